From an optimization exercise on the open Yosys and OpenROAD flow, aimed at small area, a short achievable clock period and few clock cycles per item; shortcuts taken in it are not production practice. Where RTL was checked, it was by simulation tests only, not by an equivalence proof against the original. Order is by start time. A run may have started before the one above it ended, and the first run may already hold edits. Not every run is shown, and edits may drop behaviour that the tests do not exercise. Only the layout flow was run in runs 1 to 5, 8, 10 to 13, 25 and 26; the RTL was not checked for function there.

[config.mk]
export PLATFORM = sky130hd
export DESIGN_NAME = aes_core
export DESIGN_NICKNAME = aes_core
export VERILOG_FILES = /design/flow/design.v
export SDC_FILE = /design/flow/constraint.sdc
export NUM_CORES = 8
export LEC_CHECK = 0
export CAP_MARGIN = 20
export CORE_MARGIN = 2
export CORE_UTILIZATION = 30
export SLEW_MARGIN = 20
[run.sh]
#!/bin/bash
# synth_recipe.tcl (not shown) runs the flow's synth.tcl, then flattens the netlist and writes it again
# the make line also repeats each setting of config.mk as NAME=value (left out here)
make -C /OpenROAD-flow-scripts/flow DESIGN_CONFIG=/design/flow/config.mk WORK_HOME=/design/flow/orfs CLKGATE_MAP_FILE= SYNTH_SCRIPT=/design/flow/synth_recipe.tcl finish
[constraint.sdc]
create_clock -name core_clock -period 12.0 [get_ports {clk}]
set_input_delay 2.4000 -clock core_clock [delete_from_list [all_inputs] [get_ports {clk}]]
set_output_delay 2.4000 -clock core_clock [all_outputs]
set_load 0.01 [all_outputs]
[design.v]
module aes_sbox_ed_a (
    input  wire [7:0]  a,
    input  wire        dec,
    output wire [21:0] m
);
    wire M1, M2, M3, M4, M5, M6, M7, M8, M9, M10, M11, M12, M13, M14, M15, M16, M17, M18, M19, M20, M21, M22, M23, M24, M25, M26, M27, M28, M29, M30, M31, M32, M33, M34, M35, M36, M37, M38, M39, M40, T1, T2, T3, T4, T5, T6, T7, T8, T9, T10, T11, T12, T13, T14, T15, T16, T17, T18, T19, T20, T21, T22, T23, T24, T25, T26, T27, U0, U1, U2, U3, U4, U5, U6, U7;
    wire [7:0] ai;
    assign ai[0] = ~(a[2] ^ a[5] ^ a[7]);
    assign ai[1] = a[0] ^ a[3] ^ a[6];
    assign ai[2] = ~(a[1] ^ a[4] ^ a[7]);
    assign ai[3] = a[0] ^ a[2] ^ a[5];
    assign ai[4] = a[1] ^ a[3] ^ a[6];
    assign ai[5] = a[2] ^ a[4] ^ a[7];
    assign ai[6] = a[0] ^ a[3] ^ a[5];
    assign ai[7] = a[1] ^ a[4] ^ a[6];
    wire [7:0] u = dec ? ai : a;
    assign U0 = u[7];
    assign U1 = u[6];
    assign U2 = u[5];
    assign U3 = u[4];
    assign U4 = u[3];
    assign U5 = u[2];
    assign U6 = u[1];
    assign U7 = u[0];
    assign T1 = U0 ^ U3;
    assign T2 = U0 ^ U5;
    assign T3 = U0 ^ U6;
    assign T4 = U3 ^ U5;
    assign T5 = U4 ^ U6;
    assign T6 = T1 ^ T5;
    assign T7 = U1 ^ U2;
    assign T8 = U7 ^ T6;
    assign T9 = U7 ^ T7;
    assign T10 = T6 ^ T7;
    assign T11 = U1 ^ U5;
    assign T12 = U2 ^ U5;
    assign T13 = T3 ^ T4;
    assign T14 = T6 ^ T11;
    assign T15 = T5 ^ T11;
    assign T16 = T5 ^ T12;
    assign T17 = T9 ^ T16;
    assign T18 = U3 ^ U7;
    assign T19 = T7 ^ T18;
    assign T20 = T1 ^ T19;
    assign T21 = U6 ^ U7;
    assign T22 = T7 ^ T21;
    assign T23 = T2 ^ T22;
    assign T24 = T2 ^ T10;
    assign T25 = T20 ^ T17;
    assign T26 = T3 ^ T16;
    assign T27 = T1 ^ T12;
    assign M1 = T13 & T6;
    assign M2 = T23 & T8;
    assign M3 = T14 ^ M1;
    assign M4 = T19 & U7;
    assign M5 = M4 ^ M1;
    assign M6 = T3 & T16;
    assign M7 = T22 & T9;
    assign M8 = T26 ^ M6;
    assign M9 = T20 & T17;
    assign M10 = M9 ^ M6;
    assign M11 = T1 & T15;
    assign M12 = T4 & T27;
    assign M13 = M12 ^ M11;
    assign M14 = T2 & T10;
    assign M15 = M14 ^ M11;
    assign M16 = M3 ^ M2;
    assign M17 = M5 ^ T24;
    assign M18 = M8 ^ M7;
    assign M19 = M10 ^ M15;
    assign M20 = M16 ^ M13;
    assign M21 = M17 ^ M15;
    assign M22 = M18 ^ M13;
    assign M23 = M19 ^ T25;
    assign M24 = M22 ^ M23;
    assign M25 = M22 & M20;
    assign M26 = M21 ^ M25;
    assign M27 = M20 ^ M21;
    assign M28 = M23 ^ M25;
    assign M29 = M28 & M27;
    assign M30 = M26 & M24;
    assign M31 = M20 & M23;
    assign M32 = M27 & M31;
    assign M33 = M27 ^ M25;
    assign M34 = M21 & M22;
    assign M35 = M24 & M34;
    assign M36 = M24 ^ M25;
    assign M37 = M21 ^ M29;
    assign M38 = M32 ^ M33;
    assign M39 = M23 ^ M30;
    assign M40 = M35 ^ M36;
    assign m = {M37, M38, M39, M40, T1, T2, T3, T4, T6, T8, T9, T10, T13, T15, T16, T17, T19, T20, T22, T23, T27, U7};
endmodule
module aes_sbox_ed_b (
    input  wire [21:0] m,
    input  wire        dec,
    output wire [7:0]  y
);
    wire L0, L1, L2, L3, L4, L5, L6, L7, L8, L9, L10, L11, L12, L13, L14, L15, L16, L17, L18, L19, L20, L21, L22, L23, L24, L25, L26, L27, L28, L29, M37, M38, M39, M40, M41, M42, M43, M44, M45, M46, M47, M48, M49, M50, M51, M52, M53, M54, M55, M56, M57, M58, M59, M60, M61, M62, M63, T1, T2, T3, T4, T6, T8, T9, T10, T13, T15, T16, T17, T19, T20, T22, T23, T27, U7;
    assign {M37, M38, M39, M40, T1, T2, T3, T4, T6, T8, T9, T10, T13, T15, T16, T17, T19, T20, T22, T23, T27, U7} = m;
    assign M41 = M38 ^ M40;
    assign M42 = M37 ^ M39;
    assign M43 = M37 ^ M38;
    assign M44 = M39 ^ M40;
    assign M45 = M42 ^ M41;
    assign M46 = M44 & T6;
    assign M47 = M40 & T8;
    assign M48 = M39 & U7;
    assign M49 = M43 & T16;
    assign M50 = M38 & T9;
    assign M51 = M37 & T17;
    assign M52 = M42 & T15;
    assign M53 = M45 & T27;
    assign M54 = M41 & T10;
    assign M55 = M44 & T13;
    assign M56 = M40 & T23;
    assign M57 = M39 & T19;
    assign M58 = M43 & T3;
    assign M59 = M38 & T22;
    assign M60 = M37 & T20;
    assign M61 = M42 & T1;
    assign M62 = M45 & T4;
    assign M63 = M41 & T2;
    assign L0 = M61 ^ M62;
    assign L1 = M50 ^ M56;
    assign L2 = M46 ^ M48;
    assign L3 = M47 ^ M55;
    assign L4 = M54 ^ M58;
    assign L5 = M49 ^ M61;
    assign L6 = M62 ^ L5;
    assign L7 = M46 ^ L3;
    assign L8 = M51 ^ M59;
    assign L9 = M52 ^ M53;
    assign L10 = M53 ^ L4;
    assign L11 = M60 ^ L2;
    assign L12 = M48 ^ M51;
    assign L13 = M50 ^ L0;
    assign L14 = M52 ^ M61;
    assign L15 = M55 ^ L1;
    assign L16 = M56 ^ L0;
    assign L17 = M57 ^ L1;
    assign L18 = M58 ^ L8;
    assign L19 = M63 ^ L4;
    assign L20 = L0 ^ L1;
    assign L21 = L1 ^ L7;
    assign L22 = L3 ^ L12;
    assign L23 = L18 ^ L2;
    assign L24 = L15 ^ L9;
    assign L25 = L6 ^ L10;
    assign L26 = L7 ^ L9;
    assign L27 = L8 ^ L10;
    assign L28 = L11 ^ L14;
    assign L29 = L11 ^ L17;
    wire [7:0] yf;
    assign yf[7] = L6 ^ L24;
    assign yf[6] = ~(L16 ^ L26);
    assign yf[5] = ~(L19 ^ L28);
    assign yf[4] = L6 ^ L21;
    assign yf[3] = L20 ^ L22;
    assign yf[2] = L25 ^ L29;
    assign yf[1] = ~(L13 ^ L27);
    assign yf[0] = ~(L6 ^ L23);
    wire [7:0] yi;
    assign yi[7] = M49 ^ M51 ^ M52 ^ M54 ^ M58 ^ M59 ^ M61 ^ M62;
    assign yi[6] = M47 ^ M48 ^ M49 ^ M50 ^ M52 ^ M54 ^ M55 ^ M56 ^ M59 ^ M60 ^ M61 ^ M63;
    assign yi[5] = M47 ^ M48 ^ M49 ^ M50 ^ M52 ^ M54 ^ M56 ^ M57 ^ M58 ^ M60 ^ M61 ^ M62;
    assign yi[4] = M46 ^ M48 ^ M52 ^ M54 ^ M58 ^ M59 ^ M61 ^ M62;
    assign yi[3] = M46 ^ M48 ^ M50 ^ M51 ^ M52 ^ M53 ^ M56 ^ M57 ^ M58 ^ M59 ^ M61 ^ M63;
    assign yi[2] = M46 ^ M47 ^ M50 ^ M51 ^ M52 ^ M54 ^ M58 ^ M59 ^ M61 ^ M62;
    assign yi[1] = M49 ^ M50 ^ M52 ^ M53 ^ M58 ^ M59 ^ M61 ^ M62;
    assign yi[0] = M55 ^ M57 ^ M61 ^ M63;
    assign y = dec ? yi : yf;
endmodule
module aes_sbox_f_a (
    input  wire [7:0]  a,
    output wire [21:0] m
);
    wire M1, M2, M3, M4, M5, M6, M7, M8, M9, M10, M11, M12, M13, M14, M15, M16, M17, M18, M19, M20, M21, M22, M23, M24, M25, M26, M27, M28, M29, M30, M31, M32, M33, M34, M35, M36, M37, M38, M39, M40, T1, T2, T3, T4, T5, T6, T7, T8, T9, T10, T11, T12, T13, T14, T15, T16, T17, T18, T19, T20, T21, T22, T23, T24, T25, T26, T27, U0, U1, U2, U3, U4, U5, U6, U7;
    wire [7:0] u = a;
    assign U0 = u[7];
    assign U1 = u[6];
    assign U2 = u[5];
    assign U3 = u[4];
    assign U4 = u[3];
    assign U5 = u[2];
    assign U6 = u[1];
    assign U7 = u[0];
    assign T1 = U0 ^ U3;
    assign T2 = U0 ^ U5;
    assign T3 = U0 ^ U6;
    assign T4 = U3 ^ U5;
    assign T5 = U4 ^ U6;
    assign T6 = T1 ^ T5;
    assign T7 = U1 ^ U2;
    assign T8 = U7 ^ T6;
    assign T9 = U7 ^ T7;
    assign T10 = T6 ^ T7;
    assign T11 = U1 ^ U5;
    assign T12 = U2 ^ U5;
    assign T13 = T3 ^ T4;
    assign T14 = T6 ^ T11;
    assign T15 = T5 ^ T11;
    assign T16 = T5 ^ T12;
    assign T17 = T9 ^ T16;
    assign T18 = U3 ^ U7;
    assign T19 = T7 ^ T18;
    assign T20 = T1 ^ T19;
    assign T21 = U6 ^ U7;
    assign T22 = T7 ^ T21;
    assign T23 = T2 ^ T22;
    assign T24 = T2 ^ T10;
    assign T25 = T20 ^ T17;
    assign T26 = T3 ^ T16;
    assign T27 = T1 ^ T12;
    assign M1 = T13 & T6;
    assign M2 = T23 & T8;
    assign M3 = T14 ^ M1;
    assign M4 = T19 & U7;
    assign M5 = M4 ^ M1;
    assign M6 = T3 & T16;
    assign M7 = T22 & T9;
    assign M8 = T26 ^ M6;
    assign M9 = T20 & T17;
    assign M10 = M9 ^ M6;
    assign M11 = T1 & T15;
    assign M12 = T4 & T27;
    assign M13 = M12 ^ M11;
    assign M14 = T2 & T10;
    assign M15 = M14 ^ M11;
    assign M16 = M3 ^ M2;
    assign M17 = M5 ^ T24;
    assign M18 = M8 ^ M7;
    assign M19 = M10 ^ M15;
    assign M20 = M16 ^ M13;
    assign M21 = M17 ^ M15;
    assign M22 = M18 ^ M13;
    assign M23 = M19 ^ T25;
    assign M24 = M22 ^ M23;
    assign M25 = M22 & M20;
    assign M26 = M21 ^ M25;
    assign M27 = M20 ^ M21;
    assign M28 = M23 ^ M25;
    assign M29 = M28 & M27;
    assign M30 = M26 & M24;
    assign M31 = M20 & M23;
    assign M32 = M27 & M31;
    assign M33 = M27 ^ M25;
    assign M34 = M21 & M22;
    assign M35 = M24 & M34;
    assign M36 = M24 ^ M25;
    assign M37 = M21 ^ M29;
    assign M38 = M32 ^ M33;
    assign M39 = M23 ^ M30;
    assign M40 = M35 ^ M36;
    assign m = {M37, M38, M39, M40, T1, T2, T3, T4, T6, T8, T9, T10, T13, T15, T16, T17, T19, T20, T22, T23, T27, U7};
endmodule
module aes_sbox_f_b (
    input  wire [21:0] m,
    output wire [7:0]  y
);
    wire L0, L1, L2, L3, L4, L5, L6, L7, L8, L9, L10, L11, L12, L13, L14, L15, L16, L17, L18, L19, L20, L21, L22, L23, L24, L25, L26, L27, L28, L29, M37, M38, M39, M40, M41, M42, M43, M44, M45, M46, M47, M48, M49, M50, M51, M52, M53, M54, M55, M56, M57, M58, M59, M60, M61, M62, M63, T1, T2, T3, T4, T6, T8, T9, T10, T13, T15, T16, T17, T19, T20, T22, T23, T27, U7;
    assign {M37, M38, M39, M40, T1, T2, T3, T4, T6, T8, T9, T10, T13, T15, T16, T17, T19, T20, T22, T23, T27, U7} = m;
    assign M41 = M38 ^ M40;
    assign M42 = M37 ^ M39;
    assign M43 = M37 ^ M38;
    assign M44 = M39 ^ M40;
    assign M45 = M42 ^ M41;
    assign M46 = M44 & T6;
    assign M47 = M40 & T8;
    assign M48 = M39 & U7;
    assign M49 = M43 & T16;
    assign M50 = M38 & T9;
    assign M51 = M37 & T17;
    assign M52 = M42 & T15;
    assign M53 = M45 & T27;
    assign M54 = M41 & T10;
    assign M55 = M44 & T13;
    assign M56 = M40 & T23;
    assign M57 = M39 & T19;
    assign M58 = M43 & T3;
    assign M59 = M38 & T22;
    assign M60 = M37 & T20;
    assign M61 = M42 & T1;
    assign M62 = M45 & T4;
    assign M63 = M41 & T2;
    assign L0 = M61 ^ M62;
    assign L1 = M50 ^ M56;
    assign L2 = M46 ^ M48;
    assign L3 = M47 ^ M55;
    assign L4 = M54 ^ M58;
    assign L5 = M49 ^ M61;
    assign L6 = M62 ^ L5;
    assign L7 = M46 ^ L3;
    assign L8 = M51 ^ M59;
    assign L9 = M52 ^ M53;
    assign L10 = M53 ^ L4;
    assign L11 = M60 ^ L2;
    assign L12 = M48 ^ M51;
    assign L13 = M50 ^ L0;
    assign L14 = M52 ^ M61;
    assign L15 = M55 ^ L1;
    assign L16 = M56 ^ L0;
    assign L17 = M57 ^ L1;
    assign L18 = M58 ^ L8;
    assign L19 = M63 ^ L4;
    assign L20 = L0 ^ L1;
    assign L21 = L1 ^ L7;
    assign L22 = L3 ^ L12;
    assign L23 = L18 ^ L2;
    assign L24 = L15 ^ L9;
    assign L25 = L6 ^ L10;
    assign L26 = L7 ^ L9;
    assign L27 = L8 ^ L10;
    assign L28 = L11 ^ L14;
    assign L29 = L11 ^ L17;
    wire [7:0] yf;
    assign yf[7] = L6 ^ L24;
    assign yf[6] = ~(L16 ^ L26);
    assign yf[5] = ~(L19 ^ L28);
    assign yf[4] = L6 ^ L21;
    assign yf[3] = L20 ^ L22;
    assign yf[2] = L25 ^ L29;
    assign yf[1] = ~(L13 ^ L27);
    assign yf[0] = ~(L6 ^ L23);
    assign y = yf;
endmodule
module aes_core (
    input  wire         clk,
    input  wire         rst,          
    input  wire         key_load,     
    input  wire         key_len256,   
    input  wire [255:0] key_in,
    input  wire         start,        
    input  wire         decrypt,      
    input  wire [127:0] din,
    output wire         ready,
    output reg          done,         
    output wire [127:0] dout
);
    localparam integer SW = 22;       
    localparam integer KW = 22;       
    function automatic [7:0] xtime(input [7:0] b);
        xtime = {b[6:0], 1'b0} ^ (b[7] ? 8'h1b : 8'h00);
    endfunction
    function automatic [31:0] mix_col(input [31:0] c);
        reg [7:0] a0, a1, a2, a3, t;
        begin
            a0 = c[31:24]; a1 = c[23:16]; a2 = c[15:8]; a3 = c[7:0];
            t = a0 ^ a1 ^ a2 ^ a3;
            mix_col[31:24] = a0 ^ t ^ xtime(a0 ^ a1);
            mix_col[23:16] = a1 ^ t ^ xtime(a1 ^ a2);
            mix_col[15:8]  = a2 ^ t ^ xtime(a2 ^ a3);
            mix_col[7:0]   = a3 ^ t ^ xtime(a3 ^ a0);
        end
    endfunction
    function automatic [31:0] pre_inv(input [31:0] c);
        reg [7:0] a0, a1, a2, a3, u, v;
        begin
            a0 = c[31:24]; a1 = c[23:16]; a2 = c[15:8]; a3 = c[7:0];
            u = xtime(xtime(a0 ^ a2));
            v = xtime(xtime(a1 ^ a3));
            pre_inv = {a0 ^ u, a1 ^ v, a2 ^ u, a3 ^ v};
        end
    endfunction
    function automatic [7:0] rcon_of(input [3:0] i);
        case (i)
            4'd1:    rcon_of = 8'h01;
            4'd2:    rcon_of = 8'h02;
            4'd3:    rcon_of = 8'h04;
            4'd4:    rcon_of = 8'h08;
            4'd5:    rcon_of = 8'h10;
            4'd6:    rcon_of = 8'h20;
            4'd7:    rcon_of = 8'h40;
            4'd8:    rcon_of = 8'h80;
            4'd9:    rcon_of = 8'h1b;
            4'd10:   rcon_of = 8'h36;
            default: rcon_of = 8'h00;
        endcase
    endfunction
    reg  [255:0] k0;           
    reg  [255:0] klast;        
    reg          kl_valid;     
    reg          cur_k256;     
    reg          sreg;
    reg          dreg;
    reg  [127:0] din_r;
    reg          v0, d0, k2560, x0, c0;
    reg  [3:0]   r0;
    reg  [127:0] s0;
    reg  [255:0] w0;
    reg          v1, d1, k2561, x1, c1, l1;
    reg  [3:0]   r1;
    reg  [16*SW-1:0] m1;
    reg  [255:0] w1;
    reg  [KW*4-1:0]  km1;
    reg  [127:0] dout_r;
    assign dout = dout_r;
    wire [127:0] sh;           
    wire [16*SW-1:0] m_a;
    genvar gi;
    generate
        for (gi = 0; gi < 16; gi = gi + 1) begin : g_a
            localparam integer R  = gi % 4;
            localparam integer C  = gi / 4;
            localparam integer FW = 4 * ((C + R) % 4) + R;       
            localparam integer BW = 4 * ((C + 4 - R) % 4) + R;   
            assign sh[127 - 8*gi -: 8] = d0 ? s0[127 - 8*BW -: 8] : s0[127 - 8*FW -: 8];
            aes_sbox_ed_a u_sa (
                .a   (sh[127 - 8*gi -: 8]),
                .dec (d0),
                .m   (m_a[SW*gi +: SW])
            );
        end
    endgenerate
    wire [31:0] ks_in = k2560 ? w0[31:0]
                      : (d0 && !x0) ? (w0[159:128] ^ w0[191:160]) : w0[159:128];
    wire [KW*4-1:0] km_a;
    generate
        for (gi = 0; gi < 4; gi = gi + 1) begin : g_ka
            aes_sbox_f_a u_ka (
                .a (ks_in[31 - 8*gi -: 8]),
                .m (km_a[KW*gi +: KW])
            );
        end
    endgenerate
    wire [3:0] r_next = r0 + 4'd1;
    wire       l_next = (r_next == (k2560 ? 4'd14 : 4'd10));
    wire        kdec = d1 && !x1;    
    wire [31:0] ksub;
    generate
        for (gi = 0; gi < 4; gi = gi + 1) begin : g_kb
            aes_sbox_f_b u_kb (
                .m (km1[KW*gi +: KW]),
                .y (ksub[31 - 8*gi -: 8])
            );
        end
    endgenerate
    wire       krot = !k2561 || r1[0];
    reg  [3:0] rci;
    always @(*) begin
        case ({k2561, kdec})
            2'b00:   rci = r1;                        
            2'b10:   rci = (r1 + 4'd1) >> 1;          
            2'b01:   rci = 4'd11 - r1;                
            default: rci = (4'd15 - r1) >> 1;         
        endcase
    end
    wire [31:0] kg = krot ? ({ksub[23:0], ksub[31:24]} ^ {rcon_of(rci), 24'h0}) : ksub;
    wire [31:0] ka0 = w1[255:224], ka1 = w1[223:192], ka2 = w1[191:160], ka3 = w1[159:128];
    wire [127:0] kn = kdec ? {ka0 ^ kg, ka1 ^ ka0, ka2 ^ ka1, ka3 ^ ka2}
                           : {ka0 ^ kg, ka0 ^ ka1 ^ kg, ka0 ^ ka1 ^ ka2 ^ kg, ka0 ^ ka1 ^ ka2 ^ ka3 ^ kg};
    wire [255:0] wn = {k2561 ? w1[127:0] : kn, kn};
    wire [127:0] rk = wn[255:128];              
    wire [127:0] sb;
    generate
        for (gi = 0; gi < 16; gi = gi + 1) begin : g_b
            aes_sbox_ed_b u_sb (
                .m   (m1[SW*gi +: SW]),
                .dec (d1),
                .y   (sb[127 - 8*gi -: 8])
            );
        end
    endgenerate
    wire [127:0] t  = d1 ? (sb ^ rk) : sb;
    wire [127:0] tp, tm;
    generate
        for (gi = 0; gi < 4; gi = gi + 1) begin : g_mix
            assign tp[127 - 32*gi -: 32] = pre_inv(t[127 - 32*gi -: 32]);
        end
    endgenerate
    wire [127:0] u  = (d1 && !l1) ? tp : t;
    generate
        for (gi = 0; gi < 4; gi = gi + 1) begin : g_mix2
            assign tm[127 - 32*gi -: 32] = mix_col(u[127 - 32*gi -: 32]);
        end
    endgenerate
    wire [127:0] vv = l1 ? u : tm;
    wire [127:0] y  = d1 ? vv : (vv ^ rk);
    wire fin      = v1 && l1;                    
    wire res      = fin && !x1;                  
    wire expdone  = fin && x1;                   
    wire pend     = (v0 && x0) || (v1 && x1);    
    wire park     = sreg && dreg && !kl_valid;   
    wire slotfree = !v0 || (l_next && !x0);
    wire order    = v1 && !l1 && (k2561 != cur_k256);
    assign ready  = slotfree && !pend && !park && !order;
    wire acc_k    = key_load && ready && !rst;
    wire acc_s    = start && ready && !rst;
    wire clr_cap  = acc_k || park;
    wire capture  = res && !d1 && c1 && !clr_cap;
    wire [255:0] kl_new = {rk, w1[255:128]};
    wire [255:0] wnew = (dreg && kl_valid) ? klast : k0;
    always @(posedge clk) begin
        sreg  <= acc_s;
        dreg  <= decrypt;
        din_r <= din;
        if (acc_k) begin
            k0       <= key_in;
            cur_k256 <= key_len256;
        end
        v1    <= v0 && !rst;
        d1    <= d0;
        k2561 <= k2560;
        x1    <= x0;
        c1    <= c0 && !clr_cap;
        r1    <= r_next;
        l1    <= l_next;
        m1    <= m_a;
        km1   <= km_a;
        w1    <= w0;
        dout_r <= y;
        done   <= res && !rst;
        if (sreg) begin
            v0    <= !rst;
            d0    <= dreg;
            k2560 <= cur_k256;
            x0    <= park;
            c0    <= !dreg && !kl_valid && !acc_k;
            r0    <= 4'd0;
            s0    <= din_r ^ wnew[255:128];
            w0    <= wnew;
        end else if (expdone) begin
            v0    <= !rst;
            d0    <= 1'b1;
            k2560 <= k2561;
            x0    <= 1'b0;
            c0    <= 1'b0;
            r0    <= 4'd0;
            s0    <= klast[127:0] ^ rk;
            w0    <= kl_new;
        end else begin
            v0    <= v1 && !l1 && !rst;
            d0    <= d1;
            k2560 <= k2561;
            x0    <= x1;
            c0    <= c1 && !clr_cap;
            r0    <= r1;
            s0    <= y;
            w0    <= wn;
        end
        if (park) begin
            klast[127:0] <= din_r;
        end else if (capture || expdone) begin
            klast <= kl_new;
        end
        if (rst || acc_k || park)
            kl_valid <= 1'b0;
        else if (capture || expdone)
            kl_valid <= 1'b1;
    end
endmodule
==> impl_metrics.csv, run 1 <==
group,metric,value,unit
status,outcome,"no timing/DRC/antenna violations",
detailed_routing,drtIter0Drc,12343,
worst_setup_path,critPathTopFamily,"simple AND/OR/NAND/NOR gates",
worst_setup_path,endpoint,"s0[34]$_DFF_P_",
finish,finalNonFillerCells,18246,
detailed_routing,route.met3.wl,51.5,mm
worst_setup_path,worstSetupStartpoint,"x1$_DFF_P_",
timing,rsz0062_at_grt,"false",
worst_setup_path,crit_path_start_kind,"flip-flop",
logic_synthesis,synth.avg_cell_area,9.29,µm²
cts,cts_hold_buf,0,
timing,worstMarginPinSlew,1420,ps
floorplan,die_h,628,µm
worst_setup_path,crit_required,12800,ps
detailed_routing,wl_met2,214,mm
logic_synthesis,synth_ff_type,"dfxtp_1",
cts,cts_max_level,4,
finish,utilization,0.347,
timing,hold_ws,279,ps
cts,cts_root_buffer,"clkbuf_16",
worst_setup_path,critPathSlowestCell,"a31oi_1",
global_routing,grt_max_degree,157,
logic_synthesis,ys_async_sr_fraction,0,
timing,layout_min_cycle_time,7890,ps
detailed_routing,antenna_left,0,
worst_setup_path,cp_max_fo,54,
placement,routabilityCongestion,1.04,
detailed_routing,drcViolationCount,0,
global_routing,grt_pass1_vias,87759,
logic_synthesis,synth_cell_type_count,125,
worst_setup_path,rr_startpoint,"x1$_DFF_P_",
logic_synthesis,syn_nets,13025,
worst_setup_path,r2r-end,"s0[34]$_DFF_P_",
worst_setup_path,arrival,8690,ps
global_routing,grt_util_all_layers,0.252,
cts,cts.sinks,1872,
floorplan,io_pins,520,
worst_setup_path,crit_cells,17,
worst_setup_path,max_stage_delay,810,ps
cts,cts_setup_buffers,0,
timing,drv_slew,0,
finish,nets,13228,
logic_synthesis,synthCells,12588,
timing,fin_skew,112,ps
detailed_routing,vias,95182,
floorplan,coreArea,389000,µm²
detailed_routing,drt-met1-wl,206,mm
worst_setup_path,r2r_setup_slack,4110,ps
detailed_routing,wl_per_cell,28.5,µm
worst_setup_path,worstRegToRegCells,17,
floorplan,fp.dieW,628,µm
floorplan,std_cell_rows,229,
logic_synthesis,synth_area,117000,µm²
flow_run,drv_cap,0,
floorplan,die_area,395000,µm²
global_routing,antenna_found_initial,58,
worst_setup_path,crit_buf_inv,2,
worst_setup_path,crit_chain,"nand2b_4 > buf_4 > buf_4 > nor2_1 > o2bb2ai_1 > or3_1 > a31oi_1 > mux4_2 > and2_1 > xnor2_1 > nand2_1 > xor2_1 > xnor3_1 > mux2i_1 > xnor2_1 > a21oi_1 > a21oi_1",
logic_synthesis,yosys_warnings,1,
timing,fmax,127,MHz
logic_synthesis,yosys_register_bits,1872,
floorplan,start_util,0.301,
detailed_routing,via_per_inst,5.22,
finish,drive_above_1_share,0.0698,
worst_setup_path,worstSetupEndpointType,"flip-flop",
detailed_routing,drt-pass1-iter-count,8,
global_routing,grt_overflow_total,0,
hold_path,worstHoldPathType,"flip-flop to flip-flop",
cts,path_clk_slew,70,ps
cts,cts_resized,0,
placement,dp_hpwl,415,mm
cts,clock_latency,970,ps
timing,period_share,0.658,
cts,cts_tree,"done",
cts,cts.path.max_buffers,4,
timing,relSlewSlack,0.0493,
worst_setup_path,crit_type,"flip-flop to flip-flop",
placement,dpl.cell_count,17776,
timing,timing_hold_violations_final,0,
logic_synthesis,synth-edff-count,513,
timing,fin_tns_setup,0,ps
finish,area_delta_synth_final,15.2,%
detailed_routing,highest_layer,"met5",
global_routing,grt_pass1_wl,704,mm
placement,port_buffers,519,
timing,setup_viol,0,
detailed_routing,routed_wirelength,521,mm
logic_synthesis,synth_seq_area_share,0.364,
cts,cts_inserted_buffers,209,
[cells in the mapped netlist (15+ instances only)]
| cell type | count | area, µm² |
|---|---|---|
| xnor3_1 | 115 | 2590 |
| o31ai_1 | 15 | 113 |
| mux2_2 | 169 | 1900 |
| a21o_1 | 42 | 315 |
| nor3b_1 | 46 | 345 |
| o21ai_0 | 423 | 2120 |
| clkbuf_1 | 494 | 1850 |
| a211oi_1 | 55 | 413 |
| dfxtp_1 | 1359 | 27200 |
| o21ai_1 | 41 | 205 |
| inv_1 | 367 | 1380 |
| ha_1 | 47 | 588 |
| xor3_1 | 23 | 547 |
| nor3_1 | 112 | 561 |
| xnor2_1 | 2380 | 20800 |
| nand2_1 | 1384 | 5190 |
| a21oi_1 | 619 | 3100 |
| mux2i_1 | 512 | 5120 |
| a22o_1 | 46 | 403 |
| and3_1 | 67 | 419 |
| a21boi_0 | 46 | 345 |
| nor4_1 | 20 | 125 |
| a221oi_1 | 25 | 219 |
| o211ai_1 | 48 | 360 |
| a32oi_1 | 16 | 140 |
| buf_2 | 40 | 200 |
| or2_2 | 21 | 131 |
| xor2_2 | 17 | 277 |
| and2_1 | 42 | 263 |
| xnor2_2 | 34 | 553 |
| o22ai_1 | 81 | 507 |
| buf_1 | 138 | 518 |
| nand3_1 | 145 | 726 |
| nand2b_1 | 107 | 669 |
| nand3b_1 | 21 | 158 |
| nor2b_1 | 78 | 488 |
| a211o_1 | 24 | 210 |
| a31oi_1 | 159 | 995 |
| o221ai_1 | 60 | 526 |
| edfxtp_1 | 513 | 15400 |
| nor2_1 | 898 | 3370 |
| o21a_1 | 44 | 330 |
| xor2_1 | 1135 | 9940 |
| a22oi_1 | 146 | 1100 |
| or3_1 | 54 | 338 |
[registers in the layout (all words and copies together), names as in the netlist, 4 cells and up]
signal and count:
s0 128, dout_r 128, w1 256, km1 88, din_r 128, r0 4, m1 352, klast 256
w0 256, k0 256, r1 4
[layer usage]
layer / GRT usage / up-vias
li1: - / 42905
met1: 0.321 / 46286
met2: 0.364 / 4937
met3: 0.0570 / 1034
met4: 0.204 / 20
met5: 0 / -
[placed cells by master (no fill, tap or decap), types with 105 or more instances in the layout]
| cell | instances |
|---|---|
| xnor2_1 | 2374 |
| nand2_1 | 1378 |
| dfxtp_1 | 1353 |
| xor2_1 | 1135 |
| nor2_1 | 890 |
| a21oi_1 | 614 |
| clkdlybuf4s50_1 | 519 |
| edfxtp_1 | 513 |
| mux2i_1 | 510 |
| o21ai_0 | 420 |
| inv_1 | 364 |
| clkbuf_16 | 213 |
| mux2_2 | 169 |
| a31oi_1 | 158 |
| buf_4 | 152 |
| a22oi_1 | 146 |
| nand3_1 | 145 |
| xnor3_1 | 115 |
| nor3_1 | 112 |
| nand2b_1 | 105 |
[cell type report]
cell class,instances,area [µm²]
Clock inverter,106,1230
Clock buffer,271,5780
Antenna cell,92,230
Fill cell,40019,254000
Tap cell,5197,6500
Inverter,380,1440
Timing Repair Buffer,679,6500
Sequential cell,1872,42600
Multi-Input combinational cell,9649,70400
[cell families after synthesis]
group,share of synthesized area
AO/OA/AOI/OAI,0.116
XOR/XNOR,0.301
adder cells (fa/ha/maj),0.00503
buffers and inverters,0.0354
flip-flops,0.364
multiplexers,0.0628
AND/OR/NAND/NOR,0.115
[through the flow]
step	cell area, µm²	setup WS [ps]
global route	135000	4080
floorplan	117000	876
detailed placement	127000	4530
global placement	127000	4580
finish	135000	4110
CTS	134000	4500
[how the worst min path moves through the flow]
| stage | startpoint | endpoint | slack [ps] | cells past startpoint |
|---|---|---|---|---|
| floorplan | w0[100]$_DFF_P_ | w1[100]$_DFF_P_ | 310 | 0 |
| global placement | w0[50]$_DFF_P_ | w1[50]$_DFF_P_ | 310 | 0 |
| detailed placement | w0[251]$_DFF_P_ | w1[251]$_DFF_P_ | 310 | 0 |
| CTS | w0[114]$_DFF_P_ | w1[114]$_DFF_P_ | 280 | 0 |
| global route | w0[114]$_DFF_P_ | w1[114]$_DFF_P_ | 290 | 0 |
| finish | w0[33]$_DFF_P_ | w1[33]$_DFF_P_ | 280 | 0 |
Power of run 1 is not shown: default switching activity piles up to over one toggle a cycle in this logic, so the estimate is an artifact.
==> run 2: changes to the inputs <==
--- a/config.mk
+++ b/config.mk
@@ -8,4 +8,5 @@
 export CAP_MARGIN = 20
 export CORE_MARGIN = 2
 export CORE_UTILIZATION = 30
+export SETUP_SLACK_MARGIN = 5
 export SLEW_MARGIN = 20
==> impl_metrics.csv, run 2 <==
group,metric,value,unit
worst_setup_path,cp_max_fo,16,
logic_synthesis,synth_top_area_share,0.233,
logic_synthesis,synth_mux_area_frac,0.0628,
logic_synthesis,synth_most_common_cell,"xnor2_1",
worst_setup_path,critPathTopFamily,"XOR/XNOR gates",
worst_setup_path,max_stage_delay,620,ps
worst_setup_path,crit_top_cell,"xnor2_1",
cts,cts_hold_buf,0,
worst_setup_path,crit_path_start_kind,"flip-flop",
cts,cts_max_level,4,
finish,area_delta_synth_final,15.9,%
logic_synthesis,synth_area,117000,µm²
cts,cts.path.max_buffers,4,
finish,final_common_cell,"xnor2_1",
timing,fin_tns_setup,0,ps
floorplan,std_cell_rows,229,
logic_synthesis,synth-edff-count,513,
placement,routabilityCongestion,1.04,
cts,cts.sinks,1872,
logic_synthesis,syn_nets,13025,
logic_synthesis,synth_area_leaders,"dfxtp_1 23%, xnor2_1 18%, edfxtp_1 13%, xor2_1 8.5%, nand2_1 4.4%",
finish,n_fill_cell,39703,
logic_synthesis,synth.avg_cell_area,9.29,µm²
timing,fin_skew,104,ps
floorplan,die_h,628,µm
logic_synthesis,synth_comb_area_leader,"XOR/XNOR gates",
logic_synthesis,yosys.area_share.simple,0.115,
detailed_routing,drcViolationCount,0,
finish,register_area,42600,µm²
finish,drive_above_1_share,0.0804,
timing,rsz0062_at_grt,"true",
worst_setup_path,crit_chain,"xnor2_4 > mux2_1 > a22o_1 > xnor2_2 > xnor3_2 > mux2i_4 > xor2_1 > a22oi_1 > nor3b_2 > inv_1 > xnor2_1 > a21oi_2 > xnor2_1 > xnor2_1 > nor2_1 > xnor2_2 > xnor3_1 > nor2_1 > mux2i_1 > a21oi_1",
logic_synthesis,yosys.area_share.adder,0.00503,
status,outcome,"no timing/DRC/antenna violations",
logic_synthesis,ys_async_sr_fraction,0,
worst_setup_path,crit_type,"flip-flop to flip-flop",
global_routing,grt_pass1_vias,87216,
timing,timing_hold_violations_final,0,
timing,setup_viol,0,
logic_synthesis,synth_ff_type,"dfxtp_1",
timing,layout_min_cycle_time,7090,ps
logic_synthesis,synthCells,12588,
finish,final_cell_mix,"2349 x xnor2_1, 1376 x nand2_1, 1340 x dfxtp_1",
global_routing,antenna_found_initial,58,
detailed_routing,drtIter0Drc,11911,
floorplan,die_area,395000,µm²
global_routing,grt_pass1_wl,703,mm
detailed_routing,routed_wirelength,520,mm
finish,top_register,"m1",
detailed_routing,drt-pass1-iter-count,9,
logic_synthesis,synth_largest_area_cell,"dfxtp_1",
floorplan,io_pins,520,
timing,drv_slew,0,
placement,port_buffers,519,
cts,cts_tree,"done",
floorplan,fp.dieW,628,µm
flow_run,drv_cap,0,
hold_path,worstHoldPathType,"flip-flop to flip-flop",
logic_synthesis,synth_compound_area_frac,0.116,
cts,path_clk_slew,70,ps
placement,dp_hpwl,415,mm
logic_synthesis,yosys_warnings,1,
worst_setup_path,worstSetupEndpointType,"flip-flop",
timing,period_share,0.590,
cts,cts_inserted_buffers,205,
global_routing,grt_max_degree,130,
logic_synthesis,synth_cell_type_count,125,
worst_setup_path,crit_required,12740,ps
detailed_routing,antenna_left,0,
worst_setup_path,critPathSlowestCell,"xor2_1",
timing,relSlewSlack,0.0756,
detailed_routing,via_per_inst,5.20,
finish,multiInputGateArea,71000,µm²
logic_synthesis,synthXorXnorAreaFrac,0.301,
cts,cts_root_buffer,"clkbuf_16",
global_routing,grt_util_all_layers,0.252,
detailed_routing,vias,95115,
timing,worstMarginPinSlew,1390,ps
timing,fmax,141,MHz
logic_synthesis,synth_seq_area_share,0.364,
finish,largest_register_ffs,352,
floorplan,start_util,0.301,
logic_synthesis,yosys_register_bits,1872,
logic_synthesis,netlist_top_cells_count,"2380 x xnor2_1, 1384 x nand2_1, 1359 x dfxtp_1, 1135 x xor2_1, 898 x nor2_1",
finish,nets,13273,
global_routing,grt_overflow_total,0,
detailed_routing,wl_per_cell,28.5,µm
worst_setup_path,arrival,7820,ps
worst_setup_path,crit_buf_inv,1,
floorplan,coreArea,389000,µm²
cts,clock_latency,960,ps
run 2: cell count changes in the layout (fill, tap and decap cells not counted), sizes merged:
cell / change
buf: +48
bufinv: -6
clkbuf: -17
clkinv: +4
clkinvlp: +6
diode: -21
inv: +13
nor2b: +1
run 2: stage by stage:
step,util,worst slack (ps),instances,hold WS [ps],cell area [µm²]
final,0.349,4910,18274,300,136000
after global routing,0.349,4830,18262,292,135000
after CTS,0.347,4980,18185,283,135000
after detailed placement,0.329,4550,17808,312,128000
after global placement,0.329,4480,17807,310,128000
after floorplan,-,4200,12588,310,117000
run 2: logic make-up after synthesis:
logic type / Yosys count
compound gates: 2109
xor+xnor: 3722
fa+ha+maj: 47
buf+inv: 1067
flops: 1872
mux: 699
simple gates: 3072
run 2: final cells by class:
| cell class | count | area share |
|---|---|---|
| Antenna cell | 71 | 0.00131 |
| Clock buffer | 254 | 0.0416 |
| Clock inverter | 123 | 0.00921 |
| Inverter | 380 | 0.0106 |
| Multi-Input combinational cell | 9650 | 0.524 |
| Sequential cell | 1872 | 0.315 |
| Tap cell | 5197 | 0.0480 |
| Timing Repair Buffer | 727 | 0.0509 |
run 2: what timing repair did:
action	CTS	global route
setup buffers	0	17
pin swaps	0	6
resized for setup	21	56
gates cloned	0	1
endpoints found under the setup margin	60	144
run 2: per-layer routing:
metal,track usage,vias up,part of all wire
li1,-,42998,-
met1,0.321,46154,0.39
met2,0.365,4928,0.41
met3,0.0634,1015,0.10
met4,0.192,20,0.091
met5,0,-,0.00025
run 2: worst paths after layout:
kind,from,to,slack (ps),cells after the start
setup / recovery,km1[43]$_DFF_P_,s0[44]$_DFF_P_,4910,20
setup reg to reg,km1[43]$_DFF_P_,s0[44]$_DFF_P_,4910,20
hold / removal,w0[192]$_DFF_P_,w1[192]$_DFF_P_,300,0
hold reg to reg,w0[192]$_DFF_P_,w1[192]$_DFF_P_,300,0
Power of run 2 is left out for the same reason.
==> run 3: changes to the inputs <==
--- a/design.v
+++ b/design.v
@@ -1,9 +1,9 @@
 module aes_sbox_ed_a (
     input  wire [7:0]  a,
     input  wire        dec,
-    output wire [21:0] m
+    output wire [17:0] m
 );
-    wire M1, M2, M3, M4, M5, M6, M7, M8, M9, M10, M11, M12, M13, M14, M15, M16, M17, M18, M19, M20, M21, M22, M23, M24, M25, M26, M27, M28, M29, M30, M31, M32, M33, M34, M35, M36, M37, M38, M39, M40, T1, T2, T3, T4, T5, T6, T7, T8, T9, T10, T11, T12, T13, T14, T15, T16, T17, T18, T19, T20, T21, T22, T23, T24, T25, T26, T27, U0, U1, U2, U3, U4, U5, U6, U7;
+    wire M1, M2, M3, M4, M5, M6, M7, M8, M9, M10, M11, M12, M13, M14, M15, M16, M17, M18, M19, M20, M21, M22, M23, M24, M25, M26, M27, M28, M29, M30, M31, M32, M33, M34, M35, M36, M37, M38, M39, M40, M41, M42, M43, M44, M45, M46, M47, M48, M49, M50, M51, M52, M53, M54, M55, M56, M57, M58, M59, M60, M61, M62, M63, T1, T2, T3, T4, T5, T6, T7, T8, T9, T10, T11, T12, T13, T14, T15, T16, T17, T18, T19, T20, T21, T22, T23, T24, T25, T26, T27, U0, U1, U2, U3, U4, U5, U6, U7;
     wire [7:0] ai;
     assign ai[0] = ~(a[2] ^ a[5] ^ a[7]);
     assign ai[1] = a[0] ^ a[3] ^ a[6];
@@ -89,15 +89,6 @@
     assign M38 = M32 ^ M33;
     assign M39 = M23 ^ M30;
     assign M40 = M35 ^ M36;
-    assign m = {M37, M38, M39, M40, T1, T2, T3, T4, T6, T8, T9, T10, T13, T15, T16, T17, T19, T20, T22, T23, T27, U7};
-endmodule
-module aes_sbox_ed_b (
-    input  wire [21:0] m,
-    input  wire        dec,
-    output wire [7:0]  y
-);
-    wire L0, L1, L2, L3, L4, L5, L6, L7, L8, L9, L10, L11, L12, L13, L14, L15, L16, L17, L18, L19, L20, L21, L22, L23, L24, L25, L26, L27, L28, L29, M37, M38, M39, M40, M41, M42, M43, M44, M45, M46, M47, M48, M49, M50, M51, M52, M53, M54, M55, M56, M57, M58, M59, M60, M61, M62, M63, T1, T2, T3, T4, T6, T8, T9, T10, T13, T15, T16, T17, T19, T20, T22, T23, T27, U7;
-    assign {M37, M38, M39, M40, T1, T2, T3, T4, T6, T8, T9, T10, T13, T15, T16, T17, T19, T20, T22, T23, T27, U7} = m;
     assign M41 = M38 ^ M40;
     assign M42 = M37 ^ M39;
     assign M43 = M37 ^ M38;
@@ -121,6 +112,15 @@
     assign M61 = M42 & T1;
     assign M62 = M45 & T4;
     assign M63 = M41 & T2;
+    assign m = {M46, M47, M48, M49, M50, M51, M52, M53, M54, M55, M56, M57, M58, M59, M60, M61, M62, M63};
+endmodule
+module aes_sbox_ed_b (
+    input  wire [17:0] m,
+    input  wire        dec,
+    output wire [7:0]  y
+);
+    wire L0, L1, L2, L3, L4, L5, L6, L7, L8, L9, L10, L11, L12, L13, L14, L15, L16, L17, L18, L19, L20, L21, L22, L23, L24, L25, L26, L27, L28, L29, M46, M47, M48, M49, M50, M51, M52, M53, M54, M55, M56, M57, M58, M59, M60, M61, M62, M63;
+    assign {M46, M47, M48, M49, M50, M51, M52, M53, M54, M55, M56, M57, M58, M59, M60, M61, M62, M63} = m;
     assign L0 = M61 ^ M62;
     assign L1 = M50 ^ M56;
     assign L2 = M46 ^ M48;
@@ -173,9 +173,9 @@
 endmodule
 module aes_sbox_f_a (
     input  wire [7:0]  a,
-    output wire [21:0] m
+    output wire [17:0] m
 );
-    wire M1, M2, M3, M4, M5, M6, M7, M8, M9, M10, M11, M12, M13, M14, M15, M16, M17, M18, M19, M20, M21, M22, M23, M24, M25, M26, M27, M28, M29, M30, M31, M32, M33, M34, M35, M36, M37, M38, M39, M40, T1, T2, T3, T4, T5, T6, T7, T8, T9, T10, T11, T12, T13, T14, T15, T16, T17, T18, T19, T20, T21, T22, T23, T24, T25, T26, T27, U0, U1, U2, U3, U4, U5, U6, U7;
+    wire M1, M2, M3, M4, M5, M6, M7, M8, M9, M10, M11, M12, M13, M14, M15, M16, M17, M18, M19, M20, M21, M22, M23, M24, M25, M26, M27, M28, M29, M30, M31, M32, M33, M34, M35, M36, M37, M38, M39, M40, M41, M42, M43, M44, M45, M46, M47, M48, M49, M50, M51, M52, M53, M54, M55, M56, M57, M58, M59, M60, M61, M62, M63, T1, T2, T3, T4, T5, T6, T7, T8, T9, T10, T11, T12, T13, T14, T15, T16, T17, T18, T19, T20, T21, T22, T23, T24, T25, T26, T27, U0, U1, U2, U3, U4, U5, U6, U7;
     wire [7:0] u = a;
     assign U0 = u[7];
     assign U1 = u[6];
@@ -252,14 +252,6 @@
     assign M38 = M32 ^ M33;
     assign M39 = M23 ^ M30;
     assign M40 = M35 ^ M36;
-    assign m = {M37, M38, M39, M40, T1, T2, T3, T4, T6, T8, T9, T10, T13, T15, T16, T17, T19, T20, T22, T23, T27, U7};
-endmodule
-module aes_sbox_f_b (
-    input  wire [21:0] m,
-    output wire [7:0]  y
-);
-    wire L0, L1, L2, L3, L4, L5, L6, L7, L8, L9, L10, L11, L12, L13, L14, L15, L16, L17, L18, L19, L20, L21, L22, L23, L24, L25, L26, L27, L28, L29, M37, M38, M39, M40, M41, M42, M43, M44, M45, M46, M47, M48, M49, M50, M51, M52, M53, M54, M55, M56, M57, M58, M59, M60, M61, M62, M63, T1, T2, T3, T4, T6, T8, T9, T10, T13, T15, T16, T17, T19, T20, T22, T23, T27, U7;
-    assign {M37, M38, M39, M40, T1, T2, T3, T4, T6, T8, T9, T10, T13, T15, T16, T17, T19, T20, T22, T23, T27, U7} = m;
     assign M41 = M38 ^ M40;
     assign M42 = M37 ^ M39;
     assign M43 = M37 ^ M38;
@@ -283,6 +275,14 @@
     assign M61 = M42 & T1;
     assign M62 = M45 & T4;
     assign M63 = M41 & T2;
+    assign m = {M46, M47, M48, M49, M50, M51, M52, M53, M54, M55, M56, M57, M58, M59, M60, M61, M62, M63};
+endmodule
+module aes_sbox_f_b (
+    input  wire [17:0] m,
+    output wire [7:0]  y
+);
+    wire L0, L1, L2, L3, L4, L5, L6, L7, L8, L9, L10, L11, L12, L13, L14, L15, L16, L17, L18, L19, L20, L21, L22, L23, L24, L25, L26, L27, L28, L29, M46, M47, M48, M49, M50, M51, M52, M53, M54, M55, M56, M57, M58, M59, M60, M61, M62, M63;
+    assign {M46, M47, M48, M49, M50, M51, M52, M53, M54, M55, M56, M57, M58, M59, M60, M61, M62, M63} = m;
     assign L0 = M61 ^ M62;
     assign L1 = M50 ^ M56;
     assign L2 = M46 ^ M48;
@@ -337,8 +337,8 @@
     output reg          done,         
     output wire [127:0] dout
 );
-    localparam integer SW = 22;       
-    localparam integer KW = 22;       
+    localparam integer SW = 18;       
+    localparam integer KW = 18;       
     function automatic [7:0] xtime(input [7:0] b);
         xtime = {b[6:0], 1'b0} ^ (b[7] ? 8'h1b : 8'h00);
     endfunction
@@ -389,9 +389,11 @@
     reg  [127:0] s0;
     reg  [255:0] w0;
     reg          v1, d1, k2561, x1, c1, l1;
+    reg          kdec1, krot1, dnl1;
     reg  [3:0]   r1;
+    reg  [7:0]   rcon1;
     reg  [16*SW-1:0] m1;
-    reg  [255:0] w1;
+    reg  [255:0] w1;           
     reg  [KW*4-1:0]  km1;
     reg  [127:0] dout_r;
     assign dout = dout_r;
@@ -425,7 +427,20 @@
     endgenerate
     wire [3:0] r_next = r0 + 4'd1;
     wire       l_next = (r_next == (k2560 ? 4'd14 : 4'd10));
-    wire        kdec = d1 && !x1;    
+    wire       kdec_a = d0 && !x0;
+    wire       krot_a = !k2560 || r_next[0];
+    reg  [3:0] rci;
+    always @(*) begin
+        case ({k2560, kdec_a})
+            2'b00:   rci = r_next;                        
+            2'b10:   rci = (r_next + 4'd1) >> 1;          
+            2'b01:   rci = 4'd11 - r_next;                
+            default: rci = (4'd15 - r_next) >> 1;         
+        endcase
+    end
+    wire [31:0] wa0 = w0[255:224], wa1 = w0[223:192], wa2 = w0[191:160], wa3 = w0[159:128];
+    wire [127:0] kp_a = kdec_a ? {wa0, wa1 ^ wa0, wa2 ^ wa1, wa3 ^ wa2}
+                               : {wa0, wa0 ^ wa1, wa0 ^ wa1 ^ wa2, wa0 ^ wa1 ^ wa2 ^ wa3};
     wire [31:0] ksub;
     generate
         for (gi = 0; gi < 4; gi = gi + 1) begin : g_kb
@@ -435,20 +450,11 @@
             );
         end
     endgenerate
-    wire       krot = !k2561 || r1[0];
-    reg  [3:0] rci;
-    always @(*) begin
-        case ({k2561, kdec})
-            2'b00:   rci = r1;                        
-            2'b10:   rci = (r1 + 4'd1) >> 1;          
-            2'b01:   rci = 4'd11 - r1;                
-            default: rci = (4'd15 - r1) >> 1;         
-        endcase
-    end
-    wire [31:0] kg = krot ? ({ksub[23:0], ksub[31:24]} ^ {rcon_of(rci), 24'h0}) : ksub;
-    wire [31:0] ka0 = w1[255:224], ka1 = w1[223:192], ka2 = w1[191:160], ka3 = w1[159:128];
-    wire [127:0] kn = kdec ? {ka0 ^ kg, ka1 ^ ka0, ka2 ^ ka1, ka3 ^ ka2}
-                           : {ka0 ^ kg, ka0 ^ ka1 ^ kg, ka0 ^ ka1 ^ ka2 ^ kg, ka0 ^ ka1 ^ ka2 ^ ka3 ^ kg};
+    wire [31:0] kg = krot1 ? ({ksub[23:0], ksub[31:24]} ^ {rcon1, 24'h0}) : ksub;
+    wire [31:0] kge = kdec1 ? 32'h0 : kg;
+    wire [127:0] kn = w1[255:128] ^ {kg, kge, kge, kge};
+    wire [31:0] kp0 = w1[255:224], kp1 = w1[223:192], kp2 = w1[191:160], kp3 = w1[159:128];
+    wire [127:0] ka = {kp0, kp0 ^ kp1, kp1 ^ kp2, kp2 ^ kp3};
     wire [255:0] wn = {k2561 ? w1[127:0] : kn, kn};
     wire [127:0] rk = wn[255:128];              
     wire [127:0] sb;
@@ -468,7 +474,7 @@
             assign tp[127 - 32*gi -: 32] = pre_inv(t[127 - 32*gi -: 32]);
         end
     endgenerate
-    wire [127:0] u  = (d1 && !l1) ? tp : t;
+    wire [127:0] u  = dnl1 ? tp : t;
     generate
         for (gi = 0; gi < 4; gi = gi + 1) begin : g_mix2
             assign tm[127 - 32*gi -: 32] = mix_col(u[127 - 32*gi -: 32]);
@@ -488,7 +494,7 @@
     wire acc_s    = start && ready && !rst;
     wire clr_cap  = acc_k || park;
     wire capture  = res && !d1 && c1 && !clr_cap;
-    wire [255:0] kl_new = {rk, w1[255:128]};
+    wire [255:0] kl_new = {rk, ka};
     wire [255:0] wnew = (dreg && kl_valid) ? klast : k0;
     always @(posedge clk) begin
         sreg  <= acc_s;
@@ -505,9 +511,13 @@
         c1    <= c0 && !clr_cap;
         r1    <= r_next;
         l1    <= l_next;
+        kdec1 <= kdec_a;
+        krot1 <= krot_a;
+        rcon1 <= rcon_of(rci);
+        dnl1  <= d0 && !l_next;
         m1    <= m_a;
         km1   <= km_a;
-        w1    <= w0;
+        w1    <= {kp_a, w0[127:0]};
         dout_r <= y;
         done   <= res && !rst;
         if (sreg) begin
==> flow/run.sh (new file) <==
#!/bin/bash
# Layout flow: the standard flow (standard synthesis, floorplan, placement,
# CTS, routing) unchanged, except that timing repair aims for a setup slack of
# SETUP_SLACK_MARGIN ns (from flow/margin) instead of 0 against the 12 ns clock,
# so that the tools size and buffer the design for a shorter period.
set -euo pipefail
MARGIN=$(cat flow/margin)
echo "setup margin $MARGIN" > run.log
bash standard.sh SETUP_SLACK_MARGIN="$MARGIN" finish > standard.log 2>&1
echo "done" >> run.log
==> flow/margin (new file) <==
8
==> standard.sh (new file) <==
#!/bin/bash
# synth_recipe.tcl (not shown) runs the flow's synth.tcl, then flattens the netlist and writes it again
# the make line also repeats each setting of config.mk as NAME=value (left out here)
make -C /OpenROAD-flow-scripts/flow DESIGN_CONFIG=/design/flow/config.mk WORK_HOME=/design/flow/orfs CLKGATE_MAP_FILE= SYNTH_SCRIPT=/design/flow/synth_recipe.tcl "${@:-finish}"
--- a/config.mk
+++ b/config.mk
@@ -8,5 +8,4 @@
 export CAP_MARGIN = 20
 export CORE_MARGIN = 2
 export CORE_UTILIZATION = 30
-export SETUP_SLACK_MARGIN = 5
 export SLEW_MARGIN = 20
removed: run.sh
==> impl_metrics.csv, run 3 <==
group,metric,value,unit
timing,period_share,0.442,
global_routing,grt_pass1_vias,91833,
cts,cts.path.max_buffers,4,
logic_synthesis,synth_seq_area_share,0.375,
worst_setup_path,crit_path_start_kind,"flip-flop",
logic_synthesis,syn_nets,11828,
logic_synthesis,ys_async_sr_fraction,0,
timing,worstMarginPinSlew,1530,ps
timing,fin_skew,89.8,ps
worst_setup_path,worstSetupEndpointType,"flip-flop",
global_routing,grt_pass1_wl,780,mm
floorplan,fp.dieW,609,µm
global_routing,grt_util_all_layers,0.305,
hold_path,whs_path_depth,0,
cts,cts_max_level,4,
detailed_routing,vias,99836,
logic_synthesis,yosys_register_bits,1803,
status,violatedChecks,"capacitance limit, slew limit",
cts,cts_root_buffer,"clkbuf_16",
finish,design_area,161000,µm²
cts,cts_tree,"done",
logic_synthesis,synthCells,11391,
timing,relSlewSlack,-0.0288,
finish,drive_above_1_share,0.330,
finish,area_delta_synth_final,46.9,%
timing,hold_ws,257,ps
detailed_routing,wl_met2,250,mm
worst_setup_path,worstRegToRegCells,18,
placement,place_area,122000,µm²
detailed_routing,wl_per_cell,33.2,µm
worst_setup_path,crit_required,12820,ps
placement,routabilityCongestion,1.08,
detailed_routing,route.met3.wl,68.8,mm
floorplan,coreArea,365000,µm²
finish,nets,13657,
logic_synthesis,synth_cell_type_count,114,
cts,cts.sinks,1803,
status,outcome,"finished with violations",
detailed_routing,drcViolationCount,0,
floorplan,die_h,609,µm
cts,cts_inserted_buffers,204,
timing,drv_slew,3,
logic_synthesis,synth_most_common_cell,"xnor2_1",
global_routing,antenna_found_initial,63,
detailed_routing,drtIter0Drc,13095,
finish,final_common_cell,"xnor2_1",
cts,clock_latency,940,ps
logic_synthesis,synth_ff_type,"dfxtp_1",
logic_synthesis,synth_largest_area_cell,"dfxtp_1",
logic_synthesis,synth_top_area_share,0.235,
finish,top_register,"m1",
worst_setup_path,crit_type,"flip-flop to flip-flop",
detailed_routing,highest_layer,"met5",
placement,port_buffers,519,
finish,n_fill_cell,33550,
cts,path_clk_slew,60,ps
detailed_routing,routed_wirelength,605,mm
finish,finalNonFillerCells,18242,
worst_setup_path,arrival,6130,ps
worst_setup_path,cp_max_fo,4,
logic_synthesis,netlist_top_cells_count,"2254 x xnor2_1, 1290 x dfxtp_1, 1009 x xor2_1, 1008 x nor2_1, 942 x nand2_1",
timing,fmax,188,MHz
floorplan,io_pins,520,
detailed_routing,antenna_left,0,
placement,dpl.cell_count,16304,
flow_run,drv_cap,1,
detailed_routing,drt-met1-wl,212,mm
timing,fin_tns_setup,0,ps
global_routing,grt_max_degree,124,
timing,rsz0062_at_grt,"true",
floorplan,start_util,0.301,
logic_synthesis,synth.avg_cell_area,9.64,µm²
detailed_routing,via_per_inst,5.47,
timing,timing_hold_violations_final,0,
logic_synthesis,yosys_warnings,1,
timing,setup_viol,0,
logic_synthesis,synth_area_leaders,"dfxtp_1 24%, xnor2_1 18%, edfxtp_1 14%, xor2_1 8.0%, mux2i_1 4.7%",
floorplan,std_cell_rows,222,
placement,dp_hpwl,434,mm
timing,layout_min_cycle_time,5310,ps
finish,final_cell_mix,"1612 x xnor2_1, 1130 x buf_4, 1099 x dfxtp_1",
detailed_routing,drt-pass1-iter-count,9,
logic_synthesis,synth-edff-count,513,
global_routing,grt_overflow_total,0,
logic_synthesis,synth_area,110000,µm²
hold_path,worstHoldPathType,"flip-flop to flip-flop",
floorplan,die_area,371000,µm²
finish,largest_register_ffs,288,
-- run 3: changes by cell type in the layout (fill, tap and decap cells not counted), sizes merged, moves of 71 or more --
| cell | before | now |
|---|---|---|
| nand2 | 1385 | 942 |
| a22oi | 147 | 33 |
| xnor2 | 2424 | 2273 |
| clkdlybuf4s50 | 519 | 387 |
| xor2 | 1154 | 1022 |
| o21ai | 470 | 592 |
| buf | 208 | 1711 |
| mux2 | 172 | 52 |
| xnor3 | 119 | 205 |
| inv | 398 | 233 |
| nor2 | 906 | 1009 |
| a21oi | 630 | 491 |
| and2 | 45 | 116 |
-- run 3: final timing paths --
kind	to	from	slack (ps)
max	s0[61]$_DFF_P_	km1[38]$_DFF_P_	6690
min	w1[47]$_DFF_P_	w0[47]$_DFF_P_	260
max reg2reg	s0[61]$_DFF_P_	km1[38]$_DFF_P_	6690
min reg2reg	w1[47]$_DFF_P_	w0[47]$_DFF_P_	260
-- run 3: worst max-delay path: stages, from the launching register on --
cell and delay, ps:
dfxtp_4 340, buf_6 130, xnor2_4 260, xnor3_2 640, nor2_4 280, a211oi_4 90, or4_4 560, a211o_1 320
a31o_4 330, buf_12 160, a211oi_4 240, o21ai_4 120, buf_12 180, xnor2_4 200, xor2_2 240, xnor3_1 380
and2_4 180, or3_1 340, a32oi_1 200
-- run 3: cell families (layout without fill, tap and decap cells) --
| logic type | Yosys count | in the layout | synth area share |
|---|---|---|---|
| DFF | 1803 | 1803 | 0.375 |
| xor gates and xnor gates | 3562 | 3565 | 0.321 |
| buffers and inverters | 826 | 2817 | 0.0287 |
| AOI/OAI and AO/OA | 1878 | 1878 | 0.108 |
| other | 0 | 40 | 0 |
| adders and majority gates | 47 | 47 | 0.00535 |
| and+or+nand+nor | 2701 | 2702 | 0.109 |
| muxes | 574 | 574 | 0.0531 |
-- run 3: metrics by stage --
stage	util	setup slack, ps
floorplan	-	3810
global placement	0.334	4620
detailed placement	0.334	5160
CTS	0.409	6770
global route	0.442	6660
finish	0.442	6690
-- run 3: repair_timing --
action	4_1_cts	5_1_grt
cloned	21	7
endpoints found under the hold margin	0	0
setup buffers	891	606
setup endpoints to repair	1233	588
pin swaps	593	750
hold buffers	0	0
gates resized for setup	2453	1277
-- run 3: cell type report --
class                      instances  area [µm²]  area share
sequential                      1803       41700       0.258
antenna                           40         100    0.000620
inverter                         220         891     0.00552
clock buffer                     270        5830      0.0361
multi-input combinational       8766       83600       0.518
timing repair buffer            2225       22100       0.137
tap                             4816        6030      0.0373
clock inverter                   102        1290     0.00800
-- run 3: routing by layer --
layer  track usage  vias up
li1              -    42185
met1         0.356    48696
met2         0.449     6769
met3        0.0869     2146
met4         0.286       40
met5             0        -
Power of run 3 is left out for the same reason.
==> run 4: changes to the inputs <==
--- a/design.v
+++ b/design.v
@@ -381,22 +381,25 @@
     reg  [255:0] klast;        
     reg          kl_valid;     
     reg          cur_k256;     
-    reg          sreg;
+    reg          sreg;         
+    reg          preg;         
     reg          dreg;
     reg  [127:0] din_r;
-    reg          v0, d0, k2560, x0, c0;
+    reg          ready_r;
+    reg  [127:0] dout_r;
+    reg          v0, d0, k2560, x0, p0, c0;
     reg  [3:0]   r0;
     reg  [127:0] s0;
     reg  [255:0] w0;
-    reg          v1, d1, k2561, x1, c1, l1;
+    reg          v1, d1, k2561, x1, p1, c1, l1;
     reg          kdec1, krot1, dnl1;
     reg  [3:0]   r1;
     reg  [7:0]   rcon1;
     reg  [16*SW-1:0] m1;
-    reg  [255:0] w1;           
+    reg  [255:0] w1;
     reg  [KW*4-1:0]  km1;
-    reg  [127:0] dout_r;
-    assign dout = dout_r;
+    assign dout  = dout_r;
+    assign ready = ready_r;
     wire [127:0] sh;           
     wire [16*SW-1:0] m_a;
     genvar gi;
@@ -414,8 +417,8 @@
             );
         end
     endgenerate
-    wire [31:0] ks_in = k2560 ? w0[31:0]
-                      : (d0 && !x0) ? (w0[159:128] ^ w0[191:160]) : w0[159:128];
+    wire        kdec_a = d0 && !x0;                  
+    wire [31:0] ks_in  = w0[31:0] ^ ((kdec_a && !k2560) ? w0[63:32] : 32'h0);
     wire [KW*4-1:0] km_a;
     generate
         for (gi = 0; gi < 4; gi = gi + 1) begin : g_ka
@@ -427,20 +430,16 @@
     endgenerate
     wire [3:0] r_next = r0 + 4'd1;
     wire       l_next = (r_next == (k2560 ? 4'd14 : 4'd10));
-    wire       kdec_a = d0 && !x0;
     wire       krot_a = !k2560 || r_next[0];
     reg  [3:0] rci;
     always @(*) begin
         case ({k2560, kdec_a})
-            2'b00:   rci = r_next;                        
+            2'b00:   rci = r_next + 4'd1;                 
             2'b10:   rci = (r_next + 4'd1) >> 1;          
-            2'b01:   rci = 4'd11 - r_next;                
+            2'b01:   rci = 4'd10 - r_next;                
             default: rci = (4'd15 - r_next) >> 1;         
         endcase
     end
-    wire [31:0] wa0 = w0[255:224], wa1 = w0[223:192], wa2 = w0[191:160], wa3 = w0[159:128];
-    wire [127:0] kp_a = kdec_a ? {wa0, wa1 ^ wa0, wa2 ^ wa1, wa3 ^ wa2}
-                               : {wa0, wa0 ^ wa1, wa0 ^ wa1 ^ wa2, wa0 ^ wa1 ^ wa2 ^ wa3};
     wire [31:0] ksub;
     generate
         for (gi = 0; gi < 4; gi = gi + 1) begin : g_kb
@@ -450,13 +449,13 @@
             );
         end
     endgenerate
-    wire [31:0] kg = krot1 ? ({ksub[23:0], ksub[31:24]} ^ {rcon1, 24'h0}) : ksub;
-    wire [31:0] kge = kdec1 ? 32'h0 : kg;
-    wire [127:0] kn = w1[255:128] ^ {kg, kge, kge, kge};
-    wire [31:0] kp0 = w1[255:224], kp1 = w1[223:192], kp2 = w1[191:160], kp3 = w1[159:128];
-    wire [127:0] ka = {kp0, kp0 ^ kp1, kp1 ^ kp2, kp2 ^ kp3};
-    wire [255:0] wn = {k2561 ? w1[127:0] : kn, kn};
-    wire [127:0] rk = wn[255:128];              
+    wire [31:0]  kg = krot1 ? ({ksub[23:0], ksub[31:24]} ^ {rcon1, 24'h0}) : ksub;
+    wire [127:0] ka = k2561 ? w1[255:128] : w1[127:0];
+    wire [31:0]  ka0 = ka[127:96], ka1 = ka[95:64], ka2 = ka[63:32], ka3 = ka[31:0];
+    wire [127:0] kn = kdec1 ? {ka0 ^ kg, ka1 ^ ka0, ka2 ^ ka1, ka3 ^ ka2}
+                            : {ka0 ^ kg, ka0 ^ ka1 ^ kg, ka0 ^ ka1 ^ ka2 ^ kg, ka0 ^ ka1 ^ ka2 ^ ka3 ^ kg};
+    wire [255:0] wn = {w1[127:0], kn};
+    wire [127:0] rk = w1[127:0];               
     wire [127:0] sb;
     generate
         for (gi = 0; gi < 16; gi = gi + 1) begin : g_b
@@ -482,32 +481,64 @@
     endgenerate
     wire [127:0] vv = l1 ? u : tm;
     wire [127:0] y  = d1 ? vv : (vv ^ rk);
-    wire fin      = v1 && l1;                    
+    wire fin      = v1 && l1 && !p1;             
     wire res      = fin && !x1;                  
     wire expdone  = fin && x1;                   
-    wire pend     = (v0 && x0) || (v1 && x1);    
+    wire prepdone = v1 && p1;                    
     wire park     = sreg && dreg && !kl_valid;   
-    wire slotfree = !v0 || (l_next && !x0);
-    wire order    = v1 && !l1 && (k2561 != cur_k256);
-    assign ready  = slotfree && !pend && !park && !order;
-    wire acc_k    = key_load && ready && !rst;
-    wire acc_s    = start && ready && !rst;
+    wire acc_k    = key_load && ready_r && !rst;
+    wire acc_s    = start && ready_r && !rst;
     wire clr_cap  = acc_k || park;
     wire capture  = res && !d1 && c1 && !clr_cap;
-    wire [255:0] kl_new = {rk, ka};
+    wire [255:0] kl_new = {w1[127:0], w1[255:128]};
     wire [255:0] wnew = (dreg && kl_valid) ? klast : k0;
+    reg          v0n, d0n, k0n, x0n, p0n, c0n;
+    reg  [3:0]   r0n;
+    always @(*) begin
+        if (sreg) begin
+            v0n = 1'b1; d0n = dreg; k0n = cur_k256; x0n = park; p0n = 1'b0;
+            c0n = !dreg && !kl_valid && !acc_k; r0n = 4'd0;
+        end else if (preg) begin
+            v0n = 1'b1; d0n = 1'b0; k0n = 1'b0; x0n = 1'b0; p0n = 1'b1;
+            c0n = 1'b0; r0n = 4'd15;
+        end else if (expdone) begin
+            v0n = 1'b1; d0n = 1'b1; k0n = k2561; x0n = 1'b0; p0n = 1'b0;
+            c0n = 1'b0; r0n = 4'd0;
+        end else begin
+            v0n = v1 && !l1 && !p1; d0n = d1; k0n = k2561; x0n = x1; p0n = p1;
+            c0n = c1 && !clr_cap; r0n = r1;
+        end
+        if (rst) v0n = 1'b0;
+    end
+    wire v1n   = v0 && !rst;
+    wire sregn = acc_s;
+    wire pregn = acc_k && !key_len256;
+    wire klvn  = !(rst || acc_k || park) && (kl_valid || capture || expdone);
+    wire k256n = acc_k ? key_len256 : cur_k256;
+    wire [3:0] rnn   = r0n + 4'd1;
+    wire slotfree_n  = !v0n || ((rnn == (k0n ? 4'd14 : 4'd10)) && !x0n && !p0n);
+    wire pend_n      = (v0n && x0n) || (v1n && x0);
+    wire park_n      = sregn && decrypt && !klvn;
+    wire prep_n      = pregn || (v0n && p0n);
+    wire order_n     = v1n && !l_next && (k2560 != k256n);
     always @(posedge clk) begin
-        sreg  <= acc_s;
-        dreg  <= decrypt;
-        din_r <= din;
+        sreg    <= sregn;
+        preg    <= pregn;
+        dreg    <= decrypt;
+        din_r   <= din;
+        ready_r <= slotfree_n && !pend_n && !park_n && !prep_n && !order_n;
         if (acc_k) begin
-            k0       <= key_in;
+            k0       <= key_len256 ? key_in : {key_in[255:128], key_in[255:128]};
             cur_k256 <= key_len256;
+        end else if (prepdone) begin
+            k0[127:0] <= kn;
         end
-        v1    <= v0 && !rst;
+        kl_valid <= klvn;
+        v1    <= v1n;
         d1    <= d0;
         k2561 <= k2560;
         x1    <= x0;
+        p1    <= p0;
         c1    <= c0 && !clr_cap;
         r1    <= r_next;
         l1    <= l_next;
@@ -517,45 +548,32 @@
         dnl1  <= d0 && !l_next;
         m1    <= m_a;
         km1   <= km_a;
-        w1    <= {kp_a, w0[127:0]};
+        w1    <= w0;
         dout_r <= y;
         done   <= res && !rst;
+        v0     <= v0n;
+        d0     <= d0n;
+        k2560  <= k0n;
+        x0     <= x0n;
+        p0     <= p0n;
+        c0     <= c0n;
+        r0     <= r0n;
         if (sreg) begin
-            v0    <= !rst;
-            d0    <= dreg;
-            k2560 <= cur_k256;
-            x0    <= park;
-            c0    <= !dreg && !kl_valid && !acc_k;
-            r0    <= 4'd0;
-            s0    <= din_r ^ wnew[255:128];
-            w0    <= wnew;
+            s0 <= din_r ^ wnew[255:128];
+            w0 <= wnew;
+        end else if (preg) begin
+            w0 <= k0;
         end else if (expdone) begin
-            v0    <= !rst;
-            d0    <= 1'b1;
-            k2560 <= k2561;
-            x0    <= 1'b0;
-            c0    <= 1'b0;
-            r0    <= 4'd0;
-            s0    <= klast[127:0] ^ rk;
-            w0    <= kl_new;
+            s0 <= klast[127:0] ^ rk;
+            w0 <= kl_new;
         end else begin
-            v0    <= v1 && !l1 && !rst;
-            d0    <= d1;
-            k2560 <= k2561;
-            x0    <= x1;
-            c0    <= c1 && !clr_cap;
-            r0    <= r1;
-            s0    <= y;
-            w0    <= wn;
+            s0 <= y;
+            w0 <= wn;
         end
         if (park) begin
             klast[127:0] <= din_r;
         end else if (capture || expdone) begin
             klast <= kl_new;
         end
-        if (rst || acc_k || park)
-            kl_valid <= 1'b0;
-        else if (capture || expdone)
-            kl_valid <= 1'b1;
     end
 endmodule
==> flow/margin (replaced) <==
6.5
--- a/config.mk
+++ b/config.mk
@@ -5,7 +5,7 @@
 export SDC_FILE = /design/flow/constraint.sdc
 export NUM_CORES = 8
 export LEC_CHECK = 0
-export CAP_MARGIN = 20
+export CAP_MARGIN = 30
 export CORE_MARGIN = 2
 export CORE_UTILIZATION = 30
-export SLEW_MARGIN = 20
+export SLEW_MARGIN = 30
==> impl_metrics.csv, run 4 <==
group,metric,value,unit
logic_synthesis,synth_most_common_cell,"xnor2_1",
timing,worstMarginPinSlew,1170,ps
floorplan,std_cell_rows,226,
finish,n_fill_cell,37991,
placement,dpl.cell_count,16237,
detailed_routing,drt-pass1-iter-count,8,
hold_path,worstHoldPathType,"flip-flop to flip-flop",
timing,relSlewSlack,0.210,
finish,final_cell_mix,"2121 x xnor2_1, 1156 x dfxtp_1, 998 x nand2_1",
logic_synthesis,synth_ff_type,"dfxtp_1",
worst_setup_path,arrival,6250,ps
worst_setup_path,crit_type,"flip-flop to flip-flop",
detailed_routing,routed_wirelength,480,mm
finish,finalNonFillerCells,16675,
timing,drv_slew,0,
worst_setup_path,rr_startpoint,"d1$_DFF_P_",
placement,dp_hpwl,375,mm
worst_setup_path,cp_max_fo,43,
worst_setup_path,endpoint,"s0[84]$_DFFE_PP_",
logic_synthesis,syn_nets,11621,
placement,routabilityCongestion,0.986,
global_routing,grt_util_all_layers,0.241,
logic_synthesis,synthCells,11184,
detailed_routing,wl_per_cell,28.8,µm
logic_synthesis,synth.avg_cell_area,10.2,µm²
placement,port_buffers,519,
logic_synthesis,yosys_warnings,1,
floorplan,die_h,620,µm
logic_synthesis,synth_area,114000,µm²
floorplan,start_util,0.301,
worst_setup_path,crit_required,12630,ps
finish,final_common_cell,"xnor2_1",
finish,drive_above_1_share,0.0801,
finish,nets,11872,
finish,top_register,"m1",
timing,fin_tns_setup,0,ps
global_routing,grt_pass1_wl,651,mm
logic_synthesis,synth_seq_area_share,0.374,
logic_synthesis,yosys_register_bits,1807,
global_routing,grt_overflow_total,0,
global_routing,grt_max_degree,174,
finish,area_delta_synth_final,16.3,%
logic_synthesis,synth_largest_area_cell,"dfxtp_1",
global_routing,antenna_found_initial,62,
worst_setup_path,crit_path_start_kind,"flip-flop",
cts,cts_max_level,4,
logic_synthesis,netlist_top_cells_count,"2162 x xnor2_1, 1167 x dfxtp_1, 1001 x nand2_1, 806 x nor2_1, 802 x xor2_1",
logic_synthesis,synth_cell_type_count,89,
cts,clock_latency,950,ps
status,outcome,"no timing/DRC/antenna violations",
worst_setup_path,worstSetupEndpointType,"flip-flop",
cts,cts.path.max_buffers,4,
detailed_routing,drtIter0Drc,9452,
floorplan,coreArea,379000,µm²
global_routing,grt_pass1_vias,79881,
detailed_routing,drcViolationCount,0,
cts,cts_root_buffer,"clkbuf_16",
detailed_routing,antenna_left,0,
cts,cts_inserted_buffers,210,
detailed_routing,vias,85019,
logic_synthesis,synth-edff-count,640,
detailed_routing,via_per_inst,5.10,
worst_setup_path,worstRegToRegCells,12,
timing,timing_hold_violations_final,0,
floorplan,fp.dieW,620,µm
finish,largest_register_ffs,288,
timing,layout_min_cycle_time,5620,ps
logic_synthesis,synth_top_area_share,0.205,
timing,period_share,0.468,
worst_setup_path,worstSetupStartpoint,"d1$_DFF_P_",
flow_run,drv_cap,0,
floorplan,die_area,385000,µm²
worst_setup_path,r2r-end,"s0[84]$_DFFE_PP_",
timing,rsz0062_at_grt,"true",
timing,fin_skew,89.5,ps
floorplan,io_pins,520,
logic_synthesis,synth_area_leaders,"dfxtp_1 20%, edfxtp_1 17%, xnor2_1 17%, xnor3_1 6.2%, xor2_1 6.2%",
timing,fmax,178,MHz
timing,setup_viol,0,
cts,cts_hold_buf,0,
worst_setup_path,r2r_setup_slack,6380,ps
cts,cts.sinks,1807,
cts,path_clk_slew,70,ps
cts,cts_tree,"done",
logic_synthesis,ys_async_sr_fraction,0,
## run 4: through the flow
stage,util,setup slack (ps),instance area (µm²),hold slack [ps]
floorplan,-,6700,114000,310
global placement,0.329,6170,125000,310
detailed placement,0.330,6170,125000,312
CTS,0.349,6330,132000,288
global route,0.350,6370,132000,300
finish,0.350,6380,133000,289
## run 4: final cells by class
class / instances / area (µm²) / share of cell area
Multi-Input combinational cell: 8602 / 68900 / 0.520
Sequential cell: 1807 / 42600 / 0.322
Timing Repair Buffer: 716 / 6910 / 0.0522
Tap cell: 5016 / 6280 / 0.0474
Clock buffer: 281 / 5920 / 0.0447
Clock inverter: 109 / 1360 / 0.0103
Inverter: 98 / 388 / 0.00293
Antenna cell: 46 / 115 / 0.000869
## run 4: kinds of logic (layout without fill, tap and decap cells)
kind of cell,Yosys count,after routing,share of synthesized area
buffers and inverters,775,1204,0.0270
muxes,687,687,0.0631
AOI/OAI and AO/OA,1849,1849,0.101
other,0,46,0
adders and majority gates,49,49,0.00534
xor gates and xnor gates,3505,3505,0.332
and+or+nand+nor,2512,2512,0.0980
DFF,1807,1807,0.374
## run 4: critical path, stage by stage, from the launching register on
cell,delay [ps]
dfxtp_4,620
buf_4,530
buf_6,470
mux2i_1,200
xnor2_2,470
xor2_2,340
xnor3_1,440
xor3_1,400
nand2_1,120
xnor2_2,420
xor3_1,520
o21ai_0,560
nand2_1,120
## run 4: timing repair
action | CTS | global route
gates resized for setup | 5 | 17
endpoints found under the hold margin | 0 | 0
cloned | 0 | 0
setup buffers | 1 | 1
setup endpoints to repair | 31 | 84
## run 4: layer usage
metal,GRT usage,part of all wire,vias up
li1,-,-,38624
met1,0.308,0.41,41880
met2,0.367,0.43,3713
met3,0.0434,0.079,786
met4,0.166,0.080,16
met5,0,0.00026,-
## run 4: worst min-delay path by stage
stage               slack, ps  depth (start not counted)              end            start
finish                    290                          0  w1[207]$_DFF_P_  w0[207]$_DFF_P_
global route              300                          0  w1[207]$_DFF_P_  w0[207]$_DFF_P_
CTS                       290                          0  w1[207]$_DFF_P_  w0[207]$_DFF_P_
detailed placement        310                          0  w1[111]$_DFF_P_  w0[111]$_DFF_P_
global placement          310                          0  w1[248]$_DFF_P_  w0[248]$_DFF_P_
floorplan                 310                          0       p1$_DFF_P_       p0$_DFF_P_
Power of run 4 is left out for the same reason.
==> run 5: changes to the inputs <==
==> flow/margin (replaced) <==
8
==> impl_metrics.csv, run 5 <==
group,metric,value,unit
status,outcome,"no timing/DRC/antenna violations",
floorplan,fp.dieW,620,µm
logic_synthesis,synth_most_common_cell,"xnor2_1",
logic_synthesis,synth_ff_type,"dfxtp_1",
worst_setup_path,crit_path_start_kind,"flip-flop",
placement,routabilityCongestion,0.995,
worst_setup_path,cp_max_fo,3,
floorplan,die_h,620,µm
cts,cts.sinks,1807,
logic_synthesis,synth-edff-count,640,
worst_setup_path,worstSetupEndpointType,"flip-flop",
timing,fin_skew,144,ps
timing,rsz0062_at_grt,"true",
timing,layout_min_cycle_time,4470,ps
finish,area_delta_synth_final,40.2,%
detailed_routing,vias,94886,
detailed_routing,via_per_inst,5.27,
logic_synthesis,synth_seq_area_share,0.374,
floorplan,std_cell_rows,226,
detailed_routing,antenna_left,0,
detailed_routing,drt-pass1-iter-count,6,
cts,cts_inserted_buffers,207,
logic_synthesis,synth_area,114000,µm²
timing,worstMarginPinSlew,1130,ps
cts,cts_root_buffer,"clkbuf_16",
placement,dp_hpwl,380,mm
global_routing,grt_overflow_total,0,
worst_setup_path,crit_type,"flip-flop to flip-flop",
finish,drive_above_1_share,0.312,
logic_synthesis,yosys_register_bits,1807,
worst_setup_path,max_stage_delay,540,ps
global_routing,grt_util_all_layers,0.258,
cts,cts_tree,"done",
detailed_routing,drtIter0Drc,11489,
logic_synthesis,synth_top_area_share,0.205,
flow_run,drv_cap,0,
logic_synthesis,synth_largest_area_cell,"dfxtp_1",
worst_setup_path,crit_required,12670,ps
finish,final_common_cell,"xnor2_1",
logic_synthesis,ys_async_sr_fraction,0,
worst_setup_path,worstSetupStartpoint,"m1[195]$_DFF_P_",
hold_path,worstHoldPathType,"flip-flop to flip-flop",
hold_path,hold_start,"w0[211]$_DFF_P_",
timing,setup_viol,0,
floorplan,start_util,0.301,
logic_synthesis,synth_area_leaders,"dfxtp_1 20%, edfxtp_1 17%, xnor2_1 17%, xnor3_1 6.2%, xor2_1 6.2%",
detailed_routing,drcViolationCount,0,
cts,path_clk_slew,70,ps
floorplan,die_area,385000,µm²
floorplan,coreArea,379000,µm²
logic_synthesis,synth_cell_type_count,89,
timing,fmax,224,MHz
cts,cts_max_level,4,
logic_synthesis,syn_nets,11621,
global_routing,grt_pass1_wl,695,mm
detailed_routing,routed_wirelength,536,mm
global_routing,grt_max_degree,152,
worst_setup_path,critPathSlowestCell,"xnor3_1",
worst_setup_path,crit_buf_inv,2,
worst_setup_path,crit_top_cell,"xnor2_2",
finish,final_cell_mix,"1529 x xnor2_1, 1214 x buf_4, 926 x dfxtp_1",
worst_setup_path,critPathTopFamily,"XOR/XNOR gates",
detailed_routing,wl_per_cell,29.8,µm
cts,cts.path.max_buffers,4,
timing,relSlewSlack,0.246,
finish,nets,13196,
finish,finalNonFillerCells,18008,
finish,largest_register_ffs,288,
logic_synthesis,yosys_warnings,1,
logic_synthesis,netlist_top_cells_count,"2162 x xnor2_1, 1167 x dfxtp_1, 1001 x nand2_1, 806 x nor2_1, 802 x xor2_1",
worst_setup_path,crit_chain,"xnor3_1 > xnor3_2 > xnor2_2 > mux2i_2 > xnor2_4 > buf_6 > xnor2_2 > nand2_2 > xor2_4 > buf_6 > xnor3_1 > xnor2_2 > xnor2_1 > o21ai_1 > nand2_1",
worst_setup_path,arrival,5140,ps
global_routing,antenna_found_initial,55,
timing,timing_hold_violations_final,0,
timing,drv_slew,0,
cts,clock_latency,1010,ps
placement,dpl.cell_count,16248,
worst_setup_path,rr_startpoint,"m1[195]$_DFF_P_",
timing,fin_tns_setup,0,ps
logic_synthesis,synthCells,11184,
finish,top_register,"m1",
timing,period_share,0.372,
logic_synthesis,synth.avg_cell_area,10.2,µm²
floorplan,io_pins,520,
global_routing,grt_pass1_vias,86396,
placement,port_buffers,519,
-- run 5: cell counts after synthesis --
Identical to the previous run, type by type.
-- run 5: repair_timing --
action | 4_1_cts | 5_1_grt
pin swaps | 466 | 614
gates cloned | 20 | 14
gates resized for setup | 1953 | 1112
hold buffers | 0 | 0
setup endpoints to repair | 1281 | 770
setup buffers | 691 | 593
-- run 5: worst paths after layout --
path         slack (ps)  cells past startpoint                to
min                 240                      0   w1[211]$_DFF_P_
max reg2reg        7530                     15  s0[35]$_DFFE_PP_
max                7530                     15  s0[35]$_DFFE_PP_
min reg2reg         240                      0   w1[211]$_DFF_P_
-- run 5: cells by family after synthesis --
group / after synthesis / synth area share
DFF: 1807 / 0.374
and+or+nand+nor: 2512 / 0.0980
AOI/OAI and AO/OA: 1849 / 0.101
xor gates and xnor gates: 3505 / 0.332
adders and majority gates: 49 / 0.00534
buffers and inverters: 775 / 0.0270
muxes: 687 / 0.0631
-- run 5: final cells by class --
type | count | area (µm²)
clock inverters | 91 | 841
fillers | 34600 | 219000
diodes | 63 | 158
flip-flops and latches | 1807 | 43100
multi-input cells | 8608 | 83700
inverters | 98 | 423
well taps | 5016 | 6280
repair buffers | 2034 | 19200
repair inverters | 3 | 31.3
clock buffers | 288 | 6010
-- run 5: layer usage --
metal	GRT usage	routed length, µm	vias up
met4	0.221	59600	16
li1	-	-	41111
met5	0	92	-
met3	0.0481	50600	1501
met2	0.383	228000	5571
met1	0.322	198000	46687
-- run 5: worst reg2reg max path, stage by stage (launching register included) --
cell and delay [ps]:
dfxtp_2 360, xnor3_1 440, xnor3_2 430, xnor2_2 160, mux2i_2 360, xnor2_4 190, buf_6 180, xnor2_2 120
nand2_2 160, xor2_4 310, buf_6 180, xnor3_1 550, xnor2_2 350, xnor2_1 140, o21ai_1 130, nand2_1 110
-- run 5: through the flow --
stage	cell area (µm²)	setup WS, ps	hold WS (ps)	utilization
finish	160000	7530	239	0.422
floorplan	114000	6840	310	-
CTS	148000	7790	257	0.391
global placement	125000	5630	309	0.330
detailed placement	125000	5570	312	0.330
global route	160000	7500	266	0.422
Power of run 5 is left out for the same reason.
==> run 6: changes to the inputs <==
--- a/design.v
+++ b/design.v
@@ -562,6 +562,7 @@
             s0 <= din_r ^ wnew[255:128];
             w0 <= wnew;
         end else if (preg) begin
+            s0 <= y;
             w0 <= k0;
         end else if (expdone) begin
             s0 <= klast[127:0] ^ rk;
==> impl_metrics.csv, run 6 <==
group,metric,value,unit
finish,area_delta_synth_final,43.5,%
timing,fin_tns_setup,0,ps
cts,cts.sinks,1807,
placement,dp_hpwl,367,mm
global_routing,grt.busiest_layer,"met2",
finish,nets,13178,
detailed_routing,drtIter0Drc,12099,
logic_synthesis,synth_ff_type,"dfxtp_1",
logic_synthesis,synth_top_area_share,0.235,
logic_synthesis,synth_most_common_cell,"xnor2_1",
floorplan,die_area,372000,µm²
logic_synthesis,ys_async_sr_fraction,0,
cts,cts_hold_buf,0,
logic_synthesis,synth_area,110000,µm²
worst_setup_path,critPathSlowestCell,"dfxtp_4",
global_routing,grt_max_degree,184,
finish,largest_register_ffs,288,
flow_run,drv_cap,0,
placement,port_buffers,519,
timing,relSlewSlack,0.134,
cts,clock_latency,920,ps
detailed_routing,drcViolationCount,0,
finish,final_common_cell,"xnor2_1",
logic_synthesis,netlist_top_cells_count,"2310 x xnor2_1, 1295 x dfxtp_1, 1243 x nand2_1, 776 x xor2_1, 656 x nor2_1",
logic_synthesis,synth_cell_type_count,100,
timing,drv_slew,0,
logic_synthesis,synth.avg_cell_area,9.93,µm²
finish,final_cell_mix,"1582 x xnor2_1, 1211 x buf_4, 1140 x nand2_1",
global_routing,met2_usage,0.385,
global_routing,grt_util_all_layers,0.260,
cts,path_clk_slew,70,ps
hold_path,worstHoldPathType,"flip-flop to flip-flop",
logic_synthesis,yosys_register_bits,1807,
cts,cts_root_buffer,"clkbuf_16",
timing,timing_hold_violations_final,0,
detailed_routing,antenna_left,0,
global_routing,grtUsageMet3,0.0501,
worst_setup_path,crit_type,"flip-flop to flip-flop",
global_routing,grt_pass1_wl,681,mm
detailed_routing,vias,93218,
logic_synthesis,yosys_warnings,1,
logic_synthesis,synth-edff-count,512,
detailed_routing,wl_per_cell,29.7,µm
timing,fin_skew,78.5,ps
worst_setup_path,crit_required,12770,ps
logic_synthesis,syn_nets,11520,
worst_setup_path,worstSetupEndpointType,"flip-flop",
detailed_routing,routed_wirelength,528,mm
detailed_routing,via_per_inst,5.24,
floorplan,die_h,610,µm
worst_setup_path,max_stage_delay,670,ps
worst_setup_path,crit_path_start_kind,"flip-flop",
global_routing,grt_overflow_total,0,
timing,worstMarginPinSlew,1300,ps
worst_setup_path,cp_max_fo,72,
floorplan,io_pins,520,
finish,drive_above_1_share,0.325,
timing,period_share,0.368,
timing,rsz0062_at_grt,"true",
detailed_routing,drt-pass1-iter-count,8,
logic_synthesis,synth_seq_area_share,0.375,
global_routing,use_met1,0.324,
timing,layout_min_cycle_time,4410,ps
floorplan,std_cell_rows,222,
worst_setup_path,arrival,5190,ps
floorplan,start_util,0.301,
floorplan,fp.dieW,610,µm
global_routing,grt_pass1_vias,84563,
logic_synthesis,synth_largest_area_cell,"dfxtp_1",
timing,fmax,227,MHz
cts,cts_max_level,4,
cts,cts.path.max_buffers,4,
worst_setup_path,crit_chain,"and3_2 > buf_6 > nand2b_4 > buf_4 > nand2_1 > o22ai_1 > o21ai_0 > o221ai_1 > o21ai_2",
timing,setup_viol,0,
floorplan,coreArea,366000,µm²
finish,top_register,"m1",
logic_synthesis,synthCells,11083,
global_routing,antenna_found_initial,86,
cts,cts_tree,"done",
cts,cts_inserted_buffers,202,
placement,routabilityCongestion,1.00,
status,outcome,"no timing/DRC/antenna violations",
logic_synthesis,synth_area_leaders,"dfxtp_1 24%, xnor2_1 18%, edfxtp_1 14%, xor2_1 6.2%, mux2i_1 5.6%",
## run 6: changes by cell type in the layout (fill, tap and decap cells not counted), sizes merged, moves of 110 or more
cell,before,now
nand2,1006,1253
mux2,156,31
a211oi,443,259
nor2,806,662
mux2i,531,641
edfxtp,640,512
dfxtp,1167,1295
xnor2,2210,2402
o21ai,390,527
## run 6: worst max-delay path, delay by kind of cell (launching register included)
family                 cells  cell delay, ps
and+or+nand+nor            3            1370
buffers and inverters      2            1230
DFF                        1             670
AOI/OAI and AO/OA          4             840
## run 6: final cells by class
cell class,count,area [µm²]
flip-flops and latches,1807,41800
repair buffers,2075,19700
inverters,106,455
fillers,33277,208000
repair inverters,2,22.5
clock inverters,95,1060
diodes,78,195
well taps,4816,6030
multi-input cells,8547,83000
clock buffers,274,5730
## run 6: path summary, 6_finish.rpt
check | startpoint | to | slack (ps) | depth (start not counted)
worst min-delay path | w0[177]$_DFF_P_ | w1[177]$_DFF_P_ | 290 | 0
worst max-delay path | l1$_DFF_P_ | s0[12]$_DFF_P_ | 7590 | 9
worst min register to register | w0[177]$_DFF_P_ | w1[177]$_DFF_P_ | 290 | 0
worst max register to register | l1$_DFF_P_ | s0[12]$_DFF_P_ | 7590 | 9
## run 6: layer usage
layer	vias to the layer above	wire length, µm
li1	40314	-
met1	45651	194000
met2	5602	224000
met3	1619	51300
met4	32	58700
met5	-	222
## run 6: logic make-up after synthesis
kind of cell / after synthesis / synth area share
muxes: 672 / 0.0629
DFF: 1807 / 0.375
xor gates and xnor gates: 3534 / 0.332
buffers and inverters: 733 / 0.0270
and+or+nand+nor: 2600 / 0.105
adders and majority gates: 50 / 0.00561
AOI/OAI and AO/OA: 1687 / 0.0920
## run 6: per-stage QoR
step                      hold WS (ps)  area (µm²)   util  setup slack [ps]  std cells
final                              286      158000  0.432              7590      17800
after global routing               304      158000  0.432              7500      17777
after CTS                          292      145000  0.396              7700      17087
after detailed placement           312      121000  0.331              5220      15998
after global placement             310      121000  0.330              5350      15997
after floorplan                    310      110000      -              6900      11083
## run 6: timing repair
| item | CTS | global route |
|---|---|---|
| gates cloned | 27 | 6 |
| setup buffers | 693 | 629 |
| setup endpoints to repair | 1424 | 568 |
| gates resized for setup | 1942 | 1402 |
| pin swaps | 531 | 784 |
Testbench counts for the RTL of run 6, summed over its fixed seeds: cycles 10,301, blocks 768.
Power of run 6 is left out for the same reason.
==> run 7: changes to the inputs <==
==> flow/run.sh (replaced) <==
#!/bin/bash
# Layout flow: the standard flow (standard.sh), with two changes:
# - synthesis is the standard flow's synthesis script unchanged except that ABC maps the
#   logic with flow/abc.script and a delay target of flow/abc_d ps (the
#   registers, mapped before ABC, are the standard synthesis's);
# - timing repair aims for a setup slack of flow/margin ns instead of 0.
set -euo pipefail
MARGIN=$(cat flow/margin)
ABC_D=$(cat flow/abc_d)
HERE=$(pwd)
{
  echo "proc abc {args} {"
  echo "  set out {}"
  echo "  set skip 0"
  echo "  foreach a \$args {"
  echo "    if {\$skip} { set skip 0; continue }"
  echo "    if {\$a eq \"-script\" || \$a eq \"-D\"} { set skip 1; continue }"
  echo "    lappend out \$a"
  echo "  }"
  echo "  puts \"own abc mapping: flow/abc.script -D $ABC_D\""
  echo "  yosys abc -script $HERE/flow/abc.script -D $ABC_D {*}\$out"
  echo "}"
  cat synth_recipe.tcl
} > my_synth.tcl
echo "setup margin $MARGIN, abc delay $ABC_D" > run.log
bash standard.sh SYNTH_SCRIPT="$HERE/my_synth.tcl" SETUP_SLACK_MARGIN="$MARGIN" finish > standard.log 2>&1
echo "done" >> run.log
==> flow/abc.script (new file) <==
strash
&get -n
&fraig -x
&put
scorr
dc2
strash
&get -n
&dch -f
&nf {D}
&put
buffer -c
topo
stime -c
upsize {D} -c
dnsize {D} -c
==> flow/abc_d (new file) <==
3500
==> impl_metrics.csv, run 7 <==
group,metric,value,unit
floorplan,die_area,362000,µm²
logic_synthesis,synth_most_common_cell,"xnor2_1",
finish,area_delta_synth_final,46.2,%
timing,setup_viol,0,
global_routing,grt.busiest_layer,"met2",
worst_setup_path,cp_max_fo,4,
hold_path,worstHoldPathType,"flip-flop to flip-flop",
floorplan,io_pins,520,
logic_synthesis,ys_async_sr_fraction,0,
logic_synthesis,synthCells,10499,
cts,cts.sinks,1807,
global_routing,met2_usage,0.386,
logic_synthesis,yosys_register_bits,1807,
worst_setup_path,crit_type,"flip-flop to flip-flop",
timing,fin_tns_setup,0,ps
logic_synthesis,netlist_top_cells_count,"1929 x xnor2_1, 1295 x dfxtp_1, 1013 x nor2_1, 983 x nand2_1, 883 x xor2_1",
timing,layout_min_cycle_time,4590,ps
cts,cts_inserted_buffers,199,
worst_setup_path,crit_path_start_kind,"flip-flop",
floorplan,std_cell_rows,219,
placement,dp_hpwl,347,mm
cts,cts_max_level,4,
finish,n_fill_cell,31942,
finish,nets,12784,
detailed_routing,drcViolationCount,0,
worst_setup_path,crit_required,12720,ps
global_routing,grtUsageMet3,0.0496,
placement,routabilityCongestion,1.00,
global_routing,grt_overflow_total,0,
logic_synthesis,synth_cell_type_count,90,
finish,drive_above_1_share,0.368,
logic_synthesis,synth_area_leaders,"dfxtp_1 24%, xnor2_1 16%, edfxtp_1 14%, xor2_1 7.2%, xnor3_1 6.8%",
detailed_routing,wl_per_cell,29.5,µm
timing,relSlewSlack,0.244,
floorplan,coreArea,356000,µm²
logic_synthesis,synth_area,107000,µm²
timing,worstMarginPinSlew,1110,ps
logic_synthesis,synth_largest_area_cell,"dfxtp_1",
logic_synthesis,synth.avg_cell_area,10.2,µm²
worst_setup_path,arrival,5300,ps
cts,cts.path.max_buffers,4,
placement,port_buffers,519,
timing,fmax,218,MHz
logic_synthesis,synth_seq_area_share,0.385,
global_routing,grt_pass1_vias,81773,
floorplan,start_util,0.301,
global_routing,grt_util_all_layers,0.252,
floorplan,die_h,602,µm
global_routing,antenna_found_initial,73,
timing,drv_slew,0,
finish,largest_register_ffs,288,
cts,cts_root_buffer,"clkbuf_16",
logic_synthesis,synth_ff_type,"dfxtp_1",
finish,top_register,"m1",
detailed_routing,routed_wirelength,510,mm
logic_synthesis,synth-edff-count,512,
status,outcome,"no timing/DRC/antenna violations",
global_routing,grt_pass1_wl,646,mm
global_routing,use_met1,0.310,
logic_synthesis,syn_nets,10936,
floorplan,fp.dieW,602,µm
detailed_routing,via_per_inst,5.20,
timing,fin_skew,62.5,ps
cts,cts_tree,"done",
cts,path_clk_slew,70,ps
timing,timing_hold_violations_final,0,
timing,rsz0062_at_grt,"true",
finish,final_common_cell,"xnor2_1",
global_routing,grt_max_degree,153,
detailed_routing,drt-pass1-iter-count,17,
logic_synthesis,yosys_warnings,1,
detailed_routing,drtIter0Drc,10523,
timing,period_share,0.382,
worst_setup_path,worstSetupEndpointType,"flip-flop",
cts,clock_latency,920,ps
finish,final_cell_mix,"1296 x xnor2_1, 1218 x buf_4, 971 x dfxtp_1",
flow_run,drv_cap,0,
detailed_routing,antenna_left,0,
logic_synthesis,synth_top_area_share,0.242,
detailed_routing,vias,90039,
-- run 7: final timing paths --
check        depth (start not counted)              end       startpoint  slack [ps]
max                                 18   s0[52]$_DFF_P_  m1[147]$_DFF_P_        7410
min                                  0  w1[243]$_DFF_P_  w0[243]$_DFF_P_         290
max reg2reg                         18   s0[52]$_DFF_P_  m1[147]$_DFF_P_        7410
min reg2reg                          0  w1[243]$_DFF_P_  w0[243]$_DFF_P_         290
-- run 7: cells by family after synthesis --
group                      count (synthesis)  synth area share
muxes                                    676            0.0672
xor gates and xnor gates                3332             0.331
AOI/OAI and AO/OA                       1601            0.0915
DFF                                     1807             0.385
adders and majority gates                 47           0.00549
and+or+nand+nor                         2393            0.0933
buffers and inverters                    643            0.0261
-- run 7: routing by layer --
metal  vias up  routed length, µm
li1      38727                  -
met1     44575             185000
met2      5164             222000
met3      1529              49200
met4        44              54200
met5         -                295
-- run 7: metrics by stage --
step	setup slack, ps	hold slack (ps)	area (µm²)	utilization	instances
after global placement	5990	310	118000	0.333	15442
after detailed placement	6010	312	119000	0.334	15443
final	7410	288	157000	0.440	17314
after floorplan	6300	310	108000	-	10499
after CTS	7650	282	142000	0.399	16508
after global routing	7330	281	157000	0.440	17295
-- run 7: cell type report --
type	instances	area [µm²]	area share
Timing Repair inverter	1	11.3	0.0000719
Clock buffer	272	5720	0.0365
Sequential cell	1807	42100	0.269
Antenna cell	57	143	0.000911
Multi-Input combinational cell	8052	80600	0.515
Tap cell	4751	5940	0.0379
Clock inverter	88	877	0.00560
Inverter	147	608	0.00388
Timing Repair Buffer	2139	20700	0.132
-- run 7: what timing repair did --
| item | in CTS | in global routing |
|---|---|---|
| gates cloned | 18 | 23 |
| endpoints found under the setup margin | 1273 | 802 |
| setup buffers | 687 | 724 |
| pin swaps | 531 | 795 |
| hold buffers | 0 | 0 |
| gates resized for setup | 2089 | 1501 |
-- run 7: critical path: stages (launching register included) --
cell     delay [ps]
dfxtp_2         420
xor2_1          320
xnor3_1         550
xnor2_2         170
mux2i_2         170
buf_6           150
xnor2_4         120
buf_4           180
xnor3_1         340
nand2_4         120
xor2_4          200
xnor2_1         180
xnor3_1         490
xnor2_1         190
mux2i_1         130
xnor2_2         170
buf_4           160
o21ai_1         150
nand2_2         190
Power of run 7 is left out for the same reason.
==> run 8: changes to the inputs <==
--- a/design.v
+++ b/design.v
@@ -1,19 +1,9 @@
-module aes_sbox_ed_a (
-    input  wire [7:0]  a,
-    input  wire        dec,
-    output wire [17:0] m
+module aes_sbox_ed (
+    input  wire [7:0] u,
+    input  wire       dec,
+    output wire [7:0] y
 );
-    wire M1, M2, M3, M4, M5, M6, M7, M8, M9, M10, M11, M12, M13, M14, M15, M16, M17, M18, M19, M20, M21, M22, M23, M24, M25, M26, M27, M28, M29, M30, M31, M32, M33, M34, M35, M36, M37, M38, M39, M40, M41, M42, M43, M44, M45, M46, M47, M48, M49, M50, M51, M52, M53, M54, M55, M56, M57, M58, M59, M60, M61, M62, M63, T1, T2, T3, T4, T5, T6, T7, T8, T9, T10, T11, T12, T13, T14, T15, T16, T17, T18, T19, T20, T21, T22, T23, T24, T25, T26, T27, U0, U1, U2, U3, U4, U5, U6, U7;
-    wire [7:0] ai;
-    assign ai[0] = ~(a[2] ^ a[5] ^ a[7]);
-    assign ai[1] = a[0] ^ a[3] ^ a[6];
-    assign ai[2] = ~(a[1] ^ a[4] ^ a[7]);
-    assign ai[3] = a[0] ^ a[2] ^ a[5];
-    assign ai[4] = a[1] ^ a[3] ^ a[6];
-    assign ai[5] = a[2] ^ a[4] ^ a[7];
-    assign ai[6] = a[0] ^ a[3] ^ a[5];
-    assign ai[7] = a[1] ^ a[4] ^ a[6];
-    wire [7:0] u = dec ? ai : a;
+    wire L0, L1, L2, L3, L4, L5, L6, L7, L8, L9, L10, L11, L12, L13, L14, L15, L16, L17, L18, L19, L20, L21, L22, L23, L24, L25, L26, L27, L28, L29, M1, M2, M3, M4, M5, M6, M7, M8, M9, M10, M11, M12, M13, M14, M15, M16, M17, M18, M19, M20, M21, M22, M23, M24, M25, M26, M27, M28, M29, M30, M31, M32, M33, M34, M35, M36, M37, M38, M39, M40, M41, M42, M43, M44, M45, M46, M47, M48, M49, M50, M51, M52, M53, M54, M55, M56, M57, M58, M59, M60, M61, M62, M63, T1, T2, T3, T4, T5, T6, T7, T8, T9, T10, T11, T12, T13, T14, T15, T16, T17, T18, T19, T20, T21, T22, T23, T24, T25, T26, T27, U0, U1, U2, U3, U4, U5, U6, U7;
     assign U0 = u[7];
     assign U1 = u[6];
     assign U2 = u[5];
@@ -112,15 +102,6 @@
     assign M61 = M42 & T1;
     assign M62 = M45 & T4;
     assign M63 = M41 & T2;
-    assign m = {M46, M47, M48, M49, M50, M51, M52, M53, M54, M55, M56, M57, M58, M59, M60, M61, M62, M63};
-endmodule
-module aes_sbox_ed_b (
-    input  wire [17:0] m,
-    input  wire        dec,
-    output wire [7:0]  y
-);
-    wire L0, L1, L2, L3, L4, L5, L6, L7, L8, L9, L10, L11, L12, L13, L14, L15, L16, L17, L18, L19, L20, L21, L22, L23, L24, L25, L26, L27, L28, L29, M46, M47, M48, M49, M50, M51, M52, M53, M54, M55, M56, M57, M58, M59, M60, M61, M62, M63;
-    assign {M46, M47, M48, M49, M50, M51, M52, M53, M54, M55, M56, M57, M58, M59, M60, M61, M62, M63} = m;
     assign L0 = M61 ^ M62;
     assign L1 = M50 ^ M56;
     assign L2 = M46 ^ M48;
@@ -171,12 +152,11 @@
     assign yi[0] = M55 ^ M57 ^ M61 ^ M63;
     assign y = dec ? yi : yf;
 endmodule
-module aes_sbox_f_a (
-    input  wire [7:0]  a,
-    output wire [17:0] m
+module aes_sbox_f (
+    input  wire [7:0] u,
+    output wire [7:0] y
 );
-    wire M1, M2, M3, M4, M5, M6, M7, M8, M9, M10, M11, M12, M13, M14, M15, M16, M17, M18, M19, M20, M21, M22, M23, M24, M25, M26, M27, M28, M29, M30, M31, M32, M33, M34, M35, M36, M37, M38, M39, M40, M41, M42, M43, M44, M45, M46, M47, M48, M49, M50, M51, M52, M53, M54, M55, M56, M57, M58, M59, M60, M61, M62, M63, T1, T2, T3, T4, T5, T6, T7, T8, T9, T10, T11, T12, T13, T14, T15, T16, T17, T18, T19, T20, T21, T22, T23, T24, T25, T26, T27, U0, U1, U2, U3, U4, U5, U6, U7;
-    wire [7:0] u = a;
+    wire L0, L1, L2, L3, L4, L5, L6, L7, L8, L9, L10, L11, L12, L13, L14, L15, L16, L17, L18, L19, L20, L21, L22, L23, L24, L25, L26, L27, L28, L29, M1, M2, M3, M4, M5, M6, M7, M8, M9, M10, M11, M12, M13, M14, M15, M16, M17, M18, M19, M20, M21, M22, M23, M24, M25, M26, M27, M28, M29, M30, M31, M32, M33, M34, M35, M36, M37, M38, M39, M40, M41, M42, M43, M44, M45, M46, M47, M48, M49, M50, M51, M52, M53, M54, M55, M56, M57, M58, M59, M60, M61, M62, M63, T1, T2, T3, T4, T5, T6, T7, T8, T9, T10, T11, T12, T13, T14, T15, T16, T17, T18, T19, T20, T21, T22, T23, T24, T25, T26, T27, U0, U1, U2, U3, U4, U5, U6, U7;
     assign U0 = u[7];
     assign U1 = u[6];
     assign U2 = u[5];
@@ -275,14 +255,6 @@
     assign M61 = M42 & T1;
     assign M62 = M45 & T4;
     assign M63 = M41 & T2;
-    assign m = {M46, M47, M48, M49, M50, M51, M52, M53, M54, M55, M56, M57, M58, M59, M60, M61, M62, M63};
-endmodule
-module aes_sbox_f_b (
-    input  wire [17:0] m,
-    output wire [7:0]  y
-);
-    wire L0, L1, L2, L3, L4, L5, L6, L7, L8, L9, L10, L11, L12, L13, L14, L15, L16, L17, L18, L19, L20, L21, L22, L23, L24, L25, L26, L27, L28, L29, M46, M47, M48, M49, M50, M51, M52, M53, M54, M55, M56, M57, M58, M59, M60, M61, M62, M63;
-    assign {M46, M47, M48, M49, M50, M51, M52, M53, M54, M55, M56, M57, M58, M59, M60, M61, M62, M63} = m;
     assign L0 = M61 ^ M62;
     assign L1 = M50 ^ M56;
     assign L2 = M46 ^ M48;
@@ -337,8 +309,6 @@
     output reg          done,         
     output wire [127:0] dout
 );
-    localparam integer SW = 18;       
-    localparam integer KW = 18;       
     function automatic [7:0] xtime(input [7:0] b);
         xtime = {b[6:0], 1'b0} ^ (b[7] ? 8'h1b : 8'h00);
     endfunction
@@ -362,6 +332,30 @@
             pre_inv = {a0 ^ u, a1 ^ v, a2 ^ u, a3 ^ v};
         end
     endfunction
+    function automatic [127:0] shift_rows(input [127:0] s);
+        integer i;
+        begin
+            for (i = 0; i < 16; i = i + 1)
+                shift_rows[127 - 8*i -: 8] = s[127 - 8*(4 * (((i / 4) + (i % 4)) % 4) + (i % 4)) -: 8];
+        end
+    endfunction
+    function automatic [127:0] inv_shift_rows(input [127:0] s);
+        integer i;
+        begin
+            for (i = 0; i < 16; i = i + 1)
+                inv_shift_rows[127 - 8*i -: 8] = s[127 - 8*(4 * (((i / 4) + 4 - (i % 4)) % 4) + (i % 4)) -: 8];
+        end
+    endfunction
+    function automatic [127:0] inv_aff(input [127:0] s);
+        integer i;
+        reg [7:0] b;
+        begin
+            for (i = 0; i < 16; i = i + 1) begin
+                b = s[127 - 8*i -: 8];
+                inv_aff[127 - 8*i -: 8] = {b[6:0], b[7]} ^ {b[4:0], b[7:5]} ^ {b[1:0], b[7:2]} ^ 8'h05;
+            end
+        end
+    endfunction
     function automatic [7:0] rcon_of(input [3:0] i);
         case (i)
             4'd1:    rcon_of = 8'h01;
@@ -395,36 +389,31 @@
     reg          kdec1, krot1, dnl1;
     reg  [3:0]   r1;
     reg  [7:0]   rcon1;
-    reg  [16*SW-1:0] m1;
+    reg  [127:0] m1;           
     reg  [255:0] w1;
-    reg  [KW*4-1:0]  km1;
+    reg  [31:0]  km1;          
     assign dout  = dout_r;
     assign ready = ready_r;
-    wire [127:0] sh;           
-    wire [16*SW-1:0] m_a;
+    wire [127:0] sb_a;
     genvar gi;
     generate
         for (gi = 0; gi < 16; gi = gi + 1) begin : g_a
-            localparam integer R  = gi % 4;
-            localparam integer C  = gi / 4;
-            localparam integer FW = 4 * ((C + R) % 4) + R;       
-            localparam integer BW = 4 * ((C + 4 - R) % 4) + R;   
-            assign sh[127 - 8*gi -: 8] = d0 ? s0[127 - 8*BW -: 8] : s0[127 - 8*FW -: 8];
-            aes_sbox_ed_a u_sa (
-                .a   (sh[127 - 8*gi -: 8]),
+            aes_sbox_ed u_sa (
+                .u   (s0[127 - 8*gi -: 8]),
                 .dec (d0),
-                .m   (m_a[SW*gi +: SW])
+                .y   (sb_a[127 - 8*gi -: 8])
             );
         end
     endgenerate
+    wire [127:0] m_a = sb_a ^ (d0 ? w0[127:0] : 128'h0);
     wire        kdec_a = d0 && !x0;                  
     wire [31:0] ks_in  = w0[31:0] ^ ((kdec_a && !k2560) ? w0[63:32] : 32'h0);
-    wire [KW*4-1:0] km_a;
+    wire [31:0] km_a;
     generate
         for (gi = 0; gi < 4; gi = gi + 1) begin : g_ka
-            aes_sbox_f_a u_ka (
-                .a (ks_in[31 - 8*gi -: 8]),
-                .m (km_a[KW*gi +: KW])
+            aes_sbox_f u_ka (
+                .u (ks_in[31 - 8*gi -: 8]),
+                .y (km_a[31 - 8*gi -: 8])
             );
         end
     endgenerate
@@ -440,47 +429,31 @@
             default: rci = (4'd15 - r_next) >> 1;         
         endcase
     end
-    wire [31:0] ksub;
-    generate
-        for (gi = 0; gi < 4; gi = gi + 1) begin : g_kb
-            aes_sbox_f_b u_kb (
-                .m (km1[KW*gi +: KW]),
-                .y (ksub[31 - 8*gi -: 8])
-            );
-        end
-    endgenerate
-    wire [31:0]  kg = krot1 ? ({ksub[23:0], ksub[31:24]} ^ {rcon1, 24'h0}) : ksub;
+    wire [31:0]  kg = krot1 ? ({km1[23:0], km1[31:24]} ^ {rcon1, 24'h0}) : km1;
     wire [127:0] ka = k2561 ? w1[255:128] : w1[127:0];
     wire [31:0]  ka0 = ka[127:96], ka1 = ka[95:64], ka2 = ka[63:32], ka3 = ka[31:0];
     wire [127:0] kn = kdec1 ? {ka0 ^ kg, ka1 ^ ka0, ka2 ^ ka1, ka3 ^ ka2}
                             : {ka0 ^ kg, ka0 ^ ka1 ^ kg, ka0 ^ ka1 ^ ka2 ^ kg, ka0 ^ ka1 ^ ka2 ^ ka3 ^ kg};
     wire [255:0] wn = {w1[127:0], kn};
     wire [127:0] rk = w1[127:0];               
-    wire [127:0] sb;
-    generate
-        for (gi = 0; gi < 16; gi = gi + 1) begin : g_b
-            aes_sbox_ed_b u_sb (
-                .m   (m1[SW*gi +: SW]),
-                .dec (d1),
-                .y   (sb[127 - 8*gi -: 8])
-            );
-        end
-    endgenerate
-    wire [127:0] t  = d1 ? (sb ^ rk) : sb;
     wire [127:0] tp, tm;
     generate
         for (gi = 0; gi < 4; gi = gi + 1) begin : g_mix
-            assign tp[127 - 32*gi -: 32] = pre_inv(t[127 - 32*gi -: 32]);
+            assign tp[127 - 32*gi -: 32] = pre_inv(m1[127 - 32*gi -: 32]);
         end
     endgenerate
-    wire [127:0] u  = dnl1 ? tp : t;
+    wire [127:0] u  = dnl1 ? tp : m1;
     generate
         for (gi = 0; gi < 4; gi = gi + 1) begin : g_mix2
             assign tm[127 - 32*gi -: 32] = mix_col(u[127 - 32*gi -: 32]);
         end
     endgenerate
     wire [127:0] vv = l1 ? u : tm;
-    wire [127:0] y  = d1 ? vv : (vv ^ rk);
+    wire [127:0] y  = vv ^ (d1 ? 128'h0 : rk);
+    function automatic [127:0] to_a(input [127:0] x, input dec);
+        to_a = dec ? inv_aff(inv_shift_rows(x)) : shift_rows(x);
+    endfunction
+    wire [127:0] ya = to_a(y, d1);
     wire fin      = v1 && l1 && !p1;             
     wire res      = fin && !x1;                  
     wire expdone  = fin && x1;                   
@@ -558,17 +531,17 @@
         p0     <= p0n;
         c0     <= c0n;
         r0     <= r0n;
+        if (sreg || expdone)
+            s0 <= to_a(sreg ? (din_r ^ wnew[255:128]) : (klast[127:0] ^ rk), sreg ? dreg : 1'b1);
+        else
+            s0 <= ya;
         if (sreg) begin
-            s0 <= din_r ^ wnew[255:128];
             w0 <= wnew;
         end else if (preg) begin
-            s0 <= y;
             w0 <= k0;
         end else if (expdone) begin
-            s0 <= klast[127:0] ^ rk;
             w0 <= kl_new;
         end else begin
-            s0 <= y;
             w0 <= wn;
         end
         if (park) begin
==> flow/run.sh (replaced) <==
#!/bin/bash
# Layout flow: the standard flow (standard synthesis, floorplan, placement,
# CTS, routing) unchanged, except that timing repair aims for a setup slack of
# SETUP_SLACK_MARGIN ns (from flow/margin) instead of 0 against the 12 ns clock,
# so that the tools size and buffer the design for a shorter period.
set -euo pipefail
MARGIN=$(cat flow/margin)
echo "setup margin $MARGIN" > run.log
bash standard.sh SETUP_SLACK_MARGIN="$MARGIN" finish > standard.log 2>&1
echo "done" >> run.log
removed: flow/abc.script
removed: flow/abc_d
==> impl_metrics.csv, run 8 <==
group,metric,value,unit
status,outcome,"no timing/DRC/antenna violations",
timing,fin_tns_setup,0,ps
finish,final_cell_mix,"1908 x xnor2_1, 1367 x buf_4, 1147 x nand2_1",
cts,cts.path.max_buffers,4,
logic_synthesis,synth_ff_type,"dfxtp_1",
floorplan,die_area,393000,µm²
logic_synthesis,synth-edff-count,512,
worst_setup_path,arrival,5470,ps
finish,utilization,0.430,
worst_setup_path,r2r_setup_slack,7280,ps
worst_setup_path,rr_startpoint,"d0$_DFF_P_",
cts,cts_root_buffer,"clkbuf_16",
timing,fmax,212,MHz
detailed_routing,drt-pass1-iter-count,7,
cts,cts_tree,"done",
global_routing,grt_overflow_total,0,
floorplan,io_pins,520,
worst_setup_path,worstSetupEndpointType,"flip-flop",
timing,timing_hold_violations_final,0,
logic_synthesis,yosys.area_share.adder,0.00669,
cts,clock_latency,930,ps
cts,cts_inserted_buffers,182,
worst_setup_path,crit_path_start_kind,"flip-flop",
detailed_routing,antenna_left,0,
floorplan,std_cell_rows,228,
logic_synthesis,syn_nets,13684,
logic_synthesis,synth_area_leaders,"xnor2_1 19%, dfxtp_1 19%, edfxtp_1 13%, xor2_1 7.5%, a21oi_1 4.8%",
timing,layout_min_cycle_time,4720,ps
cts,cts.sinks,1607,
global_routing,grt_pass1_wl,757,mm
worst_setup_path,worstSetupStartpoint,"d0$_DFF_P_",
cts,cts_max_level,4,
floorplan,coreArea,386000,µm²
hold_path,worstHoldPathType,"flip-flop to flip-flop",
timing,period_share,0.394,
detailed_routing,drtIter0Drc,14574,
hold_path,whs_endpoint,"w1[190]$_DFF_P_",
timing,drv_slew,0,
floorplan,die_h,627,µm
hold_path,hold_start,"w0[190]$_DFF_P_",
logic_synthesis,netlist_top_cells_count,"2519 x xnor2_1, 1226 x nand2_1, 1107 x a21oi_1, 1095 x dfxtp_1, 1095 x nor2_1",
logic_synthesis,yosys.area_share.simple,0.130,
timing,fin_skew,113,ps
logic_synthesis,synthCells,13247,
finish,final_common_cell,"xnor2_1",
logic_synthesis,synth_comb_area_leader,"XOR/XNOR gates",
logic_synthesis,synth_mux_area_frac,0.0344,
placement,dp_hpwl,394,mm
finish,multiInputGateArea,93500,µm²
placement,port_buffers,519,
timing,rsz0062_at_grt,"true",
worst_setup_path,worstRegToRegCells,20,
worst_setup_path,r2r-end,"km1[4]$_DFF_P_",
hold_path,whs_path_depth,0,
logic_synthesis,synth_seq_area_share,0.320,
logic_synthesis,synth.avg_cell_area,8.79,µm²
global_routing,antenna_found_initial,76,
flow_run,drv_cap,0,
finish,n_fill_cell,35785,
logic_synthesis,synth_largest_area_cell,"xnor2_1",
timing,setup_viol,0,
finish,drive_above_1_share,0.298,
timing,worstMarginPinSlew,1320,ps
finish,nets,15363,
worst_setup_path,cp_max_fo,6,
placement,routabilityCongestion,1.01,
detailed_routing,drcViolationCount,0,
placement,dpl.cell_count,18351,
finish,finalNonFillerCells,20271,
logic_synthesis,synth_most_common_cell,"xnor2_1",
cts,path_clk_slew,60,ps
detailed_routing,wl_per_cell,27.4,µm
finish,register_area,38000,µm²
logic_synthesis,synthXorXnorAreaFrac,0.308,
logic_synthesis,synth_area,116000,µm²
worst_setup_path,crit_type,"flip-flop to flip-flop",
global_routing,grt_max_degree,166,
timing,relSlewSlack,0.111,
detailed_routing,routed_wirelength,556,mm
global_routing,grt_util_all_layers,0.265,
logic_synthesis,synth_compound_area_frac,0.169,
logic_synthesis,synth_cell_type_count,135,
logic_synthesis,yosys_register_bits,1607,
detailed_routing,vias,110630,
worst_setup_path,crit_required,12740,ps
logic_synthesis,yosys_warnings,1,
global_routing,grt_pass1_vias,101535,
logic_synthesis,ys_async_sr_fraction,0,
floorplan,fp.dieW,627,µm
logic_synthesis,synth_top_area_share,0.189,
detailed_routing,via_per_inst,5.46,
finish,area_delta_synth_final,42.5,%
floorplan,start_util,0.302,
## run 8: kinds of logic after synthesis
logic type / count (synthesis)
DFF: 1607
AOI/OAI and AO/OA: 3148
xor gates and xnor gates: 3761
and+or+nand+nor: 3336
adders and majority gates: 66
muxes: 396
buffers and inverters: 933
## run 8: metrics by stage
stage / area [µm²] / hold slack [ps] / worst slack (ps)
global placement: 130000 / 310 / 4840
finish: 166000 / 314 / 7280
global route: 166000 / 319 / 7210
CTS: 156000 / 312 / 7380
floorplan: 120000 / 310 / 4500
detailed placement: 130000 / 312 / 4790
## run 8: worst max path at each step
stage / depth (start not counted) / end
finish: 20 / km1[4]$_DFF_P_
global route: 21 / km1[4]$_DFF_P_
CTS: 19 / km1[25]$_DFF_P_
detailed placement: 8 / klast[241]$_DFFE_PP_
global placement: 8 / klast[241]$_DFFE_PP_
floorplan: 7 / klast[128]$_DFFE_PP_
## run 8: repair_timing
item	CTS	global route
cloned	38	7
endpoints found under the setup margin	977	367
hold buffers	0	0
pin swaps	815	685
resized for setup	2119	950
setup buffers	1064	455
## run 8: critical path, cell delays in order (launching register included)
cell       delay [ps]
dfxtp_4           380
buf_12            140
buf_12            140
clkbuf_16         150
and4bb_2          260
xnor2_4           320
buf_4             220
xor2_2            260
ha_1              320
xnor2_2           240
xnor2_2           180
buf_4             170
buf_12            100
xor2_4            290
nand2_2           160
nand2_2           100
a31oi_1           130
o221ai_2          270
xor2_2            250
xor2_2            270
xnor2_1           170
## run 8: cell type report
class / count / share of cell area
diodes: 27 / 0.000407
clock buffers: 229 / 0.0302
clock inverters: 98 / 0.00663
inverters: 148 / 0.00341
multi-input cells: 10720 / 0.564
flip-flops and latches: 1607 / 0.229
well taps: 5175 / 0.0390
repair buffers: 2266 / 0.128
repair inverters: 1 / 0.0000302
## run 8: metal layers
layer	GRT usage	part of all wire
met1	0.349	0.39
met2	0.387	0.42
met3	0.0488	0.099
met4	0.192	0.092
met5	0	0.00022
Power of run 8 is left out for the same reason.
==> run 9: changes to the inputs <==
==> design.v: back to that of run 6 <==
--- a/config.mk
+++ b/config.mk
@@ -7,5 +7,5 @@
 export LEC_CHECK = 0
 export CAP_MARGIN = 30
 export CORE_MARGIN = 2
-export CORE_UTILIZATION = 30
+export CORE_UTILIZATION = 50
 export SLEW_MARGIN = 30
==> impl_metrics.csv, run 9 <==
group,metric,value,unit
timing,fin_skew,75.7,ps
logic_synthesis,synth_ff_type,"dfxtp_1",
worst_setup_path,rr_startpoint,"m1[267]$_DFF_P_",
detailed_routing,drt-pass1-iter-count,7,
timing,setup_viol,0,
worst_setup_path,cp_max_fo,5,
placement,routabilityCongestion,1.03,
cts,cts_max_level,4,
worst_setup_path,r2r-end,"s0[9]$_DFF_P_",
global_routing,grt_pass1_wl,655,mm
floorplan,die_h,473,µm
worst_setup_path,worstRegToRegCells,15,
cts,clock_latency,900,ps
floorplan,die_area,224000,µm²
detailed_routing,routed_wirelength,505,mm
placement,dp_hpwl,353,mm
detailed_routing,drt-met1-wl,191,mm
logic_synthesis,synthCells,11083,
timing,drv_slew,0,
cts,cts.path.max_buffers,3,
worst_setup_path,arrival,5130,ps
detailed_routing,wl_per_cell,32.3,µm
hold_path,hold_start,"w0[224]$_DFF_P_",
worst_setup_path,crit_type,"flip-flop to flip-flop",
hold_path,whs_path_depth,0,
logic_synthesis,synth_top_area_share,0.235,
logic_synthesis,synth_largest_area_cell,"dfxtp_1",
finish,utilization,0.694,
finish,top_register,"m1",
timing,fmax,229,MHz
worst_setup_path,r2r_setup_slack,7640,ps
floorplan,io_pins,520,
timing,rsz0062_at_grt,"true",
flow_run,drv_cap,0,
floorplan,std_cell_rows,172,
logic_synthesis,synth_seq_area_share,0.375,
timing,fin_tns_setup,0,ps
status,outcome,"no timing/DRC/antenna violations",
cts,cts_root_buffer,"clkbuf_16",
hold_path,worstHoldPathType,"flip-flop to flip-flop",
logic_synthesis,synth.avg_cell_area,9.93,µm²
logic_synthesis,syn_nets,11520,
detailed_routing,drtIter0Drc,12460,
cts,cts_hold_buf,0,
detailed_routing,vias,92697,
global_routing,antenna_found_initial,69,
worst_setup_path,crit_path_start_kind,"flip-flop",
detailed_routing,antenna_left,0,
worst_setup_path,worstSetupEndpointType,"flip-flop",
global_routing,grt_util_all_layers,0.417,
detailed_routing,wl_met2,207,mm
cts,path_clk_slew,60,ps
cts,cts_tree,"done",
floorplan,fp.dieW,473,µm
logic_synthesis,synth_area_leaders,"dfxtp_1 24%, xnor2_1 18%, edfxtp_1 14%, xor2_1 6.2%, mux2i_1 5.6%",
detailed_routing,highest_layer,"met5",
finish,nets,12989,
placement,port_buffers,519,
logic_synthesis,yosys_register_bits,1807,
timing,layout_min_cycle_time,4360,ps
logic_synthesis,synth_area,110000,µm²
placement,place_area,118000,µm²
floorplan,coreArea,219000,µm²
global_routing,grt_overflow_total,0,
logic_synthesis,synth_cell_type_count,100,
finish,area_delta_synth_final,38.3,%
detailed_routing,drcViolationCount,0,
finish,n_fill_cell,15766,
timing,relSlewSlack,0.176,
finish,final_common_cell,"xnor2_1",
finish,design_area,152000,µm²
global_routing,grt_pass1_vias,84839,
cts,cts_inserted_buffers,196,
logic_synthesis,ys_async_sr_fraction,0,
finish,drive_above_1_share,0.307,
timing,period_share,0.364,
logic_synthesis,synth_most_common_cell,"xnor2_1",
finish,multiInputGateArea,81700,µm²
finish,largest_register_ffs,288,
worst_setup_path,crit_required,12760,ps
logic_synthesis,netlist_top_cells_count,"2310 x xnor2_1, 1295 x dfxtp_1, 1243 x nand2_1, 776 x xor2_1, 656 x nor2_1",
finish,register_area,41900,µm²
timing,timing_hold_violations_final,0,
timing,worstMarginPinSlew,1230,ps
logic_synthesis,yosys_warnings,1,
global_routing,grt_max_degree,138,
detailed_routing,route.met3.wl,66.4,mm
hold_path,whs_endpoint,"w1[224]$_DFF_P_",
detailed_routing,via_per_inst,5.93,
cts,cts.sinks,1807,
finish,final_cell_mix,"1589 x xnor2_1, 1152 x nand2_1, 1093 x buf_4",
logic_synthesis,synth-edff-count,512,
floorplan,start_util,0.502,
run 9: cell families (layout without fill, tap and decap cells):
| logic type | Yosys count | count (layout) | synth area share |
|---|---|---|---|
| xor+xnor | 3534 | 3534 | 0.332 |
| simple gates | 2600 | 2605 | 0.105 |
| flops | 1807 | 1807 | 0.375 |
| compound gates | 1687 | 1687 | 0.0920 |
| buf+inv | 733 | 2371 | 0.0270 |
| mux | 672 | 672 | 0.0629 |
| fa+ha+maj | 50 | 50 | 0.00561 |
| other cells | 0 | 24 | 0 |
run 9: area by class of cell:
cell class / instances / share of cell area
Sequential cell: 1807 / 0.275
Multi-Input combinational cell: 8548 / 0.536
Timing Repair Buffer: 1890 / 0.116
Tap cell: 2871 / 0.0236
Timing Repair inverter: 3 / 0.000205
Clock buffer: 279 / 0.0374
Clock inverter: 93 / 0.00802
Inverter: 106 / 0.00303
Antenna cell: 24 / 0.000394
run 9: metal layers:
| metal | GRT usage | vias up |
|---|---|---|
| li1 | - | 39843 |
| met1 | 0.564 | 45481 |
| met2 | 0.585 | 5881 |
| met3 | 0.123 | 1458 |
| met4 | 0.248 | 34 |
| met5 | 0 | - |
run 9: critical path, stage by stage (launching register included):
cell	delay [ps]
dfxtp_2	340
xnor3_2	450
xnor3_2	450
buf_6	150
xnor2_4	150
mux2i_4	300
xnor2_4	220
xnor2_2	160
nand2_2	150
xor2_4	240
xnor2_2	320
xor3_1	540
mux2i_4	260
xor2_2	200
o21ai_1	80
o21ai_1	230
run 9: repair_timing:
action,CTS,global route
gates cloned,19,11
pin swaps,487,702
gates resized for setup,1800,1270
endpoints found under the hold margin,0,0
setup endpoints to repair,1187,890
setup buffers,570,584
run 9: how the worst max path moves through the flow:
stage	start	endpoint	slack, ps	cells past startpoint
6_report	m1[267]$_DFF_P_	s0[9]$_DFF_P_	7640	15
4_1_cts	d0$_DFF_P_	m1[109]$_DFF_P_	7800	18
2_1_floorplan	rst	klast[128]$_DFFE_PP_	6900	4
5_1_grt	d0$_DFF_P_	m1[56]$_DFF_P_	7570	22
3_5_place_dp	d0$_DFF_P_	m1[70]$_DFF_P_	5840	18
3_3_place_gp	k2560$_DFF_P_	km1[28]$_DFF_P_	5910	18
run 9: per-stage QoR:
stage                     setup slack, ps  instances  hold WS (ps)
after global routing                 7570      15603           327
final                                7640      15621           318
after floorplan                      6900      11083           310
after detailed placement             5840      14041           312
after CTS                            7800      15002           319
after global placement               5910      14038           310
Testbench counts for the RTL of run 9, summed over its fixed seeds: cycles 10,301, blocks 768.
Power of run 9 is left out for the same reason.
==> run 10: changes to the inputs <==
--- a/design.v
+++ b/design.v
@@ -388,6 +388,8 @@
     reg          ready_r;
     reg  [127:0] dout_r;
     reg          v0, d0, k2560, x0, p0, c0;
+    reg  [3:0]   dc0;
+    reg          kd1280;
     reg  [3:0]   r0;
     reg  [127:0] s0;
     reg  [255:0] w0;
@@ -409,16 +411,16 @@
             localparam integer C  = gi / 4;
             localparam integer FW = 4 * ((C + R) % 4) + R;       
             localparam integer BW = 4 * ((C + 4 - R) % 4) + R;   
-            assign sh[127 - 8*gi -: 8] = d0 ? s0[127 - 8*BW -: 8] : s0[127 - 8*FW -: 8];
+            assign sh[127 - 8*gi -: 8] = dc0[C] ? s0[127 - 8*BW -: 8] : s0[127 - 8*FW -: 8];
             aes_sbox_ed_a u_sa (
                 .a   (sh[127 - 8*gi -: 8]),
-                .dec (d0),
+                .dec (dc0[C]),
                 .m   (m_a[SW*gi +: SW])
             );
         end
     endgenerate
     wire        kdec_a = d0 && !x0;                  
-    wire [31:0] ks_in  = w0[31:0] ^ ((kdec_a && !k2560) ? w0[63:32] : 32'h0);
+    wire [31:0] ks_in  = w0[31:0] ^ (kd1280 ? w0[63:32] : 32'h0);
     wire [KW*4-1:0] km_a;
     generate
         for (gi = 0; gi < 4; gi = gi + 1) begin : g_ka
@@ -553,6 +555,8 @@
         done   <= res && !rst;
         v0     <= v0n;
         d0     <= d0n;
+        dc0    <= {d0n & v0n, d0n | !v0n, d0n ^ !v0n, d0n};
+        kd1280 <= d0n && !x0n && !k0n;
         k2560  <= k0n;
         x0     <= x0n;
         p0     <= p0n;
==> impl_metrics.csv, run 10 <==
group,metric,value,unit
detailed_routing,via_per_inst,5.95,
worst_setup_path,crit_type,"flip-flop to flip-flop",
worst_setup_path,arrival,5110,ps
worst_setup_path,r2r_setup_slack,7630,ps
worst_setup_path,worstSetupEndpointType,"flip-flop",
timing,drv_slew,0,
finish,final_common_cell,"xnor2_1",
hold_path,whs_path_depth,0,
flow_run,drv_cap,0,
global_routing,antenna_found_initial,47,
timing,setup_viol,0,
worst_setup_path,worstRegToRegCells,19,
detailed_routing,antenna_left,0,
floorplan,die_area,222000,µm²
timing,timing_hold_violations_final,0,
cts,cts.path.max_buffers,3,
logic_synthesis,synth_cell_type_count,86,
hold_path,hold_start,"w0[70]$_DFF_P_",
floorplan,start_util,0.503,
logic_synthesis,yosys.area_share.adder,0.00570,
global_routing,grt_overflow_total,0,
detailed_routing,wl_per_cell,32.8,µm
cts,path_clk_slew,80,ps
placement,routabilityCongestion,1.06,
logic_synthesis,synth_largest_area_cell,"dfxtp_1",
timing,relSlewSlack,0.188,
logic_synthesis,synth_mux_area_frac,0.0610,
worst_setup_path,crit_path_start_kind,"flip-flop",
logic_synthesis,synth_comb_area_leader,"XOR/XNOR gates",
cts,cts_hold_buf,0,
worst_setup_path,rr_startpoint,"m1[7]$_DFF_P_",
placement,port_buffers,519,
logic_synthesis,yosys_register_bits,1811,
finish,drive_above_1_share,0.247,
logic_synthesis,synth_ff_type,"dfxtp_1",
logic_synthesis,yosys.area_share.simple,0.106,
logic_synthesis,synth_most_common_cell,"xnor2_1",
finish,final_cell_mix,"1757 x xnor2_1, 1259 x nand2_1, 989 x dfxtp_1",
logic_synthesis,synthXorXnorAreaFrac,0.329,
logic_synthesis,synth_seq_area_share,0.379,
cts,cts_tree,"done",
finish,area_delta_synth_final,32.0,%
cts,cts.sinks,1811,
worst_setup_path,r2r-end,"dout_r[113]$_DFF_P_",
global_routing,grt_max_degree,158,
cts,clock_latency,920,ps
logic_synthesis,synthCells,11168,
placement,dp_hpwl,368,mm
worst_setup_path,crit_required,12740,ps
floorplan,die_h,472,µm
detailed_routing,drtIter0Drc,12318,
logic_synthesis,synth_top_area_share,0.238,
finish,largest_register_ffs,288,
cts,cts_root_buffer,"clkbuf_16",
logic_synthesis,synth_compound_area_frac,0.0933,
hold_path,whs_endpoint,"w1[70]$_DFF_P_",
timing,worstMarginPinSlew,1220,ps
worst_setup_path,worstSetupStartpoint,"m1[7]$_DFF_P_",
logic_synthesis,yosys_warnings,1,
logic_synthesis,syn_nets,11607,
timing,fin_skew,86.5,ps
global_routing,grt_util_all_layers,0.426,
worst_setup_path,cp_max_fo,4,
global_routing,grt_pass1_vias,83632,
timing,layout_min_cycle_time,4370,ps
logic_synthesis,synth.avg_cell_area,9.79,µm²
detailed_routing,routed_wirelength,502,mm
detailed_routing,vias,91024,
floorplan,io_pins,520,
timing,period_share,0.364,
floorplan,std_cell_rows,171,
cts,cts_inserted_buffers,198,
logic_synthesis,synth_area,109000,µm²
status,outcome,"no timing/DRC/antenna violations",
logic_synthesis,synth_area_leaders,"dfxtp_1 24%, xnor2_1 19%, edfxtp_1 14%, xor2_1 6.8%, mux2i_1 5.4%",
timing,fin_tns_setup,0,ps
floorplan,fp.dieW,472,µm
floorplan,coreArea,217000,µm²
timing,rsz0062_at_grt,"true",
detailed_routing,drcViolationCount,0,
logic_synthesis,synth-edff-count,512,
global_routing,grt_pass1_wl,663,mm
logic_synthesis,ys_async_sr_fraction,0,
finish,nets,12672,
timing,fmax,229,MHz
cts,cts_max_level,4,
hold_path,worstHoldPathType,"flip-flop to flip-flop",
finish,top_register,"m1",
detailed_routing,drt-pass1-iter-count,6,
logic_synthesis,netlist_top_cells_count,"2351 x xnor2_1, 1299 x dfxtp_1, 1293 x nand2_1, 851 x xor2_1, 714 x nor2_1",
run 10: cells by family after synthesis:
logic type      Yosys count
compound gates         1706
xor+xnor               3569
fa+ha+maj                50
buf+inv                 731
flops                  1811
mux                     647
simple gates           2654
run 10: per-layer routing:
layer | up-vias | wire length [µm] | track usage
li1 | 39333 | - | -
met1 | 44803 | 195000 | 0.580
met2 | 5678 | 201000 | 0.587
met3 | 1194 | 62900 | 0.117
met4 | 16 | 43400 | 0.284
met5 | - | 116 | 0
run 10: cell type report:
cell class / count / area, µm²
multi-input combinational: 8633 / 77200
fill: 16767 / 72900
sequential: 1811 / 42000
timing repair buffer: 1484 / 14000
clock buffer: 273 / 5600
tap: 2854 / 3570
clock inverter: 104 / 1320
inverter: 102 / 420
antenna: 29 / 72.6
timing repair inverter: 3 / 25.0
run 10: how the worst max path moves through the flow:
stage / endpoint / slack (ps) / cells after the start
after floorplan: klast[128]$_DFFE_PP_ / 6900 / 4
after global placement: s0[46]$_DFF_P_ / 5790 / 14
after detailed placement: klast[244]$_DFFE_PP_ / 5850 / 7
after CTS: s0[125]$_DFF_P_ / 7830 / 14
final: dout_r[113]$_DFF_P_ / 7630 / 19
after global routing: dout_r[113]$_DFF_P_ / 7570 / 18
run 10: timing repair:
action,CTS,global route
resized for setup,1568,858
endpoints found under the setup margin,1260,691
gates cloned,19,11
setup buffers,397,355
pin swaps,273,384
run 10: critical path, stage by stage (launching register included):
cell     delay [ps]
dfxtp_4         370
xnor3_2         430
buf_4           170
xnor2_4         140
buf_4           160
xnor2_4         180
mux2i_4         100
buf_12          170
xnor2_4         260
buf_4           190
xnor2_4         150
nand2_4         180
xor2_4          360
buf_4           200
xnor2_4          80
xnor2_2         360
xnor2_2         200
buf_4           160
mux2i_2          60
xnor2_1         310
run 10: per-stage QoR:
step | area (µm²) | setup slack [ps] | util | instances | hold WS [ps]
finish | 144000 | 7630 | 0.664 | 15293 | 290
global route | 144000 | 7570 | 0.664 | 15275 | 288
CTS | 136000 | 7830 | 0.626 | 14897 | 279
detailed placement | 117000 | 5850 | 0.541 | 14104 | 312
global placement | 117000 | 5790 | 0.540 | 14102 | 310
floorplan | 109000 | 6900 | - | 11168 | 310
Power of run 10 is left out for the same reason.
==> run 11: changes to the inputs <==
--- a/config.mk
+++ b/config.mk
@@ -7,5 +7,5 @@
 export LEC_CHECK = 0
 export CAP_MARGIN = 30
 export CORE_MARGIN = 2
-export CORE_UTILIZATION = 50
+export CORE_UTILIZATION = 65
 export SLEW_MARGIN = 30
==> impl_metrics.csv, run 11 <==
group,metric,value,unit
logic_synthesis,synthCells,11168,
worst_setup_path,worstSetupStartpoint,"m1[70]$_DFF_P_",
finish,final_cell_mix,"1754 x xnor2_1, 1250 x nand2_1, 973 x dfxtp_1",
finish,design_area,142000,µm²
global_routing,grt_pass1_vias,87739,
timing,drv_slew,0,
worst_setup_path,r2r-end,"s0[124]$_DFF_P_",
logic_synthesis,synth_mux_area_frac,0.0610,
logic_synthesis,yosys.area_share.simple,0.106,
detailed_routing,route.met3.wl,86.1,mm
logic_synthesis,synth_comb_area_leader,"XOR/XNOR gates",
hold_path,whs_endpoint,"w1[117]$_DFF_P_",
logic_synthesis,netlist_top_cells_count,"2351 x xnor2_1, 1299 x dfxtp_1, 1293 x nand2_1, 851 x xor2_1, 714 x nor2_1",
timing,fin_skew,73.6,ps
timing,timing_hold_violations_final,0,
worst_setup_path,cp_max_fo,3,
detailed_routing,routed_wirelength,514,mm
worst_setup_path,worstSetupEndpointType,"flip-flop",
logic_synthesis,synth_area_leaders,"dfxtp_1 24%, xnor2_1 19%, edfxtp_1 14%, xor2_1 6.8%, mux2i_1 5.4%",
worst_setup_path,crit_buf_inv,0,
hold_path,whs_path_depth,0,
worst_setup_path,critPathSlowestCell,"xnor2_2",
worst_setup_path,crit_required,12790,ps
logic_synthesis,yosys_warnings,1,
floorplan,fp.dieW,414,µm
logic_synthesis,synth_compound_area_frac,0.0933,
logic_synthesis,synth_top_area_share,0.238,
floorplan,coreArea,167000,µm²
detailed_routing,drt-met1-wl,162,mm
finish,largest_register_ffs,288,
finish,final_common_cell,"xnor2_1",
logic_synthesis,synth-edff-count,512,
global_routing,grt_pass1_wl,636,mm
cts,cts_inserted_buffers,184,
worst_setup_path,critPathTopFamily,"XOR/XNOR gates",
worst_setup_path,crit_type,"flip-flop to flip-flop",
detailed_routing,via_per_inst,6.81,
logic_synthesis,syn_nets,11607,
floorplan,die_h,414,µm
logic_synthesis,synth_area,109000,µm²
detailed_routing,drcViolationCount,0,
detailed_routing,drtIter0Drc,17373,
detailed_routing,antenna_left,0,
flow_run,drv_cap,0,
worst_setup_path,max_stage_delay,670,ps
timing,fmax,210,MHz
timing,layout_min_cycle_time,4750,ps
worst_setup_path,arrival,5540,ps
logic_synthesis,synth_most_common_cell,"xnor2_1",
timing,setup_viol,0,
hold_path,worstHoldPathType,"flip-flop to flip-flop",
detailed_routing,wl_per_cell,35.3,µm
global_routing,grt_max_degree,178,
placement,place_area,116000,µm²
finish,top_register,"m1",
global_routing,antenna_found_initial,57,
worst_setup_path,crit_path_start_kind,"flip-flop",
worst_setup_path,crit_chain,"xnor2_1 > xnor3_1 > xnor2_1 > mux2i_4 > xnor2_1 > xnor3_1 > nand2_4 > xor2_4 > xnor3_1 > xor2_2 > xnor2_2 > o21ai_1 > nand2_1",
logic_synthesis,synth_largest_area_cell,"dfxtp_1",
placement,dp_hpwl,334,mm
placement,port_buffers,519,
finish,nets,12600,
hold_path,hold_start,"w0[117]$_DFF_P_",
floorplan,io_pins,520,
logic_synthesis,synth.avg_cell_area,9.79,µm²
cts,cts_root_buffer,"clkbuf_16",
finish,utilization,0.853,
cts,cts.sinks,1811,
timing,fin_tns_setup,0,ps
cts,cts_hold_buf,0,
global_routing,grt_overflow_total,0,
floorplan,std_cell_rows,150,
timing,rsz0062_at_grt,"true",
detailed_routing,drt-pass1-iter-count,8,
logic_synthesis,synth_ff_type,"dfxtp_1",
floorplan,start_util,0.654,
placement,routabilityCongestion,1.09,
worst_setup_path,worstRegToRegCells,13,
finish,drive_above_1_share,0.243,
detailed_routing,wl_met2,201,mm
cts,cts.path.max_buffers,3,
logic_synthesis,ys_async_sr_fraction,0,
timing,relSlewSlack,0.100,
worst_setup_path,rr_startpoint,"m1[70]$_DFF_P_",
worst_setup_path,r2r_setup_slack,7250,ps
timing,period_share,0.396,
timing,worstMarginPinSlew,1310,ps
cts,cts_tree,"done",
cts,cts_max_level,4,
detailed_routing,highest_layer,"met5",
cts,path_clk_slew,70,ps
cts,clock_latency,920,ps
floorplan,die_area,171000,µm²
logic_synthesis,yosys_register_bits,1811,
status,outcome,"no timing/DRC/antenna violations",
logic_synthesis,yosys.area_share.adder,0.00570,
detailed_routing,vias,99136,
finish,area_delta_synth_final,30.3,%
logic_synthesis,synth_seq_area_share,0.379,
global_routing,grt_util_all_layers,0.519,
logic_synthesis,synth_cell_type_count,86,
logic_synthesis,synthXorXnorAreaFrac,0.329,
run 11: stage by stage:
stage          setup WS [ps]  std cells  hold WS [ps]
2_1_floorplan           6900      11168           310
3_3_place_gp            5630      13417           310
3_5_place_dp            5550      13419           312
4_1_cts                 7800      14097           321
5_1_grt                 7350      14527           322
6_report                7250      14559           319
run 11: cells by family after synthesis:
group,Yosys count
XOR/XNOR,3569
multiplexers,647
AO/OA/AOI/OAI,1706
buffers and inverters,731
adder cells (fa/ha/maj),50
flip-flops,1811
AND/OR/NAND/NOR,2654
run 11: worst reg2reg max path: cells and delay by family (launching register included):
kind            cells  cell delay [ps]
simple gates        2              270
mux                 1              160
flops               1              350
xor+xnor            9             3740
compound gates      1              150
run 11: worst max-delay path by stage:
stage | end | slack [ps] | cells after the start
3_3_place_gp | klast[189]$_DFFE_PP_ | 5630 | 6
3_5_place_dp | k0[109]$_DFFE_PP_ | 5550 | 5
5_1_grt | dout_r[12]$_DFF_P_ | 7350 | 14
4_1_cts | s0[4]$_DFF_P_ | 7800 | 14
6_report | s0[124]$_DFF_P_ | 7250 | 13
2_1_floorplan | klast[128]$_DFFE_PP_ | 6900 | 4
run 11: cell type report:
cell class	instances	area (µm²)
multi-input combinational	8634	77100
sequential	1811	42100
fill	8274	24600
timing repair buffer	1425	13500
clock buffer	255	5360
tap	2204	2760
clock inverter	90	1100
inverter	102	420
antenna	35	87.6
timing repair inverter	3	25.0
run 11: per-layer routing:
layer | vias up | GRT usage
met2 | 9860 | 0.708
met3 | 3046 | 0.208
met5 | - | 0
met1 | 47049 | 0.628
li1 | 39149 | -
met4 | 32 | 0.464
run 11: timing repair:
action                                  in CTS  in global routing
gates cloned                                20                 12
hold endpoints to repair                     0                  0
endpoints found under the setup margin    1397                601
resized for setup                         1417                988
pin swaps                                  202                418
setup buffers                              313                414
Power of run 11 is left out for the same reason.
==> run 12: changes to the inputs <==
==> flow/margin (replaced) <==
8.5
--- a/config.mk
+++ b/config.mk
@@ -7,5 +7,5 @@
 export LEC_CHECK = 0
 export CAP_MARGIN = 30
 export CORE_MARGIN = 2
-export CORE_UTILIZATION = 65
+export CORE_UTILIZATION = 50
 export SLEW_MARGIN = 30
==> impl_metrics.csv, run 12 <==
group,metric,value,unit
status,outcome,"no timing/DRC/antenna violations",
logic_synthesis,netlist_top_cells_count,"2351 x xnor2_1, 1299 x dfxtp_1, 1293 x nand2_1, 851 x xor2_1, 714 x nor2_1",
timing,fin_skew,82.3,ps
logic_synthesis,yosys_warnings,1,
logic_synthesis,synth_area,109000,µm²
logic_synthesis,yosys_register_bits,1811,
logic_synthesis,syn_nets,11607,
timing,fin_tns_setup,0,ps
finish,register_area,42600,µm²
worst_setup_path,crit_type,"flip-flop to flip-flop",
logic_synthesis,synth_area_leaders,"dfxtp_1 24%, xnor2_1 19%, edfxtp_1 14%, xor2_1 6.8%, mux2i_1 5.4%",
finish,top_register,"m1",
finish,nets,13486,
cts,cts_inserted_buffers,195,
detailed_routing,drt-pass1-iter-count,9,
global_routing,antenna_found_initial,44,
cts,cts_hold_buf,0,
cts,cts_root_buffer,"clkbuf_16",
logic_synthesis,synth_ff_type,"dfxtp_1",
hold_path,worstHoldPathType,"flip-flop to flip-flop",
worst_setup_path,arrival,5190,ps
global_routing,grt_overflow_total,0,
finish,drive_above_1_share,0.388,
worst_setup_path,crit_required,12750,ps
finish,final_common_cell,"xnor2_1",
worst_setup_path,cp_max_fo,4,
worst_setup_path,worstSetupEndpointType,"flip-flop",
timing,setup_viol,0,
logic_synthesis,synth_largest_area_cell,"dfxtp_1",
logic_synthesis,synth_seq_area_share,0.379,
detailed_routing,routed_wirelength,539,mm
logic_synthesis,synth_cell_type_count,86,
global_routing,grt_max_degree,152,
cts,clock_latency,930,ps
detailed_routing,antenna_left,0,
floorplan,coreArea,217000,µm²
timing,timing_hold_violations_final,0,
timing,period_share,0.370,
timing,rsz0062_at_grt,"true",
finish,n_fill_cell,14069,
cts,cts_tree,"done",
finish,largest_register_ffs,288,
logic_synthesis,synth_most_common_cell,"xnor2_1",
logic_synthesis,synth.avg_cell_area,9.79,µm²
global_routing,grt_pass1_wl,694,mm
floorplan,io_pins,520,
cts,cts.path.max_buffers,3,
flow_run,drv_cap,0,
floorplan,fp.dieW,472,µm
cts,cts.sinks,1811,
detailed_routing,via_per_inst,5.99,
timing,layout_min_cycle_time,4440,ps
floorplan,std_cell_rows,171,
logic_synthesis,synth_top_area_share,0.238,
cts,cts_max_level,4,
detailed_routing,drcViolationCount,0,
worst_setup_path,crit_path_start_kind,"flip-flop",
global_routing,grt_util_all_layers,0.445,
finish,area_delta_synth_final,48.5,%
logic_synthesis,synth-edff-count,512,
logic_synthesis,ys_async_sr_fraction,0,
detailed_routing,wl_per_cell,33.5,µm
cts,path_clk_slew,70,ps
placement,routabilityCongestion,1.05,
placement,port_buffers,519,
floorplan,start_util,0.503,
finish,final_cell_mix,"1435 x xnor2_1, 1299 x buf_4, 1180 x nand2_1",
global_routing,grt_pass1_vias,89017,
timing,worstMarginPinSlew,1230,ps
detailed_routing,drtIter0Drc,12956,
logic_synthesis,synthCells,11168,
floorplan,die_area,222000,µm²
timing,relSlewSlack,0.174,
placement,dp_hpwl,365,mm
timing,drv_slew,0,
finish,multiInputGateArea,86300,µm²
floorplan,die_h,472,µm
detailed_routing,vias,96454,
timing,fmax,225,MHz
## run 12: worst max-delay path, cell delays in order, from the launching register on
cell,delay (ps)
dfxtp_4,370
xor3_2,460
xnor3_2,470
xnor2_4,250
mux2i_4,130
a211oi_2,260
o21ai_4,110
xnor2_2,300
buf_4,170
buf_4,120
xnor3_2,370
xnor2_1,220
nor2_1,240
xor2_2,190
buf_6,150
a21oi_2,70
o21ai_4,370
## run 12: area by class of cell
class	instances	area share
inverters	102	0.00261
flip-flops and latches	1811	0.262
clock inverters	106	0.00799
clock buffers	264	0.0340
repair buffers	2292	0.139
diodes	22	0.000339
multi-input cells	8641	0.532
repair inverters	4	0.000208
well taps	2854	0.0220
## run 12: stage by stage
step                cells  hold WS [ps]  cell area, µm²  utilization  worst slack (ps)
detailed placement  14098           312          120000        0.553              6080
CTS                 15418           292          148000        0.682              7770
finish              16096           296          162000        0.747              7560
global route        16083           303          162000        0.747              7570
global placement    14098           310          120000        0.552              6140
floorplan           11168           310          112000            -              6900
## run 12: timing repair
item                                    4_1_cts  5_1_grt
gates resized for setup                    3028     1540
endpoints found under the setup margin     1440     1026
setup buffers                               900      648
gates cloned                                 50        7
pin swaps                                   656      949
hold endpoints to repair                      0        0
## run 12: worst paths after layout
check                   from              end  slack [ps]  depth (start not counted)
max          m1[272]$_DFF_P_    s0[8]$_DFF_P_        7560                         16
max reg2reg  m1[272]$_DFF_P_    s0[8]$_DFF_P_        7560                         16
min reg2reg  w0[243]$_DFF_P_  w1[243]$_DFF_P_         300                          0
min          w0[243]$_DFF_P_  w1[243]$_DFF_P_         300                          0
## run 12: per-layer routing
layer	routed length, µm	vias up	GRT usage
li1	-	40859	-
met1	200000	47767	0.587
met2	219000	6255	0.618
met3	71300	1546	0.149
met4	47800	27	0.296
met5	309	-	0
## run 12: kinds of logic after synthesis
family / after synthesis / synth area share
xor gates and xnor gates: 3569 / 0.329
and+or+nand+nor: 2654 / 0.106
DFF: 1811 / 0.379
AOI/OAI and AO/OA: 1706 / 0.0933
buffers and inverters: 731 / 0.0264
muxes: 647 / 0.0610
adders and majority gates: 50 / 0.00570
Power of run 12 is left out for the same reason.
==> run 13: changes to the inputs <==
==> flow/margin (replaced) <==
7.5
==> impl_metrics.csv, run 13 <==
group,metric,value,unit
status,outcome,"no timing/DRC/antenna violations",
finish,top_register,"m1",
detailed_routing,wl_per_cell,32.1,µm
logic_synthesis,yosys.area_share.simple,0.106,
worst_setup_path,crit_path_start_kind,"flip-flop",
finish,drive_above_1_share,0.133,
floorplan,start_util,0.503,
logic_synthesis,yosys.area_share.adder,0.00570,
timing,fin_tns_setup,0,ps
hold_path,worstHoldPathType,"flip-flop to flip-flop",
finish,register_area,41500,µm²
logic_synthesis,synth_ff_type,"dfxtp_1",
timing,setup_viol,0,
detailed_routing,antenna_left,0,
timing,relSlewSlack,0.230,
logic_synthesis,synth_compound_area_frac,0.0933,
finish,nets,12128,
floorplan,std_cell_rows,171,
logic_synthesis,netlist_top_cells_count,"2351 x xnor2_1, 1299 x dfxtp_1, 1293 x nand2_1, 851 x xor2_1, 714 x nor2_1",
flow_run,drv_cap,0,
timing,worstMarginPinSlew,1150,ps
placement,port_buffers,519,
worst_setup_path,crit_type,"flip-flop to flip-flop",
global_routing,antenna_found_initial,54,
worst_setup_path,arrival,5290,ps
timing,layout_min_cycle_time,4560,ps
logic_synthesis,synth_most_common_cell,"xnor2_1",
logic_synthesis,synth_mux_area_frac,0.0610,
logic_synthesis,synthCells,11168,
global_routing,grt_overflow_total,0,
global_routing,grt_util_all_layers,0.408,
cts,path_clk_slew,60,ps
logic_synthesis,syn_nets,11607,
cts,clock_latency,870,ps
detailed_routing,routed_wirelength,474,mm
detailed_routing,vias,86839,
finish,n_fill_cell,18260,
logic_synthesis,synth_area_leaders,"dfxtp_1 24%, xnor2_1 19%, edfxtp_1 14%, xor2_1 6.8%, mux2i_1 5.4%",
worst_setup_path,crit_required,12720,ps
logic_synthesis,yosys_register_bits,1811,
global_routing,grt_pass1_vias,79801,
timing,timing_hold_violations_final,0,
logic_synthesis,synth-edff-count,512,
floorplan,die_area,222000,µm²
timing,drv_slew,0,
cts,cts_max_level,4,
floorplan,die_h,472,µm
detailed_routing,drt-pass1-iter-count,6,
logic_synthesis,synthXorXnorAreaFrac,0.329,
cts,cts_root_buffer,"clkbuf_16",
logic_synthesis,synth_comb_area_leader,"XOR/XNOR gates",
logic_synthesis,synth_largest_area_cell,"dfxtp_1",
logic_synthesis,synth_area,109000,µm²
worst_setup_path,worstRegToRegCells,15,
timing,period_share,0.380,
floorplan,fp.dieW,472,µm
detailed_routing,drtIter0Drc,11842,
detailed_routing,via_per_inst,5.89,
cts,cts_inserted_buffers,196,
cts,cts_tree,"done",
logic_synthesis,synth.avg_cell_area,9.79,µm²
cts,cts_hold_buf,0,
global_routing,grt_pass1_wl,635,mm
global_routing,grt_max_degree,144,
finish,multiInputGateArea,70400,µm²
floorplan,coreArea,217000,µm²
finish,area_delta_synth_final,20.7,%
worst_setup_path,cp_max_fo,4,
floorplan,io_pins,520,
logic_synthesis,synth_seq_area_share,0.379,
placement,dp_hpwl,366,mm
logic_synthesis,synth_top_area_share,0.238,
placement,routabilityCongestion,1.06,
logic_synthesis,synth_cell_type_count,86,
finish,largest_register_ffs,288,
cts,cts.path.max_buffers,3,
timing,fin_skew,74.2,ps
logic_synthesis,yosys_warnings,1,
finish,final_common_cell,"xnor2_1",
timing,fmax,219,MHz
hold_path,whs_path_depth,0,
worst_setup_path,worstSetupEndpointType,"flip-flop",
finish,final_cell_mix,"2080 x xnor2_1, 1276 x nand2_1, 1229 x dfxtp_1",
cts,cts.sinks,1811,
detailed_routing,drcViolationCount,0,
timing,rsz0062_at_grt,"true",
logic_synthesis,ys_async_sr_fraction,0,
==> run 13: changes by cell type in the layout (fill, tap and decap cells not counted), moves of 129 or more <==
cell,delta
buf_4,-922
xor2_1,+230
dfxtp_2,-188
xnor2_1,+645
xnor2_2,-375
dfxtp_4,-231
xnor2_4,-272
clkdlybuf4s50_1,+132
buf_6,-390
dfxtp_1,+419
o21ai_0,+140
a21oi_1,+129
==> run 13: metrics by stage <==
step / utilization / hold WS, ps / worst slack, ps / cells / cell area (µm²)
5_1_grt: 0.607 / 313 / 7310 / 14731 / 132000
4_1_cts: 0.590 / 300 / 7250 / 14566 / 128000
3_3_place_gp: 0.541 / 310 / 5820 / 14135 / 118000
2_1_floorplan: - / 310 / 6900 / 11168 / 109000
6_report: 0.608 / 307 / 7440 / 14752 / 132000
3_5_place_dp: 0.542 / 312 / 5770 / 14137 / 118000
==> run 13: routing by layer <==
metal,part of all wire,GRT usage,vias up
li1,-,-,38246
met1,0.40,0.566,42617
met2,0.41,0.573,5082
met3,0.12,0.104,872
met4,0.071,0.235,22
met5,0.00035,0,-
==> run 13: path summary, 6_finish.rpt <==
kind	to	slack (ps)	start
hold / removal	w1[102]$_DFF_P_	310	w0[102]$_DFF_P_
hold reg to reg	w1[102]$_DFF_P_	310	w0[102]$_DFF_P_
setup / recovery	s0[60]$_DFF_P_	7440	m1[154]$_DFF_P_
setup reg to reg	s0[60]$_DFF_P_	7440	m1[154]$_DFF_P_
==> run 13: layout make-up <==
class                   instances  share of cell area
clock inverters                97              0.0101
flip-flops and latches       1811               0.314
multi-input cells            8629               0.533
well taps                    2854              0.0271
repair inverters                3            0.000209
diodes                         41            0.000777
repair buffers                946              0.0683
clock buffers                 269              0.0427
inverters                     102             0.00319
==> run 13: repair_timing <==
action                                  4_1_cts  5_1_grt
pin swaps                                    41       82
resized for setup                           425      384
setup buffers                                59      138
cloned                                        4        7
endpoints found under the setup margin      815      666
==> run 13: worst max-delay path, cell delays in order (launching register included) <==
cell	delay, ps
dfxtp_1	440
xor2_2	260
xnor3_1	480
mux2_2	330
xnor2_4	360
xor2_4	260
xnor2_1	180
nand2_2	170
xor2_4	300
buf_6	170
xnor2_1	120
xnor3_1	470
xnor2_2	260
xor2_1	120
o21ai_2	310
nand2_1	160
==> run 13: kinds of logic after synthesis <==
| group | after synthesis |
|---|---|
| XOR/XNOR | 3569 |
| buffers and inverters | 731 |
| AO/OA/AOI/OAI | 1706 |
| multiplexers | 647 |
| AND/OR/NAND/NOR | 2654 |
| flip-flops | 1811 |
| adder cells (fa/ha/maj) | 50 |
Power of run 13 is left out for the same reason.
==> run 14: changes to the inputs <==
--- a/design.v
+++ b/design.v
@@ -117,6 +117,7 @@
 module aes_sbox_ed_b (
     input  wire [17:0] m,
     input  wire        dec,
+    input  wire [7:0]  k,
     output wire [7:0]  y
 );
     wire L0, L1, L2, L3, L4, L5, L6, L7, L8, L9, L10, L11, L12, L13, L14, L15, L16, L17, L18, L19, L20, L21, L22, L23, L24, L25, L26, L27, L28, L29, M46, M47, M48, M49, M50, M51, M52, M53, M54, M55, M56, M57, M58, M59, M60, M61, M62, M63;
@@ -161,14 +162,14 @@
     assign yf[1] = ~(L13 ^ L27);
     assign yf[0] = ~(L6 ^ L23);
     wire [7:0] yi;
-    assign yi[7] = M49 ^ M51 ^ M52 ^ M54 ^ M58 ^ M59 ^ M61 ^ M62;
-    assign yi[6] = M47 ^ M48 ^ M49 ^ M50 ^ M52 ^ M54 ^ M55 ^ M56 ^ M59 ^ M60 ^ M61 ^ M63;
-    assign yi[5] = M47 ^ M48 ^ M49 ^ M50 ^ M52 ^ M54 ^ M56 ^ M57 ^ M58 ^ M60 ^ M61 ^ M62;
-    assign yi[4] = M46 ^ M48 ^ M52 ^ M54 ^ M58 ^ M59 ^ M61 ^ M62;
-    assign yi[3] = M46 ^ M48 ^ M50 ^ M51 ^ M52 ^ M53 ^ M56 ^ M57 ^ M58 ^ M59 ^ M61 ^ M63;
-    assign yi[2] = M46 ^ M47 ^ M50 ^ M51 ^ M52 ^ M54 ^ M58 ^ M59 ^ M61 ^ M62;
-    assign yi[1] = M49 ^ M50 ^ M52 ^ M53 ^ M58 ^ M59 ^ M61 ^ M62;
-    assign yi[0] = M55 ^ M57 ^ M61 ^ M63;
+    assign yi[7] = M49 ^ M51 ^ M52 ^ M54 ^ M58 ^ M59 ^ M61 ^ M62 ^ k[7];
+    assign yi[6] = M47 ^ M48 ^ M49 ^ M50 ^ M52 ^ M54 ^ M55 ^ M56 ^ M59 ^ M60 ^ M61 ^ M63 ^ k[6];
+    assign yi[5] = M47 ^ M48 ^ M49 ^ M50 ^ M52 ^ M54 ^ M56 ^ M57 ^ M58 ^ M60 ^ M61 ^ M62 ^ k[5];
+    assign yi[4] = M46 ^ M48 ^ M52 ^ M54 ^ M58 ^ M59 ^ M61 ^ M62 ^ k[4];
+    assign yi[3] = M46 ^ M48 ^ M50 ^ M51 ^ M52 ^ M53 ^ M56 ^ M57 ^ M58 ^ M59 ^ M61 ^ M63 ^ k[3];
+    assign yi[2] = M46 ^ M47 ^ M50 ^ M51 ^ M52 ^ M54 ^ M58 ^ M59 ^ M61 ^ M62 ^ k[2];
+    assign yi[1] = M49 ^ M50 ^ M52 ^ M53 ^ M58 ^ M59 ^ M61 ^ M62 ^ k[1];
+    assign yi[0] = M55 ^ M57 ^ M61 ^ M63 ^ k[0];
     assign y = dec ? yi : yf;
 endmodule
 module aes_sbox_f_a (
@@ -342,15 +343,15 @@
     function automatic [7:0] xtime(input [7:0] b);
         xtime = {b[6:0], 1'b0} ^ (b[7] ? 8'h1b : 8'h00);
     endfunction
-    function automatic [31:0] mix_col(input [31:0] c);
+    function automatic [31:0] mix_col_k(input [31:0] c, input [31:0] k);
         reg [7:0] a0, a1, a2, a3, t;
         begin
             a0 = c[31:24]; a1 = c[23:16]; a2 = c[15:8]; a3 = c[7:0];
             t = a0 ^ a1 ^ a2 ^ a3;
-            mix_col[31:24] = a0 ^ t ^ xtime(a0 ^ a1);
-            mix_col[23:16] = a1 ^ t ^ xtime(a1 ^ a2);
-            mix_col[15:8]  = a2 ^ t ^ xtime(a2 ^ a3);
-            mix_col[7:0]   = a3 ^ t ^ xtime(a3 ^ a0);
+            mix_col_k[31:24] = (a0 ^ k[31:24]) ^ t ^ xtime(a0 ^ a1);
+            mix_col_k[23:16] = (a1 ^ k[23:16]) ^ t ^ xtime(a1 ^ a2);
+            mix_col_k[15:8]  = (a2 ^ k[15:8])  ^ t ^ xtime(a2 ^ a3);
+            mix_col_k[7:0]   = (a3 ^ k[7:0])   ^ t ^ xtime(a3 ^ a0);
         end
     endfunction
     function automatic [31:0] pre_inv(input [31:0] c);
@@ -382,6 +383,7 @@
     reg          kl_valid;     
     reg          cur_k256;     
     reg          sreg;         
+    reg  [2:0]   sregc;
     reg          preg;         
     reg          dreg;
     reg  [127:0] din_r;
@@ -458,17 +460,18 @@
                             : {ka0 ^ kg, ka0 ^ ka1 ^ kg, ka0 ^ ka1 ^ ka2 ^ kg, ka0 ^ ka1 ^ ka2 ^ ka3 ^ kg};
     wire [255:0] wn = {w1[127:0], kn};
     wire [127:0] rk = w1[127:0];               
-    wire [127:0] sb;
+    wire [127:0] t;
     generate
         for (gi = 0; gi < 16; gi = gi + 1) begin : g_b
             aes_sbox_ed_b u_sb (
                 .m   (m1[SW*gi +: SW]),
                 .dec (d1),
-                .y   (sb[127 - 8*gi -: 8])
+                .k   (rk[127 - 8*gi -: 8]),
+                .y   (t[127 - 8*gi -: 8])
             );
         end
     endgenerate
-    wire [127:0] t  = d1 ? (sb ^ rk) : sb;
+    wire [127:0] rke = d1 ? 128'h0 : rk;
     wire [127:0] tp, tm;
     generate
         for (gi = 0; gi < 4; gi = gi + 1) begin : g_mix
@@ -478,11 +481,10 @@
     wire [127:0] u  = dnl1 ? tp : t;
     generate
         for (gi = 0; gi < 4; gi = gi + 1) begin : g_mix2
-            assign tm[127 - 32*gi -: 32] = mix_col(u[127 - 32*gi -: 32]);
+            assign tm[127 - 32*gi -: 32] = mix_col_k(u[127 - 32*gi -: 32], rke[127 - 32*gi -: 32]);
         end
     endgenerate
-    wire [127:0] vv = l1 ? u : tm;
-    wire [127:0] y  = d1 ? vv : (vv ^ rk);
+    wire [127:0] y  = l1 ? (u ^ rke) : tm;
     wire fin      = v1 && l1 && !p1;             
     wire res      = fin && !x1;                  
     wire expdone  = fin && x1;                   
@@ -525,6 +527,7 @@
     wire order_n     = v1n && !l_next && (k2560 != k256n);
     always @(posedge clk) begin
         sreg    <= sregn;
+        sregc   <= {(start && ready_r) || rst, start && ready_r, (start && ready_r && !key_load) || rst};
         preg    <= pregn;
         dreg    <= decrypt;
         din_r   <= din;
@@ -562,19 +565,28 @@
         p0     <= p0n;
         c0     <= c0n;
         r0     <= r0n;
-        if (sreg) begin
+        if (sregc[2])
             s0 <= din_r ^ wnew[255:128];
-            w0 <= wnew;
-        end else if (preg) begin
-            s0 <= y;
-            w0 <= k0;
-        end else if (expdone) begin
+        else if (expdone)
             s0 <= klast[127:0] ^ rk;
-            w0 <= kl_new;
-        end else begin
+        else
             s0 <= y;
-            w0 <= wn;
-        end
+        if (sregc[1])
+            w0[255:128] <= wnew[255:128];
+        else if (preg)
+            w0[255:128] <= k0[255:128];
+        else if (expdone)
+            w0[255:128] <= kl_new[255:128];
+        else
+            w0[255:128] <= wn[255:128];
+        if (sregc[0])
+            w0[127:0] <= wnew[127:0];
+        else if (preg)
+            w0[127:0] <= k0[127:0];
+        else if (expdone)
+            w0[127:0] <= kl_new[127:0];
+        else
+            w0[127:0] <= wn[127:0];
         if (park) begin
             klast[127:0] <= din_r;
         end else if (capture || expdone) begin
==> impl_metrics.csv, run 14 <==
group,metric,value,unit
global_routing,grt_pass1_wl,644,mm
timing,fin_skew,77.9,ps
placement,routabilityCongestion,1.00,
cts,cts_max_level,4,
detailed_routing,antenna_left,0,
logic_synthesis,yosys_register_bits,1814,
floorplan,die_h,478,µm
floorplan,coreArea,223000,µm²
detailed_routing,drt-pass1-iter-count,6,
timing,worstMarginPinSlew,1180,ps
floorplan,start_util,0.504,
logic_synthesis,yosys_warnings,1,
flow_run,drv_cap,0,
cts,cts.sinks,1814,
timing,setup_viol,0,
timing,relSlewSlack,0.207,
detailed_routing,drcViolationCount,0,
floorplan,fp.dieW,478,µm
floorplan,io_pins,520,
worst_setup_path,r2r_setup_slack,7450,ps
logic_synthesis,synth-edff-count,512,
cts,cts_root_buffer,"clkbuf_16",
timing,setup_ws,7430,ps
cts,cts_hold_buf,0,
global_routing,grt_overflow_total,0,
logic_synthesis,synth_cell_type_count,96,
finish,drive_above_1_share,0.109,
cts,cts_inserted_buffers,200,
cts,cts_tree,"done",
worst_setup_path,worstSetupEndpointType,"flip-flop",
worst_setup_path,crit_path_start_kind,"input pin",
worst_setup_path,crit_type,"input pin to flip-flop",
logic_synthesis,synth.avg_cell_area,9.87,µm²
hold_path,worstHoldPathType,"flip-flop to flip-flop",
cts,path_clk_slew,60,ps
hold_path,whs_path_depth,0,
worst_setup_path,arrival,5190,ps
timing,hold_ws,315,ps
detailed_routing,vias,88439,
status,outcome,"no timing/DRC/antenna violations",
detailed_routing,routed_wirelength,474,mm
finish,area_delta_synth_final,17.2,%
timing,drv_slew,0,
logic_synthesis,synth_area,112000,µm²
placement,dpl.cell_count,14387,
worst_setup_path,r2r-end,"w0[23]$_DFF_P_",
logic_synthesis,synth_seq_area_share,0.370,
timing,fin_tns_setup,0,ps
logic_synthesis,synth_top_area_share,0.232,
hold_path,whs_endpoint,"w1[103]$_DFF_P_",
detailed_routing,via_per_inst,5.93,
placement,pre_cts_ws,5430,ps
timing,rsz0062_at_grt,"true",
placement,port_buffers,519,
global_routing,grt_pass1_vias,81946,
logic_synthesis,netlist_top_cells_count,"1991 x xnor2_1, 1509 x nand2_1, 1302 x dfxtp_1, 836 x nor2_1, 654 x xor2_1",
finish,final_cell_mix,"1841 x xnor2_1, 1502 x nand2_1, 1243 x dfxtp_1",
worst_setup_path,cp_max_fo,44,
floorplan,std_cell_rows,173,
global_routing,grt_util_all_layers,0.400,
logic_synthesis,synth_most_common_cell,"xnor2_1",
finish,top_register,"m1",
finish,final_common_cell,"xnor2_1",
timing,period_share,0.381,
logic_synthesis,synth_area_leaders,"dfxtp_1 23%, xnor2_1 16%, edfxtp_1 14%, xnor3_1 7.2%, xor2_1 5.1%",
worst_setup_path,rr_startpoint,"km1[38]$_DFF_P_",
hold_path,hold_start,"w0[103]$_DFF_P_",
detailed_routing,drtIter0Drc,10960,
floorplan,die_area,228000,µm²
timing,timing_hold_violations_final,0,
worst_setup_path,worstRegToRegCells,12,
finish,nets,12178,
timing,fmax,219,MHz
finish,largest_register_ffs,288,
timing,layout_min_cycle_time,4570,ps
finish,finalNonFillerCells,14908,
global_routing,grt_max_degree,201,
detailed_routing,wl_per_cell,31.8,µm
logic_synthesis,ys_async_sr_fraction,0,
logic_synthesis,syn_nets,11799,
logic_synthesis,synthCells,11360,
placement,dp_hpwl,362,mm
global_routing,antenna_found_initial,52,
logic_synthesis,synth_ff_type,"dfxtp_1",
worst_setup_path,crit_required,12620,ps
cts,clock_latency,910,ps
logic_synthesis,synth_largest_area_cell,"dfxtp_1",
cts,cts.path.max_buffers,3,
run 14: what timing repair did:
| item | in CTS | in global routing |
|---|---|---|
| pin swaps | 17 | 48 |
| cloned | 7 | 2 |
| endpoints found under the setup margin | 904 | 417 |
| hold endpoints to repair | 0 | 0 |
| resized for setup | 224 | 240 |
| setup buffers | 31 | 82 |
run 14: final cells by class:
cell class / instances / area (µm²)
inverter: 106 / 423
antenna: 18 / 45.0
fill: 19160 / 91100
clock buffer: 273 / 5660
timing repair buffer: 875 / 8330
sequential: 1814 / 41500
clock inverter: 105 / 1350
tap: 2975 / 3720
multi-input combinational: 8742 / 70300
run 14: how the worst max path moves through the flow:
| stage | endpoint | slack, ps | start | depth (start not counted) |
|---|---|---|---|---|
| 2_1_floorplan | klast[128]$_DFFE_PP_ | 6760 | key_load | 6 |
| 5_1_grt | s0[61]$_DFF_P_ | 7340 | m1[152]$_DFF_P_ | 12 |
| 4_1_cts | s0[125]$_DFF_P_ | 7310 | m1[68]$_DFF_P_ | 12 |
| 3_5_place_dp | klast[182]$_DFFE_PP_ | 5430 | rst | 7 |
| 3_3_place_gp | klast[182]$_DFFE_PP_ | 5420 | rst | 7 |
| 6_report | k0[37]$_DFFE_PP_ | 7430 | key_load | 8 |
run 14: metal layers:
metal	share of wire	global-route usage	up-vias	wire length, µm
li1	-	-	39192	-
met1	0.40	0.540	43343	188000
met2	0.41	0.575	5069	196000
met3	0.12	0.113	823	57800
met4	0.067	0.226	12	31900
met5	0.00015	0	-	73
run 14: kinds of logic after synthesis:
family          after synthesis  share of synthesized area
simple gates               3093                      0.119
buf+inv                     808                     0.0283
fa+ha+maj                    49                    0.00547
flops                      1814                      0.370
compound gates             1793                      0.101
mux                         565                     0.0515
xor+xnor                   3238                      0.325
run 14: through the flow:
stage / utilization / instance area [µm²]
5_1_grt: 0.590 / 131000
3_5_place_dp: 0.541 / 120000
6_report: 0.591 / 131000
4_1_cts: 0.580 / 129000
2_1_floorplan: - / 112000
3_3_place_gp: 0.540 / 120000
run 14: critical path: stages:
cell           delay, ps
dlygate4sd2_1        530
nand2_2              250
or2_4                420
buf_4                220
buf_4                300
buf_4                370
a211oi_1             570
a21oi_1               70
Testbench counts for the RTL of run 14, summed over its fixed seeds: cycles 10,301, blocks 768.
Power of run 14 is left out for the same reason.
==> run 15: changes to the inputs <==
==> flow/margin (replaced) <==
8.5
==> impl_metrics.csv, run 15 <==
group,metric,value,unit
detailed_routing,antenna_left,0,
worst_setup_path,crit_top_cell,"xnor3_1",
timing,setup_ws,7770,ps
logic_synthesis,netlist_top_cells_count,"1991 x xnor2_1, 1509 x nand2_1, 1302 x dfxtp_1, 836 x nor2_1, 654 x xor2_1",
timing,drv_slew,0,
timing,fmax,236,MHz
cts,cts.path.max_buffers,3,
cts,cts_tree,"done",
detailed_routing,drcViolationCount,0,
finish,finalNonFillerCells,16393,
placement,dpl.cell_count,14349,
logic_synthesis,yosys_register_bits,1814,
cts,clock_latency,940,ps
global_routing,antenna_found_initial,63,
detailed_routing,vias,99905,
worst_setup_path,crit_path_start_kind,"flip-flop",
logic_synthesis,syn_nets,11799,
logic_synthesis,synth_ff_type,"dfxtp_1",
logic_synthesis,ys_async_sr_fraction,0,
finish,drive_above_1_share,0.386,
timing,rsz0062_at_grt,"true",
worst_setup_path,worstSetupEndpointType,"flip-flop",
floorplan,coreArea,223000,µm²
cts,cts_root_buffer,"clkbuf_16",
status,outcome,"no timing/DRC/antenna violations",
finish,area_delta_synth_final,44.9,%
timing,worstMarginPinSlew,1400,ps
timing,fin_tns_setup,0,ps
logic_synthesis,synth_top_area_share,0.232,
timing,fin_skew,109,ps
worst_setup_path,cp_max_fo,3,
timing,relSlewSlack,0.0638,
logic_synthesis,synth_area,112000,µm²
worst_setup_path,crit_required,12720,ps
worst_setup_path,crit_type,"flip-flop to flip-flop",
placement,pre_cts_ws,5340,ps
hold_path,worstHoldPathType,"flip-flop to flip-flop",
cts,cts_hold_buf,0,
floorplan,start_util,0.504,
detailed_routing,drt-pass1-iter-count,10,
cts,path_clk_slew,60,ps
detailed_routing,drt-met1-wl,197,mm
cts,cts.sinks,1814,
placement,dp_hpwl,359,mm
finish,largest_register_ffs,288,
placement,port_buffers,519,
detailed_routing,via_per_inst,6.09,
detailed_routing,wl_per_cell,33.0,µm
logic_synthesis,synth_area_leaders,"dfxtp_1 23%, xnor2_1 16%, edfxtp_1 14%, xnor3_1 7.2%, xor2_1 5.1%",
logic_synthesis,synth_largest_area_cell,"dfxtp_1",
logic_synthesis,synth.avg_cell_area,9.87,µm²
timing,timing_hold_violations_final,0,
timing,layout_min_cycle_time,4230,ps
global_routing,grt_overflow_total,0,
floorplan,die_h,478,µm
logic_synthesis,synth_seq_area_share,0.370,
finish,top_register,"m1",
floorplan,die_area,228000,µm²
worst_setup_path,critPathTopFamily,"XOR/XNOR gates",
finish,final_common_cell,"nand2_1",
detailed_routing,drtIter0Drc,13049,
global_routing,grt_pass1_vias,91482,
detailed_routing,wl_met2,224,mm
worst_setup_path,crit_buf_inv,2,
logic_synthesis,synthCells,11360,
flow_run,drv_cap,0,
timing,period_share,0.353,
placement,routabilityCongestion,0.987,
cts,cts_inserted_buffers,198,
detailed_routing,route.met3.wl,70.5,mm
cts,cts_max_level,4,
timing,setup_viol,0,
finish,final_cell_mix,"1426 x nand2_1, 1289 x buf_4, 1282 x xnor2_1",
global_routing,grt_util_all_layers,0.436,
worst_setup_path,arrival,4960,ps
worst_setup_path,max_stage_delay,440,ps
finish,nets,13629,
floorplan,fp.dieW,478,µm
finish,n_fill_cell,15073,
detailed_routing,highest_layer,"met5",
logic_synthesis,synth-edff-count,512,
global_routing,grt_max_degree,130,
worst_setup_path,critPathSlowestCell,"xor3_1",
logic_synthesis,synth_cell_type_count,96,
floorplan,io_pins,520,
detailed_routing,routed_wirelength,541,mm
worst_setup_path,crit_chain,"xnor3_1 > xnor3_1 > xnor3_1 > mux2_4 > xnor2_4 > xor3_1 > nand2_2 > xnor2_2 > buf_4 > xnor3_2 > or3b_4 > a31oi_1 > o21ai_1 > buf_4",
logic_synthesis,synth_most_common_cell,"xnor2_1",
global_routing,grt_pass1_wl,703,mm
logic_synthesis,yosys_warnings,1,
floorplan,std_cell_rows,173,
-- run 15: per-stage QoR --
stage | cell area, µm² | utilization | hold WS [ps]
6_report | 162000 | 0.730 | 302
5_1_grt | 162000 | 0.730 | 301
4_1_cts | 150000 | 0.674 | 289
3_5_place_dp | 122000 | 0.550 | 312
3_3_place_gp | 122000 | 0.549 | 310
2_1_floorplan | 115000 | - | 310
-- run 15: final cells by class --
cell class,count,area (µm²),share of cell area
Timing Repair inverter,6,67.6,0.000416
Inverter,106,479,0.00295
Timing Repair Buffer,2313,22500,0.139
Sequential cell,1814,42700,0.263
Clock inverter,99,1160,0.00714
Antenna cell,55,138,0.000847
Multi-Input combinational cell,8751,86100,0.530
Clock buffer,274,5580,0.0343
Tap cell,2975,3720,0.0229
-- run 15: layer usage --
metal | global-route usage | up-vias
met5 | 0.00231 | -
met1 | 0.562 | 49372
met4 | 0.302 | 30
li1 | - | 42033
met3 | 0.140 | 1682
met2 | 0.620 | 6788
-- run 15: final timing paths --
kind | startpoint | cells past startpoint | to | slack, ps
max | m1[160]$_DFF_P_ | 14 | s0[41]$_DFF_P_ | 7770
min | w0[199]$_DFF_P_ | 0 | w1[199]$_DFF_P_ | 300
max reg2reg | m1[160]$_DFF_P_ | 14 | s0[41]$_DFF_P_ | 7770
min reg2reg | w0[199]$_DFF_P_ | 0 | w1[199]$_DFF_P_ | 300
-- run 15: kinds of logic (layout without fill, tap and decap cells) --
kind of cell,count (synthesis),in the layout,synth area share
XOR/XNOR,3238,3246,0.325
AND/OR/NAND/NOR,3093,3098,0.119
flip-flops,1814,1814,0.370
AO/OA/AOI/OAI,1793,1793,0.101
buffers and inverters,808,2798,0.0283
multiplexers,565,565,0.0515
adder cells (fa/ha/maj),49,49,0.00547
other,0,55,0
-- run 15: timing repair --
| action | CTS | global route |
|---|---|---|
| setup buffers | 961 | 600 |
| setup endpoints to repair | 1482 | 872 |
| resized for setup | 3140 | 1446 |
| gates cloned | 47 | 8 |
| pin swaps | 702 | 827 |
Power of run 15 is left out for the same reason.
==> run 16: changes to the inputs <==
==> flow/margin (replaced) <==
8
==> impl_metrics.csv, run 16 <==
group,metric,value,unit
finish,largest_register_ffs,288,
cts,cts.sinks,1814,
finish,drive_above_1_share,0.215,
detailed_routing,drt-pass1-iter-count,6,
cts,cts_root_buffer,"clkbuf_16",
global_routing,grt_max_degree,121,
timing,relSlewSlack,0.221,
floorplan,coreArea,223000,µm²
logic_synthesis,synth_cell_type_count,96,
timing,setup_viol,0,
logic_synthesis,synthCells,11360,
floorplan,io_pins,520,
timing,layout_min_cycle_time,4080,ps
logic_synthesis,synth_area_leaders,"dfxtp_1 23%, xnor2_1 16%, edfxtp_1 14%, xnor3_1 7.2%, xor2_1 5.1%",
finish,area_delta_synth_final,26.2,%
detailed_routing,routed_wirelength,491,mm
status,outcome,"no timing/DRC/antenna violations",
logic_synthesis,synth-edff-count,512,
finish,top_register,"m1",
flow_run,drv_cap,0,
detailed_routing,drcViolationCount,0,
placement,place_area,120000,µm²
detailed_routing,antenna_left,0,
logic_synthesis,synth_area,112000,µm²
global_routing,grt_pass1_wl,652,mm
timing,fin_tns_setup,0,ps
logic_synthesis,synth_most_common_cell,"xnor2_1",
logic_synthesis,yosys_warnings,1,
logic_synthesis,syn_nets,11799,
global_routing,grt_overflow_total,0,
finish,finalNonFillerCells,15358,
finish,nets,12616,
cts,cts_hold_buf,0,
placement,dp_hpwl,361,mm
hold_path,worstHoldPathType,"flip-flop to flip-flop",
finish,design_area,141000,µm²
floorplan,die_h,478,µm
timing,rsz0062_at_grt,"true",
timing,worstMarginPinSlew,1160,ps
logic_synthesis,yosys_register_bits,1814,
floorplan,std_cell_rows,173,
finish,final_cell_mix,"1595 x xnor2_1, 1484 x nand2_1, 1010 x dfxtp_1",
logic_synthesis,synth_ff_type,"dfxtp_1",
global_routing,antenna_found_initial,44,
timing,hold_ws,291,ps
timing,fin_skew,85.1,ps
cts,cts_inserted_buffers,198,
worst_setup_path,cp_max_fo,4,
cts,path_clk_slew,60,ps
floorplan,start_util,0.504,
placement,dpl.cell_count,14370,
cts,cts_tree,"done",
cts,cts_max_level,4,
finish,final_common_cell,"xnor2_1",
timing,drv_slew,0,
timing,fmax,245,MHz
cts,clock_latency,920,ps
logic_synthesis,synth_top_area_share,0.232,
worst_setup_path,crit_type,"flip-flop to flip-flop",
worst_setup_path,arrival,4770,ps
logic_synthesis,synth_seq_area_share,0.370,
cts,cts.path.max_buffers,3,
logic_synthesis,ys_async_sr_fraction,0,
detailed_routing,via_per_inst,5.96,
timing,timing_hold_violations_final,0,
timing,period_share,0.340,
detailed_routing,wl_per_cell,31.9,µm
placement,routabilityCongestion,0.998,
logic_synthesis,netlist_top_cells_count,"1991 x xnor2_1, 1509 x nand2_1, 1302 x dfxtp_1, 836 x nor2_1, 654 x xor2_1",
placement,port_buffers,519,
detailed_routing,drtIter0Drc,11835,
global_routing,grt_util_all_layers,0.405,
detailed_routing,vias,91458,
logic_synthesis,synth_largest_area_cell,"dfxtp_1",
floorplan,fp.dieW,478,µm
global_routing,grt_pass1_vias,84427,
floorplan,die_area,228000,µm²
worst_setup_path,worstSetupEndpointType,"flip-flop",
worst_setup_path,crit_required,12700,ps
logic_synthesis,synth.avg_cell_area,9.87,µm²
worst_setup_path,crit_path_start_kind,"flip-flop",
[run 16: cell counts after synthesis]
No cell type changed its count.
[run 16: worst max-delay path, cell delays in order, from the launching register on]
cell and delay [ps]:
dfxtp_2 420, xnor3_2 520, xnor3_1 380, xnor2_1 160, mux2i_4 350, xnor2_4 200
xor3_1 420, nand2_4 160, xor2_4 210, xnor3_1 360, or3_1 380, a21oi_4 240
o22ai_1 130
[run 16: worst paths after layout]
| check | to | depth (start not counted) | slack, ps | start |
|---|---|---|---|---|
| max | s0[13]$_DFF_P_ | 12 | 7920 | m1[236]$_DFF_P_ |
| min | w1[149]$_DFF_P_ | 0 | 290 | w0[149]$_DFF_P_ |
| max reg2reg | s0[13]$_DFF_P_ | 12 | 7920 | m1[236]$_DFF_P_ |
| min reg2reg | w1[149]$_DFF_P_ | 0 | 290 | w0[149]$_DFF_P_ |
[run 16: area by class of cell]
| type | instances | area, µm² |
|---|---|---|
| clock inverter | 91 | 1190 |
| timing repair buffer | 1308 | 12200 |
| timing repair inverter | 2 | 20.0 |
| sequential | 1814 | 42000 |
| clock buffer | 285 | 5740 |
| multi-input combinational | 8747 | 76100 |
| tap | 2975 | 3720 |
| antenna | 30 | 75.1 |
| inverter | 106 | 443 |
| fill | 18084 | 81000 |
[run 16: repair_timing]
item | 4_1_cts | 5_1_grt
pin swaps | 200 | 302
cloned | 10 | 22
resized for setup | 1150 | 768
setup buffers | 274 | 275
endpoints found under the setup margin | 1271 | 703
[run 16: routing by layer]
layer / global-route usage / wire length [µm] / vias to the layer above
met1: 0.538 / 191000 / 44983
met2: 0.588 / 205000 / 5432
met4: 0.224 / 33800 / 10
li1: - / - / 40026
met5: 0 / 73 / -
met3: 0.123 / 60600 / 1007
[run 16: through the flow]
step	setup WS [ps]	util
after floorplan	6760	-
after global placement	5770	0.540
after detailed placement	5990	0.541
after CTS	7740	0.606
after global routing	7850	0.636
final	7920	0.636
[run 16: cells by family (layout without fill, tap and decap cells)]
kind of cell / Yosys count / in the layout / synth area share
buf+inv: 808 / 1792 / 0.0283
simple gates: 3093 / 3096 / 0.119
other cells: 0 / 30 / 0
fa+ha+maj: 49 / 49 / 0.00547
xor+xnor: 3238 / 3244 / 0.325
flops: 1814 / 1814 / 0.370
mux: 565 / 565 / 0.0515
compound gates: 1793 / 1793 / 0.101
Power of run 16 is left out for the same reason.
==> run 17: changes to the inputs <==
--- a/config.mk
+++ b/config.mk
@@ -7,5 +7,5 @@
 export LEC_CHECK = 0
 export CAP_MARGIN = 30
 export CORE_MARGIN = 2
-export CORE_UTILIZATION = 50
+export CORE_UTILIZATION = 40
 export SLEW_MARGIN = 30
==> impl_metrics.csv, run 17 <==
group,metric,value,unit
timing,rsz0062_at_grt,"true",
logic_synthesis,synth_top_area_share,0.232,
placement,dp_hpwl,362,mm
detailed_routing,via_per_inst,5.68,
cts,cts.sinks,1814,
global_routing,grt_pass1_wl,662,mm
timing,fmax,242,MHz
cts,cts_hold_buf,0,
flow_run,drv_cap,0,
floorplan,std_cell_rows,194,
logic_synthesis,synth-edff-count,512,
detailed_routing,drcViolationCount,0,
global_routing,grt_overflow_total,0,
finish,largest_register_ffs,288,
detailed_routing,drt-pass1-iter-count,6,
timing,setup_viol,0,
finish,area_delta_synth_final,27.0,%
timing,timing_hold_violations_final,0,
detailed_routing,antenna_left,0,
logic_synthesis,synth.avg_cell_area,9.87,µm²
logic_synthesis,yosys_warnings,1,
timing,period_share,0.344,
cts,cts_root_buffer,"clkbuf_16",
placement,place_area,121000,µm²
cts,cts.path.max_buffers,4,
finish,top_register,"m1",
floorplan,die_h,534,µm
placement,port_buffers,519,
worst_setup_path,arrival,4900,ps
cts,path_clk_slew,70,ps
cts,clock_latency,960,ps
cts,cts_max_level,4,
timing,worstMarginPinSlew,1200,ps
detailed_routing,vias,91723,
timing,fin_skew,94.7,ps
floorplan,fp.dieW,534,µm
placement,pre_cts_ws,5560,ps
global_routing,antenna_found_initial,57,
timing,drv_slew,0,
global_routing,grt_max_degree,145,
worst_setup_path,crit_type,"flip-flop to flip-flop",
worst_setup_path,crit_required,12770,ps
timing,fin_tns_setup,0,ps
logic_synthesis,synth_cell_type_count,96,
status,outcome,"no timing/DRC/antenna violations",
timing,setup_ws,7870,ps
finish,drive_above_1_share,0.215,
logic_synthesis,synth_most_common_cell,"xnor2_1",
floorplan,start_util,0.402,
floorplan,coreArea,279000,µm²
logic_synthesis,synth_ff_type,"dfxtp_1",
global_routing,grt_pass1_vias,85401,
floorplan,io_pins,520,
logic_synthesis,yosys_register_bits,1814,
floorplan,die_area,285000,µm²
logic_synthesis,ys_async_sr_fraction,0,
worst_setup_path,cp_max_fo,4,
worst_setup_path,worstSetupEndpointType,"flip-flop",
timing,relSlewSlack,0.199,
worst_setup_path,critPathSlowestCell,"xnor3_2",
logic_synthesis,synth_area_leaders,"dfxtp_1 23%, xnor2_1 16%, edfxtp_1 14%, xnor3_1 7.2%, xor2_1 5.1%",
logic_synthesis,synth_seq_area_share,0.370,
detailed_routing,wl_per_cell,30.6,µm
worst_setup_path,crit_chain,"xnor3_1 > xnor3_2 > xnor2_2 > mux2i_4 > o21a_1 > o21ai_2 > buf_4 > xor2_2 > buf_4 > xnor3_2 > xnor3_1 > o21ai_2 > nand3_4 > a22o_4",
finish,nets,12645,
finish,design_area,142000,µm²
finish,n_fill_cell,24858,
hold_path,worstHoldPathType,"flip-flop to flip-flop",
finish,final_common_cell,"xnor2_1",
logic_synthesis,synth_largest_area_cell,"dfxtp_1",
worst_setup_path,max_stage_delay,460,ps
finish,final_cell_mix,"1612 x xnor2_1, 1482 x nand2_1, 1033 x dfxtp_1",
finish,utilization,0.510,
global_routing,grt_util_all_layers,0.328,
placement,routabilityCongestion,0.991,
detailed_routing,drtIter0Drc,11305,
cts,cts_tree,"done",
cts,cts_inserted_buffers,205,
detailed_routing,routed_wirelength,494,mm
logic_synthesis,syn_nets,11799,
logic_synthesis,netlist_top_cells_count,"1991 x xnor2_1, 1509 x nand2_1, 1302 x dfxtp_1, 836 x nor2_1, 654 x xor2_1",
worst_setup_path,crit_path_start_kind,"flip-flop",
timing,layout_min_cycle_time,4130,ps
logic_synthesis,synthCells,11360,
logic_synthesis,synth_area,112000,µm²
-- run 17: cell counts after synthesis --
No cell type changed its count.
-- run 17: cell families after synthesis --
logic type | after synthesis | synth area share
xor+xnor | 3238 | 0.325
simple gates | 3093 | 0.119
flops | 1814 | 0.370
compound gates | 1793 | 0.101
buf+inv | 808 | 0.0283
mux | 565 | 0.0515
fa+ha+maj | 49 | 0.00547
-- run 17: critical path: cells and delay by family (launching register included) --
kind	cells	cell delay [ps]
AOI/OAI and AO/OA	4	820
xor gates and xnor gates	6	2090
buffers and inverters	2	340
DFF	1	370
muxes	1	200
and+or+nand+nor	1	200
-- run 17: area by class of cell --
type	count	area [µm²]	area share
repair inverters	3	28.8	0.000202
diodes	42	105	0.000738
repair buffers	1331	12400	0.0868
inverters	106	443	0.00311
well taps	3724	4660	0.0327
flip-flops and latches	1814	42000	0.295
clock buffers	283	5820	0.0409
clock inverters	101	1290	0.00904
multi-input cells	8745	75800	0.532
-- run 17: per-stage QoR --
step | cells | hold WS [ps]
floorplan | 11360 | 310
detailed placement | 15112 | 312
CTS | 15789 | 295
global placement | 15111 | 310
finish | 16149 | 288
global route | 16130 | 307
-- run 17: path summary, 6_finish.rpt --
check,start,endpoint,slack (ps),depth (start not counted)
worst max register to register,m1[267]$_DFF_P_,s0[28]$_DFF_P_,7870,14
worst min register to register,w0[56]$_DFF_P_,w1[56]$_DFF_P_,290,0
worst max-delay path,m1[267]$_DFF_P_,s0[28]$_DFF_P_,7870,14
worst min-delay path,w0[56]$_DFF_P_,w1[56]$_DFF_P_,290,0
-- run 17: metal layers --
metal | vias up | track usage | wire [µm]
li1 | 40146 | - | -
met1 | 45076 | 0.437 | 195000
met2 | 5405 | 0.475 | 205000
met3 | 1078 | 0.0791 | 55700
met4 | 18 | 0.206 | 38200
met5 | - | 0 | 120
-- run 17: what timing repair did --
| item | 4_1_cts | 5_1_grt |
|---|---|---|
| gates resized for setup | 1240 | 688 |
| endpoints found under the setup margin | 1429 | 669 |
| setup buffers | 277 | 308 |
| gates cloned | 16 | 9 |
| pin swaps | 218 | 284 |
Power of run 17 is left out for the same reason.
==> run 18: changes to the inputs <==
--- a/design.v
+++ b/design.v
@@ -495,7 +495,7 @@
     wire clr_cap  = acc_k || park;
     wire capture  = res && !d1 && c1 && !clr_cap;
     wire [255:0] kl_new = {w1[127:0], w1[255:128]};
-    wire [255:0] wnew = (dreg && kl_valid) ? klast : k0;
+    wire [255:0] wnew = (dreg && kl_valid) ? klast : k0;    
     reg          v0n, d0n, k0n, x0n, p0n, c0n;
     reg  [3:0]   r0n;
     always @(*) begin
@@ -529,7 +529,7 @@
         sreg    <= sregn;
         sregc   <= {(start && ready_r) || rst, start && ready_r, (start && ready_r && !key_load) || rst};
         preg    <= pregn;
-        dreg    <= decrypt;
+        dreg    <= decrypt && start && ready_r;
         din_r   <= din;
         ready_r <= slotfree_n && !pend_n && !park_n && !prep_n && !order_n;
         if (acc_k) begin
@@ -571,22 +571,16 @@
             s0 <= klast[127:0] ^ rk;
         else
             s0 <= y;
-        if (sregc[1])
+        if (sregc[1] || preg)
             w0[255:128] <= wnew[255:128];
-        else if (preg)
-            w0[255:128] <= k0[255:128];
-        else if (expdone)
-            w0[255:128] <= kl_new[255:128];
         else
-            w0[255:128] <= wn[255:128];
-        if (sregc[0])
+            w0[255:128] <= w1[127:0];
+        if (sregc[0] || preg)
             w0[127:0] <= wnew[127:0];
-        else if (preg)
-            w0[127:0] <= k0[127:0];
         else if (expdone)
-            w0[127:0] <= kl_new[127:0];
+            w0[127:0] <= w1[255:128];
         else
-            w0[127:0] <= wn[127:0];
+            w0[127:0] <= kn;
         if (park) begin
             klast[127:0] <= din_r;
         end else if (capture || expdone) begin
--- a/config.mk
+++ b/config.mk
@@ -7,5 +7,6 @@
 export LEC_CHECK = 0
 export CAP_MARGIN = 30
 export CORE_MARGIN = 2
-export CORE_UTILIZATION = 40
+export CORE_UTILIZATION = 50
 export SLEW_MARGIN = 30
+export TNS_END_PERCENT = 40
==> impl_metrics.csv, run 18 <==
group,metric,value,unit
status,outcome,"no timing/DRC/antenna violations",
logic_synthesis,netlist_top_cells_count,"2306 x xnor2_1, 1302 x dfxtp_1, 984 x nand2_1, 850 x nor2_1, 745 x xor2_1",
worst_setup_path,rr_startpoint,"m1[7]$_DFF_P_",
logic_synthesis,synthCells,10586,
placement,port_buffers,519,
cts,cts_max_level,4,
worst_setup_path,crit_path_start_kind,"input pin",
timing,fmax,237,MHz
hold_path,worstHoldPathType,"flip-flop to flip-flop",
worst_setup_path,crit_top_cell,"buf_4",
logic_synthesis,synth_area_leaders,"dfxtp_1 24%, xnor2_1 19%, edfxtp_1 14%, xor2_1 6.1%, mux2i_1 5.5%",
logic_synthesis,yosys_warnings,1,
worst_setup_path,r2r_setup_slack,7790,ps
worst_setup_path,worstRegToRegCells,16,
detailed_routing,vias,83914,
finish,top_register,"m1",
placement,dp_hpwl,342,mm
timing,fin_skew,89.7,ps
placement,routabilityCongestion,1.02,
cts,cts_root_buffer,"clkbuf_16",
worst_setup_path,arrival,4720,ps
global_routing,grt_util_all_layers,0.401,
cts,cts.sinks,1814,
logic_synthesis,yosys_register_bits,1814,
worst_setup_path,endpoint,"klast[163]$_DFFE_PP_",
floorplan,fp.dieW,465,µm
global_routing,grt_pass1_wl,608,mm
logic_synthesis,synth_most_common_cell,"xnor2_1",
placement,dpl.cell_count,13528,
finish,finalNonFillerCells,14528,
floorplan,io_pins,520,
logic_synthesis,synth_seq_area_share,0.389,
worst_setup_path,crit_required,12500,ps
logic_synthesis,syn_nets,11025,
cts,cts_inserted_buffers,195,
cts,cts.path.max_buffers,3,
logic_synthesis,synth-edff-count,512,
floorplan,die_h,465,µm
logic_synthesis,synth_area,106000,µm²
worst_setup_path,crit_type,"input pin to flip-flop",
timing,setup_viol,0,
finish,nets,11953,
floorplan,coreArea,212000,µm²
worst_setup_path,critPathSlowestCell,"clkdlybuf4s50_1",
detailed_routing,via_per_inst,5.78,
logic_synthesis,synth_largest_area_cell,"dfxtp_1",
global_routing,grt_overflow_total,0,
timing,period_share,0.351,
logic_synthesis,synth_ff_type,"dfxtp_1",
detailed_routing,routed_wirelength,454,mm
floorplan,start_util,0.502,
timing,worstMarginPinSlew,1210,ps
finish,largest_register_ffs,288,
worst_setup_path,crit_chain,"clkdlybuf4s50_1 > nand2_1 > or2_4 > inv_16 > nor4b_4 > o21ai_4 > buf_4 > nor2_4 > buf_4 > buf_12",
timing,relSlewSlack,0.188,
logic_synthesis,ys_async_sr_fraction,0,
timing,drv_slew,0,
timing,layout_min_cycle_time,4220,ps
global_routing,grt_max_degree,131,
detailed_routing,wl_per_cell,31.3,µm
cts,path_clk_slew,60,ps
cts,cts_tree,"done",
global_routing,grt_pass1_vias,78258,
timing,rsz0062_at_grt,"true",
detailed_routing,drt-pass1-iter-count,8,
flow_run,drv_cap,0,
floorplan,std_cell_rows,169,
worst_setup_path,max_stage_delay,500,ps
finish,drive_above_1_share,0.212,
cts,cts_hold_buf,0,
floorplan,die_area,217000,µm²
timing,timing_hold_violations_final,0,
global_routing,antenna_found_initial,41,
finish,n_fill_cell,16821,
logic_synthesis,synth_top_area_share,0.245,
logic_synthesis,synth.avg_cell_area,10.1,µm²
finish,final_common_cell,"xnor2_1",
logic_synthesis,synth_cell_type_count,77,
finish,area_delta_synth_final,28.1,%
detailed_routing,drcViolationCount,0,
finish,final_cell_mix,"1815 x xnor2_1, 1053 x dfxtp_1, 953 x nand2_1",
detailed_routing,antenna_left,0,
worst_setup_path,cp_max_fo,50,
timing,fin_tns_setup,0,ps
worst_setup_path,worstSetupEndpointType,"flip-flop",
cts,clock_latency,900,ps
worst_setup_path,worstSetupStartpoint,"key_load",
detailed_routing,drtIter0Drc,10795,
worst_setup_path,r2r-end,"s0[112]$_DFF_P_",
run 18: cell count changes in the layout (fill, tap and decap cells not counted), sizes merged, moves of 101 or more:
cell and delta:
xnor2 +302, a221o +101, a22oi -130, a31oi -111
nand2 -523, xnor3 -109, a211oi -181
run 18: cell type report:
cell class,count,area (µm²),area share
multi-input combinational,8084,71400,0.524
antenna,22,55.1,0.000404
clock inverter,77,1080,0.00793
inverter,94,389,0.00285
sequential,1814,41900,0.307
timing repair buffer,1324,12200,0.0898
clock buffer,291,5670,0.0416
tap,2821,3530,0.0259
timing repair inverter,1,8.76,0.0000642
run 18: kinds of logic (layout without fill, tap and decap cells):
| group | Yosys count | count (layout) | synth area share |
|---|---|---|---|
| buffers and inverters | 697 | 1787 | 0.0253 |
| AOI/OAI and AO/OA | 1434 | 1434 | 0.0829 |
| and+or+nand+nor | 2527 | 2532 | 0.104 |
| other | 0 | 22 | 0 |
| xor gates and xnor gates | 3450 | 3454 | 0.334 |
| adders and majority gates | 49 | 49 | 0.00576 |
| DFF | 1814 | 1814 | 0.389 |
| muxes | 615 | 615 | 0.0589 |
run 18: worst min-delay path by stage:
stage                     depth (start not counted)  slack, ps         endpoint            start
after floorplan                                   0        310       p1$_DFF_P_       p0$_DFF_P_
after global placement                            0        310   w1[78]$_DFF_P_   w0[78]$_DFF_P_
after detailed placement                          0        310  w1[105]$_DFF_P_  w0[105]$_DFF_P_
after CTS                                         0        300  w1[166]$_DFF_P_  w0[166]$_DFF_P_
after global routing                              0        300  w1[166]$_DFF_P_  w0[166]$_DFF_P_
final                                             0        300  w1[166]$_DFF_P_  w0[166]$_DFF_P_
run 18: what timing repair did:
| item | 4_1_cts | 5_1_grt |
|---|---|---|
| gates resized for setup | 1021 | 776 |
| endpoints found under the setup margin | 1223 | 873 |
| gates cloned | 14 | 6 |
| pin swaps | 256 | 344 |
| setup buffers | 299 | 290 |
run 18: metrics by stage:
step / hold WS, ps / setup WS [ps] / area (µm²) / utilization
after floorplan: 310 / 6530 / 107000 / -
after global placement: 310 / 5580 / 115000 / 0.541
after detailed placement: 312 / 5530 / 115000 / 0.541
after CTS: 300 / 7730 / 129000 / 0.611
after global routing: 299 / 7710 / 136000 / 0.643
final: 295 / 7780 / 136000 / 0.643
run 18: critical path, delay by kind of cell:
kind / cells / cell delay [ps]
compound gates: 1 / 110
buf+inv: 5 / 1270
simple gates: 4 / 760
run 18: routing by layer:
metal,part of all wire,wire [µm],global-route usage
met4,0.066,30000,0.217
met2,0.41,188000,0.572
met5,0.00018,80,0
met1,0.39,179000,0.536
met3,0.13,56800,0.131
Testbench counts for the RTL of run 18, summed over its fixed seeds: cycles 10,301, blocks 768.
Power of run 18 is left out for the same reason.
==> run 19: changes to the inputs <==
--- a/config.mk
+++ b/config.mk
@@ -9,4 +9,4 @@
 export CORE_MARGIN = 2
 export CORE_UTILIZATION = 50
 export SLEW_MARGIN = 30
-export TNS_END_PERCENT = 40
+export TNS_END_PERCENT = 10
==> impl_metrics.csv, run 19 <==
group,metric,value,unit
worst_setup_path,crit_required,12730,ps
worst_setup_path,crit_chain,"xnor2_1 > xnor2_1 > xnor2_1 > mux2i_1 > xnor2_1 > buf_4 > xnor2_1 > o21ai_0 > xnor2_1 > nand2_1 > o211ai_1 > o21ai_0",
finish,design_area,132000,µm²
finish,nets,11763,
global_routing,grt_util_all_layers,0.399,
finish,n_fill_cell,17307,
worst_setup_path,cp_max_fo,3,
detailed_routing,routed_wirelength,451,mm
floorplan,std_cell_rows,169,
global_routing,antenna_found_initial,66,
cts,cts_hold_buf,0,
worst_setup_path,arrival,5120,ps
floorplan,coreArea,212000,µm²
placement,port_buffers,519,
timing,setup_viol,0,
finish,area_delta_synth_final,24.3,%
cts,cts.sinks,1814,
logic_synthesis,synth.avg_cell_area,10.1,µm²
finish,top_register,"m1",
cts,cts.path.max_buffers,3,
logic_synthesis,synth_ff_type,"dfxtp_1",
logic_synthesis,yosys_warnings,1,
cts,cts_max_level,4,
detailed_routing,vias,83025,
timing,rsz0062_at_grt,"true",
logic_synthesis,yosys_register_bits,1814,
worst_setup_path,crit_top_cell,"xnor2_1",
detailed_routing,via_per_inst,5.79,
global_routing,grt_pass1_vias,77693,
global_routing,grt_overflow_total,0,
floorplan,die_h,465,µm
finish,drive_above_1_share,0.177,
timing,fin_skew,85.3,ps
timing,drv_slew,0,
detailed_routing,drtIter0Drc,10529,
status,outcome,"no timing/DRC/antenna violations",
logic_synthesis,synth_seq_area_share,0.389,
detailed_routing,wl_per_cell,31.5,µm
placement,routabilityCongestion,1.03,
timing,hold_ws,315,ps
floorplan,io_pins,520,
global_routing,grt_max_degree,152,
logic_synthesis,synthCells,10586,
floorplan,die_area,217000,µm²
global_routing,grt_pass1_wl,605,mm
cts,cts_inserted_buffers,197,
finish,final_common_cell,"xnor2_1",
flow_run,drv_cap,0,
finish,multiInputGateArea,69200,µm²
detailed_routing,drcViolationCount,0,
timing,layout_min_cycle_time,4390,ps
cts,path_clk_slew,70,ps
finish,register_area,41800,µm²
finish,largest_register_ffs,288,
logic_synthesis,synth_area,106000,µm²
cts,cts_tree,"done",
logic_synthesis,synth_cell_type_count,77,
logic_synthesis,synth_top_area_share,0.245,
worst_setup_path,crit_type,"flip-flop to flip-flop",
logic_synthesis,ys_async_sr_fraction,0,
worst_setup_path,max_stage_delay,870,ps
timing,timing_hold_violations_final,0,
worst_setup_path,crit_path_start_kind,"flip-flop",
logic_synthesis,syn_nets,11025,
timing,period_share,0.366,
cts,cts_root_buffer,"clkbuf_16",
logic_synthesis,synth_area_leaders,"dfxtp_1 24%, xnor2_1 19%, edfxtp_1 14%, xor2_1 6.1%, mux2i_1 5.5%",
logic_synthesis,synth_largest_area_cell,"dfxtp_1",
detailed_routing,antenna_left,0,
logic_synthesis,synth-edff-count,512,
detailed_routing,drt-pass1-iter-count,19,
placement,dp_hpwl,340,mm
timing,fin_tns_setup,0,ps
worst_setup_path,worstSetupEndpointType,"flip-flop",
timing,fmax,228,MHz
timing,relSlewSlack,0.172,
floorplan,start_util,0.502,
logic_synthesis,synth_most_common_cell,"xnor2_1",
floorplan,fp.dieW,465,µm
cts,clock_latency,900,ps
hold_path,worstHoldPathType,"flip-flop to flip-flop",
placement,place_area,115000,µm²
worst_setup_path,critPathSlowestCell,"xnor2_1",
timing,worstMarginPinSlew,1230,ps
finish,final_cell_mix,"1935 x xnor2_1, 1115 x dfxtp_1, 963 x nand2_1",
logic_synthesis,netlist_top_cells_count,"2306 x xnor2_1, 1302 x dfxtp_1, 984 x nand2_1, 850 x nor2_1, 745 x xor2_1",
-- run 19: cell counts after synthesis --
Identical to the previous run, type by type.
-- run 19: layer usage --
metal	vias up	GRT usage	share of wire
li1	36806	-	-
met1	40818	0.537	0.40
met4	16	0.200	0.064
met3	809	0.124	0.12
met2	4576	0.579	0.42
met5	-	0	0.00026
-- run 19: worst paths after layout --
path	cells after the start	slack [ps]	end	from
min	0	310	w1[125]$_DFF_P_	w0[125]$_DFF_P_
max reg2reg	12	7610	w0[9]$_DFF_P_	km1[56]$_DFF_P_
max	12	7610	w0[9]$_DFF_P_	km1[56]$_DFF_P_
min reg2reg	0	310	w1[125]$_DFF_P_	w0[125]$_DFF_P_
-- run 19: what timing repair did --
| item | in CTS | in global routing |
|---|---|---|
| resized for setup | 801 | 478 |
| setup buffers | 193 | 209 |
| endpoints found under the hold margin | 0 | 0 |
| setup endpoints to repair | 1298 | 773 |
| pin swaps | 148 | 177 |
| gates cloned | 17 | 7 |
-- run 19: worst max-delay path, delay by kind of cell, from the launching register on --
family | cells | cell delay [ps]
compound gates | 3 | 850
buf+inv | 1 | 270
simple gates | 1 | 90
mux | 1 | 370
flops | 1 | 340
xor+xnor | 6 | 2310
-- run 19: cell type report --
cell class	instances	area share
Tap cell	2821	0.0267
Timing Repair Buffer	1134	0.0807
Inverter	94	0.00294
Clock buffer	280	0.0427
Clock inverter	92	0.00763
Multi-Input combinational cell	8082	0.523
Antenna cell	19	0.000359
Sequential cell	1814	0.316
Timing Repair inverter	1	0.0000662
-- run 19: cell families (layout without fill, tap and decap cells) --
kind of cell	Yosys count	in the layout	synth area share
DFF	1814	1814	0.389
buffers and inverters	697	1601	0.0253
adders and majority gates	49	49	0.00576
other	0	19	0
muxes	615	615	0.0589
AOI/OAI and AO/OA	1434	1434	0.0829
and+or+nand+nor	2527	2532	0.104
xor gates and xnor gates	3450	3452	0.334
-- run 19: stage by stage --
| step | setup WS, ps | std cells | util |
|---|---|---|---|
| floorplan | 6530 | 10586 | - |
| global placement | 5330 | 13516 | 0.540 |
| detailed placement | 5330 | 13518 | 0.541 |
| CTS | 7730 | 14100 | 0.601 |
| global route | 7640 | 14335 | 0.624 |
| finish | 7610 | 14337 | 0.624 |
Power of run 19 is left out for the same reason.
==> run 20: changes to the inputs <==
==> flow/margin (replaced) <==
9
==> impl_metrics.csv, run 20 <==
group,metric,value,unit
status,outcome,"no timing/DRC/antenna violations",
placement,port_buffers,519,
cts,cts_inserted_buffers,197,
logic_synthesis,synth_seq_area_share,0.389,
timing,layout_min_cycle_time,4370,ps
global_routing,grt_util_all_layers,0.409,
worst_setup_path,crit_path_start_kind,"flip-flop",
finish,area_delta_synth_final,33.9,%
worst_setup_path,worstSetupEndpointType,"flip-flop",
cts,path_clk_slew,60,ps
detailed_routing,antenna_left,0,
logic_synthesis,netlist_top_cells_count,"2306 x xnor2_1, 1302 x dfxtp_1, 984 x nand2_1, 850 x nor2_1, 745 x xor2_1",
finish,top_register,"m1",
detailed_routing,drtIter0Drc,10824,
cts,cts.path.max_buffers,3,
placement,routabilityCongestion,1.03,
flow_run,drv_cap,0,
logic_synthesis,synth_most_common_cell,"xnor2_1",
finish,finalNonFillerCells,14847,
worst_setup_path,worstSetupStartpoint,"km1[33]$_DFF_P_",
worst_setup_path,worstRegToRegCells,12,
logic_synthesis,yosys_warnings,1,
finish,nets,12263,
timing,hold_ws,321,ps
timing,drv_slew,0,
logic_synthesis,synth_largest_area_cell,"dfxtp_1",
global_routing,grt_overflow_total,0,
finish,largest_register_ffs,288,
hold_path,worstHoldPathType,"flip-flop to flip-flop",
finish,final_common_cell,"xnor2_1",
timing,fmax,229,MHz
hold_path,hold_start,"w0[109]$_DFF_P_",
worst_setup_path,arrival,4970,ps
logic_synthesis,synth.avg_cell_area,10.1,µm²
global_routing,grt_pass1_vias,80016,
timing,setup_viol,0,
detailed_routing,wl_per_cell,31.7,µm
worst_setup_path,crit_type,"flip-flop to flip-flop",
logic_synthesis,synthCells,10586,
timing,relSlewSlack,0.195,
logic_synthesis,ys_async_sr_fraction,0,
global_routing,grt_pass1_wl,619,mm
placement,dpl.cell_count,13518,
worst_setup_path,r2r-end,"k0[24]$_DFFE_PP_",
finish,drive_above_1_share,0.273,
placement,dp_hpwl,340,mm
detailed_routing,drcViolationCount,0,
floorplan,die_h,465,µm
global_routing,grt_max_degree,152,
floorplan,io_pins,520,
logic_synthesis,syn_nets,11025,
logic_synthesis,synth_top_area_share,0.245,
logic_synthesis,synth_cell_type_count,77,
timing,fin_tns_setup,0,ps
global_routing,antenna_found_initial,67,
cts,cts_hold_buf,0,
worst_setup_path,endpoint,"k0[24]$_DFFE_PP_",
floorplan,fp.dieW,465,µm
detailed_routing,routed_wirelength,470,mm
worst_setup_path,rr_startpoint,"km1[33]$_DFF_P_",
floorplan,coreArea,212000,µm²
cts,cts_max_level,4,
logic_synthesis,synth-edff-count,512,
timing,worstMarginPinSlew,1200,ps
logic_synthesis,synth_ff_type,"dfxtp_1",
cts,clock_latency,910,ps
cts,cts_tree,"done",
detailed_routing,vias,86328,
finish,final_cell_mix,"1696 x xnor2_1, 1008 x dfxtp_1, 932 x nand2_1",
timing,timing_hold_violations_final,0,
floorplan,start_util,0.502,
detailed_routing,drt-pass1-iter-count,7,
worst_setup_path,cp_max_fo,4,
timing,period_share,0.364,
detailed_routing,via_per_inst,5.81,
floorplan,die_area,217000,µm²
logic_synthesis,synth_area_leaders,"dfxtp_1 24%, xnor2_1 19%, edfxtp_1 14%, xor2_1 6.1%, mux2i_1 5.5%",
worst_setup_path,crit_required,12610,ps
worst_setup_path,r2r_setup_slack,7630,ps
cts,cts_root_buffer,"clkbuf_16",
floorplan,std_cell_rows,169,
timing,fin_skew,83.5,ps
logic_synthesis,synth_area,106000,µm²
cts,cts.sinks,1814,
timing,rsz0062_at_grt,"true",
logic_synthesis,yosys_register_bits,1814,
## run 20: cell counts after synthesis
Identical to the previous run, type by type.
## run 20: worst min path at each step
| stage | slack, ps | end | depth (start not counted) |
|---|---|---|---|
| finish | 320 | w1[109]$_DFF_P_ | 0 |
| global route | 320 | w1[72]$_DFF_P_ | 0 |
| CTS | 320 | w1[125]$_DFF_P_ | 0 |
| detailed placement | 310 | w1[116]$_DFF_P_ | 0 |
| global placement | 310 | w1[139]$_DFF_P_ | 0 |
| floorplan | 310 | p1$_DFF_P_ | 0 |
## run 20: stage by stage
| stage | utilization | worst slack [ps] | cell area, µm² |
|---|---|---|---|
| finish | 0.672 | 7630 | 142000 |
| CTS | 0.625 | 7880 | 132000 |
| global route | 0.672 | 7720 | 142000 |
| detailed placement | 0.541 | 5330 | 115000 |
| global placement | 0.540 | 5330 | 114000 |
| floorplan | - | 6530 | 106000 |
## run 20: routing by layer
metal,part of all wire,vias up,global-route usage
met2,0.42,4829,0.589
met1,0.39,42712,0.545
met4,0.070,22,0.218
met3,0.12,956,0.131
li1,-,37809,-
met5,0.00032,-,0
## run 20: critical path, stage by stage (launching register included)
cell and delay [ps]:
dfxtp_1 320, xnor2_1 330, xnor2_1 150, xnor2_1 580, xor2_1 200, nor2_1 50, a21oi_1 630, xnor2_1 540
xnor2_1 280, o21ai_1 610, xor2_1 210, nand2_1 90, o21ai_0 90
## run 20: what timing repair did
item	4_1_cts	5_1_grt
resized for setup	1498	1068
setup endpoints to repair	1610	1485
cloned	28	12
pin swaps	416	446
setup buffers	417	468
## run 20: kinds of logic after synthesis
| kind of cell | after synthesis | share of synthesized area |
|---|---|---|
| xor+xnor | 3450 | 0.334 |
| simple gates | 2527 | 0.104 |
| flops | 1814 | 0.389 |
| compound gates | 1434 | 0.0829 |
| buf+inv | 697 | 0.0253 |
| mux | 615 | 0.0589 |
| fa+ha+maj | 49 | 0.00576 |
## run 20: layout make-up
| class | instances | area (µm²) |
|---|---|---|
| diodes | 29 | 72.6 |
| well taps | 2821 | 3530 |
| repair buffers | 1630 | 15200 |
| inverters | 94 | 397 |
| clock buffers | 280 | 5650 |
| clock inverters | 92 | 1010 |
| multi-input cells | 8085 | 74600 |
| flip-flops and latches | 1814 | 42100 |
| fillers | 16132 | 69400 |
| repair inverters | 2 | 17.5 |
Power of run 20 is left out for the same reason.
==> run 21: changes to the inputs <==
--- a/flow/run.sh
+++ b/flow/run.sh
@@ -6,5 +6,5 @@
 set -euo pipefail
 MARGIN=$(cat flow/margin)
 echo "setup margin $MARGIN" > run.log
-bash standard.sh SETUP_SLACK_MARGIN="$MARGIN" finish > standard.log 2>&1
+bash standard.sh SETUP_SLACK_MARGIN="$MARGIN" RECOVER_POWER=50 finish > standard.log 2>&1
 echo "done" >> run.log
==> flow/margin (replaced) <==
8
--- a/config.mk
+++ b/config.mk
@@ -9,4 +9,3 @@
 export CORE_MARGIN = 2
 export CORE_UTILIZATION = 50
 export SLEW_MARGIN = 30
-export TNS_END_PERCENT = 10
==> impl_metrics.csv, run 21 <==
group,metric,value,unit
status,outcome,"finished with violations",
status,violatedChecks,"capacitance limit, slew limit",
worst_setup_path,crit_top_cell,"clkbuf_1",
cts,cts_inserted_buffers,194,
placement,routabilityCongestion,1.02,
placement,port_buffers,519,
finish,utilization,0.640,
worst_setup_path,worstRegToRegCells,6,
logic_synthesis,synth.avg_cell_area,10.1,µm²
detailed_routing,drcViolationCount,0,
worst_setup_path,cp_max_fo,65,
worst_setup_path,worstSetupEndpointType,"flip-flop",
floorplan,io_pins,520,
timing,fmax,131,MHz
global_routing,antenna_found_initial,41,
timing,rsz0062_at_grt,"true",
logic_synthesis,yosys_register_bits,1814,
timing,timing_hold_violations_final,0,
finish,top_register,"m1",
floorplan,std_cell_rows,169,
hold_path,whs_path_depth,0,
logic_synthesis,synth_seq_area_share,0.389,
timing,fin_skew,75.4,ps
logic_synthesis,synth_area,106000,µm²
timing,layout_min_cycle_time,7610,ps
logic_synthesis,synth_largest_area_cell,"dfxtp_1",
cts,cts.path.max_buffers,3,
global_routing,use_met1,0.532,
finish,multiInputGateArea,71100,µm²
global_routing,grt_max_degree,141,
placement,dp_hpwl,337,mm
logic_synthesis,synth_ff_type,"dfxtp_1",
worst_setup_path,critPathSlowestCell,"clkbuf_1",
logic_synthesis,ys_async_sr_fraction,0,
finish,register_area,41900,µm²
hold_path,worstHoldPathType,"flip-flop to flip-flop",
global_routing,grt.busiest_layer,"met2",
worst_setup_path,crit_path_start_kind,"flip-flop",
floorplan,die_area,217000,µm²
detailed_routing,vias,83697,
global_routing,grt_pass1_wl,600,mm
floorplan,die_h,465,µm
worst_setup_path,crit_type,"flip-flop to flip-flop",
logic_synthesis,yosys_warnings,1,
timing,worstMarginPinSlew,3960,ps
worst_setup_path,crit_required,12690,ps
floorplan,fp.dieW,465,µm
floorplan,coreArea,212000,µm²
detailed_routing,via_per_inst,5.77,
cts,path_clk_slew,80,ps
timing,hold_ws,308,ps
global_routing,grt_util_all_layers,0.395,
finish,nets,11943,
finish,final_common_cell,"xnor2_1",
logic_synthesis,synth_cell_type_count,77,
worst_setup_path,max_stage_delay,2710,ps
logic_synthesis,netlist_top_cells_count,"2306 x xnor2_1, 1302 x dfxtp_1, 984 x nand2_1, 850 x nor2_1, 745 x xor2_1",
logic_synthesis,synth_top_area_share,0.245,
finish,area_delta_synth_final,27.5,%
global_routing,grt_pass1_vias,77982,
detailed_routing,wl_per_cell,30.8,µm
logic_synthesis,synth-edff-count,512,
finish,largest_register_ffs,288,
cts,cts.sinks,1814,
logic_synthesis,synth_area_leaders,"dfxtp_1 24%, xnor2_1 19%, edfxtp_1 14%, xor2_1 6.1%, mux2i_1 5.5%",
worst_setup_path,r2r_setup_slack,4390,ps
finish,n_fill_cell,17003,
cts,cts_tree,"done",
timing,period_share,0.634,
floorplan,start_util,0.502,
timing,setup_viol,0,
detailed_routing,drt-pass1-iter-count,8,
logic_synthesis,synth_most_common_cell,"xnor2_1",
cts,cts_max_level,4,
timing,fin_tns_setup,0,ps
logic_synthesis,syn_nets,11025,
flow_run,drv_cap,24,
finish,drive_above_1_share,0.205,
detailed_routing,antenna_left,0,
cts,cts_root_buffer,"clkbuf_16",
finish,final_cell_mix,"1820 x xnor2_1, 1059 x dfxtp_1, 956 x nand2_1",
detailed_routing,routed_wirelength,447,mm
detailed_routing,drtIter0Drc,10067,
worst_setup_path,crit_chain,"clkbuf_1 > and2_0 > nand2_1 > clkbuf_1 > nor3_1 > a221o_2",
logic_synthesis,synthCells,10586,
timing,drv_slew,817,
global_routing,grt_overflow_total,0,
global_routing,grtUsageMet3,0.117,
timing,relSlewSlack,-1.64,
worst_setup_path,arrival,8300,ps
global_routing,met2_usage,0.573,
cts,clock_latency,900,ps
[run 21: repair_timing]
action	in CTS	in global routing
setup endpoints to repair	1343	494
cloned	15	6
setup buffers	337	265
pin swaps	306	354
hold buffers	0	0
resized for setup	1241	643
[run 21: logic make-up after synthesis]
kind of cell / count (synthesis) / synth area share
AO/OA/AOI/OAI: 1434 / 0.0829
XOR/XNOR: 3450 / 0.334
adder cells (fa/ha/maj): 49 / 0.00576
buffers and inverters: 697 / 0.0253
flip-flops: 1814 / 0.389
multiplexers: 615 / 0.0589
AND/OR/NAND/NOR: 2527 / 0.104
[run 21: area by class of cell]
type	count	share of cell area
antenna	22	0.000406
tap	2821	0.0260
clock buffer	270	0.0420
clock inverter	96	0.00857
sequential	1814	0.309
timing repair inverter	1	0.0000369
timing repair buffer	1315	0.0876
inverter	94	0.00273
multi-input combinational	8084	0.524
[run 21: worst paths after layout]
kind | startpoint | end
max | l1$_DFF_P_ | s0[86]$_DFF_P_
min | w0[235]$_DFF_P_ | w1[235]$_DFF_P_
max reg2reg | l1$_DFF_P_ | s0[86]$_DFF_P_
min reg2reg | w0[235]$_DFF_P_ | w1[235]$_DFF_P_
[run 21: through the flow]
stage | worst slack [ps] | instance area [µm²] | instances
after floorplan | 6530 | 107000 | 10586
after global placement | 5180 | 115000 | 13504
after detailed placement | 5130 | 115000 | 13505
after CTS | 7840 | 130000 | 14223
after global routing | 4200 | 136000 | 14500
final | 4390 | 136000 | 14517
[run 21: layer usage]
| layer | up-vias | wire (µm) |
|---|---|---|
| met5 | - | 106 |
| met1 | 41205 | 177000 |
| met4 | 18 | 29000 |
| met2 | 4506 | 187000 |
| met3 | 820 | 53300 |
| li1 | 37148 | - |
[run 21: worst max-delay path, delay by kind of cell, from the launching register on]
kind | cells | cell delay [ps]
flip-flops | 1 | 550
buffers and inverters | 2 | 3390
AO/OA/AOI/OAI | 1 | 570
AND/OR/NAND/NOR | 3 | 2760
Power of run 21 is left out for the same reason.
==> run 22: changes to the inputs <==
--- a/flow/run.sh
+++ b/flow/run.sh
@@ -6,5 +6,5 @@
 set -euo pipefail
 MARGIN=$(cat flow/margin)
 echo "setup margin $MARGIN" > run.log
-bash standard.sh SETUP_SLACK_MARGIN="$MARGIN" RECOVER_POWER=50 finish > standard.log 2>&1
+bash standard.sh SETUP_SLACK_MARGIN="$MARGIN" finish > standard.log 2>&1
 echo "done" >> run.log
--- a/config.mk
+++ b/config.mk
@@ -5,7 +5,7 @@
 export SDC_FILE = /design/flow/constraint.sdc
 export NUM_CORES = 8
 export LEC_CHECK = 0
-export CAP_MARGIN = 30
+export CAP_MARGIN = 20
 export CORE_MARGIN = 2
 export CORE_UTILIZATION = 50
-export SLEW_MARGIN = 30
+export SLEW_MARGIN = 20
==> impl_metrics.csv, run 22 <==
group,metric,value,unit
timing,worstMarginPinSlew,1250,ps
cts,cts_inserted_buffers,195,
timing,timing_hold_violations_final,0,
timing,period_share,0.351,
logic_synthesis,synth_most_common_cell,"xnor2_1",
logic_synthesis,synth_seq_area_share,0.389,
detailed_routing,drcViolationCount,0,
worst_setup_path,worstSetupEndpointType,"flip-flop",
detailed_routing,routed_wirelength,447,mm
detailed_routing,antenna_left,0,
logic_synthesis,synth_area_leaders,"dfxtp_1 24%, xnor2_1 19%, edfxtp_1 14%, xor2_1 6.1%, mux2i_1 5.5%",
finish,register_area,42000,µm²
hold_path,hold_start,"w0[144]$_DFF_P_",
detailed_routing,drt-pass1-iter-count,6,
global_routing,grt_max_degree,141,
worst_setup_path,crit_type,"flip-flop to flip-flop",
logic_synthesis,synth-edff-count,512,
logic_synthesis,synth_largest_area_cell,"dfxtp_1",
worst_setup_path,max_stage_delay,690,ps
finish,multiInputGateArea,71500,µm²
logic_synthesis,synth.avg_cell_area,10.1,µm²
timing,fin_tns_setup,0,ps
floorplan,coreArea,212000,µm²
finish,largest_register_ffs,288,
logic_synthesis,yosys_warnings,1,
timing,layout_min_cycle_time,4220,ps
timing,rsz0062_at_grt,"true",
worst_setup_path,rr_startpoint,"dnl1$_DFF_P_",
finish,final_common_cell,"xnor2_1",
cts,cts_root_buffer,"clkbuf_16",
placement,dpl.cell_count,13504,
logic_synthesis,synth_compound_area_frac,0.0829,
cts,cts.sinks,1814,
worst_setup_path,arrival,4900,ps
status,outcome,"no timing/DRC/antenna violations",
logic_synthesis,netlist_top_cells_count,"2306 x xnor2_1, 1302 x dfxtp_1, 984 x nand2_1, 850 x nor2_1, 745 x xor2_1",
timing,fmax,237,MHz
floorplan,die_h,465,µm
global_routing,grt_util_all_layers,0.395,
flow_run,drv_cap,0,
logic_synthesis,synth_cell_type_count,77,
placement,dp_hpwl,337,mm
cts,clock_latency,880,ps
timing,setup_viol,0,
timing,hold_ws,311,ps
floorplan,fp.dieW,465,µm
global_routing,grt_overflow_total,0,
worst_setup_path,crit_buf_inv,2,
worst_setup_path,cp_max_fo,27,
worst_setup_path,crit_chain,"buf_6 > buf_6 > nand2_2 > xnor2_4 > xnor3_2 > xnor3_2 > xnor2_1 > nor2_1 > xnor2_2 > a221o_1",
floorplan,io_pins,520,
finish,drive_above_1_share,0.218,
detailed_routing,via_per_inst,5.76,
finish,area_delta_synth_final,28.1,%
global_routing,grt_pass1_vias,78296,
detailed_routing,wl_per_cell,30.7,µm
timing,relSlewSlack,0.166,
logic_synthesis,synth_top_area_share,0.245,
finish,finalNonFillerCells,14534,
worst_setup_path,crit_required,12690,ps
logic_synthesis,synth_area,106000,µm²
logic_synthesis,synth_mux_area_frac,0.0589,
worst_setup_path,worstSetupStartpoint,"dnl1$_DFF_P_",
floorplan,std_cell_rows,169,
logic_synthesis,synth_comb_area_leader,"XOR/XNOR gates",
global_routing,antenna_found_initial,38,
floorplan,start_util,0.502,
placement,port_buffers,519,
hold_path,worstHoldPathType,"flip-flop to flip-flop",
logic_synthesis,synthXorXnorAreaFrac,0.334,
finish,final_cell_mix,"1807 x xnor2_1, 1038 x dfxtp_1, 950 x nand2_1",
logic_synthesis,synth_ff_type,"dfxtp_1",
logic_synthesis,synthCells,10586,
logic_synthesis,yosys_register_bits,1814,
logic_synthesis,syn_nets,11025,
worst_setup_path,critPathTopFamily,"XOR/XNOR gates",
cts,cts.path.max_buffers,3,
logic_synthesis,yosys.area_share.simple,0.104,
detailed_routing,vias,83657,
finish,n_fill_cell,16894,
timing,fin_skew,96.4,ps
logic_synthesis,yosys.area_share.adder,0.00576,
floorplan,die_area,217000,µm²
detailed_routing,drtIter0Drc,10188,
cts,cts_max_level,4,
logic_synthesis,ys_async_sr_fraction,0,
worst_setup_path,crit_path_start_kind,"flip-flop",
finish,nets,11960,
placement,routabilityCongestion,1.02,
global_routing,grt_pass1_wl,601,mm
cts,cts_tree,"done",
worst_setup_path,critPathSlowestCell,"dfxtp_2",
timing,drv_slew,0,
finish,top_register,"m1",
cts,path_clk_slew,60,ps
run 22: cell counts after synthesis:
Identical to the previous run, type by type.
run 22: timing repair:
action	4_1_cts	5_1_grt
endpoints found under the hold margin	0	0
pin swaps	292	352
gates cloned	14	5
gates resized for setup	1214	701
hold buffers	0	0
endpoints found under the setup margin	1347	785
setup buffers	316	305
run 22: path summary, 6_finish.rpt:
path | to | slack (ps) | cells after the start
min reg2reg | w1[144]$_DFF_P_ | 310 | 0
min | w1[144]$_DFF_P_ | 310 | 0
max | s0[55]$_DFF_P_ | 7780 | 10
max reg2reg | s0[55]$_DFF_P_ | 7780 | 10
run 22: area by class of cell:
type,instances,area share
clock buffer,263,0.0395
timing repair buffer,1332,0.0905
tap,2821,0.0259
sequential,1814,0.308
inverter,94,0.00279
clock inverter,108,0.00842
timing repair inverter,1,0.0000642
multi-input combinational,8083,0.525
antenna,18,0.000330
run 22: kinds of logic after synthesis:
kind of cell,after synthesis
AO/OA/AOI/OAI,1434
adder cells (fa/ha/maj),49
flip-flops,1814
XOR/XNOR,3450
multiplexers,615
buffers and inverters,697
AND/OR/NAND/NOR,2527
run 22: metrics by stage:
stage	cell area [µm²]	setup WS, ps	util
floorplan	107000	6530	-
global placement	115000	5180	0.541
detailed placement	115000	5170	0.541
CTS	130000	7860	0.612
global route	136000	7730	0.643
finish	136000	7780	0.643
run 22: metal layers:
metal,GRT usage,vias up,routed length [µm]
li1,-,37227,-
met1,0.530,41136,176000
met2,0.574,4422,187000
met3,0.119,858,53800
met4,0.206,14,29800
met5,0,-,88
Power of run 22 is left out for the same reason.
==> run 23: changes to the inputs <==
--- a/config.mk
+++ b/config.mk
@@ -5,7 +5,7 @@
 export SDC_FILE = /design/flow/constraint.sdc
 export NUM_CORES = 8
 export LEC_CHECK = 0
-export CAP_MARGIN = 20
+export CAP_MARGIN = 30
 export CORE_MARGIN = 2
 export CORE_UTILIZATION = 50
-export SLEW_MARGIN = 20
+export SLEW_MARGIN = 30
==> impl_metrics.csv, run 23 <==
group,metric,value,unit
logic_synthesis,syn_nets,11025,
detailed_routing,via_per_inst,5.76,
logic_synthesis,synth_largest_area_cell,"dfxtp_1",
global_routing,grt_max_degree,141,
logic_synthesis,yosys.area_share.adder,0.00576,
logic_synthesis,yosys_warnings,1,
timing,fin_tns_setup,0,ps
logic_synthesis,synth_most_common_cell,"xnor2_1",
finish,top_register,"m1",
logic_synthesis,synth_area,106000,µm²
finish,nets,11943,
worst_setup_path,cp_max_fo,4,
floorplan,coreArea,212000,µm²
cts,clock_latency,900,ps
global_routing,grt_pass1_wl,600,mm
hold_path,whs_path_depth,0,
placement,port_buffers,519,
detailed_routing,routed_wirelength,447,mm
finish,final_common_cell,"xnor2_1",
placement,dp_hpwl,337,mm
placement,pre_cts_ws,5130,ps
detailed_routing,wl_per_cell,30.8,µm
cts,cts_inserted_buffers,194,
worst_setup_path,r2r-end,"s0[55]$_DFF_P_",
worst_setup_path,r2r_setup_slack,7800,ps
cts,cts.sinks,1814,
hold_path,whs_endpoint,"w1[235]$_DFF_P_",
worst_setup_path,crit_required,12690,ps
status,outcome,"no timing/DRC/antenna violations",
worst_setup_path,crit_type,"flip-flop to flip-flop",
hold_path,hold_start,"w0[235]$_DFF_P_",
logic_synthesis,synth_cell_type_count,77,
logic_synthesis,synth_comb_area_leader,"XOR/XNOR gates",
floorplan,io_pins,520,
global_routing,grt_overflow_total,0,
logic_synthesis,yosys.area_share.simple,0.104,
flow_run,drv_cap,0,
worst_setup_path,worstRegToRegCells,14,
floorplan,die_h,465,µm
detailed_routing,drcViolationCount,0,
logic_synthesis,ys_async_sr_fraction,0,
floorplan,die_area,217000,µm²
logic_synthesis,synth_top_area_share,0.245,
detailed_routing,vias,83548,
floorplan,fp.dieW,465,µm
hold_path,worstHoldPathType,"flip-flop to flip-flop",
detailed_routing,drtIter0Drc,10176,
finish,largest_register_ffs,288,
finish,area_delta_synth_final,28.0,%
logic_synthesis,synth_mux_area_frac,0.0589,
global_routing,grt_util_all_layers,0.395,
logic_synthesis,netlist_top_cells_count,"2306 x xnor2_1, 1302 x dfxtp_1, 984 x nand2_1, 850 x nor2_1, 745 x xor2_1",
timing,fmax,238,MHz
floorplan,std_cell_rows,169,
worst_setup_path,worstSetupEndpointType,"flip-flop",
timing,rsz0062_at_grt,"true",
detailed_routing,drt-pass1-iter-count,6,
logic_synthesis,synth-edff-count,512,
cts,cts_root_buffer,"clkbuf_16",
timing,setup_viol,0,
timing,fin_skew,75.4,ps
timing,period_share,0.350,
timing,timing_hold_violations_final,0,
cts,cts_max_level,4,
cts,path_clk_slew,60,ps
finish,drive_above_1_share,0.217,
timing,worstMarginPinSlew,1220,ps
finish,final_cell_mix,"1814 x xnor2_1, 1024 x dfxtp_1, 952 x nand2_1",
logic_synthesis,synth_ff_type,"dfxtp_1",
logic_synthesis,synth.avg_cell_area,10.1,µm²
placement,routabilityCongestion,1.02,
cts,cts.path.max_buffers,3,
timing,relSlewSlack,0.179,
timing,setup_ws,7800,ps
global_routing,grt_pass1_vias,77982,
logic_synthesis,yosys_register_bits,1814,
logic_synthesis,synth_area_leaders,"dfxtp_1 24%, xnor2_1 19%, edfxtp_1 14%, xor2_1 6.1%, mux2i_1 5.5%",
timing,layout_min_cycle_time,4200,ps
logic_synthesis,synthCells,10586,
detailed_routing,antenna_left,0,
logic_synthesis,synthXorXnorAreaFrac,0.334,
global_routing,antenna_found_initial,35,
worst_setup_path,crit_path_start_kind,"flip-flop",
floorplan,start_util,0.502,
logic_synthesis,synth_compound_area_frac,0.0829,
logic_synthesis,synth_seq_area_share,0.389,
cts,cts_tree,"done",
worst_setup_path,arrival,4890,ps
timing,drv_slew,0,
worst_setup_path,rr_startpoint,"m1[168]$_DFF_P_",
-- run 23: how the worst max path moves through the flow --
stage                    start                   end
3_5_place_dp               rst   klast[24]$_DFFE_PP_
3_3_place_gp               rst   klast[25]$_DFFE_PP_
4_1_cts        m1[122]$_DFF_P_        s0[65]$_DFF_P_
5_1_grt        m1[272]$_DFF_P_        s0[10]$_DFF_P_
2_1_floorplan              rst  klast[128]$_DFFE_PP_
6_report       m1[168]$_DFF_P_        s0[55]$_DFF_P_
-- run 23: layer usage --
layer,routed length (µm),track usage
met4,28400,0.206
met2,188000,0.573
met5,117,0
met1,177000,0.532
met3,53500,0.117
-- run 23: timing repair --
item	in CTS	in global routing
resized for setup	1241	643
endpoints found under the hold margin	0	0
gates cloned	15	6
setup buffers	337	265
pin swaps	306	354
endpoints found under the setup margin	1343	494
hold buffers	0	0
-- run 23: critical path: stages, from the launching register on --
cell	delay [ps]
dfxtp_2	330
xnor3_1	380
xnor3_1	430
xnor3_1	270
mux2i_4	250
xor2_1	210
nand2_2	170
xnor2_4	290
xnor3_2	350
xnor3_2	430
buf_4	160
xnor2_2	140
nor2_2	70
xnor2_2	190
a221o_1	380
-- run 23: logic make-up (layout without fill, tap and decap cells) --
family,Yosys count,count (layout)
XOR/XNOR,3450,3453
adder cells (fa/ha/maj),49,49
flip-flops,1814,1814
AND/OR/NAND/NOR,2527,2533
multiplexers,615,615
buffers and inverters,697,1776
other,0,10
AO/OA/AOI/OAI,1434,1434
-- run 23: metrics by stage --
step           utilization  hold slack, ps  area, µm²  cells
2_1_floorplan            -             310     107000  10586
3_3_place_gp         0.541             309     115000  13504
3_5_place_dp         0.541             312     115000  13505
4_1_cts              0.615             307     130000  14223
5_1_grt              0.643             315     136000  14500
6_report             0.643             305     136000  14505
-- run 23: cell type report --
class / instances / area [µm²]
Sequential cell: 1814 / 42000
Inverter: 94 / 385
Tap cell: 2821 / 3530
Clock inverter: 96 / 1160
Timing Repair inverter: 1 / 8.76
Antenna cell: 10 / 25.0
Clock buffer: 270 / 5700
Timing Repair Buffer: 1315 / 12300
Multi-Input combinational cell: 8084 / 71200
Fill cell: 16863 / 75600
Power of run 23 is left out for the same reason.
==> run 24: changes to the inputs <==
--- a/config.mk
+++ b/config.mk
@@ -6,6 +6,8 @@
 export NUM_CORES = 8
 export LEC_CHECK = 0
 export CAP_MARGIN = 30
+export CELL_PAD_IN_SITES_DETAIL_PLACEMENT = 0
+export CELL_PAD_IN_SITES_GLOBAL_PLACEMENT = 0
 export CORE_MARGIN = 2
 export CORE_UTILIZATION = 50
 export SLEW_MARGIN = 30
==> impl_metrics.csv, run 24 <==
group,metric,value,unit
logic_synthesis,synth-edff-count,512,
global_routing,grt_overflow_total,0,
finish,largest_register_ffs,288,
cts,cts.sinks,1814,
logic_synthesis,synth.avg_cell_area,10.1,µm²
floorplan,die_h,465,µm
placement,port_buffers,519,
worst_setup_path,rr_startpoint,"m1[168]$_DFF_P_",
logic_synthesis,synth_compound_area_frac,0.0829,
worst_setup_path,crit_buf_inv,1,
cts,cts_root_buffer,"clkbuf_16",
logic_synthesis,synth_cell_type_count,77,
worst_setup_path,worstSetupEndpointType,"flip-flop",
cts,cts_tree,"done",
worst_setup_path,arrival,4890,ps
finish,nets,11943,
flow_run,drv_cap,0,
worst_setup_path,cp_max_fo,4,
finish,area_delta_synth_final,28.0,%
finish,drive_above_1_share,0.217,
hold_path,hold_start,"w0[235]$_DFF_P_",
detailed_routing,via_per_inst,5.76,
cts,cts_inserted_buffers,194,
placement,dp_hpwl,337,mm
timing,fmax,238,MHz
timing,hold_ws,305,ps
finish,top_register,"m1",
timing,fin_skew,75.4,ps
logic_synthesis,netlist_top_cells_count,"2306 x xnor2_1, 1302 x dfxtp_1, 984 x nand2_1, 850 x nor2_1, 745 x xor2_1",
worst_setup_path,crit_top_cell,"xnor3_1",
floorplan,fp.dieW,465,µm
finish,final_cell_mix,"1814 x xnor2_1, 1024 x dfxtp_1, 952 x nand2_1",
worst_setup_path,crit_cells,14,
floorplan,die_area,217000,µm²
worst_setup_path,critPathSlowestCell,"xnor3_1",
logic_synthesis,synthXorXnorAreaFrac,0.334,
timing,layout_min_cycle_time,4200,ps
logic_synthesis,yosys_register_bits,1814,
global_routing,grt_util_all_layers,0.395,
worst_setup_path,crit_path_start_kind,"flip-flop",
detailed_routing,drt-pass1-iter-count,6,
logic_synthesis,yosys.area_share.simple,0.104,
global_routing,grt_pass1_vias,77982,
worst_setup_path,r2r_setup_slack,7800,ps
logic_synthesis,synth_largest_area_cell,"dfxtp_1",
logic_synthesis,syn_nets,11025,
finish,final_common_cell,"xnor2_1",
cts,cts_max_level,4,
placement,routabilityCongestion,1.02,
floorplan,start_util,0.502,
cts,cts_hold_buf,0,
timing,period_share,0.350,
logic_synthesis,synth_seq_area_share,0.389,
worst_setup_path,r2r-end,"s0[55]$_DFF_P_",
detailed_routing,drtIter0Drc,10176,
timing,rsz0062_at_grt,"true",
logic_synthesis,synth_top_area_share,0.245,
logic_synthesis,synthCells,10586,
placement,place_area,115000,µm²
finish,design_area,136000,µm²
logic_synthesis,synth_mux_area_frac,0.0589,
global_routing,grt_pass1_wl,600,mm
detailed_routing,antenna_left,0,
logic_synthesis,synth_area,106000,µm²
hold_path,whs_endpoint,"w1[235]$_DFF_P_",
detailed_routing,wl_per_cell,30.8,µm
logic_synthesis,synth_ff_type,"dfxtp_1",
logic_synthesis,synth_area_leaders,"dfxtp_1 24%, xnor2_1 19%, edfxtp_1 14%, xor2_1 6.1%, mux2i_1 5.5%",
global_routing,antenna_found_initial,35,
hold_path,worstHoldPathType,"flip-flop to flip-flop",
logic_synthesis,ys_async_sr_fraction,0,
timing,fin_tns_setup,0,ps
global_routing,grt_max_degree,141,
worst_setup_path,max_stage_delay,430,ps
logic_synthesis,synth_comb_area_leader,"XOR/XNOR gates",
logic_synthesis,yosys_warnings,1,
floorplan,std_cell_rows,169,
timing,setup_viol,0,
floorplan,coreArea,212000,µm²
logic_synthesis,yosys.area_share.adder,0.00576,
cts,clock_latency,900,ps
hold_path,whs_path_depth,0,
worst_setup_path,crit_type,"flip-flop to flip-flop",
detailed_routing,routed_wirelength,447,mm
floorplan,io_pins,520,
timing,timing_hold_violations_final,0,
status,outcome,"no timing/DRC/antenna violations",
worst_setup_path,critPathTopFamily,"XOR/XNOR gates",
detailed_routing,drcViolationCount,0,
detailed_routing,vias,83548,
timing,worstMarginPinSlew,1220,ps
timing,relSlewSlack,0.179,
cts,cts.path.max_buffers,3,
cts,path_clk_slew,60,ps
worst_setup_path,worstRegToRegCells,14,
worst_setup_path,crit_chain,"xnor3_1 > xnor3_1 > xnor3_1 > mux2i_4 > xor2_1 > nand2_2 > xnor2_4 > xnor3_2 > xnor3_2 > buf_4 > xnor2_2 > nor2_2 > xnor2_2 > a221o_1",
timing,drv_slew,0,
worst_setup_path,crit_required,12690,ps
logic_synthesis,synth_most_common_cell,"xnor2_1",
## run 24: cell counts in the layout (fill, tap and decap cells not counted)
Identical to the previous run, type by type.
## run 24: timing repair
action	CTS	global route
setup buffers	337	265
pin swaps	306	354
resized for setup	1241	643
gates cloned	15	6
endpoints found under the setup margin	1343	494
## run 24: kinds of logic after synthesis
| logic type | after synthesis |
|---|---|
| AO/OA/AOI/OAI | 1434 |
| XOR/XNOR | 3450 |
| adder cells (fa/ha/maj) | 49 |
| buffers and inverters | 697 |
| flip-flops | 1814 |
| multiplexers | 615 |
| AND/OR/NAND/NOR | 2527 |
## run 24: through the flow
step / instances / util / worst slack, ps
floorplan: 10586 / - / 6530
global placement: 13504 / 0.541 / 5180
detailed placement: 13505 / 0.541 / 5130
CTS: 14223 / 0.615 / 7840
global route: 14500 / 0.643 / 7720
finish: 14505 / 0.643 / 7800
## run 24: cell type report
class,count,area [µm²]
clock inverter,96,1160
inverter,94,385
sequential,1814,42000
antenna,10,25.0
clock buffer,270,5700
tap,2821,3530
fill,16863,75600
timing repair inverter,1,8.76
timing repair buffer,1315,12300
multi-input combinational,8084,71200
## run 24: worst max-delay path by stage
stage / start / to
6_report: m1[168]$_DFF_P_ / s0[55]$_DFF_P_
3_3_place_gp: rst / klast[25]$_DFFE_PP_
5_1_grt: m1[272]$_DFF_P_ / s0[10]$_DFF_P_
3_5_place_dp: rst / klast[24]$_DFFE_PP_
4_1_cts: m1[122]$_DFF_P_ / s0[65]$_DFF_P_
2_1_floorplan: rst / klast[128]$_DFFE_PP_
## run 24: per-layer routing
layer / up-vias / part of all wire / routed length, µm / GRT usage
li1: 37116 / - / - / -
met1: 41111 / 0.40 / 177000 / 0.532
met2: 4527 / 0.42 / 188000 / 0.573
met3: 776 / 0.12 / 53500 / 0.117
met4: 18 / 0.063 / 28400 / 0.206
met5: - / 0.00026 / 117 / 0
Power of run 24 is left out for the same reason.
==> run 25: changes to the inputs <==
--- a/design.v
+++ b/design.v
@@ -161,15 +161,7 @@
     assign yf[2] = L25 ^ L29;
     assign yf[1] = ~(L13 ^ L27);
     assign yf[0] = ~(L6 ^ L23);
-    wire [7:0] yi;
-    assign yi[7] = M49 ^ M51 ^ M52 ^ M54 ^ M58 ^ M59 ^ M61 ^ M62 ^ k[7];
-    assign yi[6] = M47 ^ M48 ^ M49 ^ M50 ^ M52 ^ M54 ^ M55 ^ M56 ^ M59 ^ M60 ^ M61 ^ M63 ^ k[6];
-    assign yi[5] = M47 ^ M48 ^ M49 ^ M50 ^ M52 ^ M54 ^ M56 ^ M57 ^ M58 ^ M60 ^ M61 ^ M62 ^ k[5];
-    assign yi[4] = M46 ^ M48 ^ M52 ^ M54 ^ M58 ^ M59 ^ M61 ^ M62 ^ k[4];
-    assign yi[3] = M46 ^ M48 ^ M50 ^ M51 ^ M52 ^ M53 ^ M56 ^ M57 ^ M58 ^ M59 ^ M61 ^ M63 ^ k[3];
-    assign yi[2] = M46 ^ M47 ^ M50 ^ M51 ^ M52 ^ M54 ^ M58 ^ M59 ^ M61 ^ M62 ^ k[2];
-    assign yi[1] = M49 ^ M50 ^ M52 ^ M53 ^ M58 ^ M59 ^ M61 ^ M62 ^ k[1];
-    assign yi[0] = M55 ^ M57 ^ M61 ^ M63 ^ k[0];
+    wire [7:0] yi = {yf[6:0], yf[7]} ^ {yf[4:0], yf[7:5]} ^ {yf[1:0], yf[7:2]} ^ 8'h05 ^ k;
     assign y = dec ? yi : yf;
 endmodule
 module aes_sbox_f_a (
--- a/config.mk
+++ b/config.mk
@@ -6,8 +6,6 @@
 export NUM_CORES = 8
 export LEC_CHECK = 0
 export CAP_MARGIN = 30
-export CELL_PAD_IN_SITES_DETAIL_PLACEMENT = 0
-export CELL_PAD_IN_SITES_GLOBAL_PLACEMENT = 0
 export CORE_MARGIN = 2
 export CORE_UTILIZATION = 50
 export SLEW_MARGIN = 30
==> impl_metrics.csv, run 25 <==
group,metric,value,unit
status,outcome,"no timing/DRC/antenna violations",
detailed_routing,routed_wirelength,472,mm
cts,cts_hold_buf,0,
timing,layout_min_cycle_time,4340,ps
logic_synthesis,synth_cell_type_count,89,
cts,clock_latency,910,ps
detailed_routing,via_per_inst,5.84,
worst_setup_path,crit_type,"flip-flop to flip-flop",
logic_synthesis,synth_ff_type,"dfxtp_1",
cts,cts_root_buffer,"clkbuf_16",
floorplan,std_cell_rows,170,
logic_synthesis,synthXorXnorAreaFrac,0.327,
cts,cts.sinks,1814,
logic_synthesis,yosys_warnings,1,
detailed_routing,drt-pass1-iter-count,6,
logic_synthesis,yosys.area_share.adder,0.00605,
worst_setup_path,crit_buf_inv,3,
cts,cts.path.max_buffers,3,
finish,top_register,"m1",
worst_setup_path,critPathTopFamily,"XOR/XNOR gates",
logic_synthesis,syn_nets,11244,
finish,area_delta_synth_final,32.2,%
logic_synthesis,yosys_register_bits,1814,
hold_path,worstHoldPathType,"flip-flop to flip-flop",
logic_synthesis,synth_seq_area_share,0.384,
logic_synthesis,synth_area_leaders,"dfxtp_1 24%, xnor2_1 17%, edfxtp_1 14%, xnor3_1 6.5%, xor2_1 5.8%",
detailed_routing,vias,87383,
placement,port_buffers,519,
logic_synthesis,synth_largest_area_cell,"dfxtp_1",
global_routing,antenna_found_initial,57,
global_routing,grt_max_degree,143,
global_routing,grt_pass1_vias,79938,
finish,drive_above_1_share,0.259,
detailed_routing,antenna_left,0,
placement,dp_hpwl,352,mm
logic_synthesis,synth-edff-count,512,
cts,cts_tree,"done",
timing,timing_hold_violations_final,0,
worst_setup_path,arrival,5090,ps
logic_synthesis,synth_compound_area_frac,0.0912,
placement,place_area,117000,µm²
worst_setup_path,crit_required,12760,ps
logic_synthesis,yosys.area_share.simple,0.108,
floorplan,start_util,0.503,
finish,final_common_cell,"xnor2_1",
cts,path_clk_slew,60,ps
detailed_routing,drcViolationCount,0,
timing,drv_slew,0,
worst_setup_path,cp_max_fo,3,
floorplan,die_h,469,µm
floorplan,io_pins,520,
worst_setup_path,crit_chain,"xnor3_1 > xnor2_2 > xnor3_1 > xor3_1 > o21ai_4 > buf_6 > xnor3_2 > buf_6 > xnor2_4 > nand2_2 > xnor2_2 > xnor2_2 > buf_6 > mux2_4 > nand3b_1 > nand3_2",
flow_run,drv_cap,0,
floorplan,die_area,220000,µm²
floorplan,fp.dieW,469,µm
global_routing,grt_util_all_layers,0.411,
timing,fmax,231,MHz
finish,design_area,143000,µm²
timing,fin_skew,73.2,ps
logic_synthesis,synth_top_area_share,0.241,
timing,rsz0062_at_grt,"true",
timing,fin_tns_setup,0,ps
cts,cts_inserted_buffers,198,
finish,nets,12370,
logic_synthesis,synth_most_common_cell,"xnor2_1",
placement,routabilityCongestion,1.05,
logic_synthesis,netlist_top_cells_count,"2044 x xnor2_1, 1302 x dfxtp_1, 1068 x nand2_1, 916 x nor2_1, 716 x xor2_1",
global_routing,grt_overflow_total,0,
worst_setup_path,max_stage_delay,460,ps
logic_synthesis,synth_area,108000,µm²
detailed_routing,wl_per_cell,31.6,µm
global_routing,grt_pass1_wl,627,mm
detailed_routing,drtIter0Drc,11505,
worst_setup_path,crit_path_start_kind,"flip-flop",
logic_synthesis,synthCells,10805,
cts,cts_max_level,4,
worst_setup_path,worstSetupEndpointType,"flip-flop",
finish,largest_register_ffs,288,
timing,setup_viol,0,
logic_synthesis,synth_mux_area_frac,0.0584,
finish,final_cell_mix,"1480 x xnor2_1, 1053 x dfxtp_1, 1024 x nand2_1",
timing,period_share,0.361,
worst_setup_path,critPathSlowestCell,"xnor3_1",
logic_synthesis,synth_comb_area_leader,"XOR/XNOR gates",
logic_synthesis,synth.avg_cell_area,9.99,µm²
timing,worstMarginPinSlew,1220,ps
floorplan,coreArea,215000,µm²
logic_synthesis,ys_async_sr_fraction,0,
timing,relSlewSlack,0.190,
==> run 25: kinds of logic after synthesis <==
family,after synthesis
xor+xnor,3250
fa+ha+maj,53
flops,1814
simple gates,2684
compound gates,1657
buf+inv,725
mux,622
==> run 25: worst paths after layout <==
check	startpoint	cells after the start	to	slack [ps]
setup / recovery	m1[137]$_DFF_P_	16	s0[69]$_DFF_P_	7660
hold / removal	w0[223]$_DFF_P_	0	w1[223]$_DFF_P_	290
setup reg to reg	m1[137]$_DFF_P_	16	s0[69]$_DFF_P_	7660
hold reg to reg	w0[223]$_DFF_P_	0	w1[223]$_DFF_P_	290
==> run 25: metal layers <==
metal / share of wire / track usage
met1: 0.39 / 0.565
met2: 0.41 / 0.577
met3: 0.12 / 0.103
met4: 0.077 / 0.258
met5: 0.00030 / 0
==> run 25: worst reg2reg max path: cells and delay by family, from the launching register on <==
family                    cells  cell delay (ps)
xor gates and xnor gates      8             2440
DFF                           1              360
AOI/OAI and AO/OA             1              200
buffers and inverters         3              420
muxes                         1              350
and+or+nand+nor               3              460
==> run 25: through the flow <==
stage | instances | worst slack [ps] | hold WS, ps | utilization
2_1_floorplan | 10805 | 6600 | 310 | -
6_report | 14961 | 7660 | 288 | 0.665
5_1_grt | 14955 | 7650 | 283 | 0.665
3_3_place_gp | 13757 | 5280 | 310 | 0.543
3_5_place_dp | 13759 | 5540 | 312 | 0.544
4_1_cts | 14575 | 7810 | 288 | 0.630
==> run 25: timing repair <==
item,4_1_cts,5_1_grt
gates resized for setup,1602,794
setup endpoints to repair,1400,814
pin swaps,431,474
setup buffers,426,364
cloned,14,6
==> run 25: cell type report <==
| class | count | area [µm²] |
|---|---|---|
| Fill cell | 16492 | 71900 |
| Inverter | 110 | 443 |
| Clock inverter | 106 | 1230 |
| Timing Repair Buffer | 1534 | 14200 |
| Tap cell | 2838 | 3550 |
| Clock buffer | 270 | 5670 |
| Antenna cell | 16 | 40.0 |
| Sequential cell | 1814 | 41900 |
| Multi-Input combinational cell | 8273 | 75700 |
Power of run 25 is left out for the same reason.
==> run 26: changes to the inputs <==
--- a/config.mk
+++ b/config.mk
@@ -8,4 +8,5 @@
 export CAP_MARGIN = 30
 export CORE_MARGIN = 2
 export CORE_UTILIZATION = 50
+export GPL_ROUTABILITY_DRIVEN = 0
 export SLEW_MARGIN = 30
==> impl_metrics.csv, run 26 <==
group,metric,value,unit
cts,cts.sinks,1814,
logic_synthesis,synth_largest_area_cell,"dfxtp_1",
global_routing,grt.busiest_layer,"met2",
worst_setup_path,crit_chain,"xor3_2 > xnor3_1 > xnor3_1 > mux2i_2 > xnor2_2 > mux2_4 > xnor2_4 > xor3_2 > xnor2_2 > buf_4 > xnor3_2 > xor2_2 > or3_1 > nand3_1",
worst_setup_path,critPathSlowestCell,"xor3_2",
placement,port_buffers,519,
logic_synthesis,synth_area_leaders,"dfxtp_1 24%, xnor2_1 17%, edfxtp_1 14%, xnor3_1 6.5%, xor2_1 5.8%",
global_routing,grtUsageMet3,0.113,
timing,fmax,221,MHz
cts,cts_inserted_buffers,196,
worst_setup_path,arrival,5270,ps
timing,timing_hold_violations_final,0,
cts,cts_tree,"done",
cts,clock_latency,900,ps
logic_synthesis,ys_async_sr_fraction,0,
logic_synthesis,synth_area,108000,µm²
timing,hold_ws,307,ps
timing,fin_tns_setup,0,ps
cts,path_clk_slew,60,ps
worst_setup_path,worstSetupEndpointType,"flip-flop",
worst_setup_path,crit_path_start_kind,"flip-flop",
worst_setup_path,worstRegToRegCells,14,
logic_synthesis,yosys_warnings,1,
global_routing,grt_pass1_wl,614,mm
placement,dp_hpwl,337,mm
hold_path,whs_endpoint,"w1[235]$_DFF_P_",
timing,worstMarginPinSlew,1250,ps
worst_setup_path,r2r-end,"s0[47]$_DFF_P_",
timing,setup_ws,7470,ps
detailed_routing,drcViolationCount,0,
detailed_routing,wl_per_cell,31.0,µm
placement,pre_cts_ws,6030,ps
status,outcome,"no timing/DRC/antenna violations",
global_routing,grt_overflow_total,0,
floorplan,fp.dieW,469,µm
finish,final_cell_mix,"1483 x xnor2_1, 1058 x dfxtp_1, 1020 x nand2_1",
detailed_routing,antenna_left,0,
floorplan,coreArea,215000,µm²
floorplan,start_util,0.503,
detailed_routing,drt-pass1-iter-count,8,
worst_setup_path,r2r_setup_slack,7470,ps
global_routing,met2_usage,0.549,
logic_synthesis,synth-edff-count,512,
finish,top_register,"m1",
hold_path,worstHoldPathType,"flip-flop to flip-flop",
logic_synthesis,synth_seq_area_share,0.384,
worst_setup_path,cp_max_fo,4,
finish,largest_register_ffs,288,
detailed_routing,drtIter0Drc,12393,
logic_synthesis,synth_ff_type,"dfxtp_1",
logic_synthesis,synthCells,10805,
global_routing,grt_util_all_layers,0.397,
timing,rsz0062_at_grt,"true",
finish,area_delta_synth_final,32.1,%
cts,cts_max_level,4,
worst_setup_path,crit_type,"flip-flop to flip-flop",
timing,drv_slew,0,
timing,layout_min_cycle_time,4530,ps
global_routing,grt_pass1_vias,82242,
floorplan,die_area,220000,µm²
logic_synthesis,netlist_top_cells_count,"2044 x xnor2_1, 1302 x dfxtp_1, 1068 x nand2_1, 916 x nor2_1, 716 x xor2_1",
logic_synthesis,synth_most_common_cell,"xnor2_1",
detailed_routing,vias,89415,
finish,utilization,0.664,
cts,cts_root_buffer,"clkbuf_16",
floorplan,io_pins,520,
finish,final_common_cell,"xnor2_1",
worst_setup_path,rr_startpoint,"m1[179]$_DFF_P_",
logic_synthesis,synth.avg_cell_area,9.99,µm²
logic_synthesis,syn_nets,11244,
global_routing,use_met1,0.528,
global_routing,antenna_found_initial,63,
logic_synthesis,yosys_register_bits,1814,
detailed_routing,routed_wirelength,466,mm
cts,cts.path.max_buffers,3,
detailed_routing,via_per_inst,5.94,
cts,cts_hold_buf,0,
global_routing,grt_max_degree,173,
worst_setup_path,max_stage_delay,580,ps
floorplan,die_h,469,µm
finish,nets,12446,
logic_synthesis,synth_cell_type_count,89,
timing,period_share,0.378,
floorplan,std_cell_rows,170,
logic_synthesis,synth_top_area_share,0.241,
timing,setup_viol,0,
timing,fin_skew,88.7,ps
hold_path,whs_path_depth,0,
finish,drive_above_1_share,0.260,
timing,relSlewSlack,0.157,
hold_path,hold_start,"w0[235]$_DFF_P_",
worst_setup_path,crit_required,12740,ps
flow_run,drv_cap,0,
[run 26: layout make-up]
type | instances | area, µm²
clock buffer | 279 | 5460
timing repair inverter | 1 | 7.51
sequential | 1814 | 41900
tap | 2838 | 3550
fill | 15972 | 72000
multi-input combinational | 8274 | 75400
clock inverter | 94 | 1070
inverter | 110 | 435
antenna | 35 | 87.6
timing repair buffer | 1610 | 14700
[run 26: what timing repair did]
item,4_1_cts,5_1_grt
gates resized for setup,1516,888
setup endpoints to repair,1186,643
pin swaps,434,497
setup buffers,464,401
gates cloned,10,8
[run 26: cells by family after synthesis]
logic type               count (synthesis)  synth area share
AND/OR/NAND/NOR                       2684             0.108
XOR/XNOR                              3250             0.327
flip-flops                            1814             0.384
buffers and inverters                  725            0.0255
multiplexers                           622            0.0584
AO/OA/AOI/OAI                         1657            0.0912
adder cells (fa/ha/maj)                 53           0.00605
[run 26: stage by stage]
step | cells | cell area [µm²]
after CTS | 14609 | 134000
after floorplan | 10805 | 108000
final | 15055 | 143000
after detailed placement | 13762 | 117000
after global routing | 15034 | 143000
after global placement | 13757 | 117000
[run 26: worst max-delay path by stage]
stage	start	end	slack, ps	cells past startpoint
global route	m1[179]$_DFF_P_	s0[47]$_DFF_P_	7410	14
finish	m1[179]$_DFF_P_	s0[47]$_DFF_P_	7470	14
floorplan	rst	klast[128]$_DFFE_PP_	6600	6
CTS	m1[62]$_DFF_P_	s0[113]$_DFF_P_	7700	13
global placement	rst	k0[89]$_DFFE_PP_	5890	5
detailed placement	rst	k0[89]$_DFFE_PP_	6030	5
[run 26: worst max-delay path, delay by kind of cell, from the launching register on]
family / cells / cell delay [ps]
XOR/XNOR: 9 / 2870
buffers and inverters: 1 / 150
flip-flops: 1 / 350
multiplexers: 2 / 600
AND/OR/NAND/NOR: 2 / 430
[run 26: layer usage]
metal | routed length, µm | vias to the layer above | share of wire
met5 | 245 | - | 0.00053
met4 | 43900 | 20 | 0.094
met1 | 174000 | 43425 | 0.37
met3 | 60600 | 1442 | 0.13
li1 | - | 38729 | -
met2 | 187000 | 5799 | 0.40
Power of run 26 is left out for the same reason.
==> run 27: changes to the inputs <==
--- a/design.v
+++ b/design.v
@@ -161,7 +161,15 @@
     assign yf[2] = L25 ^ L29;
     assign yf[1] = ~(L13 ^ L27);
     assign yf[0] = ~(L6 ^ L23);
-    wire [7:0] yi = {yf[6:0], yf[7]} ^ {yf[4:0], yf[7:5]} ^ {yf[1:0], yf[7:2]} ^ 8'h05 ^ k;
+    wire [7:0] yi;
+    assign yi[7] = M49 ^ M51 ^ M52 ^ M54 ^ M58 ^ M59 ^ M61 ^ M62 ^ k[7];
+    assign yi[6] = M47 ^ M48 ^ M49 ^ M50 ^ M52 ^ M54 ^ M55 ^ M56 ^ M59 ^ M60 ^ M61 ^ M63 ^ k[6];
+    assign yi[5] = M47 ^ M48 ^ M49 ^ M50 ^ M52 ^ M54 ^ M56 ^ M57 ^ M58 ^ M60 ^ M61 ^ M62 ^ k[5];
+    assign yi[4] = M46 ^ M48 ^ M52 ^ M54 ^ M58 ^ M59 ^ M61 ^ M62 ^ k[4];
+    assign yi[3] = M46 ^ M48 ^ M50 ^ M51 ^ M52 ^ M53 ^ M56 ^ M57 ^ M58 ^ M59 ^ M61 ^ M63 ^ k[3];
+    assign yi[2] = M46 ^ M47 ^ M50 ^ M51 ^ M52 ^ M54 ^ M58 ^ M59 ^ M61 ^ M62 ^ k[2];
+    assign yi[1] = M49 ^ M50 ^ M52 ^ M53 ^ M58 ^ M59 ^ M61 ^ M62 ^ k[1];
+    assign yi[0] = M55 ^ M57 ^ M61 ^ M63 ^ k[0];
     assign y = dec ? yi : yf;
 endmodule
 module aes_sbox_f_a (
==> impl_metrics.csv, run 27 <==
group,metric,value,unit
timing,setup_viol,0,
global_routing,antenna_found_initial,31,
placement,dp_hpwl,325,mm
floorplan,coreArea,212000,µm²
timing,fin_tns_setup,0,ps
timing,worstMarginPinSlew,1130,ps
floorplan,fp.dieW,465,µm
cts,path_clk_slew,60,ps
cts,clock_latency,890,ps
finish,drive_above_1_share,0.203,
hold_path,worstHoldPathType,"flip-flop to flip-flop",
logic_synthesis,synth_area_leaders,"dfxtp_1 24%, xnor2_1 19%, edfxtp_1 14%, xor2_1 6.1%, mux2i_1 5.5%",
timing,drv_slew,0,
worst_setup_path,worstSetupEndpointType,"flip-flop",
logic_synthesis,yosys_warnings,1,
logic_synthesis,synth_top_area_share,0.245,
detailed_routing,vias,84009,
logic_synthesis,synth.avg_cell_area,10.1,µm²
finish,top_register,"m1",
global_routing,grt_pass1_vias,77704,
detailed_routing,via_per_inst,5.81,
logic_synthesis,yosys.area_share.simple,0.104,
logic_synthesis,synth_seq_area_share,0.389,
logic_synthesis,synth_area,106000,µm²
worst_setup_path,crit_required,12710,ps
detailed_routing,drcViolationCount,0,
detailed_routing,drt-pass1-iter-count,10,
worst_setup_path,arrival,4860,ps
logic_synthesis,synth_cell_type_count,77,
finish,final_cell_mix,"1844 x xnor2_1, 1048 x dfxtp_1, 957 x nand2_1",
timing,fin_skew,69.6,ps
cts,cts.path.max_buffers,3,
finish,largest_register_ffs,288,
global_routing,grt_pass1_wl,587,mm
logic_synthesis,synthCells,10586,
global_routing,grt_overflow_total,0,
timing,fmax,241,MHz
status,outcome,"no timing/DRC/antenna violations",
logic_synthesis,synth_mux_area_frac,0.0589,
cts,cts_max_level,4,
worst_setup_path,crit_chain,"xnor3_2 > xnor3_2 > xnor3_1 > mux2i_4 > xor2_2 > nand2_4 > xor2_4 > buf_12 > xnor2_4 > buf_4 > xnor2_2 > xnor2_2 > nor2_1 > xnor2_2 > a221o_1",
logic_synthesis,synth_compound_area_frac,0.0829,
logic_synthesis,synth_ff_type,"dfxtp_1",
cts,cts_tree,"done",
logic_synthesis,synthXorXnorAreaFrac,0.334,
floorplan,io_pins,520,
finish,nets,11883,
detailed_routing,wl_per_cell,30.3,µm
detailed_routing,routed_wirelength,438,mm
floorplan,die_h,465,µm
detailed_routing,drtIter0Drc,10820,
detailed_routing,antenna_left,0,
cts,cts_hold_buf,0,
logic_synthesis,synth_comb_area_leader,"XOR/XNOR gates",
worst_setup_path,crit_type,"flip-flop to flip-flop",
cts,cts.sinks,1814,
cts,cts_inserted_buffers,192,
logic_synthesis,netlist_top_cells_count,"2306 x xnor2_1, 1302 x dfxtp_1, 984 x nand2_1, 850 x nor2_1, 745 x xor2_1",
placement,port_buffers,519,
logic_synthesis,yosys.area_share.adder,0.00576,
worst_setup_path,max_stage_delay,500,ps
logic_synthesis,synth-edff-count,512,
global_routing,grt_util_all_layers,0.384,
cts,cts_root_buffer,"clkbuf_16",
finish,n_fill_cell,16734,
logic_synthesis,yosys_register_bits,1814,
flow_run,drv_cap,0,
logic_synthesis,ys_async_sr_fraction,0,
global_routing,grt_max_degree,165,
worst_setup_path,critPathSlowestCell,"a221o_1",
floorplan,die_area,217000,µm²
finish,area_delta_synth_final,26.5,%
timing,rsz0062_at_grt,"true",
worst_setup_path,crit_top_cell,"xnor2_2",
timing,layout_min_cycle_time,4160,ps
worst_setup_path,crit_path_start_kind,"flip-flop",
timing,relSlewSlack,0.241,
worst_setup_path,cp_max_fo,4,
logic_synthesis,synth_most_common_cell,"xnor2_1",
logic_synthesis,syn_nets,11025,
floorplan,start_util,0.502,
floorplan,std_cell_rows,169,
finish,final_common_cell,"xnor2_1",
logic_synthesis,synth_largest_area_cell,"dfxtp_1",
timing,timing_hold_violations_final,0,
timing,period_share,0.346,
-- run 27: cell count changes in the layout (fill, tap and decap cells not counted), sizes merged, moves of 66 or more --
cell / previous run / this run
xnor2: 2065 / 2337
nand2: 1075 / 989
a221o: 15 / 113
a21oi: 631 / 492
nor2: 918 / 852
buf: 1082 / 731
-- run 27: worst max-delay path, delay by kind of cell (launching register included) --
| family | cells | cell delay (ps) |
|---|---|---|
| AND/OR/NAND/NOR | 2 | 230 |
| flip-flops | 1 | 370 |
| multiplexers | 1 | 250 |
| XOR/XNOR | 9 | 2320 |
| AO/OA/AOI/OAI | 1 | 500 |
| buffers and inverters | 2 | 310 |
-- run 27: timing repair --
| action | in CTS | in global routing |
|---|---|---|
| pin swaps | 195 | 324 |
| resized for setup | 1074 | 598 |
| setup buffers | 256 | 300 |
| cloned | 14 | 7 |
| setup endpoints to repair | 1336 | 599 |
-- run 27: cell families (layout without fill, tap and decap cells) --
| kind of cell | Yosys count | in the layout |
|---|---|---|
| AO/OA/AOI/OAI | 1434 | 1434 |
| adder cells (fa/ha/maj) | 49 | 49 |
| XOR/XNOR | 3450 | 3452 |
| flip-flops | 1814 | 1814 |
| AND/OR/NAND/NOR | 2527 | 2533 |
| multiplexers | 615 | 615 |
| other | 0 | 20 |
| buffers and inverters | 697 | 1715 |
-- run 27: cell type report --
cell class	instances	area, µm²	share of cell area
multi-input combinational	8083	70600	0.524
inverter	94	399	0.00296
clock inverter	86	1130	0.00836
antenna	20	50.0	0.000372
timing repair inverter	1	8.76	0.0000650
sequential	1814	41900	0.311
timing repair buffer	1258	11600	0.0860
tap	2821	3530	0.0262
clock buffer	276	5520	0.0410
-- run 27: metrics by stage --
stage,utilization,hold WS (ps),instances,setup slack (ps),instance area (µm²)
2_1_floorplan,-,310,10586,6530,107000
3_3_place_gp,0.540,310,13492,5260,115000
3_5_place_dp,0.541,312,13493,5220,115000
4_1_cts,0.607,310,14125,7850,129000
5_1_grt,0.635,325,14443,7800,135000
6_report,0.636,307,14453,7840,135000
-- run 27: path summary, 6_finish.rpt --
path	endpoint	slack, ps	start	cells after the start
min reg2reg	w1[78]$_DFF_P_	310	w0[78]$_DFF_P_	0
max reg2reg	s0[68]$_DFF_P_	7840	m1[115]$_DFF_P_	15
max	s0[68]$_DFF_P_	7840	m1[115]$_DFF_P_	15
min	w1[78]$_DFF_P_	310	w0[78]$_DFF_P_	0
-- run 27: layer usage --
metal  vias to the layer above  track usage  share of wire
met5                         -            0         0.0011
met4                        11        0.221          0.073
met3                       963        0.122           0.13
met2                      4831        0.552           0.42
met1                     41146        0.508           0.38
li1                      37058            -              -
Testbench counts for the RTL of run 27, summed over its fixed seeds: cycles 10,301, blocks 768.
Power of run 27 is left out for the same reason.
==> run 28: changes to the inputs <==
--- a/config.mk
+++ b/config.mk
@@ -8,5 +8,7 @@
 export CAP_MARGIN = 30
 export CORE_MARGIN = 2
 export CORE_UTILIZATION = 50
+export CTS_CLUSTER_DIAMETER = 60
+export CTS_CLUSTER_SIZE = 30
 export GPL_ROUTABILITY_DRIVEN = 0
 export SLEW_MARGIN = 30
==> impl_metrics.csv, run 28 <==
group,metric,value,unit
worst_setup_path,crit_required,12740,ps
detailed_routing,wl_per_cell,30.6,µm
cts,path_clk_slew,90,ps
worst_setup_path,critPathSlowestCell,"dfxtp_1",
timing,layout_min_cycle_time,4200,ps
worst_setup_path,crit_path_start_kind,"flip-flop",
global_routing,grt_overflow_total,0,
logic_synthesis,yosys_register_bits,1814,
cts,cts_tree,"done",
cts,clock_latency,880,ps
worst_setup_path,cp_max_fo,4,
logic_synthesis,synth_area_leaders,"dfxtp_1 24%, xnor2_1 19%, edfxtp_1 14%, xor2_1 6.1%, mux2i_1 5.5%",
finish,final_common_cell,"xnor2_1",
finish,final_cell_mix,"1825 x xnor2_1, 1041 x dfxtp_1, 954 x nand2_1",
placement,port_buffers,519,
finish,area_delta_synth_final,25.5,%
global_routing,grt_util_all_layers,0.384,
logic_synthesis,synth-edff-count,512,
timing,worstMarginPinSlew,1130,ps
cts,cts.path.max_buffers,3,
worst_setup_path,max_stage_delay,630,ps
detailed_routing,drcViolationCount,0,
logic_synthesis,synth_ff_type,"dfxtp_1",
detailed_routing,drt-pass1-iter-count,8,
floorplan,fp.dieW,465,µm
worst_setup_path,worstSetupEndpointType,"flip-flop",
global_routing,grt_pass1_vias,77528,
timing,period_share,0.350,
detailed_routing,drtIter0Drc,10850,
timing,setup_viol,0,
logic_synthesis,synth_top_area_share,0.245,
logic_synthesis,synth_area,106000,µm²
finish,drive_above_1_share,0.203,
worst_setup_path,critPathTopFamily,"XOR/XNOR gates",
flow_run,drv_cap,0,
worst_setup_path,crit_type,"flip-flop to flip-flop",
floorplan,die_area,217000,µm²
worst_setup_path,arrival,4940,ps
worst_setup_path,crit_chain,"xnor3_1 > xnor3_1 > mux2i_1 > xnor2_2 > xor2_1 > xnor2_1 > nand2_1 > xor2_2 > xor2_1 > xnor2_1 > nor2_1 > xnor2_2 > a221o_1",
floorplan,die_h,465,µm
global_routing,antenna_found_initial,36,
cts,cts_inserted_buffers,147,
finish,utilization,0.630,
finish,nets,11829,
logic_synthesis,synth_most_common_cell,"xnor2_1",
placement,dp_hpwl,325,mm
global_routing,grt_max_degree,165,
timing,fin_skew,73.0,ps
detailed_routing,routed_wirelength,440,mm
timing,fin_tns_setup,0,ps
hold_path,worstHoldPathType,"flip-flop to flip-flop",
logic_synthesis,synthCells,10586,
cts,cts_hold_buf,0,
timing,timing_hold_violations_final,0,
logic_synthesis,ys_async_sr_fraction,0,
cts,cts_root_buffer,"clkbuf_16",
finish,largest_register_ffs,288,
placement,place_area,115000,µm²
detailed_routing,vias,83846,
floorplan,coreArea,212000,µm²
timing,relSlewSlack,0.243,
logic_synthesis,synth_cell_type_count,77,
worst_setup_path,crit_buf_inv,0,
status,outcome,"no timing/DRC/antenna violations",
logic_synthesis,yosys_warnings,1,
timing,fmax,238,MHz
cts,cts.sinks,1814,
floorplan,std_cell_rows,169,
global_routing,grt_pass1_wl,587,mm
logic_synthesis,syn_nets,11025,
finish,design_area,134000,µm²
timing,drv_slew,0,
floorplan,start_util,0.502,
finish,top_register,"m1",
logic_synthesis,synth_largest_area_cell,"dfxtp_1",
cts,cts_max_level,4,
floorplan,io_pins,520,
timing,rsz0062_at_grt,"true",
detailed_routing,via_per_inst,5.84,
logic_synthesis,netlist_top_cells_count,"2306 x xnor2_1, 1302 x dfxtp_1, 984 x nand2_1, 850 x nor2_1, 745 x xor2_1",
detailed_routing,antenna_left,0,
logic_synthesis,synth_seq_area_share,0.389,
logic_synthesis,synth.avg_cell_area,10.1,µm²
## run 28: layer usage
| metal | vias up | global-route usage | part of all wire |
|---|---|---|---|
| li1 | 36919 | - | - |
| met1 | 40940 | 0.501 | 0.38 |
| met2 | 4994 | 0.544 | 0.41 |
| met3 | 979 | 0.131 | 0.13 |
| met4 | 14 | 0.238 | 0.078 |
| met5 | - | 0 | 0.00099 |
## run 28: through the flow
step	hold WS [ps]	setup WS (ps)	cells
after floorplan	310	6530	10586
after global placement	310	5260	13492
after detailed placement	312	5220	13493
after CTS	315	7860	14049
after global routing	322	7730	14346
final	312	7800	14356
## run 28: cell families after synthesis
| kind of cell | share of synthesized area |
|---|---|
| xor gates and xnor gates | 0.334 |
| and+or+nand+nor | 0.104 |
| DFF | 0.389 |
| AOI/OAI and AO/OA | 0.0829 |
| buffers and inverters | 0.0253 |
| muxes | 0.0589 |
| adders and majority gates | 0.00576 |
## run 28: what timing repair did
| item | in CTS | in global routing |
|---|---|---|
| setup buffers | 265 | 278 |
| cloned | 16 | 9 |
| setup endpoints to repair | 1337 | 619 |
| endpoints found under the hold margin | 0 | 0 |
| gates resized for setup | 1058 | 649 |
| pin swaps | 214 | 271 |
## run 28: layout make-up
| class | count | area, µm² |
|---|---|---|
| fillers | 16800 | 78300 |
| flip-flops and latches | 1814 | 41900 |
| repair inverters | 1 | 8.76 |
| well taps | 2821 | 3530 |
| diodes | 19 | 47.5 |
| inverters | 94 | 389 |
| clock buffers | 170 | 4010 |
| clock inverters | 105 | 1370 |
| repair buffers | 1249 | 11500 |
| multi-input cells | 8083 | 70700 |
## run 28: worst paths after layout
kind | startpoint | endpoint | slack [ps] | cells past startpoint
setup / recovery | w1[65]$_DFF_P_ | s0[68]$_DFF_P_ | 7800 | 13
hold / removal | w0[84]$_DFF_P_ | w1[84]$_DFF_P_ | 310 | 0
setup reg to reg | w1[65]$_DFF_P_ | s0[68]$_DFF_P_ | 7800 | 13
hold reg to reg | w0[84]$_DFF_P_ | w1[84]$_DFF_P_ | 310 | 0
## run 28: worst register-to-register path, delay by kind of cell, from the launching register on
family | cells | cell delay, ps
simple gates | 2 | 270
compound gates | 1 | 370
xor+xnor | 9 | 2530
flops | 1 | 630
mux | 1 | 260
Power of run 28 is left out for the same reason.
==> run 29: changes to the inputs <==
--- a/config.mk
+++ b/config.mk
@@ -8,7 +8,7 @@
 export CAP_MARGIN = 30
 export CORE_MARGIN = 2
 export CORE_UTILIZATION = 50
-export CTS_CLUSTER_DIAMETER = 60
-export CTS_CLUSTER_SIZE = 30
+export CTS_CLUSTER_DIAMETER = 50
+export CTS_CLUSTER_SIZE = 40
 export GPL_ROUTABILITY_DRIVEN = 0
 export SLEW_MARGIN = 30
==> impl_metrics.csv, run 29 <==
group,metric,value,unit
finish,final_common_cell,"xnor2_1",
cts,cts_root_buffer,"clkbuf_16",
timing,layout_min_cycle_time,4240,ps
detailed_routing,routed_wirelength,441,mm
detailed_routing,route.met3.wl,56.9,mm
finish,nets,11928,
cts,clock_latency,920,ps
global_routing,grt_pass1_wl,589,mm
logic_synthesis,synth_mux_area_frac,0.0589,
logic_synthesis,netlist_top_cells_count,"2306 x xnor2_1, 1302 x dfxtp_1, 984 x nand2_1, 850 x nor2_1, 745 x xor2_1",
worst_setup_path,crit_path_start_kind,"flip-flop",
logic_synthesis,synth_area_leaders,"dfxtp_1 24%, xnor2_1 19%, edfxtp_1 14%, xor2_1 6.1%, mux2i_1 5.5%",
hold_path,whs_path_depth,0,
flow_run,drv_cap,0,
floorplan,die_h,465,µm
detailed_routing,drt-met1-wl,168,mm
detailed_routing,drcViolationCount,0,
logic_synthesis,synthCells,10586,
global_routing,grt_overflow_total,0,
logic_synthesis,synth_compound_area_frac,0.0829,
logic_synthesis,synth_seq_area_share,0.389,
logic_synthesis,synth_ff_type,"dfxtp_1",
hold_path,whs_endpoint,"w1[84]$_DFF_P_",
finish,drive_above_1_share,0.218,
worst_setup_path,cp_max_fo,3,
cts,cts_hold_buf,0,
worst_setup_path,crit_required,12790,ps
timing,drv_slew,0,
timing,rsz0062_at_grt,"true",
timing,fmax,236,MHz
hold_path,hold_start,"w0[84]$_DFF_P_",
detailed_routing,wl_per_cell,30.4,µm
cts,cts_max_level,4,
worst_setup_path,crit_type,"flip-flop to flip-flop",
finish,top_register,"m1",
floorplan,std_cell_rows,169,
logic_synthesis,synth_comb_area_leader,"XOR/XNOR gates",
finish,largest_register_ffs,288,
cts,cts.sinks,1814,
finish,area_delta_synth_final,28.0,%
detailed_routing,antenna_left,0,
placement,port_buffers,519,
logic_synthesis,yosys_register_bits,1814,
global_routing,grt_pass1_vias,77985,
logic_synthesis,synthXorXnorAreaFrac,0.334,
global_routing,grt_max_degree,165,
logic_synthesis,yosys.area_share.adder,0.00576,
floorplan,die_area,217000,µm²
cts,cts_tree,"done",
logic_synthesis,ys_async_sr_fraction,0,
timing,timing_hold_violations_final,0,
logic_synthesis,synth_top_area_share,0.245,
detailed_routing,wl_met2,182,mm
logic_synthesis,synth_area,106000,µm²
worst_setup_path,worstSetupEndpointType,"flip-flop",
worst_setup_path,worstRegToRegCells,15,
timing,fin_tns_setup,0,ps
floorplan,fp.dieW,465,µm
floorplan,start_util,0.502,
finish,final_cell_mix,"1834 x xnor2_1, 1032 x dfxtp_1, 952 x nand2_1",
global_routing,grt_util_all_layers,0.385,
global_routing,antenna_found_initial,44,
cts,cts.path.max_buffers,3,
timing,period_share,0.353,
timing,fin_skew,80.4,ps
worst_setup_path,r2r_setup_slack,7760,ps
logic_synthesis,yosys.area_share.simple,0.104,
logic_synthesis,synth.avg_cell_area,10.1,µm²
cts,path_clk_slew,70,ps
detailed_routing,drt-pass1-iter-count,9,
hold_path,worstHoldPathType,"flip-flop to flip-flop",
detailed_routing,highest_layer,"met5",
worst_setup_path,r2r-end,"s0[68]$_DFF_P_",
detailed_routing,via_per_inst,5.82,
logic_synthesis,yosys_warnings,1,
logic_synthesis,syn_nets,11025,
detailed_routing,vias,84421,
detailed_routing,drtIter0Drc,11015,
logic_synthesis,synth_cell_type_count,77,
logic_synthesis,synth_largest_area_cell,"dfxtp_1",
floorplan,io_pins,520,
placement,dp_hpwl,325,mm
timing,setup_viol,0,
logic_synthesis,synth-edff-count,512,
logic_synthesis,synth_most_common_cell,"xnor2_1",
timing,relSlewSlack,0.208,
worst_setup_path,arrival,5030,ps
timing,worstMarginPinSlew,1190,ps
cts,cts_inserted_buffers,197,
status,outcome,"no timing/DRC/antenna violations",
worst_setup_path,rr_startpoint,"m1[122]$_DFF_P_",
floorplan,coreArea,212000,µm²
==> run 29: logic make-up after synthesis <==
| group | after synthesis |
|---|---|
| adders and majority gates | 49 |
| and+or+nand+nor | 2527 |
| DFF | 1814 |
| AOI/OAI and AO/OA | 1434 |
| xor gates and xnor gates | 3450 |
| buffers and inverters | 697 |
| muxes | 615 |
==> run 29: final cells by class <==
| type | count | area (µm²) |
|---|---|---|
| diodes | 19 | 47.5 |
| fillers | 16539 | 75600 |
| clock buffers | 230 | 5330 |
| well taps | 2821 | 3530 |
| multi-input cells | 8086 | 71100 |
| inverters | 94 | 389 |
| flip-flops and latches | 1814 | 42000 |
| repair buffers | 1294 | 12000 |
| repair inverters | 2 | 17.5 |
| clock inverters | 143 | 1900 |
==> run 29: worst max-delay path, stage by stage (launching register included) <==
cell and delay (ps):
dfxtp_2 350, xor3_1 440, xnor3_2 450, xnor3_1 270, mux2i_4 270, xor2_2 270, nand2_4 130, xor2_4 220
buf_12 140, xnor2_4 220, buf_4 170, xnor2_2 70, xnor2_2 210, nor2_1 110, xnor2_2 430, a221o_1 370
==> run 29: routing by layer <==
metal  vias up  GRT usage
li1      37165          -
met1     41140      0.502
met2      4989      0.549
met3      1105      0.132
met4        22      0.234
met5         -          0
==> run 29: worst max-delay path by stage <==
stage | start | end | slack, ps | cells after the start
2_1_floorplan | rst | klast[128]$_DFFE_PP_ | 6530 | 7
3_3_place_gp | rst | klast[79]$_DFFE_PP_ | 5260 | 7
3_5_place_dp | rst | klast[153]$_DFFE_PP_ | 5220 | 7
4_1_cts | m1[110]$_DFF_P_ | s0[68]$_DFF_P_ | 7740 | 13
5_1_grt | kd1280$_DFF_P_ | km1[55]$_DFF_P_ | 7790 | 19
6_report | m1[122]$_DFF_P_ | s0[68]$_DFF_P_ | 7760 | 15
==> run 29: metrics by stage <==
stage	std cells	util	setup slack, ps	hold WS (ps)	instance area [µm²]
floorplan	10586	-	6530	310	107000
global placement	13492	0.540	5260	310	115000
detailed placement	13493	0.541	5220	312	115000
CTS	14153	0.610	7740	309	129000
global route	14492	0.643	7790	314	136000
finish	14503	0.643	7760	295	136000
==> run 29: what timing repair did <==
action                                  4_1_cts  5_1_grt
endpoints found under the hold margin         0        0
cloned                                       20        9
endpoints found under the setup margin     1321      607
setup buffers                               267      320
pin swaps                                   203      342
resized for setup                          1086      736
Power of run 29 is left out for the same reason.
==> run 30: changes to the inputs <==
--- a/config.mk
+++ b/config.mk
@@ -8,7 +8,6 @@
 export CAP_MARGIN = 30
 export CORE_MARGIN = 2
 export CORE_UTILIZATION = 50
-export CTS_CLUSTER_DIAMETER = 50
-export CTS_CLUSTER_SIZE = 40
 export GPL_ROUTABILITY_DRIVEN = 0
+export PLACE_DENSITY = 0.65
 export SLEW_MARGIN = 30
==> impl_metrics.csv, run 30 <==
group,metric,value,unit
floorplan,std_cell_rows,169,
cts,cts_inserted_buffers,193,
logic_synthesis,yosys.area_share.simple,0.104,
detailed_routing,antenna_left,0,
cts,clock_latency,910,ps
detailed_routing,routed_wirelength,434,mm
finish,drive_above_1_share,0.212,
timing,fin_skew,65.7,ps
hold_path,whs_endpoint,"w1[71]$_DFF_P_",
floorplan,die_area,217000,µm²
worst_setup_path,r2r_setup_slack,7610,ps
logic_synthesis,syn_nets,11025,
cts,path_clk_slew,60,ps
detailed_routing,drt-pass1-iter-count,8,
timing,period_share,0.366,
worst_setup_path,cp_max_fo,7,
logic_synthesis,synth_largest_area_cell,"dfxtp_1",
worst_setup_path,crit_required,12760,ps
worst_setup_path,worstRegToRegCells,16,
detailed_routing,drcViolationCount,0,
detailed_routing,via_per_inst,5.89,
timing,timing_hold_violations_final,0,
placement,port_buffers,519,
logic_synthesis,yosys_register_bits,1814,
finish,top_register,"m1",
finish,final_cell_mix,"1834 x xnor2_1, 1041 x dfxtp_1, 958 x nand2_1",
finish,area_delta_synth_final,27.2,%
timing,rsz0062_at_grt,"true",
cts,cts_root_buffer,"clkbuf_16",
logic_synthesis,synth_area_leaders,"dfxtp_1 24%, xnor2_1 19%, edfxtp_1 14%, xor2_1 6.1%, mux2i_1 5.5%",
worst_setup_path,worstSetupEndpointType,"flip-flop",
hold_path,worstHoldPathType,"flip-flop to flip-flop",
timing,relSlewSlack,0.204,
hold_path,whs_path_depth,0,
logic_synthesis,synth.avg_cell_area,10.1,µm²
floorplan,fp.dieW,465,µm
finish,nets,11918,
timing,drv_slew,0,
finish,n_fill_cell,16137,
logic_synthesis,synth-edff-count,512,
detailed_routing,vias,85363,
detailed_routing,drtIter0Drc,11812,
placement,dp_hpwl,317,mm
logic_synthesis,synth_comb_area_leader,"XOR/XNOR gates",
logic_synthesis,synth_compound_area_frac,0.0829,
logic_synthesis,synth_mux_area_frac,0.0589,
finish,final_common_cell,"xnor2_1",
cts,cts_hold_buf,0,
floorplan,start_util,0.502,
logic_synthesis,yosys_warnings,1,
logic_synthesis,synth_top_area_share,0.245,
timing,worstMarginPinSlew,1180,ps
global_routing,grt_pass1_wl,580,mm
logic_synthesis,synth_area,106000,µm²
global_routing,grt_max_degree,177,
logic_synthesis,synth_ff_type,"dfxtp_1",
timing,setup_viol,0,
finish,largest_register_ffs,288,
worst_setup_path,arrival,5140,ps
global_routing,grt_pass1_vias,78851,
hold_path,hold_start,"w0[71]$_DFF_P_",
detailed_routing,wl_per_cell,29.9,µm
floorplan,die_h,465,µm
timing,layout_min_cycle_time,4390,ps
logic_synthesis,synthCells,10586,
timing,fin_tns_setup,0,ps
logic_synthesis,synth_cell_type_count,77,
status,outcome,"no timing/DRC/antenna violations",
logic_synthesis,synthXorXnorAreaFrac,0.334,
cts,cts.sinks,1814,
timing,fmax,228,MHz
cts,cts_max_level,4,
worst_setup_path,r2r-end,"s0[76]$_DFF_P_",
floorplan,io_pins,520,
floorplan,coreArea,212000,µm²
worst_setup_path,crit_path_start_kind,"flip-flop",
worst_setup_path,rr_startpoint,"w1[85]$_DFF_P_",
cts,cts.path.max_buffers,3,
global_routing,grt_util_all_layers,0.376,
cts,cts_tree,"done",
worst_setup_path,crit_type,"flip-flop to flip-flop",
global_routing,grt_overflow_total,0,
global_routing,antenna_found_initial,45,
logic_synthesis,yosys.area_share.adder,0.00576,
logic_synthesis,ys_async_sr_fraction,0,
logic_synthesis,synth_most_common_cell,"xnor2_1",
flow_run,drv_cap,0,
logic_synthesis,synth_seq_area_share,0.389,
logic_synthesis,netlist_top_cells_count,"2306 x xnor2_1, 1302 x dfxtp_1, 984 x nand2_1, 850 x nor2_1, 745 x xor2_1",
-- run 30: changes by cell type in the layout (fill, tap and decap cells not counted), moves of 12 or more --
| cell | previous run | this run |
|---|---|---|
| inv_6 | 33 | 7 |
| dlygate4sd2_1 | 104 | 117 |
| a211oi_2 | 22 | 9 |
| dfxtp_4 | 70 | 57 |
| buf_4 | 680 | 668 |
| a211oi_1 | 106 | 122 |
| nor2_2 | 23 | 35 |
| clkinv_8 | 17 | 5 |
| clkinv_1 | 1 | 13 |
| clkbuf_1 | 11 | 42 |
| nor2_1 | 821 | 809 |
| clkbuf_8 | 19 | 45 |
| clkinv_2 | 7 | 27 |
| inv_8 | 29 | 1 |
-- run 30: final cells by class --
type,count,area (µm²),area share
multi-input cells,8080,71000,0.524
flip-flops and latches,1814,41900,0.310
well taps,2821,3530,0.0261
repair inverters,3,28.8,0.000213
clock buffers,279,5590,0.0413
clock inverters,83,976,0.00721
repair buffers,1293,11900,0.0881
diodes,18,45.0,0.000333
inverters,94,399,0.00295
-- run 30: worst max path at each step --
stage | startpoint | endpoint | slack, ps | depth (start not counted)
2_1_floorplan | rst | klast[128]$_DFFE_PP_ | 6530 | 7
3_3_place_gp | rst | klast[120]$_DFFE_PP_ | 5430 | 7
3_5_place_dp | rst | klast[125]$_DFFE_PP_ | 5400 | 7
4_1_cts | m1[275]$_DFF_P_ | s0[1]$_DFF_P_ | 7790 | 16
5_1_grt | m1[223]$_DFF_P_ | s0[12]$_DFF_P_ | 7580 | 16
6_report | w1[85]$_DFF_P_ | s0[76]$_DFF_P_ | 7610 | 16
-- run 30: cells by family after synthesis --
group	count (synthesis)
AND/OR/NAND/NOR	2527
buffers and inverters	697
adder cells (fa/ha/maj)	49
AO/OA/AOI/OAI	1434
XOR/XNOR	3450
multiplexers	615
flip-flops	1814
-- run 30: repair_timing --
item                                    4_1_cts  5_1_grt
pin swaps                                   236      375
cloned                                       13        7
endpoints found under the setup margin     1196      668
gates resized for setup                    1067      730
setup buffers                               287      306
-- run 30: critical path, stage by stage (launching register included) --
cell and delay (ps):
dfxtp_2 750, xnor2_1 180, xnor2_1 190, or3_4 420, a31oi_4 230, o21a_1 220
o21ai_4 110, buf_12 210, xor2_4 180, buf_12 140, xnor2_4 190, buf_8 180
xor2_2 80, xnor2_1 390, nor2_1 180, xnor2_2 230, a221o_1 330
-- run 30: stage by stage --
stage	worst slack, ps	hold slack, ps	std cells	instance area (µm²)	util
floorplan	6530	310	10586	107000	-
global placement	5430	310	13489	114000	0.540
detailed placement	5400	312	13489	115000	0.541
CTS	7790	303	14151	128000	0.606
global route	7580	319	14480	135000	0.639
finish	7610	302	14485	135000	0.639
-- run 30: metal layers --
layer	track usage	vias up	wire, µm
met5	0.00834	-	667
li1	-	37095	-
met3	0.129	1215	58300
met4	0.252	26	36600
met1	0.476	41522	158000
met2	0.540	5505	180000
Power of run 30 is left out for the same reason.

[what the ideal ports hide]
In the flow no input, the clock included, has a driving cell. The finished layouts below were timed again as built, in two steps.
Step 1 sets driving cells, clkbuf_16 on the clock port and buf_2 on the other inputs (assumed; they add their load-dependent delay and slew).
Step 2 adds t to the input delays and takes it off the output delays; t is the mean of the earliest and latest rising clock arrival at the registers after step 1. Input paths then give back, and output paths get back, about the clock's delay inside the block.
a / b / c = ideal / step 1 / step 2; a / b = the first two.
run	shift t [ns]	setup WS [ns]	worst setup path after step 2	worst data-port slew with drivers (ns)	pins driven straight from the clock port
run 1	1.022	4.109 / 4.109 / 4.109	register to register	0.15	1
run 2	1.006	4.915 / 4.915 / 4.915	register to register	0.13	1
run 3	1.002	6.690 / 6.690 / 6.690	register to register	0.11	1
run 4	1.011	6.380 / 6.380 / 6.037	input to register	0.35	1
run 5	1.042	7.534 / 7.534 / 7.018	input to register	0.32	1
run 6	0.989	7.585 / 7.585 / 7.076	input to register	0.32	1
run 7	0.994	7.414 / 7.414 / 7.043	input to register	0.25	1
run 8	0.980	7.277 / 7.277 / 7.000	input to register	0.10	1
run 9	0.968	7.636 / 7.636 / 7.141	input to register	0.13	1
run 10	0.978	7.633 / 7.633 / 7.091	input to register	0.10	1
run 11	0.984	7.246 / 7.246 / 7.012	input to register	0.14	1
run 12	0.992	7.561 / 7.561 / 7.561	register to register	0.14	1
run 13	0.945	7.439 / 7.383 / 6.723	input to register	0.11	1
run 14	0.976	7.426 / 7.421 / 6.519	input to register	0.12	1
run 15	0.993	7.768 / 7.768 / 7.496	input to register	0.19	1
run 16	0.982	7.923 / 7.920 / 7.043	input to register	0.15	1
run 17	1.022	7.872 / 7.872 / 7.186	input to register	0.13	1
run 18	0.952	7.782 / 7.711 / 6.891	input to register	0.18	1
run 19	0.952	7.613 / 7.613 / 6.940	input to register	0.19	1
run 20	0.960	7.634 / 7.634 / 6.970	input to register	0.19	1
run 21	0.963	4.390 / 4.390 / 4.183	input to register	0.12	1
run 22	0.936	7.783 / 7.783 / 7.102	input to register	0.13	1
run 23	0.962	7.803 / 7.803 / 7.148	input to register	0.12	1
run 24	0.962	7.803 / 7.803 / 7.148	input to register	0.12	1
run 25	0.979	7.665 / 7.665 / 7.085	input to register	0.13	1
run 26	0.965	7.466 / 7.466 / 7.126	input to register	0.12	1
run 27	0.961	7.843 / 7.843 / 7.066	input to register	0.19	1
run 28	0.948	7.796 / 7.796 / 7.124	input to register	0.20	1
run 29	0.976	7.763 / 7.763 / 6.917	input to register	0.20	1
run 30	0.970	7.612 / 7.612 / 7.024	input to register	0.16	1
For run 14, which loses most, drivers alone change the setup slack by -0.005 ns; drivers and shift together by -0.907 ns.
